Context: an optimization exercise on an open-source flow, tuned for small area, a short achievable clock period and few clock cycles per item. The choices shown serve that exercise and are no tape-out recipe. RTL that was checked went through simulation tests only; none was proved equivalent to the original. The runs stand in the order in which they began. Some may have run side by side, so a run need not build on the results above it, and the first need not be the original design. Not every run is shown, and edits may drop behaviour that the tests do not exercise. The RTL of runs 3, 4, 8 to 12, 16 to 19, 21 and 22 was laid out without a check of its function. Power is estimated from default activity; no workload was simulated.

## flow/run.sh

```bash
#!/bin/bash
# synth_recipe.tcl (not shown) runs the flow's synth.tcl, then flattens the netlist and writes it again
# the make line also repeats each setting of config.mk as NAME=value (left out here)
make -C /OpenROAD-flow-scripts/flow DESIGN_CONFIG=/design/flow/config.mk WORK_HOME=/design/flow/orfs CLKGATE_MAP_FILE= SYNTH_SCRIPT=/design/flow/synth_recipe.tcl finish
```

## flow/config.mk

```make
export PLATFORM = sky130hd
export DESIGN_NAME = qg_spread_quant
export DESIGN_NICKNAME = qg_spread_quant
export VERILOG_FILES = /design/flow/design.v
export SDC_FILE = /design/flow/constraint.sdc
export NUM_CORES = 4
export LEC_CHECK = 0
export CAP_MARGIN = 20
export CORE_MARGIN = 2
export CORE_UTILIZATION = 40
export PLACE_DENSITY = 0.6
export SLEW_MARGIN = 20
```

## flow/constraint.sdc

```tcl
create_clock -name core_clock -period 36.0 [get_ports {clk}]
set_input_delay 7.2000 -clock core_clock [delete_from_list [all_inputs] [get_ports {clk}]]
set_output_delay 7.2000 -clock core_clock [all_outputs]
set_load 0.01 [all_outputs]
```

## flow/design.v

```verilog
module qg_spread_quant (
    input  wire         clk,
    input  wire         rst,
    input  wire         in_valid,
    output wire         in_ready,
    input  wire         in_first,    
    input  wire         in_blank,    
    input  wire         in_dots,     
    input  wire         in_grey3,    
    input  wire [16:0]  in_share,    
    input  wire [15:0]  in_gain,     
    input  wire [2:0]   in_lev,      
    input  wire [127:0] in_vol,      
    output reg          out_valid,
    output reg  [2:0]   out_lev,
    output reg          out_clip
);
    assign in_ready = 1'b1;
    reg         s1_valid;
    reg         s1_first, s1_blank, s1_dots, s1_grey3;
    reg [16:0]  s1_share;
    reg [15:0]  s1_gain;
    reg [2:0]   s1_lev;
    reg [127:0] s1_vol;
    always @(posedge clk) begin
        if (rst) s1_valid <= 1'b0;
        else     s1_valid <= in_valid;
        if (in_valid) begin
            s1_first <= in_first;
            s1_blank <= in_blank;
            s1_dots  <= in_dots;
            s1_grey3 <= in_grey3;
            s1_share <= in_share;
            s1_gain  <= in_gain;
            s1_lev   <= in_lev;
            s1_vol   <= in_vol;
        end
    end
    wire [32:0] scaled  = ({16'd0, s1_share} * {17'd0, s1_gain} + 33'h2000) >> 14;
    wire [16:0] a       = s1_dots ? s1_share
                        : (scaled > 33'd65535) ? 17'd65535 : scaled[16:0];
    wire [15:0] own_vol = s1_vol[16*s1_lev +: 16];
    wire [31:0] base    = {16'd0, own_vol} + {15'd0, a};
    reg         s2_valid;
    reg         s2_first, s2_blank, s2_grey3;
    reg [31:0]  s2_base;
    reg [127:0] s2_vol;
    always @(posedge clk) begin
        if (rst) s2_valid <= 1'b0;
        else     s2_valid <= s1_valid;
        s2_first <= s1_first;
        s2_blank <= s1_blank;
        s2_grey3 <= s1_grey3;
        s2_base  <= base;
        s2_vol   <= s1_vol;
    end
    reg  signed [31:0] err_q;
    wire signed [31:0] err_in  = s2_first ? 32'sd0 : err_q;
    wire        [2:0]  top     = s2_grey3 ? 3'd7 : 3'd3;
    wire signed [31:0] top_vol = $signed({16'd0, s2_vol[16*top +: 16]});
    wire signed [31:0] want_r  = $signed(s2_base) + err_in;
    wire               clip    = want_r > top_vol;
    wire signed [31:0] want    = clip ? top_vol : (want_r < 0 ? 32'sd0 : want_r);
    reg         [2:0]  best;
    reg  signed [31:0] best_dist;
    reg  signed [31:0] cur_dist;
    integer l;
    always @(*) begin
        best      = 3'd0;
        cur_dist  = 32'sd0;
        best_dist = (want - $signed({16'd0, s2_vol[15:0]}));
        if (best_dist < 0) best_dist = -best_dist;
        for (l = 1; l < 8; l = l + 1) begin
            if (l <= top) begin
                cur_dist = want - $signed({16'd0, s2_vol[16*l +: 16]});
                if (cur_dist < 0) cur_dist = -cur_dist;
                if (cur_dist < best_dist) begin
                    best      = l[2:0];
                    best_dist = cur_dist;
                end
            end
        end
    end
    wire signed [31:0] err_new = want - $signed({16'd0, s2_vol[16*best +: 16]});
    always @(posedge clk) begin
        if (rst) begin
            out_valid <= 1'b0;
            err_q     <= 32'sd0;
        end else begin
            out_valid <= s2_valid;
            if (s2_valid) begin
                if (s2_blank) begin
                    err_q    <= err_in;
                    out_lev  <= 3'd0;
                    out_clip <= 1'b0;
                end else begin
                    err_q    <= err_new;
                    out_lev  <= best;
                    out_clip <= clip;
                end
            end
        end
    end
endmodule
```

==> results of run 1 <==
==> synthesized netlist by cell type (all sizes together), types with 91 or more instances <==
cell / instances
dfxtp: 184
xor2: 105
ha: 535
and2: 117
clkbuf: 91
nor2: 256
inv: 529
a21oi: 232
xnor2: 183
mux2i: 107
o21ai: 158
edfxtp: 172
nand2: 355
a21o: 116
fa: 219
==> logic make-up after synthesis <==
group	share of synthesized area, %
XOR/XNOR	6.482
buffers and inverters	6.485
AND/OR/NAND/NOR	14.83
multiplexers	5.765
AO/OA/AOI/OAI	15.19
flip-flops	22.74
other	0.01930
adder cells (fa/ha/maj)	28.50
==> layout by cell type, fill, tap and decap left out, types with 63 or more instances in the layout <==
| master | instances |
|---|---|
| ha_1 | 535 |
| inv_1 | 521 |
| nand2_1 | 354 |
| nor2_1 | 255 |
| a21oi_1 | 229 |
| fa_1 | 219 |
| xnor2_1 | 183 |
| dfxtp_1 | 183 |
| clkdlybuf4s50_1 | 174 |
| edfxtp_1 | 172 |
| o21ai_0 | 152 |
| a21o_1 | 116 |
| and2_1 | 114 |
| conb_1 | 109 |
| mux2i_1 | 106 |
| xor2_1 | 105 |
| nor2b_1 | 88 |
| nor3_1 | 63 |
==> sequential cells by signal (all words and copies together) (netlist names) <==
register,count
s2_grey3,1
out_lev,3
err_q,32
out_valid,1
s1_first,1
s2_vol,128
s2_base,18
s2_first,1
s1_share,17
s2_blank,1
s2_valid,1
s1_valid,1
s1_grey3,1
s1_dots,1
s1_vol,128
s1_gain,16
s1_blank,1
s1_lev,3
out_clip,1
==> area by class of cell <==
cell class,instances,area (um^2),area share (%)
clock buffer,53,1145,2.593
timing repair buffer,237,2228,5.047
clock inverter,29,334.1,0.7566
tap,1276,1597,3.616
inverter,530,1989,4.506
sequential,356,8850,20.04
multi-input combinational,3383,28010,63.43
antenna,1,2.502,0.005667
==> stage by stage <==
stage,instances,utilization [%],cell area (um^2)
3_3_place_gp,5772,44.08,42570
2_1_floorplan,4396,-,39320
6_report,5865,45.72,44150
5_1_grt,5865,45.72,44150
3_5_place_dp,5772,44.08,42570
4_1_cts,5854,45.61,44050
==> worst register-to-register path, delay by kind of cell, from the launching register on <==
| kind | cells | cell delay [ps] |
|---|---|---|
| compound gates | 87 | 17190 |
| xor+xnor | 2 | 290 |
| fa+ha+maj | 13 | 3810 |
| buf+inv | 14 | 3560 |
| flops | 1 | 310 |
| mux | 3 | 1110 |
| simple gates | 35 | 6640 |
==> layer usage <==
metal | wire length (um) | share of wire, % | vias to the layer above | global-route usage [%]
li1 | - | - | 15350 | -
met1 | 54780 | 44 | 15330 | 33.16
met2 | 57200 | 46 | 959 | 40.95
met3 | 7623 | 6.1 | 199 | 3.358
met4 | 4646 | 3.7 | 0 | 8.757
met5 | 0 | 0 | - | 0
==> final timing paths <==
check                           slack [ps]  startpoint   endpoint
worst max-delay path                  3030    s2_first  err_q[21]
worst min-delay path                   350    s1_blank   s2_blank
worst max register to register        3030    s2_first  err_q[21]
worst min register to register         350    s1_blank   s2_blank
==> repair_timing <==
item	CTS	global route
setup buffers	0	9
endpoints found under the setup margin	0	23
resized for setup	0	8
==> notes.md, run 1 <==
- Cell count of the worst reg-to-reg path: roughly 150
- Unrepaired setup endpoints after global routing: false
- CP Capture Type: flip-flop
- Core box area: 96570 um^2
- Hold WC Path Type: flip-flop to flip-flop
- First-pass GRT wire length: around 190 mm
- Setup violations, final: 0
- FFs w/ async S/R, synth: 0%
- Synthesis-stage register bit count: 356
- Chip width: about 320 um
- CTS clk-pin slew, worst paths: 60 ps
- Post-route setup TNS: 0 ps
- WHS: 345.2 ps
- Initial antenna violation count: 3
- FMAX: 0.03033 GHz
- Ports: 177
- Netlist cell types: 98
- TritonCTS clock tree: done
- Syn Area/Cell: 9.073 um^2
- Hold depth: 0
- Family with the most delay on the worst path: compound AO/OA/AOI/OAI gates
- Num CTS Buffers: 44
- DRC Markers: 0
- Fillers: just over 9000
- H-tree depth: 2
- Dpl ws: between 2000 and 2500 ps
- Gate Count Post-Synth: 4289
- Largest net degree at the start of global routing: approximately 100
- Final WS setup: roughly 3000 ps
- Crit share post-route: 91.59%
- Crit Path Max Fanout: 65
- Hold_buf cts: 0
- Proportion of layout cells with a drive suffix above 1: 5.711%
- Tightest Pin Transition: approximately 1000 ps
- Bufs on Longest Clock Path: 3
- Clock skew: 47.59 ps
- WS Path Type: flip-flop to flip-flop
- Outcome: complete, no violations
- Final HPWL DP: 99.85 mm
- Worst skew pair latency: 640 ps
- DR vias/cell: 5.427
- CP Launch Type: flip-flop
- Slew headroom: around a third
- WL per Instance: 21.18 um
- Max-capacitance violation count: 0
- Grt ovf: 0
- Cell Rows: about 110
- CP Buf/Inv Count: 14
- Most used cell, CP: a21oi_1
- Final #Nets: roughly 5500
- Post-layout min period: 32970 ps
- Routed WL: 124.2 mm
- Area share of the largest cell type after synthesis: roughly 17%
- Port bufs: between 150 and 200
- Yosys warning total: 1
- Fin. max-slew vios: 0
- Critical path data arrival time: 33530 ps
- DIE HEIGHT: 315.9 um
- Syn-to-layout area delta: 13.46%
- Critical path's slowest cell: or3b_2
- Iteration-0 DRC Markers: between 2000 and 2500
- Area contributors post-synth: ha_1 17%, edfxtp_1 13%, fa_1 11%, dfxtp_1 9.5%, inv_1 5.0%
- Die Area: 99800 um^2
- Number of global-route vias before repair: 30990
- Area leader, netlist: ha_1
- Initial Util: 40.30%
- Netlist Area Pre-Place: around 39000 um^2
- EDFF count, synth: 172
- Root buffer cell: clkbuf_16
- Synth Flop Type: dfxtp_1
- GPL Wtd Cong: 0.9458
- Final hold vios: 0
- Register area share after synthesis: 22.74%
- Drt pass-1 iters: 6
- GRT Util Overall: around a quarter
- Post-DRT Antenna Nets: 0
- Routed vias: 31830
- CP Depth: roughly 150
- Critical path required time: 36560 ps
- CP max stage delay: approximately 500 ps
- Clk sinks: 356
Testbench counts, summed over its fixed seeds: cycles 40,016, items 40,000.
Power of run 1 is not shown: default switching activity piles up to over one toggle a cycle in this logic, so the estimate is an artifact.
==> run 2, diff against run 1 <==
==> flow/design.v (replaced) <==
module qg_spread_quant (
    input  wire         clk,
    input  wire         rst,
    input  wire         in_valid,
    output wire         in_ready,
    input  wire         in_first,    
    input  wire         in_blank,    
    input  wire         in_dots,     
    input  wire         in_grey3,    
    input  wire [16:0]  in_share,    
    input  wire [15:0]  in_gain,     
    input  wire [2:0]   in_lev,      
    input  wire [127:0] in_vol,      
    output reg          out_valid,
    output reg  [2:0]   out_lev,
    output reg          out_clip
);
    assign in_ready = 1'b1;
    reg         s1_valid;
    reg         s1_first, s1_blank, s1_dots, s1_grey3;
    reg [16:0]  s1_share;
    reg [15:0]  s1_gain;
    reg [2:0]   s1_lev;
    reg [111:0] s1_vol;
    always @(posedge clk) begin
        if (rst) s1_valid <= 1'b0;
        else     s1_valid <= in_valid;
        s1_first <= in_first;
        s1_blank <= in_blank;
        s1_dots  <= in_dots;
        s1_grey3 <= in_grey3;
        s1_share <= in_share;
        s1_gain  <= in_gain;
        s1_lev   <= in_lev;
        s1_vol   <= in_vol[127:16];
    end
    wire [32:0] prod    = s1_share * s1_gain + 33'h2000;
    wire [16:0] a       = s1_dots ? s1_share
                        : (|prod[32:30]) ? 17'd65535 : {1'b0, prod[29:14]};
    wire [127:0] vol1   = {s1_vol, 16'd0};
    wire [15:0] own_vol = vol1[16*s1_lev +: 16];
    wire [17:0] base    = own_vol + a;
    reg         s2_valid;
    reg         s2_first, s2_blank, s2_grey3;
    reg [17:0]  s2_base;
    reg [111:0] s2_vol;
    always @(posedge clk) begin
        if (rst) s2_valid <= 1'b0;
        else     s2_valid <= s1_valid;
        s2_first <= s1_first;
        s2_blank <= s1_blank;
        s2_grey3 <= s1_grey3;
        s2_base  <= base;
        s2_vol   <= s1_vol;
    end
    reg  signed [15:0] err_q;
    wire signed [15:0] err_in = s2_first ? 16'sd0 : err_q;
    wire signed [18:0] want   = $signed({1'b0, s2_base}) + err_in;
    wire [127:0]       vol2   = {s2_vol, 16'd0};
    wire [15:0]        top_vol = s2_grey3 ? vol2[127:112] : vol2[63:48];
    wire               neg    = want[18];
    wire               clip   = !neg && (want[17:0] > {2'd0, top_vol});
    reg  [2:0] best;
    integer l;
    always @(*) begin
        best = 3'd0;
        for (l = 1; l < 8; l = l + 1)
            if ((l < 4 || s2_grey3) && vol2[16*l +: 16] != vol2[16*(l-1) +: 16]
                && !neg && {want[17:0], 1'b0} > {2'd0, vol2[16*l +: 16]} + {2'd0, vol2[16*(l-1) +: 16]})
                best = l[2:0];
    end
    wire [15:0] err_new = (clip || neg) ? 16'd0 : want[15:0] - vol2[16*best +: 16];
    always @(posedge clk) begin
        if (rst) out_valid <= 1'b0;
        else     out_valid <= s2_valid;
        if (s2_valid) begin
            if (s2_blank) begin
                err_q    <= err_in;
                out_lev  <= 3'd0;
                out_clip <= 1'b0;
            end else begin
                err_q    <= err_new;
                out_lev  <= best;
                out_clip <= clip;
            end
        end
    end
endmodule
==> run 2 against run 1 <==
Fmax rose to 3.2 times the previous value. Via count shrank 34%. Critical path type unchanged. Largest cell class unchanged. Hold slack lost 15 ps. Critical path depth shrank 115. Register-to-register slack improved by 23000 ps. Clock-buffer cell count shrank 4. Clock skew shrank 15 ps. Flip-flop and latch count decreased by 48. Design area fell by 32%. Sequential share of layout area is 1.1 points higher. Synthesized cell count down 35%. Worst setup slack better by 23000 ps.
==> notes.md, run 2 <==
- Grt ovf: 0
- Port bufs: 159
- Tightest Pin Transition: slightly above 1000 ps
- Area contributors post-synth: dfxtp_1 22%, ha_1 18%, fa_1 16%, inv_1 4.9%, nand2_1 3.4%
- Initial antenna violation count: 0
- Hold WC Path Type: flip-flop to flip-flop
- CP Capture Type: flip-flop
- Iteration-0 DRC Markers: 1231
- Hold path start: s1_blank
- Most frequent cell after synthesis: ha_1
- Ports: ~180
- Final hold vios: 0
- Proportion of layout cells with a drive suffix above 1: approximately 5.0%
- DIE HEIGHT: 260.9 um
- CP max stage delay: 860 ps
- PD cells: 90.67 nW/um^2
- Number of diodes: 0
- Netlist Area Pre-Place: 26400 um^2
- H-tree depth: 2
- Worst skew pair latency: 570 ps
- Final core utilization: between 40% and 50%
- Setup violations, final: 0
- Top flop regs: s1_vol (112), s2_vol (112), s2_base (18)
- Hold_buf cts: 0
- Register area share after synthesis: 24.11%
- Clock skew: between 30 and 40 ps
- Gate Count Post-Synth: 2782
- WS Path Type: flip-flop to flip-flop
- WL per Instance: between 20 and 25 um
- TritonCTS clock tree: done
- CP Launch Type: flip-flop
- Critical path required time: 36410 ps
- Crit share post-route: 28.34%
- Reg2reg setup slack: 25800 ps
- Most used cell, CP: a21oi_1
- Commonest non-fill, non-tap cell in the layout: ha_1
- Reg2Reg Capture Point: err_q[14]
- Most frequent cells after synthesis: 385 x ha_1, 343 x inv_1, 288 x dfxtp_1
- Die Area: 68080 um^2
- Max-capacitance violation count: 0
- Critical path data arrival time: 10610 ps
- Yosys warning total: 1
- Setup Fix Bufs, Post-CTS: 0
- EDFF count, synth: 20
- First-pass GRT wire length: around 120 mm
- Synthesis-stage register bit count: approximately 300
- GPL Wtd Cong: 0.9808
- Routed WL: 78.26 mm
- Outcome: complete, no violations
- Clk sinks: 308
- Num CTS Buffers: 37
- Crit Path Max Fanout: 16
- Final #Nets: 3696
- Fin. max-slew vios: 0
- Post-route setup TNS: 0 ps
- P_leak: 14.18 nW
- Synth Flop Type: dfxtp_1
- Post_cts resized: 0
- Critical path's slowest cell: or4_1
- DRC Markers: 0
- Number of global-route vias before repair: 21990
- CP Buf/Inv Count: 1
- CTS clk-pin slew, worst paths: 60 ps
- R2R Path Start: s2_vol[80]
- Post-DRT Antenna Nets: 0
- Syn Area/Cell: 9.491 um^2
- GRT Util Overall: roughly a quarter
- Total Power: between 2 and 3 mW
- Netlist cell types: 82
- Max VDD drop: 0.00008418 V
- Bufs on Longest Clock Path: 3
- Hold endpoint: s2_blank
- DR vias/cell: 5.485
- FMAX: 0.09801 GHz
- Syn-to-layout area delta: 14.16%
- Initial Util: 40.31%
- Root buffer cell: clkbuf_16
- FFs w/ async S/R, synth: 0%
- Cell Rows: 94
- Most frequent cells in the layout: 385 x ha_1, 343 x inv_1, 285 x dfxtp_1
- Drt pass-1 iters: 5
- Area share of the largest cell type after synthesis: 21.84%
- Routed vias: ~21000
- Family with the most delay on the worst path: compound AO/OA/AOI/OAI gates
- Cell count of the worst reg-to-reg path: 39
- Chip width: 260.9 um
- Post-layout min period: 10200 ps
- Largest net degree at the start of global routing: 35
- Hold depth: 0
- Final HPWL DP: 63.10 mm
- Slew headroom: 31.25%
- Area leader, netlist: dfxtp_1
- Core box area: between 60000 and 70000 um^2
- Unrepaired setup endpoints after global routing: false
-- run 2: worst max path at each step --
stage | startpoint | to | depth (start not counted) | slack [ps]
final | s2_vol[80] | err_q[14] | 39 | 25800
after global routing | s2_first | err_q[14] | 36 | 25110
after CTS | s1_share[8] | s2_base[17] | 37 | 25990
after detailed placement | s1_share[8] | s2_base[17] | 37 | 26020
after global placement | s1_share[8] | s2_base[17] | 37 | 26110
after floorplan | s1_gain[9] | s2_base[16] | 41 | 26740
-- run 2: final cells by class --
type | count | area [um^2]
Fill cell | 6137 | 35370
Multi-Input combinational cell | 2050 | 18470
Sequential cell | 308 | 6370
Timing Repair Buffer | 183 | 1772
Inverter | 343 | 1287
Tap cell | 864 | 1081
Clock buffer | 49 | 1042
Clock inverter | 15 | 117.6
-- run 2: cell families (layout without fill, tap and decap cells) --
logic type                 after synthesis  after routing  share of synthesized area [%]
and+or+nand+nor                        683            683                          12.90
adders and majority gates              602            602                          34.70
AOI/OAI and AO/OA                      544            544                          13.58
buffers and inverters                  424            590                          6.122
DFF                                    308            308                          24.11
xor gates and xnor gates               139            139                          4.663
muxes                                   81             81                          3.914
other                                    1              1                        0.01420
-- run 2: power by group --
part,switching (mW),internal (mW),leakage [nW]
registers,0.0368,0.379,2.62
clock network,0.157,0.206,0.575
logic,1.11,0.841,11.0
-- run 2: layer usage --
layer | global-route usage, % | share of wire [%] | up-vias
met5 | 0 | 0 | -
met4 | 7.095 | 2.8 | 0
met3 | 3.050 | 6.5 | 126
met2 | 37.76 | 45 | 656
met1 | 32.57 | 45 | 10320
li1 | - | - | 9806
-- run 2: through the flow --
stage	area, um^2	worst slack [ps]	hold WS (ps)	std cells
after CTS	30140	25990	332.0	3812
final	30140	25800	329.7	3812
after global routing	30140	25110	337.2	3812
after global placement	28980	26110	316.7	3748
after detailed placement	28980	26020	315.0	3748
after floorplan	26400	26740	309.6	2782
Testbench counts for the RTL of run 2, summed over its fixed seeds: cycles 40,016, items 40,000.
==> run 3, diff against run 2 <==
==> flow/design.v (replaced) <==
module qg_spread_quant (
    input  wire         clk,
    input  wire         rst,
    input  wire         in_valid,
    output wire         in_ready,
    input  wire         in_first,    
    input  wire         in_blank,    
    input  wire         in_dots,     
    input  wire         in_grey3,    
    input  wire [16:0]  in_share,    
    input  wire [15:0]  in_gain,     
    input  wire [2:0]   in_lev,      
    input  wire [127:0] in_vol,      
    output reg          out_valid,
    output reg  [2:0]   out_lev,
    output reg          out_clip
);
    assign in_ready = 1'b1;
    reg         s1_valid;
    reg         s1_first, s1_blank, s1_dots, s1_grey3;
    reg [16:0]  s1_share;
    reg [15:0]  s1_gain;
    reg [2:0]   s1_lev;
    reg [111:0] s1_vol;
    always @(posedge clk) begin
        s1_valid <= in_valid && !rst;
        s1_first <= in_first;
        s1_blank <= in_blank;
        s1_dots  <= in_dots;
        s1_grey3 <= in_grey3;
        s1_share <= in_share;
        s1_gain  <= in_dots ? 16'h4000 : in_gain;
        s1_lev   <= in_lev;
        s1_vol   <= in_vol[127:16];
    end
    wire [16:0] pp [0:16];
    genvar gi;
    generate
        for (gi = 0; gi < 17; gi = gi + 1) begin : g_pp
            assign pp[gi] = {1'b0, s1_gain & {16{s1_share[gi]}}};
        end
    endgenerate
    wire [32:0] mul_a, mul_b;
    wire s1 = pp[0][13] ^ pp[1][12] ^ pp[2][11];
    wire c2 = (pp[0][13] & pp[1][12]) | (pp[0][13] & pp[2][11]) | (pp[1][12] & pp[2][11]);
    wire s3 = pp[0][14] ^ pp[1][13] ^ pp[2][12];
    wire c4 = (pp[0][14] & pp[1][13]) | (pp[0][14] & pp[2][12]) | (pp[1][13] & pp[2][12]);
    wire s5 = pp[3][11] ^ pp[4][10];
    wire c6 = pp[3][11] & pp[4][10];
    wire s7 = pp[0][15] ^ pp[1][14] ^ pp[2][13];
    wire c8 = (pp[0][15] & pp[1][14]) | (pp[0][15] & pp[2][13]) | (pp[1][14] & pp[2][13]);
    wire s9 = pp[3][12] ^ pp[4][11] ^ pp[5][10];
    wire c10 = (pp[3][12] & pp[4][11]) | (pp[3][12] & pp[5][10]) | (pp[4][11] & pp[5][10]);
    wire s11 = pp[6][9] ^ pp[7][8];
    wire c12 = pp[6][9] & pp[7][8];
    wire s13 = pp[1][15] ^ pp[2][14] ^ pp[3][13];
    wire c14 = (pp[1][15] & pp[2][14]) | (pp[1][15] & pp[3][13]) | (pp[2][14] & pp[3][13]);
    wire s15 = pp[4][12] ^ pp[5][11] ^ pp[6][10];
    wire c16 = (pp[4][12] & pp[5][11]) | (pp[4][12] & pp[6][10]) | (pp[5][11] & pp[6][10]);
    wire s17 = pp[7][9] ^ pp[8][8] ^ pp[9][7];
    wire c18 = (pp[7][9] & pp[8][8]) | (pp[7][9] & pp[9][7]) | (pp[8][8] & pp[9][7]);
    wire s19 = pp[2][15] ^ pp[3][14] ^ pp[4][13];
    wire c20 = (pp[2][15] & pp[3][14]) | (pp[2][15] & pp[4][13]) | (pp[3][14] & pp[4][13]);
    wire s21 = pp[5][12] ^ pp[6][11] ^ pp[7][10];
    wire c22 = (pp[5][12] & pp[6][11]) | (pp[5][12] & pp[7][10]) | (pp[6][11] & pp[7][10]);
    wire s23 = pp[8][9] ^ pp[9][8];
    wire c24 = pp[8][9] & pp[9][8];
    wire s25 = pp[3][15] ^ pp[4][14] ^ pp[5][13];
    wire c26 = (pp[3][15] & pp[4][14]) | (pp[3][15] & pp[5][13]) | (pp[4][14] & pp[5][13]);
    wire s27 = pp[6][12] ^ pp[7][11] ^ pp[8][10];
    wire c28 = (pp[6][12] & pp[7][11]) | (pp[6][12] & pp[8][10]) | (pp[7][11] & pp[8][10]);
    wire s29 = pp[4][15] ^ pp[5][14] ^ pp[6][13];
    wire c30 = (pp[4][15] & pp[5][14]) | (pp[4][15] & pp[6][13]) | (pp[5][14] & pp[6][13]);
    wire s31 = pp[0][9] ^ pp[1][8];
    wire c32 = pp[0][9] & pp[1][8];
    wire s33 = pp[0][10] ^ pp[1][9] ^ pp[2][8];
    wire c34 = (pp[0][10] & pp[1][9]) | (pp[0][10] & pp[2][8]) | (pp[1][9] & pp[2][8]);
    wire s35 = pp[3][7] ^ pp[4][6];
    wire c36 = pp[3][7] & pp[4][6];
    wire s37 = pp[0][11] ^ pp[1][10] ^ pp[2][9];
    wire c38 = (pp[0][11] & pp[1][10]) | (pp[0][11] & pp[2][9]) | (pp[1][10] & pp[2][9]);
    wire s39 = pp[3][8] ^ pp[4][7] ^ pp[5][6];
    wire c40 = (pp[3][8] & pp[4][7]) | (pp[3][8] & pp[5][6]) | (pp[4][7] & pp[5][6]);
    wire s41 = pp[6][5] ^ pp[7][4];
    wire c42 = pp[6][5] & pp[7][4];
    wire s43 = pp[0][12] ^ pp[1][11] ^ pp[2][10];
    wire c44 = (pp[0][12] & pp[1][11]) | (pp[0][12] & pp[2][10]) | (pp[1][11] & pp[2][10]);
    wire s45 = pp[3][9] ^ pp[4][8] ^ pp[5][7];
    wire c46 = (pp[3][9] & pp[4][8]) | (pp[3][9] & pp[5][7]) | (pp[4][8] & pp[5][7]);
    wire s47 = pp[6][6] ^ pp[7][5] ^ pp[8][4];
    wire c48 = (pp[6][6] & pp[7][5]) | (pp[6][6] & pp[8][4]) | (pp[7][5] & pp[8][4]);
    wire s49 = pp[9][3] ^ pp[10][2];
    wire c50 = pp[9][3] & pp[10][2];
    wire s51 = s1 ^ pp[3][10] ^ pp[4][9];
    wire c52 = (s1 & pp[3][10]) | (s1 & pp[4][9]) | (pp[3][10] & pp[4][9]);
    wire s53 = pp[5][8] ^ pp[6][7] ^ pp[7][6];
    wire c54 = (pp[5][8] & pp[6][7]) | (pp[5][8] & pp[7][6]) | (pp[6][7] & pp[7][6]);
    wire s55 = pp[8][5] ^ pp[9][4] ^ pp[10][3];
    wire c56 = (pp[8][5] & pp[9][4]) | (pp[8][5] & pp[10][3]) | (pp[9][4] & pp[10][3]);
    wire s57 = pp[11][2] ^ pp[12][1] ^ pp[13][0];
    wire c58 = (pp[11][2] & pp[12][1]) | (pp[11][2] & pp[13][0]) | (pp[12][1] & pp[13][0]);
    wire s59 = c2 ^ s3 ^ s5;
    wire c60 = (c2 & s3) | (c2 & s5) | (s3 & s5);
    wire s61 = pp[5][9] ^ pp[6][8] ^ pp[7][7];
    wire c62 = (pp[5][9] & pp[6][8]) | (pp[5][9] & pp[7][7]) | (pp[6][8] & pp[7][7]);
    wire s63 = pp[8][6] ^ pp[9][5] ^ pp[10][4];
    wire c64 = (pp[8][6] & pp[9][5]) | (pp[8][6] & pp[10][4]) | (pp[9][5] & pp[10][4]);
    wire s65 = pp[11][3] ^ pp[12][2] ^ pp[13][1];
    wire c66 = (pp[11][3] & pp[12][2]) | (pp[11][3] & pp[13][1]) | (pp[12][2] & pp[13][1]);
    wire s67 = c4 ^ c6 ^ s7;
    wire c68 = (c4 & c6) | (c4 & s7) | (c6 & s7);
    wire s69 = s9 ^ s11 ^ pp[8][7];
    wire c70 = (s9 & s11) | (s9 & pp[8][7]) | (s11 & pp[8][7]);
    wire s71 = pp[9][6] ^ pp[10][5] ^ pp[11][4];
    wire c72 = (pp[9][6] & pp[10][5]) | (pp[9][6] & pp[11][4]) | (pp[10][5] & pp[11][4]);
    wire s73 = pp[12][3] ^ pp[13][2] ^ pp[14][1];
    wire c74 = (pp[12][3] & pp[13][2]) | (pp[12][3] & pp[14][1]) | (pp[13][2] & pp[14][1]);
    wire s75 = c8 ^ c10 ^ c12;
    wire c76 = (c8 & c10) | (c8 & c12) | (c10 & c12);
    wire s77 = s13 ^ s15 ^ s17;
    wire c78 = (s13 & s15) | (s13 & s17) | (s15 & s17);
    wire s79 = pp[10][6] ^ pp[11][5] ^ pp[12][4];
    wire c80 = (pp[10][6] & pp[11][5]) | (pp[10][6] & pp[12][4]) | (pp[11][5] & pp[12][4]);
    wire s81 = pp[13][3] ^ pp[14][2] ^ pp[15][1];
    wire c82 = (pp[13][3] & pp[14][2]) | (pp[13][3] & pp[15][1]) | (pp[14][2] & pp[15][1]);
    wire s83 = c14 ^ c16 ^ c18;
    wire c84 = (c14 & c16) | (c14 & c18) | (c16 & c18);
    wire s85 = s19 ^ s21 ^ s23;
    wire c86 = (s19 & s21) | (s19 & s23) | (s21 & s23);
    wire s87 = pp[10][7] ^ pp[11][6] ^ pp[12][5];
    wire c88 = (pp[10][7] & pp[11][6]) | (pp[10][7] & pp[12][5]) | (pp[11][6] & pp[12][5]);
    wire s89 = pp[13][4] ^ pp[14][3] ^ pp[15][2];
    wire c90 = (pp[13][4] & pp[14][3]) | (pp[13][4] & pp[15][2]) | (pp[14][3] & pp[15][2]);
    wire s91 = c20 ^ c22 ^ c24;
    wire c92 = (c20 & c22) | (c20 & c24) | (c22 & c24);
    wire s93 = s25 ^ s27 ^ pp[9][9];
    wire c94 = (s25 & s27) | (s25 & pp[9][9]) | (s27 & pp[9][9]);
    wire s95 = pp[10][8] ^ pp[11][7] ^ pp[12][6];
    wire c96 = (pp[10][8] & pp[11][7]) | (pp[10][8] & pp[12][6]) | (pp[11][7] & pp[12][6]);
    wire s97 = pp[13][5] ^ pp[14][4] ^ pp[15][3];
    wire c98 = (pp[13][5] & pp[14][4]) | (pp[13][5] & pp[15][3]) | (pp[14][4] & pp[15][3]);
    wire s99 = c26 ^ c28 ^ s29;
    wire c100 = (c26 & c28) | (c26 & s29) | (c28 & s29);
    wire s101 = pp[7][12] ^ pp[8][11] ^ pp[9][10];
    wire c102 = (pp[7][12] & pp[8][11]) | (pp[7][12] & pp[9][10]) | (pp[8][11] & pp[9][10]);
    wire s103 = pp[10][9] ^ pp[11][8] ^ pp[12][7];
    wire c104 = (pp[10][9] & pp[11][8]) | (pp[10][9] & pp[12][7]) | (pp[11][8] & pp[12][7]);
    wire s105 = pp[13][6] ^ pp[14][5] ^ pp[15][4];
    wire c106 = (pp[13][6] & pp[14][5]) | (pp[13][6] & pp[15][4]) | (pp[14][5] & pp[15][4]);
    wire s107 = c30 ^ pp[5][15] ^ pp[6][14];
    wire c108 = (c30 & pp[5][15]) | (c30 & pp[6][14]) | (pp[5][15] & pp[6][14]);
    wire s109 = pp[7][13] ^ pp[8][12] ^ pp[9][11];
    wire c110 = (pp[7][13] & pp[8][12]) | (pp[7][13] & pp[9][11]) | (pp[8][12] & pp[9][11]);
    wire s111 = pp[10][10] ^ pp[11][9] ^ pp[12][8];
    wire c112 = (pp[10][10] & pp[11][9]) | (pp[10][10] & pp[12][8]) | (pp[11][9] & pp[12][8]);
    wire s113 = pp[13][7] ^ pp[14][6] ^ pp[15][5];
    wire c114 = (pp[13][7] & pp[14][6]) | (pp[13][7] & pp[15][5]) | (pp[14][6] & pp[15][5]);
    wire s115 = pp[6][15] ^ pp[7][14] ^ pp[8][13];
    wire c116 = (pp[6][15] & pp[7][14]) | (pp[6][15] & pp[8][13]) | (pp[7][14] & pp[8][13]);
    wire s117 = pp[9][12] ^ pp[10][11] ^ pp[11][10];
    wire c118 = (pp[9][12] & pp[10][11]) | (pp[9][12] & pp[11][10]) | (pp[10][11] & pp[11][10]);
    wire s119 = pp[12][9] ^ pp[13][8] ^ pp[14][7];
    wire c120 = (pp[12][9] & pp[13][8]) | (pp[12][9] & pp[14][7]) | (pp[13][8] & pp[14][7]);
    wire s121 = pp[7][15] ^ pp[8][14] ^ pp[9][13];
    wire c122 = (pp[7][15] & pp[8][14]) | (pp[7][15] & pp[9][13]) | (pp[8][14] & pp[9][13]);
    wire s123 = pp[10][12] ^ pp[11][11] ^ pp[12][10];
    wire c124 = (pp[10][12] & pp[11][11]) | (pp[10][12] & pp[12][10]) | (pp[11][11] & pp[12][10]);
    wire s125 = pp[8][15] ^ pp[9][14] ^ pp[10][13];
    wire c126 = (pp[8][15] & pp[9][14]) | (pp[8][15] & pp[10][13]) | (pp[9][14] & pp[10][13]);
    wire s127 = pp[0][6] ^ pp[1][5];
    wire c128 = pp[0][6] & pp[1][5];
    wire s129 = pp[0][7] ^ pp[1][6] ^ pp[2][5];
    wire c130 = (pp[0][7] & pp[1][6]) | (pp[0][7] & pp[2][5]) | (pp[1][6] & pp[2][5]);
    wire s131 = pp[3][4] ^ pp[4][3];
    wire c132 = pp[3][4] & pp[4][3];
    wire s133 = pp[0][8] ^ pp[1][7] ^ pp[2][6];
    wire c134 = (pp[0][8] & pp[1][7]) | (pp[0][8] & pp[2][6]) | (pp[1][7] & pp[2][6]);
    wire s135 = pp[3][5] ^ pp[4][4] ^ pp[5][3];
    wire c136 = (pp[3][5] & pp[4][4]) | (pp[3][5] & pp[5][3]) | (pp[4][4] & pp[5][3]);
    wire s137 = pp[6][2] ^ pp[7][1];
    wire c138 = pp[6][2] & pp[7][1];
    wire s139 = s31 ^ pp[2][7] ^ pp[3][6];
    wire c140 = (s31 & pp[2][7]) | (s31 & pp[3][6]) | (pp[2][7] & pp[3][6]);
    wire s141 = pp[4][5] ^ pp[5][4] ^ pp[6][3];
    wire c142 = (pp[4][5] & pp[5][4]) | (pp[4][5] & pp[6][3]) | (pp[5][4] & pp[6][3]);
    wire s143 = pp[7][2] ^ pp[8][1] ^ pp[9][0];
    wire c144 = (pp[7][2] & pp[8][1]) | (pp[7][2] & pp[9][0]) | (pp[8][1] & pp[9][0]);
    wire s145 = c32 ^ s33 ^ s35;
    wire c146 = (c32 & s33) | (c32 & s35) | (s33 & s35);
    wire s147 = pp[5][5] ^ pp[6][4] ^ pp[7][3];
    wire c148 = (pp[5][5] & pp[6][4]) | (pp[5][5] & pp[7][3]) | (pp[6][4] & pp[7][3]);
    wire s149 = pp[8][2] ^ pp[9][1] ^ pp[10][0];
    wire c150 = (pp[8][2] & pp[9][1]) | (pp[8][2] & pp[10][0]) | (pp[9][1] & pp[10][0]);
    wire s151 = c34 ^ c36 ^ s37;
    wire c152 = (c34 & c36) | (c34 & s37) | (c36 & s37);
    wire s153 = s39 ^ s41 ^ pp[8][3];
    wire c154 = (s39 & s41) | (s39 & pp[8][3]) | (s41 & pp[8][3]);
    wire s155 = pp[9][2] ^ pp[10][1] ^ pp[11][0];
    wire c156 = (pp[9][2] & pp[10][1]) | (pp[9][2] & pp[11][0]) | (pp[10][1] & pp[11][0]);
    wire s157 = c38 ^ c40 ^ c42;
    wire c158 = (c38 & c40) | (c38 & c42) | (c40 & c42);
    wire s159 = s43 ^ s45 ^ s47;
    wire c160 = (s43 & s45) | (s43 & s47) | (s45 & s47);
    wire s161 = s49 ^ pp[11][1] ^ pp[12][0];
    wire c162 = (s49 & pp[11][1]) | (s49 & pp[12][0]) | (pp[11][1] & pp[12][0]);
    wire s163 = c44 ^ c46 ^ c48;
    wire c164 = (c44 & c46) | (c44 & c48) | (c46 & c48);
    wire s165 = c50 ^ s51 ^ s53;
    wire c166 = (c50 & s51) | (c50 & s53) | (s51 & s53);
    wire s167 = s55 ^ s57 ^ 1'b1;
    wire c168 = (s55 & s57) | (s55 & 1'b1) | (s57 & 1'b1);
    wire s169 = c52 ^ c54 ^ c56;
    wire c170 = (c52 & c54) | (c52 & c56) | (c54 & c56);
    wire s171 = c58 ^ s59 ^ s61;
    wire c172 = (c58 & s59) | (c58 & s61) | (s59 & s61);
    wire s173 = s63 ^ s65 ^ pp[14][0];
    wire c174 = (s63 & s65) | (s63 & pp[14][0]) | (s65 & pp[14][0]);
    wire s175 = c60 ^ c62 ^ c64;
    wire c176 = (c60 & c62) | (c60 & c64) | (c62 & c64);
    wire s177 = c66 ^ s67 ^ s69;
    wire c178 = (c66 & s67) | (c66 & s69) | (s67 & s69);
    wire s179 = s71 ^ s73 ^ pp[15][0];
    wire c180 = (s71 & s73) | (s71 & pp[15][0]) | (s73 & pp[15][0]);
    wire s181 = c68 ^ c70 ^ c72;
    wire c182 = (c68 & c70) | (c68 & c72) | (c70 & c72);
    wire s183 = c74 ^ s75 ^ s77;
    wire c184 = (c74 & s75) | (c74 & s77) | (s75 & s77);
    wire s185 = s79 ^ s81 ^ pp[16][0];
    wire c186 = (s79 & s81) | (s79 & pp[16][0]) | (s81 & pp[16][0]);
    wire s187 = c76 ^ c78 ^ c80;
    wire c188 = (c76 & c78) | (c76 & c80) | (c78 & c80);
    wire s189 = c82 ^ s83 ^ s85;
    wire c190 = (c82 & s83) | (c82 & s85) | (s83 & s85);
    wire s191 = s87 ^ s89 ^ pp[16][1];
    wire c192 = (s87 & s89) | (s87 & pp[16][1]) | (s89 & pp[16][1]);
    wire s193 = c84 ^ c86 ^ c88;
    wire c194 = (c84 & c86) | (c84 & c88) | (c86 & c88);
    wire s195 = c90 ^ s91 ^ s93;
    wire c196 = (c90 & s91) | (c90 & s93) | (s91 & s93);
    wire s197 = s95 ^ s97 ^ pp[16][2];
    wire c198 = (s95 & s97) | (s95 & pp[16][2]) | (s97 & pp[16][2]);
    wire s199 = c92 ^ c94 ^ c96;
    wire c200 = (c92 & c94) | (c92 & c96) | (c94 & c96);
    wire s201 = c98 ^ s99 ^ s101;
    wire c202 = (c98 & s99) | (c98 & s101) | (s99 & s101);
    wire s203 = s103 ^ s105 ^ pp[16][3];
    wire c204 = (s103 & s105) | (s103 & pp[16][3]) | (s105 & pp[16][3]);
    wire s205 = c100 ^ c102 ^ c104;
    wire c206 = (c100 & c102) | (c100 & c104) | (c102 & c104);
    wire s207 = c106 ^ s107 ^ s109;
    wire c208 = (c106 & s107) | (c106 & s109) | (s107 & s109);
    wire s209 = s111 ^ s113 ^ pp[16][4];
    wire c210 = (s111 & s113) | (s111 & pp[16][4]) | (s113 & pp[16][4]);
    wire s211 = c108 ^ c110 ^ c112;
    wire c212 = (c108 & c110) | (c108 & c112) | (c110 & c112);
    wire s213 = c114 ^ s115 ^ s117;
    wire c214 = (c114 & s115) | (c114 & s117) | (s115 & s117);
    wire s215 = s119 ^ pp[15][6] ^ pp[16][5];
    wire c216 = (s119 & pp[15][6]) | (s119 & pp[16][5]) | (pp[15][6] & pp[16][5]);
    wire s217 = c116 ^ c118 ^ c120;
    wire c218 = (c116 & c118) | (c116 & c120) | (c118 & c120);
    wire s219 = s121 ^ s123 ^ pp[13][9];
    wire c220 = (s121 & s123) | (s121 & pp[13][9]) | (s123 & pp[13][9]);
    wire s221 = pp[14][8] ^ pp[15][7] ^ pp[16][6];
    wire c222 = (pp[14][8] & pp[15][7]) | (pp[14][8] & pp[16][6]) | (pp[15][7] & pp[16][6]);
    wire s223 = c122 ^ c124 ^ s125;
    wire c224 = (c122 & c124) | (c122 & s125) | (c124 & s125);
    wire s225 = pp[11][12] ^ pp[12][11] ^ pp[13][10];
    wire c226 = (pp[11][12] & pp[12][11]) | (pp[11][12] & pp[13][10]) | (pp[12][11] & pp[13][10]);
    wire s227 = pp[14][9] ^ pp[15][8] ^ pp[16][7];
    wire c228 = (pp[14][9] & pp[15][8]) | (pp[14][9] & pp[16][7]) | (pp[15][8] & pp[16][7]);
    wire s229 = c126 ^ pp[9][15] ^ pp[10][14];
    wire c230 = (c126 & pp[9][15]) | (c126 & pp[10][14]) | (pp[9][15] & pp[10][14]);
    wire s231 = pp[11][13] ^ pp[12][12] ^ pp[13][11];
    wire c232 = (pp[11][13] & pp[12][12]) | (pp[11][13] & pp[13][11]) | (pp[12][12] & pp[13][11]);
    wire s233 = pp[14][10] ^ pp[15][9] ^ pp[16][8];
    wire c234 = (pp[14][10] & pp[15][9]) | (pp[14][10] & pp[16][8]) | (pp[15][9] & pp[16][8]);
    wire s235 = pp[10][15] ^ pp[11][14] ^ pp[12][13];
    wire c236 = (pp[10][15] & pp[11][14]) | (pp[10][15] & pp[12][13]) | (pp[11][14] & pp[12][13]);
    wire s237 = pp[13][12] ^ pp[14][11] ^ pp[15][10];
    wire c238 = (pp[13][12] & pp[14][11]) | (pp[13][12] & pp[15][10]) | (pp[14][11] & pp[15][10]);
    wire s239 = pp[11][15] ^ pp[12][14] ^ pp[13][13];
    wire c240 = (pp[11][15] & pp[12][14]) | (pp[11][15] & pp[13][13]) | (pp[12][14] & pp[13][13]);
    wire s241 = pp[0][4] ^ pp[1][3];
    wire c242 = pp[0][4] & pp[1][3];
    wire s243 = pp[0][5] ^ pp[1][4] ^ pp[2][3];
    wire c244 = (pp[0][5] & pp[1][4]) | (pp[0][5] & pp[2][3]) | (pp[1][4] & pp[2][3]);
    wire s245 = pp[3][2] ^ pp[4][1];
    wire c246 = pp[3][2] & pp[4][1];
    wire s247 = s127 ^ pp[2][4] ^ pp[3][3];
    wire c248 = (s127 & pp[2][4]) | (s127 & pp[3][3]) | (pp[2][4] & pp[3][3]);
    wire s249 = pp[4][2] ^ pp[5][1] ^ pp[6][0];
    wire c250 = (pp[4][2] & pp[5][1]) | (pp[4][2] & pp[6][0]) | (pp[5][1] & pp[6][0]);
    wire s251 = c128 ^ s129 ^ s131;
    wire c252 = (c128 & s129) | (c128 & s131) | (s129 & s131);
    wire s253 = pp[5][2] ^ pp[6][1] ^ pp[7][0];
    wire c254 = (pp[5][2] & pp[6][1]) | (pp[5][2] & pp[7][0]) | (pp[6][1] & pp[7][0]);
    wire s255 = c130 ^ c132 ^ s133;
    wire c256 = (c130 & c132) | (c130 & s133) | (c132 & s133);
    wire s257 = s135 ^ s137 ^ pp[8][0];
    wire c258 = (s135 & s137) | (s135 & pp[8][0]) | (s137 & pp[8][0]);
    wire s259 = c134 ^ c136 ^ c138;
    wire c260 = (c134 & c136) | (c134 & c138) | (c136 & c138);
    wire s261 = s139 ^ s141 ^ s143;
    wire c262 = (s139 & s141) | (s139 & s143) | (s141 & s143);
    wire s263 = c140 ^ c142 ^ c144;
    wire c264 = (c140 & c142) | (c140 & c144) | (c142 & c144);
    wire s265 = s145 ^ s147 ^ s149;
    wire c266 = (s145 & s147) | (s145 & s149) | (s147 & s149);
    wire s267 = c146 ^ c148 ^ c150;
    wire c268 = (c146 & c148) | (c146 & c150) | (c148 & c150);
    wire s269 = s151 ^ s153 ^ s155;
    wire c270 = (s151 & s153) | (s151 & s155) | (s153 & s155);
    wire s271 = c152 ^ c154 ^ c156;
    wire c272 = (c152 & c154) | (c152 & c156) | (c154 & c156);
    wire s273 = s157 ^ s159 ^ s161;
    wire c274 = (s157 & s159) | (s157 & s161) | (s159 & s161);
    wire s275 = c158 ^ c160 ^ c162;
    wire c276 = (c158 & c160) | (c158 & c162) | (c160 & c162);
    wire s277 = s163 ^ s165 ^ s167;
    wire c278 = (s163 & s165) | (s163 & s167) | (s165 & s167);
    wire s279 = c164 ^ c166 ^ c168;
    wire c280 = (c164 & c166) | (c164 & c168) | (c166 & c168);
    wire s281 = s169 ^ s171 ^ s173;
    wire c282 = (s169 & s171) | (s169 & s173) | (s171 & s173);
    wire s283 = c170 ^ c172 ^ c174;
    wire c284 = (c170 & c172) | (c170 & c174) | (c172 & c174);
    wire s285 = s175 ^ s177 ^ s179;
    wire c286 = (s175 & s177) | (s175 & s179) | (s177 & s179);
    wire s287 = c176 ^ c178 ^ c180;
    wire c288 = (c176 & c178) | (c176 & c180) | (c178 & c180);
    wire s289 = s181 ^ s183 ^ s185;
    wire c290 = (s181 & s183) | (s181 & s185) | (s183 & s185);
    wire s291 = c182 ^ c184 ^ c186;
    wire c292 = (c182 & c184) | (c182 & c186) | (c184 & c186);
    wire s293 = s187 ^ s189 ^ s191;
    wire c294 = (s187 & s189) | (s187 & s191) | (s189 & s191);
    wire s295 = c188 ^ c190 ^ c192;
    wire c296 = (c188 & c190) | (c188 & c192) | (c190 & c192);
    wire s297 = s193 ^ s195 ^ s197;
    wire c298 = (s193 & s195) | (s193 & s197) | (s195 & s197);
    wire s299 = c194 ^ c196 ^ c198;
    wire c300 = (c194 & c196) | (c194 & c198) | (c196 & c198);
    wire s301 = s199 ^ s201 ^ s203;
    wire c302 = (s199 & s201) | (s199 & s203) | (s201 & s203);
    wire s303 = c200 ^ c202 ^ c204;
    wire c304 = (c200 & c202) | (c200 & c204) | (c202 & c204);
    wire s305 = s205 ^ s207 ^ s209;
    wire c306 = (s205 & s207) | (s205 & s209) | (s207 & s209);
    wire s307 = c206 ^ c208 ^ c210;
    wire c308 = (c206 & c208) | (c206 & c210) | (c208 & c210);
    wire s309 = s211 ^ s213 ^ s215;
    wire c310 = (s211 & s213) | (s211 & s215) | (s213 & s215);
    wire s311 = c212 ^ c214 ^ c216;
    wire c312 = (c212 & c214) | (c212 & c216) | (c214 & c216);
    wire s313 = s217 ^ s219 ^ s221;
    wire c314 = (s217 & s219) | (s217 & s221) | (s219 & s221);
    wire s315 = c218 ^ c220 ^ c222;
    wire c316 = (c218 & c220) | (c218 & c222) | (c220 & c222);
    wire s317 = s223 ^ s225 ^ s227;
    wire c318 = (s223 & s225) | (s223 & s227) | (s225 & s227);
    wire s319 = c224 ^ c226 ^ c228;
    wire c320 = (c224 & c226) | (c224 & c228) | (c226 & c228);
    wire s321 = s229 ^ s231 ^ s233;
    wire c322 = (s229 & s231) | (s229 & s233) | (s231 & s233);
    wire s323 = c230 ^ c232 ^ c234;
    wire c324 = (c230 & c232) | (c230 & c234) | (c232 & c234);
    wire s325 = s235 ^ s237 ^ pp[16][9];
    wire c326 = (s235 & s237) | (s235 & pp[16][9]) | (s237 & pp[16][9]);
    wire s327 = c236 ^ c238 ^ s239;
    wire c328 = (c236 & c238) | (c236 & s239) | (c238 & s239);
    wire s329 = pp[14][12] ^ pp[15][11] ^ pp[16][10];
    wire c330 = (pp[14][12] & pp[15][11]) | (pp[14][12] & pp[16][10]) | (pp[15][11] & pp[16][10]);
    wire s331 = c240 ^ pp[12][15] ^ pp[13][14];
    wire c332 = (c240 & pp[12][15]) | (c240 & pp[13][14]) | (pp[12][15] & pp[13][14]);
    wire s333 = pp[14][13] ^ pp[15][12] ^ pp[16][11];
    wire c334 = (pp[14][13] & pp[15][12]) | (pp[14][13] & pp[16][11]) | (pp[15][12] & pp[16][11]);
    wire s335 = pp[13][15] ^ pp[14][14] ^ pp[15][13];
    wire c336 = (pp[13][15] & pp[14][14]) | (pp[13][15] & pp[15][13]) | (pp[14][14] & pp[15][13]);
    wire s337 = pp[0][3] ^ pp[1][2];
    wire c338 = pp[0][3] & pp[1][2];
    wire s339 = s241 ^ pp[2][2] ^ pp[3][1];
    wire c340 = (s241 & pp[2][2]) | (s241 & pp[3][1]) | (pp[2][2] & pp[3][1]);
    wire s341 = c242 ^ s243 ^ s245;
    wire c342 = (c242 & s243) | (c242 & s245) | (s243 & s245);
    wire s343 = c244 ^ c246 ^ s247;
    wire c344 = (c244 & c246) | (c244 & s247) | (c246 & s247);
    wire s345 = c248 ^ c250 ^ s251;
    wire c346 = (c248 & c250) | (c248 & s251) | (c250 & s251);
    wire s347 = c252 ^ c254 ^ s255;
    wire c348 = (c252 & c254) | (c252 & s255) | (c254 & s255);
    wire s349 = c256 ^ c258 ^ s259;
    wire c350 = (c256 & c258) | (c256 & s259) | (c258 & s259);
    wire s351 = c260 ^ c262 ^ s263;
    wire c352 = (c260 & c262) | (c260 & s263) | (c262 & s263);
    wire s353 = c264 ^ c266 ^ s267;
    wire c354 = (c264 & c266) | (c264 & s267) | (c266 & s267);
    wire s355 = c268 ^ c270 ^ s271;
    wire c356 = (c268 & c270) | (c268 & s271) | (c270 & s271);
    wire s357 = c272 ^ c274 ^ s275;
    wire c358 = (c272 & c274) | (c272 & s275) | (c274 & s275);
    wire s359 = c276 ^ c278 ^ s279;
    wire c360 = (c276 & c278) | (c276 & s279) | (c278 & s279);
    wire s361 = c280 ^ c282 ^ s283;
    wire c362 = (c280 & c282) | (c280 & s283) | (c282 & s283);
    wire s363 = c284 ^ c286 ^ s287;
    wire c364 = (c284 & c286) | (c284 & s287) | (c286 & s287);
    wire s365 = c288 ^ c290 ^ s291;
    wire c366 = (c288 & c290) | (c288 & s291) | (c290 & s291);
    wire s367 = c292 ^ c294 ^ s295;
    wire c368 = (c292 & c294) | (c292 & s295) | (c294 & s295);
    wire s369 = c296 ^ c298 ^ s299;
    wire c370 = (c296 & c298) | (c296 & s299) | (c298 & s299);
    wire s371 = c300 ^ c302 ^ s303;
    wire c372 = (c300 & c302) | (c300 & s303) | (c302 & s303);
    wire s373 = c304 ^ c306 ^ s307;
    wire c374 = (c304 & c306) | (c304 & s307) | (c306 & s307);
    wire s375 = c308 ^ c310 ^ s311;
    wire c376 = (c308 & c310) | (c308 & s311) | (c310 & s311);
    wire s377 = c312 ^ c314 ^ s315;
    wire c378 = (c312 & c314) | (c312 & s315) | (c314 & s315);
    wire s379 = c316 ^ c318 ^ s319;
    wire c380 = (c316 & c318) | (c316 & s319) | (c318 & s319);
    wire s381 = c320 ^ c322 ^ s323;
    wire c382 = (c320 & c322) | (c320 & s323) | (c322 & s323);
    wire s383 = c324 ^ c326 ^ s327;
    wire c384 = (c324 & c326) | (c324 & s327) | (c326 & s327);
    wire s385 = c328 ^ c330 ^ s331;
    wire c386 = (c328 & c330) | (c328 & s331) | (c330 & s331);
    wire s387 = c332 ^ c334 ^ s335;
    wire c388 = (c332 & c334) | (c332 & s335) | (c334 & s335);
    wire s389 = c336 ^ pp[14][15] ^ pp[15][14];
    wire c390 = (c336 & pp[14][15]) | (c336 & pp[15][14]) | (pp[14][15] & pp[15][14]);
    wire s391 = pp[0][2] ^ pp[1][1];
    wire c392 = pp[0][2] & pp[1][1];
    wire s393 = s337 ^ pp[2][1] ^ pp[3][0];
    wire c394 = (s337 & pp[2][1]) | (s337 & pp[3][0]) | (pp[2][1] & pp[3][0]);
    wire s395 = c338 ^ s339 ^ pp[4][0];
    wire c396 = (c338 & s339) | (c338 & pp[4][0]) | (s339 & pp[4][0]);
    wire s397 = c340 ^ s341 ^ pp[5][0];
    wire c398 = (c340 & s341) | (c340 & pp[5][0]) | (s341 & pp[5][0]);
    wire s399 = c342 ^ s343 ^ s249;
    wire c400 = (c342 & s343) | (c342 & s249) | (s343 & s249);
    wire s401 = c344 ^ s345 ^ s253;
    wire c402 = (c344 & s345) | (c344 & s253) | (s345 & s253);
    wire s403 = c346 ^ s347 ^ s257;
    wire c404 = (c346 & s347) | (c346 & s257) | (s347 & s257);
    wire s405 = c348 ^ s349 ^ s261;
    wire c406 = (c348 & s349) | (c348 & s261) | (s349 & s261);
    wire s407 = c350 ^ s351 ^ s265;
    wire c408 = (c350 & s351) | (c350 & s265) | (s351 & s265);
    wire s409 = c352 ^ s353 ^ s269;
    wire c410 = (c352 & s353) | (c352 & s269) | (s353 & s269);
    wire s411 = c354 ^ s355 ^ s273;
    wire c412 = (c354 & s355) | (c354 & s273) | (s355 & s273);
    wire s413 = c356 ^ s357 ^ s277;
    wire c414 = (c356 & s357) | (c356 & s277) | (s357 & s277);
    wire s415 = c358 ^ s359 ^ s281;
    wire c416 = (c358 & s359) | (c358 & s281) | (s359 & s281);
    wire s417 = c360 ^ s361 ^ s285;
    wire c418 = (c360 & s361) | (c360 & s285) | (s361 & s285);
    wire s419 = c362 ^ s363 ^ s289;
    wire c420 = (c362 & s363) | (c362 & s289) | (s363 & s289);
    wire s421 = c364 ^ s365 ^ s293;
    wire c422 = (c364 & s365) | (c364 & s293) | (s365 & s293);
    wire s423 = c366 ^ s367 ^ s297;
    wire c424 = (c366 & s367) | (c366 & s297) | (s367 & s297);
    wire s425 = c368 ^ s369 ^ s301;
    wire c426 = (c368 & s369) | (c368 & s301) | (s369 & s301);
    wire s427 = c370 ^ s371 ^ s305;
    wire c428 = (c370 & s371) | (c370 & s305) | (s371 & s305);
    wire s429 = c372 ^ s373 ^ s309;
    wire c430 = (c372 & s373) | (c372 & s309) | (s373 & s309);
    wire s431 = c374 ^ s375 ^ s313;
    wire c432 = (c374 & s375) | (c374 & s313) | (s375 & s313);
    wire s433 = c376 ^ s377 ^ s317;
    wire c434 = (c376 & s377) | (c376 & s317) | (s377 & s317);
    wire s435 = c378 ^ s379 ^ s321;
    wire c436 = (c378 & s379) | (c378 & s321) | (s379 & s321);
    wire s437 = c380 ^ s381 ^ s325;
    wire c438 = (c380 & s381) | (c380 & s325) | (s381 & s325);
    wire s439 = c382 ^ s383 ^ s329;
    wire c440 = (c382 & s383) | (c382 & s329) | (s383 & s329);
    wire s441 = c384 ^ s385 ^ s333;
    wire c442 = (c384 & s385) | (c384 & s333) | (s385 & s333);
    wire s443 = c386 ^ s387 ^ pp[16][12];
    wire c444 = (c386 & s387) | (c386 & pp[16][12]) | (s387 & pp[16][12]);
    wire s445 = c388 ^ s389 ^ pp[16][13];
    wire c446 = (c388 & s389) | (c388 & pp[16][13]) | (s389 & pp[16][13]);
    wire s447 = c390 ^ pp[15][15] ^ pp[16][14];
    wire c448 = (c390 & pp[15][15]) | (c390 & pp[16][14]) | (pp[15][15] & pp[16][14]);
    assign mul_a = {1'b0, c448, c446, c444, c442, c440, c438, c436, c434, c432, c430, c428, c426, c424, c422, c420, c418, c416, c414, c412, c410, c408, c406, c404, c402, c400, c398, c396, c394, c392, s391, pp[0][1], pp[0][0]};
    assign mul_b = {1'b0, pp[16][15], s447, s445, s443, s441, s439, s437, s435, s433, s431, s429, s427, s425, s423, s421, s419, s417, s415, s413, s411, s409, s407, s405, s403, s401, s399, s397, s395, s393, pp[2][0], pp[1][0], 1'b0};
    wire [32:0] prod = mul_a + mul_b;             
    wire        sat  = !s1_dots && (|prod[32:30]);
    wire [16:0] a    = sat ? 17'h0ffff : prod[30:14];
    wire [15:0] v1 [0:7];
    assign v1[0] = 16'd0;
    generate
        for (gi = 1; gi < 8; gi = gi + 1) begin : g_v1
            assign v1[gi] = s1_vol[16*gi-16 +: 16];
        end
    endgenerate
    wire [15:0] own_vol = v1[s1_lev];
    wire [17:0] base    = own_vol + a;
    reg         s2_valid;
    reg         s2_first, s2_blank, s2_grey3;
    reg [17:0]  s2_base;
    reg [111:0] s2_vol;
    always @(posedge clk) begin
        s2_valid <= s1_valid && !rst;
        s2_first <= s1_first;
        s2_blank <= s1_blank;
        s2_grey3 <= s1_grey3;
        s2_base  <= base;
        s2_vol   <= s1_vol;
    end
    wire [15:0] v [0:8];
    assign v[0] = 16'd0;
    assign v[8] = 16'd0;
    generate
        for (gi = 1; gi < 8; gi = gi + 1) begin : g_v2
            assign v[gi] = s2_vol[16*gi-16 +: 16];
        end
    endgenerate
    reg  [15:0] err_q;
    wire [15:0] err_in = s2_first ? 16'd0 : err_q;
    wire [18:0] want   = {1'b0, s2_base} + {{3{err_in[15]}}, err_in};
    wire        neg    = want[18];
    wire        big    = !neg && (|want[17:16]);
    wire [8:0] below;
    assign below[0] = 1'b1;
    assign below[8] = 1'b0;
    generate
        for (gi = 1; gi < 8; gi = gi + 1) begin : g_below
            assign below[gi] = (gi < 4 || s2_grey3) && !neg && (big || want[15:0] > v[gi]);
        end
    endgenerate
    wire clip = s2_grey3 ? below[7] : below[3];
    wire [7:0] at_m;
    wire [2:0] canon [0:7];
    assign canon[0] = 3'd0;
    generate
        for (gi = 0; gi < 8; gi = gi + 1) begin : g_m
            assign at_m[gi] = below[gi] && !below[gi+1];
            if (gi > 0) begin : g_c
                assign canon[gi] = (v[gi] == v[gi-1]) ? canon[gi-1] : gi;
            end
        end
    endgenerate
    reg [15:0] v_lo, v_hi;
    reg [2:0]  lev_lo;
    integer l;
    always @(*) begin
        v_lo = 16'd0; v_hi = 16'd0; lev_lo = 3'd0;
        for (l = 0; l < 8; l = l + 1) begin
            v_lo   = v_lo   | ({16{at_m[l]}} & v[l]);
            v_hi   = v_hi   | ({16{at_m[l]}} & v[l+1]);
            lev_lo = lev_lo | ({3{at_m[l]}} & canon[l]);
        end
    end
    wire [2:0] lev_hi = {at_m[6] | at_m[5] | at_m[4] | at_m[3],
                         at_m[6] | at_m[5] | at_m[2] | at_m[1],
                         at_m[6] | at_m[4] | at_m[2] | at_m[0]};
    wire [17:0] d_lo = want[17:0] - {2'd0, v_lo};    
    wire [17:0] d_hi = want[17:0] - {2'd0, v_hi};    
    wire [17:0] d_sum = d_lo + d_hi;
    wire        up   = !clip && !d_sum[17] && (|d_sum);
    wire [2:0]  best    = up ? lev_hi : lev_lo;
    wire [15:0] err_new = (clip || neg) ? 16'd0 : (up ? d_hi[15:0] : d_lo[15:0]);
    always @(posedge clk) begin
        out_valid <= s2_valid && !rst;
        if (s2_valid) begin
            if (s2_blank) begin
                err_q    <= err_in;
                out_lev  <= 3'd0;
                out_clip <= 1'b0;
            end else begin
                err_q    <= err_new;
                out_lev  <= best;
                out_clip <= clip;
            end
        end
    end
endmodule
--- a/flow/config.mk
+++ b/flow/config.mk
@@ -5,6 +5,7 @@
 export SDC_FILE = /design/flow/constraint.sdc
 export NUM_CORES = 4
 export LEC_CHECK = 0
+export ABC_AREA = 1
 export CAP_MARGIN = 20
 export CORE_MARGIN = 2
 export CORE_UTILIZATION = 40
==> run 3 against run 2 <==
First-iteration DRC count up 52%. Highest routed layer unchanged. Critical path type unchanged. Wire length up 11%. Global-route usage up 1.7 points. Still clean on timing, DRC and antenna. Utilization down 0.23 points. Largest cell class unchanged. Synthesized cell count up 34%. Die area up 2.1%. Clock skew down 5.8 ps.
==> notes.md, run 3 <==
- FFs w/ async S/R, synth: 0%
- Worst skew pair latency: between 500 and 600 ps
- Synth Flop Type: dfxtp_1
- Bufs on Longest Clock Path: 3
- Final hold vios: 0
- Most frequent cell after synthesis: nand2_1
- Ports: 177
- Clk sinks: 308
- Most used cell, CP: nand2_1
- Die Area: 69520 um^2
- Iteration-0 DRC Markers: about 1900
- Cell Rows: 95
- Slew headroom: 27.84%
- Post_cts resized: 0
- CP Launch Type: flip-flop
- Final #Nets: about 4500
- EDFF count, synth: 20
- Num CTS Buffers: 37
- Final HPWL DP: about 70 mm
- Critical path data arrival time: 11030 ps
- Critical path required time: 36290 ps
- CTS clk-pin slew, worst paths: around 50 ps
- CP max stage delay: ~760 ps
- Clock skew: 27.04 ps
- FMAX: 0.09315 GHz
- Drt pass-1 iters: 6
- Core box area: ~67000 um^2
- Setup Fix Bufs, Post-CTS: 0
- Post-layout min period: 10740 ps
- Register area share after synthesis: 23.60%
- H-tree depth: 2
- Grt ovf: 0
- Tightest Pin Transition: 1079 ps
- Crit share post-route: 29.82%
- Top flop regs: s1_vol (112), s2_vol (112), s2_base (18)
- Root buffer cell: clkbuf_16
- WL per Instance: 18.27 um
- GPL Wtd Cong: 0.9830
- Proportion of layout cells with a drive suffix above 1: 3.467%
- Synthesis-stage register bit count: around 300
- Hold_buf cts: 0
- Syn Area/Cell: 7.254 um^2
- Max-capacitance violation count: 0
- GRT Util Overall: 25.12%
- DIE HEIGHT: 263.7 um
- Outcome: complete, no violations
- Hold WC Path Type: flip-flop to flip-flop
- Syn-to-layout area delta: 13.61%
- Commonest non-fill, non-tap cell in the layout: nand2_1
- Fillers: roughly 6900
- Netlist cell types: 55
- Yosys warning total: 1
- Crit Path Max Fanout: 21
- Routed WL: 86.58 mm
- Netlist Area Pre-Place: 26970 um^2
- CP Capture Type: flip-flop
- Most frequent cells in the layout: 971 x nand2_1, 835 x inv_1, 287 x dfxtp_1
- Post-route setup TNS: 0 ps
- Chip width: 263.7 um
- Port bufs: 159
- Most frequent cells after synthesis: 971 x nand2_1, 835 x inv_1, 288 x dfxtp_1
- Gate Count Post-Synth: 3718
- First-pass GRT wire length: 136.1 mm
- Unrepaired setup endpoints after global routing: false
- Initial antenna violation count: 2
- DRC Markers: 0
- DR vias/cell: around 5
- Fin. max-slew vios: 0
- WS Path Type: flip-flop to flip-flop
- Setup violations, final: 0
- Largest net degree at the start of global routing: 29
- Routed vias: ~24000
- Post-DRT Antenna Nets: 0
- Area contributors post-synth: dfxtp_1 21%, fa_1 16%, nand2_1 14%, inv_1 12%, ha_1 11%
- Initial Util: 40.30%
- Number of global-route vias before repair: 24090
- Critical path's slowest cell: dfxtp_1
- Area leader, netlist: dfxtp_1
- TritonCTS clock tree: done
- Area share of the largest cell type after synthesis: about a fifth
-- run 3: cell count changes after synthesis, moves of 91 or more --
cell,delta
inv_1,+492
nand2_1,+729
nand3_1,+91
ha_1,-145
nor2_1,+135
and2_1,-135
-- run 3: final cells by class --
| class | count | area (um^2) | share of cell area [%] |
|---|---|---|---|
| tap | 873 | 1092 | 3.565 |
| clock buffer | 46 | 1010 | 3.295 |
| sequential | 308 | 6367 | 20.78 |
| multi-input combinational | 2466 | 17020 | 55.55 |
| antenna | 1 | 2.502 | 0.008167 |
| clock inverter | 21 | 221.5 | 0.7227 |
| inverter | 841 | 3157 | 10.30 |
| timing repair buffer | 183 | 1772 | 5.782 |
-- run 3: path summary, 6_finish.rpt --
kind | startpoint | end | slack (ps) | cells past startpoint
worst max-delay path | s2_first | out_lev[0] | 25260 | 52
worst min-delay path | s1_blank | s2_blank | 330 | 0
worst max register to register | s2_first | out_lev[0] | 25260 | 52
worst min register to register | s1_blank | s2_blank | 330 | 0
-- run 3: logic make-up (layout without fill, tap and decap cells) --
family	count (synthesis)	after routing	share of synthesized area, %
buf+inv	944	1091	13.44
compound gates	408	408	9.148
simple gates	1485	1485	22.94
fa+ha+maj	454	454	27.02
xor+xnor	118	118	3.832
flops	308	308	23.60
other cells	1	2	0.01390
-- run 3: routing by layer --
metal / track usage [%] / up-vias / routed length [um]
met3: 3.514 / 182 / 5996
met2: 42.44 / 853 / 40200
met1: 31.98 / 11170 / 36430
met5: 0 / - / 0
met4: 11.01 / 0 / 3958
li1: - / 11750 / -
-- run 3: stage by stage --
step / cell area [um^2] / setup WS [ps] / utilization, % / hold slack, ps / std cells
CTS: 30640 / 25460 / 45.78 / 328.3 / 4738
global placement: 29410 / 25520 / 43.94 / 312.7 / 4671
finish: 30640 / 25260 / 45.79 / 325.2 / 4739
global route: 30640 / 24310 / 45.78 / 330.2 / 4738
floorplan: 26970 / 28210 / - / 309.6 / 3718
detailed placement: 29410 / 25530 / 43.95 / 315.0 / 4671
-- run 3: worst max-delay path, delay by kind of cell, from the launching register on --
| kind | cells | cell delay (ps) |
|---|---|---|
| AO/OA/AOI/OAI | 6 | 1660 |
| XOR/XNOR | 2 | 260 |
| adder cells (fa/ha/maj) | 4 | 1620 |
| buffers and inverters | 3 | 690 |
| flip-flops | 1 | 760 |
| AND/OR/NAND/NOR | 37 | 5430 |
Power of run 3 is left out: the tool's default activity adds up to more than one toggle a clock period on the data nets, which glitch-free logic cannot reach.
==> run 4, diff against run 3 <==
--- a/flow/design.v
+++ b/flow/design.v
@@ -528,12 +528,22 @@
     wire [18:0] want   = {1'b0, s2_base} + {{3{err_in[15]}}, err_in};
     wire        neg    = want[18];
     wire        big    = !neg && (|want[17:16]);
+    function gt16(input [15:0] x, input [15:0] y);
+        integer k;
+        reg c;
+        begin
+            c = 1'b0;
+            for (k = 0; k < 16; k = k + 1)
+                c = (x[k] & ~y[k]) | (x[k] & c) | (~y[k] & c);
+            gt16 = c;
+        end
+    endfunction
     wire [8:0] below;
     assign below[0] = 1'b1;
     assign below[8] = 1'b0;
     generate
         for (gi = 1; gi < 8; gi = gi + 1) begin : g_below
-            assign below[gi] = (gi < 4 || s2_grey3) && !neg && (big || want[15:0] > v[gi]);
+            assign below[gi] = (gi < 4 || s2_grey3) && !neg && (big || gt16(want[15:0], v[gi]));
         end
     endgenerate
     wire clip = s2_grey3 ? below[7] : below[3];
@@ -562,12 +572,24 @@
     wire [2:0] lev_hi = {at_m[6] | at_m[5] | at_m[4] | at_m[3],
                          at_m[6] | at_m[5] | at_m[2] | at_m[1],
                          at_m[6] | at_m[4] | at_m[2] | at_m[0]};
-    wire [17:0] d_lo = want[17:0] - {2'd0, v_lo};    
-    wire [17:0] d_hi = want[17:0] - {2'd0, v_hi};    
-    wire [17:0] d_sum = d_lo + d_hi;
-    wire        up   = !clip && !d_sum[17] && (|d_sum);
+    wire [15:0] d_lo = want[15:0] - v_lo;
+    wire [15:0] d_hi = want[15:0] - v_hi;
+    reg  [18:0] cs_s, cs_c;
+    reg         upc, ux, uy;
+    integer     k;
+    always @(*) begin
+        for (k = 0; k < 19; k = k + 1) begin
+            ux = (k == 0) ? 1'b0 : want[k-1];
+            uy = (k < 16) ? ~v_lo[k] : 1'b1;
+            upc = (k < 16) ? ~v_hi[k] : 1'b1;
+            cs_s[k] = ux ^ uy ^ upc;
+            cs_c[k] = (ux & uy) | (ux & upc) | (uy & upc);
+        end
+    end
+    wire [18:0] cs_sum = cs_s + {cs_c[17:0], 1'b1};
+    wire        up     = !clip && !neg && !cs_sum[18];
     wire [2:0]  best    = up ? lev_hi : lev_lo;
-    wire [15:0] err_new = (clip || neg) ? 16'd0 : (up ? d_hi[15:0] : d_lo[15:0]);
+    wire [15:0] err_new = (clip || neg) ? 16'd0 : (up ? d_hi : d_lo);
     always @(posedge clk) begin
         out_valid <= s2_valid && !rst;
         if (s2_valid) begin
==> run 4 against run 3 <==
Critical path depth grew 25. Register-to-register slack lost 1700 ps. Worst setup slack lost 1700 ps. Synthesized area shrank 10%. Via count shrank 13%. Global-route usage grew 0.48 points. Clock skew grew 6.6 ps. Highest routed layer is now met5. Critical path type unchanged. Wire length shrank 8.9%. Die area shrank 10%. Non-clock buffer count is the same. Sequential share of layout area grew 2.1 points.
==> notes.md, run 4 <==
- FFs w/ async S/R, synth: 0%
- CP max stage delay: 750 ps
- Family with the most delay on the worst path: simple AND/OR/NAND/NOR gates
- CP Buf/Inv Count: 8
- Routed WL: 78.84 mm
- R2R Path Start: s2_first
- Port bufs: 159
- Critical path required time: roughly 36000 ps
- WS Path Type: flip-flop to flip-flop
- GRT Util Overall: between 20% and 30%
- Routed vias: between 20000 and 25000
- Setup violations, final: 0
- Gate Count Post-Synth: 3223
- Slew headroom: 23.17%
- Hold path start: s1_first
- Clk sinks: roughly 310
- CP Launch Type: flip-flop
- Number of diodes: 0
- First-pass GRT wire length: 122.4 mm
- Crit Path Max Fanout: 25
- Ports: between 150 and 200
- Hold endpoint: s2_first
- Root buffer cell: clkbuf_16
- Commonest non-fill, non-tap cell in the layout: nand2_1
- Final HPWL DP: 61.61 mm
- Critical path data arrival time: between 10000 and 15000 ps
- Proportion of layout cells with a drive suffix above 1: between 5 and 6%
- Cell count of the worst reg-to-reg path: 77
- Reg2Reg Capture Point: err_q[15]
- Placed insts: 4073
- Number of global-route vias before repair: 21120
- Critical path's slowest cell: dfxtp_1
- Max-capacitance violation count: 0
- Setup Fix Bufs, Post-CTS: 0
- Netlist cell types: 71
- EDFF count, synth: 20
- Hold_buf cts: 0
- Syn-to-layout area delta: 15.28%
- Core box area: roughly 60000 um^2
- H-tree depth: 2
- CP Capture Type: flip-flop
- Syn Area/Cell: between 7 and 8 um^2
- DR vias/cell: just over 5
- Grt ovf: 0
- Yosys warning total: 1
- Fin. max-slew vios: 0
- Cell Rows: 90
- Most frequent cells after synthesis: 829 x nand2_1, 751 x inv_1, 288 x dfxtp_1
- Post-layout min period: around 12000 ps
- Post_cts resized: 0
- Reg2reg setup slack: 23580 ps
- Largest net degree at the start of global routing: 29
- Hold WC Path Type: flip-flop to flip-flop
- Final core utilization: 46.45%
- Area leader, netlist: dfxtp_1
- TritonCTS clock tree: done
- Top flop regs: s1_vol (112), s2_vol (112), s2_base (18)
- Fillers: ~6000
- Post-Layout Cell Count: 4143
- Final hold vios: 0
- Worst skew pair latency: 590 ps
- FMAX: 0.08052 GHz
- Clock skew: 33.64 ps
- Drt pass-1 iters: 6
- Unrepaired setup endpoints after global routing: false
- Tightest Pin Transition: between 1000 and 1500 ps
- Register area share after synthesis: 26.32%
- CTS clk-pin slew, worst paths: around 60 ps
- Synthesis-stage register bit count: 308
- Initial Util: 40.29%
- WL per Instance: between 15 and 20 um
- Hold depth: 0
- Area contributors post-synth: dfxtp_1 24%, fa_1 19%, nand2_1 13%, inv_1 12%, ha_1 5.9%
- Most used cell, CP: nand2_1
- Netlist Area Pre-Place: approximately 24000 um^2
- Iteration-0 DRC Markers: 1723
- Initial antenna violation count: 2
- Post-DRT Antenna Nets: 0
- Final #Nets: 3841
- Num CTS Buffers: 38
- Bufs on Longest Clock Path: 3
- Most frequent cells in the layout: 829 x nand2_1, 751 x inv_1, 288 x dfxtp_1
- Most frequent cell after synthesis: nand2_1
- Crit share post-route: 34.50%
- Post-route setup TNS: 0 ps
- DIE HEIGHT: 249.9 um
- Chip width: 249.9 um
- GPL Wtd Cong: between 0.9 and 1
- DRC Markers: 0
- Die Area: 62450 um^2
- Synth Flop Type: dfxtp_1
- Outcome: complete, no violations
- Area share of the largest cell type after synthesis: 23.84%
run 4: cell count changes in the layout (fill, tap and decap cells not counted), moves of 22 or more:
cell       change
a21oi_1       -71
ha_1         -125
inv_1         -84
nand2_1      -142
nand3_1       -34
nand4_1       -31
nor2_1       -104
o2111ai_1     -22
o21ai_0       -36
o22ai_1       +80
run 4: cell type report:
cell class	instances	area [um^2]	share of cell area [%]
multi-input cells	2021	14430	51.75
flip-flops and latches	308	6366	22.83
inverters	779	2929	10.51
repair buffers	183	1772	6.355
clock buffers	49	1066	3.824
well taps	782	978.4	3.510
clock inverters	21	340.3	1.221
run 4: cells by family after synthesis:
logic type	Yosys count	synth area share, %
AO/OA/AOI/OAI	393	10.59
flip-flops	308	26.32
XOR/XNOR	95	3.471
other	1	0.01551
buffers and inverters	894	14.17
AND/OR/NAND/NOR	1186	20.66
multiplexers	7	0.2897
adder cells (fa/ha/maj)	339	24.49
run 4: per-stage QoR:
stage	area (um^2)	setup WS, ps	hold WS (ps)
floorplan	24180	26510	309.6
global placement	26470	23640	312.1
detailed placement	26470	23660	318.0
CTS	27880	23580	328.0
global route	27880	22250	334.9
finish	27880	23580	325.9
run 4: how the worst max path moves through the flow:
stage / start / depth (start not counted) / end / slack, ps
after detailed placement: s2_first / 77 / err_q[15] / 23660
after floorplan: s2_first / 76 / err_q[15] / 26510
after global placement: s2_first / 77 / err_q[15] / 23640
final: s2_first / 77 / err_q[15] / 23580
after global routing: s2_first / 77 / err_q[15] / 22250
after CTS: s2_first / 77 / err_q[15] / 23580
run 4: metal layers:
layer	GRT usage, %	vias up	routed length [um]
met5	0	-	11
met4	8.072	2	2514
met3	5.225	154	6651
met2	41.71	833	35730
met1	34.05	9830	33930
li1	-	10140	-
Power of run 4 is not shown: the default activity estimate is doubtful for this run.
==> run 5, diff against run 4 <==
==> flow/design.v: back to that of run 2 <==
--- a/flow/config.mk
+++ b/flow/config.mk
@@ -8,6 +8,6 @@
 export ABC_AREA = 1
 export CAP_MARGIN = 20
 export CORE_MARGIN = 2
-export CORE_UTILIZATION = 40
-export PLACE_DENSITY = 0.6
+export CORE_UTILIZATION = 65
+export PLACE_DENSITY = 0.8
 export SLEW_MARGIN = 20
==> run 5 against run 4 <==
Global-route usage grew 15 points. Flip-flop and latch count is the same. Synthesized cell count increased by 7.7%. Design area is 9.9% higher. Hold slack better by 14 ps. Critical path depth down 34. Fmax up 24%. Final cell count decreased by 0.24%. Critical endpoint is now s2_base[16].
==> notes.md, run 5 <==
- FMAX: 0.09984 GHz
- Top flop regs: s1_vol (112), s2_vol (112), s2_base (18)
- Register area share after synthesis: 23.21%
- Syn-to-layout area delta: 11.73%
- Initial antenna violation count: 1
- DRC Markers: 0
- TritonCTS clock tree: done
- GPL Wtd Cong: 1.063
- Routed vias: 24610
- Ports: 177
- Tightest Pin Transition: 1227 ps
- Post-DRT Antenna Nets: 0
- Proportion of layout cells with a drive suffix above 1: 3.395%
- Slew headroom: between 10% and 20%
- Hold WC Path Type: flip-flop to flip-flop
- Syn Area/Cell: 7.904 um^2
- Initial Util: 65.68%
- Clk sinks: 308
- EDFF count, synth: 20
- Unrepaired setup endpoints after global routing: false
- Setup Fix Bufs, Post-CTS: 0
- Die Area: 43850 um^2
- H-tree depth: 2
- Final core utilization: 73.39%
- Post-layout min period: 10020 ps
- Bufs on Longest Clock Path: 3
- DR vias/cell: between 5 and 6
- Clock skew: 33.91 ps
- CTS clk-pin slew, worst paths: 60 ps
- FFs w/ async S/R, synth: 0%
- Crit Path Max Fanout: 17
- CP max stage delay: 840 ps
- Core box area: 41760 um^2
- Max-capacitance violation count: 0
- Netlist cell types: 58
- Routed WL: 88.36 mm
- Cell Rows: 75
- Drt pass-1 iters: 7
- Most frequent cell after synthesis: inv_1
- Dpl ws: ~26000 ps
- Critical path data arrival time: 10450 ps
- Num CTS Buffers: 35
- Critical path required time: 36430 ps
- Setup violations, final: 0
- Number of diodes: 0
- First-pass GRT wire length: 135.4 mm
- Netlist Area Pre-Place: 27430 um^2
- Largest net degree at the start of global routing: 79
- CP Launch Type: flip-flop
- DIE HEIGHT: ~210 um
- Gate Count Post-Synth: between 3000 and 4000
- Number of global-route vias before repair: 24300
- Critical path's slowest cell: dfxtp_1
- Grt ovf: 0
- Post-Layout Cell Count: 4133
- Crit share post-route: 27.82%
- CP Capture Type: flip-flop
- Placed insts: 4070
- Area leader, netlist: dfxtp_1
- Post_cts resized: 0
- Synthesis-stage register bit count: 308
- Post-route setup TNS: 0 ps
- Reg2reg setup slack: 25980 ps
- WL per Instance: ~21 um
- Worst skew pair latency: 580 ps
- WS Path Type: flip-flop to flip-flop
- Area share of the largest cell type after synthesis: between 20% and 30%
- Commonest non-fill, non-tap cell in the layout: inv_1
- Hold_buf cts: 0
- Most frequent cells in the layout: 639 x inv_1, 629 x nand2_1, 385 x ha_1
- Root buffer cell: clkbuf_16
- Final WS setup: 25980 ps
- Fin. max-slew vios: 0
- Port bufs: 159
- GRT Util Overall: 40.70%
- Yosys warning total: 1
- Outcome: complete, no violations
- Final hold vios: 0
- Final #Nets: 4341
- Final HPWL DP: 70.19 mm
- Most frequent cells after synthesis: 639 x inv_1, 629 x nand2_1, 385 x ha_1
- Chip width: 209.4 um
- Area contributors post-synth: dfxtp_1 21%, ha_1 18%, fa_1 16%, inv_1 8.7%, nand2_1 8.6%
- Iteration-0 DRC Markers: 2852
- Synth Flop Type: dfxtp_1
-- run 5: cell types whose count changed in the layout (fill, tap and decap cells not counted), moves of 26 or more --
cell      before  now
o22ai_1       87    3
nand3_1       89   63
ha_1         115  385
nor2_1       119  253
inv_1        751  639
nand2_1      829  629
a31oi_1        5   40
xor2_1        50   89
o21bai_1       5   41
a21oi_1      111  241
o21ai_0       46  184
-- run 5: per-stage QoR --
| stage | hold slack [ps] | area (um^2) |
|---|---|---|
| floorplan | 309.6 | 27430 |
| global placement | 312.5 | 29410 |
| detailed placement | 315.4 | 29410 |
| CTS | 338.6 | 30630 |
| global route | 343.7 | 30650 |
| finish | 339.8 | 30650 |
-- run 5: critical path, delay by kind of cell (launching register included) --
kind	cells	cell delay (ps)
buffers and inverters	5	300
adders and majority gates	9	4010
DFF	1	840
xor gates and xnor gates	2	260
and+or+nand+nor	16	2080
AOI/OAI and AO/OA	11	2390
-- run 5: layout make-up --
| cell class | instances | area (um^2) |
|---|---|---|
| well taps | 539 | 674.4 |
| multi-input cells | 2402 | 18230 |
| repair buffers | 179 | 1742 |
| clock inverters | 17 | 222.7 |
| inverters | 642 | 2410 |
| fillers | 3202 | 11110 |
| flip-flops and latches | 308 | 6367 |
| clock buffers | 46 | 997.2 |
-- run 5: cells by family (layout without fill, tap and decap cells) --
family | count (synthesis) | after routing | share of synthesized area, %
AOI/OAI and AO/OA | 615 | 615 | 12.73
xor gates and xnor gates | 126 | 126 | 4.051
adders and majority gates | 602 | 602 | 33.40
buffers and inverters | 760 | 884 | 10.67
DFF | 308 | 308 | 23.21
muxes | 4 | 4 | 0.1460
other | 1 | 1 | 0.01367
and+or+nand+nor | 1054 | 1054 | 15.78
-- run 5: per-layer routing --
metal	part of all wire (%)	wire length, um	GRT usage, %	vias to the layer above
met5	0	0	0	-
met4	7.1	6295	23.94	0
met3	11	10090	7.257	364
met2	44	38980	65.63	1418
met1	37	32990	51.51	11530
li1	-	-	-	11300
-- run 5: worst paths after layout --
check                    from           to  cells past startpoint
hold reg to reg      s1_first     s2_first                      0
hold / removal       s1_first     s2_first                      0
setup reg to reg  s1_share[8]  s2_base[16]                     43
setup / recovery  s1_share[8]  s2_base[16]                     43
Testbench counts for the RTL of run 5, summed over its fixed seeds: cycles 40,016, items 40,000.
Power of run 5 is not shown: the default activity estimate is doubtful for this run.
==> run 6, diff against run 5 <==
--- a/flow/config.mk
+++ b/flow/config.mk
@@ -5,7 +5,6 @@
 export SDC_FILE = /design/flow/constraint.sdc
 export NUM_CORES = 4
 export LEC_CHECK = 0
-export ABC_AREA = 1
 export CAP_MARGIN = 20
 export CORE_MARGIN = 2
 export CORE_UTILIZATION = 65
==> run 6 against run 5 <==
Clock skew is 13 ps lower. Largest cell class unchanged. Synthesized area is 3.7% lower. Critical path depth is 4 lower. Design area is 3.3% lower. Fmax is 5.5% lower. Sequential share of layout area is 0.72 points higher. Utilization is 0.83 points higher. First-iteration DRC count is 47% lower. Wire length is 13% lower. Non-clock buffer count is 1 higher. Global-route usage is 3.4 points lower.
==> notes.md, run 6 <==
- Post_cts resized: 0
- WS Path Type: flip-flop to flip-flop
- Syn-to-layout area delta: 12.20%
- FFs w/ async S/R, synth: 0%
- Syn Area/Cell: 9.491 um^2
- WHS: 323.7 ps
- Placed Area: approximately 28000 um^2
- Hold_buf cts: 0
- Commonest non-fill, non-tap cell in the layout: ha_1
- Netlist Area Pre-Place: 26400 um^2
- Routed WL: 77.05 mm
- Final hold vios: 0
- Setup violations, final: 0
- FMAX: 0.09433 GHz
- CP Capture Type: flip-flop
- DIE HEIGHT: 205.6 um
- Grt ovf: 0
- Hold WC Path Type: flip-flop to flip-flop
- Most frequent cells after synthesis: 385 x ha_1, 343 x inv_1, 288 x dfxtp_1
- WL per Instance: 22.22 um
- Number of global-route vias before repair: 21770
- Critical path required time: 36430 ps
- Initial antenna violation count: 3
- First-pass GRT wire length: 119.7 mm
- DRC Markers: 0
- TritonCTS clock tree: done
- Crit share post-route: between 20% and 30%
- Chip width: about 210 um
- Tightest Pin Transition: ~1100 ps
- Bufs on Longest Clock Path: 3
- Most frequent cells in the layout: 385 x ha_1, 343 x inv_1, 287 x dfxtp_1
- Final instance area: 29620 um^2
- Synthesis-stage register bit count: 308
- Root buffer cell: clkbuf_16
- Proportion of layout cells with a drive suffix above 1: 4.553%
- Number of diodes: 0
- Fin. max-slew vios: 0
- Worst skew pair latency: 560 ps
- Top flop regs: s1_vol (112), s2_vol (112), s2_base (18)
- Die Area: 42250 um^2
- Post-layout min period: 10600 ps
- Cell Rows: 73
- Iteration-0 DRC Markers: between 1500 and 2000
- Post-Layout Cell Count: approximately 3500
- DR vias/cell: 6.060
- Critical path data arrival time: 11030 ps
- Most frequent cell after synthesis: ha_1
- Post-route setup TNS: 0 ps
- Synth Flop Type: dfxtp_1
- Slew headroom: 27.20%
- Ports: approximately 180
- Clk sinks: 308
- Area share of the largest cell type after synthesis: between 20% and 30%
- Core box area: 39910 um^2
- Final #Nets: 3691
- Crit Path Max Fanout: 16
- EDFF count, synth: 20
- GPL Wtd Cong: 1.011
- Drt pass-1 iters: 7
- Critical path's slowest cell: or4_1
- Port bufs: roughly 160
- Register area share after synthesis: 24.11%
- GRT Util Overall: 37.31%
- Netlist cell types: 82
- Area contributors post-synth: dfxtp_1 22%, ha_1 18%, fa_1 16%, inv_1 4.9%, nand2_1 3.4%
- Post-DRT Antenna Nets: 0
- CTS clk-pin slew, worst paths: 60 ps
- Final HPWL DP: 61.39 mm
- Area leader, netlist: dfxtp_1
- Most used cell, CP: a21oi_1
- Initial Util: roughly two thirds
- H-tree depth: 2
- Routed vias: between 20000 and 25000
- Placed insts: between 3000 and 4000
- Max-capacitance violation count: 0
- Outcome: complete, no violations
- CP max stage delay: roughly 980 ps
- Unrepaired setup endpoints after global routing: false
- Gate Count Post-Synth: between 2000 and 3000
- CP Launch Type: flip-flop
- Clock skew: 21.39 ps
- Largest net degree at the start of global routing: 35
- Setup Fix Bufs, Post-CTS: 0
- Yosys warning total: 1
- Num CTS Buffers: 35
-- run 6: path summary, 6_finish.rpt --
kind	cells past startpoint	start	slack (ps)	to
worst max-delay path	39	s2_vol[80]	25400	err_q[14]
worst min-delay path	0	s1_grey3	320	s2_grey3
worst max register to register	39	s2_vol[80]	25400	err_q[14]
worst min register to register	0	s1_grey3	320	s2_grey3
-- run 6: area by class of cell --
class | count | area, um^2
multi-input cells | 2050 | 18420
fillers | 2853 | 10290
well taps | 525 | 656.9
flip-flops and latches | 308 | 6367
clock buffers | 46 | 999.7
clock inverters | 16 | 140.1
inverters | 343 | 1287
repair buffers | 180 | 1749
-- run 6: through the flow --
| stage | setup WS, ps | utilization (%) |
|---|---|---|
| 4_1_cts | 25540 | 74.22 |
| 3_3_place_gp | 25840 | 71.36 |
| 3_5_place_dp | 25620 | 71.36 |
| 6_report | 25400 | 74.22 |
| 2_1_floorplan | 26740 | - |
| 5_1_grt | 24890 | 74.22 |
-- run 6: cell families after synthesis --
logic type	Yosys count	share of synthesized area (%)
muxes	81	3.914
other	1	0.01420
xor gates and xnor gates	139	4.663
AOI/OAI and AO/OA	544	13.58
DFF	308	24.11
and+or+nand+nor	683	12.90
buffers and inverters	424	6.122
adders and majority gates	602	34.70
-- run 6: per-layer routing --
layer  wire length (um)  part of all wire [%]  vias up  GRT usage [%]
met1              31000                    40    10050          46.15
met4               4611                   6.0        6          21.15
li1                   -                     -     9801              -
met3               5613                   7.3      267          6.208
met5                 44                 0.057        -              0
met2              35780                    46      892          61.88
-- run 6: worst max-delay path, delay by kind of cell, from the launching register on --
kind,cells,cell delay (ps)
AOI/OAI and AO/OA,27,6540
and+or+nand+nor,6,1860
adders and majority gates,5,1630
buffers and inverters,1,70
DFF,1,380
Power of run 6 is not shown: the default activity estimate is doubtful for this run.
==> run 7, diff against run 6 <==
==> flow/config.mk (replaced) <==
export PLATFORM = sky130hd
export DESIGN_NAME = qg_spread_quant
export DESIGN_NICKNAME = qg_spread_quant
export VERILOG_FILES = /design/flow/design.v
export SDC_FILE = /design/flow/constraint.sdc
export NUM_CORES = 4
export LEC_CHECK = 0
export CAP_MARGIN = 80
export CORE_MARGIN = 2
export CORE_UTILIZATION = 40
export PLACE_DENSITY = 0.6
export SLEW_MARGIN = 80
==> run 7 against run 6 <==
Still clean. Synthesized cell count unchanged. Clock skew grew 0.92 ps. Synthesized area unchanged. Flip-flop and latch count stayed put. Hold slack improved by 3.0 ps. Wire length up 2.9%. Final cell count increased by 11%. Sequential share of layout area down 0.83 points. Die area is 61% higher. Design area up 6.7%. Register-to-register slack improved by 590 ps. Non-clock buffer count grew 41. Critical path type unchanged. Critical endpoint unchanged.
==> notes.md, run 7 <==
- Final HPWL DP: 64.02 mm
- Proportion of layout cells with a drive suffix above 1: 10.96%
- Drt pass-1 iters: 6
- Register area share after synthesis: about 24%
- Setup Fix Bufs, Post-CTS: 0
- FFs w/ async S/R, synth: 0%
- Hold WC Path Type: flip-flop to flip-flop
- Die Area: a little under 70000 um^2
- Area share of the largest cell type after synthesis: 21.84%
- WS Path Type: flip-flop to flip-flop
- GPL Wtd Cong: 0.9808
- FMAX: 0.09987 GHz
- Ports: 177
- GRT Util Overall: 23.56%
- Largest net degree at the start of global routing: 23
- Post-DRT Antenna Nets: 0
- Hold_buf cts: 0
- Most used cell, CP: a21oi_1
- Post_cts resized: 0
- Worst skew pair latency: 580 ps
- Syn-to-layout area delta: 19.68%
- Root buffer cell: clkbuf_16
- CTS clk-pin slew, worst paths: roughly 70 ps
- Post-route setup TNS: 0 ps
- Outcome: complete, no violations
- Multi-input combinational cell area: 19290 um^2
- Post-layout min period: 10010 ps
- Number of global-route vias before repair: 22380
- Dpl ws: around 26000 ps
- Critical path required time: 36450 ps
- Crit share post-route: 27.82%
- H-tree depth: 2
- Num CTS Buffers: 39
- First-pass GRT wire length: 123.7 mm
- DIE HEIGHT: 260.9 um
- Final instance area: 31600 um^2
- Cell Rows: 94
- Grt ovf: 0
- Switching pwr: 1.381 mW
- Setup crit start: s2_vol[80]
- Clock skew: roughly 22 ps
- CP Capture Type: flip-flop
- Yosys warning total: 1
- Switching share of power: 47.87%
- Most frequent cells after synthesis: 385 x ha_1, 343 x inv_1, 288 x dfxtp_1
- DR vias/cell: 5.489
- Core box area: 65510 um^2
- Max-capacitance violation count: 0
- Netlist cell types: 82
- Crit Path Max Fanout: 16
- WL per Instance: 20.56 um
- Syn Area/Cell: 9.491 um^2
- Most frequent cells in the layout: 379 x ha_1, 341 x inv_1, 242 x nand2_1
- Synthesis-stage register bit count: 308
- Reg area: between 6000 and 7000 um^2
- DRC Markers: 0
- Iteration-0 DRC Markers: 1353
- Final core utilization: ~48%
- Unrepaired setup endpoints after global routing: false
- Routed WL: 79.28 mm
- Routed vias: approximately 21000
- Most frequent cell after synthesis: ha_1
- CP Launch Type: flip-flop
- Cell count of the worst reg-to-reg path: 40
- Synth Flop Type: dfxtp_1
- Comb power frac: 72.2%
- Netlist Area Pre-Place: 26400 um^2
- Bufs on Longest Clock Path: 3
- EDFF count, synth: 20
- Area leader, netlist: dfxtp_1
- TritonCTS clock tree: done
- Clk sinks: 308
- Fin. max-slew vios: 0
- Critical path's slowest cell: or4_4
- Initial Util: roughly 40%
- CP max stage delay: 690 ps
- Setup violations, final: 0
- Commonest non-fill, non-tap cell in the layout: ha_1
- P_leak: 14.56 nW
- Top flop regs: s1_vol (112), s2_vol (112), s2_base (18)
- Final hold vios: 0
- Reg2Reg Capture Point: err_q[14]
- Internal: 1.504 mW
- Port bufs: 159
- R2R Path Start: s2_vol[80]
- Gate Count Post-Synth: 2782
- Critical path data arrival time: 10460 ps
- Fillers: between 5000 and 6000
- Number of diodes: 0
- Final #Nets: 3736
- Crit path to: err_q[14]
- Max VDD drop: 0.00009430 V
- PD cells: slightly above 90 nW/um^2
- Reg2reg setup slack: 25990 ps
- Chip width: 260.9 um
- Placed Area: roughly 30000 um^2
- Final WS setup: about 26000 ps
- Area contributors post-synth: dfxtp_1 22%, ha_1 18%, fa_1 16%, inv_1 4.9%, nand2_1 3.4%
- Initial antenna violation count: 1
- Reg power frac: 14.4%
- Clock network fraction of total power: ~13%
==> run 7: cell types whose count changed in the layout (fill, tap and decap cells not counted), sizes merged <==
| cell | delta |
|---|---|
| clkinv | -1 |
| buf | +21 |
| clkbuf | +10 |
| inv | +2 |
| clkdlybuf4s50 | +16 |
| clkdlybuf4s25 | +2 |
==> run 7: final cells by class <==
type,instances,area share (%)
multi-input cells,2050,61.04
flip-flops and latches,308,20.66
repair buffers,221,6.790
inverters,343,4.082
clock buffers,54,3.464
well taps,864,3.421
clock inverters,17,0.5385
==> run 7: cells by family (layout without fill, tap and decap cells) <==
| family | count (synthesis) | after routing | synth area share [%] |
|---|---|---|---|
| AND/OR/NAND/NOR | 683 | 683 | 12.90 |
| adder cells (fa/ha/maj) | 602 | 602 | 34.70 |
| AO/OA/AOI/OAI | 544 | 544 | 13.58 |
| buffers and inverters | 424 | 635 | 6.122 |
| flip-flops | 308 | 308 | 24.11 |
| XOR/XNOR | 139 | 139 | 4.663 |
| multiplexers | 81 | 81 | 3.914 |
| other | 1 | 1 | 0.01420 |
==> run 7: power by group through the flow <==
stage | clock [mW] | sequential [mW] | combinational (mW)
4_1_cts | 0.399 | 0.414 | 2.04
3_3_place_gp | 0 | 0.422 | 1.88
3_5_place_dp | 0 | 0.421 | 2.01
6_report | 0.387 | 0.415 | 2.08
2_1_floorplan | 0 | 0.398 | 1.46
5_1_grt | 0.412 | 0.418 | 2.34
==> run 7: routing by layer <==
metal / part of all wire [%] / routed length (um) / vias to the layer above / GRT usage, %
li1: - / - / 9884 / -
met1: 44 / 35130 / 10500 / 32.38
met2: 46 / 36600 / 672 / 38.77
met3: 7.3 / 5781 / 112 / 3.632
met4: 2.2 / 1769 / 0 / 5.857
met5: 0 / 0 / - / 0
==> run 7: metrics by stage <==
stage                     hold slack [ps]  cells  total power [mW]
after floorplan                     309.6   2782             1.856
after global placement              316.7   3748             2.304
after detailed placement            314.3   3781             2.436
after CTS                           331.6   3852             2.848
after global routing                332.1   3857             3.165
final                               326.7   3857             2.885
==> run 7: critical path, delay by kind of cell (launching register included) <==
family	cells	cell delay [ps]
adder cells (fa/ha/maj)	5	1580
buffers and inverters	3	1130
AO/OA/AOI/OAI	25	5030
XOR/XNOR	1	200
flip-flops	1	390
AND/OR/NAND/NOR	6	1540
==> run 7: worst min-delay path by stage <==
stage	cells past startpoint	start	slack, ps	endpoint
after detailed placement	0	s1_grey3	310	s2_grey3
after global placement	0	s1_first	320	s2_first
after global routing	0	s1_blank	330	s2_blank
after floorplan	0	s1_blank	310	s2_blank
after CTS	0	s1_blank	330	s2_blank
final	0	s1_blank	330	s2_blank
==> run 8, diff against run 7 <==
==> flow/design.v (replaced) <==
module qg_spread_quant (
    input  wire         clk,
    input  wire         rst,
    input  wire         in_valid,
    output wire         in_ready,
    input  wire         in_first,    
    input  wire         in_blank,    
    input  wire         in_dots,     
    input  wire         in_grey3,    
    input  wire [16:0]  in_share,    
    input  wire [15:0]  in_gain,     
    input  wire [2:0]   in_lev,      
    input  wire [127:0] in_vol,      
    output reg          out_valid,
    output reg  [2:0]   out_lev,
    output reg          out_clip
);
    assign in_ready = 1'b1;
    reg         s1_valid;
    reg         s1_first, s1_blank, s1_dots, s1_grey3;
    reg [16:0]  s1_share;
    reg [15:0]  s1_gain;
    reg [2:0]   s1_lev;
    reg [111:0] s1_vol;
    always @(posedge clk) begin
        s1_valid <= in_valid && !rst;
        s1_first <= in_first;
        s1_blank <= in_blank;
        s1_dots  <= in_dots;
        s1_grey3 <= in_grey3;
        s1_share <= in_share;
        s1_gain  <= in_dots ? 16'h4000 : in_gain;
        s1_lev   <= in_lev;
        s1_vol   <= in_vol[127:16];
    end
    wire [16:0] pp [0:16];
    genvar gi;
    generate
        for (gi = 0; gi < 17; gi = gi + 1) begin : g_pp
            assign pp[gi] = {1'b0, s1_gain & {16{s1_share[gi]}}};
        end
    endgenerate
    wire [32:0] mul_a, mul_b;
    wire s1 = pp[0][13] ^ pp[1][12] ^ pp[2][11];
    wire c2 = (pp[0][13] & pp[1][12]) | (pp[0][13] & pp[2][11]) | (pp[1][12] & pp[2][11]);
    wire s3 = pp[0][14] ^ pp[1][13] ^ pp[2][12];
    wire c4 = (pp[0][14] & pp[1][13]) | (pp[0][14] & pp[2][12]) | (pp[1][13] & pp[2][12]);
    wire s5 = pp[3][11] ^ pp[4][10];
    wire c6 = pp[3][11] & pp[4][10];
    wire s7 = pp[0][15] ^ pp[1][14] ^ pp[2][13];
    wire c8 = (pp[0][15] & pp[1][14]) | (pp[0][15] & pp[2][13]) | (pp[1][14] & pp[2][13]);
    wire s9 = pp[3][12] ^ pp[4][11] ^ pp[5][10];
    wire c10 = (pp[3][12] & pp[4][11]) | (pp[3][12] & pp[5][10]) | (pp[4][11] & pp[5][10]);
    wire s11 = pp[6][9] ^ pp[7][8];
    wire c12 = pp[6][9] & pp[7][8];
    wire s13 = pp[1][15] ^ pp[2][14] ^ pp[3][13];
    wire c14 = (pp[1][15] & pp[2][14]) | (pp[1][15] & pp[3][13]) | (pp[2][14] & pp[3][13]);
    wire s15 = pp[4][12] ^ pp[5][11] ^ pp[6][10];
    wire c16 = (pp[4][12] & pp[5][11]) | (pp[4][12] & pp[6][10]) | (pp[5][11] & pp[6][10]);
    wire s17 = pp[7][9] ^ pp[8][8] ^ pp[9][7];
    wire c18 = (pp[7][9] & pp[8][8]) | (pp[7][9] & pp[9][7]) | (pp[8][8] & pp[9][7]);
    wire s19 = pp[2][15] ^ pp[3][14] ^ pp[4][13];
    wire c20 = (pp[2][15] & pp[3][14]) | (pp[2][15] & pp[4][13]) | (pp[3][14] & pp[4][13]);
    wire s21 = pp[5][12] ^ pp[6][11] ^ pp[7][10];
    wire c22 = (pp[5][12] & pp[6][11]) | (pp[5][12] & pp[7][10]) | (pp[6][11] & pp[7][10]);
    wire s23 = pp[8][9] ^ pp[9][8];
    wire c24 = pp[8][9] & pp[9][8];
    wire s25 = pp[3][15] ^ pp[4][14] ^ pp[5][13];
    wire c26 = (pp[3][15] & pp[4][14]) | (pp[3][15] & pp[5][13]) | (pp[4][14] & pp[5][13]);
    wire s27 = pp[6][12] ^ pp[7][11] ^ pp[8][10];
    wire c28 = (pp[6][12] & pp[7][11]) | (pp[6][12] & pp[8][10]) | (pp[7][11] & pp[8][10]);
    wire s29 = pp[4][15] ^ pp[5][14] ^ pp[6][13];
    wire c30 = (pp[4][15] & pp[5][14]) | (pp[4][15] & pp[6][13]) | (pp[5][14] & pp[6][13]);
    wire s31 = pp[0][9] ^ pp[1][8];
    wire c32 = pp[0][9] & pp[1][8];
    wire s33 = pp[0][10] ^ pp[1][9] ^ pp[2][8];
    wire c34 = (pp[0][10] & pp[1][9]) | (pp[0][10] & pp[2][8]) | (pp[1][9] & pp[2][8]);
    wire s35 = pp[3][7] ^ pp[4][6];
    wire c36 = pp[3][7] & pp[4][6];
    wire s37 = pp[0][11] ^ pp[1][10] ^ pp[2][9];
    wire c38 = (pp[0][11] & pp[1][10]) | (pp[0][11] & pp[2][9]) | (pp[1][10] & pp[2][9]);
    wire s39 = pp[3][8] ^ pp[4][7] ^ pp[5][6];
    wire c40 = (pp[3][8] & pp[4][7]) | (pp[3][8] & pp[5][6]) | (pp[4][7] & pp[5][6]);
    wire s41 = pp[6][5] ^ pp[7][4];
    wire c42 = pp[6][5] & pp[7][4];
    wire s43 = pp[0][12] ^ pp[1][11] ^ pp[2][10];
    wire c44 = (pp[0][12] & pp[1][11]) | (pp[0][12] & pp[2][10]) | (pp[1][11] & pp[2][10]);
    wire s45 = pp[3][9] ^ pp[4][8] ^ pp[5][7];
    wire c46 = (pp[3][9] & pp[4][8]) | (pp[3][9] & pp[5][7]) | (pp[4][8] & pp[5][7]);
    wire s47 = pp[6][6] ^ pp[7][5] ^ pp[8][4];
    wire c48 = (pp[6][6] & pp[7][5]) | (pp[6][6] & pp[8][4]) | (pp[7][5] & pp[8][4]);
    wire s49 = pp[9][3] ^ pp[10][2];
    wire c50 = pp[9][3] & pp[10][2];
    wire s51 = s1 ^ pp[3][10] ^ pp[4][9];
    wire c52 = (s1 & pp[3][10]) | (s1 & pp[4][9]) | (pp[3][10] & pp[4][9]);
    wire s53 = pp[5][8] ^ pp[6][7] ^ pp[7][6];
    wire c54 = (pp[5][8] & pp[6][7]) | (pp[5][8] & pp[7][6]) | (pp[6][7] & pp[7][6]);
    wire s55 = pp[8][5] ^ pp[9][4] ^ pp[10][3];
    wire c56 = (pp[8][5] & pp[9][4]) | (pp[8][5] & pp[10][3]) | (pp[9][4] & pp[10][3]);
    wire s57 = pp[11][2] ^ pp[12][1] ^ pp[13][0];
    wire c58 = (pp[11][2] & pp[12][1]) | (pp[11][2] & pp[13][0]) | (pp[12][1] & pp[13][0]);
    wire s59 = c2 ^ s3 ^ s5;
    wire c60 = (c2 & s3) | (c2 & s5) | (s3 & s5);
    wire s61 = pp[5][9] ^ pp[6][8] ^ pp[7][7];
    wire c62 = (pp[5][9] & pp[6][8]) | (pp[5][9] & pp[7][7]) | (pp[6][8] & pp[7][7]);
    wire s63 = pp[8][6] ^ pp[9][5] ^ pp[10][4];
    wire c64 = (pp[8][6] & pp[9][5]) | (pp[8][6] & pp[10][4]) | (pp[9][5] & pp[10][4]);
    wire s65 = pp[11][3] ^ pp[12][2] ^ pp[13][1];
    wire c66 = (pp[11][3] & pp[12][2]) | (pp[11][3] & pp[13][1]) | (pp[12][2] & pp[13][1]);
    wire s67 = c4 ^ c6 ^ s7;
    wire c68 = (c4 & c6) | (c4 & s7) | (c6 & s7);
    wire s69 = s9 ^ s11 ^ pp[8][7];
    wire c70 = (s9 & s11) | (s9 & pp[8][7]) | (s11 & pp[8][7]);
    wire s71 = pp[9][6] ^ pp[10][5] ^ pp[11][4];
    wire c72 = (pp[9][6] & pp[10][5]) | (pp[9][6] & pp[11][4]) | (pp[10][5] & pp[11][4]);
    wire s73 = pp[12][3] ^ pp[13][2] ^ pp[14][1];
    wire c74 = (pp[12][3] & pp[13][2]) | (pp[12][3] & pp[14][1]) | (pp[13][2] & pp[14][1]);
    wire s75 = c8 ^ c10 ^ c12;
    wire c76 = (c8 & c10) | (c8 & c12) | (c10 & c12);
    wire s77 = s13 ^ s15 ^ s17;
    wire c78 = (s13 & s15) | (s13 & s17) | (s15 & s17);
    wire s79 = pp[10][6] ^ pp[11][5] ^ pp[12][4];
    wire c80 = (pp[10][6] & pp[11][5]) | (pp[10][6] & pp[12][4]) | (pp[11][5] & pp[12][4]);
    wire s81 = pp[13][3] ^ pp[14][2] ^ pp[15][1];
    wire c82 = (pp[13][3] & pp[14][2]) | (pp[13][3] & pp[15][1]) | (pp[14][2] & pp[15][1]);
    wire s83 = c14 ^ c16 ^ c18;
    wire c84 = (c14 & c16) | (c14 & c18) | (c16 & c18);
    wire s85 = s19 ^ s21 ^ s23;
    wire c86 = (s19 & s21) | (s19 & s23) | (s21 & s23);
    wire s87 = pp[10][7] ^ pp[11][6] ^ pp[12][5];
    wire c88 = (pp[10][7] & pp[11][6]) | (pp[10][7] & pp[12][5]) | (pp[11][6] & pp[12][5]);
    wire s89 = pp[13][4] ^ pp[14][3] ^ pp[15][2];
    wire c90 = (pp[13][4] & pp[14][3]) | (pp[13][4] & pp[15][2]) | (pp[14][3] & pp[15][2]);
    wire s91 = c20 ^ c22 ^ c24;
    wire c92 = (c20 & c22) | (c20 & c24) | (c22 & c24);
    wire s93 = s25 ^ s27 ^ pp[9][9];
    wire c94 = (s25 & s27) | (s25 & pp[9][9]) | (s27 & pp[9][9]);
    wire s95 = pp[10][8] ^ pp[11][7] ^ pp[12][6];
    wire c96 = (pp[10][8] & pp[11][7]) | (pp[10][8] & pp[12][6]) | (pp[11][7] & pp[12][6]);
    wire s97 = pp[13][5] ^ pp[14][4] ^ pp[15][3];
    wire c98 = (pp[13][5] & pp[14][4]) | (pp[13][5] & pp[15][3]) | (pp[14][4] & pp[15][3]);
    wire s99 = c26 ^ c28 ^ s29;
    wire c100 = (c26 & c28) | (c26 & s29) | (c28 & s29);
    wire s101 = pp[7][12] ^ pp[8][11] ^ pp[9][10];
    wire c102 = (pp[7][12] & pp[8][11]) | (pp[7][12] & pp[9][10]) | (pp[8][11] & pp[9][10]);
    wire s103 = pp[10][9] ^ pp[11][8] ^ pp[12][7];
    wire c104 = (pp[10][9] & pp[11][8]) | (pp[10][9] & pp[12][7]) | (pp[11][8] & pp[12][7]);
    wire s105 = pp[13][6] ^ pp[14][5] ^ pp[15][4];
    wire c106 = (pp[13][6] & pp[14][5]) | (pp[13][6] & pp[15][4]) | (pp[14][5] & pp[15][4]);
    wire s107 = c30 ^ pp[5][15] ^ pp[6][14];
    wire c108 = (c30 & pp[5][15]) | (c30 & pp[6][14]) | (pp[5][15] & pp[6][14]);
    wire s109 = pp[7][13] ^ pp[8][12] ^ pp[9][11];
    wire c110 = (pp[7][13] & pp[8][12]) | (pp[7][13] & pp[9][11]) | (pp[8][12] & pp[9][11]);
    wire s111 = pp[10][10] ^ pp[11][9] ^ pp[12][8];
    wire c112 = (pp[10][10] & pp[11][9]) | (pp[10][10] & pp[12][8]) | (pp[11][9] & pp[12][8]);
    wire s113 = pp[13][7] ^ pp[14][6] ^ pp[15][5];
    wire c114 = (pp[13][7] & pp[14][6]) | (pp[13][7] & pp[15][5]) | (pp[14][6] & pp[15][5]);
    wire s115 = pp[6][15] ^ pp[7][14] ^ pp[8][13];
    wire c116 = (pp[6][15] & pp[7][14]) | (pp[6][15] & pp[8][13]) | (pp[7][14] & pp[8][13]);
    wire s117 = pp[9][12] ^ pp[10][11] ^ pp[11][10];
    wire c118 = (pp[9][12] & pp[10][11]) | (pp[9][12] & pp[11][10]) | (pp[10][11] & pp[11][10]);
    wire s119 = pp[12][9] ^ pp[13][8] ^ pp[14][7];
    wire c120 = (pp[12][9] & pp[13][8]) | (pp[12][9] & pp[14][7]) | (pp[13][8] & pp[14][7]);
    wire s121 = pp[7][15] ^ pp[8][14] ^ pp[9][13];
    wire c122 = (pp[7][15] & pp[8][14]) | (pp[7][15] & pp[9][13]) | (pp[8][14] & pp[9][13]);
    wire s123 = pp[10][12] ^ pp[11][11] ^ pp[12][10];
    wire c124 = (pp[10][12] & pp[11][11]) | (pp[10][12] & pp[12][10]) | (pp[11][11] & pp[12][10]);
    wire s125 = pp[8][15] ^ pp[9][14] ^ pp[10][13];
    wire c126 = (pp[8][15] & pp[9][14]) | (pp[8][15] & pp[10][13]) | (pp[9][14] & pp[10][13]);
    wire s127 = pp[0][6] ^ pp[1][5];
    wire c128 = pp[0][6] & pp[1][5];
    wire s129 = pp[0][7] ^ pp[1][6] ^ pp[2][5];
    wire c130 = (pp[0][7] & pp[1][6]) | (pp[0][7] & pp[2][5]) | (pp[1][6] & pp[2][5]);
    wire s131 = pp[3][4] ^ pp[4][3];
    wire c132 = pp[3][4] & pp[4][3];
    wire s133 = pp[0][8] ^ pp[1][7] ^ pp[2][6];
    wire c134 = (pp[0][8] & pp[1][7]) | (pp[0][8] & pp[2][6]) | (pp[1][7] & pp[2][6]);
    wire s135 = pp[3][5] ^ pp[4][4] ^ pp[5][3];
    wire c136 = (pp[3][5] & pp[4][4]) | (pp[3][5] & pp[5][3]) | (pp[4][4] & pp[5][3]);
    wire s137 = pp[6][2] ^ pp[7][1];
    wire c138 = pp[6][2] & pp[7][1];
    wire s139 = s31 ^ pp[2][7] ^ pp[3][6];
    wire c140 = (s31 & pp[2][7]) | (s31 & pp[3][6]) | (pp[2][7] & pp[3][6]);
    wire s141 = pp[4][5] ^ pp[5][4] ^ pp[6][3];
    wire c142 = (pp[4][5] & pp[5][4]) | (pp[4][5] & pp[6][3]) | (pp[5][4] & pp[6][3]);
    wire s143 = pp[7][2] ^ pp[8][1] ^ pp[9][0];
    wire c144 = (pp[7][2] & pp[8][1]) | (pp[7][2] & pp[9][0]) | (pp[8][1] & pp[9][0]);
    wire s145 = c32 ^ s33 ^ s35;
    wire c146 = (c32 & s33) | (c32 & s35) | (s33 & s35);
    wire s147 = pp[5][5] ^ pp[6][4] ^ pp[7][3];
    wire c148 = (pp[5][5] & pp[6][4]) | (pp[5][5] & pp[7][3]) | (pp[6][4] & pp[7][3]);
    wire s149 = pp[8][2] ^ pp[9][1] ^ pp[10][0];
    wire c150 = (pp[8][2] & pp[9][1]) | (pp[8][2] & pp[10][0]) | (pp[9][1] & pp[10][0]);
    wire s151 = c34 ^ c36 ^ s37;
    wire c152 = (c34 & c36) | (c34 & s37) | (c36 & s37);
    wire s153 = s39 ^ s41 ^ pp[8][3];
    wire c154 = (s39 & s41) | (s39 & pp[8][3]) | (s41 & pp[8][3]);
    wire s155 = pp[9][2] ^ pp[10][1] ^ pp[11][0];
    wire c156 = (pp[9][2] & pp[10][1]) | (pp[9][2] & pp[11][0]) | (pp[10][1] & pp[11][0]);
    wire s157 = c38 ^ c40 ^ c42;
    wire c158 = (c38 & c40) | (c38 & c42) | (c40 & c42);
    wire s159 = s43 ^ s45 ^ s47;
    wire c160 = (s43 & s45) | (s43 & s47) | (s45 & s47);
    wire s161 = s49 ^ pp[11][1] ^ pp[12][0];
    wire c162 = (s49 & pp[11][1]) | (s49 & pp[12][0]) | (pp[11][1] & pp[12][0]);
    wire s163 = c44 ^ c46 ^ c48;
    wire c164 = (c44 & c46) | (c44 & c48) | (c46 & c48);
    wire s165 = c50 ^ s51 ^ s53;
    wire c166 = (c50 & s51) | (c50 & s53) | (s51 & s53);
    wire s167 = s55 ^ s57 ^ 1'b1;
    wire c168 = (s55 & s57) | (s55 & 1'b1) | (s57 & 1'b1);
    wire s169 = c52 ^ c54 ^ c56;
    wire c170 = (c52 & c54) | (c52 & c56) | (c54 & c56);
    wire s171 = c58 ^ s59 ^ s61;
    wire c172 = (c58 & s59) | (c58 & s61) | (s59 & s61);
    wire s173 = s63 ^ s65 ^ pp[14][0];
    wire c174 = (s63 & s65) | (s63 & pp[14][0]) | (s65 & pp[14][0]);
    wire s175 = c60 ^ c62 ^ c64;
    wire c176 = (c60 & c62) | (c60 & c64) | (c62 & c64);
    wire s177 = c66 ^ s67 ^ s69;
    wire c178 = (c66 & s67) | (c66 & s69) | (s67 & s69);
    wire s179 = s71 ^ s73 ^ pp[15][0];
    wire c180 = (s71 & s73) | (s71 & pp[15][0]) | (s73 & pp[15][0]);
    wire s181 = c68 ^ c70 ^ c72;
    wire c182 = (c68 & c70) | (c68 & c72) | (c70 & c72);
    wire s183 = c74 ^ s75 ^ s77;
    wire c184 = (c74 & s75) | (c74 & s77) | (s75 & s77);
    wire s185 = s79 ^ s81 ^ pp[16][0];
    wire c186 = (s79 & s81) | (s79 & pp[16][0]) | (s81 & pp[16][0]);
    wire s187 = c76 ^ c78 ^ c80;
    wire c188 = (c76 & c78) | (c76 & c80) | (c78 & c80);
    wire s189 = c82 ^ s83 ^ s85;
    wire c190 = (c82 & s83) | (c82 & s85) | (s83 & s85);
    wire s191 = s87 ^ s89 ^ pp[16][1];
    wire c192 = (s87 & s89) | (s87 & pp[16][1]) | (s89 & pp[16][1]);
    wire s193 = c84 ^ c86 ^ c88;
    wire c194 = (c84 & c86) | (c84 & c88) | (c86 & c88);
    wire s195 = c90 ^ s91 ^ s93;
    wire c196 = (c90 & s91) | (c90 & s93) | (s91 & s93);
    wire s197 = s95 ^ s97 ^ pp[16][2];
    wire c198 = (s95 & s97) | (s95 & pp[16][2]) | (s97 & pp[16][2]);
    wire s199 = c92 ^ c94 ^ c96;
    wire c200 = (c92 & c94) | (c92 & c96) | (c94 & c96);
    wire s201 = c98 ^ s99 ^ s101;
    wire c202 = (c98 & s99) | (c98 & s101) | (s99 & s101);
    wire s203 = s103 ^ s105 ^ pp[16][3];
    wire c204 = (s103 & s105) | (s103 & pp[16][3]) | (s105 & pp[16][3]);
    wire s205 = c100 ^ c102 ^ c104;
    wire c206 = (c100 & c102) | (c100 & c104) | (c102 & c104);
    wire s207 = c106 ^ s107 ^ s109;
    wire c208 = (c106 & s107) | (c106 & s109) | (s107 & s109);
    wire s209 = s111 ^ s113 ^ pp[16][4];
    wire c210 = (s111 & s113) | (s111 & pp[16][4]) | (s113 & pp[16][4]);
    wire s211 = c108 ^ c110 ^ c112;
    wire c212 = (c108 & c110) | (c108 & c112) | (c110 & c112);
    wire s213 = c114 ^ s115 ^ s117;
    wire c214 = (c114 & s115) | (c114 & s117) | (s115 & s117);
    wire s215 = s119 ^ pp[15][6] ^ pp[16][5];
    wire c216 = (s119 & pp[15][6]) | (s119 & pp[16][5]) | (pp[15][6] & pp[16][5]);
    wire s217 = c116 ^ c118 ^ c120;
    wire c218 = (c116 & c118) | (c116 & c120) | (c118 & c120);
    wire s219 = s121 ^ s123 ^ pp[13][9];
    wire c220 = (s121 & s123) | (s121 & pp[13][9]) | (s123 & pp[13][9]);
    wire s221 = pp[14][8] ^ pp[15][7] ^ pp[16][6];
    wire c222 = (pp[14][8] & pp[15][7]) | (pp[14][8] & pp[16][6]) | (pp[15][7] & pp[16][6]);
    wire s223 = c122 ^ c124 ^ s125;
    wire c224 = (c122 & c124) | (c122 & s125) | (c124 & s125);
    wire s225 = pp[11][12] ^ pp[12][11] ^ pp[13][10];
    wire c226 = (pp[11][12] & pp[12][11]) | (pp[11][12] & pp[13][10]) | (pp[12][11] & pp[13][10]);
    wire s227 = pp[14][9] ^ pp[15][8] ^ pp[16][7];
    wire c228 = (pp[14][9] & pp[15][8]) | (pp[14][9] & pp[16][7]) | (pp[15][8] & pp[16][7]);
    wire s229 = c126 ^ pp[9][15] ^ pp[10][14];
    wire c230 = (c126 & pp[9][15]) | (c126 & pp[10][14]) | (pp[9][15] & pp[10][14]);
    wire s231 = pp[11][13] ^ pp[12][12] ^ pp[13][11];
    wire c232 = (pp[11][13] & pp[12][12]) | (pp[11][13] & pp[13][11]) | (pp[12][12] & pp[13][11]);
    wire s233 = pp[14][10] ^ pp[15][9] ^ pp[16][8];
    wire c234 = (pp[14][10] & pp[15][9]) | (pp[14][10] & pp[16][8]) | (pp[15][9] & pp[16][8]);
    wire s235 = pp[10][15] ^ pp[11][14] ^ pp[12][13];
    wire c236 = (pp[10][15] & pp[11][14]) | (pp[10][15] & pp[12][13]) | (pp[11][14] & pp[12][13]);
    wire s237 = pp[13][12] ^ pp[14][11] ^ pp[15][10];
    wire c238 = (pp[13][12] & pp[14][11]) | (pp[13][12] & pp[15][10]) | (pp[14][11] & pp[15][10]);
    wire s239 = pp[11][15] ^ pp[12][14] ^ pp[13][13];
    wire c240 = (pp[11][15] & pp[12][14]) | (pp[11][15] & pp[13][13]) | (pp[12][14] & pp[13][13]);
    wire s241 = pp[0][4] ^ pp[1][3];
    wire c242 = pp[0][4] & pp[1][3];
    wire s243 = pp[0][5] ^ pp[1][4] ^ pp[2][3];
    wire c244 = (pp[0][5] & pp[1][4]) | (pp[0][5] & pp[2][3]) | (pp[1][4] & pp[2][3]);
    wire s245 = pp[3][2] ^ pp[4][1];
    wire c246 = pp[3][2] & pp[4][1];
    wire s247 = s127 ^ pp[2][4] ^ pp[3][3];
    wire c248 = (s127 & pp[2][4]) | (s127 & pp[3][3]) | (pp[2][4] & pp[3][3]);
    wire s249 = pp[4][2] ^ pp[5][1] ^ pp[6][0];
    wire c250 = (pp[4][2] & pp[5][1]) | (pp[4][2] & pp[6][0]) | (pp[5][1] & pp[6][0]);
    wire s251 = c128 ^ s129 ^ s131;
    wire c252 = (c128 & s129) | (c128 & s131) | (s129 & s131);
    wire s253 = pp[5][2] ^ pp[6][1] ^ pp[7][0];
    wire c254 = (pp[5][2] & pp[6][1]) | (pp[5][2] & pp[7][0]) | (pp[6][1] & pp[7][0]);
    wire s255 = c130 ^ c132 ^ s133;
    wire c256 = (c130 & c132) | (c130 & s133) | (c132 & s133);
    wire s257 = s135 ^ s137 ^ pp[8][0];
    wire c258 = (s135 & s137) | (s135 & pp[8][0]) | (s137 & pp[8][0]);
    wire s259 = c134 ^ c136 ^ c138;
    wire c260 = (c134 & c136) | (c134 & c138) | (c136 & c138);
    wire s261 = s139 ^ s141 ^ s143;
    wire c262 = (s139 & s141) | (s139 & s143) | (s141 & s143);
    wire s263 = c140 ^ c142 ^ c144;
    wire c264 = (c140 & c142) | (c140 & c144) | (c142 & c144);
    wire s265 = s145 ^ s147 ^ s149;
    wire c266 = (s145 & s147) | (s145 & s149) | (s147 & s149);
    wire s267 = c146 ^ c148 ^ c150;
    wire c268 = (c146 & c148) | (c146 & c150) | (c148 & c150);
    wire s269 = s151 ^ s153 ^ s155;
    wire c270 = (s151 & s153) | (s151 & s155) | (s153 & s155);
    wire s271 = c152 ^ c154 ^ c156;
    wire c272 = (c152 & c154) | (c152 & c156) | (c154 & c156);
    wire s273 = s157 ^ s159 ^ s161;
    wire c274 = (s157 & s159) | (s157 & s161) | (s159 & s161);
    wire s275 = c158 ^ c160 ^ c162;
    wire c276 = (c158 & c160) | (c158 & c162) | (c160 & c162);
    wire s277 = s163 ^ s165 ^ s167;
    wire c278 = (s163 & s165) | (s163 & s167) | (s165 & s167);
    wire s279 = c164 ^ c166 ^ c168;
    wire c280 = (c164 & c166) | (c164 & c168) | (c166 & c168);
    wire s281 = s169 ^ s171 ^ s173;
    wire c282 = (s169 & s171) | (s169 & s173) | (s171 & s173);
    wire s283 = c170 ^ c172 ^ c174;
    wire c284 = (c170 & c172) | (c170 & c174) | (c172 & c174);
    wire s285 = s175 ^ s177 ^ s179;
    wire c286 = (s175 & s177) | (s175 & s179) | (s177 & s179);
    wire s287 = c176 ^ c178 ^ c180;
    wire c288 = (c176 & c178) | (c176 & c180) | (c178 & c180);
    wire s289 = s181 ^ s183 ^ s185;
    wire c290 = (s181 & s183) | (s181 & s185) | (s183 & s185);
    wire s291 = c182 ^ c184 ^ c186;
    wire c292 = (c182 & c184) | (c182 & c186) | (c184 & c186);
    wire s293 = s187 ^ s189 ^ s191;
    wire c294 = (s187 & s189) | (s187 & s191) | (s189 & s191);
    wire s295 = c188 ^ c190 ^ c192;
    wire c296 = (c188 & c190) | (c188 & c192) | (c190 & c192);
    wire s297 = s193 ^ s195 ^ s197;
    wire c298 = (s193 & s195) | (s193 & s197) | (s195 & s197);
    wire s299 = c194 ^ c196 ^ c198;
    wire c300 = (c194 & c196) | (c194 & c198) | (c196 & c198);
    wire s301 = s199 ^ s201 ^ s203;
    wire c302 = (s199 & s201) | (s199 & s203) | (s201 & s203);
    wire s303 = c200 ^ c202 ^ c204;
    wire c304 = (c200 & c202) | (c200 & c204) | (c202 & c204);
    wire s305 = s205 ^ s207 ^ s209;
    wire c306 = (s205 & s207) | (s205 & s209) | (s207 & s209);
    wire s307 = c206 ^ c208 ^ c210;
    wire c308 = (c206 & c208) | (c206 & c210) | (c208 & c210);
    wire s309 = s211 ^ s213 ^ s215;
    wire c310 = (s211 & s213) | (s211 & s215) | (s213 & s215);
    wire s311 = c212 ^ c214 ^ c216;
    wire c312 = (c212 & c214) | (c212 & c216) | (c214 & c216);
    wire s313 = s217 ^ s219 ^ s221;
    wire c314 = (s217 & s219) | (s217 & s221) | (s219 & s221);
    wire s315 = c218 ^ c220 ^ c222;
    wire c316 = (c218 & c220) | (c218 & c222) | (c220 & c222);
    wire s317 = s223 ^ s225 ^ s227;
    wire c318 = (s223 & s225) | (s223 & s227) | (s225 & s227);
    wire s319 = c224 ^ c226 ^ c228;
    wire c320 = (c224 & c226) | (c224 & c228) | (c226 & c228);
    wire s321 = s229 ^ s231 ^ s233;
    wire c322 = (s229 & s231) | (s229 & s233) | (s231 & s233);
    wire s323 = c230 ^ c232 ^ c234;
    wire c324 = (c230 & c232) | (c230 & c234) | (c232 & c234);
    wire s325 = s235 ^ s237 ^ pp[16][9];
    wire c326 = (s235 & s237) | (s235 & pp[16][9]) | (s237 & pp[16][9]);
    wire s327 = c236 ^ c238 ^ s239;
    wire c328 = (c236 & c238) | (c236 & s239) | (c238 & s239);
    wire s329 = pp[14][12] ^ pp[15][11] ^ pp[16][10];
    wire c330 = (pp[14][12] & pp[15][11]) | (pp[14][12] & pp[16][10]) | (pp[15][11] & pp[16][10]);
    wire s331 = c240 ^ pp[12][15] ^ pp[13][14];
    wire c332 = (c240 & pp[12][15]) | (c240 & pp[13][14]) | (pp[12][15] & pp[13][14]);
    wire s333 = pp[14][13] ^ pp[15][12] ^ pp[16][11];
    wire c334 = (pp[14][13] & pp[15][12]) | (pp[14][13] & pp[16][11]) | (pp[15][12] & pp[16][11]);
    wire s335 = pp[13][15] ^ pp[14][14] ^ pp[15][13];
    wire c336 = (pp[13][15] & pp[14][14]) | (pp[13][15] & pp[15][13]) | (pp[14][14] & pp[15][13]);
    wire s337 = pp[0][3] ^ pp[1][2];
    wire c338 = pp[0][3] & pp[1][2];
    wire s339 = s241 ^ pp[2][2] ^ pp[3][1];
    wire c340 = (s241 & pp[2][2]) | (s241 & pp[3][1]) | (pp[2][2] & pp[3][1]);
    wire s341 = c242 ^ s243 ^ s245;
    wire c342 = (c242 & s243) | (c242 & s245) | (s243 & s245);
    wire s343 = c244 ^ c246 ^ s247;
    wire c344 = (c244 & c246) | (c244 & s247) | (c246 & s247);
    wire s345 = c248 ^ c250 ^ s251;
    wire c346 = (c248 & c250) | (c248 & s251) | (c250 & s251);
    wire s347 = c252 ^ c254 ^ s255;
    wire c348 = (c252 & c254) | (c252 & s255) | (c254 & s255);
    wire s349 = c256 ^ c258 ^ s259;
    wire c350 = (c256 & c258) | (c256 & s259) | (c258 & s259);
    wire s351 = c260 ^ c262 ^ s263;
    wire c352 = (c260 & c262) | (c260 & s263) | (c262 & s263);
    wire s353 = c264 ^ c266 ^ s267;
    wire c354 = (c264 & c266) | (c264 & s267) | (c266 & s267);
    wire s355 = c268 ^ c270 ^ s271;
    wire c356 = (c268 & c270) | (c268 & s271) | (c270 & s271);
    wire s357 = c272 ^ c274 ^ s275;
    wire c358 = (c272 & c274) | (c272 & s275) | (c274 & s275);
    wire s359 = c276 ^ c278 ^ s279;
    wire c360 = (c276 & c278) | (c276 & s279) | (c278 & s279);
    wire s361 = c280 ^ c282 ^ s283;
    wire c362 = (c280 & c282) | (c280 & s283) | (c282 & s283);
    wire s363 = c284 ^ c286 ^ s287;
    wire c364 = (c284 & c286) | (c284 & s287) | (c286 & s287);
    wire s365 = c288 ^ c290 ^ s291;
    wire c366 = (c288 & c290) | (c288 & s291) | (c290 & s291);
    wire s367 = c292 ^ c294 ^ s295;
    wire c368 = (c292 & c294) | (c292 & s295) | (c294 & s295);
    wire s369 = c296 ^ c298 ^ s299;
    wire c370 = (c296 & c298) | (c296 & s299) | (c298 & s299);
    wire s371 = c300 ^ c302 ^ s303;
    wire c372 = (c300 & c302) | (c300 & s303) | (c302 & s303);
    wire s373 = c304 ^ c306 ^ s307;
    wire c374 = (c304 & c306) | (c304 & s307) | (c306 & s307);
    wire s375 = c308 ^ c310 ^ s311;
    wire c376 = (c308 & c310) | (c308 & s311) | (c310 & s311);
    wire s377 = c312 ^ c314 ^ s315;
    wire c378 = (c312 & c314) | (c312 & s315) | (c314 & s315);
    wire s379 = c316 ^ c318 ^ s319;
    wire c380 = (c316 & c318) | (c316 & s319) | (c318 & s319);
    wire s381 = c320 ^ c322 ^ s323;
    wire c382 = (c320 & c322) | (c320 & s323) | (c322 & s323);
    wire s383 = c324 ^ c326 ^ s327;
    wire c384 = (c324 & c326) | (c324 & s327) | (c326 & s327);
    wire s385 = c328 ^ c330 ^ s331;
    wire c386 = (c328 & c330) | (c328 & s331) | (c330 & s331);
    wire s387 = c332 ^ c334 ^ s335;
    wire c388 = (c332 & c334) | (c332 & s335) | (c334 & s335);
    wire s389 = c336 ^ pp[14][15] ^ pp[15][14];
    wire c390 = (c336 & pp[14][15]) | (c336 & pp[15][14]) | (pp[14][15] & pp[15][14]);
    wire s391 = pp[0][2] ^ pp[1][1];
    wire c392 = pp[0][2] & pp[1][1];
    wire s393 = s337 ^ pp[2][1] ^ pp[3][0];
    wire c394 = (s337 & pp[2][1]) | (s337 & pp[3][0]) | (pp[2][1] & pp[3][0]);
    wire s395 = c338 ^ s339 ^ pp[4][0];
    wire c396 = (c338 & s339) | (c338 & pp[4][0]) | (s339 & pp[4][0]);
    wire s397 = c340 ^ s341 ^ pp[5][0];
    wire c398 = (c340 & s341) | (c340 & pp[5][0]) | (s341 & pp[5][0]);
    wire s399 = c342 ^ s343 ^ s249;
    wire c400 = (c342 & s343) | (c342 & s249) | (s343 & s249);
    wire s401 = c344 ^ s345 ^ s253;
    wire c402 = (c344 & s345) | (c344 & s253) | (s345 & s253);
    wire s403 = c346 ^ s347 ^ s257;
    wire c404 = (c346 & s347) | (c346 & s257) | (s347 & s257);
    wire s405 = c348 ^ s349 ^ s261;
    wire c406 = (c348 & s349) | (c348 & s261) | (s349 & s261);
    wire s407 = c350 ^ s351 ^ s265;
    wire c408 = (c350 & s351) | (c350 & s265) | (s351 & s265);
    wire s409 = c352 ^ s353 ^ s269;
    wire c410 = (c352 & s353) | (c352 & s269) | (s353 & s269);
    wire s411 = c354 ^ s355 ^ s273;
    wire c412 = (c354 & s355) | (c354 & s273) | (s355 & s273);
    wire s413 = c356 ^ s357 ^ s277;
    wire c414 = (c356 & s357) | (c356 & s277) | (s357 & s277);
    wire s415 = c358 ^ s359 ^ s281;
    wire c416 = (c358 & s359) | (c358 & s281) | (s359 & s281);
    wire s417 = c360 ^ s361 ^ s285;
    wire c418 = (c360 & s361) | (c360 & s285) | (s361 & s285);
    wire s419 = c362 ^ s363 ^ s289;
    wire c420 = (c362 & s363) | (c362 & s289) | (s363 & s289);
    wire s421 = c364 ^ s365 ^ s293;
    wire c422 = (c364 & s365) | (c364 & s293) | (s365 & s293);
    wire s423 = c366 ^ s367 ^ s297;
    wire c424 = (c366 & s367) | (c366 & s297) | (s367 & s297);
    wire s425 = c368 ^ s369 ^ s301;
    wire c426 = (c368 & s369) | (c368 & s301) | (s369 & s301);
    wire s427 = c370 ^ s371 ^ s305;
    wire c428 = (c370 & s371) | (c370 & s305) | (s371 & s305);
    wire s429 = c372 ^ s373 ^ s309;
    wire c430 = (c372 & s373) | (c372 & s309) | (s373 & s309);
    wire s431 = c374 ^ s375 ^ s313;
    wire c432 = (c374 & s375) | (c374 & s313) | (s375 & s313);
    wire s433 = c376 ^ s377 ^ s317;
    wire c434 = (c376 & s377) | (c376 & s317) | (s377 & s317);
    wire s435 = c378 ^ s379 ^ s321;
    wire c436 = (c378 & s379) | (c378 & s321) | (s379 & s321);
    wire s437 = c380 ^ s381 ^ s325;
    wire c438 = (c380 & s381) | (c380 & s325) | (s381 & s325);
    wire s439 = c382 ^ s383 ^ s329;
    wire c440 = (c382 & s383) | (c382 & s329) | (s383 & s329);
    wire s441 = c384 ^ s385 ^ s333;
    wire c442 = (c384 & s385) | (c384 & s333) | (s385 & s333);
    wire s443 = c386 ^ s387 ^ pp[16][12];
    wire c444 = (c386 & s387) | (c386 & pp[16][12]) | (s387 & pp[16][12]);
    wire s445 = c388 ^ s389 ^ pp[16][13];
    wire c446 = (c388 & s389) | (c388 & pp[16][13]) | (s389 & pp[16][13]);
    wire s447 = c390 ^ pp[15][15] ^ pp[16][14];
    wire c448 = (c390 & pp[15][15]) | (c390 & pp[16][14]) | (pp[15][15] & pp[16][14]);
    assign mul_a = {1'b0, c448, c446, c444, c442, c440, c438, c436, c434, c432, c430, c428, c426, c424, c422, c420, c418, c416, c414, c412, c410, c408, c406, c404, c402, c400, c398, c396, c394, c392, s391, pp[0][1], pp[0][0]};
    assign mul_b = {1'b0, pp[16][15], s447, s445, s443, s441, s439, s437, s435, s433, s431, s429, s427, s425, s423, s421, s419, s417, s415, s413, s411, s409, s407, s405, s403, s401, s399, s397, s395, s393, pp[2][0], pp[1][0], 1'b0};
    wire [32:0] prod = mul_a + mul_b;             
    wire        sat  = !s1_dots && (|prod[32:30]);
    wire [16:0] a    = sat ? 17'h0ffff : prod[30:14];
    wire [15:0] v1 [0:7];
    assign v1[0] = 16'd0;
    generate
        for (gi = 1; gi < 8; gi = gi + 1) begin : g_v1
            assign v1[gi] = s1_vol[16*gi-16 +: 16];
        end
    endgenerate
    wire [15:0] own_vol = v1[s1_lev];
    wire [17:0] base    = own_vol + a;
    reg         s2_valid;
    reg         s2_blank, s2_grey3;
    reg [17:0]  s2_base;
    reg [111:0] s2_vol;
    always @(posedge clk) begin
        s2_valid <= s1_valid && !rst;
        s2_blank <= s1_blank;
        s2_grey3 <= s1_grey3;
        s2_base  <= base;
        s2_vol   <= s1_vol;
    end
    wire [15:0] v [0:8];
    assign v[0] = 16'd0;
    assign v[8] = 16'd0;
    generate
        for (gi = 1; gi < 8; gi = gi + 1) begin : g_v2
            assign v[gi] = s2_vol[16*gi-16 +: 16];
        end
    endgenerate
    reg  [15:0] err_q;
    wire [15:0] err_in = err_q;
    wire [18:0] want   = {1'b0, s2_base} + {{3{err_in[15]}}, err_in};
    wire        neg    = want[18];
    wire        big    = !neg && (|want[17:16]);
    wire [8:0] below;
    assign below[0] = 1'b1;
    assign below[8] = 1'b0;
    generate
        for (gi = 1; gi < 8; gi = gi + 1) begin : g_below
            assign below[gi] = (gi < 4 || s2_grey3) && !neg && (big || want[15:0] > v[gi]);
        end
    endgenerate
    wire clip = s2_grey3 ? below[7] : below[3];
    wire [7:0] at_m;
    wire [2:0] canon [0:7];
    assign canon[0] = 3'd0;
    generate
        for (gi = 0; gi < 8; gi = gi + 1) begin : g_m
            assign at_m[gi] = below[gi] && !below[gi+1];
            if (gi > 0) begin : g_c
                assign canon[gi] = (v[gi] == v[gi-1]) ? canon[gi-1] : gi;
            end
        end
    endgenerate
    reg [15:0] v_lo, v_hi;
    reg [2:0]  lev_lo;
    integer l;
    always @(*) begin
        v_lo = 16'd0; v_hi = 16'd0; lev_lo = 3'd0;
        for (l = 0; l < 8; l = l + 1) begin
            v_lo   = v_lo   | ({16{at_m[l]}} & v[l]);
            v_hi   = v_hi   | ({16{at_m[l]}} & v[l+1]);
            lev_lo = lev_lo | ({3{at_m[l]}} & canon[l]);
        end
    end
    wire [2:0] lev_hi = {at_m[6] | at_m[5] | at_m[4] | at_m[3],
                         at_m[6] | at_m[5] | at_m[2] | at_m[1],
                         at_m[6] | at_m[4] | at_m[2] | at_m[0]};
    wire [17:0] d_lo = want[17:0] - {2'd0, v_lo};    
    wire [17:0] d_hi = want[17:0] - {2'd0, v_hi};    
    wire [17:0] d_sum = d_lo + d_hi;
    wire        up   = !clip && !d_sum[17] && (|d_sum);
    wire [2:0]  best    = up ? lev_hi : lev_lo;
    wire [15:0] err_new = (clip || neg) ? 16'd0 : (up ? d_hi[15:0] : d_lo[15:0]);
    always @(posedge clk) begin
        out_valid <= s2_valid && !rst;
        if (s1_valid && s1_first)
            err_q <= 16'd0;
        else if (s2_valid && !s2_blank)
            err_q <= err_new;
        if (s2_valid) begin
            out_lev  <= s2_blank ? 3'd0 : best;
            out_clip <= !s2_blank && clip;
        end
    end
endmodule
--- a/flow/config.mk
+++ b/flow/config.mk
@@ -5,8 +5,9 @@
 export SDC_FILE = /design/flow/constraint.sdc
 export NUM_CORES = 4
 export LEC_CHECK = 0
-export CAP_MARGIN = 80
+export ABC_AREA = 1
+export CAP_MARGIN = 20
 export CORE_MARGIN = 2
 export CORE_UTILIZATION = 40
 export PLACE_DENSITY = 0.6
-export SLEW_MARGIN = 80
+export SLEW_MARGIN = 20
==> run 8 against run 7 <==
Die area increased by 0.44%. Synthesized cell count increased by 30%. Register-to-register slack improved by 40 ps. Hold slack improved by 3.6 ps. Clock-buffer cell count decreased by 11. Sequential share of layout area decreased by 0.082 points. Utilization decreased by 2.5 points. Design area decreased by 4.9%. Global-route usage increased by 2.4 points. Flip-flop and latch count decreased by 1. Non-clock buffer count decreased by 43. Critical endpoint is now out_lev[1]. Highest routed layer unchanged.
==> notes.md, run 8 <==
- Worst skew pair latency: 570 ps
- Post-layout min period: about 10000 ps
- Iteration-0 DRC Markers: 2067
- Critical path's slowest cell: xor2_1
- Area share of the largest cell type after synthesis: roughly 23%
- Slew headroom: 22.34%
- WS Path Type: flip-flop to flip-flop
- H-tree depth: 2
- Number of diodes: 0
- Most used cell, CP: nand2_1
- Critical path data arrival time: 10290 ps
- Num CTS Buffers: 35
- Clk sinks: 307
- Final hold vios: 0
- CTS clk-pin slew, worst paths: 60 ps
- Grt ovf: 0
- Hold_buf cts: 0
- CP Capture Type: flip-flop
- Synthesis-stage register bit count: a little over 300
- Drt pass-1 iters: 6
- Post_cts resized: 0
- Routed WL: ~87 mm
- CP max stage delay: 910 ps
- Crit share post-route: 27.69%
- GRT Util Overall: 25.95%
- WL per Instance: between 15 and 20 um
- Clock skew: 25.29 ps
- Commonest non-fill, non-tap cell in the layout: nand2_1
- GPL Wtd Cong: 0.9928
- Ports: ~180
- Outcome: complete, no violations
- Critical path required time: 36320 ps
- Bufs on Longest Clock Path: 3
- TritonCTS clock tree: done
- Syn-to-layout area delta: 13.32%
- DIE HEIGHT: around 260 um
- Core box area: 65750 um^2
- Most frequent cells after synthesis: 923 x nand2_1, 798 x inv_1, 303 x dfxtp_1
- Area leader, netlist: dfxtp_1
- Tightest Pin Transition: roughly 1200 ps
- Initial Util: 40.34%
- Netlist cell types: 57
- Initial antenna violation count: 0
- Crit Path Max Fanout: 25
- Register area share after synthesis: 23.32%
- Setup violations, final: 0
- Chip width: 261.5 um
- Final HPWL DP: 70.23 mm
- Unrepaired setup endpoints after global routing: false
- CP Launch Type: flip-flop
- Cell Rows: 94
- Most frequent cell after synthesis: nand2_1
- Most frequent cells in the layout: 923 x nand2_1, 798 x inv_1, 303 x dfxtp_1
- Number of global-route vias before repair: 22960
- Netlist Area Pre-Place: 26520 um^2
- Synth Flop Type: dfxtp_1
- Top flop regs: s1_vol (112), s2_vol (112), s2_base (18)
- Proportion of layout cells with a drive suffix above 1: approximately 3.6%
- Syn Area/Cell: 7.331 um^2
- FMAX: 0.1003 GHz
- FFs w/ async S/R, synth: 0%
- Routed vias: 23480
- Yosys warning total: 1
- Post-DRT Antenna Nets: 0
- DRC Markers: 0
- Final #Nets: around 4400
- Hold WC Path Type: flip-flop to flip-flop
- Post-route setup TNS: 0 ps
- Gate Count Post-Synth: around 3600
- DR vias/cell: between 5 and 6
- Root buffer cell: clkbuf_16
- Max-capacitance violation count: 0
- Fin. max-slew vios: 0
- Largest net degree at the start of global routing: 29
- EDFF count, synth: 4
- Setup Fix Bufs, Post-CTS: 0
- First-pass GRT wire length: 134.4 mm
- Area contributors post-synth: dfxtp_1 23%, fa_1 16%, nand2_1 13%, ha_1 11%, inv_1 11%
- Die Area: 68380 um^2
- Port bufs: 159
run 8: kinds of logic after synthesis:
logic type / Yosys count / share of synthesized area (%)
simple gates: 1395 / 22.17
buf+inv: 911 / 13.28
fa+ha+maj: 454 / 27.47
compound gates: 439 / 10.07
flops: 307 / 23.32
xor+xnor: 111 / 3.665
other cells: 1 / 0.01414
run 8: path summary, 6_finish.rpt:
path | end | start | slack [ps] | cells after the start
setup / recovery | out_lev[1] | err_q[0] | 26030 | 47
hold / removal | s2_grey3 | s1_grey3 | 330 | 0
setup reg to reg | out_lev[1] | err_q[0] | 26030 | 47
hold reg to reg | s2_grey3 | s1_grey3 | 330 | 0
run 8: critical path: cells and delay by family, from the launching register on:
kind                     cells  cell delay, ps
XOR/XNOR                     2            1180
adder cells (fa/ha/maj)      5            1740
buffers and inverters        3             550
AND/OR/NAND/NOR             28            3870
AO/OA/AOI/OAI                9            1880
flip-flops                   1             420
run 8: cell type report:
| type | instances | area (um^2) |
|---|---|---|
| clock inverters | 18 | 188.9 |
| flip-flops and latches | 307 | 6186 |
| inverters | 811 | 3047 |
| fillers | 6746 | 35690 |
| well taps | 864 | 1081 |
| clock buffers | 43 | 955.9 |
| multi-input cells | 2400 | 16860 |
| repair buffers | 178 | 1734 |
run 8: stage by stage:
step	setup WS (ps)	hold slack [ps]	std cells	area (um^2)	utilization, %
2_1_floorplan	28360	309.6	3618	26520	-
3_3_place_gp	26320	312.2	4560	28910	43.97
3_5_place_dp	26350	321.9	4560	28910	43.97
4_1_cts	26290	337.1	4621	30060	45.72
5_1_grt	25370	345.3	4621	30060	45.72
6_report	26030	330.4	4621	30060	45.72
run 8: layer usage:
layer  part of all wire (%)  track usage [%]  vias to the layer above
met5                      0                0                        -
met4                    4.0            10.42                        0
met3                    7.5            3.504                      155
met2                     45            42.50                      842
met1                     44            34.58                    11000
li1                       -                -                    11480
Power of run 8 is not shown: default switching activity piles up to over one toggle a cycle in this logic, so the estimate is an artifact.
==> run 9, diff against run 8 <==
--- a/flow/design.v
+++ b/flow/design.v
@@ -561,12 +561,17 @@
     wire [2:0] lev_hi = {at_m[6] | at_m[5] | at_m[4] | at_m[3],
                          at_m[6] | at_m[5] | at_m[2] | at_m[1],
                          at_m[6] | at_m[4] | at_m[2] | at_m[0]};
-    wire [17:0] d_lo = want[17:0] - {2'd0, v_lo};    
-    wire [17:0] d_hi = want[17:0] - {2'd0, v_hi};    
-    wire [17:0] d_sum = d_lo + d_hi;
-    wire        up   = !clip && !d_sum[17] && (|d_sum);
+    wire [15:0] d_lo = want[15:0] - v_lo;             
+    wire [15:0] d_hi = want[15:0] - v_hi;             
+    wire [18:0] up_x = {want[17:0], 1'b0};
+    wire [18:0] up_y = {3'b111, ~v_lo};
+    wire [18:0] up_z = {3'b111, ~v_hi};
+    wire [18:0] up_s = up_x ^ up_y ^ up_z;
+    wire [18:0] up_c = (up_x & up_y) | (up_x & up_z) | (up_y & up_z);
+    wire [18:0] up_t = up_s + {up_c[17:0], 1'b1};
+    wire        up   = !clip && !neg && !up_t[18];
     wire [2:0]  best    = up ? lev_hi : lev_lo;
-    wire [15:0] err_new = (clip || neg) ? 16'd0 : (up ? d_hi[15:0] : d_lo[15:0]);
+    wire [15:0] err_new = (clip || neg) ? 16'd0 : (up ? d_hi : d_lo);
     always @(posedge clk) begin
         out_valid <= s2_valid && !rst;
         if (s1_valid && s1_first)
==> run 9 against run 8 <==
Still clean. Sequential share of layout area is 0.65 points higher. Synthesized cell count is 9.5% lower. Clock-buffer cell count increased by 9.
==> notes.md, run 9 <==
- Outcome: complete, no violations
- Critical path data arrival time: 11820 ps
- Netlist cell types: 77
- Hold_buf cts: 0
- Max-capacitance violation count: 0
- GPL Wtd Cong: 0.9737
- Synthesis-stage register bit count: roughly 310
- Syn Area/Cell: around 7.8 um^2
- Drt pass-1 iters: 7
- CP Capture Type: flip-flop
- DR vias/cell: 5.053
- Area contributors post-synth: dfxtp_1 24%, fa_1 18%, inv_1 11%, ha_1 11%, nand2_1 9.9%
- Slew headroom: between 30 and 40%
- FFs w/ async S/R, synth: 0%
- Post-route setup TNS: 0 ps
- DRC Markers: 0
- Post-DRT Antenna Nets: 0
- CTS clk-pin slew, worst paths: 60 ps
- Ports: 177
- Post_cts resized: 0
- Final hold vios: 0
- H-tree depth: 2
- Clk sinks: 307
- Dpl ws: between 20000 and 25000 ps
- Most frequent cells after synthesis: 763 x inv_1, 671 x nand2_1, 303 x dfxtp_1
- Core box area: roughly 63000 um^2
- Root buffer cell: clkbuf_16
- Clock skew: approximately 28 ps
- Critical path required time: 36490 ps
- Initial Util: 40.43%
- Xor and xnor area share after synthesis: 3.228%
- WL per Instance: approximately 19 um
- Number of diodes: 0
- Grt ovf: 0
- CP max stage delay: about 700 ps
- Synth Flop Type: dfxtp_1
- Final #Nets: 4027
- Critical path's slowest cell: nor4_1
- Unrepaired setup endpoints after global routing: false
- Iteration-0 DRC Markers: 1768
- Cell Rows: 92
- First-pass GRT wire length: 126.1 mm
- Routed WL: between 80 and 90 mm
- Compound-Gate Fraction of Synth Area: roughly 11%
- Area share of the largest cell type after synthesis: 23.78%
- Most used cell, CP: nand2_1
- Most frequent cell after synthesis: inv_1
- Commonest non-fill, non-tap cell in the layout: inv_1
- Crit Path Max Fanout: 20
- Final instance area: 29130 um^2
- Final HPWL DP: 65.34 mm
- Placed Area: 27920 um^2
- Proportion of synthesized area in mux cells: 0.1570%
- DIE HEIGHT: around 260 um
- Tightest Pin Transition: between 900 and 1000 ps
- Fin. max-slew vios: 0
- Post-synthesis adder-cell area fraction: 28.95%
- Proportion of layout cells with a drive suffix above 1: 5.833%
- Netlist Area Pre-Place: 25510 um^2
- Simple-gate share of the synthesized area: 18.77%
- Yosys warning total: 1
- Gate Count Post-Synth: 3274
- Port bufs: 159
- Number of global-route vias before repair: 21120
- EDFF count, synth: 4
- Register area share after synthesis: between 20% and 30%
- Family with the most delay on the worst path: simple AND/OR/NAND/NOR gates
- TritonCTS clock tree: done
- Post-layout min period: between 10000 and 15000 ps
- Setup violations, final: 0
- Largest family of logic cells by synthesized area: adder cells
- Chip width: 256.5 um
- Bufs on Longest Clock Path: 3
- Top flop regs: s1_vol (112), s2_vol (112), s2_base (18)
- WHS: around 340 ps
- Setup Fix Bufs, Post-CTS: 0
- CP Buf/Inv Count: 7
- CP Launch Type: flip-flop
- Largest net degree at the start of global routing: 29
- WS Path Type: flip-flop to flip-flop
- Syn-to-layout area delta: 14.23%
- Die Area: about 66000 um^2
- Area leader, netlist: dfxtp_1
- Hold WC Path Type: flip-flop to flip-flop
- Final WS setup: 24670 ps
- Initial antenna violation count: 3
- GRT Util Overall: between 20 and 30%
- Num CTS Buffers: 37
- Worst skew pair latency: between 500 and 600 ps
- Crit share post-route: 31.47%
- FMAX: about 0.088 GHz
- Most frequent cells in the layout: 763 x inv_1, 671 x nand2_1, 303 x dfxtp_1
- Routed vias: 21600
==> run 9: logic make-up (layout without fill, tap and decap cells) <==
| logic type | Yosys count | after routing |
|---|---|---|
| AO/OA/AOI/OAI | 450 | 450 |
| XOR/XNOR | 94 | 94 |
| adder cells (fa/ha/maj) | 454 | 454 |
| buffers and inverters | 878 | 1033 |
| flip-flops | 307 | 307 |
| multiplexers | 4 | 4 |
| other | 1 | 1 |
| AND/OR/NAND/NOR | 1086 | 1086 |
==> run 9: cell type report <==
| cell class | count | area [um^2] |
|---|---|---|
| Clock buffer | 52 | 1054 |
| Clock inverter | 14 | 156.4 |
| Fill cell | 6471 | 33950 |
| Inverter | 778 | 2932 |
| Multi-Input combinational cell | 2089 | 15930 |
| Sequential cell | 307 | 6186 |
| Tap cell | 846 | 1059 |
| Timing Repair Buffer | 189 | 1817 |
==> run 9: metal layers <==
metal / wire length [um] / GRT usage [%] / vias up
met3: 7224 / 4.784 / 154
li1: - / - / 10440
met1: 35550 / 33.96 / 10100
met5: 27 / 0 / -
met2: 35890 / 39.79 / 899
met4: 3143 / 8.931 / 4
==> run 9: final timing paths <==
check | start | cells after the start | slack (ps) | end
worst min-delay path | s1_blank | 0 | 340 | s2_blank
worst max-delay path | err_q[0] | 61 | 24670 | err_q[12]
worst max register to register | err_q[0] | 61 | 24670 | err_q[12]
worst min register to register | s1_blank | 0 | 340 | s2_blank
==> run 9: metrics by stage <==
step           utilization, %  std cells
5_1_grt                 46.19       4275
4_1_cts                 46.19       4275
3_3_place_gp            44.26       4209
3_5_place_dp            44.27       4209
2_1_floorplan               -       3274
6_report                46.19       4275
Power of run 9 is left out for the same reason.
==> run 10, diff against run 9 <==
--- a/flow/design.v
+++ b/flow/design.v
@@ -522,11 +522,16 @@
             assign v[gi] = s2_vol[16*gi-16 +: 16];
         end
     endgenerate
-    reg  [15:0] err_q;
-    wire [15:0] err_in = err_q;
-    wire [18:0] want   = {1'b0, s2_base} + {{3{err_in[15]}}, err_in};
-    wire        neg    = want[18];
-    wire        big    = !neg && (|want[17:16]);
+    reg  [18:0] c_want;
+    reg  [15:0] c_vol;
+    wire [18:0] w_x = {1'b0, s2_base};
+    wire [18:0] w_y = c_want;
+    wire [18:0] w_z = {3'b111, ~c_vol};
+    wire [18:0] w_s = w_x ^ w_y ^ w_z;
+    wire [18:0] w_c = (w_x & w_y) | (w_x & w_z) | (w_y & w_z);
+    wire [18:0] want = w_s + {w_c[17:0], 1'b1};
+    wire        neg  = want[18];
+    wire        big  = !neg && (|want[17:16]);
     wire [8:0] below;
     assign below[0] = 1'b1;
     assign below[8] = 1'b0;
@@ -561,8 +566,6 @@
     wire [2:0] lev_hi = {at_m[6] | at_m[5] | at_m[4] | at_m[3],
                          at_m[6] | at_m[5] | at_m[2] | at_m[1],
                          at_m[6] | at_m[4] | at_m[2] | at_m[0]};
-    wire [15:0] d_lo = want[15:0] - v_lo;             
-    wire [15:0] d_hi = want[15:0] - v_hi;             
     wire [18:0] up_x = {want[17:0], 1'b0};
     wire [18:0] up_y = {3'b111, ~v_lo};
     wire [18:0] up_z = {3'b111, ~v_hi};
@@ -570,14 +573,18 @@
     wire [18:0] up_c = (up_x & up_y) | (up_x & up_z) | (up_y & up_z);
     wire [18:0] up_t = up_s + {up_c[17:0], 1'b1};
     wire        up   = !clip && !neg && !up_t[18];
-    wire [2:0]  best    = up ? lev_hi : lev_lo;
-    wire [15:0] err_new = (clip || neg) ? 16'd0 : (up ? d_hi : d_lo);
+    wire [2:0]  best  = up ? lev_hi : lev_lo;
+    wire [15:0] v_sel = up ? v_hi : v_lo;
+    wire        zero  = clip || neg;
     always @(posedge clk) begin
         out_valid <= s2_valid && !rst;
-        if (s1_valid && s1_first)
-            err_q <= 16'd0;
-        else if (s2_valid && !s2_blank)
-            err_q <= err_new;
+        if (s1_valid && s1_first) begin
+            c_want <= 19'd0;
+            c_vol  <= 16'd0;
+        end else if (s2_valid && !s2_blank) begin
+            c_want <= zero ? 19'd0 : want;
+            c_vol  <= zero ? 16'd0 : v_sel;
+        end
         if (s2_valid) begin
             out_lev  <= s2_blank ? 3'd0 : best;
             out_clip <= !s2_blank && clip;
==> run 10 against run 9 <==
Non-clock buffer count is 1 higher. Critical endpoint is now out_lev[2]. Sequential share of layout area is 0.41 points higher. Still clean. Synthesized cell count is 8.5% higher. Register-to-register slack better by 1400 ps. Critical path type unchanged. Worst setup slack better by 1400 ps. Via count is 6.6% higher. Die area is 3.9% higher. Hold slack worse by 3.7 ps.
==> notes.md, run 10 <==
- Outcome: complete, no violations
- Setup Fix Bufs, Post-CTS: 0
- GRT Util Overall: 25.45%
- Unrepaired setup endpoints after global routing: false
- TritonCTS clock tree: done
- Root buffer cell: clkbuf_16
- Syn Area/Cell: 7.461 um^2
- Final hold vios: 0
- DRT met1 WL: 35.75 mm
- Clk sinks: 326
- Register area share after synthesis: 24.77%
- CTS clk-pin slew, worst paths: 60 ps
- First-pass GRT wire length: 132.1 mm
- Initial antenna violation count: 9
- Most frequent cells in the layout: 817 x nand2_1, 802 x inv_1, 322 x dfxtp_1
- Bufs on Longest Clock Path: 3
- DR top layer: met4
- Fillers: 6660
- Routed vias: ~23000
- Synth Flop Type: dfxtp_1
- CP Capture Type: flip-flop
- Setup violations, final: 0
- Tightest Pin Transition: ~1100 ps
- Routed WL: approximately 86 mm
- Crit share post-route: 27.47%
- Final HPWL DP: slightly below 70 mm
- Netlist Area Pre-Place: 26510 um^2
- Syn-to-layout area delta: 14.43%
- Grt ovf: 0
- Iteration-0 DRC Markers: between 1500 and 2000
- DIE HEIGHT: 261.4 um
- WL per Instance: approximately 19 um
- Most used cell, CP: nand2_1
- Post-Layout Cell Count: about 4600
- Area share of the largest cell type after synthesis: 24.32%
- Number of global-route vias before repair: 22790
- Commonest non-fill, non-tap cell in the layout: nand2_1
- H-tree depth: 2
- Max-capacitance violation count: 0
- Worst skew pair latency: about 570 ps
- Gate Count Post-Synth: approximately 3600
- Drt pass-1 iters: 5
- Largest net degree at the start of global routing: 36
- DR vias/cell: 5.048
- WS Path Type: flip-flop to flip-flop
- Core box area: about 66000 um^2
- Most frequent cell after synthesis: nand2_1
- CP max stage delay: 620 ps
- Post_cts resized: 0
- Critical path's slowest cell: nor2_2
- Area contributors post-synth: dfxtp_1 24%, fa_1 18%, nand2_1 12%, inv_1 11%, ha_1 9.9%
- Placed insts: 4487
- CP Launch Type: flip-flop
- Top flop regs: s1_vol (112), s2_vol (112), c_want (19)
- Final #Nets: 4288
- Die Area: 68350 um^2
- Crit Path Max Fanout: 24
- Hold WC Path Type: flip-flop to flip-flop
- Initial Util: between 40 and 50%
- FMAX: 0.1011 GHz
- Slew headroom: between 20 and 30%
- Clock skew: 33.17 ps
- Proportion of layout cells with a drive suffix above 1: 4.302%
- Critical path data arrival time: 10250 ps
- Critical path required time: 36360 ps
- Post-DRT Antenna Nets: 0
- Synthesis-stage register bit count: approximately 330
- GPL Wtd Cong: 0.9646
- DRC Markers: 0
- Most frequent cells after synthesis: 817 x nand2_1, 802 x inv_1, 322 x dfxtp_1
- Post-route setup TNS: 0 ps
- Hold_buf cts: 0
- Met2 WL: 40.44 mm
- Met3 wire len: 6.754 mm
- Cell Rows: 94
- Post-layout min period: 9888 ps
- EDFF count, synth: 4
- FFs w/ async S/R, synth: 0%
- Chip width: 261.4 um
- Area leader, netlist: dfxtp_1
- Ports: roughly 180
- Fin. max-slew vios: 0
- Num CTS Buffers: 40
- Port bufs: 159
- Yosys warning total: 1
- Netlist cell types: 52
[run 10: cell count changes after synthesis, sizes merged, moves of 15 or more]
cell	delta
nand2	+140
nand3	+102
nor2	+49
o22ai	-47
nand4	+38
inv	+35
a21oi	-28
dfxtp	+19
ha	-18
o21ai	-16
buf	+15
fa	+15
[run 10: stage by stage]
step | setup slack [ps] | hold slack [ps] | instance area (um^2) | util, %
floorplan | 28360 | 309.6 | 26510 | -
global placement | 26300 | 325.7 | 28880 | 44.00
detailed placement | 26410 | 315.0 | 28880 | 44.00
CTS | 26370 | 333.2 | 30300 | 46.17
global route | 25550 | 350.1 | 30330 | 46.22
finish | 26110 | 331.3 | 30340 | 46.22
[run 10: routing by layer]
metal  GRT usage [%]  up-vias
met5               0        -
met4           9.312        0
met3           4.926      160
met2           43.37      885
met1           31.98    10840
li1                -    11150
[run 10: layout make-up]
type | count | area (um^2) | share of cell area, %
multi-input combinational | 2295 | 16360 | 53.92
sequential | 326 | 6566 | 21.65
inverter | 813 | 3054 | 10.07
timing repair buffer | 190 | 1844 | 6.080
clock buffer | 47 | 1099 | 3.621
tap | 864 | 1081 | 3.564
clock inverter | 25 | 326.6 | 1.077
antenna | 3 | 7.507 | 0.02475
[run 10: kinds of logic after synthesis]
family | synth area share, %
adders and majority gates | 28.14
DFF | 24.77
and+or+nand+nor | 23.19
xor gates and xnor gates | 3.106
other | 0.01415
AOI/OAI and AO/OA | 7.122
buffers and inverters | 13.66
[run 10: worst paths after layout]
kind | startpoint | endpoint | slack (ps) | depth (start not counted)
worst min-delay path | s1_blank | s2_blank | 330 | 0
worst max register to register | s2_base[0] | out_lev[2] | 26110 | 42
worst max-delay path | s2_base[0] | out_lev[2] | 26110 | 42
worst min register to register | s1_blank | s2_blank | 330 | 0
[run 10: critical path, delay by kind of cell (launching register included)]
kind | cells | cell delay [ps]
xor+xnor | 1 | 340
buf+inv | 5 | 950
simple gates | 27 | 4600
flops | 1 | 480
fa+ha+maj | 5 | 2300
compound gates | 4 | 980
Power of run 10 is left out for the same reason.
==> run 11, diff against run 10 <==
==> flow/design.v (replaced) <==
module qg_spread_quant (
    input  wire         clk,
    input  wire         rst,
    input  wire         in_valid,
    output wire         in_ready,
    input  wire         in_first,    
    input  wire         in_blank,    
    input  wire         in_dots,     
    input  wire         in_grey3,    
    input  wire [16:0]  in_share,    
    input  wire [15:0]  in_gain,     
    input  wire [2:0]   in_lev,      
    input  wire [127:0] in_vol,      
    output reg          out_valid,
    output reg  [2:0]   out_lev,
    output reg          out_clip
);
    assign in_ready = 1'b1;
    reg         s1_valid;
    reg         s1_first, s1_blank, s1_dots, s1_grey3;
    reg [16:0]  s1_share;
    reg [15:0]  s1_gain;
    reg [2:0]   s1_lev;
    reg [111:0] s1_vol;
    always @(posedge clk) begin
        s1_valid <= in_valid && !rst;
        s1_first <= in_first;
        s1_blank <= in_blank;
        s1_dots  <= in_dots;
        s1_grey3 <= in_grey3;
        s1_share <= in_share;
        s1_gain  <= in_dots ? 16'h4000 : in_gain;
        s1_lev   <= in_lev;
        s1_vol   <= in_vol[127:16];
    end
    genvar gi;
    wire [18:-1] bs = {2'b00, s1_share, 1'b0};     
    wire [15:0]  bg = s1_gain;
    wire [32:0] mul_a, mul_b;
    wire bn0 = bs[1];
    wire b10 = bs[0] ^ 1'b0;
    wire b20 = (bs[1] & ~bs[0] & ~1'b0) | (~bs[1] & bs[0] & 1'b0);
    wire bp0_0 = ((b10 & bg[0]) | (b20 & 1'b0)) ^ bn0;
    wire bp0_1 = ((b10 & bg[1]) | (b20 & bg[0])) ^ bn0;
    wire bp0_2 = ((b10 & bg[2]) | (b20 & bg[1])) ^ bn0;
    wire bp0_3 = ((b10 & bg[3]) | (b20 & bg[2])) ^ bn0;
    wire bp0_4 = ((b10 & bg[4]) | (b20 & bg[3])) ^ bn0;
    wire bp0_5 = ((b10 & bg[5]) | (b20 & bg[4])) ^ bn0;
    wire bp0_6 = ((b10 & bg[6]) | (b20 & bg[5])) ^ bn0;
    wire bp0_7 = ((b10 & bg[7]) | (b20 & bg[6])) ^ bn0;
    wire bp0_8 = ((b10 & bg[8]) | (b20 & bg[7])) ^ bn0;
    wire bp0_9 = ((b10 & bg[9]) | (b20 & bg[8])) ^ bn0;
    wire bp0_10 = ((b10 & bg[10]) | (b20 & bg[9])) ^ bn0;
    wire bp0_11 = ((b10 & bg[11]) | (b20 & bg[10])) ^ bn0;
    wire bp0_12 = ((b10 & bg[12]) | (b20 & bg[11])) ^ bn0;
    wire bp0_13 = ((b10 & bg[13]) | (b20 & bg[12])) ^ bn0;
    wire bp0_14 = ((b10 & bg[14]) | (b20 & bg[13])) ^ bn0;
    wire bp0_15 = ((b10 & bg[15]) | (b20 & bg[14])) ^ bn0;
    wire bp0_16 = ((b10 & 1'b0) | (b20 & bg[15])) ^ bn0;
    wire bn1 = bs[3];
    wire b11 = bs[2] ^ bs[1];
    wire b21 = (bs[3] & ~bs[2] & ~bs[1]) | (~bs[3] & bs[2] & bs[1]);
    wire bp1_0 = ((b11 & bg[0]) | (b21 & 1'b0)) ^ bn1;
    wire bp1_1 = ((b11 & bg[1]) | (b21 & bg[0])) ^ bn1;
    wire bp1_2 = ((b11 & bg[2]) | (b21 & bg[1])) ^ bn1;
    wire bp1_3 = ((b11 & bg[3]) | (b21 & bg[2])) ^ bn1;
    wire bp1_4 = ((b11 & bg[4]) | (b21 & bg[3])) ^ bn1;
    wire bp1_5 = ((b11 & bg[5]) | (b21 & bg[4])) ^ bn1;
    wire bp1_6 = ((b11 & bg[6]) | (b21 & bg[5])) ^ bn1;
    wire bp1_7 = ((b11 & bg[7]) | (b21 & bg[6])) ^ bn1;
    wire bp1_8 = ((b11 & bg[8]) | (b21 & bg[7])) ^ bn1;
    wire bp1_9 = ((b11 & bg[9]) | (b21 & bg[8])) ^ bn1;
    wire bp1_10 = ((b11 & bg[10]) | (b21 & bg[9])) ^ bn1;
    wire bp1_11 = ((b11 & bg[11]) | (b21 & bg[10])) ^ bn1;
    wire bp1_12 = ((b11 & bg[12]) | (b21 & bg[11])) ^ bn1;
    wire bp1_13 = ((b11 & bg[13]) | (b21 & bg[12])) ^ bn1;
    wire bp1_14 = ((b11 & bg[14]) | (b21 & bg[13])) ^ bn1;
    wire bp1_15 = ((b11 & bg[15]) | (b21 & bg[14])) ^ bn1;
    wire bp1_16 = ((b11 & 1'b0) | (b21 & bg[15])) ^ bn1;
    wire bn2 = bs[5];
    wire b12 = bs[4] ^ bs[3];
    wire b22 = (bs[5] & ~bs[4] & ~bs[3]) | (~bs[5] & bs[4] & bs[3]);
    wire bp2_0 = ((b12 & bg[0]) | (b22 & 1'b0)) ^ bn2;
    wire bp2_1 = ((b12 & bg[1]) | (b22 & bg[0])) ^ bn2;
    wire bp2_2 = ((b12 & bg[2]) | (b22 & bg[1])) ^ bn2;
    wire bp2_3 = ((b12 & bg[3]) | (b22 & bg[2])) ^ bn2;
    wire bp2_4 = ((b12 & bg[4]) | (b22 & bg[3])) ^ bn2;
    wire bp2_5 = ((b12 & bg[5]) | (b22 & bg[4])) ^ bn2;
    wire bp2_6 = ((b12 & bg[6]) | (b22 & bg[5])) ^ bn2;
    wire bp2_7 = ((b12 & bg[7]) | (b22 & bg[6])) ^ bn2;
    wire bp2_8 = ((b12 & bg[8]) | (b22 & bg[7])) ^ bn2;
    wire bp2_9 = ((b12 & bg[9]) | (b22 & bg[8])) ^ bn2;
    wire bp2_10 = ((b12 & bg[10]) | (b22 & bg[9])) ^ bn2;
    wire bp2_11 = ((b12 & bg[11]) | (b22 & bg[10])) ^ bn2;
    wire bp2_12 = ((b12 & bg[12]) | (b22 & bg[11])) ^ bn2;
    wire bp2_13 = ((b12 & bg[13]) | (b22 & bg[12])) ^ bn2;
    wire bp2_14 = ((b12 & bg[14]) | (b22 & bg[13])) ^ bn2;
    wire bp2_15 = ((b12 & bg[15]) | (b22 & bg[14])) ^ bn2;
    wire bp2_16 = ((b12 & 1'b0) | (b22 & bg[15])) ^ bn2;
    wire bn3 = bs[7];
    wire b13 = bs[6] ^ bs[5];
    wire b23 = (bs[7] & ~bs[6] & ~bs[5]) | (~bs[7] & bs[6] & bs[5]);
    wire bp3_0 = ((b13 & bg[0]) | (b23 & 1'b0)) ^ bn3;
    wire bp3_1 = ((b13 & bg[1]) | (b23 & bg[0])) ^ bn3;
    wire bp3_2 = ((b13 & bg[2]) | (b23 & bg[1])) ^ bn3;
    wire bp3_3 = ((b13 & bg[3]) | (b23 & bg[2])) ^ bn3;
    wire bp3_4 = ((b13 & bg[4]) | (b23 & bg[3])) ^ bn3;
    wire bp3_5 = ((b13 & bg[5]) | (b23 & bg[4])) ^ bn3;
    wire bp3_6 = ((b13 & bg[6]) | (b23 & bg[5])) ^ bn3;
    wire bp3_7 = ((b13 & bg[7]) | (b23 & bg[6])) ^ bn3;
    wire bp3_8 = ((b13 & bg[8]) | (b23 & bg[7])) ^ bn3;
    wire bp3_9 = ((b13 & bg[9]) | (b23 & bg[8])) ^ bn3;
    wire bp3_10 = ((b13 & bg[10]) | (b23 & bg[9])) ^ bn3;
    wire bp3_11 = ((b13 & bg[11]) | (b23 & bg[10])) ^ bn3;
    wire bp3_12 = ((b13 & bg[12]) | (b23 & bg[11])) ^ bn3;
    wire bp3_13 = ((b13 & bg[13]) | (b23 & bg[12])) ^ bn3;
    wire bp3_14 = ((b13 & bg[14]) | (b23 & bg[13])) ^ bn3;
    wire bp3_15 = ((b13 & bg[15]) | (b23 & bg[14])) ^ bn3;
    wire bp3_16 = ((b13 & 1'b0) | (b23 & bg[15])) ^ bn3;
    wire bn4 = bs[9];
    wire b14 = bs[8] ^ bs[7];
    wire b24 = (bs[9] & ~bs[8] & ~bs[7]) | (~bs[9] & bs[8] & bs[7]);
    wire bp4_0 = ((b14 & bg[0]) | (b24 & 1'b0)) ^ bn4;
    wire bp4_1 = ((b14 & bg[1]) | (b24 & bg[0])) ^ bn4;
    wire bp4_2 = ((b14 & bg[2]) | (b24 & bg[1])) ^ bn4;
    wire bp4_3 = ((b14 & bg[3]) | (b24 & bg[2])) ^ bn4;
    wire bp4_4 = ((b14 & bg[4]) | (b24 & bg[3])) ^ bn4;
    wire bp4_5 = ((b14 & bg[5]) | (b24 & bg[4])) ^ bn4;
    wire bp4_6 = ((b14 & bg[6]) | (b24 & bg[5])) ^ bn4;
    wire bp4_7 = ((b14 & bg[7]) | (b24 & bg[6])) ^ bn4;
    wire bp4_8 = ((b14 & bg[8]) | (b24 & bg[7])) ^ bn4;
    wire bp4_9 = ((b14 & bg[9]) | (b24 & bg[8])) ^ bn4;
    wire bp4_10 = ((b14 & bg[10]) | (b24 & bg[9])) ^ bn4;
    wire bp4_11 = ((b14 & bg[11]) | (b24 & bg[10])) ^ bn4;
    wire bp4_12 = ((b14 & bg[12]) | (b24 & bg[11])) ^ bn4;
    wire bp4_13 = ((b14 & bg[13]) | (b24 & bg[12])) ^ bn4;
    wire bp4_14 = ((b14 & bg[14]) | (b24 & bg[13])) ^ bn4;
    wire bp4_15 = ((b14 & bg[15]) | (b24 & bg[14])) ^ bn4;
    wire bp4_16 = ((b14 & 1'b0) | (b24 & bg[15])) ^ bn4;
    wire bn5 = bs[11];
    wire b15 = bs[10] ^ bs[9];
    wire b25 = (bs[11] & ~bs[10] & ~bs[9]) | (~bs[11] & bs[10] & bs[9]);
    wire bp5_0 = ((b15 & bg[0]) | (b25 & 1'b0)) ^ bn5;
    wire bp5_1 = ((b15 & bg[1]) | (b25 & bg[0])) ^ bn5;
    wire bp5_2 = ((b15 & bg[2]) | (b25 & bg[1])) ^ bn5;
    wire bp5_3 = ((b15 & bg[3]) | (b25 & bg[2])) ^ bn5;
    wire bp5_4 = ((b15 & bg[4]) | (b25 & bg[3])) ^ bn5;
    wire bp5_5 = ((b15 & bg[5]) | (b25 & bg[4])) ^ bn5;
    wire bp5_6 = ((b15 & bg[6]) | (b25 & bg[5])) ^ bn5;
    wire bp5_7 = ((b15 & bg[7]) | (b25 & bg[6])) ^ bn5;
    wire bp5_8 = ((b15 & bg[8]) | (b25 & bg[7])) ^ bn5;
    wire bp5_9 = ((b15 & bg[9]) | (b25 & bg[8])) ^ bn5;
    wire bp5_10 = ((b15 & bg[10]) | (b25 & bg[9])) ^ bn5;
    wire bp5_11 = ((b15 & bg[11]) | (b25 & bg[10])) ^ bn5;
    wire bp5_12 = ((b15 & bg[12]) | (b25 & bg[11])) ^ bn5;
    wire bp5_13 = ((b15 & bg[13]) | (b25 & bg[12])) ^ bn5;
    wire bp5_14 = ((b15 & bg[14]) | (b25 & bg[13])) ^ bn5;
    wire bp5_15 = ((b15 & bg[15]) | (b25 & bg[14])) ^ bn5;
    wire bp5_16 = ((b15 & 1'b0) | (b25 & bg[15])) ^ bn5;
    wire bn6 = bs[13];
    wire b16 = bs[12] ^ bs[11];
    wire b26 = (bs[13] & ~bs[12] & ~bs[11]) | (~bs[13] & bs[12] & bs[11]);
    wire bp6_0 = ((b16 & bg[0]) | (b26 & 1'b0)) ^ bn6;
    wire bp6_1 = ((b16 & bg[1]) | (b26 & bg[0])) ^ bn6;
    wire bp6_2 = ((b16 & bg[2]) | (b26 & bg[1])) ^ bn6;
    wire bp6_3 = ((b16 & bg[3]) | (b26 & bg[2])) ^ bn6;
    wire bp6_4 = ((b16 & bg[4]) | (b26 & bg[3])) ^ bn6;
    wire bp6_5 = ((b16 & bg[5]) | (b26 & bg[4])) ^ bn6;
    wire bp6_6 = ((b16 & bg[6]) | (b26 & bg[5])) ^ bn6;
    wire bp6_7 = ((b16 & bg[7]) | (b26 & bg[6])) ^ bn6;
    wire bp6_8 = ((b16 & bg[8]) | (b26 & bg[7])) ^ bn6;
    wire bp6_9 = ((b16 & bg[9]) | (b26 & bg[8])) ^ bn6;
    wire bp6_10 = ((b16 & bg[10]) | (b26 & bg[9])) ^ bn6;
    wire bp6_11 = ((b16 & bg[11]) | (b26 & bg[10])) ^ bn6;
    wire bp6_12 = ((b16 & bg[12]) | (b26 & bg[11])) ^ bn6;
    wire bp6_13 = ((b16 & bg[13]) | (b26 & bg[12])) ^ bn6;
    wire bp6_14 = ((b16 & bg[14]) | (b26 & bg[13])) ^ bn6;
    wire bp6_15 = ((b16 & bg[15]) | (b26 & bg[14])) ^ bn6;
    wire bp6_16 = ((b16 & 1'b0) | (b26 & bg[15])) ^ bn6;
    wire bn7 = bs[15];
    wire b17 = bs[14] ^ bs[13];
    wire b27 = (bs[15] & ~bs[14] & ~bs[13]) | (~bs[15] & bs[14] & bs[13]);
    wire bp7_0 = ((b17 & bg[0]) | (b27 & 1'b0)) ^ bn7;
    wire bp7_1 = ((b17 & bg[1]) | (b27 & bg[0])) ^ bn7;
    wire bp7_2 = ((b17 & bg[2]) | (b27 & bg[1])) ^ bn7;
    wire bp7_3 = ((b17 & bg[3]) | (b27 & bg[2])) ^ bn7;
    wire bp7_4 = ((b17 & bg[4]) | (b27 & bg[3])) ^ bn7;
    wire bp7_5 = ((b17 & bg[5]) | (b27 & bg[4])) ^ bn7;
    wire bp7_6 = ((b17 & bg[6]) | (b27 & bg[5])) ^ bn7;
    wire bp7_7 = ((b17 & bg[7]) | (b27 & bg[6])) ^ bn7;
    wire bp7_8 = ((b17 & bg[8]) | (b27 & bg[7])) ^ bn7;
    wire bp7_9 = ((b17 & bg[9]) | (b27 & bg[8])) ^ bn7;
    wire bp7_10 = ((b17 & bg[10]) | (b27 & bg[9])) ^ bn7;
    wire bp7_11 = ((b17 & bg[11]) | (b27 & bg[10])) ^ bn7;
    wire bp7_12 = ((b17 & bg[12]) | (b27 & bg[11])) ^ bn7;
    wire bp7_13 = ((b17 & bg[13]) | (b27 & bg[12])) ^ bn7;
    wire bp7_14 = ((b17 & bg[14]) | (b27 & bg[13])) ^ bn7;
    wire bp7_15 = ((b17 & bg[15]) | (b27 & bg[14])) ^ bn7;
    wire bp7_16 = ((b17 & 1'b0) | (b27 & bg[15])) ^ bn7;
    wire bn8 = bs[17];
    wire b18 = bs[16] ^ bs[15];
    wire b28 = (bs[17] & ~bs[16] & ~bs[15]) | (~bs[17] & bs[16] & bs[15]);
    wire bp8_0 = ((b18 & bg[0]) | (b28 & 1'b0)) ^ bn8;
    wire bp8_1 = ((b18 & bg[1]) | (b28 & bg[0])) ^ bn8;
    wire bp8_2 = ((b18 & bg[2]) | (b28 & bg[1])) ^ bn8;
    wire bp8_3 = ((b18 & bg[3]) | (b28 & bg[2])) ^ bn8;
    wire bp8_4 = ((b18 & bg[4]) | (b28 & bg[3])) ^ bn8;
    wire bp8_5 = ((b18 & bg[5]) | (b28 & bg[4])) ^ bn8;
    wire bp8_6 = ((b18 & bg[6]) | (b28 & bg[5])) ^ bn8;
    wire bp8_7 = ((b18 & bg[7]) | (b28 & bg[6])) ^ bn8;
    wire bp8_8 = ((b18 & bg[8]) | (b28 & bg[7])) ^ bn8;
    wire bp8_9 = ((b18 & bg[9]) | (b28 & bg[8])) ^ bn8;
    wire bp8_10 = ((b18 & bg[10]) | (b28 & bg[9])) ^ bn8;
    wire bp8_11 = ((b18 & bg[11]) | (b28 & bg[10])) ^ bn8;
    wire bp8_12 = ((b18 & bg[12]) | (b28 & bg[11])) ^ bn8;
    wire bp8_13 = ((b18 & bg[13]) | (b28 & bg[12])) ^ bn8;
    wire bp8_14 = ((b18 & bg[14]) | (b28 & bg[13])) ^ bn8;
    wire bp8_15 = ((b18 & bg[15]) | (b28 & bg[14])) ^ bn8;
    wire bp8_16 = ((b18 & 1'b0) | (b28 & bg[15])) ^ bn8;
    wire s1 = bp0_16 ^ bp1_14;
    wire c2 = bp0_16 & bp1_14;
    wire s3 = ~bn0 ^ bp1_15 ^ bp2_13;
    wire c4 = (~bn0 & bp1_15) | (~bn0 & bp2_13) | (bp1_15 & bp2_13);
    wire s5 = bp1_16 ^ bp2_14;
    wire c6 = bp1_16 & bp2_14;
    wire s7 = bp0_10 ^ bp1_8;
    wire c8 = bp0_10 & bp1_8;
    wire s9 = bp0_11 ^ bp1_9;
    wire c10 = bp0_11 & bp1_9;
    wire s11 = bp0_12 ^ bp1_10 ^ bp2_8;
    wire c12 = (bp0_12 & bp1_10) | (bp0_12 & bp2_8) | (bp1_10 & bp2_8);
    wire s13 = bp3_6 ^ bp4_4;
    wire c14 = bp3_6 & bp4_4;
    wire s15 = bp0_13 ^ bp1_11 ^ bp2_9;
    wire c16 = (bp0_13 & bp1_11) | (bp0_13 & bp2_9) | (bp1_11 & bp2_9);
    wire s17 = bp3_7 ^ bp4_5 ^ bp5_3;
    wire c18 = (bp3_7 & bp4_5) | (bp3_7 & bp5_3) | (bp4_5 & bp5_3);
    wire s19 = bp0_14 ^ bp1_12 ^ bp2_10;
    wire c20 = (bp0_14 & bp1_12) | (bp0_14 & bp2_10) | (bp1_12 & bp2_10);
    wire s21 = bp3_8 ^ bp4_6 ^ bp5_4;
    wire c22 = (bp3_8 & bp4_6) | (bp3_8 & bp5_4) | (bp4_6 & bp5_4);
    wire s23 = bp6_2 ^ bp7_0;
    wire c24 = bp6_2 & bp7_0;
    wire s25 = bp0_15 ^ bp1_13 ^ bp2_11;
    wire c26 = (bp0_15 & bp1_13) | (bp0_15 & bp2_11) | (bp1_13 & bp2_11);
    wire s27 = bp3_9 ^ bp4_7 ^ bp5_5;
    wire c28 = (bp3_9 & bp4_7) | (bp3_9 & bp5_5) | (bp4_7 & bp5_5);
    wire s29 = bp6_3 ^ bp7_1;
    wire c30 = bp6_3 & bp7_1;
    wire s31 = s1 ^ bp2_12 ^ bp3_10;
    wire c32 = (s1 & bp2_12) | (s1 & bp3_10) | (bp2_12 & bp3_10);
    wire s33 = bp4_8 ^ bp5_6 ^ bp6_4;
    wire c34 = (bp4_8 & bp5_6) | (bp4_8 & bp6_4) | (bp5_6 & bp6_4);
    wire s35 = bp7_2 ^ bp8_0 ^ bn8;
    wire c36 = (bp7_2 & bp8_0) | (bp7_2 & bn8) | (bp8_0 & bn8);
    wire s37 = c2 ^ s3 ^ bp3_11;
    wire c38 = (c2 & s3) | (c2 & bp3_11) | (s3 & bp3_11);
    wire s39 = bp4_9 ^ bp5_7 ^ bp6_5;
    wire c40 = (bp4_9 & bp5_7) | (bp4_9 & bp6_5) | (bp5_7 & bp6_5);
    wire s41 = bp7_3 ^ bp8_1 ^ 1'b1;
    wire c42 = (bp7_3 & bp8_1) | (bp7_3 & 1'b1) | (bp8_1 & 1'b1);
    wire s43 = c4 ^ s5 ^ bp3_12;
    wire c44 = (c4 & s5) | (c4 & bp3_12) | (s5 & bp3_12);
    wire s45 = bp4_10 ^ bp5_8 ^ bp6_6;
    wire c46 = (bp4_10 & bp5_8) | (bp4_10 & bp6_6) | (bp5_8 & bp6_6);
    wire s47 = bp7_4 ^ bp8_2 ^ 1'b1;
    wire c48 = (bp7_4 & bp8_2) | (bp7_4 & 1'b1) | (bp8_2 & 1'b1);
    wire s49 = c6 ^ ~bn1 ^ bp2_15;
    wire c50 = (c6 & ~bn1) | (c6 & bp2_15) | (~bn1 & bp2_15);
    wire s51 = bp3_13 ^ bp4_11 ^ bp5_9;
    wire c52 = (bp3_13 & bp4_11) | (bp3_13 & bp5_9) | (bp4_11 & bp5_9);
    wire s53 = bp6_7 ^ bp7_5 ^ bp8_3;
    wire c54 = (bp6_7 & bp7_5) | (bp6_7 & bp8_3) | (bp7_5 & bp8_3);
    wire s55 = bp2_16 ^ bp3_14 ^ bp4_12;
    wire c56 = (bp2_16 & bp3_14) | (bp2_16 & bp4_12) | (bp3_14 & bp4_12);
    wire s57 = bp5_10 ^ bp6_8 ^ bp7_6;
    wire c58 = (bp5_10 & bp6_8) | (bp5_10 & bp7_6) | (bp6_8 & bp7_6);
    wire s59 = bp8_4 ^ 1'b1;
    wire c60 = bp8_4 & 1'b1;
    wire s61 = ~bn2 ^ bp3_15 ^ bp4_13;
    wire c62 = (~bn2 & bp3_15) | (~bn2 & bp4_13) | (bp3_15 & bp4_13);
    wire s63 = bp5_11 ^ bp6_9 ^ bp7_7;
    wire c64 = (bp5_11 & bp6_9) | (bp5_11 & bp7_7) | (bp6_9 & bp7_7);
    wire s65 = bp3_16 ^ bp4_14 ^ bp5_12;
    wire c66 = (bp3_16 & bp4_14) | (bp3_16 & bp5_12) | (bp4_14 & bp5_12);
    wire s67 = bp6_10 ^ bp7_8;
    wire c68 = bp6_10 & bp7_8;
    wire s69 = ~bn3 ^ bp4_15 ^ bp5_13;
    wire c70 = (~bn3 & bp4_15) | (~bn3 & bp5_13) | (bp4_15 & bp5_13);
    wire s71 = bp4_16 ^ bp5_14;
    wire c72 = bp4_16 & bp5_14;
    wire s73 = bp0_6 ^ bp1_4;
    wire c74 = bp0_6 & bp1_4;
    wire s75 = bp0_7 ^ bp1_5;
    wire c76 = bp0_7 & bp1_5;
    wire s77 = bp0_8 ^ bp1_6 ^ bp2_4;
    wire c78 = (bp0_8 & bp1_6) | (bp0_8 & bp2_4) | (bp1_6 & bp2_4);
    wire s79 = bp3_2 ^ bp4_0;
    wire c80 = bp3_2 & bp4_0;
    wire s81 = bp0_9 ^ bp1_7 ^ bp2_5;
    wire c82 = (bp0_9 & bp1_7) | (bp0_9 & bp2_5) | (bp1_7 & bp2_5);
    wire s83 = bp3_3 ^ bp4_1;
    wire c84 = bp3_3 & bp4_1;
    wire s85 = s7 ^ bp2_6 ^ bp3_4;
    wire c86 = (s7 & bp2_6) | (s7 & bp3_4) | (bp2_6 & bp3_4);
    wire s87 = bp4_2 ^ bp5_0 ^ bn5;
    wire c88 = (bp4_2 & bp5_0) | (bp4_2 & bn5) | (bp5_0 & bn5);
    wire s89 = c8 ^ s9 ^ bp2_7;
    wire c90 = (c8 & s9) | (c8 & bp2_7) | (s9 & bp2_7);
    wire s91 = bp3_5 ^ bp4_3 ^ bp5_1;
    wire c92 = (bp3_5 & bp4_3) | (bp3_5 & bp5_1) | (bp4_3 & bp5_1);
    wire s93 = c10 ^ s11 ^ s13;
    wire c94 = (c10 & s11) | (c10 & s13) | (s11 & s13);
    wire s95 = bp5_2 ^ bp6_0 ^ bn6;
    wire c96 = (bp5_2 & bp6_0) | (bp5_2 & bn6) | (bp6_0 & bn6);
    wire s97 = c12 ^ c14 ^ s15;
    wire c98 = (c12 & c14) | (c12 & s15) | (c14 & s15);
    wire s99 = s17 ^ bp6_1 ^ 1'b1;
    wire c100 = (s17 & bp6_1) | (s17 & 1'b1) | (bp6_1 & 1'b1);
    wire s101 = c16 ^ c18 ^ s19;
    wire c102 = (c16 & c18) | (c16 & s19) | (c18 & s19);
    wire s103 = s21 ^ s23 ^ bn7;
    wire c104 = (s21 & s23) | (s21 & bn7) | (s23 & bn7);
    wire s105 = c20 ^ c22 ^ c24;
    wire c106 = (c20 & c22) | (c20 & c24) | (c22 & c24);
    wire s107 = s25 ^ s27 ^ s29;
    wire c108 = (s25 & s27) | (s25 & s29) | (s27 & s29);
    wire s109 = c26 ^ c28 ^ c30;
    wire c110 = (c26 & c28) | (c26 & c30) | (c28 & c30);
    wire s111 = s31 ^ s33 ^ s35;
    wire c112 = (s31 & s33) | (s31 & s35) | (s33 & s35);
    wire s113 = c32 ^ c34 ^ c36;
    wire c114 = (c32 & c34) | (c32 & c36) | (c34 & c36);
    wire s115 = s37 ^ s39 ^ s41;
    wire c116 = (s37 & s39) | (s37 & s41) | (s39 & s41);
    wire s117 = c38 ^ c40 ^ c42;
    wire c118 = (c38 & c40) | (c38 & c42) | (c40 & c42);
    wire s119 = s43 ^ s45 ^ s47;
    wire c120 = (s43 & s45) | (s43 & s47) | (s45 & s47);
    wire s121 = c44 ^ c46 ^ c48;
    wire c122 = (c44 & c46) | (c44 & c48) | (c46 & c48);
    wire s123 = s49 ^ s51 ^ s53;
    wire c124 = (s49 & s51) | (s49 & s53) | (s51 & s53);
    wire s125 = c50 ^ c52 ^ c54;
    wire c126 = (c50 & c52) | (c50 & c54) | (c52 & c54);
    wire s127 = s55 ^ s57 ^ s59;
    wire c128 = (s55 & s57) | (s55 & s59) | (s57 & s59);
    wire s129 = c56 ^ c58 ^ c60;
    wire c130 = (c56 & c58) | (c56 & c60) | (c58 & c60);
    wire s131 = s61 ^ s63 ^ bp8_5;
    wire c132 = (s61 & s63) | (s61 & bp8_5) | (s63 & bp8_5);
    wire s133 = c62 ^ c64 ^ s65;
    wire c134 = (c62 & c64) | (c62 & s65) | (c64 & s65);
    wire s135 = s67 ^ bp8_6 ^ 1'b1;
    wire c136 = (s67 & bp8_6) | (s67 & 1'b1) | (bp8_6 & 1'b1);
    wire s137 = c66 ^ c68 ^ s69;
    wire c138 = (c66 & c68) | (c66 & s69) | (c68 & s69);
    wire s139 = bp6_11 ^ bp7_9 ^ bp8_7;
    wire c140 = (bp6_11 & bp7_9) | (bp6_11 & bp8_7) | (bp7_9 & bp8_7);
    wire s141 = c70 ^ s71 ^ bp6_12;
    wire c142 = (c70 & s71) | (c70 & bp6_12) | (s71 & bp6_12);
    wire s143 = bp7_10 ^ bp8_8 ^ 1'b1;
    wire c144 = (bp7_10 & bp8_8) | (bp7_10 & 1'b1) | (bp8_8 & 1'b1);
    wire s145 = c72 ^ ~bn4 ^ bp5_15;
    wire c146 = (c72 & ~bn4) | (c72 & bp5_15) | (~bn4 & bp5_15);
    wire s147 = bp6_13 ^ bp7_11 ^ bp8_9;
    wire c148 = (bp6_13 & bp7_11) | (bp6_13 & bp8_9) | (bp7_11 & bp8_9);
    wire s149 = bp5_16 ^ bp6_14 ^ bp7_12;
    wire c150 = (bp5_16 & bp6_14) | (bp5_16 & bp7_12) | (bp6_14 & bp7_12);
    wire s151 = bp8_10 ^ 1'b1;
    wire c152 = bp8_10 & 1'b1;
    wire s153 = ~bn5 ^ bp6_15 ^ bp7_13;
    wire c154 = (~bn5 & bp6_15) | (~bn5 & bp7_13) | (bp6_15 & bp7_13);
    wire s155 = bp6_16 ^ bp7_14;
    wire c156 = bp6_16 & bp7_14;
    wire s157 = bp0_4 ^ bp1_2;
    wire c158 = bp0_4 & bp1_2;
    wire s159 = bp0_5 ^ bp1_3;
    wire c160 = bp0_5 & bp1_3;
    wire s161 = s73 ^ bp2_2 ^ bp3_0;
    wire c162 = (s73 & bp2_2) | (s73 & bp3_0) | (bp2_2 & bp3_0);
    wire s163 = c74 ^ s75 ^ bp2_3;
    wire c164 = (c74 & s75) | (c74 & bp2_3) | (s75 & bp2_3);
    wire s165 = c76 ^ s77 ^ s79;
    wire c166 = (c76 & s77) | (c76 & s79) | (s77 & s79);
    wire s167 = c78 ^ c80 ^ s81;
    wire c168 = (c78 & c80) | (c78 & s81) | (c80 & s81);
    wire s169 = c82 ^ c84 ^ s85;
    wire c170 = (c82 & c84) | (c82 & s85) | (c84 & s85);
    wire s171 = c86 ^ c88 ^ s89;
    wire c172 = (c86 & c88) | (c86 & s89) | (c88 & s89);
    wire s173 = c90 ^ c92 ^ s93;
    wire c174 = (c90 & c92) | (c90 & s93) | (c92 & s93);
    wire s175 = c94 ^ c96 ^ s97;
    wire c176 = (c94 & c96) | (c94 & s97) | (c96 & s97);
    wire s177 = c98 ^ c100 ^ s101;
    wire c178 = (c98 & c100) | (c98 & s101) | (c100 & s101);
    wire s179 = c102 ^ c104 ^ s105;
    wire c180 = (c102 & c104) | (c102 & s105) | (c104 & s105);
    wire s181 = c106 ^ c108 ^ s109;
    wire c182 = (c106 & c108) | (c106 & s109) | (c108 & s109);
    wire s183 = c110 ^ c112 ^ s113;
    wire c184 = (c110 & c112) | (c110 & s113) | (c112 & s113);
    wire s185 = c114 ^ c116 ^ s117;
    wire c186 = (c114 & c116) | (c114 & s117) | (c116 & s117);
    wire s187 = c118 ^ c120 ^ s121;
    wire c188 = (c118 & c120) | (c118 & s121) | (c120 & s121);
    wire s189 = c122 ^ c124 ^ s125;
    wire c190 = (c122 & c124) | (c122 & s125) | (c124 & s125);
    wire s191 = c126 ^ c128 ^ s129;
    wire c192 = (c126 & c128) | (c126 & s129) | (c128 & s129);
    wire s193 = c130 ^ c132 ^ s133;
    wire c194 = (c130 & c132) | (c130 & s133) | (c132 & s133);
    wire s195 = c134 ^ c136 ^ s137;
    wire c196 = (c134 & c136) | (c134 & s137) | (c136 & s137);
    wire s197 = c138 ^ c140 ^ s141;
    wire c198 = (c138 & c140) | (c138 & s141) | (c140 & s141);
    wire s199 = c142 ^ c144 ^ s145;
    wire c200 = (c142 & c144) | (c142 & s145) | (c144 & s145);
    wire s201 = c146 ^ c148 ^ s149;
    wire c202 = (c146 & c148) | (c146 & s149) | (c148 & s149);
    wire s203 = c150 ^ c152 ^ s153;
    wire c204 = (c150 & c152) | (c150 & s153) | (c152 & s153);
    wire s205 = c154 ^ s155 ^ bp8_12;
    wire c206 = (c154 & s155) | (c154 & bp8_12) | (s155 & bp8_12);
    wire s207 = c156 ^ ~bn6 ^ bp7_15;
    wire c208 = (c156 & ~bn6) | (c156 & bp7_15) | (~bn6 & bp7_15);
    wire s209 = bp7_16 ^ bp8_14;
    wire c210 = bp7_16 & bp8_14;
    wire s211 = bp0_2 ^ bp1_0;
    wire c212 = bp0_2 & bp1_0;
    wire s213 = bp0_3 ^ bp1_1;
    wire c214 = bp0_3 & bp1_1;
    wire s215 = s157 ^ bp2_0 ^ bn2;
    wire c216 = (s157 & bp2_0) | (s157 & bn2) | (bp2_0 & bn2);
    wire s217 = c158 ^ s159 ^ bp2_1;
    wire c218 = (c158 & s159) | (c158 & bp2_1) | (s159 & bp2_1);
    wire s219 = c160 ^ s161 ^ bn3;
    wire c220 = (c160 & s161) | (c160 & bn3) | (s161 & bn3);
    wire s221 = c162 ^ s163 ^ bp3_1;
    wire c222 = (c162 & s163) | (c162 & bp3_1) | (s163 & bp3_1);
    wire s223 = c164 ^ s165 ^ bn4;
    wire c224 = (c164 & s165) | (c164 & bn4) | (s165 & bn4);
    wire s225 = c166 ^ s167 ^ s83;
    wire c226 = (c166 & s167) | (c166 & s83) | (s167 & s83);
    wire s227 = c168 ^ s169 ^ s87;
    wire c228 = (c168 & s169) | (c168 & s87) | (s169 & s87);
    wire s229 = c170 ^ s171 ^ s91;
    wire c230 = (c170 & s171) | (c170 & s91) | (s171 & s91);
    wire s231 = c172 ^ s173 ^ s95;
    wire c232 = (c172 & s173) | (c172 & s95) | (s173 & s95);
    wire s233 = c174 ^ s175 ^ s99;
    wire c234 = (c174 & s175) | (c174 & s99) | (s175 & s99);
    wire s235 = c176 ^ s177 ^ s103;
    wire c236 = (c176 & s177) | (c176 & s103) | (s177 & s103);
    wire s237 = c178 ^ s179 ^ s107;
    wire c238 = (c178 & s179) | (c178 & s107) | (s179 & s107);
    wire s239 = c180 ^ s181 ^ s111;
    wire c240 = (c180 & s181) | (c180 & s111) | (s181 & s111);
    wire s241 = c182 ^ s183 ^ s115;
    wire c242 = (c182 & s183) | (c182 & s115) | (s183 & s115);
    wire s243 = c184 ^ s185 ^ s119;
    wire c244 = (c184 & s185) | (c184 & s119) | (s185 & s119);
    wire s245 = c186 ^ s187 ^ s123;
    wire c246 = (c186 & s187) | (c186 & s123) | (s187 & s123);
    wire s247 = c188 ^ s189 ^ s127;
    wire c248 = (c188 & s189) | (c188 & s127) | (s189 & s127);
    wire s249 = c190 ^ s191 ^ s131;
    wire c250 = (c190 & s191) | (c190 & s131) | (s191 & s131);
    wire s251 = c192 ^ s193 ^ s135;
    wire c252 = (c192 & s193) | (c192 & s135) | (s193 & s135);
    wire s253 = c194 ^ s195 ^ s139;
    wire c254 = (c194 & s195) | (c194 & s139) | (s195 & s139);
    wire s255 = c196 ^ s197 ^ s143;
    wire c256 = (c196 & s197) | (c196 & s143) | (s197 & s143);
    wire s257 = c198 ^ s199 ^ s147;
    wire c258 = (c198 & s199) | (c198 & s147) | (s199 & s147);
    wire s259 = c200 ^ s201 ^ s151;
    wire c260 = (c200 & s201) | (c200 & s151) | (s201 & s151);
    wire s261 = c202 ^ s203 ^ bp8_11;
    wire c262 = (c202 & s203) | (c202 & bp8_11) | (s203 & bp8_11);
    wire s263 = c204 ^ s205 ^ 1'b1;
    wire c264 = (c204 & s205) | (c204 & 1'b1) | (s205 & 1'b1);
    wire s265 = c206 ^ s207 ^ bp8_13;
    wire c266 = (c206 & s207) | (c206 & bp8_13) | (s207 & bp8_13);
    wire s267 = c208 ^ s209 ^ 1'b1;
    wire c268 = (c208 & s209) | (c208 & 1'b1) | (s209 & 1'b1);
    wire s269 = c210 ^ ~bn7 ^ bp8_15;
    wire c270 = (c210 & ~bn7) | (c210 & bp8_15) | (~bn7 & bp8_15);
    wire s271 = bp8_16 ^ 1'b1;
    wire c272 = bp8_16 & 1'b1;
    assign mul_a = {c270, c268, c266, c264, c262, c260, c258, c256, c254, c252, c250, c248, c246, c244, c242, c240, c238, c236, c234, c232, c230, c228, c226, c224, c222, c220, c218, c216, c214, c212, s211, bp0_1, bp0_0};
    assign mul_b = {s271, s269, s267, s265, s263, s261, s259, s257, s255, s253, s251, s249, s247, s245, s243, s241, s239, s237, s235, s233, s231, s229, s227, s225, s223, s221, s219, s217, s215, s213, bn1, 1'b0, bn0};
    wire [32:0] prod = mul_a + mul_b;             
    wire        sat  = !s1_dots && (|prod[32:30]);
    wire [16:0] a    = sat ? 17'h0ffff : prod[30:14];
    wire [15:0] v1 [0:7];
    assign v1[0] = 16'd0;
    generate
        for (gi = 1; gi < 8; gi = gi + 1) begin : g_v1
            assign v1[gi] = s1_vol[16*gi-16 +: 16];
        end
    endgenerate
    wire [15:0] own_vol = v1[s1_lev];
    wire [17:0] base    = own_vol + a;
    reg         s2_valid;
    reg         s2_blank, s2_grey3;
    reg [17:0]  s2_base;
    reg [111:0] s2_vol;
    always @(posedge clk) begin
        s2_valid <= s1_valid && !rst;
        s2_blank <= s1_blank;
        s2_grey3 <= s1_grey3;
        s2_base  <= base;
        s2_vol   <= s1_vol;
    end
    wire [15:0] v [0:8];
    assign v[0] = 16'd0;
    assign v[8] = 16'd0;
    generate
        for (gi = 1; gi < 8; gi = gi + 1) begin : g_v2
            assign v[gi] = s2_vol[16*gi-16 +: 16];
        end
    endgenerate
    reg  [18:0] c_want;
    reg  [15:0] c_vol;
    wire [18:0] w_x = {1'b0, s2_base};
    wire [18:0] w_y = c_want;
    wire [18:0] w_z = {3'b111, ~c_vol};
    wire [18:0] w_s = w_x ^ w_y ^ w_z;
    wire [18:0] w_c = (w_x & w_y) | (w_x & w_z) | (w_y & w_z);
    wire [18:0] want = w_s + {w_c[17:0], 1'b1};
    wire        neg  = want[18];
    wire        big  = !neg && (|want[17:16]);
    wire [19:0] w2 = {want, 1'b0};
    wire [7:1]  up;
    generate
        for (gi = 1; gi < 8; gi = gi + 1) begin : g_up
            wire [19:0] y = {4'hf, ~v[gi-1]};
            wire [19:0] z = {4'hf, ~v[gi]};
            wire [19:0] s = w2 ^ y ^ z;
            wire [19:0] c = (w2 & y) | (w2 & z) | (y & z);
            wire [19:0] t = s + {c[18:0], 1'b1};
            assign up[gi] = (gi < 4 || s2_grey3) && !t[19] && (v[gi] != v[gi-1]);
        end
    endgenerate
    wire [7:0] at_b;
    assign at_b[7] = up[7];
    assign at_b[6] = up[6] && !up[7];
    assign at_b[5] = up[5] && !(|up[7:6]);
    assign at_b[4] = up[4] && !(|up[7:5]);
    assign at_b[3] = up[3] && !(|up[7:4]);
    assign at_b[2] = up[2] && !(|up[7:3]);
    assign at_b[1] = up[1] && !(|up[7:2]);
    assign at_b[0] = !(|up[7:1]);
    wire [2:0] best = {at_b[7] | at_b[6] | at_b[5] | at_b[4],
                       at_b[7] | at_b[6] | at_b[3] | at_b[2],
                       at_b[7] | at_b[5] | at_b[3] | at_b[1]};
    reg [15:0] v_sel;
    integer l;
    always @(*) begin
        v_sel = 16'd0;
        for (l = 1; l < 8; l = l + 1)
            v_sel = v_sel | ({16{at_b[l]}} & v[l]);
    end
    wire [15:0] v_top = s2_grey3 ? v[7] : v[3];
    wire        clip  = !neg && (big || want[15:0] > v_top);
    wire        zero  = clip || neg;
    always @(posedge clk) begin
        out_valid <= s2_valid && !rst;
        if (s1_valid && s1_first) begin
            c_want <= 19'd0;
            c_vol  <= 16'd0;
        end else if (s2_valid && !s2_blank) begin
            c_want <= zero ? 19'd0 : want;
            c_vol  <= zero ? 16'd0 : v_sel;
        end
        if (s2_valid) begin
            out_lev  <= s2_blank ? 3'd0 : best;
            out_clip <= !s2_blank && clip;
        end
    end
endmodule
==> run 11 against run 10 <==
Synthesized cell count down 9.2%. Clock skew fell by 14 ps. Clock-buffer cell count is 2 higher. Hold slack got worse by 5.6 ps. Final cell count decreased by 6.9%. Non-clock buffer count fell by 10. Die area shrank 0.87%. Utilization increased by 0.17 points. Synthesized area fell by 0.88%. Global-route usage decreased by 3.0 points. Highest routed layer is now met5. First-iteration DRC count down 19%.
==> notes.md, run 11 <==
- Initial antenna violation count: 1
- Worst skew pair latency: 570 ps
- Critical path's slowest cell: dfxtp_1
- Most frequent cells in the layout: 715 x inv_1, 490 x nand2_1, 347 x ha_1
- Max-capacitance violation count: 0
- Netlist cell types: 56
- GRT busiest layer: met2
- H-tree depth: 2
- First-pass GRT wire length: between 100 and 150 mm
- Area share of the largest cell type after synthesis: 24.53%
- DIE HEIGHT: 260.3 um
- DRC Markers: 0
- Critical path data arrival time: 10180 ps
- Setup crit start: s1_share[7]
- Reg2reg setup slack: 26310 ps
- FMAX: 0.1032 GHz
- Setup violations, final: 0
- Core box area: 64700 um^2
- Final WS setup: between 20000 and 30000 ps
- Post-layout min period: 9690 ps
- GPL Wtd Cong: 0.9224
- CP Buf/Inv Count: 6
- Met2 Usage GRT: 38.59%
- Reg area: 6568 um^2
- WS Path Type: flip-flop to flip-flop
- Multi-input combinational cell area: 16600 um^2
- Routed WL: 75.28 mm
- Placed Area: roughly 29000 um^2
- Routed vias: a little over 20000
- Met1 Track Usage GR: 29.99%
- Dpl ws: 26390 ps
- CP Capture Type: flip-flop
- Tightest Pin Transition: 1004 ps
- Fin. max-slew vios: 0
- Cell count of the worst reg-to-reg path: 37
- Port bufs: 159
- Final #Nets: a little over 4000
- Yosys warning total: 1
- Initial Util: 40.61%
- Iteration-0 DRC Markers: 1503
- Area leader, netlist: dfxtp_1
- Netlist Area Pre-Place: 26280 um^2
- Clk sinks: between 300 and 400
- CP Depth: 37
- Num CTS Buffers: 39
- Root buffer cell: clkbuf_16
- WL per Instance: 17.71 um
- Most frequent cells after synthesis: 716 x inv_1, 490 x nand2_1, 347 x ha_1
- Crit path to: s2_base[16]
- CP Launch Type: flip-flop
- Syn-to-layout area delta: 14.24%
- Clock skew: 18.71 ps
- Synth Flop Type: dfxtp_1
- Final instance area: 30020 um^2
- Outcome: complete, no violations
- Number of diodes: 0
- Largest net degree at the start of global routing: 34
- Unrepaired setup endpoints after global routing: false
- CTS clk-pin slew, worst paths: 60 ps
- Drt pass-1 iters: 7
- Critical path required time: roughly 36000 ps
- Bufs on Longest Clock Path: 3
- TritonCTS clock tree: done
- Slew headroom: 32.43%
- Hold_buf cts: 0
- Grt ovf: 0
- Family with the most delay on the worst path: compound AO/OA/AOI/OAI gates
- Chip width: ~260 um
- EDFF count, synth: 4
- FFs w/ async S/R, synth: 0%
- Die Area: 67750 um^2
- Post-route setup TNS: 0 ps
- Final hold vios: 0
- Commonest non-fill, non-tap cell in the layout: inv_1
- Post-DRT Antenna Nets: 0
- Post_cts resized: 0
- Final HPWL DP: between 60 and 70 mm
- DR vias/cell: between 4 and 5
- Top flop regs: s1_vol (112), s2_vol (112), c_want (19)
- Met3 Use GR: 2.457%
- Most used cell, CP: inv_1
- Cell Rows: 93
- Most frequent cell after synthesis: inv_1
- Ports: 177
- Gate Count Post-Synth: about 3200
- Reg2Reg Capture Point: s2_base[16]
- CP max stage delay: approximately 800 ps
- Setup Fix Bufs, Post-CTS: 0
- Hold WC Path Type: flip-flop to flip-flop
- Syn Area/Cell: 8.142 um^2
- Area contributors post-synth: dfxtp_1 25%, ha_1 17%, fa_1 16%, inv_1 10%, nand2_1 7.0%
- Proportion of layout cells with a drive suffix above 1: between 3 and 4%
- WHS: around 330 ps
- Number of global-route vias before repair: 20310
- R2R Path Start: s1_share[7]
- Fillers: 6504
- Synthesis-stage register bit count: roughly 330
- Crit Path Max Fanout: 15
- GRT Util Overall: about 22%
- Register area share after synthesis: 24.99%
- Crit share post-route: 26.92%
-- run 11: cell count changes after synthesis, sizes merged, moves of 22 or more --
cell    delta
fa        -35
xnor2     -29
ha       +138
inv       -87
a21oi     -23
nor2      -64
clkbuf    -22
o22ai    +135
xor2     +112
nand2    -333
nand3     -55
o21ai     +22
nand4     -60
-- run 11: how the worst min path moves through the flow --
stage	from	endpoint	slack, ps	cells past startpoint
detailed placement	s1_blank	s2_blank	310	0
global placement	s1_grey3	s2_grey3	310	0
finish	s1_blank	s2_blank	330	0
CTS	s1_blank	s2_blank	330	0
global route	s1_blank	s2_blank	340	0
floorplan	s1_blank	s2_blank	310	0
-- run 11: metal layers --
metal | vias up | routed length (um) | part of all wire (%)
met1 | 9728 | 33720 | 45
met5 | - | 10 | 0.013
met2 | 516 | 35990 | 48
met4 | 2 | 1829 | 2.4
li1 | 10420 | - | -
met3 | 100 | 3734 | 5.0
-- run 11: layout make-up --
cell class	count	share of cell area [%]
tap	855	3.564
multi-input combinational	2079	55.29
timing repair buffer	180	5.919
clock buffer	49	3.443
clock inverter	21	0.6378
sequential	326	21.88
inverter	740	9.262
-- run 11: kinds of logic after synthesis --
family	after synthesis	synth area share (%)
compound gates	447	10.06
xor+xnor	177	5.900
fa+ha+maj	556	32.37
buf+inv	822	11.96
flops	326	24.99
other cells	1	0.01427
simple gates	898	14.70
-- run 11: stage by stage --
stage | cells | utilization [%]
6_report | 4250 | 46.40
3_5_place_dp | 4179 | 44.48
2_1_floorplan | 3227 | -
3_3_place_gp | 4178 | 44.43
4_1_cts | 4249 | 46.37
5_1_grt | 4250 | 46.40
Power of run 11 is left out for the same reason.
==> run 12, diff against run 11 <==
--- a/flow/design.v
+++ b/flow/design.v
@@ -532,39 +532,49 @@
     wire [18:0] want = w_s + {w_c[17:0], 1'b1};
     wire        neg  = want[18];
     wire        big  = !neg && (|want[17:16]);
-    wire [19:0] w2 = {want, 1'b0};
-    wire [7:1]  up;
+    wire [8:0] below;
+    assign below[0] = 1'b1;
+    assign below[8] = 1'b0;
     generate
-        for (gi = 1; gi < 8; gi = gi + 1) begin : g_up
-            wire [19:0] y = {4'hf, ~v[gi-1]};
-            wire [19:0] z = {4'hf, ~v[gi]};
-            wire [19:0] s = w2 ^ y ^ z;
-            wire [19:0] c = (w2 & y) | (w2 & z) | (y & z);
-            wire [19:0] t = s + {c[18:0], 1'b1};
-            assign up[gi] = (gi < 4 || s2_grey3) && !t[19] && (v[gi] != v[gi-1]);
+        for (gi = 1; gi < 8; gi = gi + 1) begin : g_below
+            assign below[gi] = (gi < 4 || s2_grey3) && !neg && (big || want[15:0] > v[gi]);
         end
     endgenerate
-    wire [7:0] at_b;
-    assign at_b[7] = up[7];
-    assign at_b[6] = up[6] && !up[7];
-    assign at_b[5] = up[5] && !(|up[7:6]);
-    assign at_b[4] = up[4] && !(|up[7:5]);
-    assign at_b[3] = up[3] && !(|up[7:4]);
-    assign at_b[2] = up[2] && !(|up[7:3]);
-    assign at_b[1] = up[1] && !(|up[7:2]);
-    assign at_b[0] = !(|up[7:1]);
-    wire [2:0] best = {at_b[7] | at_b[6] | at_b[5] | at_b[4],
-                       at_b[7] | at_b[6] | at_b[3] | at_b[2],
-                       at_b[7] | at_b[5] | at_b[3] | at_b[1]};
-    reg [15:0] v_sel;
+    wire clip = s2_grey3 ? below[7] : below[3];
+    wire [7:0] at_m;
+    wire [2:0] canon [0:7];
+    assign canon[0] = 3'd0;
+    generate
+        for (gi = 0; gi < 8; gi = gi + 1) begin : g_m
+            assign at_m[gi] = below[gi] && !below[gi+1];
+            if (gi > 0) begin : g_c
+                assign canon[gi] = (v[gi] == v[gi-1]) ? canon[gi-1] : gi;
+            end
+        end
+    endgenerate
+    reg [15:0] v_lo, v_hi;
+    reg [2:0]  lev_lo;
     integer l;
     always @(*) begin
-        v_sel = 16'd0;
-        for (l = 1; l < 8; l = l + 1)
-            v_sel = v_sel | ({16{at_b[l]}} & v[l]);
+        v_lo = 16'd0; v_hi = 16'd0; lev_lo = 3'd0;
+        for (l = 0; l < 8; l = l + 1) begin
+            v_lo   = v_lo   | ({16{at_m[l]}} & v[l]);
+            v_hi   = v_hi   | ({16{at_m[l]}} & v[l+1]);
+            lev_lo = lev_lo | ({3{at_m[l]}} & canon[l]);
+        end
     end
-    wire [15:0] v_top = s2_grey3 ? v[7] : v[3];
-    wire        clip  = !neg && (big || want[15:0] > v_top);
+    wire [2:0] lev_hi = {at_m[6] | at_m[5] | at_m[4] | at_m[3],
+                         at_m[6] | at_m[5] | at_m[2] | at_m[1],
+                         at_m[6] | at_m[4] | at_m[2] | at_m[0]};
+    wire [18:0] up_x = {want[17:0], 1'b0};
+    wire [18:0] up_y = {3'b111, ~v_lo};
+    wire [18:0] up_z = {3'b111, ~v_hi};
+    wire [18:0] up_s = up_x ^ up_y ^ up_z;
+    wire [18:0] up_c = (up_x & up_y) | (up_x & up_z) | (up_y & up_z);
+    wire [18:0] up_t = up_s + {up_c[17:0], 1'b1};
+    wire        up   = !clip && !neg && !up_t[18];
+    wire [2:0]  best  = up ? lev_hi : lev_lo;
+    wire [15:0] v_sel = up ? v_hi : v_lo;
     wire        zero  = clip || neg;
     always @(posedge clk) begin
         out_valid <= s2_valid && !rst;
==> run 12 against run 11 <==
Still clean. First-iteration DRC count rose by 33%. Utilization fell by 0.22 points. Design area decreased by 5.2%. Fmax grew 6.4%. Clock skew increased by 18 ps. Flip-flop and latch count is the same. Die area fell by 5.4%. Hold slack improved by 21 ps. Via count increased by 8.1%. Clock-buffer cell count decreased by 2. Wire length is 10% higher. Critical path type unchanged. Critical endpoint is now s2_base[14]. Largest cell class unchanged. Highest routed layer is now met4.
==> notes.md, run 12 <==
- Outcome: complete, no violations
- Yosys warning total: 1
- CP Launch Type: flip-flop
- DIE HEIGHT: 253.2 um
- GRT Util Overall: 25.94%
- Most frequent cells in the layout: 588 x nand2_1, 515 x inv_1, 322 x dfxtp_1
- Unrepaired setup endpoints after global routing: false
- Post-route setup TNS: 0 ps
- Number of global-route vias before repair: 21160
- Initial antenna violation count: 0
- Initial Util: 40.32%
- Hold WC Path Type: flip-flop to flip-flop
- Num CTS Buffers: 36
- Crit share post-route: 25.30%
- Area share of the largest cell type after synthesis: approximately a quarter
- Root buffer cell: clkbuf_16
- Register area share after synthesis: a little over a quarter
- Core box area: 61600 um^2
- Area contributors post-synth: dfxtp_1 26%, ha_1 11%, fa_1 11%, nand2_1 8.9%, inv_1 7.8%
- Chip width: 253.2 um
- Largest net degree at the start of global routing: 40
- Most used cell, CP: nand2_1
- Critical path data arrival time: 9540 ps
- Post_cts resized: 0
- CP Capture Type: flip-flop
- Met3 Use GR: 4.328%
- Post-layout min period: 9109 ps
- CTS clk-pin slew, worst paths: 60 ps
- CP max stage delay: 830 ps
- Final hold vios: 0
- Area leader, netlist: dfxtp_1
- WL per Instance: 19.69 um
- Port bufs: 159
- Post-DRT Antenna Nets: 0
- First-pass GRT wire length: 126.6 mm
- Syn-to-layout area delta: 14.51%
- Final WS setup: roughly 27000 ps
- Clock skew: ~37 ps
- Hold_buf cts: 0
- CP Depth: 42
- Most frequent cells after synthesis: 588 x nand2_1, 515 x inv_1, 322 x dfxtp_1
- WS Path Type: flip-flop to flip-flop
- CP Buf/Inv Count: 7
- Final #Nets: 3886
- Crit Path Max Fanout: 16
- TritonCTS clock tree: done
- Proportion of layout cells with a drive suffix above 1: 4.458%
- GPL Wtd Cong: 0.9773
- Clk sinks: 326
- Final HPWL DP: 66.05 mm
- Met1 Track Usage GR: 37.60%
- Drt pass-1 iters: 6
- Top flop regs: s1_vol (112), s2_vol (112), c_want (19)
- Syn Area/Cell: 7.664 um^2
- Fin. max-slew vios: 0
- Met2 Usage GRT: 38.78%
- Setup violations, final: 0
- Routed WL: 83.17 mm
- Routed vias: 22450
- WHS: 346.9 ps
- DRC Markers: 0
- Die Area: 64110 um^2
- Hold depth: 0
- Synthesis-stage register bit count: 326
- EDFF count, synth: 4
- Ports: about 180
- Iteration-0 DRC Markers: 1998
- Netlist Area Pre-Place: 24840 um^2
- Most frequent cell after synthesis: nand2_1
- Bufs on Longest Clock Path: 3
- Grt ovf: 0
- Dpl ws: 26950 ps
- Cell count of the worst reg-to-reg path: 42
- Setup Fix Bufs, Post-CTS: 0
- Critical path's slowest cell: dfxtp_1
- Max-capacitance violation count: 0
- DR vias/cell: approximately 5.3
- H-tree depth: 2
- Cell Rows: 91
- Commonest non-fill, non-tap cell in the layout: nand2_1
- Slew headroom: roughly a quarter
- Netlist cell types: 58
- Final core utilization: 46.18%
- GRT busiest layer: met2
- Family with the most delay on the worst path: adder cells
- Fillers: 6174
- Tightest Pin Transition: 1106 ps
- Synth Flop Type: dfxtp_1
- Number of diodes: 0
- Worst skew pair latency: 580 ps
- Gate Count Post-Synth: 3241
- Critical path required time: between 30000 and 40000 ps
- FMAX: around 0.11 GHz
- FFs w/ async S/R, synth: 0%
==> run 12: cell count changes in the layout (fill, tap and decap cells not counted), moves of 17 or more <==
cell,before,now
nand3_1,127,157
xor2_1,162,185
nand2_1,490,588
inv_1,715,515
nor2_1,166,247
nand4_1,21,79
ha_1,347,222
a21oi_1,143,178
a22oi_1,11,28
fa_1,207,132
xnor2_1,15,48
==> run 12: layout make-up <==
cell class / instances / area (um^2) / share of cell area (%)
inverters: 545 / 2046 / 7.192
repair buffers: 185 / 1787 / 6.282
clock buffers: 47 / 1033 / 3.633
multi-input cells: 2267 / 15750 / 55.37
flip-flops and latches: 326 / 6566 / 23.09
clock inverters: 17 / 215.2 / 0.7566
well taps: 837 / 1047 / 3.682
==> run 12: logic make-up after synthesis <==
kind of cell | Yosys count | synth area share, %
AO/OA/AOI/OAI | 496 | 11.84
XOR/XNOR | 233 | 8.216
adder cells (fa/ha/maj) | 356 | 21.90
buffers and inverters | 648 | 10.33
flip-flops | 326 | 26.44
multiplexers | 1 | 0.04030
other | 1 | 0.01510
AND/OR/NAND/NOR | 1180 | 21.22
==> run 12: through the flow <==
stage / instance area, um^2 / instances
after detailed placement: 27190 / 4160
after global routing: 28440 / 4224
after floorplan: 24840 / 3241
after global placement: 27190 / 4160
final: 28440 / 4224
after CTS: 28440 / 4224
==> run 12: routing by layer <==
layer | part of all wire [%] | routed length (um)
met3 | 8.4 | 6983
met1 | 46 | 38310
met2 | 42 | 34860
met4 | 3.6 | 3008
met5 | 0 | 0
==> run 12: worst paths after layout <==
kind,start,end,slack [ps]
worst max register to register,s1_share[3],s2_base[14],26890
worst min register to register,s1_grey3,s2_grey3,350
worst min-delay path,s1_grey3,s2_grey3,350
worst max-delay path,s1_share[3],s2_base[14],26890
Power of run 12 is left out for the same reason.
==> run 13, diff against run 12 <==
--- a/flow/design.v
+++ b/flow/design.v
@@ -493,7 +493,6 @@
     assign mul_b = {s271, s269, s267, s265, s263, s261, s259, s257, s255, s253, s251, s249, s247, s245, s243, s241, s239, s237, s235, s233, s231, s229, s227, s225, s223, s221, s219, s217, s215, s213, bn1, 1'b0, bn0};
     wire [32:0] prod = mul_a + mul_b;             
     wire        sat  = !s1_dots && (|prod[32:30]);
-    wire [16:0] a    = sat ? 17'h0ffff : prod[30:14];
     wire [15:0] v1 [0:7];
     assign v1[0] = 16'd0;
     generate
@@ -501,17 +500,19 @@
             assign v1[gi] = s1_vol[16*gi-16 +: 16];
         end
     endgenerate
-    wire [15:0] own_vol = v1[s1_lev];
-    wire [17:0] base    = own_vol + a;
     reg         s2_valid;
     reg         s2_blank, s2_grey3;
-    reg [17:0]  s2_base;
+    reg         s2_sat;
+    reg [16:0]  s2_prod;
+    reg [15:0]  s2_own;
     reg [111:0] s2_vol;
     always @(posedge clk) begin
         s2_valid <= s1_valid && !rst;
         s2_blank <= s1_blank;
         s2_grey3 <= s1_grey3;
-        s2_base  <= base;
+        s2_sat   <= sat;
+        s2_prod  <= prod[30:14];
+        s2_own   <= v1[s1_lev];
         s2_vol   <= s1_vol;
     end
     wire [15:0] v [0:8];
@@ -524,57 +525,61 @@
     endgenerate
     reg  [18:0] c_want;
     reg  [15:0] c_vol;
-    wire [18:0] w_x = {1'b0, s2_base};
-    wire [18:0] w_y = c_want;
-    wire [18:0] w_z = {3'b111, ~c_vol};
-    wire [18:0] w_s = w_x ^ w_y ^ w_z;
-    wire [18:0] w_c = (w_x & w_y) | (w_x & w_z) | (w_y & w_z);
-    wire [18:0] want = w_s + {w_c[17:0], 1'b1};
+    wire [16:0] a    = s2_sat ? 17'h0ffff : s2_prod;
+    wire [18:0] w_p  = {3'd0, s2_own};
+    wire [18:0] w_q  = {2'd0, a};
+    wire [18:0] w_s1 = w_p ^ w_q ^ c_want;
+    wire [18:0] w_c1 = (w_p & w_q) | (w_p & c_want) | (w_q & c_want);
+    wire [18:0] w_r  = {w_c1[17:0], 1'b1};
+    wire [18:0] w_v  = {3'b111, ~c_vol};
+    wire [18:0] w_s2 = w_s1 ^ w_r ^ w_v;
+    wire [18:0] w_c2 = (w_s1 & w_r) | (w_s1 & w_v) | (w_r & w_v);
+    wire [18:0] want = w_s2 + {w_c2[17:0], 1'b0};
     wire        neg  = want[18];
     wire        big  = !neg && (|want[17:16]);
-    wire [8:0] below;
-    assign below[0] = 1'b1;
-    assign below[8] = 1'b0;
+    function carry19(input [18:0] x, input [18:0] y, input ci);
+        integer k;
+        reg c;
+        begin
+            c = ci;
+            for (k = 0; k < 19; k = k + 1)
+                c = (x[k] & y[k]) | (x[k] & c) | (y[k] & c);
+            carry19 = c;
+        end
+    endfunction
+    wire [19:0] nw2 = ~{want, 1'b0};
+    wire [7:1]  up;
     generate
-        for (gi = 1; gi < 8; gi = gi + 1) begin : g_below
-            assign below[gi] = (gi < 4 || s2_grey3) && !neg && (big || want[15:0] > v[gi]);
+        for (gi = 1; gi < 8; gi = gi + 1) begin : g_up
+            wire [19:0] y = {4'd0, v[gi-1]};
+            wire [19:0] z = {4'd0, v[gi]};
+            wire [19:0] s = nw2 ^ y ^ z;
+            wire [19:0] c = (nw2 & y) | (nw2 & z) | (y & z);
+            wire        t = s[19] ^ c[18] ^ carry19(s[18:0], {c[17:0], 1'b0}, 1'b1);
+            assign up[gi] = (gi < 4 || s2_grey3) && t && (v[gi] != v[gi-1]);
         end
     endgenerate
-    wire clip = s2_grey3 ? below[7] : below[3];
-    wire [7:0] at_m;
-    wire [2:0] canon [0:7];
-    assign canon[0] = 3'd0;
-    generate
-        for (gi = 0; gi < 8; gi = gi + 1) begin : g_m
-            assign at_m[gi] = below[gi] && !below[gi+1];
-            if (gi > 0) begin : g_c
-                assign canon[gi] = (v[gi] == v[gi-1]) ? canon[gi-1] : gi;
-            end
-        end
-    endgenerate
-    reg [15:0] v_lo, v_hi;
-    reg [2:0]  lev_lo;
+    wire [7:0] at_b;
+    assign at_b[7] = up[7];
+    assign at_b[6] = up[6] && !up[7];
+    assign at_b[5] = up[5] && !(|up[7:6]);
+    assign at_b[4] = up[4] && !(|up[7:5]);
+    assign at_b[3] = up[3] && !(|up[7:4]);
+    assign at_b[2] = up[2] && !(|up[7:3]);
+    assign at_b[1] = up[1] && !(|up[7:2]);
+    assign at_b[0] = !(|up[7:1]);
+    wire [2:0] best = {at_b[7] | at_b[6] | at_b[5] | at_b[4],
+                       at_b[7] | at_b[6] | at_b[3] | at_b[2],
+                       at_b[7] | at_b[5] | at_b[3] | at_b[1]};
+    reg [15:0] v_sel;
     integer l;
     always @(*) begin
-        v_lo = 16'd0; v_hi = 16'd0; lev_lo = 3'd0;
-        for (l = 0; l < 8; l = l + 1) begin
-            v_lo   = v_lo   | ({16{at_m[l]}} & v[l]);
-            v_hi   = v_hi   | ({16{at_m[l]}} & v[l+1]);
-            lev_lo = lev_lo | ({3{at_m[l]}} & canon[l]);
-        end
+        v_sel = 16'd0;
+        for (l = 1; l < 8; l = l + 1)
+            v_sel = v_sel | ({16{at_b[l]}} & v[l]);
     end
-    wire [2:0] lev_hi = {at_m[6] | at_m[5] | at_m[4] | at_m[3],
-                         at_m[6] | at_m[5] | at_m[2] | at_m[1],
-                         at_m[6] | at_m[4] | at_m[2] | at_m[0]};
-    wire [18:0] up_x = {want[17:0], 1'b0};
-    wire [18:0] up_y = {3'b111, ~v_lo};
-    wire [18:0] up_z = {3'b111, ~v_hi};
-    wire [18:0] up_s = up_x ^ up_y ^ up_z;
-    wire [18:0] up_c = (up_x & up_y) | (up_x & up_z) | (up_y & up_z);
-    wire [18:0] up_t = up_s + {up_c[17:0], 1'b1};
-    wire        up   = !clip && !neg && !up_t[18];
-    wire [2:0]  best  = up ? lev_hi : lev_lo;
-    wire [15:0] v_sel = up ? v_hi : v_lo;
+    wire [15:0] v_top = s2_grey3 ? v[7] : v[3];
+    wire        clip  = !neg && (big || carry19({3'd0, want[15:0]}, {3'b111, ~v_top}, 1'b0));
     wire        zero  = clip || neg;
     always @(posedge clk) begin
         out_valid <= s2_valid && !rst;
@@ -585,9 +590,7 @@
             c_want <= zero ? 19'd0 : want;
             c_vol  <= zero ? 16'd0 : v_sel;
         end
-        if (s2_valid) begin
-            out_lev  <= s2_blank ? 3'd0 : best;
-            out_clip <= !s2_blank && clip;
-        end
+        out_lev  <= s2_blank ? 3'd0 : best;
+        out_clip <= !s2_blank && clip;
     end
 endmodule
--- a/flow/config.mk
+++ b/flow/config.mk
@@ -5,7 +5,6 @@
 export SDC_FILE = /design/flow/constraint.sdc
 export NUM_CORES = 4
 export LEC_CHECK = 0
-export ABC_AREA = 1
 export CAP_MARGIN = 20
 export CORE_MARGIN = 2
 export CORE_UTILIZATION = 40
==> run 13 against run 12 <==
Still clean. Wire length is 3.2% higher. Final cell count decreased by 6.4%. Die area is 7.6% higher. Critical path type unchanged. Critical endpoint is now c_vol[0].
==> notes.md, run 13 <==
- Outcome: complete, no violations
- Fin. max-slew vios: 0
- Final hold vios: 0
- CP Capture Type: flip-flop
- TritonCTS clock tree: done
- Grt ovf: 0
- Hold path start: s1_grey3
- Iteration-0 DRC Markers: 1924
- GPL Wtd Cong: 0.9277
- Most frequent cell after synthesis: dfxtp_1
- Root buffer cell: clkbuf_16
- Gate Count Post-Synth: 3023
- Final HPWL DP: between 60 and 70 mm
- Tightest Pin Transition: around 1100 ps
- Number of global-route vias before repair: around 22000
- Core box area: 65980 um^2
- Post-route setup TNS: 0 ps
- Hold WC Path Type: flip-flop to flip-flop
- Initial antenna violation count: 1
- Max-capacitance violation count: 0
- Drt pass-1 iters: 8
- FFs w/ async S/R, synth: 0%
- Critical path required time: 36520 ps
- Setup Fix Bufs, Post-CTS: 0
- Area leader, netlist: dfxtp_1
- Final #Nets: approximately 3600
- Reg2reg setup slack: 27160 ps
- DIE HEIGHT: between 200 and 300 um
- WS Path Type: flip-flop to flip-flop
- Unrepaired setup endpoints after global routing: false
- Synth Flop Type: dfxtp_1
- Most frequent cells in the layout: 340 x inv_1, 334 x dfxtp_1, 251 x nand2_1
- H-tree depth: 2
- Area contributors post-synth: dfxtp_1 26%, fa_1 17%, ha_1 8.9%, inv_1 4.8%, nand2_1 3.5%
- Routed vias: 22480
- CP Launch Type: flip-flop
- Cell count of the worst reg-to-reg path: 25
- Hold_buf cts: 0
- Chip width: 262.6 um
- Initial Util: between 40% and 50%
- First-pass GRT wire length: 133.2 mm
- Syn-to-layout area delta: 13.41%
- GRT Util Overall: 24.77%
- Ports: ~180
- Synthesis-stage register bit count: 342
- Clock skew: 32.18 ps
- Bufs on Longest Clock Path: 3
- Most frequent cells after synthesis: 342 x dfxtp_1, 340 x inv_1, 251 x nand2_1
- Placed Area: 28920 um^2
- CTS clk-pin slew, worst paths: 70 ps
- Post-layout min period: a little under 9000 ps
- Crit Path Max Fanout: 35
- Largest net degree at the start of global routing: 72
- Cell Rows: 94
- Die Area: 68960 um^2
- R2R Path Start: s2_sat
- DRC Markers: 0
- Clk sinks: 342
- Area share of the largest cell type after synthesis: 25.60%
- Netlist cell types: 97
- Hold depth: 0
- Commonest non-fill, non-tap cell in the layout: inv_1
- Routed WL: 85.86 mm
- Top flop regs: s1_vol (112), s2_vol (112), c_want (19)
- Number of diodes: 0
- Crit share post-route: 24.55%
- FMAX: approximately 0.11 GHz
- Final instance area: 30330 um^2
- Num CTS Buffers: 39
- WL per Instance: approximately 22 um
- Post_cts resized: 0
- Syn Area/Cell: 8.848 um^2
- Port bufs: 159
- Post-DRT Antenna Nets: 0
- Netlist Area Pre-Place: 26750 um^2
- Critical path data arrival time: 9350 ps
- Register area share after synthesis: 25.60%
- Worst skew pair latency: 600 ps
- Setup violations, final: 0
- DR vias/cell: 5.688
- Proportion of layout cells with a drive suffix above 1: under 10%
- Yosys warning total: 1
- Setup crit start: s2_sat
- EDFF count, synth: 0
- Slew headroom: between 20% and 30%
run 13: cell types whose count changed in the layout (fill, tap and decap cells not counted), sizes merged, moves of 61 or more:
| cell | delta |
|---|---|
| nor2 | -75 |
| o22ai | -84 |
| nand2 | -347 |
| nand3 | -129 |
| fa | +89 |
| o21ai | +61 |
| nor2b | +61 |
| nand4 | -62 |
| xor2 | -162 |
| inv | -183 |
| maj3 | +66 |
run 13: final timing paths:
kind,end
setup / recovery,c_vol[0]
hold / removal,s2_grey3
setup reg to reg,c_vol[0]
hold reg to reg,s2_grey3
run 13: worst max-delay path, stage by stage, from the launching register on:
cell and delay [ps]:
dfxtp_1 460, nor2_1 430, fa_1 510, fa_1 490, inv_1 40, ha_1 250, fa_1 480, a211oi_2 370
o21ai_1 200, a31oi_1 290, o21bai_1 110, xor2_1 470, inv_1 410, fa_1 650, nor2_1 70, o21ai_0 210
o21ai_0 130, a32oi_1 240, o21ai_0 120, a21boi_1 340, mux2i_4 850, nand3b_4 560, nor4bb_4 440, buf_4 330
a221oi_1 140, nand2_1 90
run 13: layout make-up:
type,count,area (um^2)
clock buffer,49,1084
clock inverter,22,324.1
fill,6297,35650
inverter,342,1284
multi-input combinational,2128,17770
sequential,342,6857
tap,864,1081
timing repair buffer,205,1937
run 13: metrics by stage:
| stage | cells | util [%] | hold slack [ps] | worst slack, ps |
|---|---|---|---|---|
| 2_1_floorplan | 3023 | - | 309.6 | 28210 |
| 3_3_place_gp | 3881 | 43.83 | 318.8 | 27470 |
| 3_5_place_dp | 3881 | 43.83 | 315.0 | 27260 |
| 4_1_cts | 3952 | 45.96 | 337.5 | 27210 |
| 5_1_grt | 3952 | 45.97 | 342.3 | 26350 |
| 6_report | 3952 | 45.97 | 332.3 | 27160 |
run 13: cell families after synthesis:
kind of cell / Yosys count / share of synthesized area, %
AND/OR/NAND/NOR: 776 / 14.33
AO/OA/AOI/OAI: 767 / 19.71
buffers and inverters: 553 / 7.994
adder cells (fa/ha/maj): 479 / 27.97
flip-flops: 342 / 25.60
multiplexers: 60 / 2.914
XOR/XNOR: 45 / 1.473
other: 1 / 0.01402
run 13: routing by layer:
metal / routed length, um / vias to the layer above / track usage, %
met4: 3577 / 2 / 9.786
met1: 35880 / 10880 / 31.90
met2: 41020 / 843 / 42.21
met5: 13 / - / 0
met3: 5359 / 175 / 3.092
li1: - / 10580 / -
Testbench counts for the RTL of run 13, summed over its fixed seeds: cycles 40,016, items 40,000.
Power of run 13 is left out for the same reason.
==> run 14, diff against run 13 <==
==> flow/flow/run.sh (new file) <==
#!/bin/bash
# The standard layout, except that the ports are buffered with the
# smallest buffer (sky130_fd_sc_hd__buf_1) instead of the delay cell
# buffer_ports picks by itself.  Synthesis is the standard one.
set -euo pipefail
bash standard.sh synth > synth.log 2>&1
bash standard.sh "BUFFER_PORTS_ARGS=-buffer_cell sky130_fd_sc_hd__buf_1" finish > layout.log 2>&1
==> flow/standard.sh (new file) <==
#!/bin/bash
# synth_recipe.tcl (not shown) runs the flow's synth.tcl, then flattens the netlist and writes it again
# the make line also repeats each setting of config.mk as NAME=value (left out here)
make -C /OpenROAD-flow-scripts/flow DESIGN_CONFIG=/design/flow/config.mk WORK_HOME=/design/flow/orfs CLKGATE_MAP_FILE= SYNTH_SCRIPT=/design/flow/synth_recipe.tcl "${@:-finish}"
--- a/flow/config.mk
+++ b/flow/config.mk
@@ -5,6 +5,7 @@
 export SDC_FILE = /design/flow/constraint.sdc
 export NUM_CORES = 4
 export LEC_CHECK = 0
+export ABC_AREA = 1
 export CAP_MARGIN = 20
 export CORE_MARGIN = 2
 export CORE_UTILIZATION = 40
removed: flow/run.sh
==> run 14 against run 13 <==
Still clean. Register-to-register slack improved by 2000 ps. Via count down 13%. Clock skew down 9.2 ps. Critical path depth is 24 lower. Worst setup slack better by 570 ps.
==> notes.md, run 14 <==
- Final hold vios: 0
- WL per Instance: ~18 um
- Area share of the largest cell type after synthesis: 27.79%
- EDFF count, synth: 0
- CP max stage delay: 310 ps
- Largest family of logic cells by synthesized area: adder cells
- CP Capture Type: output pin
- Area leader, netlist: dfxtp_1
- DIE HEIGHT: 252.2 um
- Proportion of synthesized area in mux cells: 0.04064%
- Top flop regs: s1_vol (112), s2_vol (112), c_want (19)
- Hold_buf cts: 0
- Hold depth: 0
- GPL Wtd Cong: ~0.91
- Unrepaired setup endpoints after global routing: false
- Core box area: between 60000 and 70000 um^2
- Register area share after synthesis: 27.79%
- DR top layer: met4
- Dpl ws: 27750 ps
- Grt ovf: 0
- Crit share post-route: a little under a quarter
- Routed WL: 68.98 mm
- Proportion of layout cells with a drive suffix above 1: 5.191%
- Setup Fix Bufs, Post-CTS: 0
- Post-DRT Antenna Nets: 0
- Critical path data arrival time: 1070 ps
- Fillers: 6092
- Port bufs: 159
- Gate Count Post-Synth: roughly 3000
- Netlist Area Pre-Place: 24630 um^2
- Post-layout min period: 8272 ps
- Final WS setup: approximately 28000 ps
- Area contributors post-synth: dfxtp_1 28%, fa_1 18%, ha_1 9.7%, inv_1 9.0%, nand2_1 6.4%
- Iteration-0 DRC Markers: 1399
- Most frequent cell after synthesis: inv_1
- Clock skew: 22.95 ps
- Drt pass-1 iters: 6
- Post_cts resized: 0
- Syn-to-layout area delta: 11.17%
- Critical path's slowest cell: dfxtp_1
- R2R Path Start: s2_sat
- Most frequent cells after synthesis: 588 x inv_1, 422 x nand2_1, 342 x dfxtp_1
- FFs w/ async S/R, synth: 0%
- DR vias/cell: 5.019
- Compound-Gate Fraction of Synth Area: 11.56%
- Initial Util: 40.66%
- Simple-gate share of the synthesized area: roughly 16%
- Final HPWL DP: 53.31 mm
- Chip width: 252.2 um
- Family with the most delay on the worst path: flip-flops
- Reg2reg setup slack: 29140 ps
- Clk sinks: roughly 340
- Tightest Pin Transition: between 900 and 1000 ps
- CTS clk-pin slew, worst paths: about 60 ps
- Synth Flop Type: dfxtp_1
- Hold endpoint: s2_grey3
- Synthesis-stage register bit count: 342
- WS Path Type: flip-flop to output pin
- GRT Util Overall: 21.92%
- Bufs on Longest Clock Path: 3
- TritonCTS clock tree: done
- Crit Path Max Fanout: 1
- Critical path required time: 28800 ps
- Netlist cell types: 67
- Reg2Reg Capture Point: c_vol[1]
- Die Area: 63580 um^2
- Hold path start: s1_grey3
- CP Launch Type: flip-flop
- Post-route setup TNS: 0 ps
- Yosys warning total: 1
- FMAX: 0.1209 GHz
- Met3 wire len: 3.544 mm
- Ports: 177
- Max-capacitance violation count: 0
- Fin. max-slew vios: 0
- First-pass GRT wire length: 108.6 mm
- Worst skew pair latency: slightly below 600 ps
- DRC Markers: 0
- Cell Chain, Critical Path: buf_1
- Cell count of the worst reg-to-reg path: 34
- Hold WC Path Type: flip-flop to flip-flop
- Final #Nets: 3672
- Number of global-route vias before repair: 19890
- Cell Rows: 90
- Xor and xnor area share after synthesis: between 5 and 6%
- Placed insts: ~3800
- Post-Layout Cell Count: 3904
- Setup violations, final: 0
- Commonest non-fill, non-tap cell in the layout: inv_1
- Syn Area/Cell: 8.322 um^2
- Post-synthesis adder-cell area fraction: 27.73%
- H-tree depth: 2
- Initial antenna violation count: 0
- Largest net degree at the start of global routing: 53
- Met2 WL: approximately 33 mm
- Num CTS Buffers: 39
- Root buffer cell: clkbuf_16
- Most frequent cells in the layout: 588 x inv_1, 422 x nand2_1, 342 x dfxtp_1
- Slew headroom: 33.84%
- Outcome: complete, no violations
- CP Buf/Inv Count: 1
- DRT met1 WL: 29.63 mm
- Routed vias: 19600
==> run 14: cell count changes in the layout (fill, tap and decap cells not counted), sizes merged, moves of 65 or more <==
cell,previous run,this run
nand2,253,432
maj3,68,3
o21ai,141,47
buf,46,180
xor2,23,143
inv,348,603
nand3,41,165
o22ai,51,170
clkdlybuf4s50,159,0
==> run 14: kinds of logic after synthesis <==
| family | count (synthesis) |
|---|---|
| AND/OR/NAND/NOR | 886 |
| XOR/XNOR | 161 |
| adder cells (fa/ha/maj) | 414 |
| flip-flops | 342 |
| other | 1 |
| buffers and inverters | 706 |
| multiplexers | 1 |
| AO/OA/AOI/OAI | 449 |
==> run 14: per-layer routing <==
metal | track usage (%) | vias to the layer above
met1 | 27.61 | 9310
li1 | - | 9643
met2 | 38.10 | 516
met4 | 8.233 | 0
met3 | 3.028 | 126
met5 | 0 | -
==> run 14: how the worst max path moves through the flow <==
stage	startpoint	end	slack (ps)	cells past startpoint
2_1_floorplan	in_dots	s1_gain[10]	28360	2
3_3_place_gp	in_dots	s1_gain[14]	27750	2
3_5_place_dp	in_dots	s1_gain[14]	27750	2
4_1_cts	out_lev[1]	out_lev[1]	27670	1
5_1_grt	out_lev[1]	out_lev[1]	27680	1
6_report	out_lev[1]	out_lev[1]	27730	1
==> run 14: metrics by stage <==
stage                     utilization, %  instance area (um^2)  hold WS, ps
after floorplan                        -                 24630        309.6
after global placement             42.82                 25940        313.2
after detailed placement           42.84                 25950        316.1
after CTS                          45.14                 27350        330.9
after global routing               45.20                 27380        336.7
final                              45.20                 27380        329.2
==> run 14: layout make-up <==
class                   instances  area, um^2  area share (%)
repair buffers                180       782.0           2.856
diodes                          1       2.502        0.009138
multi-input cells            1912       15070           55.04
flip-flops and latches        342        6847           25.00
inverters                     615        2311           8.439
clock buffers                  52        1105           4.035
well taps                     782       978.4           3.573
clock inverters                20       286.5           1.046
Power of run 14 is left out for the same reason.
==> run 15, diff against run 14 <==
==> flow/run.sh (new file) <==
#!/bin/bash
# synth_recipe.tcl (not shown) runs the flow's synth.tcl, then flattens the netlist and writes it again
# the make line also repeats each setting of config.mk as NAME=value (left out here)
make -C /OpenROAD-flow-scripts/flow DESIGN_CONFIG=/design/flow/config.mk WORK_HOME=/design/flow/orfs CLKGATE_MAP_FILE= SYNTH_SCRIPT=/design/flow/synth_recipe.tcl finish
removed: flow/flow/run.sh
removed: flow/standard.sh
==> run 15 against run 14 <==
Flip-flop and latch count is the same. Die area is the same. Non-clock buffer count shrank 3. Clock-buffer cell count decreased by 1. Largest cell class unchanged.
==> notes.md, run 15 <==
- Drt pass-1 iters: 5
- CP max stage delay: 570 ps
- Crit Path Max Fanout: 1
- GPL Wtd Cong: 0.9000
- Most frequent cell after synthesis: inv_1
- Area leader, netlist: dfxtp_1
- Post-layout min period: 8651 ps
- EDFF count, synth: 0
- DIE HEIGHT: 252.2 um
- Initial Util: 40.66%
- Routed vias: 20040
- Netlist cell types: 67
- Post-DRT Antenna Nets: 0
- Number of global-route vias before repair: between 20000 and 25000
- Synthesis-stage register bit count: 342
- Multi-input combinational cell area: 15080 um^2
- CP Launch Type: flip-flop
- Clock skew: 23.77 ps
- Setup Fix Bufs, Post-CTS: 0
- Reg2Reg Capture Point: c_vol[1]
- Reg2reg setup slack: 29020 ps
- Critical path data arrival time: approximately 1500 ps
- Clk sinks: 342
- Outcome: complete, no violations
- Commonest non-fill, non-tap cell in the layout: inv_1
- Proportion of synthesized area in mux cells: less than 1%
- Cell count of the worst reg-to-reg path: 35
- DR vias/cell: 5.143
- Area share of the largest cell type after synthesis: 27.79%
- Post-Layout Cell Count: 3896
- Crit share post-route: 24.03%
- FMAX: 0.1156 GHz
- Iteration-0 DRC Markers: 1196
- Most frequent cells after synthesis: 588 x inv_1, 422 x nand2_1, 342 x dfxtp_1
- Root buffer cell: clkbuf_16
- Top flop regs: s1_vol (112), s2_vol (112), c_want (19)
- Grt ovf: 0
- Placed insts: approximately 3800
- First-pass GRT wire length: between 100 and 150 mm
- Proportion of layout cells with a drive suffix above 1: 4.947%
- TritonCTS clock tree: done
- Hold endpoint: s2_grey3
- Compound-Gate Fraction of Synth Area: 11.56%
- DRC Markers: 0
- Hold depth: 0
- Reg area: 6847 um^2
- Hold WC Path Type: flip-flop to flip-flop
- Simple-gate share of the synthesized area: 15.94%
- Family with the most delay on the worst path: buffers and inverters
- Post_cts resized: 0
- Routed WL: 74.50 mm
- WL per Instance: 19.12 um
- Worst skew pair latency: between 500 and 600 ps
- CTS clk-pin slew, worst paths: approximately 60 ps
- Synth Flop Type: dfxtp_1
- Register area share after synthesis: 27.79%
- Critical path's slowest cell: clkdlybuf4s50_1
- Yosys warning total: 1
- CP Capture Type: output pin
- Cell Chain, Critical Path: clkdlybuf4s50_1
- Core box area: ~60000 um^2
- Post-synthesis adder-cell area fraction: 27.73%
- Gate Count Post-Synth: 2960
- Final #Nets: 3669
- Netlist Area Pre-Place: approximately 25000 um^2
- Fillers: 5879
- Initial antenna violation count: 2
- Cell Rows: 90
- Slew headroom: 33.13%
- Post-route setup TNS: 0 ps
- H-tree depth: 2
- Hold_buf cts: 0
- Ports: approximately 180
- Tightest Pin Transition: 1002 ps
- Syn Area/Cell: 8.322 um^2
- FFs w/ async S/R, synth: 0%
- Syn-to-layout area delta: 14.62%
- Final HPWL DP: 57.58 mm
- Die Area: 63580 um^2
- GRT Util Overall: 23.56%
- Bufs on Longest Clock Path: 3
- Num CTS Buffers: 39
- Max-capacitance violation count: 0
- R2R Path Start: s2_sat
- Most frequent cells in the layout: 587 x inv_1, 422 x nand2_1, 342 x dfxtp_1
- Port bufs: around 160
- Unrepaired setup endpoints after global routing: false
- Final hold vios: 0
- Chip width: 252.2 um
- Xor and xnor area share after synthesis: under 10%
- CP Buf/Inv Count: 1
- Largest family of logic cells by synthesized area: adder cells
- Largest net degree at the start of global routing: 53
- Hold path start: s1_grey3
- Area contributors post-synth: dfxtp_1 28%, fa_1 18%, ha_1 9.7%, inv_1 9.0%, nand2_1 6.4%
- WS Path Type: flip-flop to output pin
- Fin. max-slew vios: 0
- Critical path required time: 28800 ps
- Setup violations, final: 0
-- run 15: worst max-delay path by stage --
stage / from / endpoint / slack, ps / cells after the start
after global placement: in_dots / s1_gain[14] / 27280 / 2
after detailed placement: in_dots / s1_gain[14] / 27240 / 2
final: out_lev[1] / out_lev[1] / 27350 / 1
after CTS: out_clip / out_clip / 27300 / 1
after global routing: out_lev[1] / out_lev[1] / 27300 / 1
after floorplan: in_dots / s1_gain[10] / 28360 / 2
-- run 15: logic make-up after synthesis --
kind of cell | count (synthesis)
buffers and inverters | 706
other | 1
multiplexers | 1
flip-flops | 342
AND/OR/NAND/NOR | 886
XOR/XNOR | 161
AO/OA/AOI/OAI | 449
adder cells (fa/ha/maj) | 414
-- run 15: metrics by stage --
step / area [um^2] / utilization (%) / worst slack [ps] / hold slack, ps
after detailed placement: 26920 / 44.44 / 27240 / 312.1
after global placement: 26920 / 44.44 / 27280 / 315.7
after floorplan: 24630 / - / 28360 / 309.6
after global routing: 28230 / 46.60 / 27300 / 329.7
after CTS: 28180 / 46.52 / 27300 / 323.9
final: 28230 / 46.60 / 27350 / 324.5
-- run 15: per-layer routing --
| layer | up-vias | share of wire, % | track usage, % |
|---|---|---|---|
| li1 | 9637 | - | - |
| met1 | 9624 | 41 | 28.10 |
| met2 | 612 | 50 | 42.32 |
| met3 | 166 | 4.9 | 3.038 |
| met4 | 0 | 4.3 | 10.40 |
| met5 | - | 0 | 0 |
-- run 15: final cells by class --
type / count / area share (%)
timing repair buffer: 177 / 6.213
sequential: 342 / 24.25
clock buffer: 51 / 3.864
clock inverter: 16 / 0.5894
inverter: 615 / 8.185
tap: 782 / 3.465
multi-input combinational: 1912 / 53.43
antenna: 1 / 0.008863
Power of run 15 is left out for the same reason.
==> run 16, diff against run 15 <==
--- a/flow/design.v
+++ b/flow/design.v
@@ -491,28 +491,30 @@
     wire c272 = bp8_16 & 1'b1;
     assign mul_a = {c270, c268, c266, c264, c262, c260, c258, c256, c254, c252, c250, c248, c246, c244, c242, c240, c238, c236, c234, c232, c230, c228, c226, c224, c222, c220, c218, c216, c214, c212, s211, bp0_1, bp0_0};
     assign mul_b = {s271, s269, s267, s265, s263, s261, s259, s257, s255, s253, s251, s249, s247, s245, s243, s241, s239, s237, s235, s233, s231, s229, s227, s225, s223, s221, s219, s217, s215, s213, bn1, 1'b0, bn0};
-    wire [32:0] prod = mul_a + mul_b;             
-    wire        sat  = !s1_dots && (|prod[32:30]);
-    wire [15:0] v1 [0:7];
-    assign v1[0] = 16'd0;
-    generate
-        for (gi = 1; gi < 8; gi = gi + 1) begin : g_v1
-            assign v1[gi] = s1_vol[16*gi-16 +: 16];
+    function carry13(input [12:0] x, input [12:0] y);
+        integer k;
+        reg c;
+        begin
+            c = 1'b0;
+            for (k = 0; k < 13; k = k + 1)
+                c = (x[k] & y[k]) | (x[k] & c) | (y[k] & c);
+            carry13 = c;
         end
-    endgenerate
+    endfunction
+    wire [32:13] prod = mul_a[32:13] + mul_b[32:13] + carry13(mul_a[12:0], mul_b[12:0]);
+    wire        sat  = !s1_dots && (|prod[32:30]);
+    wire [16:0] a    = sat ? 17'h0ffff : prod[30:14];
     reg         s2_valid;
     reg         s2_blank, s2_grey3;
-    reg         s2_sat;
-    reg [16:0]  s2_prod;
-    reg [15:0]  s2_own;
+    reg [16:0]  s2_a;
+    reg [2:0]   s2_lev;
     reg [111:0] s2_vol;
     always @(posedge clk) begin
         s2_valid <= s1_valid && !rst;
         s2_blank <= s1_blank;
         s2_grey3 <= s1_grey3;
-        s2_sat   <= sat;
-        s2_prod  <= prod[30:14];
-        s2_own   <= v1[s1_lev];
+        s2_a     <= a;
+        s2_lev   <= s1_lev;
         s2_vol   <= s1_vol;
     end
     wire [15:0] v [0:8];
@@ -525,15 +527,15 @@
     endgenerate
     reg  [18:0] c_want;
     reg  [15:0] c_vol;
-    wire [16:0] a    = s2_sat ? 17'h0ffff : s2_prod;
-    wire [18:0] w_p  = {3'd0, s2_own};
-    wire [18:0] w_q  = {2'd0, a};
-    wire [18:0] w_s1 = w_p ^ w_q ^ c_want;
-    wire [18:0] w_c1 = (w_p & w_q) | (w_p & c_want) | (w_q & c_want);
-    wire [18:0] w_r  = {w_c1[17:0], 1'b1};
+    wire [15:0] own  = v[s2_lev];
+    wire [18:0] w_p  = {3'd0, own};
+    wire [18:0] w_q  = {2'd0, s2_a};
     wire [18:0] w_v  = {3'b111, ~c_vol};
-    wire [18:0] w_s2 = w_s1 ^ w_r ^ w_v;
-    wire [18:0] w_c2 = (w_s1 & w_r) | (w_s1 & w_v) | (w_r & w_v);
+    wire [18:0] w_s1 = w_p ^ w_q ^ w_v;
+    wire [18:0] w_c1 = (w_p & w_q) | (w_p & w_v) | (w_q & w_v);
+    wire [18:0] w_r  = {w_c1[17:0], 1'b1};
+    wire [18:0] w_s2 = w_s1 ^ w_r ^ c_want;
+    wire [18:0] w_c2 = (w_s1 & w_r) | (w_s1 & c_want) | (w_r & c_want);
     wire [18:0] want = w_s2 + {w_c2[17:0], 1'b0};
     wire        neg  = want[18];
     wire        big  = !neg && (|want[17:16]);
==> flow/flow/run.sh (new file) <==
#!/bin/bash
# The standard layout, except that the ports are buffered with the
# smallest buffer (sky130_fd_sc_hd__buf_1) instead of the delay cell
# buffer_ports picks by itself.  Synthesis is the standard one.
set -euo pipefail
bash standard.sh synth > synth.log 2>&1
bash standard.sh "BUFFER_PORTS_ARGS=-buffer_cell sky130_fd_sc_hd__buf_1" finish > layout.log 2>&1
==> flow/standard.sh (new file) <==
#!/bin/bash
# synth_recipe.tcl (not shown) runs the flow's synth.tcl, then flattens the netlist and writes it again
# the make line also repeats each setting of config.mk as NAME=value (left out here)
make -C /OpenROAD-flow-scripts/flow DESIGN_CONFIG=/design/flow/config.mk WORK_HOME=/design/flow/orfs CLKGATE_MAP_FILE= SYNTH_SCRIPT=/design/flow/synth_recipe.tcl "${@:-finish}"
removed: flow/run.sh
==> run 16 against run 15 <==
Critical path depth rose by 34. Non-clock buffer count did not move. Clock skew rose by 15 ps. Largest cell class unchanged.
==> notes.md, run 16 <==
- Outcome: complete, no violations
- Commonest non-fill, non-tap cell in the layout: inv_1
- Synthesis-stage register bit count: about 330
- Fin. max-slew vios: 0
- Most frequent cell after synthesis: inv_1
- Post-route setup TNS: 0 ps
- Hold_buf cts: 0
- CP max stage delay: slightly above 700 ps
- Core box area: 58690 um^2
- Hold path start: s1_vol[29]
- Iteration-0 DRC Markers: around 1300
- Top flop regs: s1_vol (112), s2_vol (112), c_want (19)
- CP Launch Type: flip-flop
- DR top layer: met4
- Area share of the largest cell type after synthesis: 27.80%
- Routed WL: a little under 70 mm
- Clk sinks: 328
- Port bufs: 159
- Setup Fix Bufs, Post-CTS: 0
- Final #Nets: 3494
- Critical path data arrival time: between 8000 and 9000 ps
- Area leader, netlist: dfxtp_1
- Syn Area/Cell: 8.443 um^2
- Hold WC Path Type: flip-flop to flip-flop
- Initial Util: 40.24%
- EDFF count, synth: 0
- Netlist Area Pre-Place: 23620 um^2
- DRT met1 WL: 28.85 mm
- Crit share post-route: between 20% and 30%
- Synth Flop Type: dfxtp_1
- Clock skew: 39.19 ps
- Proportion of layout cells with a drive suffix above 1: under 10%
- Cell Rows: about 90
- Routed vias: a little under 20000
- Largest net degree at the start of global routing: 53
- Final HPWL DP: 53.48 mm
- Tightest Pin Transition: 1095 ps
- Yosys warning total: 1
- Critical path's slowest cell: nor3_1
- Met2 WL: 33.05 mm
- R2R Path Start: s2_lev[2]
- Post-DRT Antenna Nets: 0
- H-tree depth: 2
- Netlist cell types: 54
- Num CTS Buffers: 37
- Crit Path Max Fanout: 52
- Final WS setup: 27610 ps
- Max-capacitance violation count: 0
- FMAX: 0.1192 GHz
- Worst skew pair latency: ~570 ps
- Most used cell, CP: nand2_1
- Chip width: 247.0 um
- Drt pass-1 iters: 8
- Number of global-route vias before repair: 19940
- GPL Wtd Cong: 0.9709
- CP Capture Type: flip-flop
- WL per Instance: approximately 19 um
- Area contributors post-synth: dfxtp_1 28%, fa_1 19%, ha_1 9.4%, inv_1 8.0%, nand2_1 6.7%
- Dpl ws: ~28000 ps
- DRC Markers: 0
- Bufs on Longest Clock Path: 3
- Syn-to-layout area delta: 10.91%
- Slew headroom: 26.32%
- Gate Count Post-Synth: 2797
- Number of diodes: 0
- Unrepaired setup endpoints after global routing: false
- Final hold vios: 0
- Post_cts resized: 0
- DIE HEIGHT: 247.0 um
- TritonCTS clock tree: done
- Post-layout min period: 8390 ps
- Most frequent cells after synthesis: 503 x inv_1, 422 x nand2_1, 328 x dfxtp_1
- Initial antenna violation count: 0
- Grt ovf: 0
- Setup violations, final: 0
- Setup crit start: s2_lev[2]
- GRT Util Overall: approximately 23%
- Met3 wire len: 3.882 mm
- Die Area: between 60000 and 70000 um^2
- Root buffer cell: clkbuf_16
- CTS clk-pin slew, worst paths: 60 ps
- WS Path Type: flip-flop to flip-flop
- FFs w/ async S/R, synth: 0%
- Ports: 177
- Most frequent cells in the layout: 503 x inv_1, 422 x nand2_1, 328 x dfxtp_1
- First-pass GRT wire length: ~110 mm
- DR vias/cell: a little over 5
- Register area share after synthesis: 27.80%
- Critical path required time: roughly 36000 ps
[run 16: cells by family after synthesis]
| group | synth area share, % |
|---|---|
| buffers and inverters | 10.13 |
| AOI/OAI and AO/OA | 11.77 |
| and+or+nand+nor | 15.94 |
| xor gates and xnor gates | 5.934 |
| other | 0.01588 |
| adders and majority gates | 28.41 |
| DFF | 27.80 |
[run 16: layer usage]
metal	up-vias	global-route usage (%)
met5	-	0
met2	643	39.17
met3	167	3.071
met1	9297	28.38
met4	0	10.52
li1	9213	-
[run 16: layout make-up]
cell class              count  area, um^2
fillers                  5738       32490
multi-input cells        1853       14670
flip-flops and latches    328        6566
inverters                 526        1974
clock buffers              50        1066
well taps                 773       967.2
repair buffers            177       732.0
clock inverters            17       219.0
[run 16: metrics by stage]
stage | cell area (um^2) | util, % | hold slack, ps | std cells
finish | 26190 | 44.63 | 296.6 | 3724
global route | 26190 | 44.63 | 302.5 | 3724
CTS | 26190 | 44.63 | 291.8 | 3724
detailed placement | 24910 | 42.44 | 312.1 | 3657
global placement | 24910 | 42.44 | 310.7 | 3657
floorplan | 23620 | - | 309.6 | 2797
[run 16: worst paths after layout]
path                      to  slack, ps  cells after the start
hold / removal    s2_vol[29]        300                      0
setup reg to reg   c_vol[15]      27610                     35
hold reg to reg   s2_vol[29]        300                      0
setup / recovery   c_vol[15]      27610                     35
[run 16: critical path, delay by kind of cell, from the launching register on]
family	cells	cell delay (ps)
compound gates	8	1400
fa+ha+maj	4	1990
simple gates	17	3360
flops	1	410
xor+xnor	1	150
buf+inv	5	990
Power of run 16 is left out for the same reason.
==> run 17, diff against run 16 <==
--- a/flow/design.v
+++ b/flow/design.v
@@ -503,18 +503,25 @@
     endfunction
     wire [32:13] prod = mul_a[32:13] + mul_b[32:13] + carry13(mul_a[12:0], mul_b[12:0]);
     wire        sat  = !s1_dots && (|prod[32:30]);
+    wire [15:0] v1 [0:7];                        
+    assign v1[0] = 16'd0;
+    generate
+        for (gi = 1; gi < 8; gi = gi + 1) begin : g_v1
+            assign v1[gi] = s1_vol[16*gi-16 +: 16];
+        end
+    endgenerate
     wire [16:0] a    = sat ? 17'h0ffff : prod[30:14];
     reg         s2_valid;
     reg         s2_blank, s2_grey3;
     reg [16:0]  s2_a;
-    reg [2:0]   s2_lev;
+    reg [15:0]  s2_own;
     reg [111:0] s2_vol;
     always @(posedge clk) begin
         s2_valid <= s1_valid && !rst;
         s2_blank <= s1_blank;
         s2_grey3 <= s1_grey3;
         s2_a     <= a;
-        s2_lev   <= s1_lev;
+        s2_own   <= v1[s1_lev];
         s2_vol   <= s1_vol;
     end
     wire [15:0] v [0:8];
@@ -525,17 +532,17 @@
             assign v[gi] = s2_vol[16*gi-16 +: 16];
         end
     endgenerate
-    reg  [18:0] c_want;
+    reg  [15:0] c_want;
     reg  [15:0] c_vol;
-    wire [15:0] own  = v[s2_lev];
-    wire [18:0] w_p  = {3'd0, own};
+    wire [18:0] w_p  = {3'd0, s2_own};
     wire [18:0] w_q  = {2'd0, s2_a};
     wire [18:0] w_v  = {3'b111, ~c_vol};
     wire [18:0] w_s1 = w_p ^ w_q ^ w_v;
     wire [18:0] w_c1 = (w_p & w_q) | (w_p & w_v) | (w_q & w_v);
     wire [18:0] w_r  = {w_c1[17:0], 1'b1};
-    wire [18:0] w_s2 = w_s1 ^ w_r ^ c_want;
-    wire [18:0] w_c2 = (w_s1 & w_r) | (w_s1 & c_want) | (w_r & c_want);
+    wire [18:0] w_u  = {3'd0, c_want};
+    wire [18:0] w_s2 = w_s1 ^ w_r ^ w_u;
+    wire [18:0] w_c2 = (w_s1 & w_r) | (w_s1 & w_u) | (w_r & w_u);
     wire [18:0] want = w_s2 + {w_c2[17:0], 1'b0};
     wire        neg  = want[18];
     wire        big  = !neg && (|want[17:16]);
@@ -586,10 +593,10 @@
     always @(posedge clk) begin
         out_valid <= s2_valid && !rst;
         if (s1_valid && s1_first) begin
-            c_want <= 19'd0;
+            c_want <= 16'd0;
             c_vol  <= 16'd0;
         end else if (s2_valid && !s2_blank) begin
-            c_want <= zero ? 19'd0 : want;
+            c_want <= zero ? 16'd0 : want[15:0];
             c_vol  <= zero ? 16'd0 : v_sel;
         end
         out_lev  <= s2_blank ? 3'd0 : best;
--- a/flow/config.mk
+++ b/flow/config.mk
@@ -9,5 +9,7 @@
 export CAP_MARGIN = 20
 export CORE_MARGIN = 2
 export CORE_UTILIZATION = 40
+export CTS_CLUSTER_DIAMETER = 100
+export CTS_CLUSTER_SIZE = 22
 export PLACE_DENSITY = 0.6
 export SLEW_MARGIN = 20
==> run 17 against run 16 <==
Worst setup slack improved by 120 ps. Final cell count did not move. Die area is 0.88% higher. Wire length fell by 0.63%. Clock-buffer cell count is 26 lower. Clock skew increased by 0.51 ps. Sequential share of layout area is 1.0 points higher. Utilization down 0.58 points. Fmax grew 1.5%. Hold slack gained 43 ps. Critical path type is now flip-flop to output pin. Critical endpoint is now out_lev[1].
==> notes.md, run 17 <==
- Crit share post-route: 22.96%
- Register area share after synthesis: 28.40%
- Most frequent cell after synthesis: inv_1
- DIE HEIGHT: 248.1 um
- Syn Area/Cell: about 8.4 um^2
- Synth Flop Type: dfxtp_1
- Hold WC Path Type: flip-flop to flip-flop
- Fillers: 5808
- Largest net degree at the start of global routing: 53
- Area leader, netlist: dfxtp_1
- Most frequent cells after synthesis: 517 x inv_1, 447 x nand2_1, 338 x dfxtp_1
- Family with the most delay on the worst path: flip-flops
- Max-capacitance violation count: 0
- Synthesis-stage register bit count: between 300 and 400
- Chip width: 248.1 um
- GPL Wtd Cong: 0.9417
- Yosys warning total: 1
- CTS clk-pin slew, worst paths: approximately 80 ps
- Placed insts: 3689
- Final HPWL DP: 53.42 mm
- Critical path's slowest cell: dfxtp_1
- Multi-input combinational cell area: 14680 um^2
- GRT Util Overall: around 22%
- Ports: 177
- Clk sinks: 338
- Core box area: between 50000 and 60000 um^2
- Critical path required time: 28800 ps
- Bufs on Longest Clock Path: 3
- Clock skew: between 30 and 40 ps
- Netlist cell types: 55
- CP Capture Type: output pin
- CP max stage delay: 330 ps
- Area share of the largest cell type after synthesis: 28.40%
- Outcome: complete, no violations
- H-tree depth: 1
- Num CTS Buffers: 23
- Cell Rows: 89
- Post-DRT Antenna Nets: 0
- Final #Nets: about 3500
- Unrepaired setup endpoints after global routing: false
- Final hold vios: 0
- TritonCTS clock tree: done
- Top flop regs: s1_vol (112), s2_vol (112)
- DR vias/cell: 5.127
- Netlist Area Pre-Place: 23830 um^2
- First-pass GRT wire length: between 100 and 150 mm
- Area contributors post-synth: dfxtp_1 28%, fa_1 19%, ha_1 9.3%, inv_1 8.1%, nand2_1 7.0%
- Number of global-route vias before repair: 19810
- Grt ovf: 0
- Post-route setup TNS: 0 ps
- Crit Path Max Fanout: 1
- Proportion of layout cells with a drive suffix above 1: 3.524%
- Setup Fix Bufs, Post-CTS: 0
- Gate Count Post-Synth: 2830
- Post-Layout Cell Count: 3724
- Port bufs: between 150 and 200
- Tightest Pin Transition: 1051 ps
- Reg2reg setup slack: 28550 ps
- Worst skew pair latency: about 600 ps
- WHS: between 300 and 400 ps
- Hold_buf cts: 0
- FMAX: 0.1210 GHz
- CP Launch Type: flip-flop
- Final core utilization: between 40% and 50%
- Reg area: 6766 um^2
- Number of diodes: 0
- Iteration-0 DRC Markers: 1276
- Routed vias: approximately 19000
- Cell Chain, Critical Path: buf_1
- FFs w/ async S/R, synth: 0%
- Post-layout min period: 8267 ps
- Initial Util: between 40% and 50%
- Die Area: between 60000 and 70000 um^2
- EDFF count, synth: 0
- Critical path data arrival time: around 1100 ps
- Most frequent cells in the layout: 516 x inv_1, 447 x nand2_1, 338 x dfxtp_1
- Syn-to-layout area delta: 8.911%
- Post_cts resized: 0
- WS Path Type: flip-flop to output pin
- Root buffer cell: clkbuf_16
- Initial antenna violation count: 0
- Fin. max-slew vios: 0
- Slew headroom: between 20% and 30%
- CP Buf/Inv Count: 1
- Commonest non-fill, non-tap cell in the layout: inv_1
- Drt pass-1 iters: 5
- DRC Markers: 0
- WL per Instance: 18.39 um
- Setup violations, final: 0
- Routed WL: 68.49 mm
## run 17: cell types whose count changed in the layout (fill, tap and decap cells not counted), sizes merged, moves of 9 or more
cell / change
a22o: +9
dfxtp: +10
nand2: +22
inv: +13
nand3: +13
o2111ai: -9
nand4: -16
clkbuf: -26
nor2: -10
## run 17: metrics by stage
stage | worst slack, ps | instance area (um^2)
floorplan | 28360 | 23830
global placement | 27810 | 25160
detailed placement | 27790 | 25160
CTS | 27690 | 25900
finish | 27730 | 25950
global route | 27670 | 25950
## run 17: worst reg2reg max path, delay by kind of cell (launching register included)
family / cells / cell delay [ps]
buffers and inverters: 4 / 760
and+or+nand+nor: 5 / 540
xor gates and xnor gates: 2 / 400
adders and majority gates: 6 / 2800
DFF: 1 / 820
AOI/OAI and AO/OA: 11 / 2010
## run 17: final cells by class
type / instances / share of cell area, %
multi-input combinational: 1863 / 56.56
timing repair buffer: 178 / 2.975
clock inverter: 9 / 0.6316
inverter: 539 / 7.796
tap: 773 / 3.727
clock buffer: 24 / 2.232
sequential: 338 / 26.07
## run 17: kinds of logic after synthesis
| logic type | after synthesis | share of synthesized area, % |
|---|---|---|
| compound gates | 438 | 11.62 |
| flops | 338 | 28.40 |
| fa+ha+maj | 401 | 28.03 |
| buf+inv | 629 | 10.22 |
| other cells | 1 | 0.01574 |
| simple gates | 860 | 15.69 |
| xor+xnor | 163 | 6.023 |
## run 17: worst paths after layout
check	start	to	depth (start not counted)
worst max-delay path	out_lev[1]	out_lev[1]	1
worst min-delay path	s1_blank	s2_blank	0
worst max register to register	s1_share[3]	s2_a[15]	28
worst min register to register	s1_blank	s2_blank	0
## run 17: metal layers
metal | share of wire (%) | wire length, um | track usage (%)
met1 | 43 | 29140 | 28.95
met2 | 48 | 33190 | 39.14
met3 | 5.6 | 3830 | 2.219
met4 | 3.4 | 2332 | 7.855
met5 | 0 | 0 | 0
Power of run 17 is left out for the same reason.
==> run 18, diff against run 17 <==
--- a/flow/config.mk
+++ b/flow/config.mk
@@ -9,7 +9,5 @@
 export CAP_MARGIN = 20
 export CORE_MARGIN = 2
 export CORE_UTILIZATION = 40
-export CTS_CLUSTER_DIAMETER = 100
-export CTS_CLUSTER_SIZE = 22
 export PLACE_DENSITY = 0.6
 export SLEW_MARGIN = 20
==> run 18 against run 17 <==
Worst setup slack improved by 23 ps. Non-clock buffer count unchanged. Wire length increased by 0.98%. Largest cell class unchanged. First-iteration DRC count is 1.1% lower. Clock-buffer cell count is 24 higher. Flip-flop and latch count unchanged. Still clean. Synthesized cell count unchanged. Register-to-register slack got worse by 60 ps. Highest routed layer unchanged.
==> notes.md, run 18 <==
- Outcome: complete, no violations
- TritonCTS clock tree: done
- Clk sinks: 338
- Cell Chain, Critical Path: buf_1
- GRT Util Overall: 22.80%
- H-tree depth: 2
- Routed WL: ~69 mm
- Hold WC Path Type: flip-flop to flip-flop
- Largest net degree at the start of global routing: 53
- Root buffer cell: clkbuf_16
- Number of global-route vias before repair: 19970
- Post-DRT Antenna Nets: 0
- CP Launch Type: flip-flop
- Port bufs: between 150 and 200
- Most frequent cell after synthesis: inv_1
- Final instance area: 26570 um^2
- Max-capacitance violation count: 0
- Iteration-0 DRC Markers: 1262
- Synth Flop Type: dfxtp_1
- Gate Count Post-Synth: 2830
- Number of diodes: 0
- Critical path required time: 28800 ps
- Synthesis-stage register bit count: 338
- Post-layout min period: 8244 ps
- Slew headroom: around 29%
- Grt ovf: 0
- Fillers: ~5800
- Hold_buf cts: 0
- Area leader, netlist: dfxtp_1
- Crit share post-route: 22.90%
- Placed Area: 25160 um^2
- Area share of the largest cell type after synthesis: between 20% and 30%
- Netlist cell types: 55
- Drt pass-1 iters: 5
- FFs w/ async S/R, synth: 0%
- Register area share after synthesis: 28.40%
- Ports: 177
- Critical path's slowest cell: dfxtp_1
- Family with the most delay on the worst path: flip-flops
- Critical path data arrival time: 1040 ps
- WS Path Type: flip-flop to output pin
- Final hold vios: 0
- Top flop regs: s1_vol (112), s2_vol (112)
- Commonest non-fill, non-tap cell in the layout: inv_1
- CTS clk-pin slew, worst paths: around 60 ps
- Reg area: roughly 6800 um^2
- Worst skew pair latency: approximately 580 ps
- Initial Util: 40.45%
- Syn Area/Cell: 8.420 um^2
- CP Buf/Inv Count: 1
- Final core utilization: a little under half
- Fin. max-slew vios: 0
- Multi-input combinational cell area: 14680 um^2
- CP max stage delay: 320 ps
- DRC Markers: 0
- WHS: 332.5 ps
- Area contributors post-synth: dfxtp_1 28%, fa_1 19%, ha_1 9.3%, inv_1 8.1%, nand2_1 7.0%
- DIE HEIGHT: 248.1 um
- Yosys warning total: 1
- Clock skew: 25.20 ps
- Post-route setup TNS: 0 ps
- Final HPWL DP: 53.42 mm
- Netlist Area Pre-Place: around 24000 um^2
- Unrepaired setup endpoints after global routing: false
- Num CTS Buffers: 39
- GPL Wtd Cong: ~0.94
- DR vias/cell: 5.150
- Setup Fix Bufs, Post-CTS: 0
- FMAX: 0.1213 GHz
- WL per Instance: between 15 and 20 um
- EDFF count, synth: 0
- CP Capture Type: output pin
- Core box area: 58910 um^2
- Most frequent cells after synthesis: 517 x inv_1, 447 x nand2_1, 338 x dfxtp_1
- First-pass GRT wire length: 108.9 mm
- Crit Path Max Fanout: 1
- Proportion of layout cells with a drive suffix above 1: 4.620%
- Chip width: 248.1 um
- Cell Rows: 89
- Bufs on Longest Clock Path: 3
- Die Area: 61540 um^2
- Most frequent cells in the layout: 516 x inv_1, 447 x nand2_1, 338 x dfxtp_1
- Tightest Pin Transition: 1060 ps
- Final #Nets: 3529
- Setup violations, final: 0
- Routed vias: 19360
- Post_cts resized: 0
- Syn-to-layout area delta: 11.51%
- Initial antenna violation count: 0
run 18: layout make-up:
class	instances	share of cell area, %
Clock inverter	21	1.102
Clock buffer	48	4.026
Inverter	539	7.614
Sequential cell	338	25.47
Timing Repair Buffer	178	2.905
Multi-Input combinational cell	1863	55.25
Tap cell	773	3.640
run 18: routing by layer:
metal / vias up / track usage, % / wire length, um
met1: 9290 / 28.84 / 29160
met3: 152 / 3.027 / 4200
met2: 652 / 39.56 / 33400
li1: 9269 / - / -
met4: 0 / 8.507 / 2396
met5: - / 0 / 0
run 18: kinds of logic after synthesis:
logic type | after synthesis | synth area share (%)
DFF | 338 | 28.40
adders and majority gates | 401 | 28.03
xor gates and xnor gates | 163 | 6.023
other | 1 | 0.01574
and+or+nand+nor | 860 | 15.69
buffers and inverters | 629 | 10.22
AOI/OAI and AO/OA | 438 | 11.62
run 18: final timing paths:
check	startpoint	end	slack (ps)	cells after the start
worst max-delay path	out_lev[0]	out_lev[0]	27760	1
worst max register to register	s1_share[3]	s2_a[15]	28490	28
worst min register to register	s1_blank	s2_blank	330	0
worst min-delay path	s1_blank	s2_blank	330	0
run 18: metrics by stage:
| stage | std cells | worst slack [ps] |
|---|---|---|
| global placement | 3689 | 27810 |
| CTS | 3758 | 27710 |
| floorplan | 2830 | 28360 |
| global route | 3760 | 27690 |
| detailed placement | 3689 | 27790 |
| finish | 3760 | 27760 |
Power of run 18 is left out for the same reason.
==> run 19, diff against run 18 <==
--- a/flow/design.v
+++ b/flow/design.v
@@ -19,7 +19,7 @@
     reg         s1_valid;
     reg         s1_first, s1_blank, s1_dots, s1_grey3;
     reg [16:0]  s1_share;
-    reg [15:0]  s1_gain;
+    reg [15:0]  s1_ngain;    
     reg [2:0]   s1_lev;
     reg [111:0] s1_vol;
     always @(posedge clk) begin
@@ -29,13 +29,13 @@
         s1_dots  <= in_dots;
         s1_grey3 <= in_grey3;
         s1_share <= in_share;
-        s1_gain  <= in_dots ? 16'h4000 : in_gain;
+        s1_ngain <= ~(in_dots ? 16'h4000 : in_gain);
         s1_lev   <= in_lev;
         s1_vol   <= in_vol[127:16];
     end
     genvar gi;
     wire [18:-1] bs = {2'b00, s1_share, 1'b0};     
-    wire [15:0]  bg = s1_gain;
+    wire [15:0]  bg = ~s1_ngain;
     wire [32:0] mul_a, mul_b;
     wire bn0 = bs[1];
     wire b10 = bs[0] ^ 1'b0;
@@ -533,10 +533,10 @@
         end
     endgenerate
     reg  [15:0] c_want;
-    reg  [15:0] c_vol;
+    reg  [15:0] c_nvol;      
     wire [18:0] w_p  = {3'd0, s2_own};
     wire [18:0] w_q  = {2'd0, s2_a};
-    wire [18:0] w_v  = {3'b111, ~c_vol};
+    wire [18:0] w_v  = {3'b111, c_nvol};
     wire [18:0] w_s1 = w_p ^ w_q ^ w_v;
     wire [18:0] w_c1 = (w_p & w_q) | (w_p & w_v) | (w_q & w_v);
     wire [18:0] w_r  = {w_c1[17:0], 1'b1};
@@ -588,16 +588,16 @@
             v_sel = v_sel | ({16{at_b[l]}} & v[l]);
     end
     wire [15:0] v_top = s2_grey3 ? v[7] : v[3];
-    wire        clip  = !neg && (big || carry19({3'd0, want[15:0]}, {3'b111, ~v_top}, 1'b0));
+    wire        clip  = !neg && (big || !carry19({3'd0, v_top}, {3'b111, nw2[16:1]}, 1'b1));
     wire        zero  = clip || neg;
     always @(posedge clk) begin
         out_valid <= s2_valid && !rst;
         if (s1_valid && s1_first) begin
             c_want <= 16'd0;
-            c_vol  <= 16'd0;
+            c_nvol <= 16'hffff;
         end else if (s2_valid && !s2_blank) begin
             c_want <= zero ? 16'd0 : want[15:0];
-            c_vol  <= zero ? 16'd0 : v_sel;
+            c_nvol <= zero ? 16'hffff : ~v_sel;
         end
         out_lev  <= s2_blank ? 3'd0 : best;
         out_clip <= !s2_blank && clip;
--- a/flow/config.mk
+++ b/flow/config.mk
@@ -9,5 +9,7 @@
 export CAP_MARGIN = 20
 export CORE_MARGIN = 2
 export CORE_UTILIZATION = 40
+export CTS_CLUSTER_DIAMETER = 100
+export CTS_CLUSTER_SIZE = 22
 export PLACE_DENSITY = 0.6
 export SLEW_MARGIN = 20
==> run 19 against run 18 <==
Synthesized cell count down 0.64%. Design area down 2.6%. Fmax down 0.80%. Synthesized area down 0.18%. Critical path depth unchanged. Critical endpoint unchanged. Highest routed layer unchanged.
==> notes.md, run 19 <==
- Largest net degree at the start of global routing: 47
- Cell count of the worst reg-to-reg path: 32
- Port bufs: ~160
- DR top layer: met4
- Cell Rows: 89
- Crit Path Max Fanout: 1
- CP Capture Type: output pin
- EDFF count, synth: 0
- Post-DRT Antenna Nets: 0
- First-pass GRT wire length: roughly 110 mm
- Final #Nets: 3483
- FFs w/ async S/R, synth: 0%
- Hold depth: 0
- Synthesis-stage register bit count: 338
- Fin. max-slew vios: 0
- DR vias/cell: 5.188
- Clk sinks: 338
- Hold_buf cts: 0
- Routed WL: 69.80 mm
- Met2 WL: 35.26 mm
- Post-layout min period: 8311 ps
- Final HPWL DP: 53.73 mm
- Number of global-route vias before repair: 19730
- Most frequent cells after synthesis: 479 x inv_1, 450 x nand2_1, 338 x dfxtp_1
- TritonCTS clock tree: done
- Netlist cell types: 62
- Final hold vios: 0
- GRT Util Overall: a little under a quarter
- CP Launch Type: flip-flop
- Syn-to-layout area delta: 8.827%
- Register area share after synthesis: 28.45%
- Num CTS Buffers: 25
- Critical path required time: 28800 ps
- CP Buf/Inv Count: 1
- Proportion of layout cells with a drive suffix above 1: under 10%
- Slew headroom: 22.15%
- Setup Fix Bufs, Post-CTS: 0
- WS Path Type: flip-flop to output pin
- Netlist Area Pre-Place: 23790 um^2
- Area leader, netlist: dfxtp_1
- Number of diodes: 0
- DRC Markers: 0
- Clock skew: roughly 36 ps
- Max-capacitance violation count: 0
- GPL Wtd Cong: 0.9494
- Critical path data arrival time: 1110 ps
- Family with the most delay on the worst path: flip-flops
- CTS clk-pin slew, worst paths: 90 ps
- Post-route setup TNS: 0 ps
- Bufs on Longest Clock Path: 3
- Die Area: 61430 um^2
- Initial Util: 40.38%
- Yosys warning total: 1
- Worst skew pair latency: 610 ps
- Crit share post-route: between 20% and 30%
- Area contributors post-synth: dfxtp_1 28%, fa_1 19%, ha_1 9.3%, inv_1 7.6%, nand2_1 7.1%
- CP Depth: 1
- Commonest non-fill, non-tap cell in the layout: inv_1
- Gate Count Post-Synth: ~2800
- Hold WC Path Type: flip-flop to flip-flop
- Routed vias: 19190
- Most frequent cell after synthesis: inv_1
- Setup violations, final: 0
- Core box area: 58910 um^2
- Post_cts resized: 0
- Chip width: 247.9 um
- Tightest Pin Transition: 1164 ps
- Unrepaired setup endpoints after global routing: false
- Root buffer cell: clkbuf_16
- Outcome: complete, no violations
- FMAX: 0.1203 GHz
- DRT met1 WL: about 29 mm
- Drt pass-1 iters: 6
- Most frequent cells in the layout: 479 x inv_1, 450 x nand2_1, 338 x dfxtp_1
- Grt ovf: 0
- Critical path's slowest cell: dfxtp_1
- Top flop regs: s1_vol (112), s2_vol (112)
- Cell Chain, Critical Path: buf_1
- Area share of the largest cell type after synthesis: 28.45%
- CP max stage delay: 320 ps
- Synth Flop Type: dfxtp_1
- Met3 wire len: 3.403 mm
- DIE HEIGHT: 247.9 um
- Initial antenna violation count: 2
- WL per Instance: 18.88 um
- Syn Area/Cell: 8.459 um^2
- Iteration-0 DRC Markers: 1347
- Ports: between 150 and 200
- H-tree depth: 1
## run 19: final timing paths
check | slack [ps] | from | endpoint
worst max register to register | 28250 | s1_share[1] | s2_a[1]
worst min register to register | 310 | s1_blank | s2_blank
worst max-delay path | 27690 | out_lev[0] | out_lev[0]
worst min-delay path | 310 | s1_blank | s2_blank
## run 19: final cells by class
type	instances	area [um^2]
clock buffers	25	625.6
inverters	489	1838
well taps	773	967.2
repair buffers	180	762.0
fillers	5847	33020
clock inverters	14	191.4
flip-flops and latches	338	6766
multi-input cells	1879	14730
## run 19: per-layer routing
layer	track usage, %	up-vias
li1	-	9181
met1	27.99	9278
met2	41.41	585
met3	2.238	143
met4	7.784	0
met5	0	-
## run 19: cells by family (layout without fill, tap and decap cells)
family / after synthesis / in the layout / synth area share, %
mux: 7 / 7 / 0.2946
compound gates: 447 / 447 / 11.46
simple gates: 860 / 860 / 15.77
flops: 338 / 338 / 28.45
xor+xnor: 163 / 163 / 6.113
buf+inv: 595 / 708 / 9.821
fa+ha+maj: 401 / 401 / 28.08
other cells: 1 / 1 / 0.01577
## run 19: stage by stage
stage | instances | hold slack, ps | setup WS, ps | util, % | area [um^2]
2_1_floorplan | 2812 | 309.6 | 28240 | - | 23790
3_3_place_gp | 3658 | 317.4 | 28020 | 42.52 | 25050
3_5_place_dp | 3658 | 317.9 | 27960 | 42.52 | 25050
4_1_cts | 3697 | 333.2 | 27650 | 43.91 | 25870
5_1_grt | 3698 | 344.0 | 27640 | 43.94 | 25880
6_report | 3698 | 314.0 | 27690 | 43.94 | 25880
Power of run 19 is left out for the same reason.
==> run 20, diff against run 19 <==
--- a/flow/design.v
+++ b/flow/design.v
@@ -565,7 +565,7 @@
             wire [19:0] s = nw2 ^ y ^ z;
             wire [19:0] c = (nw2 & y) | (nw2 & z) | (y & z);
             wire        t = s[19] ^ c[18] ^ carry19(s[18:0], {c[17:0], 1'b0}, 1'b1);
-            assign up[gi] = (gi < 4 || s2_grey3) && t && (v[gi] != v[gi-1]);
+            assign up[gi] = (gi < 4 || s2_grey3) && t && carry19({3'd0, v[gi]}, {3'b111, ~v[gi-1]}, 1'b0);
         end
     endgenerate
     wire [7:0] at_b;
==> run 20 against run 19 <==
Fmax rose by 0.76%. Hold slack improved by 18 ps. Highest routed layer unchanged. Clock-buffer cell count did not move.
==> notes.md, run 20 <==
- Outcome: complete, no violations
- Proportion of layout cells with a drive suffix above 1: 3.645%
- Fillers: 6021
- Crit path to: out_lev[0]
- GRT Util Overall: 21.85%
- CP max stage delay: 320 ps
- Max-capacitance violation count: 0
- Synth Flop Type: dfxtp_1
- Area contributors post-synth: dfxtp_1 28%, fa_1 19%, inv_1 9.4%, nand2_1 9.0%, o22ai_1 6.4%
- DRC Markers: 0
- Final hold vios: 0
- Hold WC Path Type: flip-flop to flip-flop
- FFs w/ async S/R, synth: 0%
- Bufs on Longest Clock Path: 3
- Clock skew: 32.30 ps
- Netlist Area Pre-Place: 23790 um^2
- Gate Count Post-Synth: between 2000 and 3000
- TritonCTS clock tree: done
- Setup crit start: out_lev[0]
- Xor and xnor area share after synthesis: 5.971%
- CP Depth: 1
- Commonest non-fill, non-tap cell in the layout: inv_1
- DR vias/cell: 5.082
- Routed vias: around 20000
- Critical path's slowest cell: dfxtp_1
- Most frequent cell after synthesis: inv_1
- Num CTS Buffers: 23
- CP Buf/Inv Count: 1
- Crit share post-route: 22.91%
- Root buffer cell: clkbuf_16
- R2R Path Start: s1_share[1]
- Area share of the largest cell type after synthesis: 28.45%
- Multi-input combinational cell area: ~14000 um^2
- Port bufs: 159
- Proportion of synthesized area in mux cells: 0%
- Hold_buf cts: 0
- Cell Chain, Critical Path: buf_1
- Number of global-route vias before repair: 19580
- Chip width: 247.9 um
- Cell count of the worst reg-to-reg path: 26
- Family with the most delay on the worst path: flip-flops
- DIE HEIGHT: 247.9 um
- Setup violations, final: 0
- Final HPWL DP: roughly 52 mm
- FMAX: 0.1212 GHz
- Unrepaired setup endpoints after global routing: false
- Reg2Reg Capture Point: s2_a[15]
- Ports: 177
- Reg area: 6766 um^2
- Synthesis-stage register bit count: 338
- Largest net degree at the start of global routing: between 50 and 60
- Post-route setup TNS: 0 ps
- Post-layout min period: about 8200 ps
- GPL Wtd Cong: 0.9130
- CP Capture Type: output pin
- Post_cts resized: 0
- Crit Path Max Fanout: 1
- H-tree depth: 1
- Most frequent cells in the layout: 594 x inv_1, 571 x nand2_1, 338 x dfxtp_1
- Yosys warning total: 1
- Tightest Pin Transition: about 1000 ps
- Clk sinks: 338
- Reg2reg setup slack: 29060 ps
- Grt ovf: 0
- CTS clk-pin slew, worst paths: 80 ps
- WL per Instance: about 17 um
- Fin. max-slew vios: 0
- WS Path Type: flip-flop to output pin
- Worst skew pair latency: 590 ps
- Core box area: 58910 um^2
- Area leader, netlist: dfxtp_1
- Initial Util: 40.38%
- Initial antenna violation count: 0
- First-pass GRT wire length: 105.5 mm
- Post-synthesis adder-cell area fraction: 23.07%
- Die Area: 61430 um^2
- Syn Area/Cell: 7.944 um^2
- Syn-to-layout area delta: 8.448%
- Routed WL: 66.49 mm
- Final #Nets: around 3600
- Post-DRT Antenna Nets: 0
- Setup Fix Bufs, Post-CTS: 0
- Slew headroom: 33.45%
- Simple-gate share of the synthesized area: between 10% and 20%
- Drt pass-1 iters: 5
- Top flop regs: s1_vol (112), s2_vol (112)
- Number of diodes: 0
- Cell Rows: 89
- CP Launch Type: flip-flop
- Largest family of logic cells by synthesized area: adder cells
- Critical path required time: ~29000 ps
- EDFF count, synth: 0
- Iteration-0 DRC Markers: 1323
- Critical path data arrival time: 1050 ps
- Register area share after synthesis: 28.45%
- Netlist cell types: between 50 and 60
- Most frequent cells after synthesis: 595 x inv_1, 571 x nand2_1, 338 x dfxtp_1
- Compound-Gate Fraction of Synth Area: 13.90%
[run 20: changes by cell type in the layout (fill, tap and decap cells not counted), moves of 11 or more]
cell     delta
ha_1       -96
nor2_1     -23
o22ai_1    +74
a22oi_1    +11
nor4_1     -25
inv_1     +115
nand4_1    +15
nand2_1   +121
o21ai_1    -16
a22o_1     +12
[run 20: kinds of logic (layout without fill, tap and decap cells)]
logic type / Yosys count / after routing
and+or+nand+nor: 947 / 947
buffers and inverters: 713 / 819
AOI/OAI and AO/OA: 529 / 529
DFF: 338 / 338
adders and majority gates: 306 / 306
xor gates and xnor gates: 160 / 160
other: 1 / 1
[run 20: area by class of cell]
type | count | share of cell area, %
Timing Repair Buffer | 180 | 2.925
Tap cell | 773 | 3.750
Clock buffer | 25 | 2.260
Clock inverter | 10 | 0.5481
Sequential cell | 338 | 26.23
Multi-Input combinational cell | 1943 | 55.49
Inverter | 604 | 8.799
[run 20: worst min path at each step]
stage | from | to | cells after the start
4_1_cts | s1_grey3 | s2_grey3 | 0
2_1_floorplan | s1_blank | s2_blank | 0
5_1_grt | s1_grey3 | s2_grey3 | 0
3_5_place_dp | s1_blank | s2_blank | 0
3_3_place_gp | s1_blank | s2_blank | 0
6_report | s1_grey3 | s2_grey3 | 0
[run 20: routing by layer]
metal  routed length [um]  vias up  track usage (%)
met2                31680      597            37.51
met4                 1720        0            5.759
met1                29250     9240            29.12
met5                    0        -                0
li1                     -     9740                -
met3                 3840      106            2.509
[run 20: metrics by stage]
step / instances / util [%] / hold slack [ps] / instance area (um^2) / setup WS, ps
final: 3873 / 43.79 / 332.0 / 25790 / 27750
after global routing: 3873 / 43.79 / 336.4 / 25790 / 27680
after CTS: 3873 / 43.79 / 334.8 / 25790 / 27710
after detailed placement: 3838 / 42.56 / 315.0 / 25070 / 28040
after global placement: 3838 / 42.56 / 312.3 / 25070 / 28050
after floorplan: 2994 / - / 309.6 / 23790 / 28240
Testbench counts for the RTL of run 20, summed over its fixed seeds: cycles 40,016, items 40,000.
Power of run 20 is left out for the same reason.
==> run 21, diff against run 20 <==
--- a/flow/design.v
+++ b/flow/design.v
@@ -503,25 +503,18 @@
     endfunction
     wire [32:13] prod = mul_a[32:13] + mul_b[32:13] + carry13(mul_a[12:0], mul_b[12:0]);
     wire        sat  = !s1_dots && (|prod[32:30]);
-    wire [15:0] v1 [0:7];                        
-    assign v1[0] = 16'd0;
-    generate
-        for (gi = 1; gi < 8; gi = gi + 1) begin : g_v1
-            assign v1[gi] = s1_vol[16*gi-16 +: 16];
-        end
-    endgenerate
     wire [16:0] a    = sat ? 17'h0ffff : prod[30:14];
     reg         s2_valid;
     reg         s2_blank, s2_grey3;
     reg [16:0]  s2_a;
-    reg [15:0]  s2_own;
+    reg [2:0]   s2_lev;
     reg [111:0] s2_vol;
     always @(posedge clk) begin
         s2_valid <= s1_valid && !rst;
         s2_blank <= s1_blank;
         s2_grey3 <= s1_grey3;
         s2_a     <= a;
-        s2_own   <= v1[s1_lev];
+        s2_lev   <= s1_lev;
         s2_vol   <= s1_vol;
     end
     wire [15:0] v [0:8];
@@ -534,7 +527,7 @@
     endgenerate
     reg  [15:0] c_want;
     reg  [15:0] c_nvol;      
-    wire [18:0] w_p  = {3'd0, s2_own};
+    wire [18:0] w_p  = {3'd0, v[s2_lev]};               
     wire [18:0] w_q  = {2'd0, s2_a};
     wire [18:0] w_v  = {3'b111, c_nvol};
     wire [18:0] w_s1 = w_p ^ w_q ^ w_v;
==> run 21 against run 20 <==
Sequential share of layout area is 0.87 points lower. Flip-flop and latch count fell by 13. Final cell count grew 0.26%. Still clean. Wire length decreased by 0.20%. Hold slack lost 10 ps. Design area fell by 0.56%. Clock-buffer cell count shrank 2. Non-clock buffer count is 8 lower. Global-route usage about the same. Register-to-register slack lost 2000 ps.
==> notes.md, run 21 <==
- EDFF count, synth: 0
- FFs w/ async S/R, synth: 0%
- FMAX: 0.1113 GHz
- Critical path's slowest cell: nor3_1
- Clk sinks: 325
- Setup violations, final: 0
- Drt pass-1 iters: 5
- Num CTS Buffers: 23
- Final HPWL DP: 52.36 mm
- Reg2Reg Capture Point: c_nvol[14]
- Critical path data arrival time: 9460 ps
- Iteration-0 DRC Markers: about 1500
- GPL Wtd Cong: 0.9306
- Max-capacitance violation count: 0
- Area share of the largest cell type after synthesis: about 28%
- Clock skew: between 15 and 20 ps
- Cell Rows: 89
- Setup Fix Bufs, Post-CTS: 0
- Number of diodes: 0
- Largest net degree at the start of global routing: 38
- Netlist Area Pre-Place: 23650 um^2
- Routed vias: 19810
- Most frequent cells in the layout: 669 x inv_1, 516 x nand2_1, 325 x dfxtp_1
- Yosys warning total: 1
- Core box area: slightly below 60000 um^2
- Syn-to-layout area delta: 8.471%
- Hold_buf cts: 0
- DR vias/cell: 5.102
- Hold depth: 0
- Port bufs: around 160
- Unrepaired setup endpoints after global routing: false
- Root buffer cell: clkbuf_16
- Setup crit start: s2_lev[0]
- Initial Util: roughly two fifths
- WL per Instance: roughly 17 um
- Routed WL: 66.36 mm
- DRC Markers: 0
- Post-layout min period: around 9000 ps
- Critical path required time: 36480 ps
- Gate Count Post-Synth: roughly 3000
- Crit share post-route: 24.95%
- Die Area: 61080 um^2
- Most frequent cell after synthesis: inv_1
- Slew headroom: 24.46%
- Final #Nets: 3574
- Dpl ws: 27190 ps
- Worst skew pair latency: 590 ps
- Commonest non-fill, non-tap cell in the layout: inv_1
- Post-route setup TNS: 0 ps
- CTS clk-pin slew, worst paths: 90 ps
- CP max stage delay: 860 ps
- Cell count of the worst reg-to-reg path: 35
- H-tree depth: 1
- WS Path Type: flip-flop to flip-flop
- Most frequent cells after synthesis: 670 x inv_1, 516 x nand2_1, 325 x dfxtp_1
- Fin. max-slew vios: 0
- GRT Util Overall: 21.88%
- Chip width: 247.1 um
- Outcome: complete, no violations
- Bufs on Longest Clock Path: 3
- Area contributors post-synth: dfxtp_1 28%, fa_1 19%, inv_1 11%, nand2_1 8.2%, o22ai_1 7.9%
- DIE HEIGHT: 247.1 um
- R2R Path Start: s2_lev[0]
- Initial antenna violation count: 0
- Synthesis-stage register bit count: 325
- Tightest Pin Transition: 1124 ps
- Number of global-route vias before repair: 19550
- Reg2reg setup slack: 27020 ps
- Post-DRT Antenna Nets: 0
- CP Capture Type: flip-flop
- Ports: approximately 180
- TritonCTS clock tree: done
- Hold endpoint: s2_vol[1]
- First-pass GRT wire length: 105.3 mm
- Proportion of layout cells with a drive suffix above 1: 2.958%
- Synth Flop Type: dfxtp_1
- Netlist cell types: 56
- Final hold vios: 0
- CP Launch Type: flip-flop
- Register area share after synthesis: 27.51%
- Top flop regs: s1_vol (112), s2_vol (112)
- Final core utilization: 43.71%
- Hold WC Path Type: flip-flop to flip-flop
- Hold path start: s1_vol[1]
- Grt ovf: 0
- Final WS setup: 27020 ps
- Post_cts resized: 0
- Syn Area/Cell: 7.867 um^2
- Area leader, netlist: dfxtp_1
- Crit Path Max Fanout: 35
-- run 21: cell count changes in the layout (fill, tap and decap cells not counted), sizes merged, moves of 16 or more --
cell | before | now
nand4 | 45 | 24
a22oi | 52 | 32
a22o | 17 | 1
nand2 | 575 | 524
o22ai | 243 | 298
inv | 607 | 678
o21bai | 9 | 27
-- run 21: cells by family after synthesis --
group	after synthesis	share of synthesized area, %
flops	325	27.51
compound gates	580	15.10
buf+inv	780	12.64
other cells	1	0.01586
fa+ha+maj	305	23.16
simple gates	855	15.53
xor+xnor	160	6.037
-- run 21: how the worst max path moves through the flow --
stage	to	slack [ps]	cells after the start
3_3_place_gp	c_nvol[14]	27210	35
4_1_cts	c_nvol[15]	27160	35
5_1_grt	c_nvol[7]	26500	35
3_5_place_dp	c_nvol[14]	27190	35
6_report	c_nvol[14]	27020	35
2_1_floorplan	s1_ngain[10]	28240	3
-- run 21: worst max-delay path: cells and delay by family (launching register included) --
| kind | cells | cell delay, ps |
|---|---|---|
| buf+inv | 5 | 1110 |
| simple gates | 16 | 3210 |
| flops | 1 | 390 |
| xor+xnor | 1 | 400 |
| fa+ha+maj | 5 | 2240 |
| compound gates | 8 | 1460 |
-- run 21: area by class of cell --
cell class | count | area, um^2
clock buffers | 23 | 575.6
clock inverters | 12 | 212.7
fillers | 5997 | 33030
inverters | 677 | 2541
multi-input cells | 1901 | 14150
flip-flops and latches | 325 | 6506
well taps | 773 | 967.2
repair buffers | 172 | 694.4
-- run 21: per-stage QoR --
step	std cells	cell area, um^2	hold WS, ps
floorplan	3006	23650	309.6
global placement	3848	24860	310.0
detailed placement	3848	24860	312.1
CTS	3883	25650	309.0
global route	3883	25650	308.1
finish	3883	25650	321.6
-- run 21: per-layer routing --
metal	share of wire [%]	vias to the layer above	GRT usage, %
met1	45	9361	29.57
li1	-	9768	-
met4	2.5	0	5.829
met2	47	595	37.21
met3	5.7	87	2.181
met5	0	-	0
Power of run 21 is left out for the same reason.
==> run 22, diff against run 21 <==
--- a/flow/design.v
+++ b/flow/design.v
@@ -503,18 +503,25 @@
     endfunction
     wire [32:13] prod = mul_a[32:13] + mul_b[32:13] + carry13(mul_a[12:0], mul_b[12:0]);
     wire        sat  = !s1_dots && (|prod[32:30]);
+    wire [15:0] v1 [0:7];                        
+    assign v1[0] = 16'd0;
+    generate
+        for (gi = 1; gi < 8; gi = gi + 1) begin : g_v1
+            assign v1[gi] = s1_vol[16*gi-16 +: 16];
+        end
+    endgenerate
     wire [16:0] a    = sat ? 17'h0ffff : prod[30:14];
     reg         s2_valid;
     reg         s2_blank, s2_grey3;
     reg [16:0]  s2_a;
-    reg [2:0]   s2_lev;
+    reg [15:0]  s2_own;
     reg [111:0] s2_vol;
     always @(posedge clk) begin
         s2_valid <= s1_valid && !rst;
         s2_blank <= s1_blank;
         s2_grey3 <= s1_grey3;
         s2_a     <= a;
-        s2_lev   <= s1_lev;
+        s2_own   <= v1[s1_lev];
         s2_vol   <= s1_vol;
     end
     wire [15:0] v [0:8];
@@ -527,7 +534,7 @@
     endgenerate
     reg  [15:0] c_want;
     reg  [15:0] c_nvol;      
-    wire [18:0] w_p  = {3'd0, v[s2_lev]};               
+    wire [18:0] w_p  = {3'd0, s2_own};
     wire [18:0] w_q  = {2'd0, s2_a};
     wire [18:0] w_v  = {3'b111, c_nvol};
     wire [18:0] w_s1 = w_p ^ w_q ^ w_v;
@@ -549,39 +556,51 @@
             carry19 = c;
         end
     endfunction
-    wire [19:0] nw2 = ~{want, 1'b0};
-    wire [7:1]  up;
+    wire [15:0] nw = ~want[15:0];
+    wire [8:0]  below;
+    assign below[0] = 1'b1;
+    assign below[8] = 1'b0;
     generate
-        for (gi = 1; gi < 8; gi = gi + 1) begin : g_up
-            wire [19:0] y = {4'd0, v[gi-1]};
-            wire [19:0] z = {4'd0, v[gi]};
-            wire [19:0] s = nw2 ^ y ^ z;
-            wire [19:0] c = (nw2 & y) | (nw2 & z) | (y & z);
-            wire        t = s[19] ^ c[18] ^ carry19(s[18:0], {c[17:0], 1'b0}, 1'b1);
-            assign up[gi] = (gi < 4 || s2_grey3) && t && carry19({3'd0, v[gi]}, {3'b111, ~v[gi-1]}, 1'b0);
+        for (gi = 1; gi < 8; gi = gi + 1) begin : g_below
+            assign below[gi] = (gi < 4 || s2_grey3) && !neg
+                               && (big || !carry19({3'd0, v[gi]}, {3'b111, nw}, 1'b1));
         end
     endgenerate
-    wire [7:0] at_b;
-    assign at_b[7] = up[7];
-    assign at_b[6] = up[6] && !up[7];
-    assign at_b[5] = up[5] && !(|up[7:6]);
-    assign at_b[4] = up[4] && !(|up[7:5]);
-    assign at_b[3] = up[3] && !(|up[7:4]);
-    assign at_b[2] = up[2] && !(|up[7:3]);
-    assign at_b[1] = up[1] && !(|up[7:2]);
-    assign at_b[0] = !(|up[7:1]);
-    wire [2:0] best = {at_b[7] | at_b[6] | at_b[5] | at_b[4],
-                       at_b[7] | at_b[6] | at_b[3] | at_b[2],
-                       at_b[7] | at_b[5] | at_b[3] | at_b[1]};
-    reg [15:0] v_sel;
+    wire clip = s2_grey3 ? below[7] : below[3];
+    wire [7:0] at_m;
+    wire [2:0] canon [0:7];
+    assign canon[0] = 3'd0;
+    generate
+        for (gi = 0; gi < 8; gi = gi + 1) begin : g_m
+            assign at_m[gi] = below[gi] && !below[gi+1];
+            if (gi > 0) begin : g_c
+                assign canon[gi] = (v[gi] != v[gi-1]) ? gi : canon[gi-1];
+            end
+        end
+    endgenerate
+    reg [15:0] v_lo, v_hi;
+    reg [2:0]  lev_lo;
     integer l;
     always @(*) begin
-        v_sel = 16'd0;
-        for (l = 1; l < 8; l = l + 1)
-            v_sel = v_sel | ({16{at_b[l]}} & v[l]);
+        v_lo = 16'd0; v_hi = 16'd0; lev_lo = 3'd0;
+        for (l = 0; l < 8; l = l + 1) begin
+            v_lo   = v_lo   | ({16{at_m[l]}} & v[l]);
+            v_hi   = v_hi   | ({16{at_m[l]}} & v[l+1]);
+            lev_lo = lev_lo | ({3{at_m[l]}} & canon[l]);
+        end
     end
-    wire [15:0] v_top = s2_grey3 ? v[7] : v[3];
-    wire        clip  = !neg && (big || !carry19({3'd0, v_top}, {3'b111, nw2[16:1]}, 1'b1));
+    wire [2:0] lev_hi = {at_m[6] | at_m[5] | at_m[4] | at_m[3],
+                         at_m[6] | at_m[5] | at_m[2] | at_m[1],
+                         at_m[6] | at_m[4] | at_m[2] | at_m[0]};
+    wire [17:0] u_x = ~{1'b0, want[15:0], 1'b0};
+    wire [17:0] u_y = {2'd0, v_lo};
+    wire [17:0] u_z = {2'd0, v_hi};
+    wire [17:0] u_s = u_x ^ u_y ^ u_z;
+    wire [17:0] u_c = (u_x & u_y) | (u_x & u_z) | (u_y & u_z);
+    wire        up  = !clip && !neg
+                      && (u_s[17] ^ u_c[16] ^ carry19({u_s[16:0], 2'b11}, {u_c[15:0], 1'b0, 2'b00}, 1'b1));
+    wire [2:0]  best  = up ? lev_hi : lev_lo;
+    wire [15:0] v_sel = up ? v_hi : v_lo;
     wire        zero  = clip || neg;
     always @(posedge clk) begin
         out_valid <= s2_valid && !rst;
==> run 22 against run 21 <==
Still clean on timing, DRC and antenna. Utilization up 0.18 points. Fmax fell by 4.1%. Clock-buffer cell count stayed put. Design area is 6.1% lower. Wire length is 12% higher. Die area fell by 6.2%. Critical path depth increased by 16. Synthesized area shrank 6.3%. Clock skew shrank 1.8 ps. Final cell count is 5.2% lower. First-iteration DRC count rose by 39%. Via count rose by 1.4%. Critical endpoint is now c_nvol[0].
==> notes.md, run 22 <==
- Most frequent cells in the layout: 645 x nand2_1, 474 x inv_1, 338 x dfxtp_1
- Critical path's slowest cell: a2111oi_0
- CP Capture Type: flip-flop
- Setup violations, final: 0
- CP Launch Type: flip-flop
- Largest net degree at the start of global routing: 39
- WL per Instance: 20.23 um
- Most frequent cell after synthesis: nand2_1
- Drt pass-1 iters: 8
- Hold endpoint: s2_blank
- Netlist Area Pre-Place: 22150 um^2
- Post_cts resized: 0
- Area leader, netlist: dfxtp_1
- H-tree depth: 1
- Max-capacitance violation count: 0
- Post-layout min period: 9371 ps
- Root buffer cell: clkbuf_16
- Iteration-0 DRC Markers: roughly 2100
- Hold depth: 0
- Post-DRT Antenna Nets: 0
- DIE HEIGHT: 239.3 um
- Critical path data arrival time: 9820 ps
- Yosys warning total: 1
- Top flop regs: s1_vol (112), s2_vol (112)
- Synth Flop Type: dfxtp_1
- Proportion of layout cells with a drive suffix above 1: approximately 3.6%
- Initial Util: 40.36%
- Syn Area/Cell: between 7 and 8 um^2
- Routed WL: 74.44 mm
- FMAX: 0.1067 GHz
- Area share of the largest cell type after synthesis: 30.55%
- GRT Util Overall: 25.81%
- Worst skew pair latency: between 500 and 600 ps
- R2R Path Start: s2_a[0]
- Core box area: 54880 um^2
- CTS clk-pin slew, worst paths: 90 ps
- Reg2Reg Capture Point: c_nvol[0]
- Crit share post-route: between 20% and 30%
- Unrepaired setup endpoints after global routing: false
- Final HPWL DP: about 58 mm
- Tightest Pin Transition: 1152 ps
- WS Path Type: flip-flop to flip-flop
- Port bufs: 159
- Final hold vios: 0
- Chip width: 239.3 um
- Critical path required time: 36450 ps
- Synthesis-stage register bit count: 338
- DR vias/cell: between 5 and 6
- Reg2reg setup slack: 26630 ps
- Register area share after synthesis: 30.55%
- FFs w/ async S/R, synth: 0%
- Most used cell, CP: nand2_1
- Num CTS Buffers: 22
- Hold_buf cts: 0
- Number of global-route vias before repair: 19210
- Routed vias: 20090
- Setup Fix Bufs, Post-CTS: 0
- Cell count of the worst reg-to-reg path: 51
- Commonest non-fill, non-tap cell in the layout: nand2_1
- Grt ovf: 0
- Hold path start: s1_blank
- Area contributors post-synth: dfxtp_1 31%, fa_1 13%, nand2_1 11%, inv_1 8.0%, xor2_1 6.8%
- Initial antenna violation count: 0
- Syn-to-layout area delta: 8.733%
- EDFF count, synth: 0
- Gate Count Post-Synth: around 2900
- Bufs on Longest Clock Path: 3
- GPL Wtd Cong: about 0.99
- Clk sinks: between 300 and 400
- Fin. max-slew vios: 0
- Cell Rows: 86
- TritonCTS clock tree: done
- Hold WC Path Type: flip-flop to flip-flop
- DRC Markers: 0
- Final #Nets: 3354
- Ports: 177
- Post-route setup TNS: 0 ps
- Crit Path Max Fanout: 22
- Most frequent cells after synthesis: 645 x nand2_1, 474 x inv_1, 338 x dfxtp_1
- Slew headroom: 22.98%
- Outcome: complete, no violations
- CP max stage delay: 840 ps
- First-pass GRT wire length: 113.8 mm
- Netlist cell types: 53
- Clock skew: 14.76 ps
- Die Area: 57270 um^2
run 22: cell count changes in the layout (fill, tap and decap cells not counted), moves of 28 or more:
cell / previous run / this run
a221oi_1: 0 / 38
nand2_1: 516 / 645
o22ai_1: 298 / 222
inv_1: 669 / 474
xnor2_1: 10 / 38
fa_1: 222 / 148
run 22: kinds of logic after synthesis:
logic type	Yosys count	synth area share, %
AO/OA/AOI/OAI	491	13.85
XOR/XNOR	210	8.304
adder cells (fa/ha/maj)	220	17.39
buffers and inverters	616	10.67
flip-flops	338	30.55
other	1	0.01693
AND/OR/NAND/NOR	1012	19.22
run 22: layer usage:
layer	global-route usage (%)	up-vias	wire [um]
met5	0	-	0
met1	37.20	9653	33820
met3	3.573	129	5848
met2	39.82	891	32390
met4	8.144	0	2385
li1	-	9421	-
run 22: worst max path at each step:
stage | from | endpoint | slack [ps] | depth (start not counted)
after global placement | s2_a[1] | c_nvol[0] | 26750 | 51
after floorplan | in_dots | s1_ngain[10] | 28240 | 3
final | s2_a[0] | c_nvol[0] | 26630 | 51
after CTS | s2_a[1] | c_nvol[0] | 26740 | 51
after detailed placement | s2_a[1] | c_nvol[0] | 26790 | 51
after global routing | s2_a[0] | c_nvol[0] | 25970 | 52
run 22: final cells by class:
cell class,count,area [um^2]
clock inverter,8,123.9
clock buffer,23,575.6
multi-input combinational,1934,13110
tap,704,880.8
fill,5635,30790
sequential,338,6766
timing repair buffer,182,789.5
antenna,1,2.502
inverter,490,1839
run 22: per-stage QoR:
step,std cells,utilization (%),setup slack [ps],cell area (um^2),hold slack (ps)
5_1_grt,3679,43.88,25970,24080,352.5
2_1_floorplan,2888,-,28240,22150,309.6
3_5_place_dp,3647,42.56,26790,23350,318.5
4_1_cts,3678,43.83,26740,24050,347.0
6_report,3680,43.89,26630,24080,345.0
3_3_place_gp,3647,42.56,26750,23350,316.3
run 22: critical path, delay by kind of cell, from the launching register on:
family                     cells  cell delay, ps
adders and majority gates      5            2710
buffers and inverters          3            1260
and+or+nand+nor               39            3530
AOI/OAI and AO/OA              4            1380
DFF                            1             350
Power of run 22 is left out for the same reason.
==> run 23, diff against run 22 <==
==> flow/design.v: back to that of run 20 <==
==> flow/flow/run.sh (replaced) <==
#!/bin/bash
# The standard layout, except that the ports are buffered with the
# smallest buffer (sky130_fd_sc_hd__buf_1) instead of the delay cell
# buffer_ports picks by itself, and clock tree synthesis adds no dummy
# loads.  Synthesis is the standard one.
set -euo pipefail
bash standard.sh synth > synth.log 2>&1
bash standard.sh "BUFFER_PORTS_ARGS=-buffer_cell sky130_fd_sc_hd__buf_1" \
    "CTS_ARGS=-sink_clustering_enable -repair_clock_nets -sink_clustering_size 22 -sink_clustering_max_diameter 100 -dont_use_dummy_load" \
    finish > layout.log 2>&1
==> run 23 against run 22 <==
Final cell count up 4.9%. Flip-flop and latch count unchanged. Critical path type is now flip-flop to output pin. Synthesized area rose by 7.4%. Wire length shrank 11%. Still clean. Non-clock buffer count decreased by 2. Clock skew is 83 ps higher. Hold slack got worse by 55 ps. Critical endpoint is now out_lev[0]. Die area increased by 7.3%.
==> notes.md, run 23 <==
- Synthesis-stage register bit count: between 300 and 400
- Unrepaired setup endpoints after global routing: false
- Most frequent cell after synthesis: inv_1
- EDFF count, synth: 0
- Cell Rows: 89
- Routed WL: 66.29 mm
- Largest family of logic cells by synthesized area: adder cells
- WL per Instance: 17.17 um
- Area share of the largest cell type after synthesis: 28.45%
- Synth Flop Type: dfxtp_1
- DRC Markers: 0
- Top flop regs: s1_vol (112), s2_vol (112)
- Iteration-0 DRC Markers: 1371
- Post-synthesis adder-cell area fraction: 23.07%
- Root buffer cell: clkbuf_16
- FMAX: 0.1212 GHz
- Fin. max-slew vios: 0
- GPL Wtd Cong: 0.9130
- Proportion of layout cells with a drive suffix above 1: 3.335%
- Initial Util: 40.38%
- Final hold vios: 0
- CP Depth: 1
- Post_cts resized: 0
- Reg2reg setup slack: 29070 ps
- Reg2Reg Capture Point: s2_a[15]
- DIE HEIGHT: 247.9 um
- Most frequent cells after synthesis: 595 x inv_1, 571 x nand2_1, 338 x dfxtp_1
- Most frequent cells in the layout: 594 x inv_1, 571 x nand2_1, 338 x dfxtp_1
- CP Capture Type: output pin
- Hold_buf cts: 0
- Hold endpoint: s2_vol[37]
- Slew headroom: 32.12%
- GRT Util Overall: 21.81%
- TritonCTS clock tree: done
- First-pass GRT wire length: 105.3 mm
- Final HPWL DP: 51.52 mm
- Simple-gate share of the synthesized area: 17.05%
- Critical path data arrival time: ~1100 ps
- Hold depth: 0
- Netlist Area Pre-Place: 23790 um^2
- Core box area: between 50000 and 60000 um^2
- Grt ovf: 0
- Post-layout min period: 8249 ps
- Tightest Pin Transition: 1012 ps
- Commonest non-fill, non-tap cell in the layout: inv_1
- Setup violations, final: 0
- Chip width: 247.9 um
- Clock skew: between 90 and 100 ps
- Worst skew pair latency: 590 ps
- Max-capacitance violation count: 0
- CP max stage delay: ~320 ps
- Cell count of the worst reg-to-reg path: 26
- Register area share after synthesis: 28.45%
- Post-route setup TNS: 0 ps
- WHS: 289.8 ps
- CTS clk-pin slew, worst paths: 90 ps
- Num CTS Buffers: 23
- Drt pass-1 iters: 5
- Port bufs: 159
- Final #Nets: between 3000 and 4000
- Netlist cell types: 58
- Critical path required time: roughly 29000 ps
- Critical path's slowest cell: dfxtp_1
- WS Path Type: flip-flop to output pin
- Crit Path Max Fanout: 1
- Post-DRT Antenna Nets: 0
- Hold path start: s1_vol[37]
- Compound-Gate Fraction of Synth Area: between 10% and 20%
- Setup Fix Bufs, Post-CTS: 0
- Ports: 177
- Clk sinks: roughly 340
- Outcome: complete, no violations
- R2R Path Start: s1_share[1]
- DR vias/cell: 5.073
- Number of diodes: 0
- Syn Area/Cell: 7.944 um^2
- Area contributors post-synth: dfxtp_1 28%, fa_1 19%, inv_1 9.4%, nand2_1 9.0%, o22ai_1 6.4%
- Initial antenna violation count: 0
- Proportion of synthesized area in mux cells: 0%
- CP Launch Type: flip-flop
- Gate Count Post-Synth: around 3000
- Syn-to-layout area delta: 7.822%
- Crit share post-route: between 20% and 30%
- FFs w/ async S/R, synth: 0%
- Routed vias: around 20000
- Number of global-route vias before repair: slightly below 20000
- Die Area: 61430 um^2
- Xor and xnor area share after synthesis: ~6%
- Largest net degree at the start of global routing: 52
- Yosys warning total: 1
- CP Buf/Inv Count: 1
- Family with the most delay on the worst path: flip-flops
- Cell Chain, Critical Path: buf_1
- H-tree depth: 1
- Area leader, netlist: dfxtp_1
- Bufs on Longest Clock Path: 3
- Hold WC Path Type: flip-flop to flip-flop
-- run 23: cell types whose count changed after synthesis, moves of 23 or more --
cell / previous run / this run
a221oi_1: 38 / 11
a22oi_1: 19 / 52
fa_1: 148 / 222
inv_1: 474 / 595
nand2_1: 645 / 571
xnor2_1: 38 / 15
xor2_1: 172 / 144
-- run 23: layout make-up --
cell class / count / area (um^2)
Inverter: 604 / 2270
Sequential cell: 338 / 6766
Clock buffer: 23 / 575.6
Fill cell: 6019 / 33260
Tap cell: 773 / 967.2
Timing Repair Buffer: 180 / 754.5
Multi-Input combinational cell: 1943 / 14310
-- run 23: cell families after synthesis --
| logic type | count (synthesis) |
|---|---|
| AO/OA/AOI/OAI | 529 |
| XOR/XNOR | 160 |
| adder cells (fa/ha/maj) | 306 |
| buffers and inverters | 713 |
| flip-flops | 338 |
| other | 1 |
| AND/OR/NAND/NOR | 947 |
-- run 23: per-stage QoR --
stage | setup WS, ps | cell area (um^2) | cells | util [%]
after global placement | 28050 | 25070 | 3838 | 42.56
after floorplan | 28240 | 23790 | 2994 | -
after detailed placement | 28040 | 25070 | 3838 | 42.56
after global routing | 27680 | 25650 | 3861 | 43.54
after CTS | 27720 | 25650 | 3861 | 43.54
final | 27750 | 25650 | 3861 | 43.54
-- run 23: layer usage --
layer  vias to the layer above  share of wire [%]  track usage [%]
li1                       9732                  -                -
met2                       558                 48            37.52
met4                         0                2.4            5.706
met1                      9205                 44            29.02
met3                        91                5.5            2.487
met5                         -                  0                0
-- run 23: worst max-delay path by stage --
| stage | from | endpoint | slack (ps) |
|---|---|---|---|
| CTS | out_lev[0] | out_lev[0] | 27720 |
| global placement | in_dots | s1_ngain[10] | 28050 |
| global route | out_lev[0] | out_lev[0] | 27680 |
| detailed placement | in_dots | s1_ngain[10] | 28040 |
| floorplan | in_dots | s1_ngain[10] | 28240 |
| finish | out_lev[0] | out_lev[0] | 27750 |
Testbench counts for the RTL of run 23, summed over its fixed seeds: cycles 40,016, items 40,000.
Power of run 23 is left out for the same reason.
==> run 24, diff against run 23 <==
--- a/flow/flow/run.sh
+++ b/flow/flow/run.sh
@@ -6,5 +6,5 @@
 set -euo pipefail
 bash standard.sh synth > synth.log 2>&1
 bash standard.sh "BUFFER_PORTS_ARGS=-buffer_cell sky130_fd_sc_hd__buf_1" \
-    "CTS_ARGS=-sink_clustering_enable -repair_clock_nets -sink_clustering_size 22 -sink_clustering_max_diameter 100 -dont_use_dummy_load" \
+    "CTS_ARGS=-sink_clustering_enable -repair_clock_nets -sink_clustering_size 30 -sink_clustering_max_diameter 50 -dont_use_dummy_load" \
     finish > layout.log 2>&1
==> run 24 against run 23 <==
Still clean on timing, DRC and antenna. Synthesized area unchanged. Wire length increased by 0.91%. Hold slack lost 1.8 ps. Via count rose by 0.42%. Utilization rose by 0.68 points. Sequential share of layout area is 0.41 points lower. Critical path depth did not move. Critical endpoint unchanged.
==> notes.md, run 24 <==
- Final HPWL DP: 51.52 mm
- Routed WL: 66.89 mm
- Number of diodes: 0
- CP Capture Type: output pin
- FMAX: 0.1210 GHz
- Syn-to-layout area delta: 9.505%
- Largest net degree at the start of global routing: 52
- Critical path's slowest cell: dfxtp_1
- Reg2reg setup slack: about 29000 ps
- Yosys warning total: 1
- Initial antenna violation count: 1
- WL per Instance: 17.25 um
- TritonCTS clock tree: done
- Commonest non-fill, non-tap cell in the layout: inv_1
- CP Buf/Inv Count: 1
- Family with the most delay on the worst path: flip-flops
- Post_cts resized: 0
- Netlist cell types: 58
- Cell Chain, Critical Path: buf_1
- Most frequent cell after synthesis: inv_1
- Hold WC Path Type: flip-flop to flip-flop
- Critical path required time: 28800 ps
- Gate Count Post-Synth: 2994
- Synth Flop Type: dfxtp_1
- DR vias/cell: 5.073
- Port bufs: between 150 and 200
- Fin. max-slew vios: 0
- Number of global-route vias before repair: 19730
- Outcome: complete, no violations
- FFs w/ async S/R, synth: 0%
- Max-capacitance violation count: 0
- Chip width: 247.9 um
- Bufs on Longest Clock Path: 3
- Setup Fix Bufs, Post-CTS: 0
- Core box area: 58910 um^2
- First-pass GRT wire length: 106.1 mm
- Drt pass-1 iters: 8
- Root buffer cell: clkbuf_16
- Syn Area/Cell: 7.944 um^2
- Cell Rows: 89
- GPL Wtd Cong: just over 0.9
- Routed vias: slightly below 20000
- Unrepaired setup endpoints after global routing: false
- R2R Path Start: s1_share[1]
- Final hold vios: 0
- Post-DRT Antenna Nets: 0
- Hold path start: s1_vol[31]
- Clock skew: 95.99 ps
- DIE HEIGHT: about 250 um
- Die Area: 61430 um^2
- WS Path Type: flip-flop to output pin
- Setup crit start: out_lev[0]
- CP max stage delay: 320 ps
- Reg2Reg Capture Point: s2_a[15]
- Synthesis-stage register bit count: 338
- Met3 Use GR: 3.633%
- GRT Util Overall: between 20 and 25%
- Crit share post-route: between 20% and 30%
- CP Depth: 1
- Post-route setup TNS: 0 ps
- Grt ovf: 0
- Crit path to: out_lev[0]
- Setup violations, final: 0
- DRC Markers: 0
- Iteration-0 DRC Markers: 1395
- Slew headroom: 32.35%
- Clk sinks: about 340
- Met2 Usage GRT: 37.42%
- Area leader, netlist: dfxtp_1
- Initial Util: between 40% and 50%
- Met1 Track Usage GR: ~29%
- Register area share after synthesis: 28.45%
- Worst skew pair latency: a little over 600 ps
- Area share of the largest cell type after synthesis: 28.45%
- Netlist Area Pre-Place: 23790 um^2
- GRT busiest layer: met2
- CP Launch Type: flip-flop
- Most frequent cells after synthesis: 595 x inv_1, 571 x nand2_1, 338 x dfxtp_1
- Tightest Pin Transition: ~1000 ps
- Post-layout min period: 8264 ps
- Hold_buf cts: 0
- Critical path data arrival time: 1060 ps
- CTS clk-pin slew, worst paths: 70 ps
- EDFF count, synth: 0
- Final #Nets: 3580
- Num CTS Buffers: 39
- Top flop regs: s1_vol (112), s2_vol (112)
- Cell count of the worst reg-to-reg path: 26
- Area contributors post-synth: dfxtp_1 28%, fa_1 19%, inv_1 9.4%, nand2_1 9.0%, o22ai_1 6.4%
- Proportion of layout cells with a drive suffix above 1: 3.834%
- Most frequent cells in the layout: 594 x inv_1, 571 x nand2_1, 338 x dfxtp_1
- Crit Path Max Fanout: 1
- Ports: 177
- H-tree depth: 2
-- run 24: cell counts after synthesis --
Identical to the previous run, type by type.
-- run 24: how the worst min path moves through the flow --
| stage | endpoint | slack [ps] | depth (start not counted) |
|---|---|---|---|
| 5_1_grt | s2_vol[15] | 300 | 0 |
| 4_1_cts | s2_vol[31] | 290 | 0 |
| 6_report | s2_vol[31] | 290 | 0 |
| 3_3_place_gp | s2_blank | 310 | 0 |
| 2_1_floorplan | s2_blank | 310 | 0 |
| 3_5_place_dp | s2_blank | 310 | 0 |
-- run 24: kinds of logic after synthesis --
group / after synthesis / share of synthesized area (%)
AND/OR/NAND/NOR: 947 / 17.05
buffers and inverters: 713 / 11.54
AO/OA/AOI/OAI: 529 / 13.90
flip-flops: 338 / 28.45
adder cells (fa/ha/maj): 306 / 23.07
XOR/XNOR: 160 / 5.971
other: 1 / 0.01577
-- run 24: layout make-up --
class / instances / area [um^2]
fillers: 5982 / 32860
multi-input cells: 1943 / 14310
flip-flops and latches: 338 / 6766
inverters: 604 / 2270
clock buffers: 39 / 975.9
well taps: 773 / 967.2
repair buffers: 180 / 754.5
-- run 24: metrics by stage --
stage,hold slack (ps),cells,cell area (um^2),util [%],worst slack (ps)
2_1_floorplan,309.6,2994,23790,-,28240
3_3_place_gp,312.3,3838,25070,42.56,28050
3_5_place_dp,315.0,3838,25070,42.56,28040
4_1_cts,289.4,3877,26050,44.22,27700
5_1_grt,298.9,3877,26050,44.22,27660
6_report,288.0,3877,26050,44.22,27740
-- run 24: routing by layer --
layer  up-vias  share of wire (%)
li1       9771                  -
met1      9205                 44
met2       575                 47
met3       117                6.3
met4         0                2.5
met5         -                  0
Power of run 24 is left out for the same reason.
==> run 25, diff against run 24 <==
==> flow/flow/run.sh (replaced) <==
#!/bin/bash
# The standard layout, except that the ports are buffered with the
# smallest buffer (sky130_fd_sc_hd__buf_1) instead of the delay cell
# buffer_ports picks by itself, and clock tree synthesis uses smaller
# leaf buffers and adds no dummy loads.  Synthesis is the standard one.
set -euo pipefail
bash standard.sh synth > synth.log 2>&1
bash standard.sh "BUFFER_PORTS_ARGS=-buffer_cell sky130_fd_sc_hd__buf_1" \
    "CTS_ARGS=-sink_clustering_enable -repair_clock_nets -sink_clustering_size 20 -sink_clustering_max_diameter 50 -sink_clustering_buffer sky130_fd_sc_hd__clkbuf_8 -dont_use_dummy_load" \
    finish > layout.log 2>&1
==> run 25 against run 24 <==
Still clean on timing, DRC and antenna. Utilization shrank 0.65 points. Design area shrank 1.5%. Global-route usage is essentially flat. Non-clock buffer count is the same. Register-to-register slack lost 20 ps. Final cell count is the same. Synthesized area is the same. Clock skew grew 5.8 ps. Die area is the same. Hold slack gained 16 ps. Synthesized cell count is the same.
==> notes.md, run 25 <==
- Netlist Area Pre-Place: 23790 um^2
- Post-route setup TNS: 0 ps
- Port bufs: 159
- Outcome: complete, no violations
- Most frequent cells in the layout: 594 x inv_1, 571 x nand2_1, 338 x dfxtp_1
- Core box area: 58910 um^2
- Hold WC Path Type: flip-flop to flip-flop
- Critical path's slowest cell: dfxtp_1
- Ports: 177
- TritonCTS clock tree: done
- Die Area: around 61000 um^2
- WL per Instance: 17.20 um
- Iteration-0 DRC Markers: between 1000 and 1500
- Final core utilization: 43.57%
- Area share of the largest cell type after synthesis: 28.45%
- Critical path required time: 28800 ps
- CP Buf/Inv Count: 1
- GRT Util Overall: 22.07%
- Most frequent cells after synthesis: 595 x inv_1, 571 x nand2_1, 338 x dfxtp_1
- Drt pass-1 iters: 5
- Setup Fix Bufs, Post-CTS: 0
- Area leader, netlist: dfxtp_1
- Area contributors post-synth: dfxtp_1 28%, fa_1 19%, inv_1 9.4%, nand2_1 9.0%, o22ai_1 6.4%
- Largest net degree at the start of global routing: between 50 and 60
- Number of global-route vias before repair: 19670
- Syn-to-layout area delta: 7.896%
- Num CTS Buffers: 39
- Clk sinks: ~340
- Gate Count Post-Synth: 2994
- DIE HEIGHT: 247.9 um
- FFs w/ async S/R, synth: 0%
- FMAX: 0.1213 GHz
- Register area share after synthesis: 28.45%
- CP Launch Type: flip-flop
- Worst skew pair latency: ~590 ps
- Fin. max-slew vios: 0
- Netlist cell types: 58
- Bufs on Longest Clock Path: 3
- Cell Chain, Critical Path: buf_1
- Synthesis-stage register bit count: 338
- Family with the most delay on the worst path: flip-flops
- Chip width: roughly 250 um
- DR vias/cell: 5.059
- Syn Area/Cell: 7.944 um^2
- Crit share post-route: 22.91%
- Top flop regs: s1_vol (112), s2_vol (112)
- Final #Nets: 3580
- Routed vias: 19610
- Most frequent cell after synthesis: inv_1
- WS Path Type: flip-flop to output pin
- Cell Rows: 89
- GPL Wtd Cong: 0.9130
- Setup violations, final: 0
- Final hold vios: 0
- CP Capture Type: output pin
- Final HPWL DP: around 52 mm
- DRC Markers: 0
- Initial antenna violation count: 0
- Synth Flop Type: dfxtp_1
- Routed WL: ~67 mm
- Max-capacitance violation count: 0
- EDFF count, synth: 0
- Slew headroom: 32.90%
- Critical path data arrival time: 1050 ps
- Clock skew: just over 100 ps
- Post-layout min period: 8246 ps
- Hold_buf cts: 0
- Tightest Pin Transition: around 1000 ps
- CP max stage delay: about 330 ps
- Post_cts resized: 0
- Yosys warning total: 1
- H-tree depth: 2
- Post-DRT Antenna Nets: 0
- Proportion of layout cells with a drive suffix above 1: 3.834%
- CTS clk-pin slew, worst paths: 110 ps
- First-pass GRT wire length: between 100 and 150 mm
- Number of diodes: 0
- Root buffer cell: clkbuf_16
- Crit Path Max Fanout: 1
- Unrepaired setup endpoints after global routing: false
- Initial Util: 40.38%
- Grt ovf: 0
- Commonest non-fill, non-tap cell in the layout: inv_1
[run 25: cell count changes in the layout (fill, tap and decap cells not counted)]
cell       previous run  this run
clkbuf_8              0        34
clkbuf_16            39         5
[run 25: worst paths after layout]
| path | startpoint | end | slack, ps | depth (start not counted) |
|---|---|---|---|---|
| worst max-delay path | out_lev[0] | out_lev[0] | 27750 | 1 |
| worst min-delay path | s1_vol[50] | s2_vol[50] | 300 | 0 |
| worst max register to register | s1_share[1] | s2_a[15] | 29030 | 26 |
| worst min register to register | s1_vol[50] | s2_vol[50] | 300 | 0 |
[run 25: logic make-up (layout without fill, tap and decap cells)]
| family | count (synthesis) | count (layout) | synth area share (%) |
|---|---|---|---|
| simple gates | 947 | 947 | 17.05 |
| fa+ha+maj | 306 | 306 | 23.07 |
| other cells | 1 | 1 | 0.01577 |
| flops | 338 | 338 | 28.45 |
| buf+inv | 713 | 823 | 11.54 |
| xor+xnor | 160 | 160 | 5.971 |
| compound gates | 529 | 529 | 13.90 |
[run 25: cell type report]
type                            instances  area [um^2]
Inverter                              604         2270
Multi-Input combinational cell       1943        14310
Clock buffer                           39        593.1
Fill cell                            6029        33240
Sequential cell                       338         6766
Timing Repair Buffer                  180        754.5
Tap cell                              773        967.2
[run 25: through the flow]
stage,instances,hold WS [ps],worst slack (ps),instance area [um^2]
final,3877,303.8,27750,25660
after global placement,3838,312.3,28050,25070
after CTS,3877,311.1,27720,25660
after detailed placement,3838,315.0,28040,25070
after floorplan,2994,309.6,28240,23790
after global routing,3877,308.9,27660,25660
[run 25: metal layers]
layer	wire, um	vias up	track usage (%)
met4	1543	0	5.988
met5	0	-	0
li1	-	9758	-
met2	31800	564	37.55
met3	3949	100	3.601
met1	29390	9190	28.96
Power of run 25 is left out for the same reason.
==> run 26, diff against run 25 <==
--- a/flow/flow/run.sh
+++ b/flow/flow/run.sh
@@ -6,5 +6,5 @@
 set -euo pipefail
 bash standard.sh synth > synth.log 2>&1
 bash standard.sh "BUFFER_PORTS_ARGS=-buffer_cell sky130_fd_sc_hd__buf_1" \
-    "CTS_ARGS=-sink_clustering_enable -repair_clock_nets -sink_clustering_size 20 -sink_clustering_max_diameter 50 -sink_clustering_buffer sky130_fd_sc_hd__clkbuf_8 -dont_use_dummy_load" \
+    "CTS_ARGS=-sink_clustering_enable -repair_clock_nets -sink_clustering_size 16 -sink_clustering_max_diameter 80 -sink_clustering_buffer sky130_fd_sc_hd__clkbuf_8 -dont_use_dummy_load" \
     finish > layout.log 2>&1
==> run 26 against run 25 <==
Still clean on timing, DRC and antenna. Synthesized cell count unchanged. Design area down 0.62%. Wire length down 0.45%. Sequential share of layout area up 0.17 points. Global-route usage down 0.24 points. Largest cell class unchanged.
==> notes.md, run 26 <==
- Yosys warning total: 1
- Top flop regs: s1_vol (112), s2_vol (112)
- Crit share post-route: around 23%
- Number of global-route vias before repair: 19590
- H-tree depth: 1
- Chip width: 247.9 um
- CP Launch Type: flip-flop
- WS Path Type: flip-flop to output pin
- Routed WL: 66.38 mm
- Critical path required time: 28800 ps
- Simple-gate share of the synthesized area: 17.05%
- Iteration-0 DRC Markers: 1461
- Slew headroom: between 30% and 40%
- Syn Area/Cell: about 8 um^2
- Area share of the largest cell type after synthesis: 28.45%
- Number of diodes: 0
- Area contributors post-synth: dfxtp_1 28%, fa_1 19%, inv_1 9.4%, nand2_1 9.0%, o22ai_1 6.4%
- Outcome: complete, no violations
- Root buffer cell: clkbuf_16
- Largest family of logic cells by synthesized area: adder cells
- Final #Nets: 3570
- Tightest Pin Transition: 992.5 ps
- Grt ovf: 0
- Syn-to-layout area delta: 7.222%
- Critical path's slowest cell: dfxtp_1
- TritonCTS clock tree: done
- Cell Rows: between 80 and 90
- WL per Instance: 17.17 um
- GRT Util Overall: 21.83%
- Gate Count Post-Synth: 2994
- Initial Util: 40.38%
- CP Capture Type: output pin
- Reg area: 6766 um^2
- Synthesis-stage register bit count: 338
- Setup violations, final: 0
- Proportion of layout cells with a drive suffix above 1: under 10%
- Cell count of the worst reg-to-reg path: 26
- DR vias/cell: 5.056
- R2R Path Start: s1_share[1]
- Fin. max-slew vios: 0
- First-pass GRT wire length: 105.6 mm
- Bufs on Longest Clock Path: 3
- Cell Chain, Critical Path: buf_1
- Final HPWL DP: 51.52 mm
- DIE HEIGHT: ~250 um
- CTS clk-pin slew, worst paths: 90 ps
- DRC Markers: 0
- EDFF count, synth: 0
- Clk sinks: between 300 and 400
- Most frequent cells after synthesis: 595 x inv_1, 571 x nand2_1, 338 x dfxtp_1
- Unrepaired setup endpoints after global routing: false
- Drt pass-1 iters: 5
- Netlist cell types: 58
- CP Depth: 1
- Most frequent cell after synthesis: inv_1
- Xor and xnor area share after synthesis: 5.971%
- Hold WC Path Type: flip-flop to flip-flop
- Placed insts: between 3000 and 4000
- Max-capacitance violation count: 0
- Commonest non-fill, non-tap cell in the layout: inv_1
- Hold path start: s1_vol[34]
- CP Buf/Inv Count: 1
- FFs w/ async S/R, synth: 0%
- Ports: 177
- Post-DRT Antenna Nets: 0
- CP max stage delay: 320 ps
- Worst skew pair latency: 570 ps
- Synth Flop Type: dfxtp_1
- Initial antenna violation count: 0
- Post_cts resized: 0
- Post-synthesis adder-cell area fraction: 23.07%
- Area leader, netlist: dfxtp_1
- Proportion of synthesized area in mux cells: 0%
- GPL Wtd Cong: 0.9130
- Setup Fix Bufs, Post-CTS: 0
- Setup crit start: out_lev[0]
- Critical path data arrival time: 1030 ps
- Fillers: 6040
- Hold_buf cts: 0
- Port bufs: 159
- Crit Path Max Fanout: 1
- Multi-input combinational cell area: 14310 um^2
- Compound-Gate Fraction of Synth Area: 13.90%
- Family with the most delay on the worst path: flip-flops
- Die Area: 61430 um^2
- Largest net degree at the start of global routing: 52
- Clock skew: ~68 ps
- Post-route setup TNS: 0 ps
- Post-layout min period: 8227 ps
- Hold depth: 0
- Most frequent cells in the layout: 594 x inv_1, 571 x nand2_1, 338 x dfxtp_1
- Post-Layout Cell Count: around 3900
- Num CTS Buffers: 29
- Netlist Area Pre-Place: 23790 um^2
- FMAX: 0.1216 GHz
- Register area share after synthesis: 28.45%
- Routed vias: 19550
- Final hold vios: 0
- Core box area: 58910 um^2
run 26: cell counts after synthesis:
No cell type changed its count.
run 26: logic make-up (layout without fill, tap and decap cells):
logic type | count (synthesis) | count (layout)
fa+ha+maj | 306 | 306
xor+xnor | 160 | 160
buf+inv | 713 | 813
compound gates | 529 | 529
simple gates | 947 | 947
flops | 338 | 338
other cells | 1 | 1
run 26: metal layers:
layer	up-vias	wire length, um	global-route usage (%)
met5	-	0	0
met4	0	1594	5.178
met3	108	3839	2.876
met2	551	31470	37.43
met1	9155	29480	29.12
li1	9739	-	-
run 26: cell type report:
| type | instances | share of cell area, % |
|---|---|---|
| inverter | 604 | 8.900 |
| clock buffer | 29 | 1.697 |
| timing repair buffer | 180 | 2.958 |
| sequential | 338 | 26.53 |
| tap | 773 | 3.792 |
| multi-input combinational | 1943 | 56.12 |
run 26: worst paths after layout:
kind / endpoint / slack (ps)
max: out_lev[0] / 27770
min: s2_vol[34] / 290
max reg2reg: s2_a[15] / 29100
min reg2reg: s2_vol[34] / 290
run 26: metrics by stage:
stage | hold WS [ps] | cell area (um^2) | util, % | worst slack [ps]
floorplan | 309.6 | 23790 | - | 28240
global placement | 312.3 | 25070 | 42.56 | 28050
detailed placement | 315.0 | 25070 | 42.56 | 28040
CTS | 288.6 | 25500 | 43.29 | 27730
global route | 290.1 | 25500 | 43.29 | 27690
finish | 285.7 | 25500 | 43.29 | 27770
run 26: worst reg2reg max path: stages (launching register included):
cell and delay (ps):
dfxtp_1 910, nand2_1 150, o21ai_0 320, inv_1 330, o22ai_1 240, xor2_1 220
fa_1 490, fa_1 500, fa_1 570, fa_1 440, or2_2 300, nand2_1 70
nand2_1 50, nand2_1 170, inv_1 150, fa_1 480, inv_1 180, a31oi_1 150
o21ai_0 240, nand2_1 80, inv_1 80, nor2_1 40, inv_1 50, a21oi_1 90
o21ai_0 210, xor2_1 170, nand2_1 100
Power of run 26 is left out for the same reason.
==> run 27, diff against run 26 <==
--- a/flow/config.mk
+++ b/flow/config.mk
@@ -8,8 +8,6 @@
 export ABC_AREA = 1
 export CAP_MARGIN = 20
 export CORE_MARGIN = 2
-export CORE_UTILIZATION = 40
-export CTS_CLUSTER_DIAMETER = 100
-export CTS_CLUSTER_SIZE = 22
-export PLACE_DENSITY = 0.6
+export CORE_UTILIZATION = 60
+export PLACE_DENSITY = 0.75
 export SLEW_MARGIN = 20
==> run 27 against run 26 <==
Sequential share of layout area increased by 0.35 points. Largest cell class unchanged. Non-clock buffer count decreased by 2. Utilization increased by 21 points. Die area decreased by 33%. Register-to-register slack got worse by 180 ps. Fmax decreased by 0.13%. Global-route usage increased by 11 points. Design area decreased by 1.3%. Still clean on timing, DRC and antenna. Synthesized cell count unchanged. Final cell count decreased by 6.6%. First-iteration DRC count increased by 7.9%.
==> notes.md, run 27 <==
- Outcome: complete, no violations
- Gate Count Post-Synth: 2994
- Syn-to-layout area delta: 5.834%
- Most frequent cell after synthesis: inv_1
- Final HPWL DP: 50.76 mm
- Unrepaired setup endpoints after global routing: false
- Most frequent cells after synthesis: 595 x inv_1, 571 x nand2_1, 338 x dfxtp_1
- Clk sinks: 338
- CP max stage delay: approximately 320 ps
- Hold WC Path Type: flip-flop to flip-flop
- Drt pass-1 iters: 6
- Max-capacitance violation count: 0
- Bufs on Longest Clock Path: 3
- DIE HEIGHT: 203.1 um
- GPL Wtd Cong: 0.9388
- WS Path Type: flip-flop to output pin
- Port bufs: 159
- Proportion of layout cells with a drive suffix above 1: 3.397%
- Post-layout min period: 8237 ps
- CP Capture Type: output pin
- First-pass GRT wire length: 107.7 mm
- Synth Flop Type: dfxtp_1
- FMAX: 0.1214 GHz
- Area leader, netlist: dfxtp_1
- EDFF count, synth: 0
- Synthesis-stage register bit count: 338
- Worst skew pair latency: 550 ps
- Cell Rows: 72
- Grt ovf: 0
- Setup Fix Bufs, Post-CTS: 0
- Placed insts: 3581
- Slew headroom: between 20 and 30%
- Post-route setup TNS: 0 ps
- Clock skew: 51.48 ps
- Num CTS Buffers: 28
- Ports: 177
- Initial antenna violation count: 1
- Setup violations, final: 0
- Family with the most delay on the worst path: flip-flops
- CTS clk-pin slew, worst paths: 100 ps
- Netlist cell types: 58
- Routed vias: 20560
- TritonCTS clock tree: done
- Iteration-0 DRC Markers: around 1600
- Crit Path Max Fanout: 1
- GRT Util Overall: between 30% and 40%
- Commonest non-fill, non-tap cell in the layout: inv_1
- Tightest Pin Transition: 1050 ps
- Die Area: 41250 um^2
- CP Launch Type: flip-flop
- Yosys warning total: 1
- FFs w/ async S/R, synth: 0%
- Post_cts resized: 0
- Core box area: 38920 um^2
- Top flop regs: s1_vol (112), s2_vol (112)
- Fin. max-slew vios: 0
- Final hold vios: 0
- CP Buf/Inv Count: 1
- Post-Layout Cell Count: 3610
- Critical path's slowest cell: dfxtp_1
- Netlist Area Pre-Place: 23790 um^2
- Critical path required time: 28800 ps
- Area contributors post-synth: dfxtp_1 28%, fa_1 19%, inv_1 9.4%, nand2_1 9.0%, o22ai_1 6.4%
- WL per Instance: approximately 18 um
- Number of global-route vias before repair: 21390
- Largest net degree at the start of global routing: 52
- Area share of the largest cell type after synthesis: between 20 and 30%
- DRC Markers: 0
- DR vias/cell: between 5 and 6
- Critical path data arrival time: around 1000 ps
- Post-DRT Antenna Nets: 0
- Crit share post-route: 22.88%
- Register area share after synthesis: 28.45%
- Routed WL: 65.93 mm
- Final #Nets: around 3600
- Hold_buf cts: 0
- Fillers: 3473
- Most frequent cells in the layout: 595 x inv_1, 571 x nand2_1, 338 x dfxtp_1
- Cell Chain, Critical Path: buf_1
- H-tree depth: 1
- Root buffer cell: clkbuf_16
- Syn Area/Cell: around 7.9 um^2
- Chip width: about 200 um
- Initial Util: 61.12%
## run 27: cell count changes in the layout (fill, tap and decap cells not counted), sizes merged
cell / delta
clkbuf: -1
diode: +1
clkinv: -1
inv: +1
buf: -2
## run 27: cell type report
cell class	count	area, um^2	area share, %
inverter	604	2270	9.016
antenna	1	2.502	0.009941
sequential	338	6766	26.88
tap	518	648.1	2.575
multi-input combinational	1943	14330	56.92
clock buffer	28	419.2	1.665
timing repair buffer	178	739.5	2.938
## run 27: stage by stage
step                      util, %  instance area, um^2  setup slack (ps)  hold slack [ps]
after floorplan                 -                23790             28240            309.6
after global placement      63.60                24750             27980            312.4
after detailed placement    63.60                24750             27860            330.7
after CTS                   64.68                25170             27730            323.5
after global routing        64.68                25170             27700            320.7
final                       64.68                25170             27760            319.9
## run 27: cell families after synthesis
family	share of synthesized area, %
other	0.01577
DFF	28.45
and+or+nand+nor	17.05
AOI/OAI and AO/OA	13.90
xor gates and xnor gates	5.971
buffers and inverters	11.54
adders and majority gates	23.07
## run 27: worst paths after layout
| path | cells past startpoint | endpoint | slack (ps) | from |
|---|---|---|---|---|
| max | 1 | out_lev[1] | 27760 | out_lev[1] |
| min | 0 | s2_vol[30] | 320 | s1_vol[30] |
| max reg2reg | 25 | s2_a[1] | 28920 | s1_share[1] |
| min reg2reg | 0 | s2_vol[30] | 320 | s1_vol[30] |
## run 27: routing by layer
layer	vias up	GRT usage [%]	part of all wire, %
li1	9736	-	-
met1	9810	40.98	40
met2	822	56.45	48
met3	196	4.735	7.7
met4	0	14.57	4.4
met5	-	0	0
Power of run 27 is left out for the same reason.
==> run 28, diff against run 27 <==
--- a/flow/design.v
+++ b/flow/design.v
@@ -592,7 +592,7 @@
     wire        zero  = clip || neg;
     always @(posedge clk) begin
         out_valid <= s2_valid && !rst;
-        if (s1_valid && s1_first) begin
+        if (rst || (s1_valid && s1_first)) begin
             c_want <= 16'd0;
             c_nvol <= 16'hffff;
         end else if (s2_valid && !s2_blank) begin
--- a/flow/config.mk
+++ b/flow/config.mk
@@ -8,6 +8,8 @@
 export ABC_AREA = 1
 export CAP_MARGIN = 20
 export CORE_MARGIN = 2
-export CORE_UTILIZATION = 60
-export PLACE_DENSITY = 0.75
+export CORE_UTILIZATION = 40
+export CTS_CLUSTER_DIAMETER = 100
+export CTS_CLUSTER_SIZE = 22
+export PLACE_DENSITY = 0.6
 export SLEW_MARGIN = 20
==> run 28 against run 27 <==
Sequential share of layout area decreased by 0.31 points. Hold slack got worse by 10 ps. Via count is 3.9% lower. Critical endpoint is now out_lev[2]. Utilization down 21 points. Still clean on timing, DRC and antenna. Highest routed layer unchanged. Design area is 1.2% higher.
==> notes.md, run 28 <==
- Outcome: complete, no violations
- Register area share after synthesis: 28.46%
- CTS clk-pin slew, worst paths: 100 ps
- Post-route setup TNS: 0 ps
- Bufs on Longest Clock Path: 3
- First-pass GRT wire length: approximately 110 mm
- WS Path Type: flip-flop to output pin
- Routed WL: 66.62 mm
- Most frequent cell after synthesis: inv_1
- EDFF count, synth: 0
- Critical path's slowest cell: dfxtp_1
- Most frequent cells after synthesis: 591 x inv_1, 572 x nand2_1, 338 x dfxtp_1
- Grt ovf: 0
- Hold WC Path Type: flip-flop to flip-flop
- Clk sinks: 338
- DIE HEIGHT: 247.8 um
- Multi-input combinational cell area: 14260 um^2
- Fin. max-slew vios: 0
- Yosys warning total: 1
- Number of diodes: 0
- Iteration-0 DRC Markers: 1318
- Top flop regs: s1_vol (112), s2_vol (112)
- Drt pass-1 iters: 5
- Final core utilization: 43.23%
- Critical path required time: 28800 ps
- CP Capture Type: output pin
- Synthesis-stage register bit count: 338
- FFs w/ async S/R, synth: 0%
- Initial Util: between 40% and 50%
- Chip width: between 200 and 250 um
- TritonCTS clock tree: done
- Crit share post-route: 22.87%
- Fillers: 6043
- Max-capacitance violation count: 0
- H-tree depth: 1
- Final #Nets: 3567
- Dpl ws: 27910 ps
- Area share of the largest cell type after synthesis: 28.46%
- Ports: 177
- Final HPWL DP: roughly 51 mm
- Final WS setup: 27770 ps
- Number of global-route vias before repair: 19670
- Critical path data arrival time: a little over 1000 ps
- Netlist Area Pre-Place: 23770 um^2
- Reg area: 6766 um^2
- Tightest Pin Transition: 1035 ps
- Port bufs: approximately 160
- Routed vias: roughly 20000
- Root buffer cell: clkbuf_16
- Core box area: 58910 um^2
- Netlist cell types: 56
- Most frequent cells in the layout: 590 x inv_1, 572 x nand2_1, 338 x dfxtp_1
- Post-layout min period: 8235 ps
- Unrepaired setup endpoints after global routing: false
- Setup Fix Bufs, Post-CTS: 0
- Cell Chain, Critical Path: buf_1
- Setup violations, final: 0
- Family with the most delay on the worst path: flip-flops
- CP Buf/Inv Count: 1
- Cell Rows: 89
- Die Area: 61390 um^2
- Commonest non-fill, non-tap cell in the layout: inv_1
- Largest net degree at the start of global routing: 53
- Area leader, netlist: dfxtp_1
- Hold_buf cts: 0
- Final hold vios: 0
- Post-DRT Antenna Nets: 0
- FMAX: 0.1214 GHz
- DRC Markers: 0
- Proportion of layout cells with a drive suffix above 1: under 10%
- Syn Area/Cell: slightly below 8 um^2
- Crit Path Max Fanout: 1
- GPL Wtd Cong: 0.9036
- Syn-to-layout area delta: 7.116%
- WL per Instance: 17.24 um
- Area contributors post-synth: dfxtp_1 28%, fa_1 19%, inv_1 9.3%, nand2_1 9.0%, o22ai_1 6.3%
- DR vias/cell: 5.113
- CP max stage delay: 320 ps
- WHS: 309.6 ps
- Slew headroom: 30.57%
- Num CTS Buffers: 30
- Synth Flop Type: dfxtp_1
- GRT Util Overall: 21.95%
- Gate Count Post-Synth: 2992
- Post_cts resized: 0
- Clock skew: 68.12 ps
- Initial antenna violation count: 1
- Worst skew pair latency: ~580 ps
- CP Launch Type: flip-flop
## run 28: cell types whose count changed after synthesis, moves of 5 or more
cell	delta
clkbuf_1	-8
inv_2	+7
nand3_1	+30
o21bai_1	+17
or2_1	+7
xnor2_1	-6
or2_2	-14
nand4_1	-28
nor2_1	-5
## run 28: routing by layer
metal | share of wire [%] | GRT usage [%]
met5 | 0 | 0
met4 | 2.4 | 6.006
met3 | 6.2 | 2.747
met2 | 47 | 36.92
met1 | 45 | 29.66
## run 28: logic make-up after synthesis
logic type / count (synthesis) / share of synthesized area [%]
buffers and inverters: 715 / 11.71
xor gates and xnor gates: 159 / 5.953
adders and majority gates: 306 / 23.09
DFF: 338 / 28.46
AOI/OAI and AO/OA: 536 / 14.15
and+or+nand+nor: 937 / 16.62
other: 1 / 0.01578
## run 28: final timing paths
check	start	end	slack (ps)	depth (start not counted)
worst max-delay path	out_lev[2]	out_lev[2]	27770	1
worst min-delay path	s1_vol[18]	s2_vol[18]	310	0
worst max register to register	s1_share[1]	s2_a[11]	29120	25
worst min register to register	s1_vol[18]	s2_vol[18]	310	0
## run 28: metrics by stage
stage | std cells | cell area (um^2)
4_1_cts | 3863 | 25440
3_5_place_dp | 3833 | 25000
5_1_grt | 3864 | 25460
3_3_place_gp | 3833 | 25000
6_report | 3864 | 25460
2_1_floorplan | 2992 | 23770
## run 28: cell type report
class,count,area share [%]
inverter,608,8.977
tap,773,3.798
sequential,338,26.57
timing repair buffer,176,2.894
multi-input combinational,1939,56.00
clock buffer,30,1.754
Testbench counts for the RTL of run 28, summed over its fixed seeds: cycles 40,016, items 40,000.
Power of run 28 is left out for the same reason.
==> run 29, diff against run 28 <==
--- a/flow/design.v
+++ b/flow/design.v
@@ -503,25 +503,18 @@
     endfunction
     wire [32:13] prod = mul_a[32:13] + mul_b[32:13] + carry13(mul_a[12:0], mul_b[12:0]);
     wire        sat  = !s1_dots && (|prod[32:30]);
-    wire [15:0] v1 [0:7];                        
-    assign v1[0] = 16'd0;
-    generate
-        for (gi = 1; gi < 8; gi = gi + 1) begin : g_v1
-            assign v1[gi] = s1_vol[16*gi-16 +: 16];
-        end
-    endgenerate
     wire [16:0] a    = sat ? 17'h0ffff : prod[30:14];
     reg         s2_valid;
     reg         s2_blank, s2_grey3;
     reg [16:0]  s2_a;
-    reg [15:0]  s2_own;
+    reg [2:0]   s2_lev;
     reg [111:0] s2_vol;
     always @(posedge clk) begin
         s2_valid <= s1_valid && !rst;
         s2_blank <= s1_blank;
         s2_grey3 <= s1_grey3;
         s2_a     <= a;
-        s2_own   <= v1[s1_lev];
+        s2_lev   <= s1_lev;
         s2_vol   <= s1_vol;
     end
     wire [15:0] v [0:8];
@@ -534,13 +527,13 @@
     endgenerate
     reg  [15:0] c_want;
     reg  [15:0] c_nvol;      
-    wire [18:0] w_p  = {3'd0, s2_own};
+    wire [18:0] w_p  = {3'd0, c_want};
     wire [18:0] w_q  = {2'd0, s2_a};
     wire [18:0] w_v  = {3'b111, c_nvol};
     wire [18:0] w_s1 = w_p ^ w_q ^ w_v;
     wire [18:0] w_c1 = (w_p & w_q) | (w_p & w_v) | (w_q & w_v);
     wire [18:0] w_r  = {w_c1[17:0], 1'b1};
-    wire [18:0] w_u  = {3'd0, c_want};
+    wire [18:0] w_u  = {3'd0, v[s2_lev]};
     wire [18:0] w_s2 = w_s1 ^ w_r ^ w_u;
     wire [18:0] w_c2 = (w_s1 & w_r) | (w_s1 & w_u) | (w_r & w_u);
     wire [18:0] want = w_s2 + {w_c2[17:0], 1'b0};
==> run 29 against run 28 <==
Still clean. Sequential share of layout area is 0.69 points lower. Final cell count is 0.88% lower. Global-route usage is 0.52 points lower. Design area is 1.3% lower. Fmax is 0.80% lower. Synthesized cell count is 0.90% lower. Hold slack better by 10 ps. Critical endpoint is now c_nvol[7].
==> notes.md, run 29 <==
- Unrepaired setup endpoints after global routing: false
- Proportion of layout cells with a drive suffix above 1: 3.393%
- Hold_buf cts: 0
- Iteration-0 DRC Markers: 1449
- CP Launch Type: flip-flop
- Reg area: 6506 um^2
- Clock skew: between 30 and 40 ps
- Tightest Pin Transition: ~1200 ps
- DRC Markers: 0
- Critical path required time: 36420 ps
- WS Path Type: flip-flop to flip-flop
- EDFF count, synth: 0
- Most frequent cell after synthesis: inv_1
- Outcome: complete, no violations
- Multi-input combinational cell area: 14100 um^2
- Grt ovf: 0
- Num CTS Buffers: 26
- DIE HEIGHT: 246.4 um
- Syn Area/Cell: 7.928 um^2
- Yosys warning total: 1
- WL per Instance: ~17 um
- Commonest non-fill, non-tap cell in the layout: inv_1
- Most used cell, CP: nand2_1
- Crit Path Max Fanout: between 50 and 60
- Crit share post-route: 23.06%
- Root buffer cell: clkbuf_16
- First-pass GRT wire length: 103.4 mm
- Netlist cell types: 56
- Register area share after synthesis: approximately 28%
- Final HPWL DP: around 50 mm
- H-tree depth: 1
- Chip width: 246.4 um
- CTS clk-pin slew, worst paths: 90 ps
- Routed vias: 19780
- Gate Count Post-Synth: 2965
- Critical path data arrival time: 8720 ps
- Number of global-route vias before repair: 19640
- Drt pass-1 iters: 5
- Largest net degree at the start of global routing: 52
- Top flop regs: s1_vol (112), s2_vol (112)
- Area leader, netlist: dfxtp_1
- Routed WL: 64.59 mm
- FFs w/ async S/R, synth: 0%
- CP Capture Type: flip-flop
- Final hold vios: 0
- DR vias/cell: just over 5
- Bufs on Longest Clock Path: 3
- GPL Wtd Cong: 0.8994
- Clk sinks: 325
- Core box area: 57920 um^2
- Fillers: 6028
- Worst skew pair latency: 540 ps
- TritonCTS clock tree: done
- Cell Rows: 88
- Post-route setup TNS: 0 ps
- Max-capacitance violation count: 0
- FMAX: 0.1205 GHz
- Most frequent cells in the layout: 625 x inv_1, 501 x nand2_1, 325 x dfxtp_1
- Initial antenna violation count: 0
- Final core utilization: 43.40%
- Setup violations, final: 0
- Final #Nets: between 3000 and 4000
- Initial Util: roughly 41%
- Slew headroom: a little over a fifth
- Area share of the largest cell type after synthesis: approximately 28%
- Synthesis-stage register bit count: between 300 and 400
- Post-DRT Antenna Nets: 0
- Number of diodes: 0
- Synth Flop Type: dfxtp_1
- GRT Util Overall: 21.43%
- Area contributors post-synth: dfxtp_1 28%, fa_1 18%, inv_1 10%, nand2_1 8.0%, o22ai_1 7.5%
- Setup Fix Bufs, Post-CTS: 0
- Syn-to-layout area delta: 6.931%
- Critical path's slowest cell: nor3_1
- CP max stage delay: roughly 940 ps
- Most frequent cells after synthesis: 626 x inv_1, 501 x nand2_1, 325 x dfxtp_1
- Netlist Area Pre-Place: around 24000 um^2
- Post-layout min period: 8301 ps
- Fin. max-slew vios: 0
- Die Area: approximately 60000 um^2
- Post_cts resized: 0
- Hold WC Path Type: flip-flop to flip-flop
- Port bufs: 159
- Ports: between 150 and 200
-- run 29: worst max-delay path, delay by kind of cell (launching register included) --
kind	cells	cell delay, ps
and+or+nand+nor	22	3720
adders and majority gates	3	1380
AOI/OAI and AO/OA	7	1200
buffers and inverters	5	1050
DFF	1	390
xor gates and xnor gates	1	360
-- run 29: final timing paths --
kind	end	slack (ps)	depth (start not counted)	startpoint
max	c_nvol[7]	27700	38	s2_lev[2]
min	s2_vol[5]	320	0	s1_vol[5]
max reg2reg	c_nvol[7]	27700	38	s2_lev[2]
min reg2reg	s2_vol[5]	320	0	s1_vol[5]
-- run 29: logic make-up (layout without fill, tap and decap cells) --
logic type	count (synthesis)	count (layout)	share of synthesized area [%]
simple gates	863	863	15.99
buf+inv	746	846	12.37
compound gates	568	568	15.00
flops	325	325	27.68
fa+ha+maj	300	300	22.82
xor+xnor	162	162	6.116
other cells	1	1	0.01595
-- run 29: area by class of cell --
| cell class | instances | share of cell area [%] |
|---|---|---|
| inverters | 639 | 9.547 |
| flip-flops and latches | 325 | 25.88 |
| clock buffers | 26 | 1.558 |
| repair buffers | 181 | 3.111 |
| well taps | 765 | 3.808 |
| multi-input cells | 1894 | 56.09 |
-- run 29: layer usage --
metal	part of all wire (%)	vias to the layer above	track usage [%]
li1	-	9681	-
met3	6.4	97	2.854
met2	47	622	36.28
met5	0	-	0
met4	3.1	0	6.786
met1	44	9384	28.27
-- run 29: through the flow --
stage / setup slack (ps) / hold slack, ps / area, um^2 / instances
after floorplan: 28150 / 309.6 / 23510 / 2965
after global placement: 27900 / 309.8 / 24710 / 3803
after detailed placement: 27880 / 312.1 / 24710 / 3803
after CTS: 27720 / 323.0 / 25110 / 3829
after global routing: 27230 / 339.2 / 25140 / 3830
final: 27700 / 319.8 / 25140 / 3830
Testbench counts for the RTL of run 29, summed over its fixed seeds: cycles 40,016, items 40,000.
Power of run 29 is left out for the same reason.
==> run 30, diff against run 29 <==
--- a/flow/flow/run.sh
+++ b/flow/flow/run.sh
@@ -6,5 +6,5 @@
 set -euo pipefail
 bash standard.sh synth > synth.log 2>&1
 bash standard.sh "BUFFER_PORTS_ARGS=-buffer_cell sky130_fd_sc_hd__buf_1" \
-    "CTS_ARGS=-sink_clustering_enable -repair_clock_nets -sink_clustering_size 16 -sink_clustering_max_diameter 80 -sink_clustering_buffer sky130_fd_sc_hd__clkbuf_8 -dont_use_dummy_load" \
+    "CTS_ARGS=-sink_clustering_enable -repair_clock_nets -sink_clustering_size 16 -sink_clustering_max_diameter 80 -sink_clustering_buffer sky130_fd_sc_hd__clkbuf_8 -dont_use_dummy_load -sink_clustering_levels 1" \
     finish > layout.log 2>&1
==> run 30 against run 29 <==
Still clean on timing, DRC and antenna. First-iteration DRC count stayed put. Non-clock buffer count did not move. Flip-flop and latch count stayed put. Synthesized area did not move. Global-route usage did not move. Utilization unchanged. Clock skew unchanged. Sequential share of layout area unchanged. Final cell count unchanged.
==> notes.md, run 30 <==
- TritonCTS clock tree: done
- Final hold vios: 0
- Bufs on Longest Clock Path: 3
- Most used cell, CP: nand2_1
- Most frequent cell after synthesis: inv_1
- Syn-to-layout area delta: 6.931%
- Die Area: roughly 61000 um^2
- Slew headroom: 20.99%
- First-pass GRT wire length: roughly 100 mm
- Final HPWL DP: 51.10 mm
- Num CTS Buffers: 26
- Crit Path Max Fanout: 51
- Routed WL: roughly 65 mm
- Root buffer cell: clkbuf_16
- WS Path Type: flip-flop to flip-flop
- Post_cts resized: 0
- DRC Markers: 0
- Area leader, netlist: dfxtp_1
- Synth Flop Type: dfxtp_1
- Most frequent cells after synthesis: 626 x inv_1, 501 x nand2_1, 325 x dfxtp_1
- Area contributors post-synth: dfxtp_1 28%, fa_1 18%, inv_1 10%, nand2_1 8.0%, o22ai_1 7.5%
- Outcome: complete, no violations
- Initial Util: between 40% and 50%
- Netlist Area Pre-Place: 23510 um^2
- DIE HEIGHT: 246.4 um
- GRT Util Overall: 21.43%
- Synthesis-stage register bit count: 325
- CP max stage delay: 940 ps
- Routed vias: 19780
- Core box area: around 58000 um^2
- Cell Rows: 88
- Number of global-route vias before repair: slightly below 20000
- GPL Wtd Cong: between 0.8 and 0.9
- Unrepaired setup endpoints after global routing: false
- Worst skew pair latency: between 500 and 600 ps
- Port bufs: 159
- Number of diodes: 0
- Post-DRT Antenna Nets: 0
- Hold WC Path Type: flip-flop to flip-flop
- EDFF count, synth: 0
- Critical path's slowest cell: nor3_1
- Ports: 177
- Register area share after synthesis: 27.68%
- Fin. max-slew vios: 0
- FFs w/ async S/R, synth: 0%
- CP Capture Type: flip-flop
- Iteration-0 DRC Markers: 1449
- Commonest non-fill, non-tap cell in the layout: inv_1
- Gate Count Post-Synth: 2965
- Setup violations, final: 0
- Largest net degree at the start of global routing: 52
- Final instance area: 25140 um^2
- Clock skew: 35.81 ps
- Yosys warning total: 1
- Post-layout min period: 8301 ps
- Proportion of layout cells with a drive suffix above 1: 3.393%
- Crit share post-route: roughly 23%
- H-tree depth: 1
- WL per Instance: between 15 and 20 um
- Grt ovf: 0
- CP Launch Type: flip-flop
- Top flop regs: s1_vol (112), s2_vol (112)
- CTS clk-pin slew, worst paths: 90 ps
- Reg2reg setup slack: between 20000 and 30000 ps
- Most frequent cells in the layout: 625 x inv_1, 501 x nand2_1, 325 x dfxtp_1
- Syn Area/Cell: 7.928 um^2
- Drt pass-1 iters: 5
- Setup Fix Bufs, Post-CTS: 0
- Chip width: 246.4 um
- Netlist cell types: 56
- Hold_buf cts: 0
- Critical path data arrival time: just under 9000 ps
- Critical path required time: 36420 ps
- Initial antenna violation count: 0
- Tightest Pin Transition: ~1200 ps
- Placed Area: 24710 um^2
- FMAX: 0.1205 GHz
- DR vias/cell: 5.166
- Clk sinks: 325
- Final #Nets: roughly 3500
- Post-route setup TNS: 0 ps
- Max-capacitance violation count: 0
- Area share of the largest cell type after synthesis: between 20% and 30%
run 30: cell counts after synthesis:
Identical to the previous run, type by type.
run 30: final cells by class:
class,instances,area (um^2)
inverter,639,2400
sequential,325,6506
tap,765,957.2
timing repair buffer,181,782.0
fill,6028,32780
clock buffer,26,391.6
multi-input combinational,1894,14100
run 30: cells by family after synthesis:
| family | after synthesis | synth area share [%] |
|---|---|---|
| buf+inv | 746 | 12.37 |
| fa+ha+maj | 300 | 22.82 |
| compound gates | 568 | 15.00 |
| xor+xnor | 162 | 6.116 |
| simple gates | 863 | 15.99 |
| other cells | 1 | 0.01595 |
| flops | 325 | 27.68 |
run 30: metal layers:
metal	up-vias	routed length, um	GRT usage [%]
li1	9681	-	-
met1	9384	28180	28.27
met2	622	30270	36.28
met3	97	4112	2.854
met4	0	2027	6.786
met5	-	0	0
run 30: worst paths after layout:
check / startpoint / to / cells after the start
worst max-delay path: s2_lev[2] / c_nvol[7] / 38
worst min-delay path: s1_vol[5] / s2_vol[5] / 0
worst max register to register: s2_lev[2] / c_nvol[7] / 38
worst min register to register: s1_vol[5] / s2_vol[5] / 0
run 30: stage by stage:
stage          utilization [%]  hold WS, ps  instances  setup WS (ps)
2_1_floorplan                -        309.6       2965          28150
3_3_place_gp             42.67        309.8       3803          27900
3_5_place_dp             42.67        312.1       3803          27880
4_1_cts                  43.35        323.0       3829          27720
5_1_grt                  43.40        339.2       3830          27230
6_report                 43.40        319.8       3830          27700
run 30: critical path, delay by kind of cell (launching register included):
kind            cells  cell delay, ps
flops               1             390
buf+inv             5            1050
simple gates       22            3720
compound gates      7            1200
xor+xnor            1             360
fa+ha+maj           3            1380
Power of run 30 is left out for the same reason.
==> run 31, diff against run 30 <==
--- a/flow/flow/run.sh
+++ b/flow/flow/run.sh
@@ -6,5 +6,5 @@
 set -euo pipefail
 bash standard.sh synth > synth.log 2>&1
 bash standard.sh "BUFFER_PORTS_ARGS=-buffer_cell sky130_fd_sc_hd__buf_1" \
-    "CTS_ARGS=-sink_clustering_enable -repair_clock_nets -sink_clustering_size 16 -sink_clustering_max_diameter 80 -sink_clustering_buffer sky130_fd_sc_hd__clkbuf_8 -dont_use_dummy_load -sink_clustering_levels 1" \
+    "CTS_ARGS=-sink_clustering_enable -repair_clock_nets -sink_clustering_size 16 -sink_clustering_max_diameter 80 -sink_clustering_buffer sky130_fd_sc_hd__clkbuf_8 -dont_use_dummy_load -balance_levels" \
     finish > layout.log 2>&1
==> run 31 against run 30 <==
Via count did not move. Synthesized area did not move. Synthesized cell count did not move. Critical path type unchanged. Largest cell class unchanged.
==> notes.md, run 31 <==
- GRT busiest layer: met2
- Synth Flop Type: dfxtp_1
- Final WS setup: 27700 ps
- H-tree depth: 1
- Proportion of layout cells with a drive suffix above 1: 3.393%
- Area share of the largest cell type after synthesis: 27.68%
- Core box area: ~58000 um^2
- Slew headroom: a little over a fifth
- WS Path Type: flip-flop to flip-flop
- Routed WL: about 65 mm
- Hold_buf cts: 0
- Final #Nets: 3534
- Most frequent cells after synthesis: 626 x inv_1, 501 x nand2_1, 325 x dfxtp_1
- Most frequent cells in the layout: 625 x inv_1, 501 x nand2_1, 325 x dfxtp_1
- Initial antenna violation count: 0
- Grt ovf: 0
- Post-route setup TNS: 0 ps
- Crit Path Max Fanout: 51
- Final HPWL DP: slightly above 50 mm
- Family with the most delay on the worst path: simple AND/OR/NAND/NOR gates
- Setup Fix Bufs, Post-CTS: 0
- Syn-to-layout area delta: 6.931%
- Die Area: 60720 um^2
- FFs w/ async S/R, synth: 0%
- Yosys warning total: 1
- EDFF count, synth: 0
- Number of global-route vias before repair: 19640
- Bufs on Longest Clock Path: 3
- Initial Util: 40.59%
- Area leader, netlist: dfxtp_1
- Netlist cell types: 56
- WL per Instance: 16.86 um
- Gate Count Post-Synth: between 2000 and 3000
- DR vias/cell: ~5.2
- GRT Util Overall: 21.43%
- Max-capacitance violation count: 0
- Largest net degree at the start of global routing: 52
- Hold WC Path Type: flip-flop to flip-flop
- Clk sinks: 325
- Root buffer cell: clkbuf_16
- Chip width: roughly 250 um
- First-pass GRT wire length: ~100 mm
- TritonCTS clock tree: done
- Syn Area/Cell: 7.928 um^2
- DRC Markers: 0
- Worst skew pair latency: ~540 ps
- Critical path data arrival time: 8720 ps
- Most used cell, CP: nand2_1
- Final hold vios: 0
- Cell Rows: between 80 and 90
- Top flop regs: s1_vol (112), s2_vol (112)
- Crit share post-route: between 20% and 30%
- Drt pass-1 iters: 5
- FMAX: 0.1205 GHz
- Area contributors post-synth: dfxtp_1 28%, fa_1 18%, inv_1 10%, nand2_1 8.0%, o22ai_1 7.5%
- Iteration-0 DRC Markers: around 1400
- Met1 Track Usage GR: 28.27%
- Port bufs: 159
- Num CTS Buffers: 26
- Ports: 177
- Commonest non-fill, non-tap cell in the layout: inv_1
- Netlist Area Pre-Place: 23510 um^2
- Tightest Pin Transition: 1176 ps
- Outcome: complete, no violations
- Post-layout min period: 8301 ps
- Synthesis-stage register bit count: 325
- GPL Wtd Cong: 0.8994
- CP Buf/Inv Count: 5
- Number of diodes: 0
- Post_cts resized: 0
- Met2 Usage GRT: 36.28%
- CTS clk-pin slew, worst paths: 90 ps
- Unrepaired setup endpoints after global routing: false
- Fillers: 6028
- Final core utilization: 43.40%
- CP Capture Type: flip-flop
- Critical path required time: 36420 ps
- Dpl ws: 27880 ps
- CP max stage delay: 940 ps
- Post-DRT Antenna Nets: 0
- CP Launch Type: flip-flop
- Most frequent cell after synthesis: inv_1
- Critical path's slowest cell: nor3_1
- Clock skew: ~36 ps
- DIE HEIGHT: 246.4 um
- Routed vias: 19780
- Register area share after synthesis: 27.68%
- Met3 Use GR: 2.854%
- Setup violations, final: 0
- Fin. max-slew vios: 0
## run 31: cells by family (layout without fill, tap and decap cells)
| group | after synthesis | after routing | share of synthesized area (%) |
|---|---|---|---|
| and+or+nand+nor | 863 | 863 | 15.99 |
| buffers and inverters | 746 | 846 | 12.37 |
| AOI/OAI and AO/OA | 568 | 568 | 15.00 |
| DFF | 325 | 325 | 27.68 |
| adders and majority gates | 300 | 300 | 22.82 |
| xor gates and xnor gates | 162 | 162 | 6.116 |
| other | 1 | 1 | 0.01595 |
## run 31: final timing paths
path                            cells past startpoint  startpoint        end  slack (ps)
worst min-delay path                                0   s1_vol[5]  s2_vol[5]         320
worst max-delay path                               38   s2_lev[2]  c_nvol[7]       27700
worst min register to register                      0   s1_vol[5]  s2_vol[5]         320
worst max register to register                     38   s2_lev[2]  c_nvol[7]       27700
## run 31: layout make-up
class                      count  area (um^2)  share of cell area, %
multi-input combinational   1894        14100                  56.09
sequential                   325         6506                  25.88
inverter                     639         2400                  9.547
tap                          765        957.2                  3.808
timing repair buffer         181        782.0                  3.111
clock buffer                  26        391.6                  1.558
## run 31: metrics by stage
| step | hold WS, ps | std cells | area, um^2 |
|---|---|---|---|
| 2_1_floorplan | 309.6 | 2965 | 23510 |
| 3_5_place_dp | 312.1 | 3803 | 24710 |
| 6_report | 319.8 | 3830 | 25140 |
| 4_1_cts | 323.0 | 3829 | 25110 |
| 5_1_grt | 339.2 | 3830 | 25140 |
| 3_3_place_gp | 309.8 | 3803 | 24710 |
## run 31: metal layers
| metal | vias up | share of wire (%) |
|---|---|---|
| met1 | 9384 | 44 |
| li1 | 9681 | - |
| met3 | 97 | 6.4 |
| met5 | - | 0 |
| met2 | 622 | 47 |
| met4 | 0 | 3.1 |
Power of run 31 is left out for the same reason.

[static timing again, ports no longer ideal]
The flow's constraints put no driver on any port. The routed layouts listed below were extracted and timed again, unchanged, in two steps.
Step 1: set_driving_cell puts a clkbuf_16 on clk and a buf_2 on each other input, an assumption about the parent block.
Step 2 adds t to the input delays and takes it off the output delays; t is the mean of the earliest and latest rising clock arrival at the registers after step 1. Input paths then give back, and output paths get back, about the clock's delay inside the block.
a / b / c = ideal / step 1 / step 2; a / b = the first two.
run	t, ns	setup slack, ns	worst setup path at the end
run 1	0.670	3.027 / 3.027 / 3.027	register to register
run 2	0.622	25.797 / 25.797 / 25.797	register to register
run 3	0.626	25.264 / 25.264 / 25.264	register to register
run 4	0.639	23.580 / 23.580 / 23.580	register to register
run 5	0.620	25.984 / 25.984 / 25.984	register to register
run 6	0.609	25.398 / 25.398 / 25.398	register to register
run 7	0.633	25.987 / 25.987 / 25.987	register to register
run 8	0.615	26.030 / 26.030 / 26.030	register to register
run 9	0.609	24.670 / 24.670 / 24.670	register to register
run 10	0.610	26.112 / 26.112 / 26.112	register to register
run 11	0.623	26.310 / 26.310 / 26.310	register to register
run 12	0.621	26.891 / 26.891 / 26.891	register to register
run 13	0.643	27.161 / 27.161 / 27.161	register to register
run 14	0.627	27.728 / 27.671 / 27.792	input to register
run 15	0.625	27.349 / 27.289 / 27.326	input to register
run 16	0.607	27.610 / 27.610 / 27.610	register to register
run 17	0.629	27.733 / 27.679 / 27.813	input to register
run 18	0.624	27.756 / 27.702 / 27.816	input to register
run 19	0.646	27.689 / 27.632 / 28.024	input to register
run 20	0.635	27.752 / 27.690 / 28.073	input to register
run 21	0.643	27.018 / 27.018 / 27.018	register to register
run 22	0.613	26.629 / 26.629 / 26.629	register to register
run 23	0.599	27.751 / 27.689 / 28.068	input to register
run 24	0.622	27.736 / 27.674 / 28.057	input to register
run 25	0.595	27.754 / 27.693 / 28.071	input to register
run 26	0.596	27.773 / 27.714 / 28.078	input to register
run 27	0.585	27.763 / 27.710 / 27.940	input to register
run 28	0.592	27.765 / 27.703 / 27.886	input to register
run 29	0.582	27.699 / 27.699 / 27.699	register to register
run 30	0.582	27.699 / 27.699 / 27.699	register to register
run 31	0.582	27.699 / 27.699 / 27.699	register to register
After both steps setup and hold are still met in every run listed. The setup slack of run 15, which loses most, moves by -0.060 ns with the drivers and by -0.023 ns with both steps.
